This design comes from an exercise in tuning for small area and a short achievable clock period on the open sky130 flow, not from production work.
RTL that was checked went through simulation tests only; none was proved equivalent to the original.
Runs are listed by start time; runs that overlapped did not see each other's results, and the first one shown may already differ from the original design.
Not every run is shown, and edits may drop behaviour that the tests do not exercise.
No functional check of the RTL was part of runs 5, 6, 11, 13, 14 and 16.
No activity file was given, so power comes from the tool's default toggle rates.

<file path="flow/design.v">
module ic_gf_mul (
    input  wire [7:0] a,
    input  wire [7:0] b,
    output reg  [7:0] y
);
    reg [7:0] acc;
    reg [7:0] sh;
    integer i;
    always @(*) begin
        acc = 8'h00;
        sh  = a;
        for (i = 0; i < 8; i = i + 1) begin
            if (b[i])
                acc = acc ^ sh;
            sh = {sh[6:0], 1'b0} ^ (sh[7] ? 8'h1D : 8'h00);
        end
        y = acc;
    end
endmodule
module ic_encoder (
    input  wire [63:0] data,
    output wire [23:0] check
);
    localparam [8*24-1:0] XMOD = {
        24'h617B1B,    
        24'hE9C42C,    
        24'h8B7FF5,    
        24'h3D3804,    
        24'h8EB03F,    
        24'h63BAD8,    
        24'h1B2238,    
        24'h070E08     
    };
    wire [23:0] contrib [0:7];
    genvar i, k;
    generate
        for (i = 0; i < 8; i = i + 1) begin : g_sym
            for (k = 0; k < 3; k = k + 1) begin : g_chk
                ic_gf_mul u_mul (
                    .a (data[63-8*i -: 8]),
                    .b (XMOD[(7-i)*24 + 23 - 8*k -: 8]),
                    .y (contrib[i][23-8*k -: 8])
                );
            end
        end
    endgenerate
    assign check = contrib[0] ^ contrib[1] ^ contrib[2] ^ contrib[3]
                 ^ contrib[4] ^ contrib[5] ^ contrib[6] ^ contrib[7];
endmodule
module ic_decoder (
    input  wire [87:0] word,
    output wire [87:0] fixed,    
    output wire        ce,       
    output wire        ue,       
    output reg  [3:0]  sym       
);
    localparam [21*8-1:0] ALPHA = {
        8'hB4, 8'h5A, 8'h2D, 8'h98, 8'h4C, 8'h26, 8'h13, 8'h87, 8'hCD, 8'hE8, 8'h74,
        8'h3A, 8'h1D, 8'h80, 8'h40, 8'h20, 8'h10, 8'h08, 8'h04, 8'h02, 8'h01
    };
    wire [7:0] r   [0:10];
    wire [7:0] t1  [0:10];    
    wire [7:0] t2  [0:10];    
    wire [7:0] e1  [0:10];    
    wire [7:0] e2  [0:10];    
    wire [10:0] hit;
    reg [7:0] s0, s1, s2;
    integer j;
    genvar s;
    generate
        for (s = 0; s < 11; s = s + 1) begin : g_sym
            assign r[s] = word[87-8*s -: 8];
            ic_gf_mul u_t1 (.a(r[s]), .b(ALPHA[8*(10-s)     +: 8]), .y(t1[s]));
            ic_gf_mul u_t2 (.a(r[s]), .b(ALPHA[8*(2*(10-s)) +: 8]), .y(t2[s]));
            ic_gf_mul u_e1 (.a(s0),   .b(ALPHA[8*(10-s)     +: 8]), .y(e1[s]));
            ic_gf_mul u_e2 (.a(s0),   .b(ALPHA[8*(2*(10-s)) +: 8]), .y(e2[s]));
            assign hit[s] = (s0 != 8'h00) && (s1 == e1[s]) && (s2 == e2[s]);
            assign fixed[87-8*s -: 8] = hit[s] ? (r[s] ^ s0) : r[s];
        end
    endgenerate
    always @(*) begin
        s0 = 8'h00;
        s1 = 8'h00;
        s2 = 8'h00;
        for (j = 0; j < 11; j = j + 1) begin
            s0 = s0 ^ r[j];
            s1 = s1 ^ t1[j];
            s2 = s2 ^ t2[j];
        end
    end
    always @(*) begin
        sym = 4'd0;
        for (j = 0; j < 11; j = j + 1)
            if (hit[j])
                sym = j[3:0];
    end
    assign ce = |hit;
    assign ue = ({s0, s1, s2} != 24'h000000) && !ce;
endmodule
module ic_line_codec (
    input  wire         clk,
    input  wire         rst,             
    input  wire         rd_valid,
    input  wire [351:0] rd_line,         
    output reg          rd_out_valid,
    output reg  [351:0] rd_out_line,     
    output reg  [3:0]   rd_out_ce,
    output reg  [3:0]   rd_out_ue,
    output reg  [15:0]  rd_out_sym,      
    input  wire         wr_valid,
    input  wire [255:0] wr_data,         
    output reg          wr_out_valid,
    output reg  [95:0]  wr_out_check     
);
    reg         rd_v_q;
    reg [351:0] rd_line_q;
    reg         wr_v_q;
    reg [255:0] wr_data_q;
    always @(posedge clk) begin
        if (rst) begin
            rd_v_q <= 1'b0;
            wr_v_q <= 1'b0;
        end else begin
            rd_v_q <= rd_valid;
            wr_v_q <= wr_valid;
        end
        if (rd_valid)
            rd_line_q <= rd_line;
        if (wr_valid)
            wr_data_q <= wr_data;
    end
    wire [351:0] fixed;
    wire [3:0]   ce;
    wire [3:0]   ue;
    wire [15:0]  sym;
    wire [95:0]  check;
    genvar l;
    generate
        for (l = 0; l < 4; l = l + 1) begin : g_lane
            ic_decoder u_dec (
                .word  (rd_line_q[88*l +: 88]),
                .fixed (fixed[88*l +: 88]),
                .ce    (ce[l]),
                .ue    (ue[l]),
                .sym   (sym[4*l +: 4])
            );
            ic_encoder u_enc (
                .data  (wr_data_q[64*l +: 64]),
                .check (check[24*l +: 24])
            );
        end
    endgenerate
    always @(posedge clk) begin
        if (rst) begin
            rd_out_valid <= 1'b0;
            wr_out_valid <= 1'b0;
        end else begin
            rd_out_valid <= rd_v_q;
            wr_out_valid <= wr_v_q;
        end
        if (rd_v_q) begin
            rd_out_line <= fixed;
            rd_out_ce   <= ce;
            rd_out_ue   <= ue;
            rd_out_sym  <= sym;
        end
        if (wr_v_q)
            wr_out_check <= check;
    end
endmodule
</file>
<file path="flow/run.sh">
#!/bin/bash
# synth_recipe.tcl (not shown) runs the flow's synth.tcl, then flattens the netlist and writes it again
# the make line also repeats each setting of config.mk as NAME=value (left out here)
make -C /OpenROAD-flow-scripts/flow DESIGN_CONFIG=/design/flow/config.mk WORK_HOME=/design/flow/orfs CLKGATE_MAP_FILE= SYNTH_SCRIPT=/design/flow/synth_recipe.tcl finish
</file>
<file path="flow/config.mk">
export PLATFORM = sky130hd
export DESIGN_NAME = ic_line_codec
export DESIGN_NICKNAME = ic_line_codec
export VERILOG_FILES = /design/flow/design.v
export SDC_FILE = /design/flow/constraint.sdc
export NUM_CORES = 4
export LEC_CHECK = 0
export CAP_MARGIN = 20
export CORE_MARGIN = 2
export CORE_UTILIZATION = 40
export SLEW_MARGIN = 20
</file>
<file path="flow/constraint.sdc">
create_clock -name core_clock -period 6.0 [get_ports {clk}]
set_input_delay 1.2000 -clock core_clock [delete_from_list [all_inputs] [get_ports {clk}]]
set_output_delay 1.2000 -clock core_clock [all_outputs]
set_load 0.01 [all_outputs]
</file>
==> out/qor.yml, run 1 <==
cts:
  clk_path_buf_depth: 3
  cts_root_buf: "clkbuf_16"
  clkLatencyLatePin_ns: 0.80
  cts_resized: 0
  cts_tree: "built"
  cts_setup_buffers: 0
  cts_made_buffers: 133
  htree_levels: 4
  holdBufCountCts: 0
  clock_sinks: 1084
  cts.clk_slew.worst_paths_ns: 0.07
sta:
  final.setup.tns_ns: 0
  slew_headroom_pct: 24.0
  timing.final.hold_violations: 0
  period_needed_ns: 5.71
  rsz0062_at_grt: "no"
  fmax_mhz: 175
  slew_violations: 0
  worstMarginPinSlew_ns: 1.14
  fin_crit_sh_pct: 95.2
  timing.final.ws_setup_ns: 0.290
  setup_viol_count_final: 0
  skew_ns: 0.0417
critical_path:
  r2r-end: "rd_out_ue[0]"
  start_kind: "flip-flop"
  crit_required_ns: 6.50
  reg2reg_slack_ns: 0.29
  worst_setup_path_end_kind: "flip-flop"
  rr_worst_depth: 16
  critPathTopFamily: "XOR/XNOR gates"
  rr_startpoint: "rd_line_q[52]"
  crit_path_end: "rd_out_ue[0]"
  crit_cells: 16
  crit_buf_inv: 3
  crit_start: "rd_line_q[52]"
  path_cells: "xnor2_1 -> xnor3_1 -> xor3_2 -> buf_4 -> xnor2_1 -> xnor2_2 -> xnor2_1 -> nand4_1 -> nor4_1 -> buf_4 -> nand4bb_1 -> buf_4 -> and2_1 -> nand2_1 -> nand4bb_1 -> a31oi_1"
  path_max_fanout: 9
  slowest_stage: "edfxtp_1"
  path_class: "flip-flop to flip-flop"
  slowest_delay_ns: 0.62
  arrival_ns: 6.21
drt:
  vias: 57800
  drtIter0Drc: 6596
  drt-total-wl_mm: 357
  postRouteAntennaNets: 0
  dr.pass1.iters: 9
  drc: 0
  vias_per_cell: 5.29
  wl_per_cell_um: 32.7
final_layout:
  mostFrequentLayoutCell: "xnor2_1"
  mostFrequentLayoutCells: "2811 x xnor2_1, 1083 x clkdlybuf4s50_1, 1080 x edfxtp_1, 955 x xor2_1, 341 x buf_4"
  drive_gt1_share_pct: 8.27
  stdcell_count: 10900
  final_nets: 8717
  syn_to_final_growth_pct: 24.2
  num-fill-cells: 18300
global_routing:
  grt_most_used_layer: "met2"
  grt_max_degree: 153
  grt_use_met2_pct: 52.1
  track_usage_pct: 33.2
  grt_pass1_vias: 57800
  use_met1_pct: 44.3
  antenna_found_initial: 84
  grt_overflow: 0
  use_met3_pct: 7.12
  grt_pass1_wl_mm: 485
synthesis:
  netlist_area_um2: 82800
  synth_cells: 6966
  synth_comb_area_leader: "XOR/XNOR gates"
  synth_cell_type_count: 90
  synth-async-reset-ratio_pct: 0
  ys_warn_count: 4
  post_synth_fa_ha_maj_area_fraction_pct: 0.121
  synth_xor_area_share_pct: 50.0
  yosys-top-cells-area: "edfxtp_1 39%, xnor2_1 30%, xor2_1 10%, xnor3_1 7.8%, clkbuf_1 1.6%"
  ys_seq_area_share_pct: 39.3
  ys_ff_latch: 1084
  synth_compound_area_share_pct: 1.76
  ys.flop_type: "edfxtp_1"
  synth_mux_area_share_pct: 0.571
  synth_top_cell_area_share_pct: 39.2
  yosysTopAreaCell: "edfxtp_1"
  synth_nets: 7586
  synth_edf_count: 1080
  synth-simple-area-share_pct: 5.92
  syn_area_per_cell_um2: 11.9
min_path:
  hp-class: "flip-flop to flip-flop"
  holdCritStartpoint: "rd_line_q[268]"
floorplan:
  dieWidth_um: 459
  die_h_um: 459
  rows: 166
  initial_utilization_pct: 40.3
  io_pins: 1086
  die-area_um2: 211000
  core_um2: 205000
place:
  place_hpwl_mm: 290
  port-buffer-count: 1085
  pre_cts_ws_ns: 0.409
  place_inst: 10700
  gp_congestion: 1.02
run_status:
  status: "timing/DRC/antenna clean"
flow_run:
  max_cap_viol_count: 0
-- registers in the layout, summed over array words and instances, names as in the netlist --
| name | count |
|---|---|
| rd_out_ce | 4 |
| rd_out_line | 352 |
| wr_out_check | 96 |
| rd_out_ue | 4 |
| rd_v_q | 1 |
| rd_line_q | 352 |
| wr_data_q | 256 |
| wr_out_valid | 1 |
| rd_out_valid | 1 |
| rd_out_sym | 16 |
| wr_v_q | 1 |
-- layout make-up --
class / instances / area (um^2) / area share, %
multi-input combinational: 5403 / 48500 / 47.2
sequential: 1084 / 32500 / 31.6
timing repair buffer: 1438 / 13700 / 13.3
clock buffer: 157 / 3500 / 3.41
tap: 2688 / 3360 / 3.27
clock inverter: 87 / 1010 / 0.980
inverter: 37 / 141 / 0.138
antenna: 40 / 100 / 0.0974
-- tightest hold or removal path: cells and delay by family, from the launching register on --
| family | cells | cell delay [ns] |
|---|---|---|
| AO/OA/AOI/OAI | 1 | 0.06 |
| AND/OR/NAND/NOR | 1 | 0.06 |
| flip-flops | 1 | 0.39 |
-- worst min-delay path by stage --
stage / end / slack [ns] / cells past startpoint
after floorplan: rd_out_line[183] / 0.55 / 2
after global placement: rd_out_line[268] / 0.63 / 2
after detailed placement: rd_out_line[268] / 0.59 / 2
after CTS: rd_out_line[268] / 0.61 / 2
after global routing: rd_out_line[10] / 0.67 / 1
final: rd_out_line[268] / 0.61 / 2
-- Yosys cell counts (6+ instances only) --
master / n
nand4_1: 50
buf_1: 13
nor3_1: 89
clkbuf_1: 344
a211oi_1: 9
and2_1: 16
nor2b_1: 23
nor4_1: 32
xnor2_2: 31
xnor2_1: 2819
xor2_2: 7
or4_1: 13
nand2b_1: 53
o21ai_0: 47
nand3_1: 56
ha_1: 8
or3b_2: 8
buf_2: 77
or3_1: 38
nor3b_1: 17
a21oi_1: 46
xnor2_4: 6
and3_1: 32
a2111oi_0: 10
xnor3_1: 288
mux2_2: 18
and3b_1: 6
edfxtp_1: 1080
mux2i_1: 27
or2_2: 12
nor2_1: 292
nand3b_1: 14
xor3_1: 40
xor2_1: 958
inv_1: 30
o2111ai_1: 16
o22ai_1: 8
nand2_1: 206
a31oi_1: 12
-- stage by stage --
step	hold WS [ns]	instance area, um^2	utilization, %
floorplan	0.549	82800	-
global placement	0.628	98100	47.8
detailed placement	0.589	98100	47.8
CTS	0.611	103000	50.0
global route	0.668	103000	50.1
finish	0.606	103000	50.1
-- routing by layer --
layer / share of wire [%] / up-vias
met5: 0.076 / -
met4: 4.6 / 46
met3: 8.7 / 577
met2: 45 / 3029
met1: 41 / 28800
li1: - / 25300
-- cells by family after synthesis --
family,count (synthesis)
xor+xnor,4153
flops,1084
compound gates,214
simple gates,983
mux,45
buf+inv,479
fa+ha+maj,8
Power of run 1 is not shown: default switching activity piles up to over one toggle a cycle in this logic, so the estimate is an artifact.
==> run 2, diff against run 1 <==
==> flow/design.v (replaced) <==
module ic_locate_net (
    input  wire [23:0]  synd,
    output wire [175:0] z
);
    wire y24 = synd[6] ^ synd[7];
    wire y25 = synd[14] ^ synd[15];
    wire y26 = synd[4] ^ synd[5];
    wire y27 = synd[12] ^ synd[13];
    wire y28 = synd[3] ^ synd[7];
    wire y29 = synd[11] ^ synd[15];
    wire y30 = synd[0] ^ synd[6];
    wire y31 = synd[8] ^ synd[14];
    wire y32 = synd[1] ^ synd[5];
    wire y33 = synd[9] ^ synd[13];
    wire y34 = synd[1] ^ synd[2];
    wire y35 = synd[9] ^ synd[10];
    wire y36 = synd[3] ^ synd[4];
    wire y37 = synd[11] ^ synd[12];
    wire y38 = synd[2] ^ y24;
    wire y39 = synd[10] ^ y25;
    wire y40 = y24 ^ y32;
    wire y41 = y25 ^ y33;
    wire y42 = y26 ^ y30;
    wire y43 = y27 ^ y31;
    wire y44 = synd[3] ^ y26;
    wire y45 = synd[11] ^ y27;
    wire y46 = synd[2] ^ y36;
    wire y47 = synd[10] ^ y37;
    wire y48 = y28 ^ y34;
    wire y49 = y29 ^ y35;
    wire y50 = synd[2] ^ synd[10];
    wire y51 = synd[10] ^ synd[18];
    wire y52 = synd[2] ^ synd[11];
    wire y53 = synd[10] ^ synd[19];
    wire y54 = synd[11] ^ y24;
    wire y55 = synd[19] ^ y25;
    wire y56 = y30 ^ y34;
    wire y57 = y31 ^ y35;
    wire y58 = synd[4] ^ synd[12];
    wire y59 = synd[12] ^ synd[20];
    wire y60 = synd[1] ^ synd[10];
    wire y61 = synd[9] ^ synd[18];
    wire y62 = synd[5] ^ synd[10];
    wire y63 = synd[13] ^ synd[18];
    wire y64 = synd[4] ^ synd[10];
    wire y65 = synd[12] ^ synd[18];
    wire y66 = synd[3] ^ synd[5];
    wire y67 = synd[11] ^ synd[13];
    wire y68 = synd[0] ^ synd[7];
    wire y69 = synd[8] ^ synd[15];
    wire y70 = synd[11] ^ y26;
    wire y71 = synd[19] ^ y27;
    wire y72 = synd[0] ^ y32;
    wire y73 = synd[8] ^ y33;
    wire y74 = synd[0] ^ synd[8];
    wire y75 = synd[1] ^ synd[9];
    wire y76 = synd[3] ^ synd[11];
    wire y77 = synd[5] ^ synd[13];
    wire y78 = synd[6] ^ synd[14];
    wire y79 = synd[7] ^ synd[15];
    wire y80 = synd[8] ^ synd[16];
    wire y81 = synd[9] ^ synd[17];
    wire y82 = synd[11] ^ synd[19];
    wire y83 = synd[13] ^ synd[21];
    wire y84 = synd[14] ^ synd[22];
    wire y85 = synd[15] ^ synd[23];
    wire y86 = synd[7] ^ synd[8];
    wire y87 = synd[0] ^ synd[9];
    wire y88 = synd[4] ^ synd[13];
    wire y89 = synd[5] ^ synd[14];
    wire y90 = synd[6] ^ synd[15];
    wire y91 = synd[15] ^ synd[16];
    wire y92 = synd[8] ^ synd[17];
    wire y93 = synd[12] ^ synd[21];
    wire y94 = synd[13] ^ synd[22];
    wire y95 = synd[14] ^ synd[23];
    wire y96 = synd[6] ^ synd[8];
    wire y97 = synd[7] ^ synd[9];
    wire y98 = synd[4] ^ synd[14];
    wire y99 = synd[5] ^ synd[15];
    wire y100 = synd[14] ^ synd[16];
    wire y101 = synd[15] ^ synd[17];
    wire y102 = synd[12] ^ synd[22];
    wire y103 = synd[13] ^ synd[23];
    wire y104 = synd[5] ^ synd[8];
    wire y105 = synd[6] ^ synd[9];
    wire y106 = synd[5] ^ synd[11];
    wire y107 = synd[4] ^ synd[15];
    wire y108 = synd[13] ^ synd[16];
    wire y109 = synd[14] ^ synd[17];
    wire y110 = synd[13] ^ synd[19];
    wire y111 = synd[12] ^ synd[23];
    wire y112 = synd[4] ^ synd[8];
    wire y113 = synd[5] ^ synd[9];
    wire y114 = synd[12] ^ synd[16];
    wire y115 = synd[13] ^ synd[17];
    wire y116 = synd[4] ^ synd[9];
    wire y117 = synd[12] ^ synd[17];
    wire y118 = synd[3] ^ synd[6];
    wire y119 = synd[11] ^ synd[14];
    wire y120 = synd[0] ^ synd[1];
    wire y121 = synd[8] ^ synd[9];
    wire y122 = synd[7] ^ y60;
    wire y123 = synd[7] ^ y52;
    wire y124 = synd[12] ^ y28;
    wire y125 = synd[15] ^ y61;
    wire y126 = synd[15] ^ y53;
    wire y127 = synd[20] ^ y29;
    wire y128 = synd[10] ^ y30;
    wire y129 = synd[13] ^ y28;
    wire y130 = synd[18] ^ y31;
    wire y131 = synd[21] ^ y29;
    wire y132 = synd[7] ^ y62;
    wire y133 = y30 ^ y106;
    wire y134 = synd[14] ^ y28;
    wire y135 = synd[15] ^ y63;
    wire y136 = y31 ^ y110;
    wire y137 = synd[22] ^ y29;
    wire y138 = synd[6] ^ y64;
    wire y139 = synd[15] ^ y28;
    wire y140 = synd[14] ^ y65;
    wire y141 = synd[23] ^ y29;
    wire y142 = synd[8] ^ y28;
    wire y143 = y28 ^ y62;
    wire y144 = synd[16] ^ y29;
    wire y145 = y29 ^ y63;
    wire y146 = synd[9] ^ y28;
    wire y147 = synd[6] ^ y52;
    wire y148 = synd[17] ^ y29;
    wire y149 = synd[14] ^ y53;
    wire y150 = synd[10] ^ y32;
    wire y151 = synd[18] ^ y33;
    wire y152 = y26 ^ y50;
    wire y153 = synd[11] ^ y36;
    wire y154 = y27 ^ y51;
    wire y155 = synd[19] ^ y37;
    wire y156 = y24 ^ y36;
    wire y157 = synd[0] ^ y28;
    wire y158 = y25 ^ y37;
    wire y159 = synd[8] ^ y29;
    wire y160 = y30 ^ y50;
    wire y161 = y58 ^ y68;
    wire y162 = y31 ^ y51;
    wire y163 = y59 ^ y69;
    wire y164 = synd[1] ^ y54;
    wire y165 = synd[12] ^ y38;
    wire y166 = synd[9] ^ y55;
    wire y167 = synd[20] ^ y39;
    wire y168 = synd[12] ^ y40;
    wire y169 = synd[13] ^ y38;
    wire y170 = synd[20] ^ y41;
    wire y171 = synd[21] ^ y39;
    wire y172 = synd[7] ^ y70;
    wire y173 = synd[12] ^ y42;
    wire y174 = synd[13] ^ y40;
    wire y175 = synd[14] ^ y38;
    wire y176 = synd[15] ^ y71;
    wire y177 = synd[20] ^ y43;
    wire y178 = synd[21] ^ y41;
    wire y179 = synd[22] ^ y39;
    wire y180 = y36 ^ y54;
    wire y181 = synd[12] ^ y44;
    wire y182 = synd[13] ^ y42;
    wire y183 = synd[14] ^ y40;
    wire y184 = synd[15] ^ y38;
    wire y185 = y37 ^ y55;
    wire y186 = synd[20] ^ y45;
    wire y187 = synd[21] ^ y43;
    wire y188 = synd[22] ^ y41;
    wire y189 = synd[23] ^ y39;
    wire y190 = synd[8] ^ y38;
    wire y191 = y38 ^ y64;
    wire y192 = y66 ^ y147;
    wire y193 = synd[12] ^ y46;
    wire y194 = synd[13] ^ y44;
    wire y195 = synd[14] ^ y42;
    wire y196 = synd[15] ^ y40;
    wire y197 = synd[16] ^ y39;
    wire y198 = y39 ^ y65;
    wire y199 = y67 ^ y149;
    wire y200 = synd[20] ^ y47;
    wire y201 = synd[21] ^ y45;
    wire y202 = synd[22] ^ y43;
    wire y203 = synd[23] ^ y41;
    wire y204 = synd[8] ^ y40;
    wire y205 = synd[9] ^ y38;
    wire y206 = y118 ^ y150;
    wire y207 = y34 ^ y70;
    wire y208 = synd[12] ^ y48;
    wire y209 = synd[13] ^ y46;
    wire y210 = synd[14] ^ y44;
    wire y211 = synd[15] ^ y42;
    wire y212 = synd[16] ^ y41;
    wire y213 = synd[17] ^ y39;
    wire y214 = y119 ^ y151;
    wire y215 = y35 ^ y71;
    wire y216 = synd[20] ^ y49;
    wire y217 = synd[21] ^ y47;
    wire y218 = synd[22] ^ y45;
    wire y219 = synd[23] ^ y43;
    wire y220 = synd[8] ^ y42;
    wire y221 = synd[9] ^ y40;
    wire y222 = y68 ^ y152;
    wire y223 = y120 ^ y153;
    wire y224 = synd[12] ^ y56;
    wire y225 = synd[13] ^ y48;
    wire y226 = synd[14] ^ y46;
    wire y227 = synd[15] ^ y44;
    wire y228 = synd[16] ^ y43;
    wire y229 = synd[17] ^ y41;
    wire y230 = y69 ^ y154;
    wire y231 = y121 ^ y155;
    wire y232 = synd[20] ^ y57;
    wire y233 = synd[21] ^ y49;
    wire y234 = synd[22] ^ y47;
    wire y235 = synd[23] ^ y45;
    wire y236 = synd[8] ^ y44;
    wire y237 = synd[9] ^ y42;
    wire y238 = y60 ^ y156;
    wire y239 = y52 ^ y157;
    wire y240 = synd[12] ^ y72;
    wire y241 = synd[13] ^ y56;
    wire y242 = synd[14] ^ y48;
    wire y243 = synd[15] ^ y46;
    wire y244 = synd[16] ^ y45;
    wire y245 = synd[17] ^ y43;
    wire y246 = y61 ^ y158;
    wire y247 = y53 ^ y159;
    wire y248 = synd[20] ^ y73;
    wire y249 = synd[21] ^ y57;
    wire y250 = synd[22] ^ y49;
    wire y251 = synd[23] ^ y47;
    wire y252 = synd[8] ^ y46;
    wire y253 = synd[9] ^ y44;
    wire y254 = y66 ^ y160;
    wire y255 = y34 ^ y54;
    wire y256 = synd[13] ^ y72;
    wire y257 = synd[14] ^ y56;
    wire y258 = synd[15] ^ y48;
    wire y259 = synd[16] ^ y47;
    wire y260 = synd[17] ^ y45;
    wire y261 = y67 ^ y162;
    wire y262 = y35 ^ y55;
    wire y263 = synd[21] ^ y73;
    wire y264 = synd[22] ^ y57;
    wire y265 = synd[23] ^ y49;
    assign z[0] = y74;
    assign z[1] = y75;
    assign z[2] = y50;
    assign z[3] = y76;
    assign z[4] = y58;
    assign z[5] = y77;
    assign z[6] = y78;
    assign z[7] = y79;
    assign z[8] = y80;
    assign z[9] = y81;
    assign z[10] = y51;
    assign z[11] = y82;
    assign z[12] = y59;
    assign z[13] = y83;
    assign z[14] = y84;
    assign z[15] = y85;
    assign z[16] = y86;
    assign z[17] = y87;
    assign z[18] = y122;
    assign z[19] = y123;
    assign z[20] = y124;
    assign z[21] = y88;
    assign z[22] = y89;
    assign z[23] = y90;
    assign z[24] = y91;
    assign z[25] = y92;
    assign z[26] = y125;
    assign z[27] = y126;
    assign z[28] = y127;
    assign z[29] = y93;
    assign z[30] = y94;
    assign z[31] = y95;
    assign z[32] = y96;
    assign z[33] = y97;
    assign z[34] = y128;
    assign z[35] = y164;
    assign z[36] = y165;
    assign z[37] = y129;
    assign z[38] = y98;
    assign z[39] = y99;
    assign z[40] = y100;
    assign z[41] = y101;
    assign z[42] = y130;
    assign z[43] = y166;
    assign z[44] = y167;
    assign z[45] = y131;
    assign z[46] = y102;
    assign z[47] = y103;
    assign z[48] = y104;
    assign z[49] = y105;
    assign z[50] = y132;
    assign z[51] = y133;
    assign z[52] = y168;
    assign z[53] = y169;
    assign z[54] = y134;
    assign z[55] = y107;
    assign z[56] = y108;
    assign z[57] = y109;
    assign z[58] = y135;
    assign z[59] = y136;
    assign z[60] = y170;
    assign z[61] = y171;
    assign z[62] = y137;
    assign z[63] = y111;
    assign z[64] = y112;
    assign z[65] = y113;
    assign z[66] = y138;
    assign z[67] = y172;
    assign z[68] = y173;
    assign z[69] = y174;
    assign z[70] = y175;
    assign z[71] = y139;
    assign z[72] = y114;
    assign z[73] = y115;
    assign z[74] = y140;
    assign z[75] = y176;
    assign z[76] = y177;
    assign z[77] = y178;
    assign z[78] = y179;
    assign z[79] = y141;
    assign z[80] = y142;
    assign z[81] = y116;
    assign z[82] = y143;
    assign z[83] = y180;
    assign z[84] = y181;
    assign z[85] = y182;
    assign z[86] = y183;
    assign z[87] = y184;
    assign z[88] = y144;
    assign z[89] = y117;
    assign z[90] = y145;
    assign z[91] = y185;
    assign z[92] = y186;
    assign z[93] = y187;
    assign z[94] = y188;
    assign z[95] = y189;
    assign z[96] = y190;
    assign z[97] = y146;
    assign z[98] = y191;
    assign z[99] = y192;
    assign z[100] = y193;
    assign z[101] = y194;
    assign z[102] = y195;
    assign z[103] = y196;
    assign z[104] = y197;
    assign z[105] = y148;
    assign z[106] = y198;
    assign z[107] = y199;
    assign z[108] = y200;
    assign z[109] = y201;
    assign z[110] = y202;
    assign z[111] = y203;
    assign z[112] = y204;
    assign z[113] = y205;
    assign z[114] = y206;
    assign z[115] = y207;
    assign z[116] = y208;
    assign z[117] = y209;
    assign z[118] = y210;
    assign z[119] = y211;
    assign z[120] = y212;
    assign z[121] = y213;
    assign z[122] = y214;
    assign z[123] = y215;
    assign z[124] = y216;
    assign z[125] = y217;
    assign z[126] = y218;
    assign z[127] = y219;
    assign z[128] = y220;
    assign z[129] = y221;
    assign z[130] = y222;
    assign z[131] = y223;
    assign z[132] = y224;
    assign z[133] = y225;
    assign z[134] = y226;
    assign z[135] = y227;
    assign z[136] = y228;
    assign z[137] = y229;
    assign z[138] = y230;
    assign z[139] = y231;
    assign z[140] = y232;
    assign z[141] = y233;
    assign z[142] = y234;
    assign z[143] = y235;
    assign z[144] = y236;
    assign z[145] = y237;
    assign z[146] = y238;
    assign z[147] = y239;
    assign z[148] = y240;
    assign z[149] = y241;
    assign z[150] = y242;
    assign z[151] = y243;
    assign z[152] = y244;
    assign z[153] = y245;
    assign z[154] = y246;
    assign z[155] = y247;
    assign z[156] = y248;
    assign z[157] = y249;
    assign z[158] = y250;
    assign z[159] = y251;
    assign z[160] = y252;
    assign z[161] = y253;
    assign z[162] = y254;
    assign z[163] = y255;
    assign z[164] = y161;
    assign z[165] = y256;
    assign z[166] = y257;
    assign z[167] = y258;
    assign z[168] = y259;
    assign z[169] = y260;
    assign z[170] = y261;
    assign z[171] = y262;
    assign z[172] = y163;
    assign z[173] = y263;
    assign z[174] = y264;
    assign z[175] = y265;
endmodule
module ic_encoder (
    input  wire [63:0] data,
    output wire [23:0] check
);
    wire e64 = data[40] ^ data[41];
    wire e65 = data[59] ^ data[43];
    wire e66 = data[51] ^ e64;
    wire e67 = data[62] ^ data[19];
    wire e68 = data[55] ^ data[46];
    wire e69 = data[38] ^ data[6];
    wire e70 = data[60] ^ data[17];
    wire e71 = data[61] ^ data[21];
    wire e72 = data[54] ^ data[11];
    wire e73 = data[52] ^ e65;
    wire e74 = data[35] ^ data[23];
    wire e75 = data[47] ^ data[39];
    wire e76 = data[26] ^ data[16];
    wire e77 = data[53] ^ data[44];
    wire e78 = data[56] ^ data[25];
    wire e79 = data[49] ^ data[36];
    wire e80 = data[57] ^ data[24];
    wire e81 = data[42] ^ data[27];
    wire e82 = data[45] ^ data[30];
    wire e83 = data[28] ^ e66;
    wire e84 = data[58] ^ data[48];
    wire e85 = data[50] ^ data[7];
    wire e86 = data[63] ^ data[20];
    wire e87 = data[12] ^ data[14];
    wire e88 = data[5] ^ e73;
    wire e89 = data[31] ^ data[13];
    wire e90 = data[37] ^ e74;
    wire e91 = data[22] ^ e67;
    wire e92 = data[8] ^ e69;
    wire e93 = data[33] ^ e75;
    wire e94 = e70 ^ e81;
    wire e95 = e72 ^ e77;
    wire e96 = data[18] ^ e71;
    wire e97 = data[32] ^ data[2];
    wire e98 = data[34] ^ data[4];
    wire e99 = e76 ^ e80;
    wire e100 = data[10] ^ e68;
    wire e101 = e78 ^ e82;
    wire e102 = e83 ^ e86;
    wire e103 = data[9] ^ data[1];
    wire e104 = data[58] ^ data[3];
    wire e105 = data[28] ^ data[29];
    wire e106 = data[0] ^ e79;
    wire e107 = e84 ^ e87;
    wire e108 = e85 ^ e90;
    wire e109 = data[54] ^ e96;
    wire e110 = e88 ^ e93;
    wire e111 = data[18] ^ data[15];
    wire e112 = data[52] ^ data[42];
    wire e113 = data[53] ^ data[20];
    wire e114 = data[56] ^ data[12];
    wire e115 = data[9] ^ data[7];
    wire e116 = data[61] ^ data[5];
    wire e117 = e71 ^ e97;
    wire e118 = data[36] ^ e98;
    wire e119 = e97 ^ e104;
    wire e120 = e82 ^ e114;
    wire e121 = e69 ^ e79;
    wire e122 = data[29] ^ e85;
    wire e123 = data[0] ^ e76;
    wire e124 = e68 ^ e89;
    wire e125 = e67 ^ e87;
    wire e126 = data[59] ^ e66;
    wire e127 = data[32] ^ e91;
    wire e128 = data[13] ^ e106;
    wire e129 = e78 ^ e92;
    wire e130 = data[6] ^ e94;
    wire e131 = data[60] ^ e92;
    wire e132 = data[24] ^ e95;
    wire e133 = e80 ^ e107;
    wire e134 = data[15] ^ e99;
    wire e135 = data[25] ^ e83;
    wire e136 = data[37] ^ data[38];
    wire e137 = data[49] ^ data[19];
    wire e138 = data[51] ^ data[46];
    wire e139 = data[47] ^ data[33];
    wire e140 = data[48] ^ data[16];
    wire e141 = data[57] ^ data[62];
    wire e142 = data[22] ^ data[5];
    wire e143 = data[55] ^ data[17];
    wire e144 = data[37] ^ data[31];
    wire e145 = data[26] ^ data[31];
    wire e146 = data[39] ^ data[30];
    wire e147 = e68 ^ e111;
    wire e148 = data[19] ^ e112;
    wire e149 = data[23] ^ e70;
    wire e150 = data[34] ^ e103;
    wire e151 = e74 ^ e113;
    wire e152 = data[1] ^ e137;
    wire e153 = data[45] ^ e72;
    wire e154 = data[20] ^ e139;
    wire e155 = data[3] ^ e115;
    wire e156 = data[46] ^ e89;
    wire e157 = data[40] ^ e75;
    wire e158 = e84 ^ e98;
    wire e159 = data[41] ^ e105;
    wire e160 = data[35] ^ e77;
    wire e161 = data[38] ^ e116;
    wire e162 = data[14] ^ e99;
    wire e163 = e86 ^ e93;
    wire e164 = e73 ^ e100;
    wire e165 = e96 ^ e153;
    wire e166 = e118 ^ e119;
    wire e167 = data[10] ^ e95;
    wire e168 = e121 ^ e142;
    wire e169 = e95 ^ e105;
    wire e170 = data[50] ^ e124;
    wire e171 = e101 ^ e123;
    wire e172 = data[45] ^ e94;
    wire e173 = e122 ^ e146;
    wire e174 = data[12] ^ e108;
    wire e175 = e126 ^ e128;
    wire e176 = e91 ^ e130;
    wire e177 = e65 ^ e131;
    wire e178 = e154 ^ e166;
    wire e179 = e108 ^ e157;
    wire e180 = data[44] ^ e109;
    wire e181 = data[11] ^ e88;
    wire e182 = e133 ^ e145;
    wire e183 = e102 ^ e117;
    wire e184 = e110 ^ e155;
    wire e185 = e102 ^ e120;
    wire e186 = e72 ^ e135;
    wire e187 = data[39] ^ data[16];
    wire e188 = data[24] ^ data[7];
    wire e189 = data[44] ^ data[29];
    wire e190 = data[56] ^ data[21];
    wire e191 = data[63] ^ data[34];
    wire e192 = data[36] ^ data[23];
    wire e193 = data[57] ^ data[48];
    wire e194 = data[27] ^ data[10];
    wire e195 = data[57] ^ data[26];
    wire e196 = data[14] ^ data[15];
    wire e197 = data[43] ^ data[47];
    wire e198 = data[29] ^ data[13];
    wire e199 = data[43] ^ data[6];
    wire e200 = data[27] ^ data[18];
    wire e201 = data[49] ^ data[42];
    wire e202 = data[52] ^ data[43];
    wire e203 = data[25] ^ data[8];
    wire e204 = data[9] ^ data[10];
    wire e205 = data[50] ^ data[4];
    wire e206 = e84 ^ e187;
    wire e207 = data[8] ^ e85;
    wire e208 = e103 ^ e136;
    wire e209 = e87 ^ e188;
    wire e210 = data[9] ^ e138;
    wire e211 = data[35] ^ e71;
    wire e212 = e113 ^ e136;
    wire e213 = e70 ^ e98;
    wire e214 = e140 ^ e141;
    wire e215 = e143 ^ e191;
    wire e216 = data[58] ^ e65;
    wire e217 = e79 ^ e86;
    wire e218 = e68 ^ e141;
    wire e219 = e144 ^ e192;
    wire e220 = data[21] ^ e69;
    wire e221 = e103 ^ e193;
    wire e222 = data[1] ^ e74;
    wire e223 = e143 ^ e194;
    wire e224 = e78 ^ e195;
    wire e225 = data[60] ^ e81;
    wire e226 = e197 ^ e198;
    wire e227 = e75 ^ e80;
    wire e228 = e112 ^ e199;
    wire e229 = data[7] ^ e70;
    wire e230 = data[49] ^ e67;
    wire e231 = e84 ^ e138;
    wire e232 = e89 ^ e201;
    wire e233 = data[2] ^ e202;
    wire e234 = e203 ^ e204;
    wire e235 = data[61] ^ e76;
    wire e236 = e79 ^ e81;
    wire e237 = e82 ^ e89;
    wire e238 = e104 ^ e111;
    wire e239 = e64 ^ e76;
    wire e240 = e144 ^ e205;
    wire e241 = e147 ^ e206;
    wire e242 = e148 ^ e149;
    wire e243 = e207 ^ e208;
    wire e244 = e117 ^ e150;
    wire e245 = e151 ^ e209;
    wire e246 = data[3] ^ e93;
    wire e247 = e100 ^ e107;
    wire e248 = e90 ^ e148;
    wire e249 = e189 ^ e210;
    wire e250 = e100 ^ e118;
    wire e251 = e120 ^ e140;
    wire e252 = e211 ^ e212;
    wire e253 = e90 ^ e156;
    wire e254 = e190 ^ e213;
    wire e255 = e101 ^ e116;
    wire e256 = e216 ^ e217;
    wire e257 = e122 ^ e123;
    wire e258 = e218 ^ e219;
    wire e259 = e106 ^ e151;
    wire e260 = e220 ^ e221;
    wire e261 = e125 ^ e222;
    wire e262 = e64 ^ e101;
    wire e263 = e119 ^ e152;
    wire e264 = e77 ^ e91;
    wire e265 = e90 ^ e158;
    wire e266 = e196 ^ e224;
    wire e267 = e91 ^ e96;
    wire e268 = e100 ^ e121;
    wire e269 = e158 ^ e159;
    wire e270 = e160 ^ e225;
    wire e271 = e94 ^ e147;
    wire e272 = e161 ^ e226;
    wire e273 = e101 ^ e124;
    wire e274 = e125 ^ e159;
    wire e275 = e227 ^ e228;
    wire e276 = e161 ^ e200;
    wire e277 = e92 ^ e149;
    wire e278 = e230 ^ e231;
    wire e279 = e150 ^ e232;
    wire e280 = e66 ^ e160;
    wire e281 = e233 ^ e234;
    wire e282 = e73 ^ e115;
    wire e283 = e235 ^ e236;
    wire e284 = e237 ^ e238;
    wire e285 = e125 ^ e239;
    wire e286 = e127 ^ e129;
    wire e287 = e162 ^ e163;
    wire e288 = e242 ^ e243;
    wire e289 = e128 ^ e164;
    wire e290 = e244 ^ e245;
    wire e291 = e132 ^ e152;
    wire e292 = e246 ^ e247;
    wire e293 = e131 ^ e165;
    wire e294 = e248 ^ e249;
    wire e295 = e127 ^ e250;
    wire e296 = e251 ^ e252;
    wire e297 = e163 ^ e167;
    wire e298 = e168 ^ e214;
    wire e299 = e253 ^ e254;
    wire e300 = e133 ^ e165;
    wire e301 = e168 ^ e215;
    wire e302 = e169 ^ e255;
    wire e303 = e257 ^ e258;
    wire e304 = e88 ^ e170;
    wire e305 = e259 ^ e260;
    wire e306 = e171 ^ e223;
    wire e307 = e109 ^ e134;
    wire e308 = e156 ^ e262;
    wire e309 = e94 ^ e126;
    wire e310 = e129 ^ e162;
    wire e311 = e170 ^ e264;
    wire e312 = e109 ^ e172;
    wire e313 = e265 ^ e266;
    wire e314 = e88 ^ e134;
    wire e315 = e267 ^ e268;
    wire e316 = e269 ^ e270;
    wire e317 = e132 ^ e271;
    wire e318 = e273 ^ e274;
    wire e319 = e127 ^ e229;
    wire e320 = e132 ^ e171;
    wire e321 = e277 ^ e278;
    wire e322 = e83 ^ e129;
    wire e323 = e134 ^ e173;
    wire e324 = e130 ^ e173;
    wire e325 = e280 ^ e281;
    wire e326 = e167 ^ e282;
    wire e327 = e283 ^ e284;
    wire e328 = e164 ^ e169;
    wire e329 = e172 ^ e240;
    wire e330 = e174 ^ e175;
    wire e331 = e241 ^ e286;
    wire e332 = e175 ^ e287;
    wire e333 = e176 ^ e289;
    wire e334 = e177 ^ e291;
    wire e335 = e178 ^ e293;
    wire e336 = e295 ^ e296;
    wire e337 = e297 ^ e298;
    wire e338 = e179 ^ e300;
    wire e339 = e176 ^ e179;
    wire e340 = e256 ^ e302;
    wire e341 = e177 ^ e180;
    wire e342 = e304 ^ e305;
    wire e343 = e181 ^ e261;
    wire e344 = e110 ^ e174;
    wire e345 = e263 ^ e307;
    wire e346 = e178 ^ e309;
    wire e347 = e310 ^ e311;
    wire e348 = e102 ^ e312;
    wire e349 = e314 ^ e315;
    wire e350 = e272 ^ e317;
    wire e351 = e180 ^ e275;
    wire e352 = e182 ^ e276;
    wire e353 = e110 ^ e320;
    wire e354 = e181 ^ e279;
    wire e355 = e322 ^ e323;
    wire e356 = e182 ^ e324;
    wire e357 = e135 ^ e326;
    wire e358 = e285 ^ e328;
    wire e359 = e330 ^ e331;
    wire e360 = e288 ^ e332;
    wire e361 = e290 ^ e333;
    wire e362 = e183 ^ e292;
    wire e363 = e294 ^ e335;
    wire e364 = e184 ^ e336;
    wire e365 = e299 ^ e337;
    wire e366 = e301 ^ e338;
    wire e367 = e339 ^ e340;
    wire e368 = e185 ^ e303;
    wire e369 = e186 ^ e342;
    wire e370 = e183 ^ e306;
    wire e371 = e308 ^ e344;
    wire e372 = e346 ^ e347;
    wire e373 = e184 ^ e313;
    wire e374 = e316 ^ e349;
    wire e375 = e185 ^ e350;
    wire e376 = e318 ^ e351;
    wire e377 = e186 ^ e319;
    wire e378 = e321 ^ e353;
    wire e379 = e354 ^ e355;
    wire e380 = e325 ^ e356;
    wire e381 = e327 ^ e357;
    wire e382 = e329 ^ e358;
    wire e383 = e334 ^ e362;
    wire e384 = e341 ^ e368;
    wire e385 = e343 ^ e370;
    wire e386 = e345 ^ e371;
    wire e387 = e348 ^ e373;
    wire e388 = e352 ^ e377;
    assign check[16] = e359;
    assign check[17] = e360;
    assign check[18] = e361;
    assign check[19] = e383;
    assign check[20] = e363;
    assign check[21] = e364;
    assign check[22] = e365;
    assign check[23] = e366;
    assign check[8] = e367;
    assign check[9] = e384;
    assign check[10] = e369;
    assign check[11] = e385;
    assign check[12] = e386;
    assign check[13] = e372;
    assign check[14] = e387;
    assign check[15] = e374;
    assign check[0] = e375;
    assign check[1] = e376;
    assign check[2] = e388;
    assign check[3] = e378;
    assign check[4] = e379;
    assign check[5] = e380;
    assign check[6] = e381;
    assign check[7] = e382;
endmodule
module ic_syndrome (
    input  wire [87:0] word,
    output wire [23:0] synd
);
    wire x88 = word[82] ^ word[76];
    wire x89 = word[75] ^ word[68];
    wire x90 = word[84] ^ word[36];
    wire x91 = word[78] ^ word[30];
    wire x92 = word[69] ^ word[62];
    wire x93 = word[61] ^ word[55];
    wire x94 = word[81] ^ word[74];
    wire x95 = word[60] ^ word[54];
    wire x96 = word[77] ^ word[29];
    wire x97 = word[71] ^ word[23];
    wire x98 = word[47] ^ word[15];
    wire x99 = word[64] ^ word[22];
    wire x100 = word[57] ^ word[43];
    wire x101 = word[72] ^ word[58];
    wire x102 = word[51] ^ word[37];
    wire x103 = word[80] ^ word[66];
    wire x104 = word[73] ^ word[59];
    wire x105 = word[45] ^ word[31];
    wire x106 = word[67] ^ word[53];
    wire x107 = word[83] ^ x88;
    wire x108 = x89 ^ x92;
    wire x109 = word[39] ^ x94;
    wire x110 = word[70] ^ word[63];
    wire x111 = word[65] ^ word[44];
    wire x112 = word[50] ^ word[38];
    wire x113 = word[52] ^ word[46];
    wire x114 = word[48] ^ word[42];
    wire x115 = x99 ^ x100;
    wire x116 = x101 ^ x102;
    wire x117 = x103 ^ x105;
    wire x118 = x93 ^ x107;
    wire x119 = x95 ^ x109;
    wire x120 = word[86] ^ word[79];
    wire x121 = word[32] ^ word[26];
    wire x122 = word[20] ^ word[14];
    wire x123 = word[33] ^ word[27];
    wire x124 = word[40] ^ word[34];
    wire x125 = word[41] ^ word[35];
    wire x126 = x90 ^ x96;
    wire x127 = x91 ^ x97;
    wire x128 = x104 ^ x106;
    wire x129 = x121 ^ x122;
    wire x130 = word[21] ^ x123;
    wire x131 = word[28] ^ x124;
    wire x132 = x111 ^ x116;
    wire x133 = word[56] ^ word[49];
    wire x134 = word[87] ^ x98;
    wire x135 = word[85] ^ x112;
    wire x136 = x113 ^ x114;
    wire x137 = x98 ^ x108;
    wire x138 = x115 ^ x117;
    wire x139 = word[63] ^ x129;
    wire x140 = x108 ^ x119;
    wire x141 = word[80] ^ word[56];
    wire x142 = word[72] ^ word[0];
    wire x143 = word[81] ^ word[73];
    wire x144 = word[65] ^ word[49];
    wire x145 = word[57] ^ word[17];
    wire x146 = word[82] ^ word[50];
    wire x147 = word[58] ^ word[18];
    wire x148 = word[83] ^ word[75];
    wire x149 = word[59] ^ word[43];
    wire x150 = word[51] ^ word[11];
    wire x151 = word[60] ^ word[12];
    wire x152 = word[52] ^ word[4];
    wire x153 = word[85] ^ word[5];
    wire x154 = word[69] ^ word[37];
    wire x155 = word[61] ^ word[13];
    wire x156 = word[70] ^ word[62];
    wire x157 = word[46] ^ word[14];
    wire x158 = word[38] ^ word[6];
    wire x159 = word[79] ^ word[31];
    wire x160 = word[84] ^ word[1];
    wire x161 = word[36] ^ word[29];
    wire x162 = word[24] ^ word[30];
    wire x163 = word[23] ^ word[15];
    wire x164 = word[47] ^ word[7];
    wire x165 = word[16] ^ x141;
    wire x166 = word[25] ^ x144;
    wire x167 = word[10] ^ x146;
    wire x168 = word[19] ^ x149;
    wire x169 = word[44] ^ x90;
    wire x170 = word[86] ^ x91;
    wire x171 = word[78] ^ x120;
    wire x172 = x89 ^ x120;
    wire x173 = x110 ^ x163;
    wire x174 = word[66] ^ x95;
    wire x175 = word[71] ^ x135;
    wire x176 = word[3] ^ x134;
    wire x177 = x113 ^ x117;
    wire x178 = x127 ^ x128;
    wire x179 = word[70] ^ x130;
    wire x180 = x131 ^ x136;
    wire x181 = x125 ^ x126;
    wire x182 = word[22] ^ x130;
    wire x183 = word[54] ^ x118;
    wire x184 = word[2] ^ x138;
    wire x185 = x119 ^ x172;
    wire x186 = x131 ^ x182;
    wire x187 = x137 ^ x183;
    wire x188 = word[87] ^ x140;
    wire x189 = word[64] ^ word[48];
    wire x190 = word[40] ^ word[32];
    wire x191 = word[24] ^ word[8];
    wire x192 = word[41] ^ word[33];
    wire x193 = word[9] ^ word[1];
    wire x194 = word[74] ^ word[66];
    wire x195 = word[42] ^ word[34];
    wire x196 = word[26] ^ word[2];
    wire x197 = word[67] ^ word[35];
    wire x198 = word[27] ^ word[3];
    wire x199 = word[76] ^ word[68];
    wire x200 = word[28] ^ word[20];
    wire x201 = word[53] ^ word[45];
    wire x202 = word[54] ^ word[22];
    wire x203 = word[63] ^ word[55];
    wire x204 = word[39] ^ word[7];
    wire x205 = word[50] ^ word[0];
    wire x206 = word[83] ^ word[85];
    wire x207 = word[76] ^ word[77];
    wire x208 = word[55] ^ word[8];
    wire x209 = word[52] ^ word[16];
    wire x210 = word[61] ^ word[46];
    wire x211 = word[17] ^ word[23];
    wire x212 = word[87] ^ word[32];
    wire x213 = word[25] ^ word[30];
    wire x214 = word[18] ^ word[11];
    wire x215 = word[40] ^ word[33];
    wire x216 = word[38] ^ word[26];
    wire x217 = word[82] ^ word[48];
    wire x218 = word[41] ^ word[47];
    wire x219 = word[34] ^ word[27];
    wire x220 = word[42] ^ word[35];
    wire x221 = word[28] ^ word[21];
    wire x222 = word[81] ^ word[77];
    wire x223 = word[73] ^ word[67];
    wire x224 = word[44] ^ word[39];
    wire x225 = word[49] ^ word[8];
    wire x226 = word[64] ^ word[65];
    wire x227 = word[10] ^ word[4];
    wire x228 = word[72] ^ word[45];
    wire x229 = word[29] ^ word[5];
    wire x230 = word[75] ^ word[67];
    wire x231 = word[69] ^ word[36];
    wire x232 = word[12] ^ word[6];
    wire x233 = word[80] ^ word[74];
    wire x234 = word[68] ^ word[53];
    wire x235 = word[37] ^ word[31];
    wire x236 = x142 ^ x189;
    wire x237 = x190 ^ x191;
    wire x238 = x143 ^ x145;
    wire x239 = x192 ^ x193;
    wire x240 = x147 ^ x194;
    wire x241 = x195 ^ x196;
    wire x242 = x148 ^ x150;
    wire x243 = x197 ^ x198;
    wire x244 = x151 ^ x152;
    wire x245 = x199 ^ x200;
    wire x246 = word[21] ^ x96;
    wire x247 = x153 ^ x154;
    wire x248 = x155 ^ x201;
    wire x249 = x156 ^ x157;
    wire x250 = x158 ^ x202;
    wire x251 = x97 ^ x159;
    wire x252 = x203 ^ x204;
    wire x253 = x110 ^ x205;
    wire x254 = x92 ^ x110;
    wire x255 = x160 ^ x206;
    wire x256 = x207 ^ x208;
    wire x257 = word[9] ^ x104;
    wire x258 = x161 ^ x209;
    wire x259 = x106 ^ x161;
    wire x260 = x162 ^ x210;
    wire x261 = x104 ^ x112;
    wire x262 = x152 ^ x212;
    wire x263 = x213 ^ x214;
    wire x264 = word[19] ^ x151;
    wire x265 = x153 ^ x215;
    wire x266 = word[20] ^ x155;
    wire x267 = x158 ^ x217;
    wire x268 = x218 ^ x219;
    wire x269 = x106 ^ x133;
    wire x270 = x157 ^ x164;
    wire x271 = x220 ^ x221;
    wire x272 = word[43] ^ x91;
    wire x273 = x114 ^ x133;
    wire x274 = x142 ^ x148;
    wire x275 = x154 ^ x159;
    wire x276 = word[15] ^ x88;
    wire x277 = x93 ^ x100;
    wire x278 = x102 ^ x105;
    wire x279 = x133 ^ x160;
    wire x280 = x223 ^ x224;
    wire x281 = x90 ^ x225;
    wire x282 = word[9] ^ x101;
    wire x283 = x93 ^ x94;
    wire x284 = x111 ^ x112;
    wire x285 = x88 ^ x103;
    wire x286 = x125 ^ x145;
    wire x287 = x150 ^ x228;
    wire x288 = x96 ^ x97;
    wire x289 = x99 ^ x110;
    wire x290 = x125 ^ x143;
    wire x291 = x147 ^ x162;
    wire x292 = x230 ^ x231;
    wire x293 = word[13] ^ x114;
    wire x294 = x156 ^ x164;
    wire x295 = x233 ^ x234;
    wire x296 = x165 ^ x236;
    wire x297 = x166 ^ x238;
    wire x298 = x167 ^ x240;
    wire x299 = x168 ^ x242;
    wire x300 = x169 ^ x244;
    wire x301 = x246 ^ x247;
    wire x302 = x170 ^ x249;
    wire x303 = x134 ^ x251;
    wire x304 = x115 ^ x126;
    wire x305 = x127 ^ x254;
    wire x306 = x255 ^ x256;
    wire x307 = x171 ^ x257;
    wire x308 = x115 ^ x167;
    wire x309 = x211 ^ x259;
    wire x310 = x126 ^ x173;
    wire x311 = x261 ^ x262;
    wire x312 = x109 ^ x216;
    wire x313 = x264 ^ x265;
    wire x314 = x128 ^ x266;
    wire x315 = x267 ^ x268;
    wire x316 = x269 ^ x270;
    wire x317 = x169 ^ x174;
    wire x318 = x222 ^ x272;
    wire x319 = x273 ^ x274;
    wire x320 = x135 ^ x171;
    wire x321 = x276 ^ x277;
    wire x322 = x278 ^ x279;
    wire x323 = x116 ^ x170;
    wire x324 = x129 ^ x136;
    wire x325 = x174 ^ x226;
    wire x326 = x128 ^ x165;
    wire x327 = x227 ^ x283;
    wire x328 = x173 ^ x229;
    wire x329 = x285 ^ x286;
    wire x330 = x232 ^ x288;
    wire x331 = x289 ^ x290;
    wire x332 = x291 ^ x292;
    wire x333 = x107 ^ x127;
    wire x334 = x166 ^ x168;
    wire x335 = x235 ^ x293;
    wire x336 = x294 ^ x295;
    wire x337 = x237 ^ x296;
    wire x338 = x239 ^ x297;
    wire x339 = x241 ^ x298;
    wire x340 = x243 ^ x299;
    wire x341 = x245 ^ x300;
    wire x342 = x248 ^ x301;
    wire x343 = x250 ^ x302;
    wire x344 = x252 ^ x303;
    wire x345 = x253 ^ x304;
    wire x346 = x132 ^ x305;
    wire x347 = x175 ^ x258;
    wire x348 = x132 ^ x176;
    wire x349 = x260 ^ x308;
    wire x350 = x132 ^ x138;
    wire x351 = x263 ^ x310;
    wire x352 = x132 ^ x177;
    wire x353 = x178 ^ x312;
    wire x354 = x177 ^ x314;
    wire x355 = x118 ^ x271;
    wire x356 = x139 ^ x175;
    wire x357 = x275 ^ x317;
    wire x358 = x318 ^ x319;
    wire x359 = x179 ^ x280;
    wire x360 = x320 ^ x321;
    wire x361 = x139 ^ x180;
    wire x362 = x281 ^ x323;
    wire x363 = x118 ^ x176;
    wire x364 = x178 ^ x179;
    wire x365 = x181 ^ x282;
    wire x366 = x324 ^ x325;
    wire x367 = x137 ^ x139;
    wire x368 = x284 ^ x326;
    wire x369 = x287 ^ x328;
    wire x370 = x118 ^ x180;
    wire x371 = x330 ^ x331;
    wire x372 = x181 ^ x333;
    wire x373 = x334 ^ x335;
    wire x374 = x306 ^ x346;
    wire x375 = x184 ^ x307;
    wire x376 = x185 ^ x309;
    wire x377 = x348 ^ x349;
    wire x378 = x311 ^ x350;
    wire x379 = x313 ^ x352;
    wire x380 = x185 ^ x315;
    wire x381 = x316 ^ x355;
    wire x382 = x356 ^ x357;
    wire x383 = x322 ^ x359;
    wire x384 = x184 ^ x361;
    wire x385 = x363 ^ x364;
    wire x386 = x365 ^ x366;
    wire x387 = x186 ^ x327;
    wire x388 = x367 ^ x368;
    wire x389 = x140 ^ x186;
    wire x390 = x329 ^ x369;
    wire x391 = x332 ^ x370;
    wire x392 = x336 ^ x372;
    wire x393 = x187 ^ x345;
    wire x394 = x187 ^ x347;
    wire x395 = x376 ^ x377;
    wire x396 = x351 ^ x378;
    wire x397 = x353 ^ x379;
    wire x398 = x354 ^ x380;
    wire x399 = x188 ^ x381;
    wire x400 = x358 ^ x382;
    wire x401 = x360 ^ x383;
    wire x402 = x188 ^ x362;
    wire x403 = x385 ^ x386;
    wire x404 = x387 ^ x388;
    wire x405 = x389 ^ x390;
    wire x406 = x371 ^ x391;
    wire x407 = x373 ^ x392;
    wire x408 = x375 ^ x394;
    wire x409 = x384 ^ x402;
    assign synd[0] = x337;
    assign synd[1] = x338;
    assign synd[2] = x339;
    assign synd[3] = x340;
    assign synd[4] = x341;
    assign synd[5] = x342;
    assign synd[6] = x343;
    assign synd[7] = x344;
    assign synd[8] = x393;
    assign synd[9] = x374;
    assign synd[10] = x408;
    assign synd[11] = x395;
    assign synd[12] = x396;
    assign synd[13] = x397;
    assign synd[14] = x398;
    assign synd[15] = x399;
    assign synd[16] = x400;
    assign synd[17] = x401;
    assign synd[18] = x409;
    assign synd[19] = x403;
    assign synd[20] = x404;
    assign synd[21] = x405;
    assign synd[22] = x406;
    assign synd[23] = x407;
endmodule
module ic_decoder (
    input  wire [87:0] word,
    input  wire [23:0] synd,      
    output wire [87:0] fixed,     
    output wire        ce,        
    output wire        ue,        
    output wire [3:0]  sym        
);
    wire [7:0]   s0 = synd[7:0];
    wire [175:0] z;
    wire [10:0]  fit;             
    wire         nz0 = |s0;
    ic_locate_net u_net (.synd(synd), .z(z));
    genvar s;
    generate
        for (s = 0; s < 11; s = s + 1) begin : g_sym
            assign fit[s] = ~|z[16*(10-s) +: 16];
            assign fixed[87-8*s -: 8] = word[87-8*s -: 8] ^ ({8{fit[s]}} & s0);
        end
    endgenerate
    assign ce     = nz0 & (|fit);
    assign sym[0] = nz0 & (fit[1] | fit[3] | fit[5] | fit[7] | fit[9]);
    assign sym[1] = nz0 & (fit[2] | fit[3] | fit[6] | fit[7] | fit[10]);
    assign sym[2] = nz0 & (fit[4] | fit[5] | fit[6] | fit[7]);
    assign sym[3] = nz0 & (fit[8] | fit[9] | fit[10]);
    assign ue     = (|synd) & ~ce;
endmodule
module ic_line_codec (
    input  wire         clk,
    input  wire         rst,             
    input  wire         rd_valid,
    input  wire [351:0] rd_line,         
    output wire         rd_out_valid,
    output wire [351:0] rd_out_line,     
    output wire [3:0]   rd_out_ce,
    output wire [3:0]   rd_out_ue,
    output wire [15:0]  rd_out_sym,      
    input  wire         wr_valid,
    input  wire [255:0] wr_data,         
    output reg          wr_out_valid,
    output reg  [95:0]  wr_out_check     
);
    wire [95:0] synd;
    wire [95:0] check;
    reg         rd_v_q;
    reg [351:0] rd_line_q;
    reg [95:0]  synd_q;
    genvar l;
    generate
        for (l = 0; l < 4; l = l + 1) begin : g_lane
            ic_syndrome u_syn (
                .word (rd_line[88*l +: 88]),
                .synd (synd[24*l +: 24])
            );
            ic_decoder u_dec (
                .word  (rd_line_q[88*l +: 88]),
                .synd  (synd_q[24*l +: 24]),
                .fixed (rd_out_line[88*l +: 88]),
                .ce    (rd_out_ce[l]),
                .ue    (rd_out_ue[l]),
                .sym   (rd_out_sym[4*l +: 4])
            );
            ic_encoder u_enc (
                .data  (wr_data[64*l +: 64]),
                .check (check[24*l +: 24])
            );
        end
    endgenerate
    always @(posedge clk) begin
        if (rst) begin
            rd_v_q       <= 1'b0;
            wr_out_valid <= 1'b0;
        end else begin
            rd_v_q       <= rd_valid;
            wr_out_valid <= wr_valid;
        end
        rd_line_q    <= rd_line;
        synd_q       <= synd;
        wr_out_check <= check;
    end
    assign rd_out_valid = rd_v_q;
endmodule
==> out/qor.yml, run 2 <==
pwr:
  netSwitchingPower_mw: 18.6
  swShare_pct: 48.9
  power.density_nw_per_um2: 572
  power_leakage_nw: 22.8
  internal_power_mw: 19.5
  ir_drop_mv: 0.350
  power_mw: 38.2
  clkPwrFrac_pct: 11.7
  power_frac_seq_pct: 15.4
  combPwrFrac_pct: 72.9
synthesis:
  ys_warn_count: 1
  synth-async-reset-ratio_pct: 0
  synth_top_cell_area_share_pct: 48.1
  synth_edf_count: 0
  syn_area_per_cell_um2: 9.01
  ys.flop_type: "dfxtp_1"
  synth.most_common_cell: "xnor2_1"
  ys_seq_area_share_pct: 21.4
  synth_nets: 6311
  yosys-top-cells-area: "xnor2_1 48%, dfxtp_1 21%, xor2_1 12%, nand2_1 2.9%, nor3_1 1.3%"
  ys_ff_latch: 546
  yosysTopAreaCell: "xnor2_1"
  synth_common_cells: "2805 x xnor2_1, 701 x xor2_1, 546 x dfxtp_1"
  netlist_area_um2: 51100
  synth_cell_type_count: 76
  synth_cells: 5675
critical_path:
  slowest_stage: "ha_2"
  crit_required_ns: 4.80
  arrival_ns: 4.69
  crit_start: "synd_q[61]"
  crit_top_cell: "buf_4"
  path_cells: "clkinv_1 -> ha_2 -> xor2_1 -> or3_1 -> a221oi_1 -> nand3_1 -> nor3_4 -> buf_4 -> nand2_1 -> xnor2_2 -> buf_4 -> clkdlybuf4s50_1"
  crit_buf_inv: 4
  start_kind: "flip-flop"
  path_max_fanout: 12
  worst_setup_path_end_kind: "output port"
  critPathTopFamily: "buffers and inverters"
  slowest_delay_ns: 0.60
  path_class: "flip-flop to output port"
cts:
  clock_sinks: 546
  cts_setup_buffers: 0
  htree_levels: 3
  clk_path_buf_depth: 3
  cts_root_buf: "clkbuf_16"
  cts.clk_slew.worst_paths_ns: 0.07
  cts_made_buffers: 69
  cts_tree: "built"
floorplan:
  dieWidth_um: 361
  initial_utilization_pct: 40.2
  die-area_um2: 131000
  rows: 131
  io_pins: 1086
  die_h_um: 361
  core_um2: 127000
min_path:
  hold_end: "rd_line_q[98]"
  holdCritStartpoint: "rd_line[98]"
  whs_path_depth: 1
  hp-class: "primary input to flip-flop"
sta:
  fmax_mhz: 170
  fin_crit_sh_pct: 98.1
  setup_viol_count_final: 0
  slew_violations: 0
  timing.final.ws_setup_ns: 0.114
  final.setup.tns_ns: 0
  slew_headroom_pct: 25.2
  timing.final.hold_violations: 0
  period_needed_ns: 5.89
  rsz0062_at_grt: "no"
  worstMarginPinSlew_ns: 1.11
final_layout:
  mostFrequentLayoutCells: "2801 x xnor2_1, 1081 x clkdlybuf4s50_1, 698 x xor2_1, 542 x dfxtp_1, 396 x nand2_1"
  reg.largest.list: "rd_line_q (352), synd_q (96), wr_out_check (96)"
  syn_to_final_growth_pct: 30.4
  mostFrequentLayoutCell: "xnor2_1"
  fin_util_pct: 52.4
  final_nets: 7364
  final_area_um2: 66700
  largest-register: "rd_line_q"
  largest_reg_flops: 352
  drive_gt1_share_pct: 5.31
global_routing:
  grt_max_degree: 30
  grt_overflow: 0
  grt_pass1_vias: 43900
  grt_pass1_wl_mm: 331
  antenna_found_initial: 20
  track_usage_pct: 35.1
flow_run:
  max_cap_viol_count: 0
drt:
  vias: 43900
  vias_per_cell: 5.20
  dr.pass1.iters: 5
  drt-total-wl_mm: 239
  wl_per_cell_um: 28.2
  drtIter0Drc: 3833
  postRouteAntennaNets: 0
  drc: 0
place:
  pre_cts_ws_ns: 0.360
  placed_cell_area_um2: 64200
  port-buffer-count: 1085
  gp_congestion: 0.994
  place_hpwl_mm: 198
run_status:
  status: "timing/DRC/antenna clean"
==> run 2: per-stage QoR <==
stage | std cells | hold slack, ns
after floorplan | 5675 | 1.23
after global placement | 8319 | 1.72
after detailed placement | 8319 | 1.71
after CTS | 8443 | 0.975
after global routing | 8446 | 1.01
final | 8449 | 1.02
==> run 2: layer usage <==
layer | global-route usage, % | routed length, um | vias to the layer above
li1 | - | - | 20000
met1 | 44.1 | 97600 | 21200
met2 | 58.3 | 111000 | 2142
met3 | 7.43 | 19100 | 449
met4 | 14.6 | 11300 | 12
met5 | 0 | 75 | -
==> run 2: kinds of logic (layout without fill, tap and decap cells) <==
family | after synthesis | after routing | share of synthesized area [%]
buffers and inverters | 322 | 1428 | 2.65
AOI/OAI and AO/OA | 201 | 201 | 2.75
muxes | 34 | 34 | 0.673
other | 0 | 6 | 0
and+or+nand+nor | 989 | 989 | 9.75
xor gates and xnor gates | 3559 | 3559 | 62.2
DFF | 546 | 546 | 21.4
adders and majority gates | 24 | 24 | 0.588
==> run 2: power groups by stage <==
stage,logic (mW),registers [mW],clock network [mW]
global route,29.5,5.95,4.65
CTS,27.5,5.85,4.53
floorplan,20.1,5.17,0
finish,27.8,5.87,4.45
global placement,27.3,5.91,0
detailed placement,27.3,5.92,0
==> run 2: area by class of cell <==
class                      instances  area (um^2)
inverter                          60          225
fill                           11900        60500
antenna                            6         15.0
sequential                       546        10900
tap                             1662         2080
clock inverter                    32          450
multi-input combinational       4807        39000
clock buffer                      92         1910
timing repair buffer            1244        12100
==> run 2: worst max-delay path by stage <==
stage / end / slack, ns / cells past startpoint
2_1_floorplan: rd_out_ue[0] / 0.87 / 15
3_3_place_gp: rd_out_line[225] / 0.44 / 12
3_5_place_dp: rd_out_line[225] / 0.36 / 12
4_1_cts: rd_out_line[140] / 0.03 / 11
5_1_grt: rd_out_ue[3] / 0.004 / 12
6_report: rd_out_line[225] / 0.11 / 12
==> run 2: what timing repair did <==
| action | 4_1_cts | 5_1_grt |
|---|---|---|
| pin swaps | 0 | 1 |
| resized for setup | 7 | 12 |
| setup endpoints to repair | 4 | 29 |
| hold buffers | 0 | 0 |
==> run 3, diff against run 2 <==
--- a/flow/design.v
+++ b/flow/design.v
@@ -1127,7 +1127,25 @@
     assign synd[23] = x407;
 endmodule
+module ic_locate (
+    input  wire [23:0] synd,      
+    output wire [10:0] hit,       
+    output wire        nz         
+);
+    wire [175:0] z;
+    wire         nz0 = |synd[7:0];
+    ic_locate_net u_net (.synd(synd), .z(z));
+    genvar s;
+    generate
+        for (s = 0; s < 11; s = s + 1) begin : g_sym
+            assign hit[s] = nz0 & ~|z[16*(10-s) +: 16];
+        end
+    endgenerate
+    assign nz = |synd;
+endmodule
 module ic_decoder (
     input  wire [87:0] word,
-    input  wire [23:0] synd,      
+    input  wire [7:0]  s0,        
+    input  wire [10:0] hit,       
+    input  wire        nz,        
     output wire [87:0] fixed,     
     output wire        ce,        
@@ -1135,22 +1153,16 @@
     output wire [3:0]  sym        
 );
-    wire [7:0]   s0 = synd[7:0];
-    wire [175:0] z;
-    wire [10:0]  fit;             
-    wire         nz0 = |s0;
-    ic_locate_net u_net (.synd(synd), .z(z));
     genvar s;
     generate
         for (s = 0; s < 11; s = s + 1) begin : g_sym
-            assign fit[s] = ~|z[16*(10-s) +: 16];
-            assign fixed[87-8*s -: 8] = word[87-8*s -: 8] ^ ({8{fit[s]}} & s0);
+            assign fixed[87-8*s -: 8] = word[87-8*s -: 8] ^ ({8{hit[s]}} & s0);
         end
     endgenerate
-    assign ce     = nz0 & (|fit);
-    assign sym[0] = nz0 & (fit[1] | fit[3] | fit[5] | fit[7] | fit[9]);
-    assign sym[1] = nz0 & (fit[2] | fit[3] | fit[6] | fit[7] | fit[10]);
-    assign sym[2] = nz0 & (fit[4] | fit[5] | fit[6] | fit[7]);
-    assign sym[3] = nz0 & (fit[8] | fit[9] | fit[10]);
-    assign ue     = (|synd) & ~ce;
+    assign ce     = |hit;
+    assign sym[0] = hit[1] | hit[3] | hit[5] | hit[7] | hit[9];
+    assign sym[1] = hit[2] | hit[3] | hit[6] | hit[7] | hit[10];
+    assign sym[2] = hit[4] | hit[5] | hit[6] | hit[7];
+    assign sym[3] = hit[8] | hit[9] | hit[10];
+    assign ue     = nz & ~ce;
 endmodule
 module ic_line_codec (
@@ -1170,8 +1182,12 @@
 );
     wire [95:0] synd;
+    wire [43:0] hit;
+    wire [3:0]  nz;
     wire [95:0] check;
     reg         rd_v_q;
     reg [351:0] rd_line_q;
-    reg [95:0]  synd_q;
+    reg [31:0]  s0_q;
+    reg [43:0]  hit_q;
+    reg [3:0]   nz_q;
     genvar l;
     generate
@@ -1181,7 +1197,14 @@
                 .synd (synd[24*l +: 24])
             );
+            ic_locate u_loc (
+                .synd (synd[24*l +: 24]),
+                .hit  (hit[11*l +: 11]),
+                .nz   (nz[l])
+            );
             ic_decoder u_dec (
                 .word  (rd_line_q[88*l +: 88]),
-                .synd  (synd_q[24*l +: 24]),
+                .s0    (s0_q[8*l +: 8]),
+                .hit   (hit_q[11*l +: 11]),
+                .nz    (nz_q[l]),
                 .fixed (rd_out_line[88*l +: 88]),
                 .ce    (rd_out_ce[l]),
@@ -1193,4 +1216,6 @@
                 .check (check[24*l +: 24])
             );
+            always @(posedge clk)
+                s0_q[8*l +: 8] <= synd[24*l +: 8];
         end
     endgenerate
@@ -1204,5 +1229,6 @@
         end
         rd_line_q    <= rd_line;
-        synd_q       <= synd;
+        hit_q        <= hit;
+        nz_q         <= nz;
         wr_out_check <= check;
     end
==> out/qor.yml, run 3 <==
run_status:
  status: "timing/DRC/antenna clean"
synthesis:
  synth_top_cell_area_share_pct: 39.5
  synth_cells: 5447
  synth_edf_count: 0
  syn_area_per_cell_um2: 9.71
  synth_nets: 6083
  synth_xor_area_share_pct: 64.1
  netlist_area_um2: 52900
  ys_warn_count: 1
  synth_compound_area_share_pct: 2.45
  post_synth_fa_ha_maj_area_fraction_pct: 0.568
  synth_cell_type_count: 74
  synth.most_common_cell: "xnor2_1"
  ys_ff_latch: 530
  yosys-top-cells-area: "xnor2_1 40%, dfxtp_1 20%, xnor3_1 11%, xor2_1 9.6%, nand2_1 3.1%"
  ys.flop_type: "dfxtp_1"
  synth-simple-area-share_pct: 9.81
  ys_seq_area_share_pct: 20.1
  synth_mux_area_share_pct: 0.772
  synth-async-reset-ratio_pct: 0
  synth_common_cells: "2385 x xnor2_1, 578 x xor2_1, 530 x dfxtp_1"
  yosysTopAreaCell: "xnor2_1"
  synth_comb_area_leader: "XOR/XNOR gates"
sta:
  period_needed_ns: 5.20
  timing.final.hold_violations: 0
  worstMarginPinSlew_ns: 1.14
  fmax_mhz: 192
  final.setup.tns_ns: 0
  hold-worst-slack_ns: 1.07
  slew_headroom_pct: 23.9
  slew_violations: 0
  rsz0062_at_grt: "no"
  setup_viol_count_final: 0
  fin_crit_sh_pct: 86.7
min_path:
  hp-class: "primary input to flip-flop"
place:
  port-buffer-count: 1085
  place_hpwl_mm: 187
  gp_congestion: 0.996
  placed_cell_area_um2: 66800
critical_path:
  path_class: "primary input to flip-flop"
  path_cells: "clkdlybuf4s50_1 -> xnor2_1 -> xnor2_1 -> xnor3_1 -> inv_1 -> ha_1 -> xnor3_1 -> xnor2_1 -> xor2_1 -> nor4_1 -> o2111ai_1 -> nor4_1"
  path_max_fanout: 5
  crit_top_cell: "xnor2_1"
  crit_path_end: "hit_q[38]"
  crit_required_ns: 6.51
  crit_start: "rd_line[342]"
  arrival_ns: 5.71
  start_kind: "primary input"
  worst_setup_path_end_kind: "flip-flop"
  slowest_stage: "clkdlybuf4s50_1"
  slowest_delay_ns: 0.64
final_layout:
  mostFrequentLayoutCells: "2383 x xnor2_1, 1085 x clkdlybuf4s50_1, 576 x xor2_1, 530 x dfxtp_1, 438 x nand2_1"
  final_nets: 7240
  fin_util_pct: 52.7
  reg.largest.list: "rd_line_q (352), wr_out_check (96), hit_q (44)"
  largest_reg_flops: 352
  largest-register: "rd_line_q"
  final_area_um2: 69200
  syn_to_final_growth_pct: 30.9
  drive_gt1_share_pct: 6.92
  mostFrequentLayoutCell: "xnor2_1"
floorplan:
  dieWidth_um: 368
  core_um2: 131000
  io_pins: 1086
  die_h_um: 368
  die-area_um2: 135000
  rows: 133
  initial_utilization_pct: 40.3
cts:
  cts_root_buf: "clkbuf_16"
  cts_made_buffers: 70
  clock_sinks: 530
  cts_tree: "built"
  htree_levels: 3
  cts.clk_slew.worst_paths_ns: 0.06
  cts_setup_buffers: 0
  holdBufCountCts: 0
  clk_path_buf_depth: 3
  cts_resized: 0
global_routing:
  grt_pass1_vias: 43700
  grt_pass1_wl_mm: 320
  antenna_found_initial: 20
  track_usage_pct: 32.5
  grt_most_used_layer: "met2"
  grt_use_met2_pct: 55.3
  use_met3_pct: 4.98
  grt_overflow: 0
  use_met1_pct: 41.2
  grt_max_degree: 23
drt:
  postRouteAntennaNets: 0
  vias: 43100
  wl_per_cell_um: 26.9
  vias_per_cell: 5.13
  dr.pass1.iters: 8
  drtIter0Drc: 3568
  drt-total-wl_mm: 226
  drc: 0
flow_run:
  max_cap_viol_count: 0
==> run 3: worst min-delay path by stage <==
stage | from | end | slack, ns | cells past startpoint
global route | rd_line[2] | rd_line_q[2] | 1.03 | 1
CTS | rd_line[2] | rd_line_q[2] | 1.01 | 1
detailed placement | rd_line[2] | rd_line_q[2] | 1.74 | 1
global placement | rd_line[2] | rd_line_q[2] | 1.73 | 1
floorplan | rd_line[0] | rd_line_q[0] | 1.23 | 0
finish | rd_line[2] | rd_line_q[2] | 1.07 | 1
==> run 3: cells by family after synthesis <==
group | Yosys count
xor gates and xnor gates | 3322
buffers and inverters | 285
AOI/OAI and AO/OA | 178
muxes | 40
DFF | 530
adders and majority gates | 24
and+or+nand+nor | 1068
==> run 3: area by class of cell <==
type / instances / area, um^2
fillers: 12000 / 62100
multi-input cells: 4632 / 41100
repair buffers: 1326 / 12700
flip-flops and latches: 530 / 10600
well taps: 1755 / 2200
clock buffers: 98 / 2040
clock inverters: 30 / 385
inverters: 44 / 165
diodes: 1 / 2.50
==> run 3: stage by stage <==
step | setup slack (ns) | cells
after floorplan | 0.937 | 5447
after global placement | 0.244 | 8287
after detailed placement | 0.264 | 8287
after CTS | 0.994 | 8415
after global routing | 0.721 | 8416
final | 0.799 | 8416
==> run 3: critical path, delay by kind of cell <==
kind / cells / cell delay, ns
simple gates: 2 / 0.86
buf+inv: 2 / 0.85
xor+xnor: 6 / 2.25
compound gates: 1 / 0.21
fa+ha+maj: 1 / 0.32
==> run 3: layer usage <==
| metal | part of all wire (%) | up-vias |
|---|---|---|
| li1 | - | 19800 |
| met1 | 41 | 20800 |
| met2 | 48 | 2132 |
| met3 | 7.4 | 362 |
| met4 | 4.0 | 16 |
| met5 | 0.046 | - |
Power of run 3 is not shown: the default activity estimate is doubtful for this run.
==> run 4, diff against run 3 <==
==> flow/flow/run.sh (new file) <==
#!/bin/bash
# The standard layout, with every input and output port buffered by a plain
# buffer cell instead of the one buffer_ports picks by default.
set -euo pipefail
export BUFFER_PORTS_ARGS="-buffer_cell sky130_fd_sc_hd__buf_2"
bash standard.sh > standard.log 2>&1
==> flow/standard.sh (new file) <==
#!/bin/bash
# synth_recipe.tcl (not shown) runs the flow's synth.tcl, then flattens the netlist and writes it again
# the make line also repeats each setting of config.mk as NAME=value (left out here)
make -C /OpenROAD-flow-scripts/flow DESIGN_CONFIG=/design/flow/config.mk WORK_HOME=/design/flow/orfs CLKGATE_MAP_FILE= SYNTH_SCRIPT=/design/flow/synth_recipe.tcl "${@:-finish}"
removed: flow/run.sh
==> out/qor.yml, run 4 <==
run_status:
  status: "timing/DRC/antenna clean"
synthesis:
  yosysTopAreaCell: "xnor2_1"
  synth.most_common_cell: "xnor2_1"
  syn_area_per_cell_um2: 9.71
  synth_edf_count: 0
  ys_ff_latch: 530
  synth_cells: 5447
  ys_seq_area_share_pct: 20.1
  synth_top_cell_area_share_pct: 39.5
  synth_cell_type_count: 74
  yosys-top-cells-area: "xnor2_1 40%, dfxtp_1 20%, xnor3_1 11%, xor2_1 9.6%, nand2_1 3.1%"
  synth_common_cells: "2385 x xnor2_1, 578 x xor2_1, 530 x dfxtp_1"
  ys_warn_count: 1
  ys.flop_type: "dfxtp_1"
  netlist_area_um2: 52900
  synth-async-reset-ratio_pct: 0
  synth_nets: 6083
final_layout:
  drive_gt1_share_pct: 21.7
  mostFrequentLayoutCells: "2383 x xnor2_1, 1085 x buf_2, 576 x xor2_1, 530 x dfxtp_1, 438 x nand2_1"
  multi_input_area_um2: 41100
  reg.largest.list: "rd_line_q (352), wr_out_check (96), hit_q (44)"
  num-fill-cells: 12600
  largest-register: "rd_line_q"
  mostFrequentLayoutCell: "xnor2_1"
  largest_reg_flops: 352
  final_nets: 7116
  syn_to_final_growth_pct: 18.6
  ff_latch_area_um2: 10600
cts:
  cts_made_buffers: 67
  holdBufCountCts: 0
  cts.clk_slew.worst_paths_ns: 0.07
  cts_root_buf: "clkbuf_16"
  clock_sinks: 530
  cts_resized: 0
  cts_setup_buffers: 0
  cts_tree: "built"
  clk_path_buf_depth: 3
  htree_levels: 3
sta:
  slew_headroom_pct: 25.5
  period_needed_ns: 5.00
  rsz0062_at_grt: "no"
  final.setup.tns_ns: 0
  slew_violations: 0
  timing.final.hold_violations: 0
  timing.final.ws_setup_ns: 1.00
  setup_viol_count_final: 0
  fin_crit_sh_pct: 83.3
  fmax_mhz: 200
  worstMarginPinSlew_ns: 1.11
floorplan:
  core_um2: 131000
  io_pins: 1086
  rows: 133
  die-area_um2: 135000
  die_h_um: 368
  dieWidth_um: 368
  initial_utilization_pct: 40.3
place:
  pre_cts_ws_ns: 0.421
  port-buffer-count: 1085
  gp_congestion: 0.999
  place_hpwl_mm: 179
drt:
  postRouteAntennaNets: 0
  wl_per_cell_um: 26.3
  dr.pass1.iters: 9
  drt-total-wl_mm: 218
  vias_per_cell: 5.17
  vias: 42900
  drtIter0Drc: 4034
  drc: 0
critical_path:
  worst_setup_path_end_kind: "flip-flop"
  arrival_ns: 5.55
  crit_path_end: "hit_q[35]"
  path_class: "primary input to flip-flop"
  path_max_fanout: 8
  crit_required_ns: 6.55
  crit_start: "rd_line[342]"
  start_kind: "primary input"
global_routing:
  antenna_found_initial: 14
  track_usage_pct: 31.3
  grt_pass1_wl_mm: 309
  grt_max_degree: 26
  grt_pass1_vias: 42700
  grt_overflow: 0
min_path:
  hp-class: "primary input to flip-flop"
flow_run:
  max_cap_viol_count: 0
[run 4: cell counts after synthesis]
No cell type changed its count.
[run 4: logic make-up after synthesis]
| logic type | synth area share (%) |
|---|---|
| AOI/OAI and AO/OA | 2.45 |
| adders and majority gates | 0.568 |
| xor gates and xnor gates | 64.1 |
| DFF | 20.1 |
| buffers and inverters | 2.23 |
| muxes | 0.772 |
| and+or+nand+nor | 9.81 |
[run 4: how the worst min path moves through the flow]
| stage | start | endpoint | slack [ns] | cells past startpoint |
|---|---|---|---|---|
| after CTS | rd_line[71] | rd_line_q[71] | 0.61 | 1 |
| after global placement | rd_line[2] | rd_line_q[2] | 1.35 | 1 |
| after floorplan | rd_line[0] | rd_line_q[0] | 1.23 | 0 |
| final | rd_line[71] | rd_line_q[71] | 0.67 | 1 |
| after detailed placement | rd_line[71] | rd_line_q[71] | 1.35 | 1 |
| after global routing | rd_line[71] | rd_line_q[71] | 0.65 | 1 |
[run 4: layout make-up]
class / instances / share of cell area (%)
Multi-Input combinational cell: 4632 / 65.6
Clock inverter: 35 / 0.691
Inverter: 44 / 0.263
Antenna cell: 9 / 0.0359
Timing Repair Buffer: 1205 / 10.1
Sequential cell: 530 / 16.9
Tap cell: 1755 / 3.50
Clock buffer: 84 / 2.91
[run 4: routing by layer]
metal	vias up	part of all wire [%]	GRT usage, %
met3	423	7.6	4.83
met1	20600	41	39.7
met4	8	4.5	13.4
li1	19600	-	-
met2	2220	47	52.4
met5	-	0.026	0
[run 4: critical path: stages]
cell and delay [ns]:
buf_2 0.18, xnor2_1 0.53, xnor2_1 0.22, xnor3_1 0.41
inv_1 0.28, ha_1 0.33, xnor3_1 0.46, xnor2_1 0.80
xor2_1 0.20, nand2_1 0.06, nor4_1 0.40, nand4_1 0.16
a2111oi_1 0.33
[run 4: through the flow]
step           area, um^2  hold WS, ns  util [%]  instances
6_report            62700        0.667      47.7       8294
5_1_grt             62700        0.650      47.7       8288
4_1_cts             62700        0.615      47.7       8285
3_5_place_dp        60400         1.35      46.0       8166
3_3_place_gp        60400         1.35      46.0       8166
2_1_floorplan       52900         1.23         -       5447
Power of run 4 is not shown: the default activity estimate is doubtful for this run.
==> run 5, diff against run 4 <==
--- a/flow/design.v
+++ b/flow/design.v
@@ -3,422 +3,255 @@
     output wire [175:0] z
 );
-    wire y24 = synd[6] ^ synd[7];
-    wire y25 = synd[14] ^ synd[15];
-    wire y26 = synd[4] ^ synd[5];
-    wire y27 = synd[12] ^ synd[13];
-    wire y28 = synd[3] ^ synd[7];
-    wire y29 = synd[11] ^ synd[15];
-    wire y30 = synd[0] ^ synd[6];
-    wire y31 = synd[8] ^ synd[14];
-    wire y32 = synd[1] ^ synd[5];
-    wire y33 = synd[9] ^ synd[13];
-    wire y34 = synd[1] ^ synd[2];
-    wire y35 = synd[9] ^ synd[10];
-    wire y36 = synd[3] ^ synd[4];
-    wire y37 = synd[11] ^ synd[12];
-    wire y38 = synd[2] ^ y24;
-    wire y39 = synd[10] ^ y25;
-    wire y40 = y24 ^ y32;
-    wire y41 = y25 ^ y33;
-    wire y42 = y26 ^ y30;
-    wire y43 = y27 ^ y31;
-    wire y44 = synd[3] ^ y26;
-    wire y45 = synd[11] ^ y27;
-    wire y46 = synd[2] ^ y36;
-    wire y47 = synd[10] ^ y37;
-    wire y48 = y28 ^ y34;
-    wire y49 = y29 ^ y35;
-    wire y50 = synd[2] ^ synd[10];
-    wire y51 = synd[10] ^ synd[18];
-    wire y52 = synd[2] ^ synd[11];
-    wire y53 = synd[10] ^ synd[19];
-    wire y54 = synd[11] ^ y24;
-    wire y55 = synd[19] ^ y25;
-    wire y56 = y30 ^ y34;
-    wire y57 = y31 ^ y35;
-    wire y58 = synd[4] ^ synd[12];
-    wire y59 = synd[12] ^ synd[20];
-    wire y60 = synd[1] ^ synd[10];
-    wire y61 = synd[9] ^ synd[18];
-    wire y62 = synd[5] ^ synd[10];
-    wire y63 = synd[13] ^ synd[18];
-    wire y64 = synd[4] ^ synd[10];
-    wire y65 = synd[12] ^ synd[18];
-    wire y66 = synd[3] ^ synd[5];
-    wire y67 = synd[11] ^ synd[13];
-    wire y68 = synd[0] ^ synd[7];
-    wire y69 = synd[8] ^ synd[15];
-    wire y70 = synd[11] ^ y26;
-    wire y71 = synd[19] ^ y27;
-    wire y72 = synd[0] ^ y32;
-    wire y73 = synd[8] ^ y33;
-    wire y74 = synd[0] ^ synd[8];
-    wire y75 = synd[1] ^ synd[9];
-    wire y76 = synd[3] ^ synd[11];
-    wire y77 = synd[5] ^ synd[13];
-    wire y78 = synd[6] ^ synd[14];
-    wire y79 = synd[7] ^ synd[15];
-    wire y80 = synd[8] ^ synd[16];
-    wire y81 = synd[9] ^ synd[17];
-    wire y82 = synd[11] ^ synd[19];
-    wire y83 = synd[13] ^ synd[21];
-    wire y84 = synd[14] ^ synd[22];
-    wire y85 = synd[15] ^ synd[23];
-    wire y86 = synd[7] ^ synd[8];
-    wire y87 = synd[0] ^ synd[9];
-    wire y88 = synd[4] ^ synd[13];
-    wire y89 = synd[5] ^ synd[14];
-    wire y90 = synd[6] ^ synd[15];
-    wire y91 = synd[15] ^ synd[16];
-    wire y92 = synd[8] ^ synd[17];
-    wire y93 = synd[12] ^ synd[21];
-    wire y94 = synd[13] ^ synd[22];
-    wire y95 = synd[14] ^ synd[23];
-    wire y96 = synd[6] ^ synd[8];
-    wire y97 = synd[7] ^ synd[9];
-    wire y98 = synd[4] ^ synd[14];
-    wire y99 = synd[5] ^ synd[15];
-    wire y100 = synd[14] ^ synd[16];
-    wire y101 = synd[15] ^ synd[17];
-    wire y102 = synd[12] ^ synd[22];
-    wire y103 = synd[13] ^ synd[23];
-    wire y104 = synd[5] ^ synd[8];
-    wire y105 = synd[6] ^ synd[9];
-    wire y106 = synd[5] ^ synd[11];
-    wire y107 = synd[4] ^ synd[15];
-    wire y108 = synd[13] ^ synd[16];
-    wire y109 = synd[14] ^ synd[17];
-    wire y110 = synd[13] ^ synd[19];
-    wire y111 = synd[12] ^ synd[23];
-    wire y112 = synd[4] ^ synd[8];
-    wire y113 = synd[5] ^ synd[9];
-    wire y114 = synd[12] ^ synd[16];
-    wire y115 = synd[13] ^ synd[17];
-    wire y116 = synd[4] ^ synd[9];
-    wire y117 = synd[12] ^ synd[17];
-    wire y118 = synd[3] ^ synd[6];
-    wire y119 = synd[11] ^ synd[14];
-    wire y120 = synd[0] ^ synd[1];
-    wire y121 = synd[8] ^ synd[9];
-    wire y122 = synd[7] ^ y60;
-    wire y123 = synd[7] ^ y52;
-    wire y124 = synd[12] ^ y28;
-    wire y125 = synd[15] ^ y61;
-    wire y126 = synd[15] ^ y53;
-    wire y127 = synd[20] ^ y29;
-    wire y128 = synd[10] ^ y30;
-    wire y129 = synd[13] ^ y28;
-    wire y130 = synd[18] ^ y31;
-    wire y131 = synd[21] ^ y29;
-    wire y132 = synd[7] ^ y62;
-    wire y133 = y30 ^ y106;
-    wire y134 = synd[14] ^ y28;
-    wire y135 = synd[15] ^ y63;
-    wire y136 = y31 ^ y110;
-    wire y137 = synd[22] ^ y29;
-    wire y138 = synd[6] ^ y64;
-    wire y139 = synd[15] ^ y28;
-    wire y140 = synd[14] ^ y65;
-    wire y141 = synd[23] ^ y29;
-    wire y142 = synd[8] ^ y28;
-    wire y143 = y28 ^ y62;
-    wire y144 = synd[16] ^ y29;
-    wire y145 = y29 ^ y63;
-    wire y146 = synd[9] ^ y28;
-    wire y147 = synd[6] ^ y52;
-    wire y148 = synd[17] ^ y29;
-    wire y149 = synd[14] ^ y53;
-    wire y150 = synd[10] ^ y32;
-    wire y151 = synd[18] ^ y33;
-    wire y152 = y26 ^ y50;
-    wire y153 = synd[11] ^ y36;
-    wire y154 = y27 ^ y51;
-    wire y155 = synd[19] ^ y37;
-    wire y156 = y24 ^ y36;
-    wire y157 = synd[0] ^ y28;
-    wire y158 = y25 ^ y37;
-    wire y159 = synd[8] ^ y29;
-    wire y160 = y30 ^ y50;
-    wire y161 = y58 ^ y68;
-    wire y162 = y31 ^ y51;
-    wire y163 = y59 ^ y69;
-    wire y164 = synd[1] ^ y54;
-    wire y165 = synd[12] ^ y38;
-    wire y166 = synd[9] ^ y55;
-    wire y167 = synd[20] ^ y39;
-    wire y168 = synd[12] ^ y40;
-    wire y169 = synd[13] ^ y38;
-    wire y170 = synd[20] ^ y41;
-    wire y171 = synd[21] ^ y39;
-    wire y172 = synd[7] ^ y70;
-    wire y173 = synd[12] ^ y42;
-    wire y174 = synd[13] ^ y40;
-    wire y175 = synd[14] ^ y38;
-    wire y176 = synd[15] ^ y71;
-    wire y177 = synd[20] ^ y43;
-    wire y178 = synd[21] ^ y41;
-    wire y179 = synd[22] ^ y39;
-    wire y180 = y36 ^ y54;
-    wire y181 = synd[12] ^ y44;
-    wire y182 = synd[13] ^ y42;
-    wire y183 = synd[14] ^ y40;
-    wire y184 = synd[15] ^ y38;
-    wire y185 = y37 ^ y55;
-    wire y186 = synd[20] ^ y45;
-    wire y187 = synd[21] ^ y43;
-    wire y188 = synd[22] ^ y41;
-    wire y189 = synd[23] ^ y39;
-    wire y190 = synd[8] ^ y38;
-    wire y191 = y38 ^ y64;
-    wire y192 = y66 ^ y147;
-    wire y193 = synd[12] ^ y46;
-    wire y194 = synd[13] ^ y44;
-    wire y195 = synd[14] ^ y42;
-    wire y196 = synd[15] ^ y40;
-    wire y197 = synd[16] ^ y39;
-    wire y198 = y39 ^ y65;
-    wire y199 = y67 ^ y149;
-    wire y200 = synd[20] ^ y47;
-    wire y201 = synd[21] ^ y45;
-    wire y202 = synd[22] ^ y43;
-    wire y203 = synd[23] ^ y41;
-    wire y204 = synd[8] ^ y40;
-    wire y205 = synd[9] ^ y38;
-    wire y206 = y118 ^ y150;
-    wire y207 = y34 ^ y70;
-    wire y208 = synd[12] ^ y48;
-    wire y209 = synd[13] ^ y46;
-    wire y210 = synd[14] ^ y44;
-    wire y211 = synd[15] ^ y42;
-    wire y212 = synd[16] ^ y41;
-    wire y213 = synd[17] ^ y39;
-    wire y214 = y119 ^ y151;
-    wire y215 = y35 ^ y71;
-    wire y216 = synd[20] ^ y49;
-    wire y217 = synd[21] ^ y47;
-    wire y218 = synd[22] ^ y45;
-    wire y219 = synd[23] ^ y43;
-    wire y220 = synd[8] ^ y42;
-    wire y221 = synd[9] ^ y40;
-    wire y222 = y68 ^ y152;
-    wire y223 = y120 ^ y153;
-    wire y224 = synd[12] ^ y56;
-    wire y225 = synd[13] ^ y48;
-    wire y226 = synd[14] ^ y46;
-    wire y227 = synd[15] ^ y44;
-    wire y228 = synd[16] ^ y43;
-    wire y229 = synd[17] ^ y41;
-    wire y230 = y69 ^ y154;
-    wire y231 = y121 ^ y155;
-    wire y232 = synd[20] ^ y57;
-    wire y233 = synd[21] ^ y49;
-    wire y234 = synd[22] ^ y47;
-    wire y235 = synd[23] ^ y45;
-    wire y236 = synd[8] ^ y44;
-    wire y237 = synd[9] ^ y42;
-    wire y238 = y60 ^ y156;
-    wire y239 = y52 ^ y157;
-    wire y240 = synd[12] ^ y72;
-    wire y241 = synd[13] ^ y56;
-    wire y242 = synd[14] ^ y48;
-    wire y243 = synd[15] ^ y46;
-    wire y244 = synd[16] ^ y45;
-    wire y245 = synd[17] ^ y43;
-    wire y246 = y61 ^ y158;
-    wire y247 = y53 ^ y159;
-    wire y248 = synd[20] ^ y73;
-    wire y249 = synd[21] ^ y57;
-    wire y250 = synd[22] ^ y49;
-    wire y251 = synd[23] ^ y47;
-    wire y252 = synd[8] ^ y46;
-    wire y253 = synd[9] ^ y44;
-    wire y254 = y66 ^ y160;
-    wire y255 = y34 ^ y54;
-    wire y256 = synd[13] ^ y72;
-    wire y257 = synd[14] ^ y56;
-    wire y258 = synd[15] ^ y48;
-    wire y259 = synd[16] ^ y47;
-    wire y260 = synd[17] ^ y45;
-    wire y261 = y67 ^ y162;
-    wire y262 = y35 ^ y55;
-    wire y263 = synd[21] ^ y73;
-    wire y264 = synd[22] ^ y57;
-    wire y265 = synd[23] ^ y49;
-    assign z[0] = y74;
-    assign z[1] = y75;
-    assign z[2] = y50;
-    assign z[3] = y76;
-    assign z[4] = y58;
-    assign z[5] = y77;
-    assign z[6] = y78;
-    assign z[7] = y79;
-    assign z[8] = y80;
-    assign z[9] = y81;
-    assign z[10] = y51;
-    assign z[11] = y82;
-    assign z[12] = y59;
-    assign z[13] = y83;
-    assign z[14] = y84;
-    assign z[15] = y85;
-    assign z[16] = y86;
-    assign z[17] = y87;
-    assign z[18] = y122;
-    assign z[19] = y123;
-    assign z[20] = y124;
-    assign z[21] = y88;
-    assign z[22] = y89;
-    assign z[23] = y90;
-    assign z[24] = y91;
-    assign z[25] = y92;
-    assign z[26] = y125;
-    assign z[27] = y126;
-    assign z[28] = y127;
-    assign z[29] = y93;
-    assign z[30] = y94;
-    assign z[31] = y95;
-    assign z[32] = y96;
-    assign z[33] = y97;
-    assign z[34] = y128;
-    assign z[35] = y164;
-    assign z[36] = y165;
-    assign z[37] = y129;
-    assign z[38] = y98;
-    assign z[39] = y99;
-    assign z[40] = y100;
-    assign z[41] = y101;
-    assign z[42] = y130;
-    assign z[43] = y166;
-    assign z[44] = y167;
-    assign z[45] = y131;
-    assign z[46] = y102;
-    assign z[47] = y103;
-    assign z[48] = y104;
-    assign z[49] = y105;
-    assign z[50] = y132;
-    assign z[51] = y133;
-    assign z[52] = y168;
-    assign z[53] = y169;
-    assign z[54] = y134;
-    assign z[55] = y107;
-    assign z[56] = y108;
-    assign z[57] = y109;
-    assign z[58] = y135;
-    assign z[59] = y136;
-    assign z[60] = y170;
-    assign z[61] = y171;
-    assign z[62] = y137;
-    assign z[63] = y111;
-    assign z[64] = y112;
-    assign z[65] = y113;
-    assign z[66] = y138;
-    assign z[67] = y172;
-    assign z[68] = y173;
-    assign z[69] = y174;
-    assign z[70] = y175;
-    assign z[71] = y139;
-    assign z[72] = y114;
-    assign z[73] = y115;
-    assign z[74] = y140;
-    assign z[75] = y176;
-    assign z[76] = y177;
-    assign z[77] = y178;
-    assign z[78] = y179;
-    assign z[79] = y141;
-    assign z[80] = y142;
-    assign z[81] = y116;
-    assign z[82] = y143;
-    assign z[83] = y180;
-    assign z[84] = y181;
-    assign z[85] = y182;
-    assign z[86] = y183;
-    assign z[87] = y184;
-    assign z[88] = y144;
-    assign z[89] = y117;
-    assign z[90] = y145;
-    assign z[91] = y185;
-    assign z[92] = y186;
-    assign z[93] = y187;
-    assign z[94] = y188;
-    assign z[95] = y189;
-    assign z[96] = y190;
-    assign z[97] = y146;
-    assign z[98] = y191;
-    assign z[99] = y192;
-    assign z[100] = y193;
-    assign z[101] = y194;
-    assign z[102] = y195;
-    assign z[103] = y196;
-    assign z[104] = y197;
-    assign z[105] = y148;
-    assign z[106] = y198;
-    assign z[107] = y199;
-    assign z[108] = y200;
-    assign z[109] = y201;
-    assign z[110] = y202;
-    assign z[111] = y203;
-    assign z[112] = y204;
-    assign z[113] = y205;
-    assign z[114] = y206;
-    assign z[115] = y207;
-    assign z[116] = y208;
-    assign z[117] = y209;
-    assign z[118] = y210;
-    assign z[119] = y211;
-    assign z[120] = y212;
-    assign z[121] = y213;
-    assign z[122] = y214;
-    assign z[123] = y215;
-    assign z[124] = y216;
-    assign z[125] = y217;
-    assign z[126] = y218;
-    assign z[127] = y219;
-    assign z[128] = y220;
-    assign z[129] = y221;
-    assign z[130] = y222;
-    assign z[131] = y223;
-    assign z[132] = y224;
-    assign z[133] = y225;
-    assign z[134] = y226;
-    assign z[135] = y227;
-    assign z[136] = y228;
-    assign z[137] = y229;
-    assign z[138] = y230;
-    assign z[139] = y231;
-    assign z[140] = y232;
-    assign z[141] = y233;
-    assign z[142] = y234;
-    assign z[143] = y235;
-    assign z[144] = y236;
-    assign z[145] = y237;
-    assign z[146] = y238;
-    assign z[147] = y239;
-    assign z[148] = y240;
-    assign z[149] = y241;
-    assign z[150] = y242;
-    assign z[151] = y243;
-    assign z[152] = y244;
-    assign z[153] = y245;
-    assign z[154] = y246;
-    assign z[155] = y247;
-    assign z[156] = y248;
-    assign z[157] = y249;
-    assign z[158] = y250;
-    assign z[159] = y251;
-    assign z[160] = y252;
-    assign z[161] = y253;
-    assign z[162] = y254;
-    assign z[163] = y255;
-    assign z[164] = y161;
-    assign z[165] = y256;
-    assign z[166] = y257;
-    assign z[167] = y258;
-    assign z[168] = y259;
-    assign z[169] = y260;
-    assign z[170] = y261;
-    assign z[171] = y262;
-    assign z[172] = y163;
-    assign z[173] = y263;
-    assign z[174] = y264;
-    assign z[175] = y265;
+    wire p8 = synd[1] ^ synd[7];
+    wire p9 = synd[2] ^ synd[7];
+    wire p10 = synd[3] ^ synd[7];
+    wire p11 = synd[0] ^ synd[6];
+    wire p12 = synd[1] ^ synd[6];
+    wire p13 = synd[7] ^ p12;
+    wire p14 = synd[2] ^ synd[6];
+    wire p15 = synd[7] ^ p14;
+    wire p16 = synd[5] ^ synd[7];
+    wire p17 = synd[0] ^ synd[5];
+    wire p18 = synd[6] ^ p17;
+    wire p19 = synd[1] ^ synd[5];
+    wire p20 = synd[6] ^ synd[7];
+    wire p21 = p19 ^ p20;
+    wire p22 = synd[4] ^ synd[6];
+    wire p23 = synd[4] ^ synd[5];
+    wire p24 = synd[7] ^ p23;
+    wire p25 = synd[0] ^ synd[4];
+    wire p26 = synd[5] ^ synd[6];
+    wire p27 = p25 ^ p26;
+    wire p28 = synd[3] ^ synd[5];
+    wire p29 = synd[7] ^ p28;
+    wire p30 = synd[3] ^ synd[4];
+    wire p31 = p20 ^ p30;
+    wire p32 = synd[5] ^ p30;
+    wire p33 = synd[2] ^ synd[4];
+    wire p34 = p20 ^ p33;
+    wire p35 = synd[2] ^ synd[3];
+    wire p36 = p26 ^ p35;
+    wire p37 = synd[4] ^ p35;
+    wire p38 = synd[1] ^ synd[3];
+    wire p39 = p26 ^ p38;
+    wire p40 = synd[1] ^ synd[2];
+    wire p41 = p23 ^ p40;
+    wire p42 = p10 ^ p40;
+    wire p43 = synd[0] ^ synd[2];
+    wire p44 = p24 ^ p43;
+    wire p45 = synd[0] ^ synd[1];
+    wire p46 = p30 ^ p45;
+    wire p47 = p14 ^ p45;
+    wire p48 = synd[7] ^ p22;
+    wire p49 = p38 ^ p48;
+    wire p50 = p10 ^ p43;
+    wire p51 = synd[5] ^ p45;
+    wire p52 = synd[6] ^ p28;
+    wire p53 = p43 ^ p52;
+    wire p54 = p20 ^ p40;
+    wire p55 = synd[7] ^ p25;
+    wire p56 = synd[6] ^ p30;
+    wire p57 = p45 ^ p56;
+    wire p58 = p26 ^ p55;
+    wire p59 = synd[2] ^ synd[5];
+    wire p60 = synd[7] ^ p59;
+    wire p61 = synd[3] ^ synd[6];
+    wire p62 = p40 ^ p48;
+    wire p63 = p23 ^ p35;
+    wire p64 = synd[0] ^ synd[3];
+    wire p65 = synd[7] ^ p26;
+    wire p66 = p64 ^ p65;
+    wire p67 = synd[1] ^ synd[4];
+    wire p68 = p20 ^ p67;
+    wire p69 = p23 ^ p43;
+    wire p70 = p20 ^ p35;
+    wire p71 = p45 ^ p70;
+    wire p72 = p23 ^ p38;
+    wire p73 = p26 ^ p33;
+    wire p74 = p43 ^ p61;
+    wire p75 = synd[6] ^ p23;
+    wire p76 = p45 ^ p75;
+    wire p77 = synd[3] ^ p40;
+    wire p78 = p30 ^ p43;
+    wire p79 = p45 ^ p48;
+    wire p80 = synd[4] ^ synd[7];
+    wire p81 = p35 ^ p80;
+    wire p82 = synd[2] ^ p45;
+    assign z[0] = synd[8] ^ synd[0];
+    assign z[1] = synd[9] ^ synd[1];
+    assign z[2] = synd[10] ^ synd[2];
+    assign z[3] = synd[11] ^ synd[3];
+    assign z[4] = synd[12] ^ synd[4];
+    assign z[5] = synd[13] ^ synd[5];
+    assign z[6] = synd[14] ^ synd[6];
+    assign z[7] = synd[15] ^ synd[7];
+    assign z[8] = synd[16] ^ synd[0];
+    assign z[9] = synd[17] ^ synd[1];
+    assign z[10] = synd[18] ^ synd[2];
+    assign z[11] = synd[19] ^ synd[3];
+    assign z[12] = synd[20] ^ synd[4];
+    assign z[13] = synd[21] ^ synd[5];
+    assign z[14] = synd[22] ^ synd[6];
+    assign z[15] = synd[23] ^ synd[7];
+    assign z[16] = synd[8] ^ synd[7];
+    assign z[17] = synd[9] ^ synd[0];
+    assign z[18] = synd[10] ^ p8;
+    assign z[19] = synd[11] ^ p9;
+    assign z[20] = synd[12] ^ p10;
+    assign z[21] = synd[13] ^ synd[4];
+    assign z[22] = synd[14] ^ synd[5];
+    assign z[23] = synd[15] ^ synd[6];
+    assign z[24] = synd[16] ^ synd[6];
+    assign z[25] = synd[17] ^ synd[7];
+    assign z[26] = synd[18] ^ p11;
+    assign z[27] = synd[19] ^ p13;
+    assign z[28] = synd[20] ^ p15;
+    assign z[29] = synd[21] ^ p10;
+    assign z[30] = synd[22] ^ synd[4];
+    assign z[31] = synd[23] ^ synd[5];
+    assign z[32] = synd[8] ^ synd[6];
+    assign z[33] = synd[9] ^ synd[7];
+    assign z[34] = synd[10] ^ p11;
+    assign z[35] = synd[11] ^ p13;
+    assign z[36] = synd[12] ^ p15;
+    assign z[37] = synd[13] ^ p10;
+    assign z[38] = synd[14] ^ synd[4];
+    assign z[39] = synd[15] ^ synd[5];
+    assign z[40] = synd[16] ^ synd[4];
+    assign z[41] = synd[17] ^ synd[5];
+    assign z[42] = synd[18] ^ p22;
+    assign z[43] = synd[19] ^ p24;
+    assign z[44] = synd[20] ^ p27;
+    assign z[45] = synd[21] ^ p21;
+    assign z[46] = synd[22] ^ p15;
+    assign z[47] = synd[23] ^ p10;
+    assign z[48] = synd[8] ^ synd[5];
+    assign z[49] = synd[9] ^ synd[6];
+    assign z[50] = synd[10] ^ p16;
+    assign z[51] = synd[11] ^ p18;
+    assign z[52] = synd[12] ^ p21;
+    assign z[53] = synd[13] ^ p15;
+    assign z[54] = synd[14] ^ p10;
+    assign z[55] = synd[15] ^ synd[4];
+    assign z[56] = synd[16] ^ p15;
+    assign z[57] = synd[17] ^ p10;
+    assign z[58] = synd[18] ^ p34;
+    assign z[59] = synd[19] ^ p36;
+    assign z[60] = synd[20] ^ p37;
+    assign z[61] = synd[21] ^ p32;
+    assign z[62] = synd[22] ^ p27;
+    assign z[63] = synd[23] ^ p21;
+    assign z[64] = synd[8] ^ synd[4];
+    assign z[65] = synd[9] ^ synd[5];
+    assign z[66] = synd[10] ^ p22;
+    assign z[67] = synd[11] ^ p24;
+    assign z[68] = synd[12] ^ p27;
+    assign z[69] = synd[13] ^ p21;
+    assign z[70] = synd[14] ^ p15;
+    assign z[71] = synd[15] ^ p10;
+    assign z[72] = synd[16] ^ p27;
+    assign z[73] = synd[17] ^ p21;
+    assign z[74] = synd[18] ^ p44;
+    assign z[75] = synd[19] ^ p46;
+    assign z[76] = synd[20] ^ p47;
+    assign z[77] = synd[21] ^ p42;
+    assign z[78] = synd[22] ^ p37;
+    assign z[79] = synd[23] ^ p32;
+    assign z[80] = synd[8] ^ p10;
+    assign z[81] = synd[9] ^ synd[4];
+    assign z[82] = synd[10] ^ p29;
+    assign z[83] = synd[11] ^ p31;
+    assign z[84] = synd[12] ^ p32;
+    assign z[85] = synd[13] ^ p27;
+    assign z[86] = synd[14] ^ p21;
+    assign z[87] = synd[15] ^ p15;
+    assign z[88] = synd[16] ^ p37;
+    assign z[89] = synd[17] ^ p32;
+    assign z[90] = synd[18] ^ p53;
+    assign z[91] = synd[19] ^ p54;
+    assign z[92] = synd[20] ^ p55;
+    assign z[93] = synd[21] ^ p51;
+    assign z[94] = synd[22] ^ p47;
+    assign z[95] = synd[23] ^ p42;
+    assign z[96] = synd[8] ^ p15;
+    assign z[97] = synd[9] ^ p10;
+    assign z[98] = synd[10] ^ p34;
+    assign z[99] = synd[11] ^ p36;
+    assign z[100] = synd[12] ^ p37;
+    assign z[101] = synd[13] ^ p32;
+    assign z[102] = synd[14] ^ p27;
+    assign z[103] = synd[15] ^ p21;
+    assign z[104] = synd[16] ^ p47;
+    assign z[105] = synd[17] ^ p42;
+    assign z[106] = synd[18] ^ p57;
+    assign z[107] = synd[19] ^ p58;
+    assign z[108] = synd[20] ^ p60;
+    assign z[109] = synd[21] ^ p61;
+    assign z[110] = synd[22] ^ p55;
+    assign z[111] = synd[23] ^ p51;
+    assign z[112] = synd[8] ^ p21;
+    assign z[113] = synd[9] ^ p15;
+    assign z[114] = synd[10] ^ p39;
+    assign z[115] = synd[11] ^ p41;
+    assign z[116] = synd[12] ^ p42;
+    assign z[117] = synd[13] ^ p37;
+    assign z[118] = synd[14] ^ p32;
+    assign z[119] = synd[15] ^ p27;
+    assign z[120] = synd[16] ^ p55;
+    assign z[121] = synd[17] ^ p51;
+    assign z[122] = synd[18] ^ p62;
+    assign z[123] = synd[19] ^ p63;
+    assign z[124] = synd[20] ^ p66;
+    assign z[125] = synd[21] ^ p68;
+    assign z[126] = synd[22] ^ p60;
+    assign z[127] = synd[23] ^ p61;
+    assign z[128] = synd[8] ^ p27;
+    assign z[129] = synd[9] ^ p21;
+    assign z[130] = synd[10] ^ p44;
+    assign z[131] = synd[11] ^ p46;
+    assign z[132] = synd[12] ^ p47;
+    assign z[133] = synd[13] ^ p42;
+    assign z[134] = synd[14] ^ p37;
+    assign z[135] = synd[15] ^ p32;
+    assign z[136] = synd[16] ^ p60;
+    assign z[137] = synd[17] ^ p61;
+    assign z[138] = synd[18] ^ p69;
+    assign z[139] = synd[19] ^ p71;
+    assign z[140] = synd[20] ^ p72;
+    assign z[141] = synd[21] ^ p73;
+    assign z[142] = synd[22] ^ p66;
+    assign z[143] = synd[23] ^ p68;
+    assign z[144] = synd[8] ^ p32;
+    assign z[145] = synd[9] ^ p27;
+    assign z[146] = synd[10] ^ p49;
+    assign z[147] = synd[11] ^ p50;
+    assign z[148] = synd[12] ^ p51;
+    assign z[149] = synd[13] ^ p47;
+    assign z[150] = synd[14] ^ p42;
+    assign z[151] = synd[15] ^ p37;
+    assign z[152] = synd[16] ^ p66;
+    assign z[153] = synd[17] ^ p68;
+    assign z[154] = synd[18] ^ p74;
+    assign z[155] = synd[19] ^ p76;
+    assign z[156] = synd[20] ^ p77;
+    assign z[157] = synd[21] ^ p78;
+    assign z[158] = synd[22] ^ p72;
+    assign z[159] = synd[23] ^ p73;
+    assign z[160] = synd[8] ^ p37;
+    assign z[161] = synd[9] ^ p32;
+    assign z[162] = synd[10] ^ p53;
+    assign z[163] = synd[11] ^ p54;
+    assign z[164] = synd[12] ^ p55;
+    assign z[165] = synd[13] ^ p51;
+    assign z[166] = synd[14] ^ p47;
+    assign z[167] = synd[15] ^ p42;
+    assign z[168] = synd[16] ^ p72;
+    assign z[169] = synd[17] ^ p73;
+    assign z[170] = synd[18] ^ p79;
+    assign z[171] = synd[19] ^ p81;
+    assign z[172] = synd[20] ^ p45;
+    assign z[173] = synd[21] ^ p82;
+    assign z[174] = synd[22] ^ p77;
+    assign z[175] = synd[23] ^ p78;
 endmodule
 module ic_encoder (
==> out/qor.yml, run 5 <==
synthesis:
  synth-async-reset-ratio_pct: 0
  synth_cells: 5345
  synth_nets: 5957
  ys_warn_count: 1
  synth_cell_type_count: 67
  ys_seq_area_share_pct: 20.6
  ys_ff_latch: 530
  syn_area_per_cell_um2: 9.63
  yosys-top-cells-area: "xnor2_1 41%, dfxtp_1 21%, xor2_1 10%, xnor3_1 9.7%, nand2_1 3.1%"
  yosysTopAreaCell: "xnor2_1"
  synth_top_cell_area_share_pct: 41.0
  synth.most_common_cell: "xnor2_1"
  synth_common_cells: "2410 x xnor2_1, 613 x xor2_1, 530 x dfxtp_1"
  synth_edf_count: 0
  netlist_area_um2: 51500
  ys.flop_type: "dfxtp_1"
global_routing:
  track_usage_pct: 33.5
  grt_overflow: 0
  grt_max_degree: 30
  grt_pass1_vias: 41800
  grt_pass1_wl_mm: 316
  antenna_found_initial: 55
place:
  place_hpwl_mm: 187
  port-buffer-count: 1085
  gp_congestion: 1.02
drt:
  wl_per_cell_um: 28.1
  drt-total-wl_mm: 228
  drc: 0
  vias: 42700
  drtIter0Drc: 5012
  postRouteAntennaNets: 0
  vias_per_cell: 5.26
  dr.pass1.iters: 6
floorplan:
  io_pins: 1086
  rows: 131
  core_um2: 128000
  die-area_um2: 132000
  die_h_um: 363
  dieWidth_um: 363
  initial_utilization_pct: 40.3
sta:
  slew_violations: 0
  fmax_mhz: 214
  setup_viol_count_final: 0
  hold-worst-slack_ns: 0.665
  worstMarginPinSlew_ns: 1.21
  slew_headroom_pct: 19.2
  fin_crit_sh_pct: 77.8
  period_needed_ns: 4.67
  final.setup.tns_ns: 0
  rsz0062_at_grt: "no"
  timing.final.hold_violations: 0
cts:
  holdBufCountCts: 0
  clk_path_buf_depth: 3
  cts_setup_buffers: 0
  cts_root_buf: "clkbuf_16"
  cts_resized: 0
  cts.clk_slew.worst_paths_ns: 0.06
  htree_levels: 3
  cts_made_buffers: 70
  cts_tree: "built"
  clock_sinks: 530
final_layout:
  syn_to_final_growth_pct: 19.1
  reg.largest.list: "rd_line_q (352), wr_out_check (96), hit_q (44)"
  drive_gt1_share_pct: 21.9
  final_nets: 7004
  mostFrequentLayoutCell: "xnor2_1"
  mostFrequentLayoutCells: "2409 x xnor2_1, 1085 x buf_2, 613 x xor2_1, 530 x dfxtp_1, 431 x nand2_1"
  largest_reg_flops: 352
  largest-register: "rd_line_q"
flow_run:
  max_cap_viol_count: 0
min_path:
  hp-class: "primary input to flip-flop"
  whs_path_depth: 1
  hold_end: "rd_line_q[90]"
  holdCritStartpoint: "rd_line[90]"
critical_path:
  path_max_fanout: 12
  start_kind: "primary input"
  arrival_ns: 5.18
  worst_setup_path_end_kind: "flip-flop"
  path_class: "primary input to flip-flop"
  crit_required_ns: 6.51
run_status:
  status: "timing/DRC/antenna clean"
run 5: worst max-delay path, cell delays in order:
cell,delay (ns)
buf_2,0.28
xor2_1,0.14
xnor2_1,0.52
xnor3_1,0.79
clkinv_1,0.44
nor4_1,0.32
and3_1,0.55
nand2_1,0.09
or3_1,0.32
or4_1,0.51
run 5: how the worst max path moves through the flow:
stage / end / from / depth (start not counted)
2_1_floorplan: hit_q[5] / rd_line[74] / 10
3_3_place_gp: nz_q[3] / rd_line[347] / 10
3_5_place_dp: nz_q[3] / rd_line[347] / 10
4_1_cts: nz_q[3] / rd_line[347] / 10
5_1_grt: nz_q[3] / rd_line[347] / 10
6_report: nz_q[3] / rd_line[347] / 10
run 5: layout make-up:
| cell class | count | area [um^2] |
|---|---|---|
| Tap cell | 1662 | 2080 |
| Fill cell | 12300 | 66400 |
| Clock buffer | 86 | 1900 |
| Sequential cell | 530 | 10600 |
| Clock inverter | 37 | 420 |
| Multi-Input combinational cell | 4565 | 39800 |
| Antenna cell | 22 | 55.1 |
| Timing Repair Buffer | 1201 | 6300 |
| Inverter | 24 | 90.1 |
run 5: kinds of logic after synthesis:
family | share of synthesized area, %
xor gates and xnor gates | 64.4
and+or+nand+nor | 9.73
DFF | 20.6
buffers and inverters | 2.00
AOI/OAI and AO/OA | 2.66
muxes | 0.595
run 5: routing by layer:
layer / global-route usage [%] / part of all wire (%) / up-vias
li1: - / - / 19200
met1: 44.8 / 42 / 20600
met2: 53.1 / 45 / 2361
met3: 6.97 / 9.3 / 462
met4: 11.8 / 4.0 / 42
met5: 0 / 0.12 / -
run 5: stage by stage:
stage	cell area, um^2	std cells	utilization [%]	setup slack [ns]
5_1_grt	61300	8114	48.0	1.18
3_5_place_dp	58900	7982	46.2	0.806
6_report	61300	8127	48.0	1.33
4_1_cts	61300	8105	48.0	1.48
2_1_floorplan	51500	5345	-	1.78
3_3_place_gp	58900	7982	46.1	0.944
Power of run 5 is not shown: the default activity estimate is doubtful for this run.
==> run 6, diff against run 5 <==
--- a/flow/config.mk
+++ b/flow/config.mk
@@ -9,3 +9,4 @@
 export CORE_MARGIN = 2
 export CORE_UTILIZATION = 40
+export SETUP_SLACK_MARGIN = 2.8
 export SLEW_MARGIN = 20
==> out/qor.yml, run 6 <==
critical_path:
  slowest_stage: "xnor3_1"
  path_cells: "buf_12 -> xnor2_4 -> xnor3_1 -> xnor3_1 -> xnor3_4 -> xnor2_2 -> or3_4 -> a2111oi_4 -> o211ai_1 -> a2111oi_2"
  start_kind: "primary input"
  crit_required_ns: 6.54
  arrival_ns: 4.35
  crit_top_cell: "xnor3_1"
  path_class: "primary input to flip-flop"
  slowest_delay_ns: 0.48
  path_max_fanout: 3
  worst_setup_path_end_kind: "flip-flop"
flow_run:
  max_cap_viol_count: 0
global_routing:
  grt_overflow: 0
  antenna_found_initial: 35
  grt_pass1_vias: 46900
  grt_pass1_wl_mm: 344
  grt_max_degree: 28
  track_usage_pct: 36.4
synthesis:
  synth-async-reset-ratio_pct: 0
  synth_common_cells: "2410 x xnor2_1, 613 x xor2_1, 530 x dfxtp_1"
  ys_warn_count: 1
  netlist_area_um2: 51500
  ys_seq_area_share_pct: 20.6
  ys.flop_type: "dfxtp_1"
  yosys-top-cells-area: "xnor2_1 41%, dfxtp_1 21%, xor2_1 10%, xnor3_1 9.7%, nand2_1 3.1%"
  synth_edf_count: 0
  ys_ff_latch: 530
  synth_nets: 5957
  synth_cell_type_count: 67
  syn_area_per_cell_um2: 9.63
  synth_top_cell_area_share_pct: 41.0
  synth.most_common_cell: "xnor2_1"
  yosysTopAreaCell: "xnor2_1"
  synth_cells: 5345
place:
  place_hpwl_mm: 185
  placed_cell_area_um2: 60500
  port-buffer-count: 1085
  gp_congestion: 1.01
  place_inst: 7940
final_layout:
  final_nets: 7767
  final_area_um2: 78900
  ff_latch_area_um2: 10700
  largest_reg_flops: 352
  largest-register: "rd_line_q"
  drive_gt1_share_pct: 42.5
  reg.largest.list: "rd_line_q (352), wr_out_check (96), hit_q (44)"
  fin_util_pct: 61.8
  mostFrequentLayoutCell: "xnor2_1"
  stdcell_count: 8884
  mostFrequentLayoutCells: "1968 x xnor2_1, 898 x buf_2, 674 x buf_4, 504 x xor2_1, 480 x dfxtp_1"
  multi_input_area_um2: 48600
  syn_to_final_growth_pct: 53.3
  num-fill-cells: 9957
cts:
  cts_tree: "built"
  clock_sinks: 530
  holdBufCountCts: 0
  cts_root_buf: "clkbuf_16"
  clk_path_buf_depth: 3
  cts_made_buffers: 68
  htree_levels: 3
  cts.clk_slew.worst_paths_ns: 0.07
drt:
  drc: 0
  wl_per_cell_um: 29.1
  vias: 48400
  drtIter0Drc: 4980
  drt-total-wl_mm: 259
  vias_per_cell: 5.45
  postRouteAntennaNets: 0
  dr.pass1.iters: 6
sta:
  worstMarginPinSlew_ns: 0.900
  slew_violations: 0
  timing.final.hold_violations: 0
  fin_crit_sh_pct: 63.4
  rsz0062_at_grt: "yes"
  setup_viol_count_final: 0
  final.setup.tns_ns: 0
  period_needed_ns: 3.80
  fmax_mhz: 263
  slew_headroom_pct: 39.8
floorplan:
  die_h_um: 363
  rows: 131
  io_pins: 1086
  die-area_um2: 132000
  initial_utilization_pct: 40.3
  dieWidth_um: 363
  core_um2: 128000
min_path:
  hp-class: "primary input to flip-flop"
run_status:
  status: "timing/DRC/antenna clean"
-- run 6: cell counts after synthesis --
No cell type changed its count.
-- run 6: area by class of cell --
cell class                      instances  share of cell area (%)
Timing Repair Buffer                 1948                    19.0
Clock buffer                           94                    2.47
Multi-Input combinational cell       4582                    61.6
Inverter                               24                   0.170
Antenna cell                           12                  0.0380
Clock inverter                         31                   0.531
Tap cell                             1662                    2.63
Sequential cell                       530                    13.6
Timing Repair inverter                  1                  0.0111
-- run 6: logic make-up (layout without fill, tap and decap cells) --
logic type / after synthesis / after routing / synth area share (%)
simple gates: 1021 / 1022 / 9.73
flops: 530 / 530 / 20.6
other cells: 0 / 12 / 0
compound gates: 190 / 190 / 2.66
xor+xnor: 3324 / 3340 / 64.4
mux: 30 / 30 / 0.595
buf+inv: 250 / 2098 / 2.00
-- run 6: through the flow --
stage          hold slack [ns]  setup WS (ns)
3_3_place_gp              1.35          0.771
5_1_grt                  0.596           2.13
3_5_place_dp              1.36          0.826
6_report                 0.601           2.20
2_1_floorplan             1.23           2.19
4_1_cts                  0.619           2.35
-- run 6: repair_timing --
action / CTS / global route
endpoints found under the hold margin: 0 / 0
endpoints found under the setup margin: 203 / 82
gates cloned: 14 / 4
pin swaps: 396 / 347
resized for setup: 1019 / 596
setup buffers: 566 / 223
-- run 6: final timing paths --
| kind | cells past startpoint | endpoint | slack, ns | from |
|---|---|---|---|---|
| hold / removal | 1 | rd_line_q[19] | 0.60 | rd_line[19] |
| setup / recovery | 10 | hit_q[30] | 2.20 | rd_line[198] |
-- run 6: metal layers --
| metal | share of wire, % | GRT usage, % | vias to the layer above |
|---|---|---|---|
| li1 | - | - | 20800 |
| met1 | 36 | 43.1 | 23200 |
| met2 | 46 | 59.3 | 3343 |
| met3 | 11 | 10.1 | 1046 |
| met4 | 7.5 | 20.3 | 34 |
| met5 | 0.13 | 0 | - |
-- run 6: critical path: cells and delay by family --
family / cells / cell delay (ns)
xor+xnor: 5 / 1.64
compound gates: 3 / 0.99
buf+inv: 1 / 0.11
simple gates: 1 / 0.40
Power of run 6 is not shown: the default activity estimate is doubtful for this run.
==> run 7, diff against run 6 <==
--- a/flow/design.v
+++ b/flow/design.v
@@ -613,372 +613,364 @@
     output wire [23:0] synd
 );
-    wire x88 = word[82] ^ word[76];
-    wire x89 = word[75] ^ word[68];
+    wire x88 = word[75] ^ word[54];
+    wire x89 = word[82] ^ word[76];
     wire x90 = word[84] ^ word[36];
-    wire x91 = word[78] ^ word[30];
-    wire x92 = word[69] ^ word[62];
-    wire x93 = word[61] ^ word[55];
-    wire x94 = word[81] ^ word[74];
-    wire x95 = word[60] ^ word[54];
-    wire x96 = word[77] ^ word[29];
-    wire x97 = word[71] ^ word[23];
-    wire x98 = word[47] ^ word[15];
-    wire x99 = word[64] ^ word[22];
-    wire x100 = word[57] ^ word[43];
-    wire x101 = word[72] ^ word[58];
-    wire x102 = word[51] ^ word[37];
-    wire x103 = word[80] ^ word[66];
-    wire x104 = word[73] ^ word[59];
-    wire x105 = word[45] ^ word[31];
-    wire x106 = word[67] ^ word[53];
-    wire x107 = word[83] ^ x88;
-    wire x108 = x89 ^ x92;
-    wire x109 = word[39] ^ x94;
-    wire x110 = word[70] ^ word[63];
-    wire x111 = word[65] ^ word[44];
-    wire x112 = word[50] ^ word[38];
-    wire x113 = word[52] ^ word[46];
-    wire x114 = word[48] ^ word[42];
-    wire x115 = x99 ^ x100;
-    wire x116 = x101 ^ x102;
-    wire x117 = x103 ^ x105;
-    wire x118 = x93 ^ x107;
-    wire x119 = x95 ^ x109;
-    wire x120 = word[86] ^ word[79];
-    wire x121 = word[32] ^ word[26];
-    wire x122 = word[20] ^ word[14];
-    wire x123 = word[33] ^ word[27];
-    wire x124 = word[40] ^ word[34];
-    wire x125 = word[41] ^ word[35];
-    wire x126 = x90 ^ x96;
-    wire x127 = x91 ^ x97;
-    wire x128 = x104 ^ x106;
-    wire x129 = x121 ^ x122;
-    wire x130 = word[21] ^ x123;
-    wire x131 = word[28] ^ x124;
-    wire x132 = x111 ^ x116;
-    wire x133 = word[56] ^ word[49];
-    wire x134 = word[87] ^ x98;
-    wire x135 = word[85] ^ x112;
-    wire x136 = x113 ^ x114;
-    wire x137 = x98 ^ x108;
-    wire x138 = x115 ^ x117;
-    wire x139 = word[63] ^ x129;
-    wire x140 = x108 ^ x119;
-    wire x141 = word[80] ^ word[56];
-    wire x142 = word[72] ^ word[0];
-    wire x143 = word[81] ^ word[73];
-    wire x144 = word[65] ^ word[49];
-    wire x145 = word[57] ^ word[17];
-    wire x146 = word[82] ^ word[50];
-    wire x147 = word[58] ^ word[18];
-    wire x148 = word[83] ^ word[75];
-    wire x149 = word[59] ^ word[43];
-    wire x150 = word[51] ^ word[11];
-    wire x151 = word[60] ^ word[12];
-    wire x152 = word[52] ^ word[4];
-    wire x153 = word[85] ^ word[5];
-    wire x154 = word[69] ^ word[37];
-    wire x155 = word[61] ^ word[13];
-    wire x156 = word[70] ^ word[62];
-    wire x157 = word[46] ^ word[14];
-    wire x158 = word[38] ^ word[6];
-    wire x159 = word[79] ^ word[31];
-    wire x160 = word[84] ^ word[1];
-    wire x161 = word[36] ^ word[29];
-    wire x162 = word[24] ^ word[30];
-    wire x163 = word[23] ^ word[15];
-    wire x164 = word[47] ^ word[7];
-    wire x165 = word[16] ^ x141;
-    wire x166 = word[25] ^ x144;
-    wire x167 = word[10] ^ x146;
-    wire x168 = word[19] ^ x149;
-    wire x169 = word[44] ^ x90;
-    wire x170 = word[86] ^ x91;
-    wire x171 = word[78] ^ x120;
-    wire x172 = x89 ^ x120;
-    wire x173 = x110 ^ x163;
-    wire x174 = word[66] ^ x95;
-    wire x175 = word[71] ^ x135;
-    wire x176 = word[3] ^ x134;
-    wire x177 = x113 ^ x117;
-    wire x178 = x127 ^ x128;
-    wire x179 = word[70] ^ x130;
-    wire x180 = x131 ^ x136;
-    wire x181 = x125 ^ x126;
-    wire x182 = word[22] ^ x130;
-    wire x183 = word[54] ^ x118;
-    wire x184 = word[2] ^ x138;
-    wire x185 = x119 ^ x172;
-    wire x186 = x131 ^ x182;
-    wire x187 = x137 ^ x183;
-    wire x188 = word[87] ^ x140;
-    wire x189 = word[64] ^ word[48];
-    wire x190 = word[40] ^ word[32];
-    wire x191 = word[24] ^ word[8];
-    wire x192 = word[41] ^ word[33];
-    wire x193 = word[9] ^ word[1];
-    wire x194 = word[74] ^ word[66];
-    wire x195 = word[42] ^ word[34];
-    wire x196 = word[26] ^ word[2];
-    wire x197 = word[67] ^ word[35];
-    wire x198 = word[27] ^ word[3];
-    wire x199 = word[76] ^ word[68];
-    wire x200 = word[28] ^ word[20];
-    wire x201 = word[53] ^ word[45];
-    wire x202 = word[54] ^ word[22];
-    wire x203 = word[63] ^ word[55];
-    wire x204 = word[39] ^ word[7];
-    wire x205 = word[50] ^ word[0];
-    wire x206 = word[83] ^ word[85];
-    wire x207 = word[76] ^ word[77];
-    wire x208 = word[55] ^ word[8];
-    wire x209 = word[52] ^ word[16];
-    wire x210 = word[61] ^ word[46];
-    wire x211 = word[17] ^ word[23];
-    wire x212 = word[87] ^ word[32];
-    wire x213 = word[25] ^ word[30];
-    wire x214 = word[18] ^ word[11];
-    wire x215 = word[40] ^ word[33];
-    wire x216 = word[38] ^ word[26];
-    wire x217 = word[82] ^ word[48];
-    wire x218 = word[41] ^ word[47];
-    wire x219 = word[34] ^ word[27];
-    wire x220 = word[42] ^ word[35];
-    wire x221 = word[28] ^ word[21];
-    wire x222 = word[81] ^ word[77];
-    wire x223 = word[73] ^ word[67];
-    wire x224 = word[44] ^ word[39];
-    wire x225 = word[49] ^ word[8];
-    wire x226 = word[64] ^ word[65];
-    wire x227 = word[10] ^ word[4];
-    wire x228 = word[72] ^ word[45];
-    wire x229 = word[29] ^ word[5];
-    wire x230 = word[75] ^ word[67];
-    wire x231 = word[69] ^ word[36];
-    wire x232 = word[12] ^ word[6];
-    wire x233 = word[80] ^ word[74];
-    wire x234 = word[68] ^ word[53];
-    wire x235 = word[37] ^ word[31];
-    wire x236 = x142 ^ x189;
-    wire x237 = x190 ^ x191;
-    wire x238 = x143 ^ x145;
-    wire x239 = x192 ^ x193;
-    wire x240 = x147 ^ x194;
-    wire x241 = x195 ^ x196;
-    wire x242 = x148 ^ x150;
-    wire x243 = x197 ^ x198;
-    wire x244 = x151 ^ x152;
-    wire x245 = x199 ^ x200;
-    wire x246 = word[21] ^ x96;
-    wire x247 = x153 ^ x154;
-    wire x248 = x155 ^ x201;
-    wire x249 = x156 ^ x157;
-    wire x250 = x158 ^ x202;
-    wire x251 = x97 ^ x159;
-    wire x252 = x203 ^ x204;
-    wire x253 = x110 ^ x205;
-    wire x254 = x92 ^ x110;
-    wire x255 = x160 ^ x206;
-    wire x256 = x207 ^ x208;
-    wire x257 = word[9] ^ x104;
-    wire x258 = x161 ^ x209;
-    wire x259 = x106 ^ x161;
-    wire x260 = x162 ^ x210;
-    wire x261 = x104 ^ x112;
-    wire x262 = x152 ^ x212;
-    wire x263 = x213 ^ x214;
-    wire x264 = word[19] ^ x151;
-    wire x265 = x153 ^ x215;
-    wire x266 = word[20] ^ x155;
-    wire x267 = x158 ^ x217;
-    wire x268 = x218 ^ x219;
-    wire x269 = x106 ^ x133;
-    wire x270 = x157 ^ x164;
-    wire x271 = x220 ^ x221;
-    wire x272 = word[43] ^ x91;
-    wire x273 = x114 ^ x133;
-    wire x274 = x142 ^ x148;
-    wire x275 = x154 ^ x159;
-    wire x276 = word[15] ^ x88;
-    wire x277 = x93 ^ x100;
-    wire x278 = x102 ^ x105;
-    wire x279 = x133 ^ x160;
-    wire x280 = x223 ^ x224;
-    wire x281 = x90 ^ x225;
-    wire x282 = word[9] ^ x101;
-    wire x283 = x93 ^ x94;
-    wire x284 = x111 ^ x112;
-    wire x285 = x88 ^ x103;
-    wire x286 = x125 ^ x145;
-    wire x287 = x150 ^ x228;
-    wire x288 = x96 ^ x97;
-    wire x289 = x99 ^ x110;
-    wire x290 = x125 ^ x143;
-    wire x291 = x147 ^ x162;
-    wire x292 = x230 ^ x231;
-    wire x293 = word[13] ^ x114;
-    wire x294 = x156 ^ x164;
-    wire x295 = x233 ^ x234;
-    wire x296 = x165 ^ x236;
-    wire x297 = x166 ^ x238;
-    wire x298 = x167 ^ x240;
-    wire x299 = x168 ^ x242;
-    wire x300 = x169 ^ x244;
-    wire x301 = x246 ^ x247;
-    wire x302 = x170 ^ x249;
-    wire x303 = x134 ^ x251;
-    wire x304 = x115 ^ x126;
-    wire x305 = x127 ^ x254;
-    wire x306 = x255 ^ x256;
-    wire x307 = x171 ^ x257;
-    wire x308 = x115 ^ x167;
-    wire x309 = x211 ^ x259;
-    wire x310 = x126 ^ x173;
-    wire x311 = x261 ^ x262;
-    wire x312 = x109 ^ x216;
-    wire x313 = x264 ^ x265;
-    wire x314 = x128 ^ x266;
-    wire x315 = x267 ^ x268;
-    wire x316 = x269 ^ x270;
-    wire x317 = x169 ^ x174;
-    wire x318 = x222 ^ x272;
-    wire x319 = x273 ^ x274;
-    wire x320 = x135 ^ x171;
-    wire x321 = x276 ^ x277;
-    wire x322 = x278 ^ x279;
-    wire x323 = x116 ^ x170;
-    wire x324 = x129 ^ x136;
-    wire x325 = x174 ^ x226;
-    wire x326 = x128 ^ x165;
-    wire x327 = x227 ^ x283;
-    wire x328 = x173 ^ x229;
-    wire x329 = x285 ^ x286;
-    wire x330 = x232 ^ x288;
-    wire x331 = x289 ^ x290;
-    wire x332 = x291 ^ x292;
-    wire x333 = x107 ^ x127;
-    wire x334 = x166 ^ x168;
-    wire x335 = x235 ^ x293;
-    wire x336 = x294 ^ x295;
-    wire x337 = x237 ^ x296;
-    wire x338 = x239 ^ x297;
-    wire x339 = x241 ^ x298;
-    wire x340 = x243 ^ x299;
-    wire x341 = x245 ^ x300;
-    wire x342 = x248 ^ x301;
-    wire x343 = x250 ^ x302;
-    wire x344 = x252 ^ x303;
-    wire x345 = x253 ^ x304;
-    wire x346 = x132 ^ x305;
-    wire x347 = x175 ^ x258;
-    wire x348 = x132 ^ x176;
-    wire x349 = x260 ^ x308;
-    wire x350 = x132 ^ x138;
-    wire x351 = x263 ^ x310;
-    wire x352 = x132 ^ x177;
-    wire x353 = x178 ^ x312;
-    wire x354 = x177 ^ x314;
-    wire x355 = x118 ^ x271;
-    wire x356 = x139 ^ x175;
-    wire x357 = x275 ^ x317;
-    wire x358 = x318 ^ x319;
-    wire x359 = x179 ^ x280;
-    wire x360 = x320 ^ x321;
-    wire x361 = x139 ^ x180;
-    wire x362 = x281 ^ x323;
-    wire x363 = x118 ^ x176;
-    wire x364 = x178 ^ x179;
-    wire x365 = x181 ^ x282;
-    wire x366 = x324 ^ x325;
-    wire x367 = x137 ^ x139;
-    wire x368 = x284 ^ x326;
-    wire x369 = x287 ^ x328;
-    wire x370 = x118 ^ x180;
-    wire x371 = x330 ^ x331;
-    wire x372 = x181 ^ x333;
-    wire x373 = x334 ^ x335;
-    wire x374 = x306 ^ x346;
-    wire x375 = x184 ^ x307;
-    wire x376 = x185 ^ x309;
-    wire x377 = x348 ^ x349;
-    wire x378 = x311 ^ x350;
-    wire x379 = x313 ^ x352;
-    wire x380 = x185 ^ x315;
-    wire x381 = x316 ^ x355;
-    wire x382 = x356 ^ x357;
-    wire x383 = x322 ^ x359;
-    wire x384 = x184 ^ x361;
-    wire x385 = x363 ^ x364;
-    wire x386 = x365 ^ x366;
-    wire x387 = x186 ^ x327;
-    wire x388 = x367 ^ x368;
-    wire x389 = x140 ^ x186;
-    wire x390 = x329 ^ x369;
-    wire x391 = x332 ^ x370;
-    wire x392 = x336 ^ x372;
-    wire x393 = x187 ^ x345;
-    wire x394 = x187 ^ x347;
-    wire x395 = x376 ^ x377;
-    wire x396 = x351 ^ x378;
-    wire x397 = x353 ^ x379;
-    wire x398 = x354 ^ x380;
-    wire x399 = x188 ^ x381;
-    wire x400 = x358 ^ x382;
-    wire x401 = x360 ^ x383;
-    wire x402 = x188 ^ x362;
-    wire x403 = x385 ^ x386;
-    wire x404 = x387 ^ x388;
-    wire x405 = x389 ^ x390;
-    wire x406 = x371 ^ x391;
-    wire x407 = x373 ^ x392;
-    wire x408 = x375 ^ x394;
-    wire x409 = x384 ^ x402;
-    assign synd[0] = x337;
-    assign synd[1] = x338;
-    assign synd[2] = x339;
-    assign synd[3] = x340;
-    assign synd[4] = x341;
-    assign synd[5] = x342;
-    assign synd[6] = x343;
-    assign synd[7] = x344;
-    assign synd[8] = x393;
-    assign synd[9] = x374;
-    assign synd[10] = x408;
-    assign synd[11] = x395;
-    assign synd[12] = x396;
-    assign synd[13] = x397;
-    assign synd[14] = x398;
-    assign synd[15] = x399;
-    assign synd[16] = x400;
-    assign synd[17] = x401;
-    assign synd[18] = x409;
-    assign synd[19] = x403;
-    assign synd[20] = x404;
-    assign synd[21] = x405;
-    assign synd[22] = x406;
-    assign synd[23] = x407;
+    wire x91 = word[68] ^ word[62];
+    wire x92 = word[81] ^ word[60];
+    wire x93 = word[72] ^ word[30];
+    wire x94 = word[61] ^ word[55];
+    wire x95 = word[69] ^ word[63];
+    wire x96 = word[70] ^ word[23];
+    wire x97 = word[80] ^ word[59];
+    wire x98 = word[29] ^ word[22];
+    wire x99 = word[47] ^ word[15];
+    wire x100 = word[50] ^ word[43];
+    wire x101 = word[67] ^ word[46];
+    wire x102 = word[66] ^ word[31];
+    wire x103 = word[73] ^ word[38];
+    wire x104 = word[78] ^ word[37];
+    wire x105 = word[74] ^ word[39];
+    wire x106 = word[83] ^ word[71];
+    wire x107 = x88 ^ x92;
+    wire x108 = x89 ^ x94;
+    wire x109 = word[58] ^ x93;
+    wire x110 = word[51] ^ word[44];
+    wire x111 = word[64] ^ word[52];
+    wire x112 = word[48] ^ word[42];
+    wire x113 = word[65] ^ word[53];
+    wire x114 = word[57] ^ word[45];
+    wire x115 = word[77] ^ x106;
+    wire x116 = x97 ^ x103;
+    wire x117 = x105 ^ x107;
+    wire x118 = word[86] ^ word[79];
+    wire x119 = word[32] ^ word[14];
+    wire x120 = word[41] ^ word[35];
+    wire x121 = word[27] ^ word[21];
+    wire x122 = word[40] ^ word[28];
+    wire x123 = word[26] ^ word[20];
+    wire x124 = x98 ^ x100;
+    wire x125 = word[85] ^ x104;
+    wire x126 = word[34] ^ x122;
+    wire x127 = x119 ^ x123;
+    wire x128 = x91 ^ x95;
+    wire x129 = word[33] ^ x121;
+    wire x130 = x96 ^ x120;
+    wire x131 = x90 ^ x112;
+    wire x132 = x102 ^ x116;
+    wire x133 = word[87] ^ x109;
+    wire x134 = word[56] ^ word[49];
+    wire x135 = x111 ^ x114;
+    wire x136 = x99 ^ x113;
+    wire x137 = x95 ^ x115;
+    wire x138 = x110 ^ x125;
+    wire x139 = x101 ^ x108;
+    wire x140 = x126 ^ x128;
+    wire x141 = x127 ^ x131;
+    wire x142 = word[49] ^ word[25];
+    wire x143 = word[77] ^ word[37];
+    wire x144 = word[53] ^ word[47];
+    wire x145 = word[68] ^ word[61];
+    wire x146 = word[64] ^ word[0];
+    wire x147 = word[51] ^ word[43];
+    wire x148 = word[84] ^ word[1];
+    wire x149 = word[52] ^ word[45];
+    wire x150 = word[36] ^ word[24];
+    wire x151 = word[80] ^ word[8];
+    wire x152 = word[39] ^ word[31];
+    wire x153 = word[73] ^ word[9];
+    wire x154 = word[69] ^ word[21];
+    wire x155 = word[82] ^ word[34];
+    wire x156 = word[87] ^ word[7];
+    wire x157 = word[83] ^ word[35];
+    wire x158 = word[74] ^ word[50];
+    wire x159 = word[29] ^ word[13];
+    wire x160 = word[78] ^ word[54];
+    wire x161 = word[86] ^ word[46];
+    wire x162 = word[58] ^ word[18];
+    wire x163 = word[44] ^ word[4];
+    wire x164 = word[30] ^ word[6];
+    wire x165 = word[11] ^ word[15];
+    wire x166 = word[59] ^ word[3];
+    wire x167 = word[56] ^ word[16];
+    wire x168 = word[57] ^ word[17];
+    wire x169 = word[81] ^ word[75];
+    wire x170 = word[71] ^ word[23];
+    wire x171 = x118 ^ x145;
+    wire x172 = x88 ^ x99;
+    wire x173 = word[22] ^ x161;
+    wire x174 = word[19] ^ x113;
+    wire x175 = x100 ^ x134;
+    wire x176 = word[10] ^ x158;
+    wire x177 = word[65] ^ x96;
+    wire x178 = x101 ^ x149;
+    wire x179 = x110 ^ x124;
+    wire x180 = x129 ^ x130;
+    wire x181 = x108 ^ x172;
+    wire x182 = word[67] ^ x129;
+    wire x183 = word[2] ^ x135;
+    wire x184 = x124 ^ x181;
+    wire x185 = word[66] ^ x180;
+    wire x186 = x117 ^ x171;
+    wire x187 = x133 ^ x179;
+    wire x188 = x111 ^ x139;
+    wire x189 = x102 ^ x141;
+    wire x190 = x132 ^ x178;
+    wire x191 = x138 ^ x148;
+    wire x192 = x117 ^ x140;
+    wire x193 = word[27] ^ word[20];
+    wire x194 = word[81] ^ word[1];
+    wire x195 = word[48] ^ word[32];
+    wire x196 = word[51] ^ word[5];
+    wire x197 = word[79] ^ word[55];
+    wire x198 = word[40] ^ word[5];
+    wire x199 = word[18] ^ word[4];
+    wire x200 = word[47] ^ word[30];
+    wire x201 = word[13] ^ word[6];
+    wire x202 = word[70] ^ word[57];
+    wire x203 = word[76] ^ word[55];
+    wire x204 = word[69] ^ word[9];
+    wire x205 = word[26] ^ word[12];
+    wire x206 = word[60] ^ word[12];
+    wire x207 = word[72] ^ word[17];
+    wire x208 = word[78] ^ word[36];
+    wire x209 = word[37] ^ word[3];
+    wire x210 = word[19] ^ word[11];
+    wire x211 = word[61] ^ word[45];
+    wire x212 = word[68] ^ word[28];
+    wire x213 = word[82] ^ word[10];
+    wire x214 = word[85] ^ word[16];
+    wire x215 = word[72] ^ word[40];
+    wire x216 = word[62] ^ word[38];
+    wire x217 = word[42] ^ word[2];
+    wire x218 = word[70] ^ word[14];
+    wire x219 = word[62] ^ word[8];
+    wire x220 = word[52] ^ word[20];
+    wire x221 = word[85] ^ word[53];
+    wire x222 = word[64] ^ word[23];
+    wire x223 = word[79] ^ word[0];
+    wire x224 = word[60] ^ word[29];
+    wire x225 = word[65] ^ word[41];
+    wire x226 = word[73] ^ word[12];
+    wire x227 = word[32] ^ word[25];
+    wire x228 = word[43] ^ word[31];
+    wire x229 = word[66] ^ word[26];
+    wire x230 = word[75] ^ word[27];
+    wire x231 = word[42] ^ word[14];
+    wire x232 = word[44] ^ word[38];
+    wire x233 = word[83] ^ word[77];
+    wire x234 = word[70] ^ word[15];
+    wire x235 = word[74] ^ word[7];
+    wire x236 = word[48] ^ word[41];
+    wire x237 = x90 ^ x206;
+    wire x238 = x99 ^ x156;
+    wire x239 = x162 ^ x226;
+    wire x240 = x101 ^ x213;
+    wire x241 = x144 ^ x193;
+    wire x242 = x92 ^ x105;
+    wire x243 = word[33] ^ x205;
+    wire x244 = x154 ^ x231;
+    wire x245 = x194 ^ x225;
+    wire x246 = word[80] ^ x98;
+    wire x247 = x114 ^ x118;
+    wire x248 = word[63] ^ x90;
+    wire x249 = x150 ^ x164;
+    wire x250 = x150 ^ x209;
+    wire x251 = x114 ^ x196;
+    wire x252 = x143 ^ x211;
+    wire x253 = x89 ^ x200;
+    wire x254 = x97 ^ x104;
+    wire x255 = x168 ^ x222;
+    wire x256 = x157 ^ x210;
+    wire x257 = x159 ^ x235;
+    wire x258 = x163 ^ x220;
+    wire x259 = x208 ^ x214;
+    wire x260 = x104 ^ x147;
+    wire x261 = x93 ^ x232;
+    wire x262 = word[28] ^ x134;
+    wire x263 = x162 ^ x217;
+    wire x264 = x143 ^ x165;
+    wire x265 = x146 ^ x151;
+    wire x266 = word[33] ^ x142;
+    wire x267 = x199 ^ x227;
+    wire x268 = word[24] ^ x215;
+    wire x269 = x164 ^ x216;
+    wire x270 = x106 ^ x118;
+    wire x271 = x167 ^ x169;
+    wire x272 = word[67] ^ x166;
+    wire x273 = word[5] ^ x159;
+    wire x274 = x94 ^ x163;
+    wire x275 = x155 ^ x236;
+    wire x276 = word[76] ^ x212;
+    wire x277 = x154 ^ x221;
+    wire x278 = x91 ^ x157;
+    wire x279 = x166 ^ x224;
+    wire x280 = x153 ^ x160;
+    wire x281 = x160 ^ x218;
+    wire x282 = x146 ^ x202;
+    wire x283 = x89 ^ x207;
+    wire x284 = x155 ^ x229;
+    wire x285 = x98 ^ x169;
+    wire x286 = x91 ^ x204;
+    wire x287 = x153 ^ x168;
+    wire x288 = word[63] ^ x152;
+    wire x289 = x90 ^ x233;
+    wire x290 = x152 ^ x234;
+    wire x291 = x147 ^ x230;
+    wire x292 = x91 ^ x228;
+    wire x293 = word[49] ^ x151;
+    wire x294 = x203 ^ x219;
+    wire x295 = x170 ^ x197;
+    wire x296 = x170 ^ x198;
+    wire x297 = x144 ^ x156;
+    wire x298 = x167 ^ x195;
+    wire x299 = x245 ^ x266;
+    wire x300 = x177 ^ x267;
+    wire x301 = x239 ^ x249;
+    wire x302 = x174 ^ x243;
+    wire x303 = x238 ^ x295;
+    wire x304 = x177 ^ x294;
+    wire x305 = x131 ^ x174;
+    wire x306 = x244 ^ x262;
+    wire x307 = x112 ^ x130;
+    wire x308 = x173 ^ x260;
+    wire x309 = x269 ^ x281;
+    wire x310 = x176 ^ x263;
+    wire x311 = x103 ^ x175;
+    wire x312 = x136 ^ x250;
+    wire x313 = x115 ^ x253;
+    wire x314 = x130 ^ x254;
+    wire x315 = x125 ^ x175;
+    wire x316 = x282 ^ x289;
+    wire x317 = x127 ^ x136;
+    wire x318 = x116 ^ x274;
+    wire x319 = word[22] ^ x271;
+    wire x320 = x259 ^ x286;
+    wire x321 = x223 ^ x261;
+    wire x322 = x165 ^ x283;
+    wire x323 = x115 ^ x136;
+    wire x324 = x278 ^ x297;
+    wire x325 = x109 ^ x296;
+    wire x326 = x246 ^ x251;
+    wire x327 = x247 ^ x290;
+    wire x328 = x268 ^ x298;
+    wire x329 = x256 ^ x291;
+    wire x330 = x126 ^ x285;
+    wire x331 = x201 ^ x241;
+    wire x332 = x248 ^ x264;
+    wire x333 = x257 ^ x292;
+    wire x334 = x273 ^ x277;
+    wire x335 = x237 ^ x258;
+    wire x336 = x279 ^ x280;
+    wire x337 = x240 ^ x255;
+    wire x338 = x182 ^ x327;
+    wire x339 = x176 ^ x182;
+    wire x340 = x284 ^ x310;
+    wire x341 = x109 ^ x304;
+    wire x342 = x142 ^ x305;
+    wire x343 = x275 ^ x331;
+    wire x344 = x242 ^ x325;
+    wire x345 = x293 ^ x308;
+    wire x346 = x132 ^ x332;
+    wire x347 = x312 ^ x337;
+    wire x348 = x313 ^ x314;
+    wire x349 = x137 ^ x307;
+    wire x350 = x128 ^ x316;
+    wire x351 = x132 ^ x183;
+    wire x352 = x288 ^ x303;
+    wire x353 = x317 ^ x319;
+    wire x354 = x276 ^ x335;
+    wire x355 = x315 ^ x321;
+    wire x356 = x140 ^ x318;
+    wire x357 = x141 ^ x323;
+    wire x358 = x287 ^ x299;
+    wire x359 = x173 ^ x309;
+    wire x360 = x265 ^ x328;
+    wire x361 = x138 ^ x302;
+    wire x362 = x107 ^ x137;
+    wire x363 = x322 ^ x326;
+    wire x364 = x272 ^ x329;
+    wire x365 = x133 ^ x336;
+    wire x366 = x117 ^ x139;
+    wire x367 = x135 ^ x300;
+    wire x368 = x108 ^ x311;
+    wire x369 = x301 ^ x330;
+    wire x370 = x306 ^ x324;
+    wire x371 = x270 ^ x320;
+    wire x372 = x252 ^ x334;
+    wire x373 = x133 ^ x183;
+    wire x374 = x333 ^ x348;
+    wire x375 = x190 ^ x343;
+    wire x376 = x357 ^ x365;
+    wire x377 = x192 ^ x363;
+    wire x378 = x137 ^ x341;
+    wire x379 = x191 ^ x338;
+    wire x380 = x186 ^ x347;
+    wire x381 = x189 ^ x192;
+    wire x382 = x346 ^ x367;
+    wire x383 = x355 ^ x362;
+    wire x384 = x339 ^ x356;
+    wire x385 = x184 ^ x350;
+    wire x386 = x366 ^ x370;
+    wire x387 = x184 ^ x371;
+    wire x388 = x188 ^ x369;
+    wire x389 = x190 ^ x361;
+    wire x390 = x345 ^ x373;
+    wire x391 = x185 ^ x188;
+    wire x392 = x353 ^ x384;
+    wire x393 = x381 ^ x390;
+    wire x394 = x368 ^ x379;
+    wire x395 = x351 ^ x387;
+    wire x396 = x185 ^ x377;
+    wire x397 = x376 ^ x391;
+    wire x398 = x189 ^ x383;
+    wire x399 = x342 ^ x374;
+    wire x400 = x344 ^ x389;
+    wire x401 = x187 ^ x382;
+    wire x402 = x191 ^ x378;
+    wire x403 = x349 ^ x388;
+    wire x404 = x186 ^ x375;
+    wire x405 = x187 ^ x380;
+    assign synd[0] = x360;
+    assign synd[1] = x358;
+    assign synd[2] = x340;
+    assign synd[3] = x364;
+    assign synd[4] = x354;
+    assign synd[5] = x372;
+    assign synd[6] = x359;
+    assign synd[7] = x352;
+    assign synd[8] = x385;
+    assign synd[9] = x402;
+    assign synd[10] = x395;
+    assign synd[11] = x405;
+    assign synd[12] = x401;
+    assign synd[13] = x400;
+    assign synd[14] = x404;
+    assign synd[15] = x386;
+    assign synd[16] = x398;
+    assign synd[17] = x394;
+    assign synd[18] = x393;
+    assign synd[19] = x397;
+    assign synd[20] = x392;
+    assign synd[21] = x396;
+    assign synd[22] = x403;
+    assign synd[23] = x399;
 endmodule
 module ic_locate (
     input  wire [23:0] synd,      
-    output wire [10:0] hit,       
-    output wire        nz         
+    output wire [10:0] fit        
 );
     wire [175:0] z;
-    wire         nz0 = |synd[7:0];
     ic_locate_net u_net (.synd(synd), .z(z));
     genvar s;
     generate
         for (s = 0; s < 11; s = s + 1) begin : g_sym
-            assign hit[s] = nz0 & ~|z[16*(10-s) +: 16];
+            assign fit[s] = ~|z[16*(10-s) +: 16];
         end
     endgenerate
-    assign nz = |synd;
 endmodule
 module ic_decoder (
     input  wire [87:0] word,
     input  wire [7:0]  s0,        
-    input  wire [10:0] hit,       
-    input  wire        nz,        
+    input  wire [10:0] fit,
     output wire [87:0] fixed,     
     output wire        ce,        
@@ -986,16 +978,17 @@
     output wire [3:0]  sym        
 );
+    wire nz0 = |s0;
     genvar s;
     generate
         for (s = 0; s < 11; s = s + 1) begin : g_sym
-            assign fixed[87-8*s -: 8] = word[87-8*s -: 8] ^ ({8{hit[s]}} & s0);
+            assign fixed[87-8*s -: 8] = word[87-8*s -: 8] ^ ({8{fit[s]}} & s0);
         end
     endgenerate
-    assign ce     = |hit;
-    assign sym[0] = hit[1] | hit[3] | hit[5] | hit[7] | hit[9];
-    assign sym[1] = hit[2] | hit[3] | hit[6] | hit[7] | hit[10];
-    assign sym[2] = hit[4] | hit[5] | hit[6] | hit[7];
-    assign sym[3] = hit[8] | hit[9] | hit[10];
-    assign ue     = nz & ~ce;
+    assign ce     = nz0 & (|fit);
+    assign sym[0] = nz0 & (fit[1] | fit[3] | fit[5] | fit[7] | fit[9]);
+    assign sym[1] = nz0 & (fit[2] | fit[3] | fit[6] | fit[7] | fit[10]);
+    assign sym[2] = nz0 & (fit[4] | fit[5] | fit[6] | fit[7]);
+    assign sym[3] = nz0 & (fit[8] | fit[9] | fit[10]);
+    assign ue     = (nz0 | ~fit[10]) & ~ce;
 endmodule
 module ic_line_codec (
@@ -1015,12 +1008,10 @@
 );
     wire [95:0] synd;
-    wire [43:0] hit;
-    wire [3:0]  nz;
+    wire [43:0] fit;
     wire [95:0] check;
     reg         rd_v_q;
     reg [351:0] rd_line_q;
     reg [31:0]  s0_q;
-    reg [43:0]  hit_q;
-    reg [3:0]   nz_q;
+    reg [43:0]  fit_q;
     genvar l;
     generate
@@ -1032,12 +1023,10 @@
             ic_locate u_loc (
                 .synd (synd[24*l +: 24]),
-                .hit  (hit[11*l +: 11]),
-                .nz   (nz[l])
+                .fit  (fit[11*l +: 11])
             );
             ic_decoder u_dec (
                 .word  (rd_line_q[88*l +: 88]),
                 .s0    (s0_q[8*l +: 8]),
-                .hit   (hit_q[11*l +: 11]),
-                .nz    (nz_q[l]),
+                .fit   (fit_q[11*l +: 11]),
                 .fixed (rd_out_line[88*l +: 88]),
                 .ce    (rd_out_ce[l]),
@@ -1062,6 +1051,5 @@
         end
         rd_line_q    <= rd_line;
-        hit_q        <= hit;
-        nz_q         <= nz;
+        fit_q        <= fit;
         wr_out_check <= check;
     end
--- a/flow/config.mk
+++ b/flow/config.mk
@@ -8,5 +8,5 @@
 export CAP_MARGIN = 20
 export CORE_MARGIN = 2
-export CORE_UTILIZATION = 40
-export SETUP_SLACK_MARGIN = 2.8
+export CORE_UTILIZATION = 55
+export SETUP_SLACK_MARGIN = 1.5
 export SLEW_MARGIN = 20
==> out/qor.yml, run 7 <==
run_status:
  status: "timing/DRC/antenna clean"
drt:
  wl_per_cell_um: 28.2
  dr.pass1.iters: 8
  drt-total-wl_mm: 215
  vias: 42900
  postRouteAntennaNets: 0
  drc: 0
  drtIter0Drc: 4661
  vias_per_cell: 5.63
synthesis:
  yosysTopAreaCell: "xnor2_1"
  synth-async-reset-ratio_pct: 0
  synth_cell_type_count: 68
  netlist_area_um2: 51100
  synth_common_cells: "2421 x xnor2_1, 631 x xor2_1, 526 x dfxtp_1"
  ys_seq_area_share_pct: 20.6
  synth_cells: 5313
  synth_nets: 5925
  syn_area_per_cell_um2: 9.62
  synth_top_cell_area_share_pct: 41.5
  synth_edf_count: 0
  ys.flop_type: "dfxtp_1"
  ys_warn_count: 1
  yosys-top-cells-area: "xnor2_1 42%, dfxtp_1 21%, xor2_1 11%, xnor3_1 9.8%, nand2_1 3.1%"
  synth.most_common_cell: "xnor2_1"
  ys_ff_latch: 526
floorplan:
  dieWidth_um: 309
  die_h_um: 309
  initial_utilization_pct: 55.7
  rows: 111
  core_um2: 91800
  die-area_um2: 95300
  io_pins: 1086
place:
  place_hpwl_mm: 175
  gp_congestion: 1.04
  port-buffer-count: 1085
sta:
  slew_violations: 0
  hold-worst-slack_ns: 0.629
  setup_viol_count_final: 0
  final.setup.tns_ns: 0
  rsz0062_at_grt: "no"
  period_needed_ns: 4.39
  fmax_mhz: 228
  fin_crit_sh_pct: 73.2
  slew_headroom_pct: 23.3
  timing.final.hold_violations: 0
  worstMarginPinSlew_ns: 1.15
final_layout:
  largest-register: "rd_line_q"
  largest_reg_flops: 352
  final_nets: 6924
  reg.largest.list: "rd_line_q (352), wr_out_check (96), fit_q (44)"
  mostFrequentLayoutCell: "xnor2_1"
  num-fill-cells: 7803
  drive_gt1_share_pct: 21.4
  ff_latch_area_um2: 10500
  syn_to_final_growth_pct: 17.5
  mostFrequentLayoutCells: "2416 x xnor2_1, 1085 x buf_2, 629 x xor2_1, 526 x dfxtp_1, 421 x nand2_1"
  multi_input_area_um2: 39600
critical_path:
  start_kind: "primary input"
  path_class: "primary input to flip-flop"
  critPathTopFamily: "XOR/XNOR gates"
  path_cells: "buf_2 -> xor3_1 -> xnor3_1 -> xor2_1 -> xnor3_1 -> xnor2_1 -> buf_4 -> xnor2_1 -> a2111oi_0 -> nand3_1 -> nor4_1"
  worst_setup_path_end_kind: "flip-flop"
  crit_required_ns: 6.58
  slowest_delay_ns: 0.77
  crit_buf_inv: 2
  arrival_ns: 4.98
  slowest_stage: "xnor2_1"
  path_max_fanout: 7
cts:
  htree_levels: 2
  cts_tree: "built"
  cts_root_buf: "clkbuf_16"
  cts_setup_buffers: 0
  clk_path_buf_depth: 3
  cts_made_buffers: 61
  holdBufCountCts: 0
  cts.clk_slew.worst_paths_ns: 0.07
  clock_sinks: 526
flow_run:
  max_cap_viol_count: 0
global_routing:
  grt_overflow: 0
  grt_pass1_vias: 41300
  grt_pass1_wl_mm: 299
  antenna_found_initial: 53
  track_usage_pct: 43.5
  grt_max_degree: 24
min_path:
  hp-class: "primary input to flip-flop"
## run 7: changes by cell type in the layout (fill, tap and decap cells not counted), sizes merged, moves of 14 or more
| cell | before | now |
|---|---|---|
| and3 | 66 | 49 |
| clkbuf | 115 | 78 |
| o211ai | 19 | 5 |
| buf | 1927 | 1174 |
| xor2 | 624 | 639 |
| nand2b | 34 | 20 |
## run 7: cell families after synthesis
group | after synthesis | synth area share [%]
AND/OR/NAND/NOR | 973 | 9.26
AO/OA/AOI/OAI | 183 | 2.49
multiplexers | 28 | 0.556
flip-flops | 526 | 20.6
XOR/XNOR | 3346 | 65.0
buffers and inverters | 257 | 2.09
## run 7: layout make-up
class / instances / area share (%)
clock buffers: 78 / 2.83
repair buffers: 1174 / 10.2
well taps: 1243 / 2.59
flip-flops and latches: 526 / 17.5
multi-input cells: 4530 / 65.9
diodes: 17 / 0.0709
clock inverters: 34 / 0.748
inverters: 19 / 0.125
## run 7: per-stage QoR
stage | utilization (%) | cell area (um^2) | setup slack [ns] | instances
5_1_grt | 65.4 | 60000 | 1.51 | 7614
4_1_cts | 65.3 | 59900 | 1.61 | 7604
3_5_place_dp | 62.9 | 57800 | 0.869 | 7492
6_report | 65.4 | 60000 | 1.61 | 7621
3_3_place_gp | 62.9 | 57800 | 0.861 | 7492
2_1_floorplan | - | 51100 | 1.79 | 5313
## run 7: worst paths after layout
check / slack, ns / to / startpoint / depth (start not counted)
setup / recovery: 1.61 / fit_q[30] / rd_line[231] / 11
hold / removal: 0.63 / rd_line_q[113] / rd_line[113] / 1
## run 7: timing repair
action                                 CTS  global route
setup endpoints to repair                0            10
endpoints found under the hold margin    0             0
resized for setup                        0            12
## run 7: per-layer routing
layer,GRT usage (%),wire [um],share of wire [%]
met2,68.2,94900,44
met4,25.5,15000,7.0
met5,0,365,0.17
met3,12.1,24000,11
met1,53.5,80800,38
Power of run 7 is not shown: the default activity estimate is doubtful for this run.
==> run 8, diff against run 7 <==
--- a/flow/config.mk
+++ b/flow/config.mk
@@ -8,5 +8,4 @@
 export CAP_MARGIN = 20
 export CORE_MARGIN = 2
-export CORE_UTILIZATION = 55
-export SETUP_SLACK_MARGIN = 1.5
+export CORE_UTILIZATION = 40
 export SLEW_MARGIN = 20
==> out/qor.yml, run 8 <==
critical_path:
  start_kind: "primary input"
  arrival_ns: 5.10
  path_max_fanout: 9
  worst_setup_path_end_kind: "flip-flop"
  crit_required_ns: 6.50
  path_class: "primary input to flip-flop"
  crit_start: "rd_line[75]"
final_layout:
  syn_to_final_growth_pct: 19.5
  num-fill-cells: 12200
  largest-register: "rd_line_q"
  largest_reg_flops: 352
  mostFrequentLayoutCell: "xnor2_1"
  drive_gt1_share_pct: 21.7
  stdcell_count: 8083
  reg.largest.list: "rd_line_q (352), wr_out_check (96), fit_q (44)"
  final_nets: 6958
  mostFrequentLayoutCells: "2417 x xnor2_1, 1085 x buf_2, 630 x xor2_1, 526 x dfxtp_1, 421 x nand2_1"
place:
  port-buffer-count: 1085
  place_hpwl_mm: 184
  place_inst: 7935
  pre_cts_ws_ns: 0.849
  gp_congestion: 1.02
global_routing:
  grt_max_degree: 24
  antenna_found_initial: 50
  track_usage_pct: 33.0
  grt_overflow: 0
  grt_pass1_wl_mm: 311
  grt_pass1_vias: 41900
synthesis:
  ys_seq_area_share_pct: 20.6
  synth_cell_type_count: 68
  synth_common_cells: "2421 x xnor2_1, 631 x xor2_1, 526 x dfxtp_1"
  yosys-top-cells-area: "xnor2_1 42%, dfxtp_1 21%, xor2_1 11%, xnor3_1 9.8%, nand2_1 3.1%"
  synth.most_common_cell: "xnor2_1"
  ys_ff_latch: 526
  netlist_area_um2: 51100
  syn_area_per_cell_um2: 9.62
  synth_nets: 5925
  ys.flop_type: "dfxtp_1"
  ys_warn_count: 1
  synth_top_cell_area_share_pct: 41.5
  synth_edf_count: 0
  synth_cells: 5313
  yosysTopAreaCell: "xnor2_1"
  synth-async-reset-ratio_pct: 0
cts:
  cts_resized: 0
  cts.clk_slew.worst_paths_ns: 0.06
  cts_made_buffers: 71
  htree_levels: 3
  cts_tree: "built"
  holdBufCountCts: 0
  cts_root_buf: "clkbuf_16"
  cts_setup_buffers: 0
  clk_path_buf_depth: 3
  clock_sinks: 526
floorplan:
  io_pins: 1086
  rows: 131
  dieWidth_um: 361
  initial_utilization_pct: 40.2
  die-area_um2: 131000
  core_um2: 127000
  die_h_um: 361
sta:
  setup_viol_count_final: 0
  worstMarginPinSlew_ns: 1.12
  final.setup.tns_ns: 0
  timing.final.hold_violations: 0
  timing.final.ws_setup_ns: 1.39
  slew_violations: 0
  rsz0062_at_grt: "no"
  slew_headroom_pct: 25.0
  period_needed_ns: 4.61
  fin_crit_sh_pct: 76.8
  fmax_mhz: 217
min_path:
  holdCritStartpoint: "rd_line[201]"
  hold_end: "rd_line_q[201]"
  hp-class: "primary input to flip-flop"
  whs_path_depth: 1
drt:
  drtIter0Drc: 4227
  wl_per_cell_um: 27.7
  dr.pass1.iters: 7
  postRouteAntennaNets: 0
  vias_per_cell: 5.27
  drt-total-wl_mm: 224
  vias: 42600
  drc: 0
run_status:
  status: "timing/DRC/antenna clean"
flow_run:
  max_cap_viol_count: 0
==> run 8: final cells by class <==
cell class                 instances  area, um^2  area share [%]
tap                             1662        2080            3.41
clock inverter                    38         584           0.957
multi-input combinational       4530       39500            64.7
antenna                           19        47.5          0.0779
timing repair buffer            1198        6280            10.3
inverter                          19        71.3           0.117
sequential                       526       10500            17.2
clock buffer                      91        1940            3.18
==> run 8: cell families (layout without fill, tap and decap cells) <==
group                  Yosys count  after routing  synth area share (%)
multiplexers                    28             28                 0.556
AO/OA/AOI/OAI                  183            183                  2.49
AND/OR/NAND/NOR                973            973                  9.26
other                            0             19                     0
flip-flops                     526            526                  20.6
XOR/XNOR                      3346           3346                  65.0
buffers and inverters          257           1346                  2.09
==> run 8: how the worst max path moves through the flow <==
stage,endpoint,slack [ns],cells past startpoint
2_1_floorplan,fit_q[30],1.79,11
3_3_place_gp,fit_q[0],0.80,11
3_5_place_dp,fit_q[27],0.85,10
4_1_cts,fit_q[27],1.55,10
5_1_grt,fit_q[27],1.32,10
6_report,fit_q[0],1.39,11
==> run 8: through the flow <==
stage	hold WS [ns]	instance area [um^2]	utilization (%)
6_report	0.662	61100	48.0
5_1_grt	0.642	61000	48.0
4_1_cts	0.609	61000	48.0
3_5_place_dp	1.34	58500	46.0
3_3_place_gp	1.34	58500	46.0
2_1_floorplan	1.23	51100	-
==> run 8: layer usage <==
layer	global-route usage, %	wire length [um]	up-vias
met4	15.0	10900	34
met1	40.9	88700	20600
met5	0.740	353	-
met2	55.2	105000	2333
met3	6.12	18500	497
li1	-	-	19100
==> run 8: critical path, cell delays in order <==
cell	delay (ns)
buf_2	0.15
xnor2_1	0.47
xnor3_1	0.62
xnor2_1	0.47
xnor2_1	0.22
xnor2_1	0.50
buf_4	0.35
xor2_1	0.12
nor4_1	0.24
nand3_1	0.12
nor4_1	0.62
Power of run 8 is not shown: the default activity estimate is doubtful for this run.
==> run 9, diff against run 8 <==
--- a/flow/config.mk
+++ b/flow/config.mk
@@ -8,4 +8,5 @@
 export CAP_MARGIN = 20
 export CORE_MARGIN = 2
-export CORE_UTILIZATION = 40
+export CORE_UTILIZATION = 55
+export SETUP_SLACK_MARGIN = 2.2
 export SLEW_MARGIN = 20
==> out/qor.yml, run 9 <==
critical_path:
  arrival_ns: 4.47
  slowest_delay_ns: 0.47
  crit_buf_inv: 2
  slowest_stage: "xnor2_1"
  crit_cells: 11
  path_class: "primary input to flip-flop"
  path_max_fanout: 9
  crit_top_cell: "xnor2_1"
  path_cells: "buf_2 -> xnor2_1 -> xnor2_1 -> xnor3_1 -> buf_4 -> xnor2_4 -> xnor2_1 -> xnor2_1 -> xnor2_1 -> or3_1 -> a2111oi_0"
  critPathTopFamily: "XOR/XNOR gates"
  worst_setup_path_end_kind: "flip-flop"
  crit_required_ns: 6.50
  start_kind: "primary input"
global_routing:
  grt_most_used_layer: "met2"
  grt_pass1_wl_mm: 307
  track_usage_pct: 45.1
  use_met1_pct: 58.3
  grt_max_degree: 23
  grt_use_met2_pct: 69.2
  grt_pass1_vias: 42000
  grt_overflow: 0
  antenna_found_initial: 37
  use_met3_pct: 12.7
final_layout:
  num-fill-cells: 7157
  syn_to_final_growth_pct: 25.7
  final_nets: 7112
  mostFrequentLayoutCell: "xnor2_1"
  drive_gt1_share_pct: 27.6
  final_area_um2: 64200
  largest-register: "rd_line_q"
  stdcell_count: 7811
  reg.largest.list: "rd_line_q (352), wr_out_check (96), fit_q (44)"
  mostFrequentLayoutCells: "2287 x xnor2_1, 1082 x buf_2, 595 x xor2_1, 519 x dfxtp_1, 421 x nand2_1"
  largest_reg_flops: 352
cts:
  cts_tree: "built"
  cts.clk_slew.worst_paths_ns: 0.06
  clock_sinks: 526
  cts_root_buf: "clkbuf_16"
  htree_levels: 3
  cts_made_buffers: 66
  clk_path_buf_depth: 3
  holdBufCountCts: 0
synthesis:
  ys_ff_latch: 526
  synth_cells: 5313
  synth_edf_count: 0
  yosys-top-cells-area: "xnor2_1 42%, dfxtp_1 21%, xor2_1 11%, xnor3_1 9.8%, nand2_1 3.1%"
  ys_seq_area_share_pct: 20.6
  ys_warn_count: 1
  synth_nets: 5925
  syn_area_per_cell_um2: 9.62
  synth_common_cells: "2421 x xnor2_1, 631 x xor2_1, 526 x dfxtp_1"
  synth_top_cell_area_share_pct: 41.5
  synth.most_common_cell: "xnor2_1"
  yosysTopAreaCell: "xnor2_1"
  ys.flop_type: "dfxtp_1"
  netlist_area_um2: 51100
  synth_cell_type_count: 68
  synth-async-reset-ratio_pct: 0
place:
  gp_congestion: 1.09
  pre_cts_ws_ns: 1.09
  place_hpwl_mm: 181
  placed_cell_area_um2: 58500
  place_inst: 7484
  port-buffer-count: 1085
drt:
  vias: 44700
  vias_per_cell: 5.72
  postRouteAntennaNets: 0
  dr.pass1.iters: 7
  drc: 0
  drt-total-wl_mm: 226
  drtIter0Drc: 5753
  wl_per_cell_um: 28.9
floorplan:
  die_h_um: 309
  die-area_um2: 95300
  core_um2: 91800
  io_pins: 1086
  dieWidth_um: 309
  rows: 111
  initial_utilization_pct: 55.7
sta:
  timing.final.hold_violations: 0
  slew_headroom_pct: 29.0
  fmax_mhz: 252
  timing.final.ws_setup_ns: 2.03
  rsz0062_at_grt: "yes"
  slew_violations: 0
  setup_viol_count_final: 0
  fin_crit_sh_pct: 66.2
  period_needed_ns: 3.97
  worstMarginPinSlew_ns: 1.06
  final.setup.tns_ns: 0
min_path:
  whs_path_depth: 1
  hp-class: "primary input to flip-flop"
flow_run:
  max_cap_viol_count: 0
run_status:
  status: "timing/DRC/antenna clean"
[run 9: per-stage QoR]
stage / hold slack [ns] / util, %
after CTS: 0.668 / 67.5
final: 0.692 / 70.0
after floorplan: 1.23 / -
after detailed placement: 1.34 / 63.8
after global placement: 1.34 / 63.8
after global routing: 0.681 / 70.0
[run 9: cell families after synthesis]
| kind of cell | synth area share (%) |
|---|---|
| XOR/XNOR | 65.0 |
| AND/OR/NAND/NOR | 9.26 |
| flip-flops | 20.6 |
| buffers and inverters | 2.09 |
| AO/OA/AOI/OAI | 2.49 |
| multiplexers | 0.556 |
[run 9: layer usage]
metal / vias up / routed length (um)
met5: - / 171
met4: 28 / 13200
met3: 728 / 28000
met2: 3148 / 98900
met1: 21400 / 85400
li1: 19400 / -
[run 9: cell type report]
type,count,area [um^2],area share [%]
Inverter,19,87.6,0.136
Antenna cell,16,40.0,0.0623
Clock buffer,80,1830,2.84
Clock inverter,40,577,0.898
Sequential cell,526,10500,16.4
Timing Repair Buffer,1354,7730,12.0
Tap cell,1243,1560,2.42
Multi-Input combinational cell,4533,41900,65.2
[run 9: timing repair]
action | 4_1_cts | 5_1_grt
endpoints found under the setup margin | 48 | 46
setup buffers | 44 | 144
cloned | 0 | 3
pin swaps | 18 | 43
resized for setup | 100 | 160
[run 9: final timing paths]
kind                  slack, ns    startpoint              to
worst max-delay path       2.03  rd_line[151]       fit_q[12]
worst min-delay path       0.69  rd_line[186]  rd_line_q[186]
Power of run 9 is not shown: the default activity estimate is doubtful for this run.
==> run 10, diff against run 9 <==
--- a/flow/config.mk
+++ b/flow/config.mk
@@ -9,4 +9,4 @@
 export CORE_MARGIN = 2
 export CORE_UTILIZATION = 55
-export SETUP_SLACK_MARGIN = 2.2
+export SETUP_SLACK_MARGIN = 2.8
 export SLEW_MARGIN = 20
==> out/qor.yml, run 10 <==
global_routing:
  grt_max_degree: 22
  grt_overflow: 17
  track_usage_pct: 77.8
  antenna_found_initial: 94
cts:
  clock_sinks: 526
  clk_path_buf_depth: 3
  cts_made_buffers: 66
  htree_levels: 3
  cts_root_buf: "clkbuf_16"
floorplan:
  io_pins: 1086
  rows: 111
  die_h_um: 309
  dieWidth_um: 309
  initial_utilization_pct: 55.7
synthesis:
  yosys-top-cells-area: "xnor2_1 42%, dfxtp_1 21%, xor2_1 11%, xnor3_1 9.8%, nand2_1 3.1%"
  synth.most_common_cell: "xnor2_1"
  yosysTopAreaCell: "xnor2_1"
  synth_edf_count: 0
  synth_nets: 5925
  synth_top_cell_area_share_pct: 41.5
  netlist_area_um2: 51100
  synth_cell_type_count: 68
  syn_area_per_cell_um2: 9.62
  ys.flop_type: "dfxtp_1"
  synth_common_cells: "2421 x xnor2_1, 631 x xor2_1, 526 x dfxtp_1"
  ys_warn_count: 1
  synth-async-reset-ratio_pct: 0
  synth_cells: 5313
  ys_seq_area_share_pct: 20.6
  ys_ff_latch: 526
place:
  place_hpwl_mm: 183
  port-buffer-count: 1085
  gp_congestion: 1.10
run_status:
  stop_error: "[ERROR GRT-0232] Routing congestion too high. Check the congestion heatmap in the GUI."
  status: "aborted with a tool error"
  lastStage: "5_1_grt"
sta:
  postGrtWorstEndpoint: "fit_q[13]$_DFF_P_/D"
  worstEndpointType: "register input"
-- run 10: cell counts after synthesis --
Identical to the previous run, type by type.
-- run 10: kinds of logic after synthesis --
logic type                count (synthesis)  synth area share [%]
AOI/OAI and AO/OA                       183                  2.49
xor gates and xnor gates               3346                  65.0
buffers and inverters                   257                  2.09
DFF                                     526                  20.6
muxes                                    28                 0.556
and+or+nand+nor                         973                  9.26
-- run 10: timing repair --
item,4_1_cts
gates resized for setup,993
hold buffers,0
gates cloned,13
endpoints found under the hold margin,0
setup buffers,514
setup endpoints to repair,141
pin swaps,381
-- run 10: worst max-delay path by stage --
stage                  from  slack [ns]   endpoint  depth (start not counted)
2_1_floorplan  rd_line[246]        2.18  fit_q[26]                         10
3_3_place_gp   rd_line[142]        1.21  fit_q[17]                         12
3_5_place_dp   rd_line[142]        1.21  fit_q[17]                         12
4_1_cts        rd_line[153]        2.55  fit_q[17]                         10
-- run 10: through the flow --
step | std cells | utilization [%] | cell area (um^2) | hold slack (ns) | setup slack [ns]
after detailed placement | 7460 | 64.7 | 59400 | 1.36 | 1.21
after global placement | 7460 | 64.7 | 59400 | 1.35 | 1.21
after CTS | 8105 | 78.5 | 72100 | 0.641 | 2.55
after floorplan | 5313 | - | 53400 | 1.23 | 2.18
-- run 10: metal layers --
metal	overflow	GRT usage, %
met5	0	51.9
met4	7	72.9
met3	6	65.2
met2	3	92.5
met1	1	77.8
==> run 11, diff against run 10 <==
--- a/flow/design.v
+++ b/flow/design.v
@@ -997,9 +997,9 @@
     input  wire         rd_valid,
     input  wire [351:0] rd_line,         
-    output wire         rd_out_valid,
-    output wire [351:0] rd_out_line,     
-    output wire [3:0]   rd_out_ce,
-    output wire [3:0]   rd_out_ue,
-    output wire [15:0]  rd_out_sym,      
+    output reg          rd_out_valid,
+    output reg  [351:0] rd_out_line,     
+    output reg  [3:0]   rd_out_ce,
+    output reg  [3:0]   rd_out_ue,
+    output reg  [15:0]  rd_out_sym,      
     input  wire         wr_valid,
     input  wire [255:0] wr_data,         
@@ -1007,11 +1007,14 @@
     output reg  [95:0]  wr_out_check     
 );
-    wire [95:0] synd;
-    wire [43:0] fit;
-    wire [95:0] check;
+    wire [95:0]  synd;
+    wire [43:0]  fit;
+    wire [351:0] fixed;
+    wire [3:0]   ce;
+    wire [3:0]   ue;
+    wire [15:0]  sym;
+    wire [95:0]  check;
     reg         rd_v_q;
     reg [351:0] rd_line_q;
-    reg [31:0]  s0_q;
-    reg [43:0]  fit_q;
+    reg [95:0]  synd_q;
     genvar l;
     generate
@@ -1022,15 +1025,15 @@
             );
             ic_locate u_loc (
-                .synd (synd[24*l +: 24]),
+                .synd (synd_q[24*l +: 24]),
                 .fit  (fit[11*l +: 11])
             );
             ic_decoder u_dec (
                 .word  (rd_line_q[88*l +: 88]),
-                .s0    (s0_q[8*l +: 8]),
-                .fit   (fit_q[11*l +: 11]),
-                .fixed (rd_out_line[88*l +: 88]),
-                .ce    (rd_out_ce[l]),
-                .ue    (rd_out_ue[l]),
-                .sym   (rd_out_sym[4*l +: 4])
+                .s0    (synd_q[24*l +: 8]),
+                .fit   (fit[11*l +: 11]),
+                .fixed (fixed[88*l +: 88]),
+                .ce    (ce[l]),
+                .ue    (ue[l]),
+                .sym   (sym[4*l +: 4])
             );
             ic_encoder u_enc (
@@ -1038,6 +1041,4 @@
                 .check (check[24*l +: 24])
             );
-            always @(posedge clk)
-                s0_q[8*l +: 8] <= synd[24*l +: 8];
         end
     endgenerate
@@ -1045,13 +1046,18 @@
         if (rst) begin
             rd_v_q       <= 1'b0;
+            rd_out_valid <= 1'b0;
             wr_out_valid <= 1'b0;
         end else begin
             rd_v_q       <= rd_valid;
+            rd_out_valid <= rd_v_q;
             wr_out_valid <= wr_valid;
         end
         rd_line_q    <= rd_line;
-        fit_q        <= fit;
+        synd_q       <= synd;
+        rd_out_line  <= fixed;
+        rd_out_ce    <= ce;
+        rd_out_ue    <= ue;
+        rd_out_sym   <= sym;
         wr_out_check <= check;
     end
-    assign rd_out_valid = rd_v_q;
 endmodule
--- a/flow/config.mk
+++ b/flow/config.mk
@@ -9,4 +9,4 @@
 export CORE_MARGIN = 2
 export CORE_UTILIZATION = 55
-export SETUP_SLACK_MARGIN = 2.8
+export SETUP_SLACK_MARGIN = 3.3
 export SLEW_MARGIN = 20
==> out/qor.yml, run 11 <==
global_routing:
  antenna_found_initial: 59
  grt_max_degree: 36
  grt_pass1_wl_mm: 351
  grt_pass1_vias: 48700
  track_usage_pct: 44.1
  grt_overflow: 0
pwr:
  power_leakage_nw: 30.8
  internal_power_mw: 27.2
  netSwitchingPower_mw: 23.4
  clkPwrFrac_pct: 12.6
  power_frac_seq_pct: 18.9
  ir_drop_mv: 0.382
  power.density_nw_per_um2: 648
  combPwrFrac_pct: 68.6
  swShare_pct: 46.2
  power_mw: 50.6
sta:
  timing.final.ws_setup_ns: 3.06
  fmax_mhz: 341
  timing.final.hold_violations: 0
  slew_violations: 0
  slew_headroom_pct: 33.3
  final.setup.tns_ns: 0
  rsz0062_at_grt: "yes"
  hold-worst-slack_ns: 0.415
  skew_ns: 0.0365
  period_needed_ns: 2.94
  fin_crit_sh_pct: 48.9
  setup_viol_count_final: 0
  worstMarginPinSlew_ns: 0.994
synthesis:
  synth_nets: 6741
  synth_edf_count: 0
  ys_seq_area_share_pct: 31.2
  synth_cells: 6113
  yosysTopAreaCell: "xnor2_1"
  ys_warn_count: 1
  netlist_area_um2: 59100
  synth-async-reset-ratio_pct: 0
  synth.most_common_cell: "xnor2_1"
  yosys-top-cells-area: "xnor2_1 40%, dfxtp_1 31%, xor2_1 11%, nand2_1 2.7%, xnor3_1 1.1%"
  synth_common_cells: "2731 x xnor2_1, 923 x dfxtp_1, 746 x xor2_1"
  synth_cell_type_count: 86
  syn_area_per_cell_um2: 9.67
  ys.flop_type: "dfxtp_1"
  ys_ff_latch: 923
  synth_top_cell_area_share_pct: 40.4
critical_path:
  start_kind: "flip-flop"
  arrival_ns: 3.51
  rr_worst_depth: 11
  path_class: "flip-flop to flip-flop"
  path_max_fanout: 8
  crit_required_ns: 6.57
  worst_setup_path_end_kind: "flip-flop"
floorplan:
  die_h_um: 332
  rows: 120
  die-area_um2: 110000
  io_pins: 1086
  initial_utilization_pct: 55.3
  core_um2: 107000
  dieWidth_um: 332
place:
  place_hpwl_mm: 194
  gp_congestion: 1.06
  pre_cts_ws_ns: 1.99
  port-buffer-count: 1085
  place_inst: 8376
final_layout:
  drive_gt1_share_pct: 31.3
  multi_input_area_um2: 43500
  ff_latch_area_um2: 18700
  syn_to_final_growth_pct: 31.9
  final_nets: 8088
  num-fill-cells: 7737
  reg.largest.list: "rd_line_q (352), rd_out_line (352)"
  mostFrequentLayoutCell: "xnor2_1"
  mostFrequentLayoutCells: "2581 x xnor2_1, 1085 x buf_2, 844 x dfxtp_1, 666 x xor2_1, 318 x nand2_1"
  stdcell_count: 8995
drt:
  vias_per_cell: 5.71
  wl_per_cell_um: 29.1
  drc: 0
  drtIter0Drc: 6137
  dr.pass1.iters: 6
  drt-total-wl_mm: 262
  vias: 51400
  postRouteAntennaNets: 0
cts:
  holdBufCountCts: 0
  cts_made_buffers: 96
  clock_sinks: 923
  clk_path_buf_depth: 3
  cts_tree: "built"
  cts.clk_slew.worst_paths_ns: 0.06
  clkLatencyLatePin_ns: 0.70
  cts_root_buf: "clkbuf_16"
  htree_levels: 3
run_status:
  status: "timing/DRC/antenna clean"
min_path:
  hp-class: "flip-flop to flip-flop"
  whs_path_depth: 1
flow_run:
  max_cap_viol_count: 0
-- run 11: cell count changes after synthesis, moves of 35 or more --
cell	delta
xnor2_1	+310
and3_1	+41
clkbuf_1	-38
nor4_1	-36
xnor3_1	-193
buf_1	+40
xor2_1	+115
inv_1	+35
dfxtp_1	+397
buf_2	+46
-- run 11: area by class of cell --
| type | count | area share, % |
|---|---|---|
| multi-input cells | 4864 | 55.7 |
| flip-flops and latches | 923 | 23.9 |
| clock buffers | 131 | 3.45 |
| diodes | 51 | 0.164 |
| clock inverters | 48 | 0.831 |
| well taps | 1403 | 2.25 |
| repair buffers | 1529 | 13.3 |
| inverters | 46 | 0.314 |
-- run 11: repair_timing --
action	in CTS	in global routing
gates cloned	16	11
pin swaps	81	189
setup buffers	220	142
gates resized for setup	312	466
endpoints found under the setup margin	368	307
-- run 11: power by group through the flow --
| stage | clock (mW) | sequential (mW) | combinational, mW |
|---|---|---|---|
| 6_report | 6.36 | 9.54 | 34.7 |
| 5_1_grt | 6.60 | 9.54 | 36.2 |
| 3_5_place_dp | 0 | 9.79 | 25.9 |
| 4_1_cts | 6.35 | 9.28 | 29.9 |
| 2_1_floorplan | 0 | 7.96 | 21.4 |
| 3_3_place_gp | 0 | 9.80 | 25.6 |
-- run 11: through the flow --
stage                     utilization, %  area [um^2]
after floorplan                        -        60800
after global placement              62.5        66800
after detailed placement            62.5        66800
after CTS                           69.3        74100
after global routing                72.9        78000
final                               73.0        78000
-- run 11: path summary, 6_finish.rpt --
check                start              end  slack, ns
max              synd_q[5]     rd_out_ue[0]       3.06
min          rd_line_q[71]  rd_out_line[71]       0.41
max reg2reg      synd_q[5]     rd_out_ue[0]       3.06
min reg2reg  rd_line_q[71]  rd_out_line[71]       0.41
-- run 11: logic make-up after synthesis --
family / count (synthesis) / share of synthesized area (%)
flip-flops: 923 / 31.2
multiplexers: 54 / 0.927
XOR/XNOR: 3539 / 53.7
adder cells (fa/ha/maj): 16 / 0.339
buffers and inverters: 328 / 2.33
AND/OR/NAND/NOR: 1032 / 8.77
AO/OA/AOI/OAI: 221 / 2.70
-- run 11: metal layers --
| metal | up-vias | wire [um] | track usage (%) |
|---|---|---|---|
| met3 | 1018 | 30100 | 10.7 |
| li1 | 22000 | - | - |
| met2 | 3659 | 116000 | 70.1 |
| met5 | - | 123 | 0 |
| met4 | 18 | 19000 | 23.6 |
| met1 | 24600 | 97000 | 55.2 |
-- run 11: critical path, stage by stage, from the launching register on --
cell and delay [ns]:
dfxtp_4 0.40, buf_12 0.16, buf_4 0.15, xnor2_1 0.42, and3_1 0.24, o21ai_0 0.11
nor4_2 0.44, nor4bb_4 0.28, buf_4 0.20, buf_12 0.13, nor3_2 0.06, a31o_1 0.21
==> run 12, diff against run 11 <==
==> flow/design.v: back to that of run 7 <==
==> flow/flow/run.sh (replaced) <==
#!/bin/bash
# The standard layout, with every input and output port buffered by a plain
# buffer cell instead of the one buffer_ports picks by default, and timing
# repair limited to resizing, pin swaps and cloning.
set -euo pipefail
export BUFFER_PORTS_ARGS="-buffer_cell sky130_fd_sc_hd__buf_2"
export SETUP_MOVE_SEQUENCE="unbuffer,sizeup,swap,clone"
bash standard.sh > standard.log 2>&1
--- a/flow/config.mk
+++ b/flow/config.mk
@@ -9,4 +9,4 @@
 export CORE_MARGIN = 2
 export CORE_UTILIZATION = 55
-export SETUP_SLACK_MARGIN = 3.3
+export SETUP_SLACK_MARGIN = 2.2
 export SLEW_MARGIN = 20
==> out/qor.yml, run 12 <==
run_status:
  status: "timing/DRC/antenna clean"
critical_path:
  start_kind: "primary input"
  critPathTopFamily: "XOR/XNOR gates"
  path_cells: "buf_6 -> xnor3_1 -> xnor3_2 -> xnor2_4 -> xnor2_4 -> xnor2_2 -> xor2_1 -> nor4_2 -> nand4_1 -> a2111oi_0"
  crit_required_ns: 6.52
  path_class: "primary input to flip-flop"
  slowest_stage: "xnor2_4"
  arrival_ns: 4.43
  crit_top_cell: "xnor2_4"
  slowest_delay_ns: 0.67
  path_max_fanout: 5
  crit_buf_inv: 1
  worst_setup_path_end_kind: "flip-flop"
drt:
  drtIter0Drc: 6068
  vias_per_cell: 5.87
  dr.pass1.iters: 6
  wl_met2_mm: 100
  postRouteAntennaNets: 0
  wl_met1_mm: 85.9
  drc: 0
  vias: 44900
  drt-total-wl_mm: 229
  highest_layer: "met5"
  wl_per_cell_um: 30.0
  dr_wl_met3_mm: 29.3
place:
  place_hpwl_mm: 181
  port-buffer-count: 1085
  gp_congestion: 1.09
sta:
  slew_violations: 0
  fmax_mhz: 255
  fin_crit_sh_pct: 65.3
  worstMarginPinSlew_ns: 1.06
  setup_viol_count_final: 0
  final.setup.tns_ns: 0
  hold-worst-slack_ns: 0.655
  period_needed_ns: 3.92
  timing.final.hold_violations: 0
  slew_headroom_pct: 28.5
  rsz0062_at_grt: "yes"
flow_run:
  max_cap_viol_count: 0
final_layout:
  num-fill-cells: 7108
  final_nets: 6958
  mostFrequentLayoutCells: "2249 x xnor2_1, 1073 x buf_2, 586 x xor2_1, 520 x dfxtp_1, 421 x nand2_1"
  drive_gt1_share_pct: 27.1
  syn_to_final_growth_pct: 25.2
  mostFrequentLayoutCell: "xnor2_1"
  largest_reg_flops: 352
  largest-register: "rd_line_q"
  reg.largest.list: "rd_line_q (352), wr_out_check (96), fit_q (44)"
synthesis:
  synth-async-reset-ratio_pct: 0
  synth_cell_type_count: 68
  ys.flop_type: "dfxtp_1"
  ys_warn_count: 1
  synth_top_cell_area_share_pct: 41.5
  yosysTopAreaCell: "xnor2_1"
  syn_area_per_cell_um2: 9.62
  synth_edf_count: 0
  ys_ff_latch: 526
  synth.most_common_cell: "xnor2_1"
  ys_seq_area_share_pct: 20.6
  synth_cells: 5313
  synth_nets: 5925
  synth_common_cells: "2421 x xnor2_1, 631 x xor2_1, 526 x dfxtp_1"
  netlist_area_um2: 51100
  yosys-top-cells-area: "xnor2_1 42%, dfxtp_1 21%, xor2_1 11%, xnor3_1 9.8%, nand2_1 3.1%"
floorplan:
  rows: 111
  io_pins: 1086
  die_h_um: 309
  die-area_um2: 95300
  core_um2: 91800
  initial_utilization_pct: 55.7
  dieWidth_um: 309
global_routing:
  track_usage_pct: 45.3
  grt_pass1_vias: 42100
  grt_max_degree: 23
  antenna_found_initial: 31
  grt_pass1_wl_mm: 309
  grt_overflow: 0
cts:
  cts_tree: "built"
  clock_sinks: 526
  cts_made_buffers: 66
  clk_path_buf_depth: 3
  cts_root_buf: "clkbuf_16"
  htree_levels: 3
  cts.clk_slew.worst_paths_ns: 0.06
  cts_setup_buffers: 0
min_path:
  hp-class: "primary input to flip-flop"
-- run 12: cell types whose count changed after synthesis, sizes merged, moves of 21 or more --
| cell | before | now |
|---|---|---|
| xor3 | 6 | 27 |
| and3 | 90 | 49 |
| buf | 150 | 68 |
| inv | 43 | 16 |
| mux2i | 48 | 25 |
| xnor2 | 2751 | 2456 |
| xor2 | 751 | 639 |
| dfxtp | 923 | 526 |
| clkbuf | 132 | 170 |
| nor4 | 38 | 59 |
| xnor3 | 31 | 224 |
-- run 12: layout make-up --
type,instances,area (um^2),share of cell area [%]
Antenna cell,16,40.0,0.0626
Inverter,19,96.3,0.151
Sequential cell,526,10500,16.5
Multi-Input combinational cell,4567,43200,67.6
Clock buffer,80,1830,2.85
Tap cell,1243,1560,2.43
Clock inverter,40,577,0.902
Timing Repair Buffer,1166,6110,9.56
-- run 12: stage by stage --
stage	std cells	instance area, um^2	setup WS [ns]	util (%)
2_1_floorplan	5313	52100	2.16	-
3_3_place_gp	7484	58500	1.07	63.8
3_5_place_dp	7484	58500	1.09	63.8
4_1_cts	7620	62000	2.04	67.6
5_1_grt	7650	63900	2.04	69.7
6_report	7657	64000	2.08	69.7
-- run 12: logic make-up after synthesis --
kind of cell | share of synthesized area, %
AO/OA/AOI/OAI | 2.49
AND/OR/NAND/NOR | 9.26
multiplexers | 0.556
flip-flops | 20.6
buffers and inverters | 2.09
XOR/XNOR | 65.0
-- run 12: final timing paths --
check	from	to	slack, ns	cells past startpoint
min	rd_line[198]	rd_line_q[198]	0.65	1
max	rd_line[138]	fit_q[12]	2.08	10
-- run 12: what timing repair did --
action,in CTS,in global routing
resized for setup,137,248
gates cloned,16,21
pin swaps,41,105
hold buffers,0,0
setup endpoints to repair,48,45
-- run 12: per-layer routing --
| layer | up-vias | global-route usage (%) |
|---|---|---|
| met5 | - | 0 |
| met4 | 22 | 21.9 |
| met3 | 838 | 12.8 |
| met2 | 3321 | 69.4 |
| met1 | 21600 | 58.8 |
| li1 | 19200 | - |
Power of run 12 is not shown: the default activity estimate is doubtful for this run.
==> run 13, diff against run 12 <==
==> flow/design.v (replaced) <==
module ic_locate_net (
    input  wire [23:0]  synd,
    output wire [175:0] z
);
    wire y24 = synd[14] ^ synd[15];
    wire y25 = synd[6] ^ synd[7];
    wire y26 = synd[12] ^ synd[13];
    wire y27 = synd[4] ^ synd[5];
    wire y28 = synd[11] ^ synd[15];
    wire y29 = synd[0] ^ synd[6];
    wire y30 = synd[8] ^ synd[14];
    wire y31 = synd[2] ^ synd[3];
    wire y32 = synd[9] ^ synd[13];
    wire y33 = synd[1] ^ synd[5];
    wire y34 = synd[9] ^ synd[10];
    wire y35 = synd[11] ^ synd[12];
    wire y36 = synd[2] ^ y25;
    wire y37 = synd[3] ^ synd[7];
    wire y38 = synd[10] ^ y24;
    wire y39 = y27 ^ y29;
    wire y40 = synd[11] ^ y26;
    wire y41 = synd[3] ^ y27;
    wire y42 = y25 ^ y33;
    wire y43 = y24 ^ y32;
    wire y44 = y26 ^ y30;
    wire y45 = synd[1] ^ synd[7];
    wire y46 = synd[10] ^ y35;
    wire y47 = synd[4] ^ y31;
    wire y48 = synd[1] ^ synd[11];
    wire y49 = y31 ^ y45;
    wire y50 = y28 ^ y34;
    wire y51 = synd[7] ^ synd[11];
    wire y52 = synd[3] ^ synd[4];
    wire y53 = synd[10] ^ synd[19];
    wire y54 = synd[15] ^ synd[18];
    wire y55 = synd[1] ^ synd[2];
    wire y56 = synd[5] ^ synd[10];
    wire y57 = synd[19] ^ y24;
    wire y58 = y29 ^ y55;
    wire y59 = y30 ^ y34;
    wire y60 = synd[11] ^ synd[14];
    wire y61 = synd[12] ^ synd[20];
    wire y62 = synd[6] ^ synd[10];
    wire y63 = synd[0] ^ synd[7];
    wire y64 = synd[4] ^ synd[12];
    wire y65 = synd[10] ^ synd[18];
    wire y66 = synd[12] ^ synd[18];
    wire y67 = synd[5] ^ synd[11];
    wire y68 = synd[2] ^ synd[10];
    wire y69 = y25 ^ y52;
    wire y70 = synd[8] ^ y32;
    wire y71 = synd[9] ^ y35;
    wire y72 = synd[13] ^ y30;
    wire y73 = synd[19] ^ y26;
    wire y74 = synd[0] ^ y33;
    wire y75 = synd[7] ^ synd[9];
    wire y76 = synd[13] ^ synd[21];
    wire y77 = synd[15] ^ synd[23];
    wire y78 = synd[12] ^ synd[23];
    wire y79 = synd[4] ^ synd[8];
    wire y80 = synd[5] ^ synd[9];
    wire y81 = synd[0] ^ synd[9];
    wire y82 = synd[5] ^ synd[8];
    wire y83 = synd[5] ^ synd[15];
    wire y84 = synd[5] ^ synd[13];
    wire y85 = synd[3] ^ synd[11];
    wire y86 = synd[13] ^ synd[22];
    wire y87 = synd[12] ^ synd[22];
    wire y88 = synd[14] ^ synd[22];
    wire y89 = synd[6] ^ synd[8];
    wire y90 = synd[12] ^ synd[17];
    wire y91 = synd[4] ^ synd[9];
    wire y92 = synd[15] ^ synd[16];
    wire y93 = synd[11] ^ synd[19];
    wire y94 = synd[5] ^ synd[14];
    wire y95 = synd[4] ^ synd[14];
    wire y96 = synd[13] ^ synd[17];
    wire y97 = synd[13] ^ synd[16];
    wire y98 = synd[7] ^ synd[15];
    wire y99 = synd[8] ^ synd[17];
    wire y100 = synd[13] ^ synd[23];
    wire y101 = synd[7] ^ synd[8];
    wire y102 = synd[6] ^ synd[15];
    wire y103 = synd[8] ^ synd[15];
    wire y104 = synd[13] ^ synd[18];
    wire y105 = synd[6] ^ synd[9];
    wire y106 = synd[14] ^ synd[17];
    wire y107 = synd[14] ^ synd[23];
    wire y108 = synd[8] ^ synd[19];
    wire y109 = synd[14] ^ synd[16];
    wire y110 = synd[4] ^ synd[10];
    wire y111 = synd[15] ^ synd[17];
    wire y112 = synd[0] ^ synd[8];
    wire y113 = synd[6] ^ synd[14];
    wire y114 = synd[8] ^ synd[16];
    wire y115 = synd[4] ^ synd[15];
    wire y116 = synd[4] ^ synd[13];
    wire y117 = synd[12] ^ synd[16];
    wire y118 = synd[12] ^ synd[21];
    wire y119 = synd[8] ^ synd[10];
    wire y120 = synd[1] ^ synd[10];
    wire y121 = synd[1] ^ synd[9];
    wire y122 = synd[9] ^ synd[17];
    wire y123 = synd[9] ^ y37;
    wire y124 = synd[22] ^ y28;
    wire y125 = synd[2] ^ y51;
    wire y126 = y33 ^ y62;
    wire y127 = synd[4] ^ y62;
    wire y128 = y32 ^ y60;
    wire y129 = y29 ^ y31;
    wire y130 = synd[11] ^ y65;
    wire y131 = synd[14] ^ y66;
    wire y132 = synd[13] ^ y53;
    wire y133 = y61 ^ y103;
    wire y134 = synd[0] ^ y52;
    wire y135 = synd[15] ^ y37;
    wire y136 = y63 ^ y64;
    wire y137 = synd[15] ^ y53;
    wire y138 = y29 ^ y67;
    wire y139 = synd[8] ^ y37;
    wire y140 = synd[7] ^ y56;
    wire y141 = synd[6] ^ y67;
    wire y142 = synd[13] ^ y37;
    wire y143 = synd[21] ^ y28;
    wire y144 = y31 ^ y51;
    wire y145 = synd[17] ^ y28;
    wire y146 = synd[13] ^ y54;
    wire y147 = synd[14] ^ y37;
    wire y148 = synd[10] ^ y29;
    wire y149 = y63 ^ y68;
    wire y150 = synd[2] ^ y48;
    wire y151 = y28 ^ y53;
    wire y152 = synd[9] ^ y54;
    wire y153 = y26 ^ y54;
    wire y154 = synd[10] ^ y45;
    wire y155 = y37 ^ y56;
    wire y156 = y27 ^ y51;
    wire y157 = y25 ^ y48;
    wire y158 = synd[16] ^ y28;
    wire y159 = synd[18] ^ y30;
    wire y160 = synd[18] ^ y24;
    wire y161 = y28 ^ y104;
    wire y162 = synd[23] ^ y28;
    wire y163 = synd[12] ^ y37;
    wire y164 = synd[20] ^ y28;
    wire y165 = synd[22] ^ y40;
    wire y166 = synd[23] ^ y40;
    wire y167 = synd[8] ^ y39;
    wire y168 = synd[20] ^ y40;
    wire y169 = synd[22] ^ y44;
    wire y170 = synd[13] ^ y42;
    wire y171 = synd[21] ^ y70;
    wire y172 = synd[3] ^ y126;
    wire y173 = synd[9] ^ y39;
    wire y174 = synd[16] ^ y40;
    wire y175 = synd[17] ^ y44;
    wire y176 = synd[14] ^ y39;
    wire y177 = synd[20] ^ y43;
    wire y178 = synd[16] ^ y46;
    wire y179 = synd[14] ^ y36;
    wire y180 = y72 ^ y130;
    wire y181 = synd[13] ^ y39;
    wire y182 = synd[14] ^ y41;
    wire y183 = synd[14] ^ y49;
    wire y184 = synd[9] ^ y42;
    wire y185 = synd[17] ^ y40;
    wire y186 = y56 ^ y129;
    wire y187 = synd[9] ^ y57;
    wire y188 = y71 ^ y108;
    wire y189 = synd[21] ^ y38;
    wire y190 = synd[18] ^ y128;
    wire y191 = synd[13] ^ y58;
    wire y192 = y69 ^ y120;
    wire y193 = synd[16] ^ y38;
    wire y194 = synd[14] ^ y47;
    wire y195 = synd[12] ^ y49;
    wire y196 = synd[8] ^ y151;
    wire y197 = synd[15] ^ y42;
    wire y198 = synd[15] ^ y73;
    wire y199 = synd[13] ^ y36;
    wire y200 = synd[20] ^ y50;
    wire y201 = synd[16] ^ y44;
    wire y202 = synd[12] ^ y47;
    wire y203 = synd[20] ^ y59;
    wire y204 = y60 ^ y132;
    wire y205 = synd[15] ^ y49;
    wire y206 = synd[15] ^ y47;
    wire y207 = y34 ^ y57;
    wire y208 = synd[23] ^ y38;
    wire y209 = synd[19] ^ y72;
    wire y210 = synd[12] ^ y58;
    wire y211 = y27 ^ y149;
    wire y212 = y36 ^ y48;
    wire y213 = synd[23] ^ y44;
    wire y214 = y38 ^ y66;
    wire y215 = synd[21] ^ y46;
    wire y216 = synd[8] ^ y42;
    wire y217 = synd[15] ^ y41;
    wire y218 = synd[20] ^ y38;
    wire y219 = synd[14] ^ y42;
    wire y220 = synd[20] ^ y46;
    wire y221 = synd[12] ^ y39;
    wire y222 = synd[21] ^ y43;
    wire y223 = synd[20] ^ y70;
    wire y224 = synd[9] ^ y41;
    wire y225 = synd[8] ^ y41;
    wire y226 = synd[12] ^ y41;
    wire y227 = synd[15] ^ y36;
    wire y228 = synd[21] ^ y50;
    wire y229 = synd[22] ^ y43;
    wire y230 = synd[12] ^ y42;
    wire y231 = synd[9] ^ y36;
    wire y232 = synd[14] ^ y58;
    wire y233 = synd[12] ^ y74;
    wire y234 = synd[20] ^ y44;
    wire y235 = synd[15] ^ y39;
    wire y236 = y35 ^ y57;
    wire y237 = synd[11] ^ y69;
    wire y238 = y48 ^ y134;
    wire y239 = synd[12] ^ y36;
    wire y240 = y34 ^ y73;
    wire y241 = synd[8] ^ y47;
    wire y242 = y119 ^ y153;
    wire y243 = synd[13] ^ y41;
    wire y244 = synd[23] ^ y43;
    wire y245 = synd[23] ^ y46;
    wire y246 = synd[16] ^ y43;
    wire y247 = synd[22] ^ y50;
    wire y248 = synd[22] ^ y59;
    wire y249 = y36 ^ y110;
    wire y250 = y31 ^ y141;
    wire y251 = y71 ^ y160;
    wire y252 = synd[13] ^ y74;
    wire y253 = synd[22] ^ y38;
    wire y254 = synd[17] ^ y38;
    wire y255 = synd[8] ^ y36;
    wire y256 = synd[21] ^ y40;
    wire y257 = synd[13] ^ y47;
    wire y258 = synd[17] ^ y43;
    wire y259 = synd[13] ^ y49;
    wire y260 = y27 ^ y150;
    wire y261 = synd[0] ^ y144;
    wire y262 = synd[21] ^ y59;
    wire y263 = synd[21] ^ y44;
    wire y264 = synd[23] ^ y50;
    wire y265 = synd[22] ^ y46;
    assign z[0] = y112;
    assign z[1] = y121;
    assign z[2] = y68;
    assign z[3] = y85;
    assign z[4] = y64;
    assign z[5] = y84;
    assign z[6] = y113;
    assign z[7] = y98;
    assign z[8] = y114;
    assign z[9] = y122;
    assign z[10] = y65;
    assign z[11] = y93;
    assign z[12] = y61;
    assign z[13] = y76;
    assign z[14] = y88;
    assign z[15] = y77;
    assign z[16] = y101;
    assign z[17] = y81;
    assign z[18] = y154;
    assign z[19] = y125;
    assign z[20] = y163;
    assign z[21] = y116;
    assign z[22] = y94;
    assign z[23] = y102;
    assign z[24] = y92;
    assign z[25] = y99;
    assign z[26] = y152;
    assign z[27] = y137;
    assign z[28] = y164;
    assign z[29] = y118;
    assign z[30] = y86;
    assign z[31] = y107;
    assign z[32] = y89;
    assign z[33] = y75;
    assign z[34] = y148;
    assign z[35] = y157;
    assign z[36] = y239;
    assign z[37] = y142;
    assign z[38] = y95;
    assign z[39] = y83;
    assign z[40] = y109;
    assign z[41] = y111;
    assign z[42] = y159;
    assign z[43] = y187;
    assign z[44] = y218;
    assign z[45] = y143;
    assign z[46] = y87;
    assign z[47] = y100;
    assign z[48] = y82;
    assign z[49] = y105;
    assign z[50] = y140;
    assign z[51] = y138;
    assign z[52] = y230;
    assign z[53] = y199;
    assign z[54] = y147;
    assign z[55] = y115;
    assign z[56] = y97;
    assign z[57] = y106;
    assign z[58] = y146;
    assign z[59] = y209;
    assign z[60] = y177;
    assign z[61] = y189;
    assign z[62] = y124;
    assign z[63] = y78;
    assign z[64] = y79;
    assign z[65] = y80;
    assign z[66] = y127;
    assign z[67] = y156;
    assign z[68] = y221;
    assign z[69] = y170;
    assign z[70] = y179;
    assign z[71] = y135;
    assign z[72] = y117;
    assign z[73] = y96;
    assign z[74] = y131;
    assign z[75] = y198;
    assign z[76] = y234;
    assign z[77] = y222;
    assign z[78] = y253;
    assign z[79] = y162;
    assign z[80] = y139;
    assign z[81] = y91;
    assign z[82] = y155;
    assign z[83] = y237;
    assign z[84] = y226;
    assign z[85] = y181;
    assign z[86] = y219;
    assign z[87] = y227;
    assign z[88] = y158;
    assign z[89] = y90;
    assign z[90] = y161;
    assign z[91] = y236;
    assign z[92] = y168;
    assign z[93] = y263;
    assign z[94] = y229;
    assign z[95] = y208;
    assign z[96] = y255;
    assign z[97] = y123;
    assign z[98] = y249;
    assign z[99] = y250;
    assign z[100] = y202;
    assign z[101] = y243;
    assign z[102] = y176;
    assign z[103] = y197;
    assign z[104] = y193;
    assign z[105] = y145;
    assign z[106] = y214;
    assign z[107] = y204;
    assign z[108] = y220;
    assign z[109] = y256;
    assign z[110] = y169;
    assign z[111] = y244;
    assign z[112] = y216;
    assign z[113] = y231;
    assign z[114] = y172;
    assign z[115] = y260;
    assign z[116] = y195;
    assign z[117] = y257;
    assign z[118] = y182;
    assign z[119] = y235;
    assign z[120] = y246;
    assign z[121] = y254;
    assign z[122] = y190;
    assign z[123] = y240;
    assign z[124] = y200;
    assign z[125] = y215;
    assign z[126] = y165;
    assign z[127] = y213;
    assign z[128] = y167;
    assign z[129] = y184;
    assign z[130] = y211;
    assign z[131] = y238;
    assign z[132] = y210;
    assign z[133] = y259;
    assign z[134] = y194;
    assign z[135] = y217;
    assign z[136] = y201;
    assign z[137] = y258;
    assign z[138] = y242;
    assign z[139] = y188;
    assign z[140] = y203;
    assign z[141] = y228;
    assign z[142] = y265;
    assign z[143] = y166;
    assign z[144] = y225;
    assign z[145] = y173;
    assign z[146] = y192;
    assign z[147] = y261;
    assign z[148] = y233;
    assign z[149] = y191;
    assign z[150] = y183;
    assign z[151] = y206;
    assign z[152] = y174;
    assign z[153] = y175;
    assign z[154] = y251;
    assign z[155] = y196;
    assign z[156] = y223;
    assign z[157] = y262;
    assign z[158] = y247;
    assign z[159] = y245;
    assign z[160] = y241;
    assign z[161] = y224;
    assign z[162] = y186;
    assign z[163] = y212;
    assign z[164] = y136;
    assign z[165] = y252;
    assign z[166] = y232;
    assign z[167] = y205;
    assign z[168] = y178;
    assign z[169] = y185;
    assign z[170] = y180;
    assign z[171] = y207;
    assign z[172] = y133;
    assign z[173] = y171;
    assign z[174] = y248;
    assign z[175] = y264;
endmodule
module ic_encoder (
    input  wire [63:0] data,
    output wire [23:0] check
);
    wire e64 = data[40] ^ data[41];
    wire e65 = data[59] ^ data[43];
    wire e66 = data[51] ^ e64;
    wire e67 = data[61] ^ data[45];
    wire e68 = data[46] ^ data[19];
    wire e69 = data[38] ^ data[6];
    wire e70 = data[60] ^ data[17];
    wire e71 = data[54] ^ data[11];
    wire e72 = data[52] ^ e65;
    wire e73 = data[26] ^ data[16];
    wire e74 = data[55] ^ data[12];
    wire e75 = data[53] ^ data[44];
    wire e76 = data[35] ^ data[23];
    wire e77 = data[47] ^ data[39];
    wire e78 = data[58] ^ data[25];
    wire e79 = data[56] ^ data[62];
    wire e80 = data[36] ^ data[20];
    wire e81 = data[57] ^ data[24];
    wire e82 = data[42] ^ data[27];
    wire e83 = data[28] ^ e66;
    wire e84 = data[48] ^ data[5];
    wire e85 = data[49] ^ data[7];
    wire e86 = data[18] ^ e67;
    wire e87 = data[21] ^ e76;
    wire e88 = data[31] ^ data[13];
    wire e89 = data[50] ^ data[37];
    wire e90 = e71 ^ e75;
    wire e91 = data[33] ^ e77;
    wire e92 = data[32] ^ e68;
    wire e93 = data[14] ^ e70;
    wire e94 = data[8] ^ e69;
    wire e95 = e72 ^ e73;
    wire e96 = data[34] ^ data[4];
    wire e97 = data[29] ^ data[30];
    wire e98 = data[22] ^ e84;
    wire e99 = e79 ^ e80;
    wire e100 = data[63] ^ e74;
    wire e101 = e85 ^ e89;
    wire e102 = e78 ^ e82;
    wire e103 = data[2] ^ e92;
    wire e104 = data[9] ^ data[1];
    wire e105 = data[9] ^ data[3];
    wire e106 = data[56] ^ data[15];
    wire e107 = e81 ^ e88;
    wire e108 = data[37] ^ e96;
    wire e109 = data[10] ^ e90;
    wire e110 = data[54] ^ e86;
    wire e111 = e83 ^ e100;
    wire e112 = data[30] ^ e95;
    wire e113 = data[13] ^ data[0];
    wire e114 = data[26] ^ data[7];
    wire e115 = data[61] ^ data[62];
    wire e116 = data[58] ^ data[60];
    wire e117 = data[57] ^ data[46];
    wire e118 = data[52] ^ data[42];
    wire e119 = data[35] ^ data[10];
    wire e120 = data[36] ^ data[15];
    wire e121 = data[49] ^ e69;
    wire e122 = data[28] ^ e68;
    wire e123 = e80 ^ e104;
    wire e124 = data[5] ^ e106;
    wire e125 = data[6] ^ e97;
    wire e126 = e87 ^ e91;
    wire e127 = data[53] ^ e72;
    wire e128 = data[59] ^ e66;
    wire e129 = e93 ^ e102;
    wire e130 = e71 ^ e87;
    wire e131 = e81 ^ e98;
    wire e132 = e105 ^ e108;
    wire e133 = e70 ^ e90;
    wire e134 = e94 ^ e103;
    wire e135 = data[20] ^ data[1];
    wire e136 = data[41] ^ data[21];
    wire e137 = data[19] ^ data[5];
    wire e138 = data[17] ^ data[14];
    wire e139 = data[25] ^ data[11];
    wire e140 = data[31] ^ data[12];
    wire e141 = data[50] ^ data[55];
    wire e142 = data[49] ^ data[24];
    wire e143 = data[47] ^ data[33];
    wire e144 = data[38] ^ data[19];
    wire e145 = data[32] ^ data[27];
    wire e146 = data[50] ^ data[39];
    wire e147 = data[23] ^ data[0];
    wire e148 = data[21] ^ data[7];
    wire e149 = data[22] ^ e76;
    wire e150 = e74 ^ e113;
    wire e151 = data[40] ^ e77;
    wire e152 = data[18] ^ e78;
    wire e153 = e75 ^ e96;
    wire e154 = e67 ^ e137;
    wire e155 = data[29] ^ e82;
    wire e156 = data[44] ^ e118;
    wire e157 = data[31] ^ e89;
    wire e158 = e114 ^ e140;
    wire e159 = data[24] ^ e82;
    wire e160 = e88 ^ e117;
    wire e161 = data[8] ^ e81;
    wire e162 = data[34] ^ e85;
    wire e163 = e122 ^ e155;
    wire e164 = e65 ^ e99;
    wire e165 = e93 ^ e123;
    wire e166 = data[10] ^ e87;
    wire e167 = e91 ^ e142;
    wire e168 = e97 ^ e124;
    wire e169 = data[16] ^ e98;
    wire e170 = e101 ^ e151;
    wire e171 = e79 ^ e94;
    wire e172 = data[3] ^ e107;
    wire e173 = e121 ^ e160;
    wire e174 = data[43] ^ e125;
    wire e175 = e73 ^ e128;
    wire e176 = e99 ^ e169;
    wire e177 = data[63] ^ e126;
    wire e178 = e86 ^ e130;
    wire e179 = e115 ^ e131;
    wire e180 = e95 ^ e163;
    wire e181 = data[22] ^ data[6];
    wire e182 = data[55] ^ data[18];
    wire e183 = data[48] ^ data[3];
    wire e184 = data[0] ^ data[2];
    wire e185 = data[48] ^ data[9];
    wire e186 = data[43] ^ data[47];
    wire e187 = data[62] ^ data[4];
    wire e188 = data[38] ^ data[30];
    wire e189 = data[61] ^ data[14];
    wire e190 = data[63] ^ data[23];
    wire e191 = data[20] ^ data[13];
    wire e192 = data[52] ^ data[2];
    wire e193 = data[60] ^ data[44];
    wire e194 = data[48] ^ data[16];
    wire e195 = data[58] ^ data[34];
    wire e196 = data[46] ^ data[38];
    wire e197 = data[57] ^ data[20];
    wire e198 = data[51] ^ data[29];
    wire e199 = data[51] ^ data[45];
    wire e200 = data[25] ^ data[0];
    wire e201 = data[25] ^ data[14];
    wire e202 = data[12] ^ data[1];
    wire e203 = data[63] ^ data[28];
    wire e204 = data[39] ^ e120;
    wire e205 = data[21] ^ e183;
    wire e206 = data[45] ^ e74;
    wire e207 = e65 ^ e189;
    wire e208 = e138 ^ e139;
    wire e209 = e141 ^ e143;
    wire e210 = e119 ^ e136;
    wire e211 = e74 ^ e136;
    wire e212 = e141 ^ e200;
    wire e213 = e97 ^ e148;
    wire e214 = e116 ^ e143;
    wire e215 = data[42] ^ e139;
    wire e216 = e106 ^ e197;
    wire e217 = e135 ^ e184;
    wire e218 = e68 ^ e84;
    wire e219 = e138 ^ e195;
    wire e220 = e113 ^ e144;
    wire e221 = e119 ^ e188;
    wire e222 = e88 ^ e105;
    wire e223 = e84 ^ e114;
    wire e224 = e67 ^ e148;
    wire e225 = e79 ^ e201;
    wire e226 = e147 ^ e193;
    wire e227 = e85 ^ e120;
    wire e228 = e71 ^ e144;
    wire e229 = e78 ^ e202;
    wire e230 = e79 ^ e145;
    wire e231 = e186 ^ e191;
    wire e232 = e64 ^ e187;
    wire e233 = e146 ^ e185;
    wire e234 = e147 ^ e199;
    wire e235 = e118 ^ e190;
    wire e236 = e104 ^ e146;
    wire e237 = e73 ^ e117;
    wire e238 = e119 ^ e192;
    wire e239 = e120 ^ e182;
    wire e240 = e80 ^ e198;
    wire e241 = e116 ^ e135;
    wire e242 = data[36] ^ e69;
    wire e243 = e115 ^ e181;
    wire e244 = e152 ^ e194;
    wire e245 = e196 ^ e231;
    wire e246 = e94 ^ e215;
    wire e247 = e91 ^ e92;
    wire e248 = e157 ^ e213;
    wire e249 = e226 ^ e237;
    wire e250 = e86 ^ e102;
    wire e251 = e161 ^ e238;
    wire e252 = e64 ^ e101;
    wire e253 = e107 ^ e122;
    wire e254 = e75 ^ e158;
    wire e255 = e121 ^ e210;
    wire e256 = data[22] ^ e99;
    wire e257 = e101 ^ e150;
    wire e258 = e149 ^ e204;
    wire e259 = e116 ^ e239;
    wire e260 = e217 ^ e230;
    wire e261 = e145 ^ e228;
    wire e262 = e102 ^ e203;
    wire e263 = e74 ^ e221;
    wire e264 = e222 ^ e227;
    wire e265 = e93 ^ e157;
    wire e266 = e150 ^ e159;
    wire e267 = e77 ^ e156;
    wire e268 = e66 ^ e233;
    wire e269 = e125 ^ e149;
    wire e270 = e211 ^ e225;
    wire e271 = e206 ^ e232;
    wire e272 = e219 ^ e242;
    wire e273 = e91 ^ e220;
    wire e274 = e124 ^ e229;
    wire e275 = e107 ^ e162;
    wire e276 = e86 ^ e159;
    wire e277 = e72 ^ e216;
    wire e278 = e214 ^ e240;
    wire e279 = e78 ^ e234;
    wire e280 = e154 ^ e208;
    wire e281 = e84 ^ e212;
    wire e282 = e205 ^ e207;
    wire e283 = e93 ^ e152;
    wire e284 = e153 ^ e209;
    wire e285 = e101 ^ e235;
    wire e286 = e162 ^ e243;
    wire e287 = e70 ^ e108;
    wire e288 = e153 ^ e259;
    wire e289 = e265 ^ e271;
    wire e290 = e224 ^ e263;
    wire e291 = e262 ^ e269;
    wire e292 = e129 ^ e284;
    wire e293 = e133 ^ e218;
    wire e294 = e95 ^ e275;
    wire e295 = e94 ^ e110;
    wire e296 = e250 ^ e264;
    wire e297 = e129 ^ e251;
    wire e298 = e123 ^ e173;
    wire e299 = e83 ^ e246;
    wire e300 = e133 ^ e164;
    wire e301 = e165 ^ e266;
    wire e302 = e156 ^ e278;
    wire e303 = e83 ^ e158;
    wire e304 = e103 ^ e110;
    wire e305 = e168 ^ e245;
    wire e306 = e126 ^ e172;
    wire e307 = e128 ^ e257;
    wire e308 = e244 ^ e258;
    wire e309 = e110 ^ e253;
    wire e310 = e110 ^ e223;
    wire e311 = e248 ^ e249;
    wire e312 = e133 ^ e276;
    wire e313 = e127 ^ e281;
    wire e314 = e109 ^ e287;
    wire e315 = e252 ^ e274;
    wire e316 = e103 ^ e286;
    wire e317 = e168 ^ e236;
    wire e318 = e254 ^ e268;
    wire e319 = e167 ^ e282;
    wire e320 = e267 ^ e270;
    wire e321 = e165 ^ e285;
    wire e322 = e83 ^ e277;
    wire e323 = e167 ^ e279;
    wire e324 = e100 ^ e272;
    wire e325 = e154 ^ e170;
    wire e326 = e127 ^ e166;
    wire e327 = e260 ^ e280;
    wire e328 = e131 ^ e170;
    wire e329 = e261 ^ e283;
    wire e330 = e161 ^ e273;
    wire e331 = e109 ^ e241;
    wire e332 = e129 ^ e132;
    wire e333 = e127 ^ e132;
    wire e334 = e92 ^ e171;
    wire e335 = e83 ^ e130;
    wire e336 = e83 ^ e109;
    wire e337 = e172 ^ e256;
    wire e338 = e298 ^ e335;
    wire e339 = e173 ^ e176;
    wire e340 = e111 ^ e166;
    wire e341 = e112 ^ e315;
    wire e342 = e111 ^ e311;
    wire e343 = e308 ^ e334;
    wire e344 = e291 ^ e300;
    wire e345 = e310 ^ e332;
    wire e346 = e319 ^ e331;
    wire e347 = e178 ^ e302;
    wire e348 = e179 ^ e288;
    wire e349 = e176 ^ e333;
    wire e350 = e293 ^ e323;
    wire e351 = e178 ^ e324;
    wire e352 = e301 ^ e316;
    wire e353 = e134 ^ e175;
    wire e354 = e304 ^ e306;
    wire e355 = e296 ^ e336;
    wire e356 = e111 ^ e305;
    wire e357 = e179 ^ e329;
    wire e358 = e177 ^ e314;
    wire e359 = e175 ^ e321;
    wire e360 = e132 ^ e134;
    wire e361 = e109 ^ e180;
    wire e362 = e177 ^ e322;
    wire e363 = e294 ^ e317;
    wire e364 = e180 ^ e255;
    wire e365 = e112 ^ e171;
    wire e366 = e111 ^ e134;
    wire e367 = e112 ^ e327;
    wire e368 = e174 ^ e309;
    wire e369 = e297 ^ e318;
    wire e370 = e164 ^ e295;
    wire e371 = e247 ^ e290;
    wire e372 = e292 ^ e337;
    wire e373 = e174 ^ e369;
    wire e374 = e350 ^ e365;
    wire e375 = e346 ^ e366;
    wire e376 = e353 ^ e372;
    wire e377 = e348 ^ e364;
    wire e378 = e313 ^ e338;
    wire e379 = e325 ^ e344;
    wire e380 = e340 ^ e367;
    wire e381 = e349 ^ e371;
    wire e382 = e289 ^ e361;
    wire e383 = e307 ^ e343;
    wire e384 = e347 ^ e360;
    wire e385 = e341 ^ e354;
    wire e386 = e303 ^ e357;
    wire e387 = e326 ^ e352;
    wire e388 = e112 ^ e355;
    wire e389 = e299 ^ e363;
    wire e390 = e328 ^ e351;
    wire e391 = e312 ^ e356;
    wire e392 = e345 ^ e362;
    wire e393 = e339 ^ e358;
    wire e394 = e330 ^ e359;
    wire e395 = e342 ^ e370;
    wire e396 = e320 ^ e368;
    assign check[16] = e383;
    assign check[17] = e394;
    assign check[18] = e387;
    assign check[19] = e375;
    assign check[20] = e384;
    assign check[21] = e381;
    assign check[22] = e393;
    assign check[23] = e390;
    assign check[8] = e379;
    assign check[9] = e395;
    assign check[10] = e378;
    assign check[11] = e380;
    assign check[12] = e385;
    assign check[13] = e376;
    assign check[14] = e392;
    assign check[15] = e377;
    assign check[0] = e391;
    assign check[1] = e396;
    assign check[2] = e386;
    assign check[3] = e374;
    assign check[4] = e389;
    assign check[5] = e373;
    assign check[6] = e388;
    assign check[7] = e382;
endmodule
module ic_syndrome (
    input  wire [87:0] word,
    output wire [23:0] synd
);
    wire x88 = word[75] ^ word[54];
    wire x89 = word[82] ^ word[76];
    wire x90 = word[84] ^ word[36];
    wire x91 = word[68] ^ word[62];
    wire x92 = word[81] ^ word[60];
    wire x93 = word[72] ^ word[30];
    wire x94 = word[61] ^ word[55];
    wire x95 = word[69] ^ word[63];
    wire x96 = word[70] ^ word[23];
    wire x97 = word[80] ^ word[59];
    wire x98 = word[29] ^ word[22];
    wire x99 = word[47] ^ word[15];
    wire x100 = word[50] ^ word[43];
    wire x101 = word[67] ^ word[46];
    wire x102 = word[66] ^ word[31];
    wire x103 = word[73] ^ word[38];
    wire x104 = word[78] ^ word[37];
    wire x105 = word[74] ^ word[39];
    wire x106 = word[83] ^ word[71];
    wire x107 = x88 ^ x92;
    wire x108 = x89 ^ x94;
    wire x109 = word[58] ^ x93;
    wire x110 = word[51] ^ word[44];
    wire x111 = word[64] ^ word[52];
    wire x112 = word[48] ^ word[42];
    wire x113 = word[65] ^ word[53];
    wire x114 = word[57] ^ word[45];
    wire x115 = word[77] ^ x106;
    wire x116 = x97 ^ x103;
    wire x117 = x105 ^ x107;
    wire x118 = word[86] ^ word[79];
    wire x119 = word[32] ^ word[14];
    wire x120 = word[41] ^ word[35];
    wire x121 = word[27] ^ word[21];
    wire x122 = word[40] ^ word[28];
    wire x123 = word[26] ^ word[20];
    wire x124 = x98 ^ x100;
    wire x125 = word[85] ^ x104;
    wire x126 = word[34] ^ x122;
    wire x127 = x119 ^ x123;
    wire x128 = x91 ^ x95;
    wire x129 = word[33] ^ x121;
    wire x130 = x96 ^ x120;
    wire x131 = x90 ^ x112;
    wire x132 = x102 ^ x116;
    wire x133 = word[87] ^ x109;
    wire x134 = word[56] ^ word[49];
    wire x135 = x111 ^ x114;
    wire x136 = x99 ^ x113;
    wire x137 = x95 ^ x115;
    wire x138 = x110 ^ x125;
    wire x139 = x101 ^ x108;
    wire x140 = x126 ^ x128;
    wire x141 = x127 ^ x131;
    wire x142 = word[49] ^ word[25];
    wire x143 = word[77] ^ word[37];
    wire x144 = word[53] ^ word[47];
    wire x145 = word[68] ^ word[61];
    wire x146 = word[64] ^ word[0];
    wire x147 = word[51] ^ word[43];
    wire x148 = word[84] ^ word[1];
    wire x149 = word[52] ^ word[45];
    wire x150 = word[36] ^ word[24];
    wire x151 = word[80] ^ word[8];
    wire x152 = word[39] ^ word[31];
    wire x153 = word[73] ^ word[9];
    wire x154 = word[69] ^ word[21];
    wire x155 = word[82] ^ word[34];
    wire x156 = word[87] ^ word[7];
    wire x157 = word[83] ^ word[35];
    wire x158 = word[74] ^ word[50];
    wire x159 = word[29] ^ word[13];
    wire x160 = word[78] ^ word[54];
    wire x161 = word[86] ^ word[46];
    wire x162 = word[58] ^ word[18];
    wire x163 = word[44] ^ word[4];
    wire x164 = word[30] ^ word[6];
    wire x165 = word[11] ^ word[15];
    wire x166 = word[59] ^ word[3];
    wire x167 = word[56] ^ word[16];
    wire x168 = word[57] ^ word[17];
    wire x169 = word[81] ^ word[75];
    wire x170 = word[71] ^ word[23];
    wire x171 = x118 ^ x145;
    wire x172 = x88 ^ x99;
    wire x173 = word[22] ^ x161;
    wire x174 = word[19] ^ x113;
    wire x175 = x100 ^ x134;
    wire x176 = word[10] ^ x158;
    wire x177 = word[65] ^ x96;
    wire x178 = x101 ^ x149;
    wire x179 = x110 ^ x124;
    wire x180 = x129 ^ x130;
    wire x181 = x108 ^ x172;
    wire x182 = word[67] ^ x129;
    wire x183 = word[2] ^ x135;
    wire x184 = x124 ^ x181;
    wire x185 = word[66] ^ x180;
    wire x186 = x117 ^ x171;
    wire x187 = x133 ^ x179;
    wire x188 = x111 ^ x139;
    wire x189 = x102 ^ x141;
    wire x190 = x132 ^ x178;
    wire x191 = x138 ^ x148;
    wire x192 = x117 ^ x140;
    wire x193 = word[27] ^ word[20];
    wire x194 = word[81] ^ word[1];
    wire x195 = word[48] ^ word[32];
    wire x196 = word[51] ^ word[5];
    wire x197 = word[79] ^ word[55];
    wire x198 = word[40] ^ word[5];
    wire x199 = word[18] ^ word[4];
    wire x200 = word[47] ^ word[30];
    wire x201 = word[13] ^ word[6];
    wire x202 = word[70] ^ word[57];
    wire x203 = word[76] ^ word[55];
    wire x204 = word[69] ^ word[9];
    wire x205 = word[26] ^ word[12];
    wire x206 = word[60] ^ word[12];
    wire x207 = word[72] ^ word[17];
    wire x208 = word[78] ^ word[36];
    wire x209 = word[37] ^ word[3];
    wire x210 = word[19] ^ word[11];
    wire x211 = word[61] ^ word[45];
    wire x212 = word[68] ^ word[28];
    wire x213 = word[82] ^ word[10];
    wire x214 = word[85] ^ word[16];
    wire x215 = word[72] ^ word[40];
    wire x216 = word[62] ^ word[38];
    wire x217 = word[42] ^ word[2];
    wire x218 = word[70] ^ word[14];
    wire x219 = word[62] ^ word[8];
    wire x220 = word[52] ^ word[20];
    wire x221 = word[85] ^ word[53];
    wire x222 = word[64] ^ word[23];
    wire x223 = word[79] ^ word[0];
    wire x224 = word[60] ^ word[29];
    wire x225 = word[65] ^ word[41];
    wire x226 = word[73] ^ word[12];
    wire x227 = word[32] ^ word[25];
    wire x228 = word[43] ^ word[31];
    wire x229 = word[66] ^ word[26];
    wire x230 = word[75] ^ word[27];
    wire x231 = word[42] ^ word[14];
    wire x232 = word[44] ^ word[38];
    wire x233 = word[83] ^ word[77];
    wire x234 = word[70] ^ word[15];
    wire x235 = word[74] ^ word[7];
    wire x236 = word[48] ^ word[41];
    wire x237 = x90 ^ x206;
    wire x238 = x99 ^ x156;
    wire x239 = x162 ^ x226;
    wire x240 = x101 ^ x213;
    wire x241 = x144 ^ x193;
    wire x242 = x92 ^ x105;
    wire x243 = word[33] ^ x205;
    wire x244 = x154 ^ x231;
    wire x245 = x194 ^ x225;
    wire x246 = word[80] ^ x98;
    wire x247 = x114 ^ x118;
    wire x248 = word[63] ^ x90;
    wire x249 = x150 ^ x164;
    wire x250 = x150 ^ x209;
    wire x251 = x114 ^ x196;
    wire x252 = x143 ^ x211;
    wire x253 = x89 ^ x200;
    wire x254 = x97 ^ x104;
    wire x255 = x168 ^ x222;
    wire x256 = x157 ^ x210;
    wire x257 = x159 ^ x235;
    wire x258 = x163 ^ x220;
    wire x259 = x208 ^ x214;
    wire x260 = x104 ^ x147;
    wire x261 = x93 ^ x232;
    wire x262 = word[28] ^ x134;
    wire x263 = x162 ^ x217;
    wire x264 = x143 ^ x165;
    wire x265 = x146 ^ x151;
    wire x266 = word[33] ^ x142;
    wire x267 = x199 ^ x227;
    wire x268 = word[24] ^ x215;
    wire x269 = x164 ^ x216;
    wire x270 = x106 ^ x118;
    wire x271 = x167 ^ x169;
    wire x272 = word[67] ^ x166;
    wire x273 = word[5] ^ x159;
    wire x274 = x94 ^ x163;
    wire x275 = x155 ^ x236;
    wire x276 = word[76] ^ x212;
    wire x277 = x154 ^ x221;
    wire x278 = x91 ^ x157;
    wire x279 = x166 ^ x224;
    wire x280 = x153 ^ x160;
    wire x281 = x160 ^ x218;
    wire x282 = x146 ^ x202;
    wire x283 = x89 ^ x207;
    wire x284 = x155 ^ x229;
    wire x285 = x98 ^ x169;
    wire x286 = x91 ^ x204;
    wire x287 = x153 ^ x168;
    wire x288 = word[63] ^ x152;
    wire x289 = x90 ^ x233;
    wire x290 = x152 ^ x234;
    wire x291 = x147 ^ x230;
    wire x292 = x91 ^ x228;
    wire x293 = word[49] ^ x151;
    wire x294 = x203 ^ x219;
    wire x295 = x170 ^ x197;
    wire x296 = x170 ^ x198;
    wire x297 = x144 ^ x156;
    wire x298 = x167 ^ x195;
    wire x299 = x245 ^ x266;
    wire x300 = x177 ^ x267;
    wire x301 = x239 ^ x249;
    wire x302 = x174 ^ x243;
    wire x303 = x238 ^ x295;
    wire x304 = x177 ^ x294;
    wire x305 = x131 ^ x174;
    wire x306 = x244 ^ x262;
    wire x307 = x112 ^ x130;
    wire x308 = x173 ^ x260;
    wire x309 = x269 ^ x281;
    wire x310 = x176 ^ x263;
    wire x311 = x103 ^ x175;
    wire x312 = x136 ^ x250;
    wire x313 = x115 ^ x253;
    wire x314 = x130 ^ x254;
    wire x315 = x125 ^ x175;
    wire x316 = x282 ^ x289;
    wire x317 = x127 ^ x136;
    wire x318 = x116 ^ x274;
    wire x319 = word[22] ^ x271;
    wire x320 = x259 ^ x286;
    wire x321 = x223 ^ x261;
    wire x322 = x165 ^ x283;
    wire x323 = x115 ^ x136;
    wire x324 = x278 ^ x297;
    wire x325 = x109 ^ x296;
    wire x326 = x246 ^ x251;
    wire x327 = x247 ^ x290;
    wire x328 = x268 ^ x298;
    wire x329 = x256 ^ x291;
    wire x330 = x126 ^ x285;
    wire x331 = x201 ^ x241;
    wire x332 = x248 ^ x264;
    wire x333 = x257 ^ x292;
    wire x334 = x273 ^ x277;
    wire x335 = x237 ^ x258;
    wire x336 = x279 ^ x280;
    wire x337 = x240 ^ x255;
    wire x338 = x182 ^ x327;
    wire x339 = x176 ^ x182;
    wire x340 = x284 ^ x310;
    wire x341 = x109 ^ x304;
    wire x342 = x142 ^ x305;
    wire x343 = x275 ^ x331;
    wire x344 = x242 ^ x325;
    wire x345 = x293 ^ x308;
    wire x346 = x132 ^ x332;
    wire x347 = x312 ^ x337;
    wire x348 = x313 ^ x314;
    wire x349 = x137 ^ x307;
    wire x350 = x128 ^ x316;
    wire x351 = x132 ^ x183;
    wire x352 = x288 ^ x303;
    wire x353 = x317 ^ x319;
    wire x354 = x276 ^ x335;
    wire x355 = x315 ^ x321;
    wire x356 = x140 ^ x318;
    wire x357 = x141 ^ x323;
    wire x358 = x287 ^ x299;
    wire x359 = x173 ^ x309;
    wire x360 = x265 ^ x328;
    wire x361 = x138 ^ x302;
    wire x362 = x107 ^ x137;
    wire x363 = x322 ^ x326;
    wire x364 = x272 ^ x329;
    wire x365 = x133 ^ x336;
    wire x366 = x117 ^ x139;
    wire x367 = x135 ^ x300;
    wire x368 = x108 ^ x311;
    wire x369 = x301 ^ x330;
    wire x370 = x306 ^ x324;
    wire x371 = x270 ^ x320;
    wire x372 = x252 ^ x334;
    wire x373 = x133 ^ x183;
    wire x374 = x333 ^ x348;
    wire x375 = x190 ^ x343;
    wire x376 = x357 ^ x365;
    wire x377 = x192 ^ x363;
    wire x378 = x137 ^ x341;
    wire x379 = x191 ^ x338;
    wire x380 = x186 ^ x347;
    wire x381 = x189 ^ x192;
    wire x382 = x346 ^ x367;
    wire x383 = x355 ^ x362;
    wire x384 = x339 ^ x356;
    wire x385 = x184 ^ x350;
    wire x386 = x366 ^ x370;
    wire x387 = x184 ^ x371;
    wire x388 = x188 ^ x369;
    wire x389 = x190 ^ x361;
    wire x390 = x345 ^ x373;
    wire x391 = x185 ^ x188;
    wire x392 = x353 ^ x384;
    wire x393 = x381 ^ x390;
    wire x394 = x368 ^ x379;
    wire x395 = x351 ^ x387;
    wire x396 = x185 ^ x377;
    wire x397 = x376 ^ x391;
    wire x398 = x189 ^ x383;
    wire x399 = x342 ^ x374;
    wire x400 = x344 ^ x389;
    wire x401 = x187 ^ x382;
    wire x402 = x191 ^ x378;
    wire x403 = x349 ^ x388;
    wire x404 = x186 ^ x375;
    wire x405 = x187 ^ x380;
    assign synd[0] = x360;
    assign synd[1] = x358;
    assign synd[2] = x340;
    assign synd[3] = x364;
    assign synd[4] = x354;
    assign synd[5] = x372;
    assign synd[6] = x359;
    assign synd[7] = x352;
    assign synd[8] = x385;
    assign synd[9] = x402;
    assign synd[10] = x395;
    assign synd[11] = x405;
    assign synd[12] = x401;
    assign synd[13] = x400;
    assign synd[14] = x404;
    assign synd[15] = x386;
    assign synd[16] = x398;
    assign synd[17] = x394;
    assign synd[18] = x393;
    assign synd[19] = x397;
    assign synd[20] = x392;
    assign synd[21] = x396;
    assign synd[22] = x403;
    assign synd[23] = x399;
endmodule
module ic_locate (
    input  wire [23:0] synd,      
    output wire [10:0] fit        
);
    wire [175:0] z;
    ic_locate_net u_net (.synd(synd), .z(z));
    genvar s;
    generate
        for (s = 0; s < 11; s = s + 1) begin : g_sym
            assign fit[s] = ~|z[16*(10-s) +: 16];
        end
    endgenerate
endmodule
module ic_decoder (
    input  wire [87:0] word,
    input  wire [7:0]  s0,        
    input  wire [10:0] fit,
    output wire [87:0] fixed,     
    output wire        ce,        
    output wire        ue,        
    output wire [3:0]  sym        
);
    wire nz0 = |s0;
    genvar s;
    generate
        for (s = 0; s < 11; s = s + 1) begin : g_sym
            assign fixed[87-8*s -: 8] = word[87-8*s -: 8] ^ ({8{fit[s]}} & s0);
        end
    endgenerate
    assign ce     = nz0 & (|fit);
    assign sym[0] = nz0 & (fit[1] | fit[3] | fit[5] | fit[7] | fit[9]);
    assign sym[1] = nz0 & (fit[2] | fit[3] | fit[6] | fit[7] | fit[10]);
    assign sym[2] = nz0 & (fit[4] | fit[5] | fit[6] | fit[7]);
    assign sym[3] = nz0 & (fit[8] | fit[9] | fit[10]);
    assign ue     = (nz0 | ~fit[10]) & ~ce;
endmodule
module ic_line_codec (
    input  wire         clk,
    input  wire         rst,             
    input  wire         rd_valid,
    input  wire [351:0] rd_line,         
    output reg          rd_out_valid,
    output reg  [351:0] rd_out_line,     
    output reg  [3:0]   rd_out_ce,
    output reg  [3:0]   rd_out_ue,
    output reg  [15:0]  rd_out_sym,      
    input  wire         wr_valid,
    input  wire [255:0] wr_data,         
    output reg          wr_out_valid,
    output reg  [95:0]  wr_out_check     
);
    wire [95:0]  synd;
    wire [43:0]  fit;
    wire [351:0] fixed;
    wire [3:0]   ce;
    wire [3:0]   ue;
    wire [15:0]  sym;
    wire [95:0]  check;
    reg         rd_v_q;
    reg [351:0] rd_line_q;
    reg [95:0]  synd_q;
    genvar l;
    generate
        for (l = 0; l < 4; l = l + 1) begin : g_lane
            ic_syndrome u_syn (
                .word (rd_line[88*l +: 88]),
                .synd (synd[24*l +: 24])
            );
            ic_locate u_loc (
                .synd (synd_q[24*l +: 24]),
                .fit  (fit[11*l +: 11])
            );
            ic_decoder u_dec (
                .word  (rd_line_q[88*l +: 88]),
                .s0    (synd_q[24*l +: 8]),
                .fit   (fit[11*l +: 11]),
                .fixed (fixed[88*l +: 88]),
                .ce    (ce[l]),
                .ue    (ue[l]),
                .sym   (sym[4*l +: 4])
            );
            ic_encoder u_enc (
                .data  (wr_data[64*l +: 64]),
                .check (check[24*l +: 24])
            );
        end
    endgenerate
    always @(posedge clk) begin
        if (rst) begin
            rd_v_q       <= 1'b0;
            rd_out_valid <= 1'b0;
            wr_out_valid <= 1'b0;
        end else begin
            rd_v_q       <= rd_valid;
            rd_out_valid <= rd_v_q;
            wr_out_valid <= wr_valid;
        end
        rd_line_q    <= rd_line;
        synd_q       <= synd;
        rd_out_line  <= fixed;
        rd_out_ce    <= ce;
        rd_out_ue    <= ue;
        rd_out_sym   <= sym;
        wr_out_check <= check;
    end
endmodule
==> flow/flow/run.sh (replaced) <==
#!/bin/bash
# The standard layout, with every input and output port buffered by a plain
# buffer cell instead of the one buffer_ports picks by default.
set -euo pipefail
export BUFFER_PORTS_ARGS="-buffer_cell sky130_fd_sc_hd__buf_2"
bash standard.sh > standard.log 2>&1
--- a/flow/config.mk
+++ b/flow/config.mk
@@ -9,4 +9,4 @@
 export CORE_MARGIN = 2
 export CORE_UTILIZATION = 55
-export SETUP_SLACK_MARGIN = 2.2
+export SETUP_SLACK_MARGIN = 3.3
 export SLEW_MARGIN = 20
==> out/qor.yml, run 13 <==
drt:
  drc: 0
  vias: 50700
  drt-total-wl_mm: 274
  wl_per_cell_um: 31.2
  drtIter0Drc: 6794
  vias_per_cell: 5.78
  dr.pass1.iters: 9
  postRouteAntennaNets: 0
synthesis:
  ys_ff_latch: 923
  ys_warn_count: 1
  synth-simple-area-share_pct: 8.20
  synth_edf_count: 0
  netlist_area_um2: 58700
  synth_common_cells: "2806 x xnor2_1, 923 x dfxtp_1, 722 x xor2_1"
  synth-async-reset-ratio_pct: 0
  synth_mux_area_share_pct: 0.481
  ys_seq_area_share_pct: 31.5
  syn_area_per_cell_um2: 9.74
  post_synth_fa_ha_maj_area_fraction_pct: 0.256
  ys.flop_type: "dfxtp_1"
  synth_cells: 6034
  yosysTopAreaCell: "xnor2_1"
  synth.most_common_cell: "xnor2_1"
  synth_cell_type_count: 76
  synth_compound_area_share_pct: 2.33
  synth_nets: 6658
  synth_comb_area_leader: "XOR/XNOR gates"
  synth_xor_area_share_pct: 54.9
  synth_top_cell_area_share_pct: 41.8
  yosys-top-cells-area: "xnor2_1 42%, dfxtp_1 31%, xor2_1 11%, nand2_1 2.6%, xnor3_1 1.3%"
global_routing:
  grt_pass1_vias: 48000
  track_usage_pct: 46.9
  grt_max_degree: 37
  grt_pass1_wl_mm: 360
  grt_overflow: 0
  antenna_found_initial: 127
floorplan:
  rows: 119
  dieWidth_um: 331
  io_pins: 1086
  initial_utilization_pct: 55.7
  die_h_um: 331
  die-area_um2: 109000
  core_um2: 106000
critical_path:
  rr_startpoint: "synd_q[8]"
  path_class: "flip-flop to flip-flop"
  crit_required_ns: 6.62
  start_kind: "flip-flop"
  worst_setup_path_end_kind: "flip-flop"
  crit_start: "synd_q[8]"
  path_max_fanout: 6
  arrival_ns: 3.51
cts:
  cts.clk_slew.worst_paths_ns: 0.06
  cts_tree: "built"
  htree_levels: 3
  holdBufCountCts: 0
  clock_sinks: 923
  clk_path_buf_depth: 3
  clkLatencyLatePin_ns: 0.75
  cts_root_buf: "clkbuf_16"
  cts_made_buffers: 94
min_path:
  holdCritStartpoint: "rd_line_q[133]"
  hp-class: "flip-flop to flip-flop"
place:
  placed_cell_area_um2: 66200
  port-buffer-count: 1085
  place_hpwl_mm: 213
  gp_congestion: 1.15
  pre_cts_ws_ns: 2.16
final_layout:
  mostFrequentLayoutCells: "2692 x xnor2_1, 1085 x buf_2, 810 x dfxtp_1, 656 x xor2_1, 342 x nand2_1"
  mostFrequentLayoutCell: "xnor2_1"
  syn_to_final_growth_pct: 27.4
  final_nets: 7861
  final_area_um2: 74900
  drive_gt1_share_pct: 28.5
  reg.largest.list: "rd_line_q (352), rd_out_line (352)"
pwr:
  power_leakage_nw: 29.0
  ir_drop_mv: 0.390
  power.density_nw_per_um2: 635
sta:
  period_needed_ns: 2.89
  slew_violations: 0
  final.setup.tns_ns: 0
  timing.final.ws_setup_ns: 3.11
  slew_headroom_pct: 35.4
  setup_viol_count_final: 0
  rsz0062_at_grt: "yes"
  fmax_mhz: 346
  worstMarginPinSlew_ns: 0.967
  hold-worst-slack_ns: 0.397
  timing.final.hold_violations: 0
  fin_crit_sh_pct: 48.1
  skew_ns: 0.0556
run_status:
  status: "timing/DRC/antenna clean"
flow_run:
  max_cap_viol_count: 0
run 13: cell count changes in the layout (fill, tap and decap cells not counted), moves of 41 or more:
| cell | change |
|---|---|
| dfxtp_1 | +290 |
| xnor2_1 | +443 |
| xor2_1 | +70 |
| dfxtp_4 | +41 |
| xnor3_2 | -56 |
| dfxtp_2 | +66 |
| buf_4 | +115 |
| buf_12 | +50 |
| xnor3_1 | -128 |
| xnor2_4 | -48 |
| xnor2_2 | -52 |
| nand2_1 | -79 |
| diode_2 | +70 |
run 13: logic make-up after synthesis:
logic type                 count (synthesis)
AOI/OAI and AO/OA                        197
muxes                                     27
adders and majority gates                 12
buffers and inverters                    324
and+or+nand+nor                          961
DFF                                      923
xor gates and xnor gates                3590
run 13: final timing paths:
path                            to  slack, ns  cells past startpoint
hold reg to reg   rd_out_line[133]       0.40                      1
hold / removal    rd_out_line[133]       0.40                      1
setup / recovery      rd_out_ue[0]       3.11                      9
setup reg to reg      rd_out_ue[0]       3.11                      9
run 13: layer usage:
metal / global-route usage, % / vias up / part of all wire, %
li1: - / 21400 / -
met1: 58.2 / 24300 / 36
met2: 68.4 / 3914 / 42
met3: 16.5 / 1074 / 14
met4: 30.9 / 24 / 8.2
met5: 0 / - / 0.061
run 13: report_power, final:
part | internal [mW] | switching (mW) | total, mW
logic | 14.3 | 17.5 | 31.9
registers | 7.38 | 2.09 | 9.47
clock network | 3.47 | 2.76 | 6.23
run 13: what timing repair did:
item	4_1_cts	5_1_grt
setup buffers	122	99
cloned	6	9
setup endpoints to repair	383	263
pin swaps	75	123
gates resized for setup	316	307
run 13: area by class of cell:
type | count | area, um^2
clock buffer | 116 | 2590
timing repair buffer | 1388 | 8750
inverter | 40 | 175
clock inverter | 49 | 683
fill | 7772 | 30700
sequential | 923 | 18700
multi-input combinational | 4790 | 42000
antenna | 86 | 215
tap | 1391 | 1740
run 13: critical path: stages (launching register included):
cell and delay, ns:
dfxtp_4 0.36, buf_12 0.12, xnor3_2 0.44, xor2_1 0.17, or4_4 0.55, a2111oi_4 0.32, buf_6 0.16, o211a_4 0.32
nor3b_2 0.09, a31o_2 0.21
run 13: metrics by stage:
| stage | power (mW) | util, % | cells |
|---|---|---|---|
| floorplan | 28.6 | - | 6034 |
| global placement | 35.1 | 62.7 | 8296 |
| detailed placement | 35.3 | 62.7 | 8296 |
| CTS | 43.9 | 68.3 | 8589 |
| global route | 49.0 | 70.9 | 8764 |
| finish | 47.6 | 70.9 | 8783 |
==> run 14, diff against run 13 <==
==> flow/flow/run.sh (replaced) <==
#!/bin/bash
# The standard layout, with every input and output port buffered by a plain
# buffer cell instead of the one buffer_ports picks by default.
set -euo pipefail
export BUFFER_PORTS_ARGS="-buffer_cell sky130_fd_sc_hd__buf_1"
bash standard.sh > standard.log 2>&1
--- a/flow/config.mk
+++ b/flow/config.mk
@@ -9,4 +9,4 @@
 export CORE_MARGIN = 2
 export CORE_UTILIZATION = 55
-export SETUP_SLACK_MARGIN = 3.3
+export SETUP_SLACK_MARGIN = 3.4
 export SLEW_MARGIN = 20
==> out/qor.yml, run 14 <==
run_status:
  status: "timing/DRC/antenna clean"
sta:
  fmax_mhz: 345
  setup_viol_count_final: 0
  fin_crit_sh_pct: 48.4
  worstMarginPinSlew_ns: 1.01
  skew_ns: 0.0329
  timing.final.hold_violations: 0
  slew_violations: 0
  period_needed_ns: 2.90
  rsz0062_at_grt: "yes"
  timing.final.ws_setup_ns: 3.10
  hold-worst-slack_ns: 0.403
  final.setup.tns_ns: 0
  slew_headroom_pct: 32.0
synthesis:
  synth_edf_count: 0
  synth.most_common_cell: "xnor2_1"
  ys.flop_type: "dfxtp_1"
  syn_area_per_cell_um2: 9.74
  synth_mux_area_share_pct: 0.481
  synth_cell_type_count: 76
  synth_cells: 6034
  synth_xor_area_share_pct: 54.9
  netlist_area_um2: 58700
  synth-async-reset-ratio_pct: 0
  post_synth_fa_ha_maj_area_fraction_pct: 0.256
  yosysTopAreaCell: "xnor2_1"
  synth_nets: 6658
  ys_seq_area_share_pct: 31.5
  synth_top_cell_area_share_pct: 41.8
  yosys-top-cells-area: "xnor2_1 42%, dfxtp_1 31%, xor2_1 11%, nand2_1 2.6%, xnor3_1 1.3%"
  ys_ff_latch: 923
  synth_compound_area_share_pct: 2.33
  synth_common_cells: "2806 x xnor2_1, 923 x dfxtp_1, 722 x xor2_1"
  synth-simple-area-share_pct: 8.20
  synth_comb_area_leader: "XOR/XNOR gates"
  ys_warn_count: 1
place:
  place_hpwl_mm: 194
  place_inst: 8300
  placed_cell_area_um2: 65400
  pre_cts_ws_ns: 2.10
  gp_congestion: 1.08
  port-buffer-count: 1085
cts:
  htree_levels: 3
  cts_root_buf: "clkbuf_16"
  clk_path_buf_depth: 3
  holdBufCountCts: 0
  cts_made_buffers: 96
  clock_sinks: 923
  cts_tree: "built"
  cts.clk_slew.worst_paths_ns: 0.06
  clkLatencyLatePin_ns: 0.71
final_layout:
  mostFrequentLayoutCells: "2559 x xnor2_1, 1043 x buf_1, 809 x dfxtp_1, 619 x xor2_1, 266 x buf_4"
  final_area_um2: 77600
  mostFrequentLayoutCell: "xnor2_1"
  syn_to_final_growth_pct: 32.0
  reg.largest.list: "rd_line_q (352), rd_out_line (352)"
  final_nets: 8003
  stdcell_count: 8875
  fin_util_pct: 73.5
  drive_gt1_share_pct: 19.9
flow_run:
  max_cap_viol_count: 0
global_routing:
  grt_pass1_wl_mm: 344
  grt_pass1_vias: 48100
  antenna_found_initial: 44
  track_usage_pct: 43.9
  grt_overflow: 0
  grt_max_degree: 30
pwr:
  internal_power_mw: 26.7
  clkPwrFrac_pct: 12.6
  power.density_nw_per_um2: 637
  swShare_pct: 45.8
  power_mw: 49.4
  power_leakage_nw: 28.6
  combPwrFrac_pct: 68.8
  ir_drop_mv: 0.382
  power_frac_seq_pct: 18.6
  netSwitchingPower_mw: 22.6
critical_path:
  arrival_ns: 3.48
  crit_top_cell: "buf_12"
  r2r-end: "rd_out_ue[0]"
  slowest_stage: "xor3_2"
  reg2reg_slack_ns: 3.10
  worst_setup_path_end_kind: "flip-flop"
  rr_worst_depth: 12
  start_kind: "flip-flop"
  path_class: "flip-flop to flip-flop"
  crit_required_ns: 6.58
  rr_startpoint: "synd_q[6]"
  slowest_delay_ns: 0.47
  path_cells: "buf_12 -> inv_6 -> ha_4 -> xor3_2 -> or2_4 -> o221ai_2 -> o21ai_2 -> nor4_4 -> buf_6 -> buf_12 -> nor3_2 -> a31o_2"
  path_max_fanout: 6
floorplan:
  rows: 119
  io_pins: 1086
  die-area_um2: 109000
  dieWidth_um: 331
  core_um2: 106000
  initial_utilization_pct: 55.7
  die_h_um: 331
drt:
  drc: 0
  vias: 50600
  dr.pass1.iters: 6
  drt-total-wl_mm: 258
  highest_layer: "met5"
  postRouteAntennaNets: 0
  vias_per_cell: 5.70
  wl_per_cell_um: 29.0
  wl_met1_mm: 93.9
  dr_wl_met3_mm: 30.8
  wl_met2_mm: 113
  drtIter0Drc: 5819
min_path:
  hold_end: "rd_out_line[141]"
  whs_path_depth: 1
  holdCritStartpoint: "rd_line_q[141]"
  hp-class: "flip-flop to flip-flop"
-- run 14: repair_timing --
action | 4_1_cts | 5_1_grt
gates cloned | 15 | 9
endpoints found under the setup margin | 419 | 362
endpoints found under the hold margin | 0 | 0
pin swaps | 126 | 213
setup buffers | 188 | 160
resized for setup | 509 | 570
-- run 14: metal layers --
layer	track usage (%)	vias up
met1	55.1	24300
met2	67.7	3599
li1	-	21700
met4	26.5	22
met5	0	-
met3	11.5	987
-- run 14: area by class of cell --
type	instances	area [um^2]
Antenna cell	27	67.6
Timing Repair Buffer	1528	9140
Sequential cell	923	18800
Clock buffer	128	2720
Fill cell	7721	28000
Clock inverter	48	572
Tap cell	1391	1740
Multi-Input combinational cell	4790	44400
Inverter	40	189
-- run 14: worst max path at each step --
stage	from	end	slack (ns)	cells after the start
6_report	synd_q[6]	rd_out_ue[0]	3.10	12
5_1_grt	synd_q[6]	rd_out_ue[0]	3.03	12
4_1_cts	synd_q[14]	rd_out_ue[0]	3.21	9
3_5_place_dp	synd_q[27]	rd_out_ue[1]	2.10	9
3_3_place_gp	synd_q[27]	rd_out_line[147]	2.03	9
2_1_floorplan	synd_q[53]	rd_out_ue[2]	3.01	12
-- run 14: power by group through the flow --
stage / logic [mW] / registers, mW / clock network [mW]
after floorplan: 20.8 / 7.95 / 0
after global placement: 25.5 / 9.21 / 0
after detailed placement: 25.6 / 9.21 / 0
after CTS: 29.3 / 9.00 / 6.23
after global routing: 35.4 / 9.21 / 6.47
final: 34.0 / 9.18 / 6.23
-- run 14: logic make-up (layout without fill, tap and decap cells) --
group | after synthesis | count (layout)
other | 0 | 27
buffers and inverters | 324 | 1744
XOR/XNOR | 3590 | 3590
AO/OA/AOI/OAI | 197 | 198
multiplexers | 27 | 27
flip-flops | 923 | 923
AND/OR/NAND/NOR | 961 | 963
adder cells (fa/ha/maj) | 12 | 12
-- run 14: critical path, delay by kind of cell, from the launching register on --
| kind | cells | cell delay (ns) |
|---|---|---|
| simple gates | 3 | 0.64 |
| compound gates | 3 | 0.54 |
| buf+inv | 4 | 0.52 |
| xor+xnor | 1 | 0.47 |
| flops | 1 | 0.37 |
| fa+ha+maj | 1 | 0.26 |
==> run 15, diff against run 14 <==
--- a/flow/design.v
+++ b/flow/design.v
@@ -429,357 +429,349 @@
     wire e65 = data[59] ^ data[43];
     wire e66 = data[51] ^ e64;
-    wire e67 = data[61] ^ data[45];
-    wire e68 = data[46] ^ data[19];
+    wire e67 = data[62] ^ data[19];
+    wire e68 = data[55] ^ data[46];
     wire e69 = data[38] ^ data[6];
     wire e70 = data[60] ^ data[17];
-    wire e71 = data[54] ^ data[11];
-    wire e72 = data[52] ^ e65;
-    wire e73 = data[26] ^ data[16];
-    wire e74 = data[55] ^ data[12];
-    wire e75 = data[53] ^ data[44];
-    wire e76 = data[35] ^ data[23];
-    wire e77 = data[47] ^ data[39];
-    wire e78 = data[58] ^ data[25];
-    wire e79 = data[56] ^ data[62];
-    wire e80 = data[36] ^ data[20];
-    wire e81 = data[57] ^ data[24];
-    wire e82 = data[42] ^ data[27];
+    wire e71 = data[61] ^ data[21];
+    wire e72 = data[54] ^ data[11];
+    wire e73 = data[52] ^ e65;
+    wire e74 = data[35] ^ data[23];
+    wire e75 = data[47] ^ data[39];
+    wire e76 = data[26] ^ data[16];
+    wire e77 = data[53] ^ data[44];
+    wire e78 = data[56] ^ data[25];
+    wire e79 = data[49] ^ data[36];
+    wire e80 = data[57] ^ data[24];
+    wire e81 = data[42] ^ data[27];
+    wire e82 = data[45] ^ data[30];
     wire e83 = data[28] ^ e66;
-    wire e84 = data[48] ^ data[5];
-    wire e85 = data[49] ^ data[7];
-    wire e86 = data[18] ^ e67;
-    wire e87 = data[21] ^ e76;
-    wire e88 = data[31] ^ data[13];
-    wire e89 = data[50] ^ data[37];
-    wire e90 = e71 ^ e75;
-    wire e91 = data[33] ^ e77;
-    wire e92 = data[32] ^ e68;
-    wire e93 = data[14] ^ e70;
-    wire e94 = data[8] ^ e69;
-    wire e95 = e72 ^ e73;
-    wire e96 = data[34] ^ data[4];
-    wire e97 = data[29] ^ data[30];
-    wire e98 = data[22] ^ e84;
-    wire e99 = e79 ^ e80;
-    wire e100 = data[63] ^ e74;
-    wire e101 = e85 ^ e89;
-    wire e102 = e78 ^ e82;
-    wire e103 = data[2] ^ e92;
-    wire e104 = data[9] ^ data[1];
-    wire e105 = data[9] ^ data[3];
-    wire e106 = data[56] ^ data[15];
-    wire e107 = e81 ^ e88;
-    wire e108 = data[37] ^ e96;
-    wire e109 = data[10] ^ e90;
-    wire e110 = data[54] ^ e86;
-    wire e111 = e83 ^ e100;
-    wire e112 = data[30] ^ e95;
-    wire e113 = data[13] ^ data[0];
-    wire e114 = data[26] ^ data[7];
-    wire e115 = data[61] ^ data[62];
-    wire e116 = data[58] ^ data[60];
-    wire e117 = data[57] ^ data[46];
-    wire e118 = data[52] ^ data[42];
-    wire e119 = data[35] ^ data[10];
-    wire e120 = data[36] ^ data[15];
-    wire e121 = data[49] ^ e69;
-    wire e122 = data[28] ^ e68;
-    wire e123 = e80 ^ e104;
-    wire e124 = data[5] ^ e106;
-    wire e125 = data[6] ^ e97;
-    wire e126 = e87 ^ e91;
-    wire e127 = data[53] ^ e72;
-    wire e128 = data[59] ^ e66;
-    wire e129 = e93 ^ e102;
-    wire e130 = e71 ^ e87;
-    wire e131 = e81 ^ e98;
-    wire e132 = e105 ^ e108;
-    wire e133 = e70 ^ e90;
-    wire e134 = e94 ^ e103;
-    wire e135 = data[20] ^ data[1];
-    wire e136 = data[41] ^ data[21];
-    wire e137 = data[19] ^ data[5];
-    wire e138 = data[17] ^ data[14];
-    wire e139 = data[25] ^ data[11];
-    wire e140 = data[31] ^ data[12];
-    wire e141 = data[50] ^ data[55];
-    wire e142 = data[49] ^ data[24];
-    wire e143 = data[47] ^ data[33];
-    wire e144 = data[38] ^ data[19];
-    wire e145 = data[32] ^ data[27];
-    wire e146 = data[50] ^ data[39];
-    wire e147 = data[23] ^ data[0];
-    wire e148 = data[21] ^ data[7];
-    wire e149 = data[22] ^ e76;
-    wire e150 = e74 ^ e113;
-    wire e151 = data[40] ^ e77;
-    wire e152 = data[18] ^ e78;
-    wire e153 = e75 ^ e96;
-    wire e154 = e67 ^ e137;
-    wire e155 = data[29] ^ e82;
-    wire e156 = data[44] ^ e118;
-    wire e157 = data[31] ^ e89;
-    wire e158 = e114 ^ e140;
-    wire e159 = data[24] ^ e82;
-    wire e160 = e88 ^ e117;
-    wire e161 = data[8] ^ e81;
-    wire e162 = data[34] ^ e85;
-    wire e163 = e122 ^ e155;
-    wire e164 = e65 ^ e99;
-    wire e165 = e93 ^ e123;
-    wire e166 = data[10] ^ e87;
-    wire e167 = e91 ^ e142;
-    wire e168 = e97 ^ e124;
-    wire e169 = data[16] ^ e98;
-    wire e170 = e101 ^ e151;
-    wire e171 = e79 ^ e94;
-    wire e172 = data[3] ^ e107;
-    wire e173 = e121 ^ e160;
-    wire e174 = data[43] ^ e125;
-    wire e175 = e73 ^ e128;
-    wire e176 = e99 ^ e169;
-    wire e177 = data[63] ^ e126;
-    wire e178 = e86 ^ e130;
-    wire e179 = e115 ^ e131;
-    wire e180 = e95 ^ e163;
-    wire e181 = data[22] ^ data[6];
-    wire e182 = data[55] ^ data[18];
-    wire e183 = data[48] ^ data[3];
-    wire e184 = data[0] ^ data[2];
-    wire e185 = data[48] ^ data[9];
-    wire e186 = data[43] ^ data[47];
-    wire e187 = data[62] ^ data[4];
-    wire e188 = data[38] ^ data[30];
-    wire e189 = data[61] ^ data[14];
-    wire e190 = data[63] ^ data[23];
-    wire e191 = data[20] ^ data[13];
-    wire e192 = data[52] ^ data[2];
-    wire e193 = data[60] ^ data[44];
-    wire e194 = data[48] ^ data[16];
-    wire e195 = data[58] ^ data[34];
-    wire e196 = data[46] ^ data[38];
-    wire e197 = data[57] ^ data[20];
-    wire e198 = data[51] ^ data[29];
-    wire e199 = data[51] ^ data[45];
-    wire e200 = data[25] ^ data[0];
-    wire e201 = data[25] ^ data[14];
-    wire e202 = data[12] ^ data[1];
-    wire e203 = data[63] ^ data[28];
-    wire e204 = data[39] ^ e120;
-    wire e205 = data[21] ^ e183;
-    wire e206 = data[45] ^ e74;
-    wire e207 = e65 ^ e189;
-    wire e208 = e138 ^ e139;
-    wire e209 = e141 ^ e143;
-    wire e210 = e119 ^ e136;
-    wire e211 = e74 ^ e136;
-    wire e212 = e141 ^ e200;
-    wire e213 = e97 ^ e148;
-    wire e214 = e116 ^ e143;
-    wire e215 = data[42] ^ e139;
-    wire e216 = e106 ^ e197;
-    wire e217 = e135 ^ e184;
-    wire e218 = e68 ^ e84;
-    wire e219 = e138 ^ e195;
-    wire e220 = e113 ^ e144;
-    wire e221 = e119 ^ e188;
-    wire e222 = e88 ^ e105;
-    wire e223 = e84 ^ e114;
-    wire e224 = e67 ^ e148;
-    wire e225 = e79 ^ e201;
-    wire e226 = e147 ^ e193;
-    wire e227 = e85 ^ e120;
-    wire e228 = e71 ^ e144;
-    wire e229 = e78 ^ e202;
-    wire e230 = e79 ^ e145;
-    wire e231 = e186 ^ e191;
-    wire e232 = e64 ^ e187;
-    wire e233 = e146 ^ e185;
-    wire e234 = e147 ^ e199;
-    wire e235 = e118 ^ e190;
-    wire e236 = e104 ^ e146;
-    wire e237 = e73 ^ e117;
-    wire e238 = e119 ^ e192;
-    wire e239 = e120 ^ e182;
-    wire e240 = e80 ^ e198;
-    wire e241 = e116 ^ e135;
-    wire e242 = data[36] ^ e69;
-    wire e243 = e115 ^ e181;
-    wire e244 = e152 ^ e194;
-    wire e245 = e196 ^ e231;
-    wire e246 = e94 ^ e215;
-    wire e247 = e91 ^ e92;
-    wire e248 = e157 ^ e213;
-    wire e249 = e226 ^ e237;
-    wire e250 = e86 ^ e102;
-    wire e251 = e161 ^ e238;
-    wire e252 = e64 ^ e101;
-    wire e253 = e107 ^ e122;
-    wire e254 = e75 ^ e158;
-    wire e255 = e121 ^ e210;
-    wire e256 = data[22] ^ e99;
-    wire e257 = e101 ^ e150;
-    wire e258 = e149 ^ e204;
-    wire e259 = e116 ^ e239;
-    wire e260 = e217 ^ e230;
-    wire e261 = e145 ^ e228;
-    wire e262 = e102 ^ e203;
-    wire e263 = e74 ^ e221;
-    wire e264 = e222 ^ e227;
-    wire e265 = e93 ^ e157;
-    wire e266 = e150 ^ e159;
-    wire e267 = e77 ^ e156;
-    wire e268 = e66 ^ e233;
-    wire e269 = e125 ^ e149;
-    wire e270 = e211 ^ e225;
-    wire e271 = e206 ^ e232;
-    wire e272 = e219 ^ e242;
-    wire e273 = e91 ^ e220;
-    wire e274 = e124 ^ e229;
-    wire e275 = e107 ^ e162;
-    wire e276 = e86 ^ e159;
-    wire e277 = e72 ^ e216;
-    wire e278 = e214 ^ e240;
-    wire e279 = e78 ^ e234;
-    wire e280 = e154 ^ e208;
-    wire e281 = e84 ^ e212;
-    wire e282 = e205 ^ e207;
-    wire e283 = e93 ^ e152;
-    wire e284 = e153 ^ e209;
-    wire e285 = e101 ^ e235;
-    wire e286 = e162 ^ e243;
-    wire e287 = e70 ^ e108;
-    wire e288 = e153 ^ e259;
-    wire e289 = e265 ^ e271;
-    wire e290 = e224 ^ e263;
-    wire e291 = e262 ^ e269;
-    wire e292 = e129 ^ e284;
-    wire e293 = e133 ^ e218;
-    wire e294 = e95 ^ e275;
-    wire e295 = e94 ^ e110;
-    wire e296 = e250 ^ e264;
-    wire e297 = e129 ^ e251;
-    wire e298 = e123 ^ e173;
-    wire e299 = e83 ^ e246;
-    wire e300 = e133 ^ e164;
-    wire e301 = e165 ^ e266;
-    wire e302 = e156 ^ e278;
-    wire e303 = e83 ^ e158;
-    wire e304 = e103 ^ e110;
-    wire e305 = e168 ^ e245;
-    wire e306 = e126 ^ e172;
-    wire e307 = e128 ^ e257;
-    wire e308 = e244 ^ e258;
-    wire e309 = e110 ^ e253;
-    wire e310 = e110 ^ e223;
-    wire e311 = e248 ^ e249;
-    wire e312 = e133 ^ e276;
-    wire e313 = e127 ^ e281;
-    wire e314 = e109 ^ e287;
-    wire e315 = e252 ^ e274;
-    wire e316 = e103 ^ e286;
-    wire e317 = e168 ^ e236;
-    wire e318 = e254 ^ e268;
-    wire e319 = e167 ^ e282;
-    wire e320 = e267 ^ e270;
-    wire e321 = e165 ^ e285;
-    wire e322 = e83 ^ e277;
-    wire e323 = e167 ^ e279;
-    wire e324 = e100 ^ e272;
-    wire e325 = e154 ^ e170;
-    wire e326 = e127 ^ e166;
-    wire e327 = e260 ^ e280;
-    wire e328 = e131 ^ e170;
-    wire e329 = e261 ^ e283;
-    wire e330 = e161 ^ e273;
-    wire e331 = e109 ^ e241;
-    wire e332 = e129 ^ e132;
-    wire e333 = e127 ^ e132;
-    wire e334 = e92 ^ e171;
-    wire e335 = e83 ^ e130;
-    wire e336 = e83 ^ e109;
-    wire e337 = e172 ^ e256;
-    wire e338 = e298 ^ e335;
-    wire e339 = e173 ^ e176;
-    wire e340 = e111 ^ e166;
-    wire e341 = e112 ^ e315;
-    wire e342 = e111 ^ e311;
-    wire e343 = e308 ^ e334;
-    wire e344 = e291 ^ e300;
-    wire e345 = e310 ^ e332;
-    wire e346 = e319 ^ e331;
-    wire e347 = e178 ^ e302;
-    wire e348 = e179 ^ e288;
-    wire e349 = e176 ^ e333;
-    wire e350 = e293 ^ e323;
-    wire e351 = e178 ^ e324;
-    wire e352 = e301 ^ e316;
-    wire e353 = e134 ^ e175;
-    wire e354 = e304 ^ e306;
-    wire e355 = e296 ^ e336;
-    wire e356 = e111 ^ e305;
-    wire e357 = e179 ^ e329;
-    wire e358 = e177 ^ e314;
-    wire e359 = e175 ^ e321;
-    wire e360 = e132 ^ e134;
-    wire e361 = e109 ^ e180;
-    wire e362 = e177 ^ e322;
-    wire e363 = e294 ^ e317;
-    wire e364 = e180 ^ e255;
-    wire e365 = e112 ^ e171;
-    wire e366 = e111 ^ e134;
-    wire e367 = e112 ^ e327;
-    wire e368 = e174 ^ e309;
-    wire e369 = e297 ^ e318;
-    wire e370 = e164 ^ e295;
-    wire e371 = e247 ^ e290;
-    wire e372 = e292 ^ e337;
-    wire e373 = e174 ^ e369;
-    wire e374 = e350 ^ e365;
-    wire e375 = e346 ^ e366;
-    wire e376 = e353 ^ e372;
-    wire e377 = e348 ^ e364;
-    wire e378 = e313 ^ e338;
-    wire e379 = e325 ^ e344;
-    wire e380 = e340 ^ e367;
-    wire e381 = e349 ^ e371;
-    wire e382 = e289 ^ e361;
-    wire e383 = e307 ^ e343;
-    wire e384 = e347 ^ e360;
-    wire e385 = e341 ^ e354;
-    wire e386 = e303 ^ e357;
-    wire e387 = e326 ^ e352;
-    wire e388 = e112 ^ e355;
-    wire e389 = e299 ^ e363;
-    wire e390 = e328 ^ e351;
-    wire e391 = e312 ^ e356;
-    wire e392 = e345 ^ e362;
-    wire e393 = e339 ^ e358;
-    wire e394 = e330 ^ e359;
-    wire e395 = e342 ^ e370;
-    wire e396 = e320 ^ e368;
-    assign check[16] = e383;
-    assign check[17] = e394;
-    assign check[18] = e387;
-    assign check[19] = e375;
-    assign check[20] = e384;
-    assign check[21] = e381;
-    assign check[22] = e393;
-    assign check[23] = e390;
-    assign check[8] = e379;
-    assign check[9] = e395;
-    assign check[10] = e378;
-    assign check[11] = e380;
-    assign check[12] = e385;
-    assign check[13] = e376;
-    assign check[14] = e392;
-    assign check[15] = e377;
-    assign check[0] = e391;
-    assign check[1] = e396;
-    assign check[2] = e386;
-    assign check[3] = e374;
-    assign check[4] = e389;
-    assign check[5] = e373;
-    assign check[6] = e388;
+    wire e84 = data[58] ^ data[48];
+    wire e85 = data[50] ^ data[7];
+    wire e86 = data[63] ^ data[20];
+    wire e87 = data[12] ^ data[14];
+    wire e88 = data[5] ^ e73;
+    wire e89 = data[31] ^ data[13];
+    wire e90 = data[37] ^ e74;
+    wire e91 = data[22] ^ e67;
+    wire e92 = data[8] ^ e69;
+    wire e93 = data[33] ^ e75;
+    wire e94 = e70 ^ e81;
+    wire e95 = e72 ^ e77;
+    wire e96 = data[18] ^ e71;
+    wire e97 = data[32] ^ data[2];
+    wire e98 = data[34] ^ data[4];
+    wire e99 = e76 ^ e80;
+    wire e100 = data[10] ^ e68;
+    wire e101 = e78 ^ e82;
+    wire e102 = e83 ^ e86;
+    wire e103 = data[9] ^ data[1];
+    wire e104 = data[58] ^ data[3];
+    wire e105 = data[28] ^ data[29];
+    wire e106 = data[0] ^ e79;
+    wire e107 = e84 ^ e87;
+    wire e108 = e85 ^ e90;
+    wire e109 = data[54] ^ e96;
+    wire e110 = e88 ^ e93;
+    wire e111 = data[18] ^ data[15];
+    wire e112 = data[52] ^ data[42];
+    wire e113 = data[53] ^ data[20];
+    wire e114 = data[56] ^ data[12];
+    wire e115 = data[9] ^ data[7];
+    wire e116 = data[61] ^ data[5];
+    wire e117 = e71 ^ e97;
+    wire e118 = data[36] ^ e98;
+    wire e119 = e97 ^ e104;
+    wire e120 = e82 ^ e114;
+    wire e121 = e69 ^ e79;
+    wire e122 = data[29] ^ e85;
+    wire e123 = data[0] ^ e76;
+    wire e124 = e68 ^ e89;
+    wire e125 = e67 ^ e87;
+    wire e126 = data[59] ^ e66;
+    wire e127 = data[32] ^ e91;
+    wire e128 = data[13] ^ e106;
+    wire e129 = e78 ^ e92;
+    wire e130 = data[6] ^ e94;
+    wire e131 = data[60] ^ e92;
+    wire e132 = data[24] ^ e95;
+    wire e133 = e80 ^ e107;
+    wire e134 = data[15] ^ e99;
+    wire e135 = data[25] ^ e83;
+    wire e136 = data[37] ^ data[38];
+    wire e137 = data[49] ^ data[19];
+    wire e138 = data[51] ^ data[46];
+    wire e139 = data[47] ^ data[33];
+    wire e140 = data[48] ^ data[16];
+    wire e141 = data[57] ^ data[62];
+    wire e142 = data[22] ^ data[5];
+    wire e143 = data[55] ^ data[17];
+    wire e144 = data[37] ^ data[31];
+    wire e145 = data[26] ^ data[31];
+    wire e146 = data[39] ^ data[30];
+    wire e147 = e68 ^ e111;
+    wire e148 = data[19] ^ e112;
+    wire e149 = data[23] ^ e70;
+    wire e150 = data[34] ^ e103;
+    wire e151 = e74 ^ e113;
+    wire e152 = data[1] ^ e137;
+    wire e153 = data[45] ^ e72;
+    wire e154 = data[20] ^ e139;
+    wire e155 = data[3] ^ e115;
+    wire e156 = data[46] ^ e89;
+    wire e157 = data[40] ^ e75;
+    wire e158 = e84 ^ e98;
+    wire e159 = data[41] ^ e105;
+    wire e160 = data[35] ^ e77;
+    wire e161 = data[38] ^ e116;
+    wire e162 = data[14] ^ e99;
+    wire e163 = e86 ^ e93;
+    wire e164 = e73 ^ e100;
+    wire e165 = e96 ^ e153;
+    wire e166 = e118 ^ e119;
+    wire e167 = data[10] ^ e95;
+    wire e168 = e121 ^ e142;
+    wire e169 = e95 ^ e105;
+    wire e170 = data[50] ^ e124;
+    wire e171 = e101 ^ e123;
+    wire e172 = data[45] ^ e94;
+    wire e173 = e122 ^ e146;
+    wire e174 = data[12] ^ e108;
+    wire e175 = e126 ^ e128;
+    wire e176 = e91 ^ e130;
+    wire e177 = e65 ^ e131;
+    wire e178 = e154 ^ e166;
+    wire e179 = e108 ^ e157;
+    wire e180 = data[44] ^ e109;
+    wire e181 = data[11] ^ e88;
+    wire e182 = e133 ^ e145;
+    wire e183 = e102 ^ e117;
+    wire e184 = e110 ^ e155;
+    wire e185 = e102 ^ e120;
+    wire e186 = e72 ^ e135;
+    wire e187 = data[39] ^ data[16];
+    wire e188 = data[24] ^ data[7];
+    wire e189 = data[44] ^ data[29];
+    wire e190 = data[56] ^ data[21];
+    wire e191 = data[63] ^ data[34];
+    wire e192 = data[36] ^ data[23];
+    wire e193 = data[57] ^ data[48];
+    wire e194 = data[27] ^ data[10];
+    wire e195 = data[57] ^ data[26];
+    wire e196 = data[14] ^ data[15];
+    wire e197 = data[43] ^ data[47];
+    wire e198 = data[29] ^ data[13];
+    wire e199 = data[43] ^ data[6];
+    wire e200 = data[27] ^ data[18];
+    wire e201 = data[49] ^ data[42];
+    wire e202 = data[52] ^ data[43];
+    wire e203 = data[25] ^ data[8];
+    wire e204 = data[9] ^ data[10];
+    wire e205 = data[50] ^ data[4];
+    wire e206 = e84 ^ e187;
+    wire e207 = data[8] ^ e85;
+    wire e208 = e103 ^ e136;
+    wire e209 = e87 ^ e188;
+    wire e210 = data[9] ^ e138;
+    wire e211 = data[35] ^ e71;
+    wire e212 = e113 ^ e136;
+    wire e213 = e70 ^ e98;
+    wire e214 = e140 ^ e141;
+    wire e215 = e143 ^ e191;
+    wire e216 = data[58] ^ e65;
+    wire e217 = e79 ^ e86;
+    wire e218 = e68 ^ e141;
+    wire e219 = e144 ^ e192;
+    wire e220 = data[21] ^ e69;
+    wire e221 = e103 ^ e193;
+    wire e222 = data[1] ^ e74;
+    wire e223 = e143 ^ e194;
+    wire e224 = e78 ^ e195;
+    wire e225 = data[60] ^ e81;
+    wire e226 = e197 ^ e198;
+    wire e227 = e75 ^ e80;
+    wire e228 = e112 ^ e199;
+    wire e229 = data[7] ^ e70;
+    wire e230 = data[49] ^ e67;
+    wire e231 = e84 ^ e138;
+    wire e232 = e89 ^ e201;
+    wire e233 = data[2] ^ e202;
+    wire e234 = e203 ^ e204;
+    wire e235 = data[61] ^ e76;
+    wire e236 = e79 ^ e81;
+    wire e237 = e82 ^ e89;
+    wire e238 = e104 ^ e111;
+    wire e239 = e64 ^ e76;
+    wire e240 = e144 ^ e205;
+    wire e241 = e147 ^ e206;
+    wire e242 = e148 ^ e149;
+    wire e243 = e207 ^ e208;
+    wire e244 = e117 ^ e150;
+    wire e245 = e151 ^ e209;
+    wire e246 = data[3] ^ e93;
+    wire e247 = e100 ^ e107;
+    wire e248 = e90 ^ e148;
+    wire e249 = e189 ^ e210;
+    wire e250 = e100 ^ e118;
+    wire e251 = e120 ^ e140;
+    wire e252 = e211 ^ e212;
+    wire e253 = e90 ^ e156;
+    wire e254 = e190 ^ e213;
+    wire e255 = e101 ^ e116;
+    wire e256 = e216 ^ e217;
+    wire e257 = e122 ^ e123;
+    wire e258 = e218 ^ e219;
+    wire e259 = e106 ^ e151;
+    wire e260 = e220 ^ e221;
+    wire e261 = e125 ^ e222;
+    wire e262 = e64 ^ e101;
+    wire e263 = e119 ^ e152;
+    wire e264 = e77 ^ e91;
+    wire e265 = e90 ^ e158;
+    wire e266 = e196 ^ e224;
+    wire e267 = e91 ^ e96;
+    wire e268 = e100 ^ e121;
+    wire e269 = e158 ^ e159;
+    wire e270 = e160 ^ e225;
+    wire e271 = e94 ^ e147;
+    wire e272 = e161 ^ e226;
+    wire e273 = e101 ^ e124;
+    wire e274 = e125 ^ e159;
+    wire e275 = e227 ^ e228;
+    wire e276 = e161 ^ e200;
+    wire e277 = e92 ^ e149;
+    wire e278 = e230 ^ e231;
+    wire e279 = e150 ^ e232;
+    wire e280 = e66 ^ e160;
+    wire e281 = e233 ^ e234;
+    wire e282 = e73 ^ e115;
+    wire e283 = e235 ^ e236;
+    wire e284 = e237 ^ e238;
+    wire e285 = e125 ^ e239;
+    wire e286 = e127 ^ e129;
+    wire e287 = e162 ^ e163;
+    wire e288 = e242 ^ e243;
+    wire e289 = e128 ^ e164;
+    wire e290 = e244 ^ e245;
+    wire e291 = e132 ^ e152;
+    wire e292 = e246 ^ e247;
+    wire e293 = e131 ^ e165;
+    wire e294 = e248 ^ e249;
+    wire e295 = e127 ^ e250;
+    wire e296 = e251 ^ e252;
+    wire e297 = e163 ^ e167;
+    wire e298 = e168 ^ e214;
+    wire e299 = e253 ^ e254;
+    wire e300 = e133 ^ e165;
+    wire e301 = e168 ^ e215;
+    wire e302 = e169 ^ e255;
+    wire e303 = e257 ^ e258;
+    wire e304 = e88 ^ e170;
+    wire e305 = e259 ^ e260;
+    wire e306 = e171 ^ e223;
+    wire e307 = e109 ^ e134;
+    wire e308 = e156 ^ e262;
+    wire e309 = e94 ^ e126;
+    wire e310 = e129 ^ e162;
+    wire e311 = e170 ^ e264;
+    wire e312 = e109 ^ e172;
+    wire e313 = e265 ^ e266;
+    wire e314 = e88 ^ e134;
+    wire e315 = e267 ^ e268;
+    wire e316 = e269 ^ e270;
+    wire e317 = e132 ^ e271;
+    wire e318 = e273 ^ e274;
+    wire e319 = e127 ^ e229;
+    wire e320 = e132 ^ e171;
+    wire e321 = e277 ^ e278;
+    wire e322 = e83 ^ e129;
+    wire e323 = e134 ^ e173;
+    wire e324 = e130 ^ e173;
+    wire e325 = e280 ^ e281;
+    wire e326 = e167 ^ e282;
+    wire e327 = e283 ^ e284;
+    wire e328 = e164 ^ e169;
+    wire e329 = e172 ^ e240;
+    wire e330 = e174 ^ e175;
+    wire e331 = e241 ^ e286;
+    wire e332 = e175 ^ e287;
+    wire e333 = e176 ^ e289;
+    wire e334 = e177 ^ e291;
+    wire e335 = e178 ^ e293;
+    wire e336 = e295 ^ e296;
+    wire e337 = e297 ^ e298;
+    wire e338 = e179 ^ e300;
+    wire e339 = e176 ^ e179;
+    wire e340 = e256 ^ e302;
+    wire e341 = e177 ^ e180;
+    wire e342 = e304 ^ e305;
+    wire e343 = e181 ^ e261;
+    wire e344 = e110 ^ e174;
+    wire e345 = e263 ^ e307;
+    wire e346 = e178 ^ e309;
+    wire e347 = e310 ^ e311;
+    wire e348 = e102 ^ e312;
+    wire e349 = e314 ^ e315;
+    wire e350 = e272 ^ e317;
+    wire e351 = e180 ^ e275;
+    wire e352 = e182 ^ e276;
+    wire e353 = e110 ^ e320;
+    wire e354 = e181 ^ e279;
+    wire e355 = e322 ^ e323;
+    wire e356 = e182 ^ e324;
+    wire e357 = e135 ^ e326;
+    wire e358 = e285 ^ e328;
+    wire e359 = e330 ^ e331;
+    wire e360 = e288 ^ e332;
+    wire e361 = e290 ^ e333;
+    wire e362 = e183 ^ e292;
+    wire e363 = e294 ^ e335;
+    wire e364 = e184 ^ e336;
+    wire e365 = e299 ^ e337;
+    wire e366 = e301 ^ e338;
+    wire e367 = e339 ^ e340;
+    wire e368 = e185 ^ e303;
+    wire e369 = e186 ^ e342;
+    wire e370 = e183 ^ e306;
+    wire e371 = e308 ^ e344;
+    wire e372 = e346 ^ e347;
+    wire e373 = e184 ^ e313;
+    wire e374 = e316 ^ e349;
+    wire e375 = e185 ^ e350;
+    wire e376 = e318 ^ e351;
+    wire e377 = e186 ^ e319;
+    wire e378 = e321 ^ e353;
+    wire e379 = e354 ^ e355;
+    wire e380 = e325 ^ e356;
+    wire e381 = e327 ^ e357;
+    wire e382 = e329 ^ e358;
+    wire e383 = e334 ^ e362;
+    wire e384 = e341 ^ e368;
+    wire e385 = e343 ^ e370;
+    wire e386 = e345 ^ e371;
+    wire e387 = e348 ^ e373;
+    wire e388 = e352 ^ e377;
+    assign check[16] = e359;
+    assign check[17] = e360;
+    assign check[18] = e361;
+    assign check[19] = e383;
+    assign check[20] = e363;
+    assign check[21] = e364;
+    assign check[22] = e365;
+    assign check[23] = e366;
+    assign check[8] = e367;
+    assign check[9] = e384;
+    assign check[10] = e369;
+    assign check[11] = e385;
+    assign check[12] = e386;
+    assign check[13] = e372;
+    assign check[14] = e387;
+    assign check[15] = e374;
+    assign check[0] = e375;
+    assign check[1] = e376;
+    assign check[2] = e388;
+    assign check[3] = e378;
+    assign check[4] = e379;
+    assign check[5] = e380;
+    assign check[6] = e381;
     assign check[7] = e382;
 endmodule
==> flow/flow/run.sh (replaced) <==
#!/bin/bash
# The standard layout, with every input and output port buffered by a plain
# buffer cell instead of the one buffer_ports picks by default.
set -euo pipefail
export BUFFER_PORTS_ARGS="-buffer_cell sky130_fd_sc_hd__buf_2"
bash standard.sh > standard.log 2>&1
--- a/flow/config.mk
+++ b/flow/config.mk
@@ -9,4 +9,4 @@
 export CORE_MARGIN = 2
 export CORE_UTILIZATION = 55
-export SETUP_SLACK_MARGIN = 3.4
+export SETUP_SLACK_MARGIN = 3.3
 export SLEW_MARGIN = 20
==> out/qor.yml, run 15 <==
synthesis:
  ys_seq_area_share_pct: 31.2
  yosysTopAreaCell: "xnor2_1"
  synth-async-reset-ratio_pct: 0
  syn_area_per_cell_um2: 9.77
  ys_warn_count: 1
  synth_nets: 6678
  ys_ff_latch: 923
  netlist_area_um2: 59100
  ys.flop_type: "dfxtp_1"
  synth.most_common_cell: "xnor2_1"
  yosys-top-cells-area: "xnor2_1 40%, dfxtp_1 31%, xor2_1 11%, nand2_1 2.6%, xnor3_1 2.0%"
  synth_common_cells: "2701 x xnor2_1, 923 x dfxtp_1, 727 x xor2_1"
  synth_top_cell_area_share_pct: 40.0
  synth_cells: 6054
  synth_edf_count: 0
  synth_cell_type_count: 83
drt:
  wl_per_cell_um: 27.9
  dr_wl_met3_mm: 25.9
  highest_layer: "met5"
  dr.pass1.iters: 6
  vias: 49400
  drt-total-wl_mm: 246
  drtIter0Drc: 5553
  wl_met1_mm: 92.4
  drc: 0
  postRouteAntennaNets: 0
  wl_met2_mm: 111
  vias_per_cell: 5.61
cts:
  holdBufCountCts: 0
  cts_tree: "built"
  cts.clk_slew.worst_paths_ns: 0.06
  clk_path_buf_depth: 3
  clkLatencyLatePin_ns: 0.71
  cts_made_buffers: 96
  cts_root_buf: "clkbuf_16"
  htree_levels: 3
  clock_sinks: 923
sta:
  fmax_mhz: 360
  hold-worst-slack_ns: 0.414
  fin_crit_sh_pct: 46.3
  final.setup.tns_ns: 0
  worstMarginPinSlew_ns: 0.925
  slew_headroom_pct: 37.8
  timing.final.hold_violations: 0
  rsz0062_at_grt: "yes"
  slew_violations: 0
  period_needed_ns: 2.78
  setup_viol_count_final: 0
  skew_ns: 0.0306
global_routing:
  grt_pass1_wl_mm: 340
  grt_pass1_vias: 47600
  antenna_found_initial: 53
  track_usage_pct: 42.2
  grt_overflow: 0
  grt_max_degree: 33
floorplan:
  die-area_um2: 110000
  dieWidth_um: 332
  io_pins: 1086
  die_h_um: 332
  rows: 120
  initial_utilization_pct: 55.3
  core_um2: 107000
place:
  gp_congestion: 1.07
  place_inst: 8335
  place_hpwl_mm: 188
  port-buffer-count: 1085
final_layout:
  ff_latch_area_um2: 18700
  syn_to_final_growth_pct: 27.0
  num-fill-cells: 8407
  final_nets: 7924
  multi_input_area_um2: 42000
  mostFrequentLayoutCells: "2620 x xnor2_1, 1085 x buf_2, 852 x dfxtp_1, 657 x xor2_1, 384 x nand2_1"
  mostFrequentLayoutCell: "xnor2_1"
  stdcell_count: 8808
  drive_gt1_share_pct: 27.6
  reg.largest.list: "rd_line_q (352), rd_out_line (352)"
critical_path:
  start_kind: "flip-flop"
  path_class: "flip-flop to flip-flop"
  slowest_stage: "nor4_4"
  worst_setup_path_end_kind: "flip-flop"
  path_max_fanout: 20
  crit_required_ns: 6.59
  slowest_delay_ns: 0.44
  path_cells: "buf_6 -> inv_2 -> or3_1 -> a221oi_1 -> o2111ai_1 -> nor4_4 -> buf_4 -> nand2_1 -> xnor2_1"
  arrival_ns: 3.37
  rr_worst_depth: 9
pwr:
  power.density_nw_per_um2: 626
  ir_drop_mv: 0.432
  power_leakage_nw: 29.4
  power_mw: 47.0
min_path:
  hp-class: "flip-flop to flip-flop"
  whs_path_depth: 1
run_status:
  status: "timing/DRC/antenna clean"
flow_run:
  max_cap_viol_count: 0
## run 15: worst paths after layout
kind                 start              end  slack, ns
min          rd_line_q[28]  rd_out_line[28]       0.41
max reg2reg      synd_q[8]  rd_out_line[46]       3.22
max              synd_q[8]  rd_out_line[46]       3.22
min reg2reg  rd_line_q[28]  rd_out_line[28]       0.41
## run 15: cell type report
cell class,instances,share of cell area [%]
multi-input cells,4808,55.9
flip-flops and latches,923,24.8
repair buffers,1428,12.2
clock buffers,129,3.60
well taps,1403,2.34
clock inverters,46,0.769
inverters,43,0.250
diodes,28,0.0933
## run 15: stage by stage
step	worst slack (ns)	utilization, %	cell area, um^2
3_5_place_dp	2.06	62.3	66600
3_3_place_gp	2.14	62.3	66600
5_1_grt	3.15	70.2	75100
2_1_floorplan	2.97	-	60400
4_1_cts	3.26	67.9	72600
6_report	3.22	70.3	75100
## run 15: routing by layer
| layer | GRT usage [%] | vias to the layer above |
|---|---|---|
| met5 | 0 | - |
| met4 | 21.8 | 30 |
| met3 | 8.83 | 820 |
| met2 | 68.3 | 3159 |
| met1 | 53.0 | 23800 |
| li1 | - | 21600 |
## run 15: cell families (layout without fill, tap and decap cells)
family / count (synthesis) / after routing / synth area share (%)
xor+xnor: 3523 / 3525 / 54.3
simple gates: 1019 / 1024 / 8.72
flops: 923 / 923 / 31.2
buf+inv: 330 / 1646 / 2.34
compound gates: 211 / 211 / 2.52
mux: 36 / 36 / 0.654
fa+ha+maj: 12 / 12 / 0.254
other cells: 0 / 28 / 0
## run 15: worst max-delay path, delay by kind of cell, from the launching register on
family | cells | cell delay, ns
flip-flops | 1 | 0.33
buffers and inverters | 3 | 0.66
AO/OA/AOI/OAI | 2 | 0.59
XOR/XNOR | 1 | 0.13
AND/OR/NAND/NOR | 3 | 0.94
## run 15: timing repair
action,CTS,global route
resized for setup,265,285
gates cloned,11,10
setup endpoints to repair,342,291
hold endpoints to repair,0,0
pin swaps,62,95
setup buffers,142,107
## run 15: report_power, final
part / internal (mW) / total, mW / switching (mW)
Clock: 3.48 / 6.18 / 2.70
Sequential: 7.35 / 8.69 / 1.34
Combinational: 15.0 / 32.2 / 17.1
==> run 16, diff against run 15 <==
==> flow/design.v: back to that of run 13 <==
==> flow/flow/run.sh (replaced) <==
#!/bin/bash
# The standard layout, with every input and output port buffered by a plain
# buffer cell instead of the one buffer_ports picks by default, and timing
# repair limited to resizing, pin swaps and cloning.
set -euo pipefail
export BUFFER_PORTS_ARGS="-buffer_cell sky130_fd_sc_hd__buf_2"
export SETUP_MOVE_SEQUENCE="unbuffer,sizeup,swap,clone"
bash standard.sh > standard.log 2>&1
==> out/qor.yml, run 16 <==
sta:
  timing.final.hold_violations: 0
  slew_violations: 0
  final.setup.tns_ns: 0
  setup_viol_count_final: 0
  skew_ns: 0.0599
  hold-worst-slack_ns: 0.400
  fin_crit_sh_pct: 60.0
  period_needed_ns: 3.60
  rsz0062_at_grt: "yes"
  worstMarginPinSlew_ns: 1.20
  fmax_mhz: 278
  slew_headroom_pct: 19.3
critical_path:
  crit_required_ns: 6.62
  crit_buf_inv: 1
  path_class: "flip-flop to flip-flop"
  arrival_ns: 4.23
  critPathTopFamily: "simple AND/OR/NAND/NOR gates"
  worst_setup_path_end_kind: "flip-flop"
  path_max_fanout: 28
  start_kind: "flip-flop"
  slowest_delay_ns: 1.07
  slowest_stage: "nor4_4"
  path_cells: "inv_4 -> ha_4 -> xor3_2 -> xnor2_1 -> nand4_1 -> nor4_4 -> nor3_1 -> a31o_2"
floorplan:
  dieWidth_um: 331
  die_h_um: 331
  io_pins: 1086
  die-area_um2: 109000
  initial_utilization_pct: 55.7
  core_um2: 106000
  rows: 119
final_layout:
  mostFrequentLayoutCells: "2683 x xnor2_1, 1085 x buf_2, 823 x dfxtp_1, 663 x xor2_1, 313 x nand2_1"
  syn_to_final_growth_pct: 25.3
  mostFrequentLayoutCell: "xnor2_1"
  fin_util_pct: 69.7
  num-fill-cells: 7924
  final_nets: 7671
  drive_gt1_share_pct: 27.4
  reg.largest.list: "rd_line_q (352), rd_out_line (352)"
synthesis:
  synth.most_common_cell: "xnor2_1"
  ys_ff_latch: 923
  ys.flop_type: "dfxtp_1"
  synth_cells: 6034
  synth_comb_area_leader: "XOR/XNOR gates"
  synth_compound_area_share_pct: 2.33
  synth_xor_area_share_pct: 54.9
  synth_mux_area_share_pct: 0.481
  syn_area_per_cell_um2: 9.74
  synth_top_cell_area_share_pct: 41.8
  ys_seq_area_share_pct: 31.5
  synth-simple-area-share_pct: 8.20
  post_synth_fa_ha_maj_area_fraction_pct: 0.256
  yosysTopAreaCell: "xnor2_1"
  synth_edf_count: 0
  synth_nets: 6658
  yosys-top-cells-area: "xnor2_1 42%, dfxtp_1 31%, xor2_1 11%, nand2_1 2.6%, xnor3_1 1.3%"
  netlist_area_um2: 58700
  ys_warn_count: 1
  synth-async-reset-ratio_pct: 0
  synth_cell_type_count: 76
  synth_common_cells: "2806 x xnor2_1, 923 x dfxtp_1, 722 x xor2_1"
drt:
  drt-total-wl_mm: 282
  highest_layer: "met5"
  wl_per_cell_um: 32.8
  postRouteAntennaNets: 0
  wl_met1_mm: 99.9
  vias: 51000
  wl_met2_mm: 116
  dr.pass1.iters: 8
  drtIter0Drc: 7176
  drc: 0
  dr_wl_met3_mm: 41.5
  vias_per_cell: 5.93
global_routing:
  grt_overflow: 0
  grt_max_degree: 37
  antenna_found_initial: 134
  track_usage_pct: 48.1
  grt_pass1_vias: 48000
  grt_pass1_wl_mm: 368
min_path:
  hp-class: "flip-flop to flip-flop"
place:
  gp_congestion: 1.15
  port-buffer-count: 1085
  place_hpwl_mm: 213
cts:
  clock_sinks: 923
  clkLatencyLatePin_ns: 0.76
  htree_levels: 3
  cts_root_buf: "clkbuf_16"
  cts_tree: "built"
  cts.clk_slew.worst_paths_ns: 0.07
  cts_setup_buffers: 0
  cts_made_buffers: 94
  clk_path_buf_depth: 3
run_status:
  status: "timing/DRC/antenna clean"
pwr:
  power_mw: 47.6
  ir_drop_mv: 0.416
  power.density_nw_per_um2: 646
  power_leakage_nw: 28.1
flow_run:
  max_cap_viol_count: 0
run 16: cell count changes in the layout (fill, tap and decap cells not counted), moves of 29 or more:
| cell | before | now |
|---|---|---|
| buf_4 | 220 | 33 |
| dfxtp_1 | 852 | 823 |
| dfxtp_2 | 33 | 66 |
| nand2_1 | 384 | 313 |
| diode_2 | 28 | 91 |
| nand2_2 | 20 | 68 |
| xnor2_1 | 2620 | 2683 |
| buf_12 | 57 | 13 |
| xnor2_2 | 69 | 112 |
run 16: layout make-up:
| cell class | instances | area (um^2) | share of cell area, % |
|---|---|---|---|
| sequential | 923 | 18700 | 25.4 |
| tap | 1391 | 1740 | 2.36 |
| inverter | 40 | 178 | 0.241 |
| antenna | 91 | 228 | 0.309 |
| clock buffer | 116 | 2590 | 3.53 |
| multi-input combinational | 4819 | 42900 | 58.3 |
| clock inverter | 49 | 683 | 0.928 |
| timing repair buffer | 1169 | 6610 | 8.98 |
run 16: power breakdown:
group	total (mW)	switching (mW)	internal, mW
logic	31.5	18.3	13.2
clock network	6.23	2.76	3.47
registers	9.89	2.52	7.36
total	47.6	23.6	24.0
run 16: logic make-up after synthesis:
kind of cell | Yosys count
buffers and inverters | 324
adder cells (fa/ha/maj) | 12
AO/OA/AOI/OAI | 197
flip-flops | 923
multiplexers | 27
AND/OR/NAND/NOR | 961
XOR/XNOR | 3590
run 16: worst paths after layout:
| path | startpoint | slack, ns | to | cells past startpoint |
|---|---|---|---|---|
| min reg2reg | rd_line_q[82] | 0.40 | rd_out_line[82] | 1 |
| max reg2reg | synd_q[7] | 2.40 | rd_out_ue[0] | 8 |
| min | rd_line_q[82] | 0.40 | rd_out_line[82] | 1 |
| max | synd_q[7] | 2.40 | rd_out_ue[0] | 8 |
run 16: routing by layer:
metal / track usage (%) / up-vias
li1: - / 21200
met1: 59.6 / 24300
met2: 69.7 / 4317
met3: 18.0 / 1196
met4: 31.9 / 30
met5: 0 / -
run 16: worst reg2reg max path, delay by kind of cell, from the launching register on:
| family | cells | cell delay, ns |
|---|---|---|
| AND/OR/NAND/NOR | 3 | 1.47 |
| flip-flops | 1 | 0.67 |
| XOR/XNOR | 2 | 0.58 |
| adder cells (fa/ha/maj) | 1 | 0.38 |
| AO/OA/AOI/OAI | 1 | 0.30 |
| buffers and inverters | 1 | 0.08 |
run 16: stage by stage:
stage	setup WS [ns]	cell area, um^2	cells
final	2.40	73600	8598
after global placement	2.22	66200	8296
after detailed placement	2.16	66200	8296
after CTS	2.64	71800	8495
after floorplan	3.01	60000	6034
after global routing	2.39	73500	8573
run 16: repair_timing:
action	in CTS	in global routing
pin swaps	150	173
hold buffers	0	0
resized for setup	385	278
gates cloned	34	12
setup endpoints to repair	383	334
==> run 17, diff against run 16 <==
==> flow/design.v: back to that of run 15 <==
==> flow/flow/run.sh (replaced) <==
#!/bin/bash
# The standard layout, with every input and output port buffered by a plain
# buffer cell instead of the one buffer_ports picks by default.
set -euo pipefail
export BUFFER_PORTS_ARGS="-buffer_cell sky130_fd_sc_hd__buf_2"
bash standard.sh > standard.log 2>&1
--- a/flow/config.mk
+++ b/flow/config.mk
@@ -8,5 +8,5 @@
 export CAP_MARGIN = 20
 export CORE_MARGIN = 2
-export CORE_UTILIZATION = 55
+export CORE_UTILIZATION = 62
 export SETUP_SLACK_MARGIN = 3.3
 export SLEW_MARGIN = 20
==> out/qor.yml, run 17 <==
synthesis:
  synth_cell_type_count: 83
  ys.flop_type: "dfxtp_1"
  netlist_area_um2: 59100
  synth_common_cells: "2701 x xnor2_1, 923 x dfxtp_1, 727 x xor2_1"
  ys_seq_area_share_pct: 31.2
  synth-async-reset-ratio_pct: 0
  ys_ff_latch: 923
  synth.most_common_cell: "xnor2_1"
  synth_cells: 6054
  syn_area_per_cell_um2: 9.77
  yosysTopAreaCell: "xnor2_1"
  synth_edf_count: 0
  synth_top_cell_area_share_pct: 40.0
  yosys-top-cells-area: "xnor2_1 40%, dfxtp_1 31%, xor2_1 11%, nand2_1 2.6%, xnor3_1 2.0%"
  synth_nets: 6678
  ys_warn_count: 1
floorplan:
  core_um2: 94700
  die-area_um2: 97900
  initial_utilization_pct: 62.4
  io_pins: 1086
  dieWidth_um: 313
  die_h_um: 313
  rows: 113
sta:
  setup_viol_count_final: 0
  skew_ns: 0.0253
  slew_headroom_pct: 32.7
  rsz0062_at_grt: "yes"
  fmax_mhz: 327
  slew_violations: 0
  period_needed_ns: 3.06
  timing.final.hold_violations: 0
  worstMarginPinSlew_ns: 1.01
  fin_crit_sh_pct: 50.9
  final.setup.tns_ns: 0
global_routing:
  grt_most_used_layer: "met2"
  use_met3_pct: 15.6
  grt_pass1_vias: 50200
  grt_overflow: 0
  grt_max_degree: 30
  grt_pass1_wl_mm: 347
  grt_use_met2_pct: 75.2
  track_usage_pct: 48.6
  antenna_found_initial: 79
  use_met1_pct: 57.1
cts:
  clk_path_buf_depth: 3
  cts_root_buf: "clkbuf_16"
  htree_levels: 3
  cts_made_buffers: 91
  cts.clk_slew.worst_paths_ns: 0.07
  clkLatencyLatePin_ns: 0.70
  clock_sinks: 923
  holdBufCountCts: 0
  cts_tree: "built"
critical_path:
  slowest_delay_ns: 0.52
  worst_setup_path_end_kind: "flip-flop"
  arrival_ns: 3.64
  crit_buf_inv: 2
  crit_top_cell: "buf_12"
  path_max_fanout: 11
  crit_required_ns: 6.58
  critPathTopFamily: "simple AND/OR/NAND/NOR gates"
  path_cells: "buf_12 -> buf_12 -> xnor2_4 -> xnor2_1 -> or3_1 -> a211oi_1 -> and4_4 -> nor2_1 -> a31o_1"
  start_kind: "flip-flop"
  slowest_stage: "a211oi_1"
  path_class: "flip-flop to flip-flop"
drt:
  drtIter0Drc: 7575
  vias: 52600
  postRouteAntennaNets: 0
  drt-total-wl_mm: 264
  dr.pass1.iters: 10
  vias_per_cell: 6.05
  wl_per_cell_um: 30.3
  drc: 0
pwr:
  power_leakage_nw: 29.9
  ir_drop_mv: 0.407
  power_mw: 48.3
  power.density_nw_per_um2: 639
place:
  port-buffer-count: 1085
  place_hpwl_mm: 185
  place_inst: 8185
  gp_congestion: 1.05
final_layout:
  reg.largest.list: "rd_line_q (352), rd_out_line (352)"
  drive_gt1_share_pct: 28.9
  stdcell_count: 8700
  final_nets: 7935
  mostFrequentLayoutCells: "2587 x xnor2_1, 1085 x buf_2, 855 x dfxtp_1, 655 x xor2_1, 338 x nand2_1"
  syn_to_final_growth_pct: 27.7
  mostFrequentLayoutCell: "xnor2_1"
min_path:
  hp-class: "flip-flop to flip-flop"
flow_run:
  max_cap_viol_count: 0
run_status:
  status: "timing/DRC/antenna clean"
-- run 17: cell types whose count changed after synthesis, moves of 6 or more --
cell,delta
a22oi_1,+6
and3_1,+10
buf_2,+10
buf_4,-10
mux2i_1,+7
nor2_1,+15
nor2b_1,+6
nor3_1,+10
xnor2_1,-105
xnor3_1,+19
xor3_1,+11
-- run 17: cells by family (layout without fill, tap and decap cells) --
logic type	after synthesis	count (layout)	synth area share, %
AND/OR/NAND/NOR	1019	1026	8.72
buffers and inverters	330	1647	2.34
multiplexers	36	36	0.654
flip-flops	923	923	31.2
AO/OA/AOI/OAI	211	211	2.52
XOR/XNOR	3523	3528	54.3
adder cells (fa/ha/maj)	12	12	0.254
other	0	52	0
-- run 17: path summary, 6_finish.rpt --
| check | startpoint | to | slack (ns) | depth (start not counted) |
|---|---|---|---|---|
| worst min register to register | rd_line_q[35] | rd_out_line[35] | 0.42 | 1 |
| worst max register to register | synd_q[59] | rd_out_ue[2] | 2.94 | 9 |
| worst max-delay path | synd_q[59] | rd_out_ue[2] | 2.94 | 9 |
| worst min-delay path | rd_line_q[35] | rd_out_line[35] | 0.42 | 1 |
-- run 17: layout make-up --
class	instances	area (um^2)
timing repair buffer	1439	9180
sequential	923	18700
fill	5845	19200
antenna	52	130
tap	1265	1580
clock inverter	41	427
inverter	43	206
multi-input combinational	4813	42800
clock buffer	124	2570
-- run 17: power breakdown --
group          switching [mW]  internal (mW)
clock                    2.69           3.18
sequential               1.63           7.35
combinational            18.3           15.1
total                    22.6           25.7
-- run 17: metal layers --
layer | up-vias | routed length (um) | share of wire [%]
met5 | - | 520 | 0.20
met4 | 58 | 26000 | 9.9
met3 | 1659 | 35200 | 13
met2 | 4500 | 113000 | 43
met1 | 24700 | 88700 | 34
li1 | 21700 | - | -
-- run 17: per-stage QoR --
step / area, um^2 / setup WS [ns] / hold WS, ns / util (%)
final: 75500 / 2.94 / 0.417 / 79.8
after floorplan: 60400 / 2.97 / 0.404 / -
after global routing: 75500 / 2.76 / 0.430 / 79.7
after detailed placement: 66400 / 2.02 / 0.412 / 70.1
after global placement: 66400 / 1.99 / 0.407 / 70.1
after CTS: 72400 / 3.20 / 0.409 / 76.5
-- run 17: timing repair --
| action | in CTS | in global routing |
|---|---|---|
| endpoints found under the setup margin | 359 | 294 |
| setup buffers | 143 | 130 |
| gates cloned | 16 | 9 |
| gates resized for setup | 347 | 338 |
| pin swaps | 98 | 144 |
==> run 18, diff against run 17 <==
==> flow/flow/run.sh (replaced) <==
#!/bin/bash
# The standard layout, with every input port buffered by buf_2 and every
# output port by buf_1 (flip-flops drive the outputs) instead of the buffer
# cell buffer_ports picks by default.
set -euo pipefail
export BUFFER_PORTS_ARGS="-inputs -buffer_cell sky130_fd_sc_hd__buf_2"
export POST_GLOBAL_PLACE_TCL="$PWD/flow/outbuf.tcl"
bash standard.sh > standard.log 2>&1
==> flow/flow/outbuf.tcl (new file) <==
# Buffer every output port; detailed placement legalizes the new buffers.
buffer_ports -outputs -buffer_cell sky130_fd_sc_hd__buf_1
--- a/flow/config.mk
+++ b/flow/config.mk
@@ -8,5 +8,5 @@
 export CAP_MARGIN = 20
 export CORE_MARGIN = 2
-export CORE_UTILIZATION = 62
+export CORE_UTILIZATION = 55
 export SETUP_SLACK_MARGIN = 3.3
 export SLEW_MARGIN = 20
==> out/qor.yml, run 18 <==
drt:
  drc: 0
  drt-total-wl_mm: 248
  drtIter0Drc: 5788
  postRouteAntennaNets: 0
  vias_per_cell: 5.64
  vias: 49600
  dr.pass1.iters: 6
  wl_per_cell_um: 28.2
floorplan:
  initial_utilization_pct: 55.3
  dieWidth_um: 332
  die_h_um: 332
  die-area_um2: 110000
  io_pins: 1086
  rows: 120
  core_um2: 107000
final_layout:
  drive_gt1_share_pct: 21.3
  final_nets: 7909
  final_area_um2: 74400
  mostFrequentLayoutCell: "xnor2_1"
  reg.largest.list: "rd_line_q (352), rd_out_line (352)"
  syn_to_final_growth_pct: 25.8
  stdcell_count: 8795
  mostFrequentLayoutCells: "2604 x xnor2_1, 865 x dfxtp_1, 665 x xor2_1, 612 x buf_2, 474 x buf_1"
place:
  place_inst: 8334
  pre_cts_ws_ns: 2.09
  place_hpwl_mm: 191
  port-buffer-count: 1085
  placed_cell_area_um2: 66000
critical_path:
  crit_required_ns: 6.60
  arrival_ns: 3.44
  reg2reg_slack_ns: 3.16
  path_max_fanout: 8
  rr_worst_depth: 14
  path_class: "flip-flop to flip-flop"
  rr_startpoint: "synd_q[29]"
  r2r-end: "rd_out_line[155]"
  worst_setup_path_end_kind: "flip-flop"
  start_kind: "flip-flop"
synthesis:
  ys_ff_latch: 923
  synth_cells: 6054
  synth_top_cell_area_share_pct: 40.0
  syn_area_per_cell_um2: 9.77
  synth-simple-area-share_pct: 8.72
  synth_nets: 6678
  synth_edf_count: 0
  ys.flop_type: "dfxtp_1"
  yosys-top-cells-area: "xnor2_1 40%, dfxtp_1 31%, xor2_1 11%, nand2_1 2.6%, xnor3_1 2.0%"
  ys_warn_count: 1
  synth_comb_area_leader: "XOR/XNOR gates"
  post_synth_fa_ha_maj_area_fraction_pct: 0.254
  synth_cell_type_count: 83
  synth_common_cells: "2701 x xnor2_1, 923 x dfxtp_1, 727 x xor2_1"
  yosysTopAreaCell: "xnor2_1"
  synth_mux_area_share_pct: 0.654
  synth.most_common_cell: "xnor2_1"
  synth_compound_area_share_pct: 2.52
  synth_xor_area_share_pct: 54.3
  ys_seq_area_share_pct: 31.2
  synth-async-reset-ratio_pct: 0
  netlist_area_um2: 59100
sta:
  hold-worst-slack_ns: 0.406
  worstMarginPinSlew_ns: 0.930
  setup_viol_count_final: 0
  period_needed_ns: 2.84
  timing.final.hold_violations: 0
  slew_violations: 0
  timing.final.ws_setup_ns: 3.16
  fmax_mhz: 352
  slew_headroom_pct: 37.5
  fin_crit_sh_pct: 47.3
  skew_ns: 0.0326
  final.setup.tns_ns: 0
  rsz0062_at_grt: "yes"
cts:
  cts_tree: "built"
  clk_path_buf_depth: 3
  htree_levels: 3
  clock_sinks: 923
  cts_root_buf: "clkbuf_16"
  clkLatencyLatePin_ns: 0.72
  cts_made_buffers: 96
  cts.clk_slew.worst_paths_ns: 0.06
min_path:
  whs_path_depth: 1
  hp-class: "flip-flop to flip-flop"
  hold_end: "rd_out_line[0]"
  holdCritStartpoint: "rd_line_q[0]"
flow_run:
  max_cap_viol_count: 0
global_routing:
  track_usage_pct: 42.6
  grt_max_degree: 34
  antenna_found_initial: 55
  grt_overflow: 0
  grt_pass1_wl_mm: 342
  grt_pass1_vias: 48300
pwr:
  power_leakage_nw: 28.1
  power.density_nw_per_um2: 625
  ir_drop_mv: 0.414
run_status:
  status: "timing/DRC/antenna clean"
[run 18: cell types whose count changed in the layout (fill, tap and decap cells not counted), moves of 18 or more]
cell	delta
buf_2	-473
buf_4	-22
buf_1	+474
nand2_4	-19
diode_2	-18
nand2_1	+22
[run 18: power breakdown]
group | internal (mW) | switching [mW] | total [mW]
Clock | 3.54 | 2.67 | 6.21
Sequential | 7.33 | 1.48 | 8.81
Combinational | 14.5 | 17.0 | 31.4
Total | 25.3 | 21.1 | 46.5
[run 18: routing by layer]
| layer | vias up | share of wire (%) | GRT usage (%) |
|---|---|---|---|
| li1 | 21600 | - | - |
| met1 | 23800 | 38 | 54.0 |
| met2 | 3283 | 45 | 68.4 |
| met3 | 860 | 9.9 | 7.75 |
| met4 | 32 | 6.8 | 23.7 |
| met5 | - | 0.081 | 0 |
[run 18: how the worst max path moves through the flow]
stage / start / to / slack, ns
final: synd_q[29] / rd_out_line[155] / 3.16
after global routing: synd_q[29] / rd_out_line[171] / 3.08
after CTS: synd_q[51] / rd_out_line[252] / 3.21
after detailed placement: synd_q[4] / rd_out_ue[0] / 2.09
after global placement: synd_q[4] / rd_out_ue[0] / 2.17
after floorplan: synd_q[4] / rd_out_line[35] / 2.97
[run 18: repair_timing]
action | 4_1_cts | 5_1_grt
pin swaps | 66 | 88
hold buffers | 0 | 0
gates resized for setup | 274 | 301
gates cloned | 5 | 9
endpoints found under the setup margin | 352 | 313
setup buffers | 128 | 114
[run 18: kinds of logic (layout without fill, tap and decap cells)]
kind of cell             after synthesis  in the layout
buffers and inverters                330           1630
XOR/XNOR                            3523           3523
other                                  0             34
adder cells (fa/ha/maj)               12             12
multiplexers                          36             36
AO/OA/AOI/OAI                        211            211
AND/OR/NAND/NOR                     1019           1023
flip-flops                           923            923
[run 18: area by class of cell]
cell class	instances	area, um^2
multi-input combinational	4805	42100
antenna	34	85.1
tap	1403	1760
clock inverter	39	587
sequential	923	18600
clock buffer	132	2670
timing repair buffer	1416	8330
fill	8243	32500
inverter	43	205
[run 18: stage by stage]
stage	util (%)	power (mW)
after global placement	60.1	34.5
after CTS	67.1	43.2
after floorplan	-	28.8
after detailed placement	61.8	34.9
final	69.6	46.5
after global routing	69.6	48.4
[run 18: worst max-delay path, cell delays in order, from the launching register on]
cell and delay (ns):
dfxtp_4 0.37, buf_12 0.12, clkinvlp_4 0.12, ha_4 0.26, buf_12 0.14, xnor2_4 0.14, buf_6 0.15, xnor2_2 0.12
nor4_1 0.33, nand2_1 0.15, nor4_4 0.31, buf_6 0.17, buf_12 0.14, nand2_4 0.06, xnor2_2 0.14
==> run 19, diff against run 18 <==
==> flow/flow/run.sh (replaced) <==
#!/bin/bash
# The standard layout, with every input and output port buffered by a plain
# buffer cell instead of the one buffer_ports picks by default.
set -euo pipefail
export BUFFER_PORTS_ARGS="-buffer_cell sky130_fd_sc_hd__buf_2"
bash standard.sh > standard.log 2>&1
--- a/flow/config.mk
+++ b/flow/config.mk
@@ -8,5 +8,5 @@
 export CAP_MARGIN = 20
 export CORE_MARGIN = 2
-export CORE_UTILIZATION = 55
+export CORE_UTILIZATION = 50
 export SETUP_SLACK_MARGIN = 3.3
 export SLEW_MARGIN = 20
removed: flow/flow/outbuf.tcl
==> out/qor.yml, run 19 <==
synthesis:
  ys_seq_area_share_pct: 31.2
  yosysTopAreaCell: "xnor2_1"
  synth_cells: 6054
  post_synth_fa_ha_maj_area_fraction_pct: 0.254
  synth_common_cells: "2701 x xnor2_1, 923 x dfxtp_1, 727 x xor2_1"
  ys_warn_count: 1
  synth_cell_type_count: 83
  yosys-top-cells-area: "xnor2_1 40%, dfxtp_1 31%, xor2_1 11%, nand2_1 2.6%, xnor3_1 2.0%"
  synth_top_cell_area_share_pct: 40.0
  synth_edf_count: 0
  synth_comb_area_leader: "XOR/XNOR gates"
  synth_compound_area_share_pct: 2.52
  synth-simple-area-share_pct: 8.72
  synth_nets: 6678
  syn_area_per_cell_um2: 9.77
  synth.most_common_cell: "xnor2_1"
  ys_ff_latch: 923
  synth_xor_area_share_pct: 54.3
  netlist_area_um2: 59100
  ys.flop_type: "dfxtp_1"
  synth-async-reset-ratio_pct: 0
  synth_mux_area_share_pct: 0.654
final_layout:
  reg.largest.list: "rd_line_q (352), rd_out_line (352)"
  syn_to_final_growth_pct: 26.2
  final_nets: 7870
  drive_gt1_share_pct: 26.8
  mostFrequentLayoutCells: "2622 x xnor2_1, 1086 x buf_2, 845 x dfxtp_1, 657 x xor2_1, 386 x nand2_1"
  mostFrequentLayoutCell: "xnor2_1"
  fin_util_pct: 63.4
  num-fill-cells: 9975
critical_path:
  path_cells: "buf_12 -> clkinvlp_4 -> ha_4 -> buf_6 -> xor2_4 -> or3_1 -> a221o_1 -> nor3_4 -> buf_6 -> nand2_4 -> xnor2_2"
  reg2reg_slack_ns: 3.20
  rr_startpoint: "synd_q[7]"
  slowest_delay_ns: 0.38
  crit_top_cell: "buf_6"
  path_max_fanout: 5
  slowest_stage: "or3_1"
  crit_start: "synd_q[7]"
  arrival_ns: 3.37
  rr_worst_depth: 11
  start_kind: "flip-flop"
  path_class: "flip-flop to flip-flop"
  crit_required_ns: 6.57
  worst_setup_path_end_kind: "flip-flop"
pwr:
  power_leakage_nw: 29.0
  power.density_nw_per_um2: 613
  ir_drop_mv: 0.391
sta:
  setup_viol_count_final: 0
  slew_headroom_pct: 32.8
  slew_violations: 0
  rsz0062_at_grt: "yes"
  fin_crit_sh_pct: 46.6
  fmax_mhz: 357
  timing.final.hold_violations: 0
  period_needed_ns: 2.80
  final.setup.tns_ns: 0
  hold-worst-slack_ns: 0.411
  skew_ns: 0.0273
  worstMarginPinSlew_ns: 1.00
drt:
  drc: 0
  wl_per_cell_um: 28.1
  dr.pass1.iters: 6
  drt-total-wl_mm: 250
  vias_per_cell: 5.39
  drtIter0Drc: 4768
  postRouteAntennaNets: 0
  vias: 48000
floorplan:
  dieWidth_um: 348
  rows: 126
  io_pins: 1086
  initial_utilization_pct: 50.3
  core_um2: 118000
  die-area_um2: 121000
  die_h_um: 348
run_status:
  status: "timing/DRC/antenna clean"
place:
  place_hpwl_mm: 196
  gp_congestion: 1.04
  port-buffer-count: 1085
global_routing:
  grt_overflow: 0
  grt_pass1_wl_mm: 342
  grt_max_degree: 32
  antenna_found_initial: 72
  grt_pass1_vias: 46300
  track_usage_pct: 39.4
cts:
  clk_path_buf_depth: 3
  cts_made_buffers: 100
  clock_sinks: 923
  cts_root_buf: "clkbuf_16"
  htree_levels: 3
  clkLatencyLatePin_ns: 0.71
  cts.clk_slew.worst_paths_ns: 0.06
  holdBufCountCts: 0
  cts_tree: "built"
flow_run:
  max_cap_viol_count: 0
min_path:
  hp-class: "flip-flop to flip-flop"
  holdCritStartpoint: "rd_line_q[139]"
  whs_path_depth: 1
[run 19: metal layers]
layer  share of wire (%)  global-route usage (%)
met1                  40                    50.7
met2                  46                    63.3
met3                 9.5                    8.21
met4                 5.2                    17.9
met5               0.088                       0
[run 19: cells by family after synthesis]
| group | after synthesis |
|---|---|
| fa+ha+maj | 12 |
| mux | 36 |
| compound gates | 211 |
| xor+xnor | 3523 |
| simple gates | 1019 |
| buf+inv | 330 |
| flops | 923 |
[run 19: area by class of cell]
class	instances	area [um^2]	share of cell area, %
multi-input combinational	4803	41600	55.8
sequential	923	18700	25.0
timing repair buffer	1375	8790	11.8
clock buffer	146	2850	3.81
tap	1536	1920	2.58
clock inverter	39	462	0.619
inverter	43	185	0.248
antenna	37	92.6	0.124
[run 19: report_power, final]
part / switching (mW) / internal [mW]
Sequential: 1.57 / 7.35
Clock: 2.69 / 3.48
Combinational: 16.4 / 14.3
[run 19: stage by stage]
| step | cell area, um^2 | std cells | setup slack [ns] | power (mW) |
|---|---|---|---|---|
| floorplan | 60400 | 6054 | 2.97 | 28.8 |
| global placement | 66700 | 8460 | 2.08 | 35.0 |
| detailed placement | 66700 | 8460 | 2.05 | 35.1 |
| CTS | 72600 | 8789 | 3.27 | 43.5 |
| global route | 74600 | 8890 | 3.18 | 47.8 |
| finish | 74600 | 8902 | 3.20 | 45.8 |
[run 19: timing repair]
action	CTS	global route
endpoints found under the hold margin	0	0
pin swaps	61	82
gates resized for setup	261	231
endpoints found under the setup margin	360	286
cloned	8	6
setup buffers	136	70
[run 19: path summary, 6_finish.rpt]
check / endpoint
setup / recovery: rd_out_line[17]
hold / removal: rd_out_line[139]
setup reg to reg: rd_out_line[17]
hold reg to reg: rd_out_line[139]
[run 19: worst max-delay path, delay by kind of cell, from the launching register on]
| kind | cells | cell delay [ns] |
|---|---|---|
| AND/OR/NAND/NOR | 3 | 0.79 |
| XOR/XNOR | 2 | 0.30 |
| AO/OA/AOI/OAI | 1 | 0.37 |
| adder cells (fa/ha/maj) | 1 | 0.27 |
| flip-flops | 1 | 0.36 |
| buffers and inverters | 4 | 0.58 |
==> run 20, diff against run 19 <==
--- a/flow/config.mk
+++ b/flow/config.mk
@@ -8,5 +8,5 @@
 export CAP_MARGIN = 20
 export CORE_MARGIN = 2
-export CORE_UTILIZATION = 50
-export SETUP_SLACK_MARGIN = 3.3
+export CORE_UTILIZATION = 55
+export SETUP_SLACK_MARGIN = 3.2
 export SLEW_MARGIN = 20
==> out/qor.yml, run 20 <==
run_status:
  status: "timing/DRC/antenna clean"
pwr:
  ir_drop_mv: 0.360
  power_leakage_nw: 28.3
  power_mw: 44.3
  power.density_nw_per_um2: 611
critical_path:
  start_kind: "primary input"
  rr_worst_depth: 8
  rr_startpoint: "synd_q[31]"
  r2r-end: "rd_out_line[141]"
  slowest_delay_ns: 0.50
  crit_top_cell: "xnor2_1"
  reg2reg_slack_ns: 3.19
  arrival_ns: 3.35
  crit_required_ns: 6.54
  worst_setup_path_end_kind: "flip-flop"
  path_cells: "buf_2 -> xor2_4 -> xnor2_1 -> xor2_1 -> xnor2_1 -> xnor2_1 -> xnor2_1 -> xnor2_1"
  crit_path_end: "wr_out_check[62]"
  path_max_fanout: 4
  crit_start: "wr_data[189]"
  slowest_stage: "xor2_1"
  path_class: "primary input to flip-flop"
final_layout:
  mostFrequentLayoutCells: "2650 x xnor2_1, 1086 x buf_2, 870 x dfxtp_1, 689 x xor2_1, 406 x nand2_1"
  mostFrequentLayoutCell: "xnor2_1"
  drive_gt1_share_pct: 24.5
  ff_latch_area_um2: 18600
  final_nets: 7799
  multi_input_area_um2: 40800
  syn_to_final_growth_pct: 22.7
  stdcell_count: 8688
  final_area_um2: 72600
  num-fill-cells: 8807
  reg.largest.list: "rd_line_q (352), rd_out_line (352)"
drt:
  drt-total-wl_mm: 227
  drtIter0Drc: 4546
  vias_per_cell: 5.46
  dr.pass1.iters: 6
  postRouteAntennaNets: 0
  wl_per_cell_um: 26.2
  vias: 47400
  drc: 0
synthesis:
  synth_common_cells: "2701 x xnor2_1, 923 x dfxtp_1, 727 x xor2_1"
  yosys-top-cells-area: "xnor2_1 40%, dfxtp_1 31%, xor2_1 11%, nand2_1 2.6%, xnor3_1 2.0%"
  syn_area_per_cell_um2: 9.77
  ys_ff_latch: 923
  synth_nets: 6678
  yosysTopAreaCell: "xnor2_1"
  synth.most_common_cell: "xnor2_1"
  ys_warn_count: 1
  synth_top_cell_area_share_pct: 40.0
  netlist_area_um2: 59100
  synth_cell_type_count: 83
  synth_cells: 6054
  ys_seq_area_share_pct: 31.2
  synth_edf_count: 0
  ys.flop_type: "dfxtp_1"
  synth-async-reset-ratio_pct: 0
sta:
  timing.final.hold_violations: 0
  timing.final.ws_setup_ns: 3.19
  period_needed_ns: 2.81
  setup_viol_count_final: 0
  final.setup.tns_ns: 0
  worstMarginPinSlew_ns: 0.925
  fmax_mhz: 356
  slew_headroom_pct: 38.3
  fin_crit_sh_pct: 46.8
  rsz0062_at_grt: "yes"
  slew_violations: 0
  skew_ns: 0.0309
place:
  gp_congestion: 1.02
  port-buffer-count: 1085
  pre_cts_ws_ns: 2.04
  place_inst: 8324
  placed_cell_area_um2: 66200
  place_hpwl_mm: 177
global_routing:
  grt_pass1_vias: 46200
  antenna_found_initial: 35
  track_usage_pct: 39.2
  grt_pass1_wl_mm: 319
  grt_max_degree: 32
  grt_overflow: 0
floorplan:
  rows: 120
  dieWidth_um: 332
  core_um2: 107000
  io_pins: 1086
  die_h_um: 332
  initial_utilization_pct: 55.3
  die-area_um2: 110000
cts:
  clkLatencyLatePin_ns: 0.69
  cts_root_buf: "clkbuf_16"
  clock_sinks: 923
  cts_made_buffers: 96
  htree_levels: 3
  cts_tree: "built"
  holdBufCountCts: 0
  cts.clk_slew.worst_paths_ns: 0.06
  clk_path_buf_depth: 3
min_path:
  hp-class: "flip-flop to flip-flop"
flow_run:
  max_cap_viol_count: 0
==> run 20: cell counts after synthesis <==
Identical to the previous run, type by type.
==> run 20: final cells by class <==
class	instances	share of cell area [%]
Multi-Input combinational cell	4804	56.2
Clock inverter	55	1.06
Inverter	43	0.240
Tap cell	1403	2.42
Clock buffer	125	3.72
Timing Repair Buffer	1307	10.6
Antenna cell	28	0.0965
Sequential cell	923	25.6
==> run 20: worst max-delay path, delay by kind of cell <==
family,cells,cell delay (ns)
buf+inv,1,0.23
xor+xnor,7,1.90
==> run 20: metrics by stage <==
step,utilization [%],hold slack [ns]
CTS,66.7,0.414
global route,67.9,0.423
global placement,61.9,0.407
floorplan,-,0.404
finish,67.9,0.412
detailed placement,62.0,0.417
==> run 20: logic make-up (layout without fill, tap and decap cells) <==
| group | Yosys count | in the layout | synth area share [%] |
|---|---|---|---|
| buffers and inverters | 330 | 1530 | 2.34 |
| DFF | 923 | 923 | 31.2 |
| AOI/OAI and AO/OA | 211 | 211 | 2.52 |
| muxes | 36 | 36 | 0.654 |
| adders and majority gates | 12 | 12 | 0.254 |
| and+or+nand+nor | 1019 | 1021 | 8.72 |
| xor gates and xnor gates | 3523 | 3524 | 54.3 |
| other | 0 | 28 | 0 |
==> run 20: worst min path at each step <==
stage                    from                to  slack (ns)  depth (start not counted)
4_1_cts         rd_line_q[68]   rd_out_line[68]        0.41                          1
5_1_grt         rd_line_q[52]   rd_out_line[52]        0.42                          1
2_1_floorplan  rd_line_q[133]  rd_out_line[133]        0.40                          1
6_report       rd_line_q[133]  rd_out_line[133]        0.41                          1
3_5_place_dp   rd_line_q[133]  rd_out_line[133]        0.42                          1
3_3_place_gp   rd_line_q[216]  rd_out_line[216]        0.41                          1
==> run 20: repair_timing <==
| item | in CTS | in global routing |
|---|---|---|
| gates cloned | 6 | 6 |
| resized for setup | 165 | 140 |
| setup buffers | 88 | 56 |
| setup endpoints to repair | 331 | 213 |
| pin swaps | 38 | 23 |
==> run 20: per-layer routing <==
metal	track usage [%]	vias to the layer above	share of wire, %
met5	0	-	0.022
met3	7.81	568	9.1
met1	49.9	22900	39
li1	-	21400	-
met4	15.2	8	4.5
met2	65.1	2552	47
==> run 20: where the power goes <==
group | internal (mW) | switching, mW | total, mW
clock network | 3.82 | 2.66 | 6.49
logic | 13.4 | 15.6 | 29.0
registers | 7.32 | 1.55 | 8.87
==> run 21, diff against run 20 <==
--- a/flow/config.mk
+++ b/flow/config.mk
@@ -8,5 +8,5 @@
 export CAP_MARGIN = 20
 export CORE_MARGIN = 2
-export CORE_UTILIZATION = 55
-export SETUP_SLACK_MARGIN = 3.2
+export CORE_UTILIZATION = 50
+export SETUP_SLACK_MARGIN = 3.1
 export SLEW_MARGIN = 20
==> out/qor.yml, run 21 <==
drt:
  dr.pass1.iters: 5
  vias: 47100
  wl_per_cell_um: 27.7
  vias_per_cell: 5.35
  drtIter0Drc: 4556
  drc: 0
  postRouteAntennaNets: 0
  drt-total-wl_mm: 244
cts:
  cts_tree: "built"
  cts_made_buffers: 96
  cts_root_buf: "clkbuf_16"
  holdBufCountCts: 0
  clk_path_buf_depth: 3
  clock_sinks: 923
  cts.clk_slew.worst_paths_ns: 0.06
  clkLatencyLatePin_ns: 0.72
  htree_levels: 3
place:
  place_hpwl_mm: 194
  placed_cell_area_um2: 66300
  pre_cts_ws_ns: 2.19
  place_inst: 8475
  gp_congestion: 1.01
  port-buffer-count: 1085
min_path:
  hp-class: "flip-flop to flip-flop"
synthesis:
  synth_common_cells: "2701 x xnor2_1, 923 x dfxtp_1, 727 x xor2_1"
  synth_cells: 6054
  ys_seq_area_share_pct: 31.2
  synth-async-reset-ratio_pct: 0
  synth_top_cell_area_share_pct: 40.0
  syn_area_per_cell_um2: 9.77
  synth_cell_type_count: 83
  synth_edf_count: 0
  ys.flop_type: "dfxtp_1"
  netlist_area_um2: 59100
  synth_nets: 6678
  yosys-top-cells-area: "xnor2_1 40%, dfxtp_1 31%, xor2_1 11%, nand2_1 2.6%, xnor3_1 2.0%"
  synth.most_common_cell: "xnor2_1"
  ys_warn_count: 1
  ys_ff_latch: 923
  yosysTopAreaCell: "xnor2_1"
final_layout:
  mostFrequentLayoutCell: "xnor2_1"
  stdcell_count: 8805
  final_nets: 7784
  reg.largest.list: "rd_line_q (352), rd_out_line (352)"
  final_area_um2: 72100
  syn_to_final_growth_pct: 21.9
  drive_gt1_share_pct: 23.4
  mostFrequentLayoutCells: "2669 x xnor2_1, 1086 x buf_2, 889 x dfxtp_1, 701 x xor2_1, 407 x nand2_1"
  fin_util_pct: 61.3
sta:
  rsz0062_at_grt: "yes"
  final.setup.tns_ns: 0
  fin_crit_sh_pct: 48.7
  worstMarginPinSlew_ns: 0.951
  slew_violations: 0
  fmax_mhz: 342
  hold-worst-slack_ns: 0.407
  timing.final.hold_violations: 0
  slew_headroom_pct: 36.1
  setup_viol_count_final: 0
  timing.final.ws_setup_ns: 3.08
  skew_ns: 0.0331
  period_needed_ns: 2.92
global_routing:
  grt_pass1_wl_mm: 336
  track_usage_pct: 38.5
  antenna_found_initial: 52
  grt_overflow: 0
  grt_max_degree: 33
  grt_pass1_vias: 46300
critical_path:
  worst_setup_path_end_kind: "flip-flop"
  path_max_fanout: 3
  path_class: "primary input to flip-flop"
  start_kind: "primary input"
  crit_top_cell: "xnor2_1"
  crit_required_ns: 6.53
  slowest_delay_ns: 0.63
  path_cells: "buf_2 -> xor2_1 -> xnor2_1 -> xor2_1 -> xnor2_1 -> xnor2_1"
  slowest_stage: "xor2_1"
  arrival_ns: 3.45
floorplan:
  rows: 126
  die-area_um2: 121000
  core_um2: 118000
  initial_utilization_pct: 50.3
  dieWidth_um: 348
  io_pins: 1086
  die_h_um: 348
pwr:
  power_mw: 43.9
  power.density_nw_per_um2: 609
  power_leakage_nw: 27.9
  ir_drop_mv: 0.415
flow_run:
  max_cap_viol_count: 0
run_status:
  status: "timing/DRC/antenna clean"
[run 21: power breakdown]
part,switching [mW],total [mW],internal (mW)
registers,1.40,8.68,7.28
logic,15.8,29.0,13.2
clock network,2.67,6.24,3.57
[run 21: final timing paths]
path                            depth (start not counted)            from  slack (ns)          endpoint
worst min register to register                          1  rd_line_q[249]        0.41  rd_out_line[249]
worst max register to register                         10       synd_q[5]        3.11      rd_out_ue[0]
worst min-delay path                                    1  rd_line_q[249]        0.41  rd_out_line[249]
worst max-delay path                                    6    wr_data[125]        3.08  wr_out_check[25]
[run 21: metal layers]
metal / routed length (um) / share of wire, % / global-route usage (%)
met5: 81 / 0.033 / 0
met4: 12800 / 5.3 / 18.0
met3: 21100 / 8.7 / 7.81
met2: 113000 / 46 / 62.6
met1: 97000 / 40 / 48.9
[run 21: cells by family after synthesis]
group	synth area share, %
compound gates	2.52
fa+ha+maj	0.254
mux	0.654
flops	31.2
xor+xnor	54.3
simple gates	8.72
buf+inv	2.34
[run 21: timing repair]
item / in CTS / in global routing
cloned: 4 / 6
setup endpoints to repair: 313 / 210
gates resized for setup: 129 / 124
pin swaps: 31 / 34
setup buffers: 58 / 55
[run 21: cell type report]
cell class	instances	area, um^2
well taps	1536	1920
repair buffers	1292	7550
multi-input cells	4804	40500
clock buffers	132	2740
diodes	31	77.6
clock inverters	44	571
inverters	43	165
flip-flops and latches	923	18600
fillers	10300	45500
[run 21: critical path, delay by kind of cell]
family	cells	cell delay (ns)
xor gates and xnor gates	5	2.10
buffers and inverters	1	0.14

-- what the ideal ports hide --
How much do the figures lean on ideal ports? The routed layouts below were timed once more, with nothing changed but the port constraints.
Step 1 (the two cells are an assumption about what drives the block):
set clk [get_ports {clk}]
set_driving_cell -lib_cell sky130_fd_sc_hd__clkbuf_16 $clk
set_driving_cell -lib_cell sky130_fd_sc_hd__buf_2 [delete_from_list [all_inputs] $clk]
Step 2, shift: input delay + t, output delay - t, t = (earliest + latest rising clock arrival at the registers) / 2. This alone moves slack from input paths to output paths.
Slacks: ideal ports / drivers / drivers and shift; pairs: ideal ports / drivers.
| run | shift t [ns] | slack for setup (ns) | worst setup path after step 2 |
|---|---|---|---|
| run 1 | 0.879 | 0.290 / 0.290 / 0.290 | register to register |
| run 2 | 0.754 | 0.114 / 0.025 / 0.779 | register to output |
| run 3 | 0.742 | 0.799 / 0.848 / 0.107 | input to register |
| run 4 | 0.734 | 1.003 / 1.056 / 0.322 | input to register |
| run 5 | 0.748 | 1.330 / 1.336 / 0.587 | input to register |
| run 6 | 0.764 | 2.197 / 2.233 / 1.468 | input to register |
| run 7 | 0.770 | 1.605 / 1.652 / 0.882 | input to register |
| run 8 | 0.740 | 1.392 / 1.447 / 0.707 | input to register |
| run 9 | 0.723 | 2.031 / 2.083 / 1.360 | input to register |
| run 11 | 0.770 | 3.064 / 3.064 / 2.536 | input to register |
| run 12 | 0.726 | 2.081 / 2.108 / 1.382 | input to register |
| run 13 | 0.803 | 3.113 / 3.113 / 2.482 | input to register |
| run 14 | 0.772 | 3.099 / 3.099 / 2.580 | input to register |
| run 15 | 0.780 | 3.220 / 3.220 / 2.548 | input to register |
| run 16 | 0.806 | 2.398 / 2.398 / 2.398 | register to register |
| run 17 | 0.766 | 2.943 / 2.943 / 2.522 | input to register |
| run 18 | 0.788 | 3.162 / 3.162 / 2.528 | input to register |
| run 19 | 0.780 | 3.201 / 3.201 / 2.473 | input to register |
| run 20 | 0.756 | 3.193 / 3.195 / 2.442 | input to register |
| run 21 | 0.776 | 3.079 / 3.114 / 2.359 | input to register |
After both steps every run listed still meets setup and hold. For run 20, which loses most, drivers alone change the setup slack by +0.002 ns; drivers and shift together by -0.751 ns.
